Context: an optimization exercise on an open-source flow, tuned for small area, a short achievable clock period and few clock cycles per item. The choices shown serve that exercise and are no tape-out recipe.
At most, simulation tests tie the RTL to the original design; equivalence was not proved.
Order is by start time. A run may have started before the one above it ended, and the first run may already hold edits.
The series may have gaps, and a smaller design here may also do less where the tests do not look.
The RTL of runs 2 to 13 and 27 to 36 was laid out without a check of its function.
Power figures rest on the tool's default switching activity, not on a simulated workload.

[flow/design.v]
module aes_sbox (
    input  wire [7:0] a,
    output reg  [7:0] y
);
    always @(*) begin
        case (a)
            8'h00: y = 8'h63;
            8'h01: y = 8'h7c;
            8'h02: y = 8'h77;
            8'h03: y = 8'h7b;
            8'h04: y = 8'hf2;
            8'h05: y = 8'h6b;
            8'h06: y = 8'h6f;
            8'h07: y = 8'hc5;
            8'h08: y = 8'h30;
            8'h09: y = 8'h01;
            8'h0a: y = 8'h67;
            8'h0b: y = 8'h2b;
            8'h0c: y = 8'hfe;
            8'h0d: y = 8'hd7;
            8'h0e: y = 8'hab;
            8'h0f: y = 8'h76;
            8'h10: y = 8'hca;
            8'h11: y = 8'h82;
            8'h12: y = 8'hc9;
            8'h13: y = 8'h7d;
            8'h14: y = 8'hfa;
            8'h15: y = 8'h59;
            8'h16: y = 8'h47;
            8'h17: y = 8'hf0;
            8'h18: y = 8'had;
            8'h19: y = 8'hd4;
            8'h1a: y = 8'ha2;
            8'h1b: y = 8'haf;
            8'h1c: y = 8'h9c;
            8'h1d: y = 8'ha4;
            8'h1e: y = 8'h72;
            8'h1f: y = 8'hc0;
            8'h20: y = 8'hb7;
            8'h21: y = 8'hfd;
            8'h22: y = 8'h93;
            8'h23: y = 8'h26;
            8'h24: y = 8'h36;
            8'h25: y = 8'h3f;
            8'h26: y = 8'hf7;
            8'h27: y = 8'hcc;
            8'h28: y = 8'h34;
            8'h29: y = 8'ha5;
            8'h2a: y = 8'he5;
            8'h2b: y = 8'hf1;
            8'h2c: y = 8'h71;
            8'h2d: y = 8'hd8;
            8'h2e: y = 8'h31;
            8'h2f: y = 8'h15;
            8'h30: y = 8'h04;
            8'h31: y = 8'hc7;
            8'h32: y = 8'h23;
            8'h33: y = 8'hc3;
            8'h34: y = 8'h18;
            8'h35: y = 8'h96;
            8'h36: y = 8'h05;
            8'h37: y = 8'h9a;
            8'h38: y = 8'h07;
            8'h39: y = 8'h12;
            8'h3a: y = 8'h80;
            8'h3b: y = 8'he2;
            8'h3c: y = 8'heb;
            8'h3d: y = 8'h27;
            8'h3e: y = 8'hb2;
            8'h3f: y = 8'h75;
            8'h40: y = 8'h09;
            8'h41: y = 8'h83;
            8'h42: y = 8'h2c;
            8'h43: y = 8'h1a;
            8'h44: y = 8'h1b;
            8'h45: y = 8'h6e;
            8'h46: y = 8'h5a;
            8'h47: y = 8'ha0;
            8'h48: y = 8'h52;
            8'h49: y = 8'h3b;
            8'h4a: y = 8'hd6;
            8'h4b: y = 8'hb3;
            8'h4c: y = 8'h29;
            8'h4d: y = 8'he3;
            8'h4e: y = 8'h2f;
            8'h4f: y = 8'h84;
            8'h50: y = 8'h53;
            8'h51: y = 8'hd1;
            8'h52: y = 8'h00;
            8'h53: y = 8'hed;
            8'h54: y = 8'h20;
            8'h55: y = 8'hfc;
            8'h56: y = 8'hb1;
            8'h57: y = 8'h5b;
            8'h58: y = 8'h6a;
            8'h59: y = 8'hcb;
            8'h5a: y = 8'hbe;
            8'h5b: y = 8'h39;
            8'h5c: y = 8'h4a;
            8'h5d: y = 8'h4c;
            8'h5e: y = 8'h58;
            8'h5f: y = 8'hcf;
            8'h60: y = 8'hd0;
            8'h61: y = 8'hef;
            8'h62: y = 8'haa;
            8'h63: y = 8'hfb;
            8'h64: y = 8'h43;
            8'h65: y = 8'h4d;
            8'h66: y = 8'h33;
            8'h67: y = 8'h85;
            8'h68: y = 8'h45;
            8'h69: y = 8'hf9;
            8'h6a: y = 8'h02;
            8'h6b: y = 8'h7f;
            8'h6c: y = 8'h50;
            8'h6d: y = 8'h3c;
            8'h6e: y = 8'h9f;
            8'h6f: y = 8'ha8;
            8'h70: y = 8'h51;
            8'h71: y = 8'ha3;
            8'h72: y = 8'h40;
            8'h73: y = 8'h8f;
            8'h74: y = 8'h92;
            8'h75: y = 8'h9d;
            8'h76: y = 8'h38;
            8'h77: y = 8'hf5;
            8'h78: y = 8'hbc;
            8'h79: y = 8'hb6;
            8'h7a: y = 8'hda;
            8'h7b: y = 8'h21;
            8'h7c: y = 8'h10;
            8'h7d: y = 8'hff;
            8'h7e: y = 8'hf3;
            8'h7f: y = 8'hd2;
            8'h80: y = 8'hcd;
            8'h81: y = 8'h0c;
            8'h82: y = 8'h13;
            8'h83: y = 8'hec;
            8'h84: y = 8'h5f;
            8'h85: y = 8'h97;
            8'h86: y = 8'h44;
            8'h87: y = 8'h17;
            8'h88: y = 8'hc4;
            8'h89: y = 8'ha7;
            8'h8a: y = 8'h7e;
            8'h8b: y = 8'h3d;
            8'h8c: y = 8'h64;
            8'h8d: y = 8'h5d;
            8'h8e: y = 8'h19;
            8'h8f: y = 8'h73;
            8'h90: y = 8'h60;
            8'h91: y = 8'h81;
            8'h92: y = 8'h4f;
            8'h93: y = 8'hdc;
            8'h94: y = 8'h22;
            8'h95: y = 8'h2a;
            8'h96: y = 8'h90;
            8'h97: y = 8'h88;
            8'h98: y = 8'h46;
            8'h99: y = 8'hee;
            8'h9a: y = 8'hb8;
            8'h9b: y = 8'h14;
            8'h9c: y = 8'hde;
            8'h9d: y = 8'h5e;
            8'h9e: y = 8'h0b;
            8'h9f: y = 8'hdb;
            8'ha0: y = 8'he0;
            8'ha1: y = 8'h32;
            8'ha2: y = 8'h3a;
            8'ha3: y = 8'h0a;
            8'ha4: y = 8'h49;
            8'ha5: y = 8'h06;
            8'ha6: y = 8'h24;
            8'ha7: y = 8'h5c;
            8'ha8: y = 8'hc2;
            8'ha9: y = 8'hd3;
            8'haa: y = 8'hac;
            8'hab: y = 8'h62;
            8'hac: y = 8'h91;
            8'had: y = 8'h95;
            8'hae: y = 8'he4;
            8'haf: y = 8'h79;
            8'hb0: y = 8'he7;
            8'hb1: y = 8'hc8;
            8'hb2: y = 8'h37;
            8'hb3: y = 8'h6d;
            8'hb4: y = 8'h8d;
            8'hb5: y = 8'hd5;
            8'hb6: y = 8'h4e;
            8'hb7: y = 8'ha9;
            8'hb8: y = 8'h6c;
            8'hb9: y = 8'h56;
            8'hba: y = 8'hf4;
            8'hbb: y = 8'hea;
            8'hbc: y = 8'h65;
            8'hbd: y = 8'h7a;
            8'hbe: y = 8'hae;
            8'hbf: y = 8'h08;
            8'hc0: y = 8'hba;
            8'hc1: y = 8'h78;
            8'hc2: y = 8'h25;
            8'hc3: y = 8'h2e;
            8'hc4: y = 8'h1c;
            8'hc5: y = 8'ha6;
            8'hc6: y = 8'hb4;
            8'hc7: y = 8'hc6;
            8'hc8: y = 8'he8;
            8'hc9: y = 8'hdd;
            8'hca: y = 8'h74;
            8'hcb: y = 8'h1f;
            8'hcc: y = 8'h4b;
            8'hcd: y = 8'hbd;
            8'hce: y = 8'h8b;
            8'hcf: y = 8'h8a;
            8'hd0: y = 8'h70;
            8'hd1: y = 8'h3e;
            8'hd2: y = 8'hb5;
            8'hd3: y = 8'h66;
            8'hd4: y = 8'h48;
            8'hd5: y = 8'h03;
            8'hd6: y = 8'hf6;
            8'hd7: y = 8'h0e;
            8'hd8: y = 8'h61;
            8'hd9: y = 8'h35;
            8'hda: y = 8'h57;
            8'hdb: y = 8'hb9;
            8'hdc: y = 8'h86;
            8'hdd: y = 8'hc1;
            8'hde: y = 8'h1d;
            8'hdf: y = 8'h9e;
            8'he0: y = 8'he1;
            8'he1: y = 8'hf8;
            8'he2: y = 8'h98;
            8'he3: y = 8'h11;
            8'he4: y = 8'h69;
            8'he5: y = 8'hd9;
            8'he6: y = 8'h8e;
            8'he7: y = 8'h94;
            8'he8: y = 8'h9b;
            8'he9: y = 8'h1e;
            8'hea: y = 8'h87;
            8'heb: y = 8'he9;
            8'hec: y = 8'hce;
            8'hed: y = 8'h55;
            8'hee: y = 8'h28;
            8'hef: y = 8'hdf;
            8'hf0: y = 8'h8c;
            8'hf1: y = 8'ha1;
            8'hf2: y = 8'h89;
            8'hf3: y = 8'h0d;
            8'hf4: y = 8'hbf;
            8'hf5: y = 8'he6;
            8'hf6: y = 8'h42;
            8'hf7: y = 8'h68;
            8'hf8: y = 8'h41;
            8'hf9: y = 8'h99;
            8'hfa: y = 8'h2d;
            8'hfb: y = 8'h0f;
            8'hfc: y = 8'hb0;
            8'hfd: y = 8'h54;
            8'hfe: y = 8'hbb;
            8'hff: y = 8'h16;
            default: y = 8'h00;
        endcase
    end
endmodule
module aes_inv_sbox (
    input  wire [7:0] a,
    output reg  [7:0] y
);
    always @(*) begin
        case (a)
            8'h00: y = 8'h52;
            8'h01: y = 8'h09;
            8'h02: y = 8'h6a;
            8'h03: y = 8'hd5;
            8'h04: y = 8'h30;
            8'h05: y = 8'h36;
            8'h06: y = 8'ha5;
            8'h07: y = 8'h38;
            8'h08: y = 8'hbf;
            8'h09: y = 8'h40;
            8'h0a: y = 8'ha3;
            8'h0b: y = 8'h9e;
            8'h0c: y = 8'h81;
            8'h0d: y = 8'hf3;
            8'h0e: y = 8'hd7;
            8'h0f: y = 8'hfb;
            8'h10: y = 8'h7c;
            8'h11: y = 8'he3;
            8'h12: y = 8'h39;
            8'h13: y = 8'h82;
            8'h14: y = 8'h9b;
            8'h15: y = 8'h2f;
            8'h16: y = 8'hff;
            8'h17: y = 8'h87;
            8'h18: y = 8'h34;
            8'h19: y = 8'h8e;
            8'h1a: y = 8'h43;
            8'h1b: y = 8'h44;
            8'h1c: y = 8'hc4;
            8'h1d: y = 8'hde;
            8'h1e: y = 8'he9;
            8'h1f: y = 8'hcb;
            8'h20: y = 8'h54;
            8'h21: y = 8'h7b;
            8'h22: y = 8'h94;
            8'h23: y = 8'h32;
            8'h24: y = 8'ha6;
            8'h25: y = 8'hc2;
            8'h26: y = 8'h23;
            8'h27: y = 8'h3d;
            8'h28: y = 8'hee;
            8'h29: y = 8'h4c;
            8'h2a: y = 8'h95;
            8'h2b: y = 8'h0b;
            8'h2c: y = 8'h42;
            8'h2d: y = 8'hfa;
            8'h2e: y = 8'hc3;
            8'h2f: y = 8'h4e;
            8'h30: y = 8'h08;
            8'h31: y = 8'h2e;
            8'h32: y = 8'ha1;
            8'h33: y = 8'h66;
            8'h34: y = 8'h28;
            8'h35: y = 8'hd9;
            8'h36: y = 8'h24;
            8'h37: y = 8'hb2;
            8'h38: y = 8'h76;
            8'h39: y = 8'h5b;
            8'h3a: y = 8'ha2;
            8'h3b: y = 8'h49;
            8'h3c: y = 8'h6d;
            8'h3d: y = 8'h8b;
            8'h3e: y = 8'hd1;
            8'h3f: y = 8'h25;
            8'h40: y = 8'h72;
            8'h41: y = 8'hf8;
            8'h42: y = 8'hf6;
            8'h43: y = 8'h64;
            8'h44: y = 8'h86;
            8'h45: y = 8'h68;
            8'h46: y = 8'h98;
            8'h47: y = 8'h16;
            8'h48: y = 8'hd4;
            8'h49: y = 8'ha4;
            8'h4a: y = 8'h5c;
            8'h4b: y = 8'hcc;
            8'h4c: y = 8'h5d;
            8'h4d: y = 8'h65;
            8'h4e: y = 8'hb6;
            8'h4f: y = 8'h92;
            8'h50: y = 8'h6c;
            8'h51: y = 8'h70;
            8'h52: y = 8'h48;
            8'h53: y = 8'h50;
            8'h54: y = 8'hfd;
            8'h55: y = 8'hed;
            8'h56: y = 8'hb9;
            8'h57: y = 8'hda;
            8'h58: y = 8'h5e;
            8'h59: y = 8'h15;
            8'h5a: y = 8'h46;
            8'h5b: y = 8'h57;
            8'h5c: y = 8'ha7;
            8'h5d: y = 8'h8d;
            8'h5e: y = 8'h9d;
            8'h5f: y = 8'h84;
            8'h60: y = 8'h90;
            8'h61: y = 8'hd8;
            8'h62: y = 8'hab;
            8'h63: y = 8'h00;
            8'h64: y = 8'h8c;
            8'h65: y = 8'hbc;
            8'h66: y = 8'hd3;
            8'h67: y = 8'h0a;
            8'h68: y = 8'hf7;
            8'h69: y = 8'he4;
            8'h6a: y = 8'h58;
            8'h6b: y = 8'h05;
            8'h6c: y = 8'hb8;
            8'h6d: y = 8'hb3;
            8'h6e: y = 8'h45;
            8'h6f: y = 8'h06;
            8'h70: y = 8'hd0;
            8'h71: y = 8'h2c;
            8'h72: y = 8'h1e;
            8'h73: y = 8'h8f;
            8'h74: y = 8'hca;
            8'h75: y = 8'h3f;
            8'h76: y = 8'h0f;
            8'h77: y = 8'h02;
            8'h78: y = 8'hc1;
            8'h79: y = 8'haf;
            8'h7a: y = 8'hbd;
            8'h7b: y = 8'h03;
            8'h7c: y = 8'h01;
            8'h7d: y = 8'h13;
            8'h7e: y = 8'h8a;
            8'h7f: y = 8'h6b;
            8'h80: y = 8'h3a;
            8'h81: y = 8'h91;
            8'h82: y = 8'h11;
            8'h83: y = 8'h41;
            8'h84: y = 8'h4f;
            8'h85: y = 8'h67;
            8'h86: y = 8'hdc;
            8'h87: y = 8'hea;
            8'h88: y = 8'h97;
            8'h89: y = 8'hf2;
            8'h8a: y = 8'hcf;
            8'h8b: y = 8'hce;
            8'h8c: y = 8'hf0;
            8'h8d: y = 8'hb4;
            8'h8e: y = 8'he6;
            8'h8f: y = 8'h73;
            8'h90: y = 8'h96;
            8'h91: y = 8'hac;
            8'h92: y = 8'h74;
            8'h93: y = 8'h22;
            8'h94: y = 8'he7;
            8'h95: y = 8'had;
            8'h96: y = 8'h35;
            8'h97: y = 8'h85;
            8'h98: y = 8'he2;
            8'h99: y = 8'hf9;
            8'h9a: y = 8'h37;
            8'h9b: y = 8'he8;
            8'h9c: y = 8'h1c;
            8'h9d: y = 8'h75;
            8'h9e: y = 8'hdf;
            8'h9f: y = 8'h6e;
            8'ha0: y = 8'h47;
            8'ha1: y = 8'hf1;
            8'ha2: y = 8'h1a;
            8'ha3: y = 8'h71;
            8'ha4: y = 8'h1d;
            8'ha5: y = 8'h29;
            8'ha6: y = 8'hc5;
            8'ha7: y = 8'h89;
            8'ha8: y = 8'h6f;
            8'ha9: y = 8'hb7;
            8'haa: y = 8'h62;
            8'hab: y = 8'h0e;
            8'hac: y = 8'haa;
            8'had: y = 8'h18;
            8'hae: y = 8'hbe;
            8'haf: y = 8'h1b;
            8'hb0: y = 8'hfc;
            8'hb1: y = 8'h56;
            8'hb2: y = 8'h3e;
            8'hb3: y = 8'h4b;
            8'hb4: y = 8'hc6;
            8'hb5: y = 8'hd2;
            8'hb6: y = 8'h79;
            8'hb7: y = 8'h20;
            8'hb8: y = 8'h9a;
            8'hb9: y = 8'hdb;
            8'hba: y = 8'hc0;
            8'hbb: y = 8'hfe;
            8'hbc: y = 8'h78;
            8'hbd: y = 8'hcd;
            8'hbe: y = 8'h5a;
            8'hbf: y = 8'hf4;
            8'hc0: y = 8'h1f;
            8'hc1: y = 8'hdd;
            8'hc2: y = 8'ha8;
            8'hc3: y = 8'h33;
            8'hc4: y = 8'h88;
            8'hc5: y = 8'h07;
            8'hc6: y = 8'hc7;
            8'hc7: y = 8'h31;
            8'hc8: y = 8'hb1;
            8'hc9: y = 8'h12;
            8'hca: y = 8'h10;
            8'hcb: y = 8'h59;
            8'hcc: y = 8'h27;
            8'hcd: y = 8'h80;
            8'hce: y = 8'hec;
            8'hcf: y = 8'h5f;
            8'hd0: y = 8'h60;
            8'hd1: y = 8'h51;
            8'hd2: y = 8'h7f;
            8'hd3: y = 8'ha9;
            8'hd4: y = 8'h19;
            8'hd5: y = 8'hb5;
            8'hd6: y = 8'h4a;
            8'hd7: y = 8'h0d;
            8'hd8: y = 8'h2d;
            8'hd9: y = 8'he5;
            8'hda: y = 8'h7a;
            8'hdb: y = 8'h9f;
            8'hdc: y = 8'h93;
            8'hdd: y = 8'hc9;
            8'hde: y = 8'h9c;
            8'hdf: y = 8'hef;
            8'he0: y = 8'ha0;
            8'he1: y = 8'he0;
            8'he2: y = 8'h3b;
            8'he3: y = 8'h4d;
            8'he4: y = 8'hae;
            8'he5: y = 8'h2a;
            8'he6: y = 8'hf5;
            8'he7: y = 8'hb0;
            8'he8: y = 8'hc8;
            8'he9: y = 8'heb;
            8'hea: y = 8'hbb;
            8'heb: y = 8'h3c;
            8'hec: y = 8'h83;
            8'hed: y = 8'h53;
            8'hee: y = 8'h99;
            8'hef: y = 8'h61;
            8'hf0: y = 8'h17;
            8'hf1: y = 8'h2b;
            8'hf2: y = 8'h04;
            8'hf3: y = 8'h7e;
            8'hf4: y = 8'hba;
            8'hf5: y = 8'h77;
            8'hf6: y = 8'hd6;
            8'hf7: y = 8'h26;
            8'hf8: y = 8'he1;
            8'hf9: y = 8'h69;
            8'hfa: y = 8'h14;
            8'hfb: y = 8'h63;
            8'hfc: y = 8'h55;
            8'hfd: y = 8'h21;
            8'hfe: y = 8'h0c;
            8'hff: y = 8'h7d;
            default: y = 8'h00;
        endcase
    end
endmodule
module aes_cell (
    input  wire         clk,
    input  wire         rst,           
    input  wire         in_valid,
    output wire         in_ready,
    input  wire         in_decrypt,    
    input  wire         in_key256,     
    input  wire [255:0] in_key,
    input  wire [127:0] in_block,
    output reg          out_valid,
    output reg  [127:0] out_block
);
    localparam [1:0] S_IDLE   = 2'd0,
                     S_EXPAND = 2'd1,
                     S_ROUND  = 2'd2;
    reg  [1:0]   fsm;
    reg          dec_r;
    reg          k256_r;
    reg  [127:0] blk_r;
    reg  [127:0] st;            
    reg  [255:0] kw;            
    reg  [3:0]   cnt;           
    reg  [3:0]   rnd;           
    reg  [127:0] rk [0:14];     
    wire [3:0] nr = k256_r ? 4'd14 : 4'd10;
    assign in_ready = (fsm == S_IDLE);
    function [7:0] xt;
        input [7:0] a;
        xt = {a[6:0], 1'b0} ^ (a[7] ? 8'h1b : 8'h00);
    endfunction
    function [7:0] gm;   
        input [7:0] a;
        input [3:0] b;
        reg [7:0] a2, a4, a8;
        begin
            a2 = xt(a);
            a4 = xt(a2);
            a8 = xt(a4);
            gm = (b[0] ? a : 8'h00) ^ (b[1] ? a2 : 8'h00) ^
                 (b[2] ? a4 : 8'h00) ^ (b[3] ? a8 : 8'h00);
        end
    endfunction
    function [31:0] mixcol;
        input [31:0] c;
        reg [7:0] a0, a1, a2, a3;
        begin
            {a0, a1, a2, a3} = c;
            mixcol = {gm(a0, 2) ^ gm(a1, 3) ^ a2 ^ a3,
                      a0 ^ gm(a1, 2) ^ gm(a2, 3) ^ a3,
                      a0 ^ a1 ^ gm(a2, 2) ^ gm(a3, 3),
                      gm(a0, 3) ^ a1 ^ a2 ^ gm(a3, 2)};
        end
    endfunction
    function [31:0] invmixcol;
        input [31:0] c;
        reg [7:0] a0, a1, a2, a3;
        begin
            {a0, a1, a2, a3} = c;
            invmixcol = {gm(a0, 14) ^ gm(a1, 11) ^ gm(a2, 13) ^ gm(a3, 9),
                         gm(a0, 9) ^ gm(a1, 14) ^ gm(a2, 11) ^ gm(a3, 13),
                         gm(a0, 13) ^ gm(a1, 9) ^ gm(a2, 14) ^ gm(a3, 11),
                         gm(a0, 11) ^ gm(a1, 13) ^ gm(a2, 9) ^ gm(a3, 14)};
        end
    endfunction
    function [7:0] byte_of;
        input [127:0] s;
        input integer i;
        byte_of = s[127 - 8 * i -: 8];
    endfunction
    wire [127:0] sub_out;
    wire [127:0] isub_out;
    reg  [127:0] shifted;       
    reg  [127:0] enc_mixed;
    reg  [127:0] ishifted;      
    wire [127:0] dec_keyed;     
    reg  [127:0] dec_mixed;
    genvar g;
    generate
        for (g = 0; g < 16; g = g + 1) begin : g_sbox
            aes_sbox     u_sb  (.a(st[127 - 8 * g -: 8]),       .y(sub_out[127 - 8 * g -: 8]));
            aes_inv_sbox u_isb (.a(ishifted[127 - 8 * g -: 8]), .y(isub_out[127 - 8 * g -: 8]));
        end
    endgenerate
    integer r, c;
    always @(*) begin
        for (c = 0; c < 4; c = c + 1)
            for (r = 0; r < 4; r = r + 1) begin
                shifted[127 - 8 * (r + 4 * c) -: 8]  = byte_of(sub_out, r + 4 * ((c + r) % 4));
                ishifted[127 - 8 * (r + 4 * c) -: 8] = byte_of(st, r + 4 * ((c + 4 - r) % 4));
            end
        for (c = 0; c < 4; c = c + 1)
            enc_mixed[127 - 32 * c -: 32] = mixcol(shifted[127 - 32 * c -: 32]);
    end
    wire [3:0]   rk_idx = dec_r ? (nr - rnd) : rnd;
    wire [127:0] rk_cur = rk[rk_idx];
    assign dec_keyed = isub_out ^ rk_cur;
    always @(*) begin
        for (c = 0; c < 4; c = c + 1)
            dec_mixed[127 - 32 * c -: 32] = invmixcol(dec_keyed[127 - 32 * c -: 32]);
    end
    reg [127:0] st_next;
    always @(*) begin
        if (rnd == 4'd0)
            st_next = blk_r ^ rk_cur;
        else if (!dec_r)
            st_next = ((rnd == nr) ? shifted : enc_mixed) ^ rk_cur;
        else
            st_next = (rnd == nr) ? dec_keyed : dec_mixed;
    end
    wire [31:0] kx_last = kw[31:0];                        
    wire        kx_rot  = !k256_r || !cnt[0];              
    wire [31:0] kx_in   = kx_rot ? {kx_last[23:0], kx_last[31:24]} : kx_last;
    wire [31:0] kx_sub;
    generate
        for (g = 0; g < 4; g = g + 1) begin : g_ksbox
            aes_sbox u_ksb (.a(kx_in[31 - 8 * g -: 8]), .y(kx_sub[31 - 8 * g -: 8]));
        end
    endgenerate
    wire [3:0] rc_i = k256_r ? {1'b0, cnt[3:1]} : cnt;
    reg  [7:0] rcon;
    always @(*) begin
        case (rc_i)
            4'd1:    rcon = 8'h01;
            4'd2:    rcon = 8'h02;
            4'd3:    rcon = 8'h04;
            4'd4:    rcon = 8'h08;
            4'd5:    rcon = 8'h10;
            4'd6:    rcon = 8'h20;
            4'd7:    rcon = 8'h40;
            4'd8:    rcon = 8'h80;
            4'd9:    rcon = 8'h1b;
            4'd10:   rcon = 8'h36;
            default: rcon = 8'h00;
        endcase
    end
    wire [31:0]  kx_t   = kx_sub ^ (kx_rot ? {rcon, 24'h0} : 32'h0);
    wire [127:0] kx_old = k256_r ? kw[255:128] : kw[127:0];
    wire [31:0]  nw0 = kx_old[127:96] ^ kx_t;
    wire [31:0]  nw1 = kx_old[95:64]  ^ nw0;
    wire [31:0]  nw2 = kx_old[63:32]  ^ nw1;
    wire [31:0]  nw3 = kx_old[31:0]   ^ nw2;
    wire [127:0] kx_new = {nw0, nw1, nw2, nw3};
    integer i;
    always @(posedge clk) begin
        if (rst) begin
            fsm       <= S_IDLE;
            out_valid <= 1'b0;
            out_block <= 128'h0;
            cnt       <= 4'd0;
            rnd       <= 4'd0;
        end else begin
            out_valid <= 1'b0;
            case (fsm)
                S_IDLE: begin
                    if (in_valid) begin
                        dec_r  <= in_decrypt;
                        k256_r <= in_key256;
                        blk_r  <= in_block;
                        rk[0]  <= in_key[255:128];
                        rk[1]  <= in_key[127:0];
                        kw     <= in_key256 ? in_key : {128'h0, in_key[255:128]};
                        cnt    <= in_key256 ? 4'd2 : 4'd1;
                        fsm    <= S_EXPAND;
                    end
                end
                S_EXPAND: begin
                    rk[cnt] <= kx_new;
                    kw      <= {kw[127:0], kx_new};
                    cnt     <= cnt + 4'd1;
                    if (cnt == nr) begin
                        rnd <= 4'd0;
                        fsm <= S_ROUND;
                    end
                end
                S_ROUND: begin
                    st  <= st_next;
                    rnd <= rnd + 4'd1;
                    if (rnd == nr) begin
                        out_valid <= 1'b1;
                        out_block <= st_next;
                        fsm       <= S_IDLE;
                    end
                end
                default: fsm <= S_IDLE;
            endcase
        end
    end
endmodule
[flow/run.sh]
#!/bin/bash
# synth_recipe.tcl (not shown) runs the flow's synth.tcl, then flattens the netlist and writes it again
# the make line also repeats each setting of config.mk as NAME=value (left out here)
make -C /OpenROAD-flow-scripts/flow DESIGN_CONFIG=/design/flow/config.mk WORK_HOME=/design/flow/orfs CLKGATE_MAP_FILE= SYNTH_SCRIPT=/design/flow/synth_recipe.tcl finish
[flow/config.mk]
export PLATFORM = sky130hd
export DESIGN_NAME = aes_cell
export DESIGN_NICKNAME = aes_cell
export VERILOG_FILES = /design/flow/design.v
export SDC_FILE = /design/flow/constraint.sdc
export NUM_CORES = 8
export LEC_CHECK = 0
export CAP_MARGIN = 20
export CORE_MARGIN = 2
export CORE_UTILIZATION = 25
export PLACE_DENSITY = 0.35
export SLEW_MARGIN = 20
[flow/constraint.sdc]
create_clock -name core_clock -period 12.0 [get_ports {clk}]
set_input_delay 2.4000 -clock core_clock [delete_from_list [all_inputs] [get_ports {clk}]]
set_output_delay 2.4000 -clock core_clock [all_outputs]
set_load 0.01 [all_outputs]
==> reports/metrics.yaml, run 1 <==
cells_and_area:
  regArea_sq_um: 84800
  fin_nets: 28794
  final_cells: 41374
  multi_input_area_sq_um: 151000
  final_area_sq_um: 284000
  n_fill_cell: 105121
  utilization_pct: 28.9
  area_growth_pct: 15.2
  drive_gt1_share_pct: 12.2
logic_synthesis:
  syn-cell-area_sq_um: 247000
  netlist_top_cells_count: "nand2_1 (3162), edfxtp_1 (2562), o21ai_0 (2369), a21oi_1 (2279), nor2_1 (2247)"
  synth_nets: 29036
  synth_top_area_share_pct: 31.2
  synth_edf_count: 2562
  async_flop_share_pct: 0
  synth_most_common_cell: "nand2_1"
  yosysSeqAreaShare_pct: 34.4
  synth_cells: 28214
  yosysWarnings: 3
  synth_top_area_cell: "edfxtp_1"
  synth_area_leaders: "edfxtp_1 (31%), nand2_1 (4.8%), o21ai_0 (4.8%)"
  ys_ff_latch: 2957
  synth_cell_types: 138
  syn_area_per_cell_sq_um: 8.75
  synth_flop_cell: "edfxtp_1"
min_path:
  hold_path_depth: 2
  hold_path.class: "register to register"
cts:
  cts.clk_slew.worst_paths_ns: 0.06
  clock_latency_ns: 1.08
  cts_tree: "built"
  cts_max_level: 5
  cts_hold_buf: 0
  clock_sinks: 2957
  ctsResizeCount: 0
  cts.path.max_buffers: 5
  post-cts-setup-buffers: 0
  cts_inserted_buffers: 396
  cts-root-buf: "clkbuf_16"
floorplanning:
  row_count: 364
  core_area_sq_um: 983000
  start_util_pct: 25.1
  dieArea_sq_um: 995000
  die_y_um: 997
  dieWidth_um: 997
  ioPinCount: 519
routing:
  viasPerCell: 6.44
  route.final.wire_length_mm: 1850
  drt_iter0_markers: 43077
  wl_per_cell_um: 44.7
  num_vias: 266263
  drc_errors: 0
  antenna_left: 0
  first_pass_iters: 9
setup_path:
  worstPathRequired_ns: 12.76
  critPathMaxFanout: 49
  ff2ff_path_depth: 22
  cp.arrival_ns: 12.17
  r2r_slack_ns: 0.60
  crit_type: "register to register"
  cp-start-kind: "register"
  crit_path_end_kind: "register"
global_routing:
  grt_pass1_wl_mm: 2430
  gr-total-overflow: 0
  grt_pass1_vias: 247150
  antenna_found_initial: 193
  gr-usage-all-layers_pct: 35.4
  grt_max_degree: 141
pwr:
  power_density_nw_per_um2: 126
  p_leak_uw: 0.0949
  power_uw: 35700
  max-vdd-ir-drop_uv: 129
place:
  gp_congestion: 1.08
  place_hpwl_mm: 1350
  portBuffers: 518
  place_area_sq_um: 272000
  place_inst: 40564
sta:
  clock_skew_ns: 0.114
  min_period_over_period_pct: 95.0
  worstMarginPinSlew_ns: 1.37
  max_freq_ghz: 0.0877
  drv_slew: 0
  relSlewSlack_pct: 7.93
  fin_crit_ns: 11.40
  setup_violations: 0
  fin_tns_setup_ns: 0
  rsz0062_at_grt: "false"
  hold_viol: 0
run:
  maxCapViolations: 0
status:
  status: "no timing/DRC/antenna violations"
==> logic make-up (layout without fill, tap and decap cells) <==
logic type | after synthesis | in the layout | share of synthesized area [%]
compound gates | 10060 | 10060 | 26.9
simple gates | 8371 | 8371 | 15.0
buf+inv | 3058 | 3121 | 5.67
flops | 2957 | 2957 | 34.4
xor+xnor | 1668 | 1668 | 7.54
mux | 1667 | 1667 | 8.21
fa+ha+maj | 433 | 433 | 2.20
other cells | 0 | 104 | 0
==> state kept, by name, summed over array words and instances (netlist names), 128 cells and up <==
name            flops
out_block         128
st                128
g_sbox.u_sb.y     128
rk               2048
g_sbox.u_isb.y    128
kw                256
blk_r             128
==> metal layers <==
metal / GRT usage (%) / up-vias / routed length (um) / share of wire (%)
li1: - / 107736 / - / -
met1: 48.8 / 136872 / 786000 / 42
met2: 51.2 / 18165 / 761000 / 41
met3: 7.64 / 3434 / 176000 / 9.5
met4: 19.3 / 56 / 126000 / 6.8
met5: 0 / - / 394 / 0.021
==> critical path: stages (launching register included) <==
cell	delay, ns
dfxtp_1	0.47
inv_1	0.15
ha_1	0.59
xor2_4	0.14
o21ai_4	0.69
buf_12	0.44
buf_12	0.40
mux4_2	0.40
mux2i_1	0.58
mux2i_2	0.45
xnor2_1	0.79
xnor2_1	0.43
xnor3_1	0.40
o221ai_2	0.35
mux2_2	0.60
inv_2	0.59
ha_1	1.03
nand2_1	0.63
nand3_1	0.36
a221oi_1	0.19
a41oi_1	0.24
a31oi_1	0.11
a211oi_1	0.91
==> placed cells by master, fill, tap and decap left out, types with 828 or more instances in the layout <==
cell type / instances
a211oi_1: 828
a21oi_1: 2258
buf_4: 1518
edfxtp_1: 2562
mux2i_1: 975
nand2_1: 3146
nand3_1: 937
nor2_1: 2202
o21ai_0: 2348
xnor2_1: 934
==> worst paths after layout <==
check,startpoint,to
setup / recovery,rnd[2],g_sbox[6].u_isb.y[7]
hold / removal,out_block[70],out_block[70]
setup reg to reg,rnd[2],g_sbox[6].u_isb.y[7]
hold reg to reg,out_block[70],out_block[70]
==> stage by stage <==
stage | worst slack (ns) | hold WS (ns)
6_report | 0.599 | 0.452
5_1_grt | 0.745 | 0.473
4_1_cts | 0.939 | 0.454
3_5_place_dp | 1.07 | 0.448
3_3_place_gp | 0.915 | 0.447
2_1_floorplan | -1.10 | 0.481
==> where the power goes <==
group          total [uW]  switching, uW  leakage (uW)  internal [uW]
Sequential          13000            187        0.0266          12800
Combinational       10700           7730        0.0623           3010
Clock               11900           5130       0.00605           6810
Total               35700          13000        0.0949          22700
==> area by class of cell <==
cell class / count / area share [%]
clock buffer: 503 / 3.70
multi-input combinational: 22199 / 53.1
tap: 12993 / 5.72
inverter: 281 / 0.382
antenna: 104 / 0.0915
timing repair buffer: 2137 / 6.52
clock inverter: 200 / 0.675
sequential: 2957 / 29.8
Testbench counts, summed over its fixed seeds: cycles 81,293, items 3,200.
==> run 2: changes to the inputs <==
==> flow/design.v (replaced) <==
module aes_sbox (
    input  wire [7:0] a,
    output wire [7:0] y
);
    wire U0, U1, U2, U3, U4, U5, U6, U7;
    wire T1, T2, T3, T4, T5, T6, T7, T8, T9, T10, T11, T12, T13, T14, T15, T16, T17, T18, T19, T20, T21, T22, T23, T24, T25, T26, T27, M1, M2, M3, M4, M5, M6, M7, M8, M9, M10, M11, M12, M13, M14, M15, M16, M17, M18, M19, M20, M21, M22, M23, M24, M25, M26, M27, M28, M29, M30, M31, M32, M33, M34, M35, M36, M37, M38, M39, M40, M41, M42, M43, M44, M45, M46, M47, M48, M49, M50, M51, M52, M53, M54, M55, M56, M57, M58, M59, M60, M61, M62, M63, L0, L1, L2, L3, L4, L5, L6, L7, L8, L9, L10, L11, L12, L13, L14, L15, L16, L17, L18, L19, L20, L21, L22, L23, L24, L25, L26, L27, L28, L29, S0, S1, S2, S3, S4, S5, S6, S7;
    assign T1 = U0 ^ U3;
    assign T2 = U0 ^ U5;
    assign T3 = U0 ^ U6;
    assign T4 = U3 ^ U5;
    assign T5 = U4 ^ U6;
    assign T6 = T1 ^ T5;
    assign T7 = U1 ^ U2;
    assign T8 = U7 ^ T6;
    assign T9 = U7 ^ T7;
    assign T10 = T6 ^ T7;
    assign T11 = U1 ^ U5;
    assign T12 = U2 ^ U5;
    assign T13 = T3 ^ T4;
    assign T14 = T6 ^ T11;
    assign T15 = T5 ^ T11;
    assign T16 = T5 ^ T12;
    assign T17 = T9 ^ T16;
    assign T18 = U3 ^ U7;
    assign T19 = T7 ^ T18;
    assign T20 = T1 ^ T19;
    assign T21 = U6 ^ U7;
    assign T22 = T7 ^ T21;
    assign T23 = T2 ^ T22;
    assign T24 = T2 ^ T10;
    assign T25 = T20 ^ T17;
    assign T26 = T3 ^ T16;
    assign T27 = T1 ^ T12;
    assign M1 = T13 & T6;
    assign M2 = T23 & T8;
    assign M3 = T14 ^ M1;
    assign M4 = T19 & U7;
    assign M5 = M4 ^ M1;
    assign M6 = T3 & T16;
    assign M7 = T22 & T9;
    assign M8 = T26 ^ M6;
    assign M9 = T20 & T17;
    assign M10 = M9 ^ M6;
    assign M11 = T1 & T15;
    assign M12 = T4 & T27;
    assign M13 = M12 ^ M11;
    assign M14 = T2 & T10;
    assign M15 = M14 ^ M11;
    assign M16 = M3 ^ M2;
    assign M17 = M5 ^ T24;
    assign M18 = M8 ^ M7;
    assign M19 = M10 ^ M15;
    assign M20 = M16 ^ M13;
    assign M21 = M17 ^ M15;
    assign M22 = M18 ^ M13;
    assign M23 = M19 ^ T25;
    assign M24 = M22 ^ M23;
    assign M25 = M22 & M20;
    assign M26 = M21 ^ M25;
    assign M27 = M20 ^ M21;
    assign M28 = M23 ^ M25;
    assign M29 = M28 & M27;
    assign M30 = M26 & M24;
    assign M31 = M20 & M23;
    assign M32 = M27 & M31;
    assign M33 = M27 ^ M25;
    assign M34 = M21 & M22;
    assign M35 = M24 & M34;
    assign M36 = M24 ^ M25;
    assign M37 = M21 ^ M29;
    assign M38 = M32 ^ M33;
    assign M39 = M23 ^ M30;
    assign M40 = M35 ^ M36;
    assign M41 = M38 ^ M40;
    assign M42 = M37 ^ M39;
    assign M43 = M37 ^ M38;
    assign M44 = M39 ^ M40;
    assign M45 = M42 ^ M41;
    assign M46 = M44 & T6;
    assign M47 = M40 & T8;
    assign M48 = M39 & U7;
    assign M49 = M43 & T16;
    assign M50 = M38 & T9;
    assign M51 = M37 & T17;
    assign M52 = M42 & T15;
    assign M53 = M45 & T27;
    assign M54 = M41 & T10;
    assign M55 = M44 & T13;
    assign M56 = M40 & T23;
    assign M57 = M39 & T19;
    assign M58 = M43 & T3;
    assign M59 = M38 & T22;
    assign M60 = M37 & T20;
    assign M61 = M42 & T1;
    assign M62 = M45 & T4;
    assign M63 = M41 & T2;
    assign L0 = M61 ^ M62;
    assign L1 = M50 ^ M56;
    assign L2 = M46 ^ M48;
    assign L3 = M47 ^ M55;
    assign L4 = M54 ^ M58;
    assign L5 = M49 ^ M61;
    assign L6 = M62 ^ L5;
    assign L7 = M46 ^ L3;
    assign L8 = M51 ^ M59;
    assign L9 = M52 ^ M53;
    assign L10 = M53 ^ L4;
    assign L11 = M60 ^ L2;
    assign L12 = M48 ^ M51;
    assign L13 = M50 ^ L0;
    assign L14 = M52 ^ M61;
    assign L15 = M55 ^ L1;
    assign L16 = M56 ^ L0;
    assign L17 = M57 ^ L1;
    assign L18 = M58 ^ L8;
    assign L19 = M63 ^ L4;
    assign L20 = L0 ^ L1;
    assign L21 = L1 ^ L7;
    assign L22 = L3 ^ L12;
    assign L23 = L18 ^ L2;
    assign L24 = L15 ^ L9;
    assign L25 = L6 ^ L10;
    assign L26 = L7 ^ L9;
    assign L27 = L8 ^ L10;
    assign L28 = L11 ^ L14;
    assign L29 = L11 ^ L17;
    assign S0 = L6 ^ L24;
    assign S1 = ~(L16 ^ L26);
    assign S2 = ~(L19 ^ L28);
    assign S3 = L6 ^ L21;
    assign S4 = L20 ^ L22;
    assign S5 = L25 ^ L29;
    assign S6 = ~(L13 ^ L27);
    assign S7 = ~(L6 ^ L23);
    assign {U0, U1, U2, U3, U4, U5, U6, U7} = a;
    assign y = {S0, S1, S2, S3, S4, S5, S6, S7};
endmodule
module aes_sbox_ed (
    input  wire [7:0] ae,
    input  wire [7:0] ad,
    input  wire       dec,
    output wire [7:0] y
);
    wire U0, U1, U2, U3, U4, U5, U6, U7;
    wire T1, T2, T3, T4, T5, T6, T7, T8, T9, T10, T11, T12, T13, T14, T15, T16, T17, T18, T19, T20, T21, T22, T23, T24, T25, T26, T27, M1, M2, M3, M4, M5, M6, M7, M8, M9, M10, M11, M12, M13, M14, M15, M16, M17, M18, M19, M20, M21, M22, M23, M24, M25, M26, M27, M28, M29, M30, M31, M32, M33, M34, M35, M36, M37, M38, M39, M40, M41, M42, M43, M44, M45, M46, M47, M48, M49, M50, M51, M52, M53, M54, M55, M56, M57, M58, M59, M60, M61, M62, M63, L0, L1, L2, L3, L4, L5, L6, L7, L8, L9, L10, L11, L12, L13, L14, L15, L16, L17, L18, L19, L20, L21, L22, L23, L24, L25, L26, L27, L28, L29, S0, S1, S2, S3, S4, S5, S6, S7;
    assign T1 = U0 ^ U3;
    assign T2 = U0 ^ U5;
    assign T3 = U0 ^ U6;
    assign T4 = U3 ^ U5;
    assign T5 = U4 ^ U6;
    assign T6 = T1 ^ T5;
    assign T7 = U1 ^ U2;
    assign T8 = U7 ^ T6;
    assign T9 = U7 ^ T7;
    assign T10 = T6 ^ T7;
    assign T11 = U1 ^ U5;
    assign T12 = U2 ^ U5;
    assign T13 = T3 ^ T4;
    assign T14 = T6 ^ T11;
    assign T15 = T5 ^ T11;
    assign T16 = T5 ^ T12;
    assign T17 = T9 ^ T16;
    assign T18 = U3 ^ U7;
    assign T19 = T7 ^ T18;
    assign T20 = T1 ^ T19;
    assign T21 = U6 ^ U7;
    assign T22 = T7 ^ T21;
    assign T23 = T2 ^ T22;
    assign T24 = T2 ^ T10;
    assign T25 = T20 ^ T17;
    assign T26 = T3 ^ T16;
    assign T27 = T1 ^ T12;
    assign M1 = T13 & T6;
    assign M2 = T23 & T8;
    assign M3 = T14 ^ M1;
    assign M4 = T19 & U7;
    assign M5 = M4 ^ M1;
    assign M6 = T3 & T16;
    assign M7 = T22 & T9;
    assign M8 = T26 ^ M6;
    assign M9 = T20 & T17;
    assign M10 = M9 ^ M6;
    assign M11 = T1 & T15;
    assign M12 = T4 & T27;
    assign M13 = M12 ^ M11;
    assign M14 = T2 & T10;
    assign M15 = M14 ^ M11;
    assign M16 = M3 ^ M2;
    assign M17 = M5 ^ T24;
    assign M18 = M8 ^ M7;
    assign M19 = M10 ^ M15;
    assign M20 = M16 ^ M13;
    assign M21 = M17 ^ M15;
    assign M22 = M18 ^ M13;
    assign M23 = M19 ^ T25;
    assign M24 = M22 ^ M23;
    assign M25 = M22 & M20;
    assign M26 = M21 ^ M25;
    assign M27 = M20 ^ M21;
    assign M28 = M23 ^ M25;
    assign M29 = M28 & M27;
    assign M30 = M26 & M24;
    assign M31 = M20 & M23;
    assign M32 = M27 & M31;
    assign M33 = M27 ^ M25;
    assign M34 = M21 & M22;
    assign M35 = M24 & M34;
    assign M36 = M24 ^ M25;
    assign M37 = M21 ^ M29;
    assign M38 = M32 ^ M33;
    assign M39 = M23 ^ M30;
    assign M40 = M35 ^ M36;
    assign M41 = M38 ^ M40;
    assign M42 = M37 ^ M39;
    assign M43 = M37 ^ M38;
    assign M44 = M39 ^ M40;
    assign M45 = M42 ^ M41;
    assign M46 = M44 & T6;
    assign M47 = M40 & T8;
    assign M48 = M39 & U7;
    assign M49 = M43 & T16;
    assign M50 = M38 & T9;
    assign M51 = M37 & T17;
    assign M52 = M42 & T15;
    assign M53 = M45 & T27;
    assign M54 = M41 & T10;
    assign M55 = M44 & T13;
    assign M56 = M40 & T23;
    assign M57 = M39 & T19;
    assign M58 = M43 & T3;
    assign M59 = M38 & T22;
    assign M60 = M37 & T20;
    assign M61 = M42 & T1;
    assign M62 = M45 & T4;
    assign M63 = M41 & T2;
    assign L0 = M61 ^ M62;
    assign L1 = M50 ^ M56;
    assign L2 = M46 ^ M48;
    assign L3 = M47 ^ M55;
    assign L4 = M54 ^ M58;
    assign L5 = M49 ^ M61;
    assign L6 = M62 ^ L5;
    assign L7 = M46 ^ L3;
    assign L8 = M51 ^ M59;
    assign L9 = M52 ^ M53;
    assign L10 = M53 ^ L4;
    assign L11 = M60 ^ L2;
    assign L12 = M48 ^ M51;
    assign L13 = M50 ^ L0;
    assign L14 = M52 ^ M61;
    assign L15 = M55 ^ L1;
    assign L16 = M56 ^ L0;
    assign L17 = M57 ^ L1;
    assign L18 = M58 ^ L8;
    assign L19 = M63 ^ L4;
    assign L20 = L0 ^ L1;
    assign L21 = L1 ^ L7;
    assign L22 = L3 ^ L12;
    assign L23 = L18 ^ L2;
    assign L24 = L15 ^ L9;
    assign L25 = L6 ^ L10;
    assign L26 = L7 ^ L9;
    assign L27 = L8 ^ L10;
    assign L28 = L11 ^ L14;
    assign L29 = L11 ^ L17;
    assign S0 = L6 ^ L24;
    assign S1 = ~(L16 ^ L26);
    assign S2 = ~(L19 ^ L28);
    assign S3 = L6 ^ L21;
    assign S4 = L20 ^ L22;
    assign S5 = L25 ^ L29;
    assign S6 = ~(L13 ^ L27);
    assign S7 = ~(L6 ^ L23);
    wire [7:0] ui;   
    assign ui[7] = ad[6] ^ ad[4] ^ ad[1];
    assign ui[6] = ad[5] ^ ad[3] ^ ad[0];
    assign ui[5] = ad[7] ^ ad[4] ^ ad[2];
    assign ui[4] = ad[6] ^ ad[3] ^ ad[1];
    assign ui[3] = ad[5] ^ ad[2] ^ ad[0];
    assign ui[2] = ~(ad[7] ^ ad[4] ^ ad[1]);
    assign ui[1] = ad[6] ^ ad[3] ^ ad[0];
    assign ui[0] = ~(ad[7] ^ ad[5] ^ ad[2]);
    assign {U0, U1, U2, U3, U4, U5, U6, U7} = dec ? ui : ae;
    wire [7:0] yd;   
    assign yd[7] = M49 ^ M51 ^ M52 ^ M54 ^ M58 ^ M59 ^ M61 ^ M62;
    assign yd[6] = M47 ^ M48 ^ M49 ^ M50 ^ M52 ^ M54 ^ M55 ^ M56 ^ M59 ^ M60 ^ M61 ^ M63;
    assign yd[5] = M47 ^ M48 ^ M49 ^ M50 ^ M52 ^ M54 ^ M56 ^ M57 ^ M58 ^ M60 ^ M61 ^ M62;
    assign yd[4] = M46 ^ M48 ^ M52 ^ M54 ^ M58 ^ M59 ^ M61 ^ M62;
    assign yd[3] = M46 ^ M48 ^ M50 ^ M51 ^ M52 ^ M53 ^ M56 ^ M57 ^ M58 ^ M59 ^ M61 ^ M63;
    assign yd[2] = M46 ^ M47 ^ M50 ^ M51 ^ M52 ^ M54 ^ M58 ^ M59 ^ M61 ^ M62;
    assign yd[1] = M49 ^ M50 ^ M52 ^ M53 ^ M58 ^ M59 ^ M61 ^ M62;
    assign yd[0] = M55 ^ M57 ^ M61 ^ M63;
    assign y = dec ? yd : {S0, S1, S2, S3, S4, S5, S6, S7};
endmodule
module aes_cell (
    input  wire         clk,
    input  wire         rst,           
    input  wire         in_valid,
    output wire         in_ready,
    input  wire         in_decrypt,    
    input  wire         in_key256,     
    input  wire [255:0] in_key,
    input  wire [127:0] in_block,
    output reg          out_valid,
    output wire [127:0] out_block
);
    reg          busy;
    reg          pre;           
    reg          dec_r;
    reg          k256_r;
    reg          par;           
    reg  [3:0]   cnt;
    reg  [7:0]   rc;
    reg  [127:0] st;
    reg  [255:0] kw;            
    assign in_ready  = !busy;
    assign out_block = st;
    wire accept = in_valid && !busy;
    function [7:0] xt;
        input [7:0] a;
        xt = {a[6:0], 1'b0} ^ (a[7] ? 8'h1b : 8'h00);
    endfunction
    function [7:0] xtinv;       
        input [7:0] a;
        xtinv = a[0] ? ({1'b1, a[7:1]} ^ 8'h0d) : {1'b0, a[7:1]};
    endfunction
    function [31:0] mixcol;
        input [31:0] c;
        reg [7:0] a0, a1, a2, a3, t;
        begin
            {a0, a1, a2, a3} = c;
            t = a0 ^ a1 ^ a2 ^ a3;
            mixcol = {a0 ^ t ^ xt(a0 ^ a1),
                      a1 ^ t ^ xt(a1 ^ a2),
                      a2 ^ t ^ xt(a2 ^ a3),
                      a3 ^ t ^ xt(a3 ^ a0)};
        end
    endfunction
    function [31:0] invmixcol;
        input [31:0] c;
        reg [7:0] a0, a1, a2, a3, u, v;
        begin
            {a0, a1, a2, a3} = c;
            u = xt(xt(a0 ^ a2));
            v = xt(xt(a1 ^ a3));
            invmixcol = mixcol({a0 ^ u, a1 ^ v, a2 ^ u, a3 ^ v});
        end
    endfunction
    wire last = (cnt == (k256_r ? 4'd14 : 4'd10));
    wire [127:0] sb;            
    genvar g;
    generate
        for (g = 0; g < 16; g = g + 1) begin : g_sbox
            localparam integer R  = g % 4;
            localparam integer C  = g / 4;
            localparam integer JE = R + 4 * ((C + R) % 4);
            localparam integer JD = R + 4 * ((C + 4 - R) % 4);
            aes_sbox_ed u_sb (
                .ae (st[127 - 8 * JE -: 8]),
                .ad (st[127 - 8 * JD -: 8]),
                .dec(dec_r),
                .y  (sb[127 - 8 * g -: 8])
            );
        end
    endgenerate
    wire [31:0] h0 = kw[255:224], h1 = kw[223:192], h2 = kw[191:160], h3 = kw[159:128];
    wire [31:0] l0 = kw[127:96],  l1 = kw[95:64],   l2 = kw[63:32],   l3 = kw[31:0];
    wire        kinv  = dec_r && !pre;
    wire        rot   = !k256_r || par;
    wire [7:0]  rci   = xtinv(rc);
    wire [7:0]  rcu   = kinv ? rci : rc;
    wire [31:0] ks_in = kinv ? (k256_r ? h3 : (h3 ^ h2)) : l3;
    wire [31:0] ks_sub;
    generate
        for (g = 0; g < 4; g = g + 1) begin : g_ksbox
            aes_sbox u_ksb (.a(ks_in[31 - 8 * g -: 8]), .y(ks_sub[31 - 8 * g -: 8]));
        end
    endgenerate
    wire [31:0] ks_t = rot ? {ks_sub[23:16] ^ rcu, ks_sub[15:0], ks_sub[31:24]} : ks_sub;
    wire [31:0] o0 = k256_r ? h0 : l0;
    wire [31:0] o1 = k256_r ? h1 : l1;
    wire [31:0] o2 = k256_r ? h2 : l2;
    wire [31:0] o3 = k256_r ? h3 : l3;
    wire [31:0] m0 = o0 ^ ks_t;
    wire [31:0] m1 = o1 ^ m0;
    wire [31:0] m2 = o2 ^ m1;
    wire [31:0] m3 = o3 ^ m2;
    wire [127:0] kf = {m0, m1, m2, m3};
    wire [31:0] p0 = k256_r ? l0 : h0;
    wire [31:0] p1 = k256_r ? l1 : h1;
    wire [31:0] p2 = k256_r ? l2 : h2;
    wire [31:0] p3 = k256_r ? l3 : h3;
    wire [127:0] kb = {p0 ^ ks_t, p1 ^ p0, p2 ^ p1, p3 ^ p2};
    wire [127:0] rk_e = k256_r ? kw[127:0] : kf;
    wire [127:0] mc;
    wire [127:0] dk = sb ^ kw[255:128];
    wire [127:0] imc;
    generate
        for (g = 0; g < 4; g = g + 1) begin : g_mix
            assign mc[127 - 32 * g -: 32]  = mixcol(sb[127 - 32 * g -: 32]);
            assign imc[127 - 32 * g -: 32] = invmixcol(dk[127 - 32 * g -: 32]);
        end
    endgenerate
    wire [127:0] enc_next = (last ? sb : mc) ^ rk_e;
    wire [127:0] dec_next = last ? dk : imc;
    wire lastpre = (cnt == (k256_r ? 4'd13 : 4'd10));
    always @(posedge clk) begin
        if (accept) begin
            st     <= in_block ^ (in_decrypt ? 128'h0 : in_key[255:128]);
            kw     <= {in_key[255:128], in_key256 ? in_key[127:0] : in_key[255:128]};
            dec_r  <= in_decrypt;
            k256_r <= in_key256;
            pre    <= in_decrypt;
            par    <= 1'b1;
            cnt    <= 4'd1;
            rc     <= 8'h01;
        end else if (busy) begin
            cnt <= cnt + 4'd1;
            if (k256_r) par <= !par;
            if (pre) begin
                kw <= {kw[127:0], kf};
                if (rot && !(lastpre && !k256_r)) rc <= xt(rc);
                if (lastpre) begin
                    st  <= st ^ kf;
                    pre <= 1'b0;
                    cnt <= 4'd1;
                    par <= 1'b1;
                end
            end else if (dec_r) begin
                kw <= {kb, kw[255:128]};
                if (rot) rc <= rci;
                st <= dec_next;
            end else begin
                kw <= {kw[127:0], kf};
                if (rot) rc <= xt(rc);
                st <= enc_next;
            end
        end
    end
    always @(posedge clk) begin
        if (rst) begin
            busy      <= 1'b0;
            out_valid <= 1'b0;
        end else begin
            out_valid <= busy && !pre && last;
            if (accept)
                busy <= 1'b1;
            else if (busy && !pre && last)
                busy <= 1'b0;
        end
    end
endmodule
==> run 2 against run 1 <==
Final cell count fell by 51%. Sequential share of layout area decreased by 21 points. Core utilization is 0.28 points lower. Routed wire length decreased by 61%. Worst hold slack better by 0.080 ns. Sequential cell count is 2555 lower. Non-clock buffer count down 821. Register-to-register slack better by 0.32 ns. Critical path depth up 5. Final area fell by 54%. Die area fell by 54%. Still clean. Synthesized cell count is 50% lower.
==> reports/metrics.yaml, run 2 <==
global_routing:
  grt_pass1_vias: 107800  # was 247150
  grt_max_degree: 120  # was 141
  grt_pass1_wl_mm: 964  # was 2430 mm
  gr-usage-all-layers_pct: 29.7  # was 35.4%
  gr-total-overflow: 0  # unchanged
  antenna_found_initial: 45  # was 193
floorplanning:
  ioPinCount: 519  # unchanged
  die_y_um: 680  # was 997 um
  dieArea_sq_um: 462000  # was 995000 sq um
  row_count: 248  # was 364
  core_area_sq_um: 456000  # was 983000 sq um
  dieWidth_um: 680  # was 997 um
  start_util_pct: 25.1  # about the same
cts:
  cts_hold_buf: 0  # unchanged
  clock_sinks: 402  # was 2957
  cts.path.max_buffers: 3  # was 5
  cts_tree: "built"  # unchanged
  clock_latency_ns: 0.81  # was 1.08 ns
  cts_inserted_buffers: 59  # was 396
  cts.clk_slew.worst_paths_ns: 0.06  # about the same
  post-cts-setup-buffers: 0  # unchanged
  ctsResizeCount: 0  # unchanged
  cts_max_level: 2  # was 5
  cts-root-buf: "clkbuf_16"  # unchanged
sta:
  setup_violations: 0  # unchanged
  min_period_over_period_pct: 92.4  # was 95.0%
  worstMarginPinSlew_ns: 1.34  # was 1.37 ns
  hold_viol: 0  # unchanged
  holdWs_ns: 0.531  # was 0.452 ns
  rsz0062_at_grt: "false"  # unchanged
  clock_skew_ns: 0.0749  # was 0.114 ns
  fin_tns_setup_ns: 0  # unchanged
  relSlewSlack_pct: 10.1  # was 7.93%
  setup_ws_ns: 0.915  # was 0.599 ns
  max_freq_ghz: 0.0902  # was 0.0877 GHz
  drv_slew: 0  # unchanged
  fin_crit_ns: 11.08  # was 11.40 ns
setup_path:
  cp.arrival_ns: 11.62  # was 12.17 ns
  crit_slowest_cell: "xnor3_1"  # was ha_1
  critPathMaxStageDelay_ns: 0.76  # was 1.03 ns
  critPathMaxFanout: 40  # was 49
  crit_type: "register to register"  # unchanged
  worstPathRequired_ns: 12.54  # was 12.76 ns
  cp-start-kind: "register"  # unchanged
  crit_path_end_kind: "register"  # unchanged
routing:
  first_pass_iters: 6  # was 9
  num_vias: 115450  # was 266263
  route.final.wire_length_mm: 718  # was 1850 mm
  antenna_left: 0  # unchanged
  drc_errors: 0  # unchanged
  wl_per_cell_um: 35.3  # was 44.7 um
  viasPerCell: 5.67  # was 6.44
  drt_iter0_markers: 14537  # was 43077
logic_synthesis:
  synth_top_area_share_pct: 18.8  # was 31.2%
  synth_flop_cell: "edfxtp_1"  # unchanged
  synth_cells: 14055  # was 28214
  synth_nets: 14487  # was 29036
  ys_ff_latch: 402  # was 2957
  netlist_top_cells_count: "xnor2_1 (2448), nand2_1 (1086), nor2_1 (1045), xor2_1 (973), o21ai_0 (901)"  # was nand2_1 (3162), edfxtp_1 (2562), o21ai_0 (2369), a21oi_1 (2279), nor2_1 (2247)
  synth_comb_area_leader: "XOR/XNOR gates"  # was compound AO/OA/AOI/OAI gates
  yosysSeqAreaShare_pct: 10.4  # was 34.4%
  syn-cell-area_sq_um: 114000  # was 247000 sq um
  synth_fa_ha_area_share_pct: 0.603  # was 2.20%
  synth_compound_area_share_pct: 22.9  # was 26.9%
  synth_most_common_cell: "xnor2_1"  # was nand2_1
  synthXorXnorAreaFrac_pct: 39.2  # was 7.54%
  synth_edf_count: 387  # was 2562
  synthSimpleGateAreaFrac_pct: 14.9  # was 15.0%
  synth_cell_types: 153  # was 138
  syn_area_per_cell_sq_um: 8.13  # was 8.75 sq um
  yosysWarnings: 1  # was 3
  synth_area_leaders: "xnor2_1 (19%), edfxtp_1 (10%), xor2_1 (7.5%)"  # was edfxtp_1 (31%), nand2_1 (4.8%), o21ai_0 (4.8%)
  synth.area.mux_share_pct: 7.16  # was 8.21%
  synth_top_area_cell: "xnor2_1"  # was edfxtp_1
  async_flop_share_pct: 0  # unchanged
min_path:
  hold_path.class: "register to register"  # unchanged
cells_and_area:
  final_common_cell: "xnor2_1"  # was nand2_1
  fin_nets: 14727  # was 28794
  area_growth_pct: 14.2  # was 15.2%
  regMostFlops: "kw"  # was rk
  reg.largest.list: "kw: 256 flops, st: 128 flops, rc: 8 flops"  # was rk: 2048 flops, kw: 256 flops
  largest_register_ff_count: 256  # was 2048
  most-common-layout-cells: "xnor2_1 (2420), nand2_1 (1079), nor2_1 (1032)"  # was nand2_1 (3146), edfxtp_1 (2562), o21ai_0 (2348)
  drive_gt1_share_pct: 11.4  # was 12.2%
place:
  portBuffers: 518  # unchanged
  gp_congestion: 1.00  # was 1.08
  dp_slack_ns: 1.16  # was 1.07 ns
  place_hpwl_mm: 582  # was 1350 mm
status:
  status: "no timing/DRC/antenna violations"  # unchanged
run:
  maxCapViolations: 0  # unchanged
run 2: routing by layer:
layer	vias up	part of all wire, %	global-route usage (%)
met3	887	6.9	3.95
li1	51257	-	-
met5	-	0.015	0
met2	5379	42	44.3
met4	16	7.0	16.8
met1	57911	44	40.8
run 2: kinds of logic after synthesis:
family                     Yosys count
AOI/OAI and AO/OA                 3891
xor gates and xnor gates          4111
adders and majority gates           58
buffers and inverters             1219
DFF                                402
muxes                              725
and+or+nand+nor                   3649
run 2: final cells by class:
| class | count | area, sq um |
|---|---|---|
| diodes | 7 | 17.5 |
| flip-flops and latches | 402 | 11900 |
| repair buffers | 1316 | 11400 |
| fillers | 49120 | 325000 |
| multi-input cells | 12434 | 97300 |
| inverters | 82 | 335 |
| well taps | 6000 | 7510 |
| clock inverters | 36 | 430 |
| clock buffers | 75 | 1600 |
run 2: final timing paths:
| path | from | end | slack, ns | cells past startpoint |
|---|---|---|---|---|
| max reg2reg | dec_r | st[115] | 0.92 | 27 |
| max | dec_r | st[115] | 0.92 | 27 |
| min | rc[5] | rc[5] | 0.53 | 2 |
| min reg2reg | rc[5] | rc[5] | 0.53 | 2 |
run 2: metrics by stage:
stage / area, sq um / cells / utilization (%)
3_3_place_gp: 128000 / 20233 / 28.2
5_1_grt: 131000 / 20346 / 28.6
4_1_cts: 130000 / 20345 / 28.6
2_1_floorplan: 114000 / 14055 / -
6_report: 131000 / 20352 / 28.6
3_5_place_dp: 128000 / 20234 / 28.2
run 2: critical path: cells and delay by family (launching register included):
kind            cells  cell delay (ns)
xor+xnor           12             5.14
compound gates      7             1.98
buf+inv             3             1.12
simple gates        2             1.08
flops               1             0.58
mux                 2             0.49
fa+ha+maj           1             0.39
Power of run 2 is left out: the tool's default activity adds up to more than one toggle a clock period on the data nets, which glitch-free logic cannot reach.
==> run 3: changes to the inputs <==
--- a/flow/config.mk
+++ b/flow/config.mk
@@ -9,4 +9,5 @@
 export CORE_MARGIN = 2
 export CORE_UTILIZATION = 25
 export PLACE_DENSITY = 0.35
+export SETUP_SLACK_MARGIN = 5
 export SLEW_MARGIN = 20
==> run 3 against run 2 <==
The layout now fails its checks (capacitance limit, slew limit). Global-route usage grew 2.2 points. First-iteration DRC count rose by 7.3%. Maximum frequency grew 40%. Critical endpoint is now st[121]. Largest cell class unchanged.
==> reports/metrics.yaml, run 3 <==
status:
  status: "failed layout checks"  # was no timing/DRC/antenna violations
  violations: "capacitance limit, slew limit"
cells_and_area:
  regMostFlops: "kw"  # unchanged
  final_common_cell: "buf_4"  # was xnor2_1
  reg.largest.list: "kw: 256 flops, st: 128 flops, rc: 8 flops"  # unchanged
  area_growth_pct: 55.8  # was 14.2%
  most-common-layout-cells: "buf_4 (2272), xnor2_1 (1732), nand2_1 (1011)"  # was xnor2_1 (2420), nand2_1 (1079), nor2_1 (1032)
  fin_nets: 16997  # was 14727
  drive_gt1_share_pct: 37.3  # was 11.4%
  n_fill_cell: 45693  # was 49120
  largest_register_ff_count: 256  # unchanged
sta:
  min_period_over_period_pct: 66.1  # was 92.4%
  setup_violations: 0  # unchanged
  drv_slew: 4  # was 0
  relSlewSlack_pct: -2.79  # was 10.1%
  hold_viol: 0  # unchanged
  worstMarginPinSlew_ns: 1.53  # was 1.34 ns
  max_freq_ghz: 0.126  # was 0.0902 GHz
  fin_tns_setup_ns: 0  # unchanged
  fin_crit_ns: 7.93  # was 11.08 ns
  clock_skew_ns: 0.0930  # was 0.0749 ns
  rsz0062_at_grt: "true"  # was false
setup_path:
  critPathMostFrequentCell: "buf_4"
  cp.arrival_ns: 8.49  # was 11.62 ns
  crit_type: "register to register"  # unchanged
  crit_slowest_cell: "xnor3_1"  # unchanged
  critPathBufInv: 10  # was 3
  crit_path_end_kind: "register"  # unchanged
  critPathMaxFanout: 20  # was 40
  cp-start-kind: "register"  # unchanged
  ff2ff_path_depth: 34  # was 27
  reg2reg_from: "dec_r"  # unchanged
  critPathMaxStageDelay_ns: 0.51  # was 0.76 ns
  worstPathRequired_ns: 12.57  # was 12.54 ns
  r2r_slack_ns: 4.07  # was 0.92 ns
  rr_endpoint: "st[121]"  # was st[115]
  critPathTopFamily: "XOR/XNOR gates"  # unchanged
routing:
  drt_iter0_markers: 15600  # was 14537
  route.final.wire_length_mm: 778  # was 718 mm
  wl_per_cell_um: 34.4  # was 35.3 um
  drc_errors: 0  # unchanged
  viasPerCell: 5.68  # was 5.67
  first_pass_iters: 9  # was 6
  num_vias: 128521  # was 115450
  antenna_left: 0  # unchanged
logic_synthesis:
  synth_most_common_cell: "xnor2_1"  # unchanged
  syn_area_per_cell_sq_um: 8.13  # unchanged
  synth_top_area_cell: "xnor2_1"  # unchanged
  yosysSeqAreaShare_pct: 10.4  # unchanged
  syn-cell-area_sq_um: 114000  # unchanged
  synth_area_leaders: "xnor2_1 (19%), edfxtp_1 (10%), xor2_1 (7.5%)"  # unchanged
  async_flop_share_pct: 0  # unchanged
  synth_top_area_share_pct: 18.8  # unchanged
  synth_nets: 14487  # unchanged
  synth_flop_cell: "edfxtp_1"  # unchanged
  synth_cells: 14055  # unchanged
  synth_edf_count: 387  # unchanged
  synth_cell_types: 153  # unchanged
  ys_ff_latch: 402  # unchanged
  netlist_top_cells_count: "xnor2_1 (2448), nand2_1 (1086), nor2_1 (1045), xor2_1 (973), o21ai_0 (901)"  # unchanged
  yosysWarnings: 1  # unchanged
min_path:
  hold_path.class: "register to register"  # unchanged
  hold_path_depth: 2  # unchanged
  holdPathEnd: "par"  # was rc[5]
  hp-start: "par"  # was rc[5]
floorplanning:
  dieWidth_um: 680  # unchanged
  die_y_um: 680  # unchanged
  start_util_pct: 25.1  # unchanged
  row_count: 248  # unchanged
  ioPinCount: 519  # unchanged
  dieArea_sq_um: 462000  # unchanged
  core_area_sq_um: 456000  # unchanged
cts:
  cts_hold_buf: 0  # unchanged
  clock_latency_ns: 0.81  # about the same
  cts.path.max_buffers: 3  # unchanged
  clock_sinks: 402  # unchanged
  cts_inserted_buffers: 58  # was 59
  cts.clk_slew.worst_paths_ns: 0.07  # was 0.06 ns
  cts_max_level: 2  # unchanged
  cts_tree: "built"  # unchanged
  cts-root-buf: "clkbuf_16"  # unchanged
global_routing:
  grt_pass1_vias: 118483  # was 107800
  gr-usage-all-layers_pct: 31.9  # was 29.7%
  gr-total-overflow: 0  # unchanged
  antenna_found_initial: 59  # was 45
  grt_max_degree: 105  # was 120
  grt_pass1_wl_mm: 1040  # was 964 mm
place:
  portBuffers: 518  # unchanged
  gp_congestion: 0.984  # was 1.00
  place_hpwl_mm: 584  # was 582 mm
run:
  maxCapViolations: 1  # was 0
## run 3: changes by cell type in the layout (fill, tap and decap cells not counted), sizes merged, moves of 4 or more
cell	delta
clkbuf	+11
bufinv	-4
diode	+9
clkinvlp	+6
buf	+2216
xnor3	+6
bufbuf	+27
## run 3: worst max-delay path by stage
stage,slack [ns],to,start,depth (start not counted)
global route,3.90,st[124],dec_r,29
global placement,1.64,st[124],dec_r,25
CTS,4.09,st[107],dec_r,33
floorplan,4.28,st[83],st[13],27
finish,4.07,st[121],dec_r,34
detailed placement,1.68,st[107],dec_r,27
## run 3: layout make-up
type | instances | area, sq um | share of cell area, %
multi-input combinational | 12452 | 121000 | 68.2
timing repair buffer | 3567 | 34800 | 19.6
sequential | 402 | 11900 | 6.69
tap | 6000 | 7510 | 4.22
clock buffer | 78 | 1590 | 0.892
inverter | 82 | 372 | 0.209
clock inverter | 31 | 337 | 0.189
antenna | 16 | 40.0 | 0.0225
timing repair inverter | 2 | 32.5 | 0.0183
## run 3: logic make-up after synthesis
| group | count (synthesis) | synth area share [%] |
|---|---|---|
| compound gates | 3891 | 22.9 |
| buf+inv | 1219 | 4.84 |
| flops | 402 | 10.4 |
| mux | 725 | 7.16 |
| xor+xnor | 4111 | 39.2 |
| fa+ha+maj | 58 | 0.603 |
| simple gates | 3649 | 14.9 |
## run 3: metrics by stage
step / instance area (sq um) / utilization [%] / worst slack [ns] / hold WS, ns / std cells
global placement: 133000 / 29.1 / 1.64 / 0.498 / 20117
global route: 178000 / 39.1 / 3.90 / 0.536 / 22616
CTS: 166000 / 36.3 / 4.09 / 0.504 / 21967
detailed placement: 133000 / 29.1 / 1.68 / 0.493 / 20119
finish: 178000 / 39.1 / 4.07 / 0.500 / 22630
floorplan: 120000 / - / 4.28 / 0.471 / 14055
## run 3: repair_timing
item | 4_1_cts | 5_1_grt
gates resized for setup | 2282 | 1212
setup buffers | 1684 | 636
pin swaps | 865 | 773
cloned | 55 | 11
endpoints found under the setup margin | 288 | 214
## run 3: per-layer routing
metal  track usage (%)  vias up  share of wire (%)
li1                  -    55766                  -
met5                 0        -              0.012
met4              18.1       14                7.2
met2              47.4     6577                 42
met3              4.81     1256                8.2
met1              43.8    64908                 42
## run 3: tightest hold or removal path, cell delays in order, from the launching register on
cell	delay, ns
dfxtp_1	0.31
inv_1	0.07
a22oi_1	0.07
Power of run 3 is left out for the same reason.
==> run 4: changes to the inputs <==
--- a/flow/config.mk
+++ b/flow/config.mk
@@ -5,9 +5,9 @@
 export SDC_FILE = /design/flow/constraint.sdc
 export NUM_CORES = 8
 export LEC_CHECK = 0
+export ABC_AREA = 1
 export CAP_MARGIN = 20
 export CORE_MARGIN = 2
 export CORE_UTILIZATION = 25
 export PLACE_DENSITY = 0.35
-export SETUP_SLACK_MARGIN = 5
 export SLEW_MARGIN = 20
==> run 4 against run 3 <==
Now clean on timing, DRC and antenna. Critical path depth is 10 higher. Register-to-register slack worse by 1.7 ns. Clock skew is 0.042 ns lower. Final cell count is 18% higher. Worst hold slack worse by 0.016 ns. Sequential share of layout area is 3.2 points higher. Routed wire length is 6.6% lower. Count of clock-buffer cells in the layout is 3 higher. First-iteration DRC count is 0.46% lower. Synthesized cell count is 47% higher. Synthesized area is 6.6% lower. Maximum frequency is 18% lower. Critical endpoint is now st[40].
==> reports/metrics.yaml, run 4 <==
cells_and_area:
  area_growth_pct: 12.8  # was 55.8%
  utilization_pct: 28.4  # was 39.1%
  regMostFlops: "kw"  # unchanged
  fin_nets: 21336  # was 16997
  final_common_cell: "nand2_1"  # was buf_4
  drive_gt1_share_pct: 5.47  # was 37.3%
  largest_register_ff_count: 256  # unchanged
  most-common-layout-cells: "nand2_1 (9656), nand3_1 (2766), inv_1 (1900)"  # was buf_4 (2272), xnor2_1 (1732), nand2_1 (1011)
  reg.largest.list: "kw: 256 flops, st: 128 flops, rc: 8 flops"  # unchanged
cts:
  cts_inserted_buffers: 66  # was 58
  ctsResizeCount: 0  # was 2282
  cts_max_level: 3  # was 2
  clock_latency_ns: 0.73  # was 0.81 ns
  cts_tree: "built"  # unchanged
  clock_sinks: 402  # unchanged
  post-cts-setup-buffers: 0  # was 1684
  cts.clk_slew.worst_paths_ns: 0.06  # was 0.07 ns
  cts-root-buf: "clkbuf_16"  # unchanged
  cts.path.max_buffers: 3  # unchanged
  cts_hold_buf: 0  # unchanged
floorplanning:
  ioPinCount: 519  # unchanged
  core_area_sq_um: 424000  # was 456000 sq um
  start_util_pct: 25.2  # was 25.1%
  dieWidth_um: 657  # was 680 um
  die_y_um: 657  # was 680 um
  dieArea_sq_um: 432000  # was 462000 sq um
  row_count: 239  # was 248
global_routing:
  busiest_layer: "met2"  # unchanged
  globalRouteMet3Util_pct: 3.79  # was 4.81%
  grt_max_degree: 145  # was 105
  use_met2_pct: 48.2  # was 47.4%
  gr-total-overflow: 0  # unchanged
  grt_pass1_wl_mm: 983  # was 1040 mm
  grt_util_met1_pct: 44.7  # was 43.8%
  grt_pass1_vias: 121052  # was 118483
  antenna_found_initial: 66  # was 59
  gr-usage-all-layers_pct: 32.1  # was 31.9%
run:
  maxCapViolations: 0  # was 1
place:
  portBuffers: 518  # unchanged
  place_hpwl_mm: 614  # was 584 mm
  gp_congestion: 1.03  # was 0.984
logic_synthesis:
  yosysWarnings: 1  # unchanged
  synth_edf_count: 387  # unchanged
  synth_area_leaders: "nand2_1 (34%), nand3_1 (13%), edfxtp_1 (11%)"  # was xnor2_1 (19%), edfxtp_1 (10%), xor2_1 (7.5%)
  async_flop_share_pct: 0  # unchanged
  yosysSeqAreaShare_pct: 11.2  # was 10.4%
  synth_nets: 21083  # was 14487
  ys_ff_latch: 402  # unchanged
  synth_cells: 20651  # was 14055
  netlist_top_cells_count: "nand2_1 (9657), nand3_1 (2766), inv_1 (1904), o21ai_0 (1153), xor2_1 (943)"  # was xnor2_1 (2448), nand2_1 (1086), nor2_1 (1045), xor2_1 (973), o21ai_0 (901)
  synth_top_area_share_pct: 34.0  # was 18.8%
  syn_area_per_cell_sq_um: 5.17  # was 8.13 sq um
  synth_cell_types: 69  # was 153
  synth_flop_cell: "edfxtp_1"  # unchanged
  synth_most_common_cell: "nand2_1"  # was xnor2_1
  syn-cell-area_sq_um: 107000  # was 114000 sq um
  synth_top_area_cell: "nand2_1"  # was xnor2_1
routing:
  route.final.wire_length_mm: 727  # was 778 mm
  antenna_left: 0  # unchanged
  wl_per_cell_um: 27.3  # was 34.4 um
  drc_errors: 0  # unchanged
  first_pass_iters: 8  # was 9
  drt_iter0_markers: 15528  # was 15600
  num_vias: 137229  # was 128521
  viasPerCell: 5.15  # was 5.68
min_path:
  holdPathEnd: "par"  # unchanged
  hold_path_depth: 2  # unchanged
  hp-start: "par"  # unchanged
  hold_path.class: "register to register"  # unchanged
setup_path:
  crit_type: "register to register"  # unchanged
  rr_endpoint: "st[40]"  # was st[121]
  cp.arrival_ns: 10.12  # was 8.49 ns
  critPathMaxFanout: 47  # was 20
  worstPathRequired_ns: 12.45  # was 12.57 ns
  critPathMostFrequentCell: "nand2_1"  # was buf_4
  crit_slowest_cell: "o211ai_1"  # was xnor3_1
  cp-start-kind: "register"  # unchanged
  r2r_slack_ns: 2.33  # was 4.07 ns
  ff2ff_path_depth: 44  # was 34
  crit_path_end_kind: "register"  # unchanged
  critPathMaxStageDelay_ns: 0.67  # was 0.51 ns
  reg2reg_from: "dec_r"  # unchanged
sta:
  fin_tns_setup_ns: 0  # unchanged
  hold_viol: 0  # unchanged
  fin_crit_ns: 9.67  # was 7.93 ns
  rsz0062_at_grt: "false"  # was true
  relSlewSlack_pct: 10.4  # was -2.79%
  worstMarginPinSlew_ns: 1.33  # was 1.53 ns
  drv_slew: 0  # was 4
  clock_skew_ns: 0.0510  # was 0.0930 ns
  setup_violations: 0  # unchanged
  min_period_over_period_pct: 80.6  # was 66.1%
  max_freq_ghz: 0.103  # was 0.126 GHz
status:
  status: "no timing/DRC/antenna violations"  # was failed layout checks
[run 4: final cells by class]
cell class,instances,area (sq um)
clock inverter,33,254
multi-input combinational,17682,84800
timing repair buffer,682,6660
inverter,2070,7830
fill,49096,304000
tap,5663,7090
sequential,402,11900
antenna,31,77.6
clock buffer,81,1740
[run 4: worst max path at each step]
stage | cells past startpoint | slack [ns] | start | to
floorplan | 7 | 1.61 | in_valid | st[0]
global placement | 44 | 2.24 | dec_r | st[8]
detailed placement | 45 | 2.59 | dec_r | st[49]
CTS | 43 | 2.54 | dec_r | st[8]
global route | 47 | 1.80 | st[19] | st[123]
finish | 44 | 2.33 | dec_r | st[40]
[run 4: metrics by stage]
stage	setup slack [ns]	cell area, sq um	instances	hold WS [ns]
2_1_floorplan	1.61	107000	20651	0.444
3_3_place_gp	2.24	118000	26491	0.470
3_5_place_dp	2.59	118000	26498	0.470
4_1_cts	2.54	120000	26612	0.478
5_1_grt	1.80	120000	26628	0.489
6_report	2.33	120000	26644	0.484
[run 4: logic make-up after synthesis]
logic type | synth area share, %
flip-flops | 11.2
XOR/XNOR | 12.6
AND/OR/NAND/NOR | 54.9
AO/OA/AOI/OAI | 11.4
multiplexers | 0.0188
buffers and inverters | 9.40
adder cells (fa/ha/maj) | 0.504
[run 4: per-layer routing]
layer	vias to the layer above	routed length (um)	part of all wire, %
li1	66402	-	-
met1	64699	329000	45
met2	5405	302000	42
met3	707	50000	6.9
met4	16	45400	6.3
met5	-	112	0.015
[run 4: critical path, delay by kind of cell (launching register included)]
family | cells | cell delay (ns)
flip-flops | 1 | 0.45
AO/OA/AOI/OAI | 2 | 1.20
AND/OR/NAND/NOR | 33 | 4.93
adder cells (fa/ha/maj) | 1 | 0.29
XOR/XNOR | 3 | 0.86
buffers and inverters | 5 | 1.54
Power of run 4 is left out for the same reason.
==> run 5: changes to the inputs <==
--- a/flow/config.mk
+++ b/flow/config.mk
@@ -6,6 +6,7 @@
 export NUM_CORES = 8
 export LEC_CHECK = 0
 export ABC_AREA = 1
+export ABC_CLOCK_PERIOD_IN_PS = 4000
 export CAP_MARGIN = 20
 export CORE_MARGIN = 2
 export CORE_UTILIZATION = 25
==> run 5 against run 4 <==
Clock skew stayed put. Global-route usage stayed put. Synthesized area stayed put. Via count stayed put. Sequential cell count stayed put. Core utilization stayed put. Final cell count stayed put.
==> reports/metrics.yaml, run 5 <==
status:
  status: "no timing/DRC/antenna violations"  # unchanged
floorplanning:
  dieWidth_um: 657  # unchanged
  row_count: 239  # unchanged
  core_area_sq_um: 424000  # unchanged
  ioPinCount: 519  # unchanged
  dieArea_sq_um: 432000  # unchanged
  die_y_um: 657  # unchanged
  start_util_pct: 25.2  # unchanged
routing:
  first_pass_iters: 8  # unchanged
  drc_errors: 0  # unchanged
  num_vias: 137229  # unchanged
  viasPerCell: 5.15  # unchanged
  drt_iter0_markers: 15528  # unchanged
  antenna_left: 0  # unchanged
  wl_per_cell_um: 27.3  # unchanged
  route.final.wire_length_mm: 727  # unchanged
logic_synthesis:
  synth_most_common_cell: "nand2_1"  # unchanged
  synth_cell_types: 69  # unchanged
  async_flop_share_pct: 0  # unchanged
  synth_edf_count: 387  # unchanged
  synth_top_area_cell: "nand2_1"  # unchanged
  synth_top_area_share_pct: 34.0  # unchanged
  synth_area_leaders: "nand2_1 (34%), nand3_1 (13%), edfxtp_1 (11%)"  # unchanged
  syn-cell-area_sq_um: 107000  # unchanged
  ys_ff_latch: 402  # unchanged
  syn_area_per_cell_sq_um: 5.17  # unchanged
  synth_cells: 20651  # unchanged
  netlist_top_cells_count: "nand2_1 (9657), nand3_1 (2766), inv_1 (1904), o21ai_0 (1153), xor2_1 (943)"  # unchanged
  yosysSeqAreaShare_pct: 11.2  # unchanged
  synth_nets: 21083  # unchanged
  yosysWarnings: 1  # unchanged
  synth_flop_cell: "edfxtp_1"  # unchanged
setup_path:
  crit_path_end_kind: "register"  # unchanged
  crit_type: "register to register"  # unchanged
  critPathBufInv: 5  # unchanged
  worstPathRequired_ns: 12.45  # about the same
  critPathMaxFanout: 47  # unchanged
  crit_slowest_cell: "o211ai_1"  # unchanged
  cp-start-kind: "register"  # unchanged
  critPathMaxStageDelay_ns: 0.67  # about the same
  critPathTopFamily: "simple AND/OR/NAND/NOR gates"  # unchanged
  critPathMostFrequentCell: "nand2_1"  # unchanged
  cp.arrival_ns: 10.12  # about the same
place:
  gp_congestion: 1.03  # unchanged
  dp_slack_ns: 2.59  # unchanged
  place_hpwl_mm: 614  # unchanged
  place_area_sq_um: 118000  # unchanged
  portBuffers: 518  # unchanged
sta:
  hold_viol: 0  # unchanged
  fin_tns_setup_ns: 0  # unchanged
  setup_ws_ns: 2.33  # unchanged
  fin_crit_ns: 9.67  # unchanged
  relSlewSlack_pct: 10.4  # unchanged
  drv_slew: 0  # unchanged
  max_freq_ghz: 0.103  # unchanged
  setup_violations: 0  # unchanged
  clock_skew_ns: 0.0510  # unchanged
  rsz0062_at_grt: "false"  # unchanged
  worstMarginPinSlew_ns: 1.33  # unchanged
  min_period_over_period_pct: 80.6  # unchanged
cts:
  clock_sinks: 402  # unchanged
  cts_hold_buf: 0  # unchanged
  cts-root-buf: "clkbuf_16"  # unchanged
  ctsResizeCount: 0  # unchanged
  cts.path.max_buffers: 3  # unchanged
  cts_inserted_buffers: 66  # unchanged
  cts_max_level: 3  # unchanged
  post-cts-setup-buffers: 0  # unchanged
  cts.clk_slew.worst_paths_ns: 0.06  # about the same
  clock_latency_ns: 0.73  # about the same
  cts_tree: "built"  # unchanged
min_path:
  hold_path.class: "register to register"  # unchanged
global_routing:
  grt_pass1_vias: 121052  # unchanged
  gr-total-overflow: 0  # unchanged
  grt_max_degree: 145  # unchanged
  gr-usage-all-layers_pct: 32.1  # unchanged
  grt_pass1_wl_mm: 983  # unchanged
  antenna_found_initial: 66  # unchanged
cells_and_area:
  n_fill_cell: 49096  # unchanged
  drive_gt1_share_pct: 5.47  # unchanged
  final_common_cell: "nand2_1"  # unchanged
  reg.largest.list: "kw: 256 flops, st: 128 flops, rc: 8 flops"  # unchanged
  regMostFlops: "kw"  # unchanged
  final_area_sq_um: 120000  # unchanged
  fin_nets: 21336  # unchanged
  regArea_sq_um: 11900  # unchanged
  multi_input_area_sq_um: 84800  # unchanged
  most-common-layout-cells: "nand2_1 (9656), nand3_1 (2766), inv_1 (1900)"  # unchanged
  largest_register_ff_count: 256  # unchanged
  area_growth_pct: 12.8  # unchanged
run:
  maxCapViolations: 0  # unchanged
## run 5: cell counts in the layout (fill, tap and decap cells not counted)
No cell type changed its count.
## run 5: through the flow
stage               util [%]  hold WS [ns]  instances
global route            28.4         0.489      26628
floorplan                  -         0.444      20651
global placement        27.9         0.470      26491
detailed placement      27.9         0.470      26498
finish                  28.4         0.484      26644
CTS                     28.4         0.478      26612
## run 5: area by class of cell
| class | instances | area share (%) |
|---|---|---|
| repair buffers | 682 | 5.53 |
| diodes | 31 | 0.0644 |
| clock inverters | 33 | 0.211 |
| inverters | 2070 | 6.50 |
| multi-input cells | 17682 | 70.5 |
| clock buffers | 81 | 1.44 |
| well taps | 5663 | 5.89 |
| flip-flops and latches | 402 | 9.90 |
## run 5: tightest hold or removal path, cell delays in order (launching register included)
cell and delay [ns]:
dfxtp_1 0.31, inv_1 0.07, a32oi_1 0.05
## run 5: cells by family after synthesis
group,Yosys count,share of synthesized area (%)
AO/OA/AOI/OAI,2239,11.4
XOR/XNOR,1439,12.6
adder cells (fa/ha/maj),43,0.504
buffers and inverters,2567,9.40
flip-flops,402,11.2
multiplexers,2,0.0188
AND/OR/NAND/NOR,13959,54.9
## run 5: final timing paths
path              start  slack [ns]  cells past startpoint  endpoint
setup / recovery  dec_r        2.33                     44    st[40]
hold / removal      par        0.48                      2       par
setup reg to reg  dec_r        2.33                     44    st[40]
hold reg to reg     par        0.48                      2       par
## run 5: routing by layer
layer | GRT usage (%) | wire, um
met3 | 3.79 | 50000
met2 | 48.2 | 302000
met4 | 16.9 | 45400
met5 | 0 | 112
met1 | 44.7 | 329000
Power of run 5 is left out for the same reason.
==> run 6: changes to the inputs <==
--- a/flow/design.v
+++ b/flow/design.v
@@ -136,8 +136,7 @@
     assign y = {S0, S1, S2, S3, S4, S5, S6, S7};
 endmodule
 module aes_sbox_ed (
-    input  wire [7:0] ae,
-    input  wire [7:0] ad,
+    input  wire [7:0] a,
     input  wire       dec,
     output wire [7:0] y
 );
@@ -272,15 +271,15 @@
     assign S6 = ~(L13 ^ L27);
     assign S7 = ~(L6 ^ L23);
     wire [7:0] ui;   
-    assign ui[7] = ad[6] ^ ad[4] ^ ad[1];
-    assign ui[6] = ad[5] ^ ad[3] ^ ad[0];
-    assign ui[5] = ad[7] ^ ad[4] ^ ad[2];
-    assign ui[4] = ad[6] ^ ad[3] ^ ad[1];
-    assign ui[3] = ad[5] ^ ad[2] ^ ad[0];
-    assign ui[2] = ~(ad[7] ^ ad[4] ^ ad[1]);
-    assign ui[1] = ad[6] ^ ad[3] ^ ad[0];
-    assign ui[0] = ~(ad[7] ^ ad[5] ^ ad[2]);
-    assign {U0, U1, U2, U3, U4, U5, U6, U7} = dec ? ui : ae;
+    assign ui[7] = a[6] ^ a[4] ^ a[1];
+    assign ui[6] = a[5] ^ a[3] ^ a[0];
+    assign ui[5] = a[7] ^ a[4] ^ a[2];
+    assign ui[4] = a[6] ^ a[3] ^ a[1];
+    assign ui[3] = a[5] ^ a[2] ^ a[0];
+    assign ui[2] = ~(a[7] ^ a[4] ^ a[1]);
+    assign ui[1] = a[6] ^ a[3] ^ a[0];
+    assign ui[0] = ~(a[7] ^ a[5] ^ a[2]);
+    assign {U0, U1, U2, U3, U4, U5, U6, U7} = dec ? ui : a;
     wire [7:0] yd;   
     assign yd[7] = M49 ^ M51 ^ M52 ^ M54 ^ M58 ^ M59 ^ M61 ^ M62;
     assign yd[6] = M47 ^ M48 ^ M49 ^ M50 ^ M52 ^ M54 ^ M55 ^ M56 ^ M59 ^ M60 ^ M61 ^ M63;
@@ -302,7 +301,7 @@
     input  wire [255:0] in_key,
     input  wire [127:0] in_block,
     output reg          out_valid,
-    output wire [127:0] out_block
+    output reg  [127:0] out_block
 );
     reg          busy;
     reg          pre;           
@@ -311,11 +310,12 @@
     reg          par;           
     reg  [3:0]   cnt;
     reg  [7:0]   rc;
-    reg  [127:0] st;
+    reg  [127:0] st;            
     reg  [255:0] kw;            
-    assign in_ready  = !busy;
-    assign out_block = st;
-    wire accept = in_valid && !busy;
+    wire last    = (cnt == (k256_r ? 4'd14 : 4'd10));
+    wire lastpre = (cnt == (k256_r ? 4'd13 : 4'd10));
+    wire fin     = busy && !pre && last;    
+    assign in_ready = !busy || fin;
     function [7:0] xt;
         input [7:0] a;
         xt = {a[6:0], 1'b0} ^ (a[7] ? 8'h1b : 8'h00);
@@ -346,21 +346,27 @@
             invmixcol = mixcol({a0 ^ u, a1 ^ v, a2 ^ u, a3 ^ v});
         end
     endfunction
-    wire last = (cnt == (k256_r ? 4'd14 : 4'd10));
+    function [127:0] shiftrows;
+        input [127:0] s;
+        integer i;
+        begin
+            for (i = 0; i < 16; i = i + 1)
+                shiftrows[127 - 8 * i -: 8] = s[127 - 8 * ((i % 4) + 4 * (((i / 4) + (i % 4)) % 4)) -: 8];
+        end
+    endfunction
+    function [127:0] invshiftrows;
+        input [127:0] s;
+        integer i;
+        begin
+            for (i = 0; i < 16; i = i + 1)
+                invshiftrows[127 - 8 * i -: 8] = s[127 - 8 * ((i % 4) + 4 * (((i / 4) + 4 - (i % 4)) % 4)) -: 8];
+        end
+    endfunction
     wire [127:0] sb;            
     genvar g;
     generate
         for (g = 0; g < 16; g = g + 1) begin : g_sbox
-            localparam integer R  = g % 4;
-            localparam integer C  = g / 4;
-            localparam integer JE = R + 4 * ((C + R) % 4);
-            localparam integer JD = R + 4 * ((C + 4 - R) % 4);
-            aes_sbox_ed u_sb (
-                .ae (st[127 - 8 * JE -: 8]),
-                .ad (st[127 - 8 * JD -: 8]),
-                .dec(dec_r),
-                .y  (sb[127 - 8 * g -: 8])
-            );
+            aes_sbox_ed u_sb (.a(st[127 - 8 * g -: 8]), .dec(dec_r), .y(sb[127 - 8 * g -: 8]));
         end
     endgenerate
     wire [31:0] h0 = kw[255:224], h1 = kw[223:192], h2 = kw[191:160], h3 = kw[159:128];
@@ -381,11 +387,7 @@
     wire [31:0] o1 = k256_r ? h1 : l1;
     wire [31:0] o2 = k256_r ? h2 : l2;
     wire [31:0] o3 = k256_r ? h3 : l3;
-    wire [31:0] m0 = o0 ^ ks_t;
-    wire [31:0] m1 = o1 ^ m0;
-    wire [31:0] m2 = o2 ^ m1;
-    wire [31:0] m3 = o3 ^ m2;
-    wire [127:0] kf = {m0, m1, m2, m3};
+    wire [127:0] kf = {o0 ^ ks_t, o0 ^ o1 ^ ks_t, o0 ^ o1 ^ o2 ^ ks_t, o0 ^ o1 ^ o2 ^ o3 ^ ks_t};
     wire [31:0] p0 = k256_r ? l0 : h0;
     wire [31:0] p1 = k256_r ? l1 : h1;
     wire [31:0] p2 = k256_r ? l2 : h2;
@@ -401,12 +403,11 @@
             assign imc[127 - 32 * g -: 32] = invmixcol(dk[127 - 32 * g -: 32]);
         end
     endgenerate
-    wire [127:0] enc_next = (last ? sb : mc) ^ rk_e;
-    wire [127:0] dec_next = last ? dk : imc;
-    wire lastpre = (cnt == (k256_r ? 4'd13 : 4'd10));
+    wire [127:0] ek = sb ^ rk_e;
     always @(posedge clk) begin
-        if (accept) begin
-            st     <= in_block ^ (in_decrypt ? 128'h0 : in_key[255:128]);
+        out_block <= dec_r ? dk : ek;
+        if (in_ready) begin
+            st     <= in_decrypt ? in_block : shiftrows(in_block ^ in_key[255:128]);
             kw     <= {in_key[255:128], in_key256 ? in_key[127:0] : in_key[255:128]};
             dec_r  <= in_decrypt;
             k256_r <= in_key256;
@@ -414,14 +415,14 @@
             par    <= 1'b1;
             cnt    <= 4'd1;
             rc     <= 8'h01;
-        end else if (busy) begin
+        end else begin
             cnt <= cnt + 4'd1;
             if (k256_r) par <= !par;
             if (pre) begin
                 kw <= {kw[127:0], kf};
                 if (rot && !(lastpre && !k256_r)) rc <= xt(rc);
                 if (lastpre) begin
-                    st  <= st ^ kf;
+                    st  <= invshiftrows(st ^ kf);
                     pre <= 1'b0;
                     cnt <= 4'd1;
                     par <= 1'b1;
@@ -429,11 +430,11 @@
             end else if (dec_r) begin
                 kw <= {kb, kw[255:128]};
                 if (rot) rc <= rci;
-                st <= dec_next;
+                st <= invshiftrows(imc);
             end else begin
                 kw <= {kw[127:0], kf};
                 if (rot) rc <= xt(rc);
-                st <= enc_next;
+                st <= shiftrows(mc ^ rk_e);
             end
         end
     end
@@ -442,11 +443,8 @@
             busy      <= 1'b0;
             out_valid <= 1'b0;
         end else begin
-            out_valid <= busy && !pre && last;
-            if (accept)
-                busy <= 1'b1;
-            else if (busy && !pre && last)
-                busy <= 1'b0;
+            out_valid <= fin;
+            busy      <= (in_ready && in_valid) || (busy && !fin);
         end
     end
 endmodule
--- a/flow/config.mk
+++ b/flow/config.mk
@@ -6,7 +6,6 @@
 export NUM_CORES = 8
 export LEC_CHECK = 0
 export ABC_AREA = 1
-export ABC_CLOCK_PERIOD_IN_PS = 4000
 export CAP_MARGIN = 20
 export CORE_MARGIN = 2
 export CORE_UTILIZATION = 25
==> run 6 against run 5 <==
Still clean on timing, DRC and antenna. Worst setup slack lost 0.050 ns. Core utilization about the same. Worst hold slack lost 0.026 ns. Routed wire length is 0.54% lower. Critical path depth fell by 16. Sequential cell count is 128 higher. Global-route usage fell by 0.77 points. Final cell count is 1.2% higher. Non-clock buffer count decreased by 21. Register-to-register slack got worse by 0.05 ns. Largest cell class unchanged. Highest routed layer unchanged.
==> reports/metrics.yaml, run 6 <==
cts:
  cts_tree: "built"  # unchanged
  cts_max_level: 3  # unchanged
  clock_latency_ns: 0.88  # was 0.73 ns
  cts_hold_buf: 0  # unchanged
  cts-root-buf: "clkbuf_16"  # unchanged
  post-cts-setup-buffers: 0  # unchanged
  ctsResizeCount: 0  # unchanged
  cts.clk_slew.worst_paths_ns: 0.07  # was 0.06 ns
  clock_sinks: 530  # was 402
  cts.path.max_buffers: 4  # was 3
  cts_inserted_buffers: 85  # was 66
logic_synthesis:
  syn_area_per_cell_sq_um: 5.22  # was 5.17 sq um
  netlist_top_cells_count: "nand2_1 (9803), nand3_1 (2545), inv_1 (1713), o21ai_0 (1111), xor2_1 (990)"  # was nand2_1 (9657), nand3_1 (2766), inv_1 (1904), o21ai_0 (1153), xor2_1 (943)
  yosysSeqAreaShare_pct: 10.9  # was 11.2%
  ys_ff_latch: 530  # was 402
  synth_most_common_cell: "nand2_1"  # unchanged
  synth_nets: 21273  # was 21083
  yosysWarnings: 1  # unchanged
  synth_top_area_cell: "nand2_1"  # unchanged
  synth_cells: 20841  # was 20651
  synth_top_area_share_pct: 33.8  # was 34.0%
  synth_flop_cell: "dfxtp_1"  # was edfxtp_1
  async_flop_share_pct: 0  # unchanged
  synth_edf_count: 130  # was 387
  syn-cell-area_sq_um: 109000  # was 107000 sq um
  synth_area_leaders: "nand2_1 (34%), nand3_1 (12%), xor2_1 (8.0%)"  # was nand2_1 (34%), nand3_1 (13%), edfxtp_1 (11%)
  synth_cell_types: 77  # was 69
cells_and_area:
  final_common_cell: "nand2_1"  # unchanged
  regMostFlops: "kw"  # unchanged
  largest_register_ff_count: 256  # unchanged
  area_growth_pct: 13.3  # was 12.8%
  fin_nets: 21551  # was 21336
  reg.largest.list: "kw: 256 flops, out_block: 128 flops, st: 128 flops"  # was kw: 256 flops, st: 128 flops, rc: 8 flops
  most-common-layout-cells: "nand2_1 (9802), nand3_1 (2544), inv_1 (1713)"  # was nand2_1 (9656), nand3_1 (2766), inv_1 (1900)
  drive_gt1_share_pct: 7.07  # was 5.47%
  final_area_sq_um: 123000  # was 120000 sq um
  n_fill_cell: 50346  # was 49096
floorplanning:
  row_count: 242  # was 239
  dieWidth_um: 664  # was 657 um
  die_y_um: 664  # was 657 um
  core_area_sq_um: 434000  # was 424000 sq um
  start_util_pct: 25.1  # was 25.2%
  ioPinCount: 519  # unchanged
  dieArea_sq_um: 441000  # was 432000 sq um
run:
  maxCapViolations: 0  # unchanged
setup_path:
  critPathMaxStageDelay_ns: 0.95  # was 0.67 ns
  cp.arrival_ns: 10.39  # was 10.12 ns
  critPathMostFrequentCell: "nand2_1"  # unchanged
  crit_path_end_kind: "register"  # unchanged
  setup.worst_path.end: "out_block[27]"  # was st[40]
  ff2ff_path_depth: 28  # was 44
  reg2reg_from: "dec_r"  # unchanged
  cp-start-kind: "register"  # unchanged
  worstPathRequired_ns: 12.67  # was 12.45 ns
  critPathMaxFanout: 208  # was 47
  crit_type: "register to register"  # unchanged
  crit_slowest_cell: "nor2_4"  # was o211ai_1
  rr_endpoint: "out_block[27]"  # was st[40]
  startpoint: "dec_r"  # unchanged
  r2r_slack_ns: 2.28  # was 2.33 ns
routing:
  num_vias: 136210  # was 137229
  route.final.wire_length_mm: 723  # was 727 mm
  antenna_left: 0  # unchanged
  drt_iter0_markers: 15232  # was 15528
  wl_per_cell_um: 26.8  # was 27.3 um
  first_pass_iters: 6  # was 8
  drc_errors: 0  # unchanged
  viasPerCell: 5.05  # was 5.15
sta:
  worstMarginPinSlew_ns: 1.30  # was 1.33 ns
  relSlewSlack_pct: 12.6  # was 10.4%
  rsz0062_at_grt: "false"  # unchanged
  fin_crit_ns: 9.72  # was 9.67 ns
  hold_viol: 0  # unchanged
  setup_violations: 0  # unchanged
  clock_skew_ns: 0.0460  # was 0.0510 ns
  fin_tns_setup_ns: 0  # unchanged
  max_freq_ghz: 0.103  # about the same
  drv_slew: 0  # unchanged
  min_period_over_period_pct: 81.0  # was 80.6%
place:
  portBuffers: 518  # unchanged
  place_hpwl_mm: 616  # was 614 mm
  gp_congestion: 0.996  # was 1.03
  place_area_sq_um: 120000  # was 118000 sq um
global_routing:
  grt_max_degree: 209  # was 145
  gr-total-overflow: 0  # unchanged
  gr-usage-all-layers_pct: 31.3  # was 32.1%
  grt_pass1_vias: 122039  # was 121052
  grt_pass1_wl_mm: 983  # about the same
  antenna_found_initial: 69  # was 66
status:
  status: "no timing/DRC/antenna violations"  # unchanged
min_path:
  hold_path.class: "register to register"  # unchanged
==> run 6: cell types whose count changed after synthesis, moves of 45 or more <==
cell,delta
o221ai_1,+66
buf_1,-45
a21oi_1,-181
o31ai_1,-52
dfxtp_1,+385
nand3_1,-221
xor2_1,+47
inv_1,-191
edfxtp_1,-257
xnor2_1,+74
nand2_1,+146
nand2_2,+132
==> run 6: layer usage <==
layer | vias to the layer above | global-route usage [%] | part of all wire, %
met1 | 63861 | 42.6 | 45
li1 | 66788 | - | -
met4 | 32 | 16.2 | 6.2
met5 | - | 0 | 0.029
met3 | 775 | 4.34 | 6.3
met2 | 4754 | 47.9 | 42
==> run 6: worst min-delay path by stage <==
| stage | start | endpoint | slack [ns] | cells past startpoint |
|---|---|---|---|---|
| after global placement | cnt[0] | cnt[0] | 0.44 | 1 |
| after floorplan | cnt[0] | cnt[0] | 0.41 | 1 |
| after global routing | cnt[0] | cnt[0] | 0.49 | 1 |
| final | cnt[0] | cnt[0] | 0.46 | 1 |
| after CTS | cnt[0] | cnt[0] | 0.46 | 1 |
| after detailed placement | cnt[0] | cnt[0] | 0.45 | 1 |
==> run 6: cell families (layout without fill, tap and decap cells) <==
| kind of cell | Yosys count | count (layout) | synth area share, % |
|---|---|---|---|
| AOI/OAI and AO/OA | 2071 | 2071 | 10.5 |
| DFF | 530 | 530 | 10.9 |
| other | 0 | 49 | 0 |
| xor gates and xnor gates | 1581 | 1581 | 13.7 |
| and+or+nand+nor | 14221 | 14221 | 55.6 |
| muxes | 2 | 2 | 0.0207 |
| adders and majority gates | 43 | 43 | 0.494 |
| buffers and inverters | 2393 | 2737 | 8.80 |
==> run 6: worst max-delay path, delay by kind of cell (launching register included) <==
family                     cells  cell delay, ns
buffers and inverters          4            1.47
DFF                            1            0.59
xor gates and xnor gates       7            2.39
AOI/OAI and AO/OA              3            1.13
and+or+nand+nor               13            3.50
adders and majority gates      1            0.32
==> run 6: through the flow <==
step,worst slack (ns),instances,util [%],hold slack [ns]
detailed placement,2.35,26766,27.7,0.449
global route,1.87,26942,28.4,0.492
global placement,2.30,26764,27.7,0.439
floorplan,5.79,20841,-,0.407
finish,2.28,26968,28.4,0.458
CTS,2.32,26919,28.4,0.462
==> run 6: area by class of cell <==
cell class	instances	area (sq um)	share of cell area, %
Antenna cell	49	123	0.0994
Clock buffer	118	2480	2.01
Clock inverter	35	439	0.356
Inverter	1923	7280	5.90
Multi-Input combinational cell	17918	87500	71.0
Sequential cell	530	11900	9.66
Tap cell	5734	7170	5.82
Timing Repair Buffer	661	6430	5.21
Power of run 6 is left out for the same reason.
==> run 7: changes to the inputs <==
==> flow/flow/run.sh (new file) <==
#!/bin/bash
# Own layout flow: the standard ORFS flow, except that synthesis maps the
# combinational logic with the ABC script in flow/abc.script instead of ORFS's.
# Everything else (registers, flattening, renaming, floorplan, placement,
# CTS, routing) is the standard flow.
set -euo pipefail
W=$PWD
cat > "$W/own_synth.tcl" <<EOF2
proc abc {args} {
  set i [lsearch -exact \$args -script]
  if {\$i >= 0} { set args [lreplace \$args [expr {\$i + 1}] [expr {\$i + 1}] $W/flow/abc.script] }
  puts "own_synth: abc with \$args"
  yosys abc {*}\$args
}
source $W/synth_recipe.tcl
EOF2
sed "s#SYNTH_SCRIPT=[^ ]*#SYNTH_SCRIPT=$W/own_synth.tcl#" standard.sh > own_standard.sh
grep -q "own_synth.tcl" own_standard.sh
bash own_standard.sh > "$W/flow_make.log" 2>&1
==> flow/flow/abc.script (new file) <==
strash
dch
map -a
==> flow/standard.sh (new file) <==
#!/bin/bash
# synth_recipe.tcl (not shown) runs the flow's synth.tcl, then flattens the netlist and writes it again
# the make line also repeats each setting of config.mk as NAME=value (left out here)
make -C /OpenROAD-flow-scripts/flow DESIGN_CONFIG=/design/flow/config.mk WORK_HOME=/design/flow/orfs CLKGATE_MAP_FILE= SYNTH_SCRIPT=/design/flow/synth_recipe.tcl "${@:-finish}"
--- a/flow/config.mk
+++ b/flow/config.mk
@@ -5,7 +5,6 @@
 export SDC_FILE = /design/flow/constraint.sdc
 export NUM_CORES = 8
 export LEC_CHECK = 0
-export ABC_AREA = 1
 export CAP_MARGIN = 20
 export CORE_MARGIN = 2
 export CORE_UTILIZATION = 25
removed: flow/run.sh
==> run 7 against run 6 <==
Global-route usage fell by 2.2 points. First-iteration DRC count decreased by 46%. Sequential share of layout area rose by 3.0 points. Final cell count is 37% lower. Final area fell by 24%. Still clean on timing, DRC and antenna.
==> reports/metrics.yaml, run 7 <==
logic_synthesis:
  synth_top_area_share_pct: 26.4  # was 33.8%
  yosysSeqAreaShare_pct: 15.4  # was 10.9%
  syn_area_per_cell_sq_um: 6.50  # was 5.22 sq um
  synth_most_common_cell: "xor2_1"  # was nand2_1
  yosysWarnings: 1  # unchanged
  synth_edf_count: 130  # unchanged
  synth_flop_cell: "dfxtp_1"  # unchanged
  synth_nets: 12315  # was 21273
  synth_top_area_cell: "xor2_1"  # was nand2_1
  netlist_top_cells_count: "xor2_1 (2329), nand2_1 (2315), clkinv_1 (1355), o21ai_0 (1331), nor2_1 (1033)"  # was nand2_1 (9803), nand3_1 (2545), inv_1 (1713), o21ai_0 (1111), xor2_1 (990)
  synth_area_leaders: "xor2_1 (26%), xnor2_1 (11%), nand2_1 (11%)"  # was nand2_1 (34%), nand3_1 (12%), xor2_1 (8.0%)
  ys_ff_latch: 530  # unchanged
  syn-cell-area_sq_um: 77200  # was 109000 sq um
  synth_cells: 11883  # was 20841
  synth_cell_types: 43  # was 77
  async_flop_share_pct: 0  # unchanged
cts:
  ctsResizeCount: 0  # unchanged
  cts_inserted_buffers: 89  # was 85
  cts_hold_buf: 0  # unchanged
  clock_latency_ns: 0.85  # was 0.88 ns
  post-cts-setup-buffers: 0  # unchanged
  cts-root-buf: "clkbuf_16"  # unchanged
  clock_sinks: 530  # unchanged
  cts.path.max_buffers: 4  # unchanged
  cts_tree: "built"  # unchanged
  cts.clk_slew.worst_paths_ns: 0.06  # was 0.07 ns
  cts_max_level: 3  # unchanged
setup_path:
  startpoint: "dec_r"  # unchanged
  reg2reg_from: "dec_r"  # unchanged
  cp-start-kind: "register"  # unchanged
  critPathMaxStageDelay_ns: 0.80  # was 0.95 ns
  worstPathRequired_ns: 12.56  # was 12.67 ns
  critPathTopFamily: "XOR/XNOR gates"  # was simple AND/OR/NAND/NOR gates
  crit_type: "register to register"  # unchanged
  critPathMaxFanout: 32  # was 208
  critPathBufInv: 9  # was 4
  crit_path_end_kind: "register"  # unchanged
  cp.arrival_ns: 11.77  # was 10.39 ns
  crit_slowest_cell: "o22ai_1"  # was nor2_4
routing:
  route.final.wire_length_mm: 475  # was 723 mm
  antenna_left: 0  # unchanged
  viasPerCell: 4.95  # was 5.05
  wl_per_cell_um: 28.0  # was 26.8 um
  first_pass_iters: 6  # unchanged
  drc_errors: 0  # unchanged
  num_vias: 83977  # was 136210
  drt_iter0_markers: 8277  # was 15232
cells_and_area:
  regArea_sq_um: 11900  # unchanged
  fin_nets: 13208  # was 21551
  largest_register_ff_count: 256  # unchanged
  reg.largest.list: "kw: 256 flops, out_block: 128 flops, st: 128 flops"  # unchanged
  most-common-layout-cells: "xor2_1 (2281), nand2_1 (2281), clkinv_1 (1338)"  # was nand2_1 (9802), nand3_1 (2544), inv_1 (1713)
  final_cells: 16968  # was 26968
  regMostFlops: "kw"  # unchanged
  drive_gt1_share_pct: 6.10  # was 7.07%
  multi_input_area_sq_um: 61300  # was 87500 sq um
  area_growth_pct: 21.5  # was 13.3%
  n_fill_cell: 34151  # was 50346
sta:
  rsz0062_at_grt: "false"  # unchanged
  worstMarginPinSlew_ns: 1.35  # was 1.30 ns
  setup_ws_ns: 0.792  # was 2.28 ns
  min_period_over_period_pct: 93.4  # was 81.0%
  hold_viol: 0  # unchanged
  clock_skew_ns: 0.0745  # was 0.0460 ns
  setup_violations: 0  # unchanged
  holdWs_ns: 0.457  # was 0.458 ns
  drv_slew: 0  # unchanged
  fin_crit_ns: 11.21  # was 9.72 ns
  fin_tns_setup_ns: 0  # unchanged
  relSlewSlack_pct: 9.83  # was 12.6%
  max_freq_ghz: 0.0892  # was 0.103 GHz
global_routing:
  gr-total-overflow: 0  # unchanged
  grt_pass1_wl_mm: 643  # was 983 mm
  gr-usage-all-layers_pct: 29.1  # was 31.3%
  grt_max_degree: 147  # was 209
  grt_pass1_vias: 78621  # was 122039
  antenna_found_initial: 30  # was 69
place:
  place_hpwl_mm: 400  # was 616 mm
  gp_congestion: 0.997  # was 0.996
  place_inst: 16805  # was 26766
  portBuffers: 518  # unchanged
  dp_slack_ns: 0.720  # was 2.35 ns
floorplanning:
  dieWidth_um: 560  # was 664 um
  ioPinCount: 519  # unchanged
  core_area_sq_um: 308000  # was 434000 sq um
  die_y_um: 560  # was 664 um
  dieArea_sq_um: 313000  # was 441000 sq um
  start_util_pct: 25.1  # about the same
  row_count: 204  # was 242
status:
  status: "no timing/DRC/antenna violations"  # unchanged
min_path:
  hp-start: "cnt[0]"  # unchanged
  hold_path.class: "register to register"  # unchanged
run:
  maxCapViolations: 0  # unchanged
[run 7: cell types whose count changed after synthesis, sizes merged, moves of 269 or more]
cell | previous run | this run
nand2 | 10374 | 2315
nand3 | 2664 | 165
inv | 1915 | 0
clkinv | 8 | 1355
xor2 | 1055 | 2329
xnor2 | 517 | 1000
a21oi | 505 | 979
clkbuf | 298 | 0
nor2 | 764 | 1033
[run 7: cell families after synthesis]
kind of cell / share of synthesized area, %
AO/OA/AOI/OAI: 20.2
XOR/XNOR: 37.7
adder cells (fa/ha/maj): 0.697
buffers and inverters: 6.59
flip-flops: 15.4
multiplexers: 0.350
AND/OR/NAND/NOR: 19.0
[run 7: worst paths after layout]
path,end,slack (ns),depth (start not counted)
worst min register to register,cnt[0],0.46,1
worst min-delay path,cnt[0],0.46,1
worst max-delay path,st[115],0.79,40
worst max register to register,st[115],0.79,40
[run 7: layout make-up]
class,count,area share [%]
clock inverter,34,0.316
inverter,1355,5.49
timing repair buffer,802,7.99
antenna,3,0.00800
multi-input combinational,9998,65.3
tap,4120,5.49
sequential,530,12.7
clock buffer,126,2.68
[run 7: metrics by stage]
| step | util [%] | instance area [sq um] |
|---|---|---|
| 2_1_floorplan | - | 78300 |
| 4_1_cts | 30.5 | 93800 |
| 3_3_place_gp | 29.5 | 91000 |
| 3_5_place_dp | 29.6 | 91000 |
| 6_report | 30.5 | 93900 |
| 5_1_grt | 30.5 | 93900 |
[run 7: per-layer routing]
metal | track usage [%] | wire length (um)
met5 | 0 | 28
met4 | 11.9 | 23100
met3 | 3.33 | 26700
met2 | 45.5 | 206000
met1 | 40.2 | 219000
[run 7: worst reg2reg max path, delay by kind of cell (launching register included)]
family | cells | cell delay, ns
AOI/OAI and AO/OA | 5 | 2.18
buffers and inverters | 9 | 1.99
xor gates and xnor gates | 13 | 3.91
adders and majority gates | 1 | 0.29
DFF | 1 | 0.56
and+or+nand+nor | 12 | 2.04
Power of run 7 is left out for the same reason.
==> run 8: changes to the inputs <==
--- a/flow/design.v
+++ b/flow/design.v
@@ -137,8 +137,8 @@
 endmodule
 module aes_sbox_ed (
     input  wire [7:0] a,
-    input  wire       dec,
-    output wire [7:0] y
+    output wire [7:0] ye,
+    output wire [7:0] yd
 );
     wire U0, U1, U2, U3, U4, U5, U6, U7;
     wire T1, T2, T3, T4, T5, T6, T7, T8, T9, T10, T11, T12, T13, T14, T15, T16, T17, T18, T19, T20, T21, T22, T23, T24, T25, T26, T27, M1, M2, M3, M4, M5, M6, M7, M8, M9, M10, M11, M12, M13, M14, M15, M16, M17, M18, M19, M20, M21, M22, M23, M24, M25, M26, M27, M28, M29, M30, M31, M32, M33, M34, M35, M36, M37, M38, M39, M40, M41, M42, M43, M44, M45, M46, M47, M48, M49, M50, M51, M52, M53, M54, M55, M56, M57, M58, M59, M60, M61, M62, M63, L0, L1, L2, L3, L4, L5, L6, L7, L8, L9, L10, L11, L12, L13, L14, L15, L16, L17, L18, L19, L20, L21, L22, L23, L24, L25, L26, L27, L28, L29, S0, S1, S2, S3, S4, S5, S6, S7;
@@ -270,17 +270,8 @@
     assign S5 = L25 ^ L29;
     assign S6 = ~(L13 ^ L27);
     assign S7 = ~(L6 ^ L23);
-    wire [7:0] ui;   
-    assign ui[7] = a[6] ^ a[4] ^ a[1];
-    assign ui[6] = a[5] ^ a[3] ^ a[0];
-    assign ui[5] = a[7] ^ a[4] ^ a[2];
-    assign ui[4] = a[6] ^ a[3] ^ a[1];
-    assign ui[3] = a[5] ^ a[2] ^ a[0];
-    assign ui[2] = ~(a[7] ^ a[4] ^ a[1]);
-    assign ui[1] = a[6] ^ a[3] ^ a[0];
-    assign ui[0] = ~(a[7] ^ a[5] ^ a[2]);
-    assign {U0, U1, U2, U3, U4, U5, U6, U7} = dec ? ui : a;
-    wire [7:0] yd;   
+    assign {U0, U1, U2, U3, U4, U5, U6, U7} = a;
+    assign ye = {S0, S1, S2, S3, S4, S5, S6, S7};
     assign yd[7] = M49 ^ M51 ^ M52 ^ M54 ^ M58 ^ M59 ^ M61 ^ M62;
     assign yd[6] = M47 ^ M48 ^ M49 ^ M50 ^ M52 ^ M54 ^ M55 ^ M56 ^ M59 ^ M60 ^ M61 ^ M63;
     assign yd[5] = M47 ^ M48 ^ M49 ^ M50 ^ M52 ^ M54 ^ M56 ^ M57 ^ M58 ^ M60 ^ M61 ^ M62;
@@ -289,7 +280,19 @@
     assign yd[2] = M46 ^ M47 ^ M50 ^ M51 ^ M52 ^ M54 ^ M58 ^ M59 ^ M61 ^ M62;
     assign yd[1] = M49 ^ M50 ^ M52 ^ M53 ^ M58 ^ M59 ^ M61 ^ M62;
     assign yd[0] = M55 ^ M57 ^ M61 ^ M63;
-    assign y = dec ? yd : {S0, S1, S2, S3, S4, S5, S6, S7};
+endmodule
+module aes_ain (
+    input  wire [7:0] a,
+    output wire [7:0] y
+);
+    assign y[7] = a[6] ^ a[4] ^ a[1];
+    assign y[6] = a[5] ^ a[3] ^ a[0];
+    assign y[5] = a[7] ^ a[4] ^ a[2];
+    assign y[4] = a[6] ^ a[3] ^ a[1];
+    assign y[3] = a[5] ^ a[2] ^ a[0];
+    assign y[2] = ~(a[7] ^ a[4] ^ a[1]);
+    assign y[1] = a[6] ^ a[3] ^ a[0];
+    assign y[0] = ~(a[7] ^ a[5] ^ a[2]);
 endmodule
 module aes_cell (
     input  wire         clk,
@@ -338,12 +341,17 @@
     endfunction
     function [31:0] invmixcol;
         input [31:0] c;
-        reg [7:0] a0, a1, a2, a3, u, v;
+        reg [7:0] a0, a1, a2, a3, s, s8, u, v;
         begin
             {a0, a1, a2, a3} = c;
-            u = xt(xt(a0 ^ a2));
-            v = xt(xt(a1 ^ a3));
-            invmixcol = mixcol({a0 ^ u, a1 ^ v, a2 ^ u, a3 ^ v});
+            s  = a0 ^ a1 ^ a2 ^ a3;
+            s8 = xt(xt(xt(s)));
+            u  = xt(xt(a0 ^ a2));
+            v  = xt(xt(a1 ^ a3));
+            invmixcol = {a0 ^ s ^ s8 ^ u ^ xt(a0 ^ a1),
+                         a1 ^ s ^ s8 ^ v ^ xt(a1 ^ a2),
+                         a2 ^ s ^ s8 ^ u ^ xt(a2 ^ a3),
+                         a3 ^ s ^ s8 ^ v ^ xt(a3 ^ a0)};
         end
     endfunction
     function [127:0] shiftrows;
@@ -362,11 +370,18 @@
                 invshiftrows[127 - 8 * i -: 8] = s[127 - 8 * ((i % 4) + 4 * (((i / 4) + 4 - (i % 4)) % 4)) -: 8];
         end
     endfunction
-    wire [127:0] sb;            
+    wire [127:0] sbe, sbd;
     genvar g;
     generate
         for (g = 0; g < 16; g = g + 1) begin : g_sbox
-            aes_sbox_ed u_sb (.a(st[127 - 8 * g -: 8]), .dec(dec_r), .y(sb[127 - 8 * g -: 8]));
+            aes_sbox_ed u_sb (.a(st[127 - 8 * g -: 8]), .ye(sbe[127 - 8 * g -: 8]), .yd(sbd[127 - 8 * g -: 8]));
+        end
+    endgenerate
+    wire [127:0] dnext_s, dnext, dfirst_s, dfirst;
+    generate
+        for (g = 0; g < 16; g = g + 1) begin : g_ain
+            aes_ain u_ain0 (.a(dnext_s[127 - 8 * g -: 8]),  .y(dnext[127 - 8 * g -: 8]));
+            aes_ain u_ain1 (.a(dfirst_s[127 - 8 * g -: 8]), .y(dfirst[127 - 8 * g -: 8]));
         end
     endgenerate
     wire [31:0] h0 = kw[255:224], h1 = kw[223:192], h2 = kw[191:160], h3 = kw[159:128];
@@ -395,15 +410,17 @@
     wire [127:0] kb = {p0 ^ ks_t, p1 ^ p0, p2 ^ p1, p3 ^ p2};
     wire [127:0] rk_e = k256_r ? kw[127:0] : kf;
     wire [127:0] mc;
-    wire [127:0] dk = sb ^ kw[255:128];
+    wire [127:0] dk = sbd ^ kw[255:128];
     wire [127:0] imc;
     generate
         for (g = 0; g < 4; g = g + 1) begin : g_mix
-            assign mc[127 - 32 * g -: 32]  = mixcol(sb[127 - 32 * g -: 32]);
+            assign mc[127 - 32 * g -: 32]  = mixcol(sbe[127 - 32 * g -: 32]);
             assign imc[127 - 32 * g -: 32] = invmixcol(dk[127 - 32 * g -: 32]);
         end
     endgenerate
-    wire [127:0] ek = sb ^ rk_e;
+    wire [127:0] ek = sbe ^ rk_e;
+    assign dnext_s  = invshiftrows(imc);
+    assign dfirst_s = invshiftrows(st ^ kf);
     always @(posedge clk) begin
         out_block <= dec_r ? dk : ek;
         if (in_ready) begin
@@ -422,7 +439,7 @@
                 kw <= {kw[127:0], kf};
                 if (rot && !(lastpre && !k256_r)) rc <= xt(rc);
                 if (lastpre) begin
-                    st  <= invshiftrows(st ^ kf);
+                    st  <= dfirst;
                     pre <= 1'b0;
                     cnt <= 4'd1;
                     par <= 1'b1;
@@ -430,7 +447,7 @@
             end else if (dec_r) begin
                 kw <= {kb, kw[255:128]};
                 if (rot) rc <= rci;
-                st <= invshiftrows(imc);
+                st <= dnext;
             end else begin
                 kw <= {kw[127:0], kf};
                 if (rot) rc <= xt(rc);
==> run 8 against run 7 <==
Synthesized area rose by 2.6%. Final cell count barely moved. Critical path depth fell by 8. Synthesized cell count rose by 0.18%. Via count fell by 1.9%. Worst hold slack improved by 0.018 ns. Worst setup slack got worse by 0.35 ns. Global-route usage fell by 0.20 points. First-iteration DRC count fell by 3.8%. Sequential cell count did not move. Sequential share of layout area fell by 0.15 points. Final area rose by 1.2%.
==> reports/metrics.yaml, run 8 <==
sta:
  rsz0062_at_grt: "false"  # unchanged
  drv_slew: 0  # unchanged
  max_freq_ghz: 0.0865  # was 0.0892 GHz
  setup_violations: 0  # unchanged
  hold_viol: 0  # unchanged
  min_period_over_period_pct: 96.3  # was 93.4%
  setup_ws_ns: 0.441  # was 0.792 ns
  relSlewSlack_pct: 13.6  # was 9.83%
  holdWs_ns: 0.475  # was 0.457 ns
  worstMarginPinSlew_ns: 1.28  # was 1.35 ns
  clock_skew_ns: 0.0668  # was 0.0745 ns
  fin_crit_ns: 11.56  # was 11.21 ns
logic_synthesis:
  synth_top_area_cell: "xor2_1"  # unchanged
  synth_cells: 11904  # was 11883
  synth_area_leaders: "xor2_1 (28%), xnor2_1 (13%), dfxtp_1 (10%)"  # was xor2_1 (26%), xnor2_1 (11%), nand2_1 (11%)
  yosysWarnings: 1  # unchanged
  syn_area_per_cell_sq_um: 6.65  # was 6.50 sq um
  ys_ff_latch: 530  # unchanged
  syn-cell-area_sq_um: 79200  # was 77200 sq um
  synth_nets: 12336  # was 12315
  netlist_top_cells_count: "xor2_1 (2568), nand2_1 (2120), clkinv_1 (1369), xnor2_1 (1206), nor2_1 (1110)"  # was xor2_1 (2329), nand2_1 (2315), clkinv_1 (1355), o21ai_0 (1331), nor2_1 (1033)
  synth_flop_cell: "dfxtp_1"  # unchanged
  synth_most_common_cell: "xor2_1"  # unchanged
  synth_edf_count: 130  # unchanged
  async_flop_share_pct: 0  # unchanged
  synth_top_area_share_pct: 28.4  # was 26.4%
  yosysSeqAreaShare_pct: 15.0  # was 15.4%
  synth_cell_types: 39  # was 43
cells_and_area:
  most-common-layout-cells: "xor2_1 (2528), nand2_1 (2091), clkinv_1 (1353)"  # was xor2_1 (2281), nand2_1 (2281), clkinv_1 (1338)
  fin_nets: 13155  # was 13208
  largest_register_ff_count: 256  # unchanged
  drive_gt1_share_pct: 6.15  # was 6.10%
  regMostFlops: "kw"  # unchanged
  final_cells: 16959  # was 16968
  area_growth_pct: 20.0  # was 21.5%
  n_fill_cell: 34796  # was 34151
  reg.largest.list: "kw: 256 flops, out_block: 128 flops, st: 128 flops"  # unchanged
  final_common_cell: "xor2_1"
  multi_input_area_sq_um: 63000  # was 61300 sq um
  regArea_sq_um: 11900  # unchanged
  utilization_pct: 30.1  # was 30.5%
floorplanning:
  ioPinCount: 519  # unchanged
  die_y_um: 567  # was 560 um
  row_count: 206  # was 204
  dieWidth_um: 567  # was 560 um
  start_util_pct: 25.1  # about the same
  core_area_sq_um: 315000  # was 308000 sq um
  dieArea_sq_um: 321000  # was 313000 sq um
setup_path:
  reg2reg_from: "dec_r"  # unchanged
  cp.arrival_ns: 12.02  # was 11.77 ns
  crit_path_end_kind: "register"  # unchanged
  critPathMaxStageDelay_ns: 0.84  # was 0.80 ns
  r2r_slack_ns: 0.44  # was 0.79 ns
  rr_endpoint: "st[81]"  # was st[115]
  worstPathRequired_ns: 12.47  # was 12.56 ns
  crit_slowest_cell: "a21oi_1"  # was o22ai_1
  startpoint: "dec_r"  # unchanged
  critPathBufInv: 7  # was 9
  path_depth: 32  # was 40
  ff2ff_path_depth: 32  # was 40
  cp-start-kind: "register"  # unchanged
  critPathMaxFanout: 65  # was 32
  critPathMostFrequentCell: "xor2_1"
  critPathTopFamily: "XOR/XNOR gates"  # unchanged
  crit_type: "register to register"  # unchanged
global_routing:
  gr-total-overflow: 0  # unchanged
  grt_max_degree: 143  # was 147
  gr-usage-all-layers_pct: 28.9  # was 29.1%
  grt_pass1_vias: 78265  # was 78621
  antenna_found_initial: 26  # was 30
  grt_pass1_wl_mm: 651  # was 643 mm
place:
  dp_slack_ns: -0.149  # was 0.720 ns
  place_inst: 16791  # was 16805
  portBuffers: 518  # unchanged
  gp_congestion: 0.985  # was 0.997
  place_hpwl_mm: 409  # was 400 mm
min_path:
  hp-start: "cnt[0]"  # unchanged
  hold_path_depth: 1  # unchanged
  hold_path.class: "register to register"  # unchanged
  holdPathEnd: "cnt[0]"  # unchanged
routing:
  drt_iter0_markers: 7963  # was 8277
  antenna_left: 0  # unchanged
  first_pass_iters: 6  # unchanged
  num_vias: 82361  # was 83977
  drc_errors: 0  # unchanged
  viasPerCell: 4.86  # was 4.95
  wl_per_cell_um: 28.4  # was 28.0 um
  route.final.wire_length_mm: 482  # was 475 mm
cts:
  cts_inserted_buffers: 89  # unchanged
  cts_hold_buf: 0  # unchanged
  cts_tree: "built"  # unchanged
  cts.path.max_buffers: 4  # unchanged
  cts.clk_slew.worst_paths_ns: 0.06  # about the same
  clock_latency_ns: 0.86  # was 0.85 ns
  clock_sinks: 530  # unchanged
  cts-root-buf: "clkbuf_16"  # unchanged
  post-cts-setup-buffers: 0  # unchanged
  cts_max_level: 3  # unchanged
status:
  status: "no timing/DRC/antenna violations"  # unchanged
run:
  maxCapViolations: 0  # unchanged
run 8: cells by family (layout without fill, tap and decap cells):
| logic type | Yosys count | after routing | synth area share [%] |
|---|---|---|---|
| AO/OA/AOI/OAI | 2408 | 2408 | 16.6 |
| multiplexers | 26 | 26 | 0.329 |
| adder cells (fa/ha/maj) | 43 | 43 | 0.679 |
| other | 0 | 10 | 0 |
| AND/OR/NAND/NOR | 3754 | 3754 | 19.2 |
| buffers and inverters | 1369 | 2254 | 6.49 |
| flip-flops | 530 | 530 | 15.0 |
| XOR/XNOR | 3774 | 3774 | 41.7 |
run 8: final cells by class:
class | instances | share of cell area, %
Multi-Input combinational cell | 10005 | 66.3
Sequential cell | 530 | 12.5
Timing Repair Buffer | 728 | 7.22
Tap cell | 4160 | 5.48
Inverter | 1369 | 5.47
Clock buffer | 138 | 2.79
Clock inverter | 19 | 0.184
Antenna cell | 10 | 0.0263
run 8: layer usage:
layer / part of all wire (%) / global-route usage, % / up-vias
met5: 0.0023 / 0 / -
met4: 3.6 / 9.31 / 2
met3: 5.5 / 3.30 / 364
met2: 44 / 46.2 / 2790
met1: 46 / 40.1 / 39313
li1: - / - / 39892
run 8: worst max path at each step:
stage              end  slack [ns]
6_report        st[81]        0.44
2_1_floorplan  st[103]      -20.53
3_5_place_dp    st[52]       -0.15
3_3_place_gp    st[52]       -0.18
4_1_cts         st[49]         0.1
5_1_grt         st[81]        0.02
run 8: timing repair:
item                                    in CTS  in global routing
gates resized for setup                      1                  4
endpoints found under the setup margin       1                  3
hold endpoints to repair                     0                  0
pin swaps                                    0                  0
run 8: metrics by stage:
stage / area, sq um / TNS [ns]
finish: 95000 / 0
global route: 95000 / 0
CTS: 95000 / 0
detailed placement: 92100 / -0.149
global placement: 92100 / -0.182
floorplan: 79900 / -
Power of run 8 is left out for the same reason.
==> run 9: changes to the inputs <==
==> flow/run.sh (new file) <==
#!/bin/bash
# synth_recipe.tcl (not shown) runs the flow's synth.tcl, then flattens the netlist and writes it again
# the make line also repeats each setting of config.mk as NAME=value (left out here)
make -C /OpenROAD-flow-scripts/flow DESIGN_CONFIG=/design/flow/config.mk WORK_HOME=/design/flow/orfs CLKGATE_MAP_FILE= SYNTH_SCRIPT=/design/flow/synth_recipe.tcl finish
--- a/flow/config.mk
+++ b/flow/config.mk
@@ -5,6 +5,7 @@
 export SDC_FILE = /design/flow/constraint.sdc
 export NUM_CORES = 8
 export LEC_CHECK = 0
+export ABC_AREA = 1
 export CAP_MARGIN = 20
 export CORE_MARGIN = 2
 export CORE_UTILIZATION = 25
removed: flow/flow/run.sh
removed: flow/flow/abc.script
removed: flow/standard.sh
==> run 9 against run 8 <==
Still clean on timing, DRC and antenna. Sequential cell count did not move. Final area rose by 29%. First-iteration DRC count rose by 74%. Maximum frequency rose by 25%. Global-route usage rose by 4.1 points. Largest cell class unchanged.
==> reports/metrics.yaml, run 9 <==
cts:
  cts_inserted_buffers: 97  # was 89
  cts_hold_buf: 0  # unchanged
  cts_max_level: 3  # unchanged
  cts.clk_slew.worst_paths_ns: 0.06  # about the same
  ctsResizeCount: 0  # was 1
  clock_latency_ns: 0.93  # was 0.86 ns
  cts_tree: "built"  # unchanged
  clock_sinks: 530  # unchanged
  post-cts-setup-buffers: 0  # unchanged
  cts.path.max_buffers: 4  # unchanged
  cts-root-buf: "clkbuf_16"  # unchanged
logic_synthesis:
  netlist_top_cells_count: "nand2_1 (8114), nand3_1 (2665), inv_1 (1932), xor2_1 (1354), o21ai_0 (980)"  # was xor2_1 (2568), nand2_1 (2120), clkinv_1 (1369), xnor2_1 (1206), nor2_1 (1110)
  syn_area_per_cell_sq_um: 5.49  # was 6.65 sq um
  synth_compound_area_share_pct: 8.70  # was 16.6%
  synthXorXnorAreaFrac_pct: 20.0  # was 41.7%
  synth_top_area_cell: "nand2_1"  # was xor2_1
  yosysWarnings: 1  # unchanged
  async_flop_share_pct: 0  # unchanged
  synth_cells: 19570  # was 11904
  synth_nets: 20002  # was 12336
  ys_ff_latch: 530  # unchanged
  syn-cell-area_sq_um: 107000  # was 79200 sq um
  synth_flop_cell: "dfxtp_1"  # unchanged
  synth_edf_count: 130  # unchanged
  yosysSeqAreaShare_pct: 11.1  # was 15.0%
  synth_fa_ha_area_share_pct: 0.501  # was 0.679%
  synth_most_common_cell: "nand2_1"  # was xor2_1
  synth_comb_area_leader: "simple AND/OR/NAND/NOR gates"  # was XOR/XNOR gates
  synth_cell_types: 70  # was 39
  synth_area_leaders: "nand2_1 (28%), nand3_1 (12%), xor2_1 (11%)"  # was xor2_1 (28%), xnor2_1 (13%), dfxtp_1 (10%)
  synthSimpleGateAreaFrac_pct: 50.0  # was 19.2%
  synth.area.mux_share_pct: 0.0653  # was 0.329%
  synth_top_area_share_pct: 28.4  # about the same
global_routing:
  grt_max_degree: 107  # was 143
  grt_pass1_wl_mm: 998  # was 651 mm
  gr-usage-all-layers_pct: 33.0  # was 28.9%
  gr-total-overflow: 0  # unchanged
  grt_pass1_vias: 118203  # was 78265
  antenna_found_initial: 54  # was 26
cells_and_area:
  fin_nets: 20366  # was 13155
  n_fill_cell: 49248  # was 34796
  drive_gt1_share_pct: 7.66  # was 6.15%
  area_growth_pct: 14.2  # was 20.0%
  multi_input_area_sq_um: 85200  # was 63000 sq um
  regArea_sq_um: 11900  # unchanged
  most-common-layout-cells: "nand2_1 (8113), nand3_1 (2664), inv_1 (1931)"  # was xor2_1 (2528), nand2_1 (2091), clkinv_1 (1353)
  regMostFlops: "kw"  # unchanged
  reg.largest.list: "kw: 256 flops, out_block: 128 flops, st: 128 flops"  # unchanged
  final_common_cell: "nand2_1"  # was xor2_1
  largest_register_ff_count: 256  # unchanged
min_path:
  hold_path.class: "register to register"  # unchanged
  hp-start: "cnt[0]"  # unchanged
run:
  maxCapViolations: 0  # unchanged
sta:
  relSlewSlack_pct: 9.41  # was 13.6%
  fin_tns_setup_ns: 0  # unchanged
  max_freq_ghz: 0.108  # was 0.0865 GHz
  rsz0062_at_grt: "false"  # unchanged
  drv_slew: 0  # unchanged
  worstMarginPinSlew_ns: 1.34  # was 1.28 ns
  clock_skew_ns: 0.101  # was 0.0668 ns
  setup_violations: 0  # unchanged
  holdWs_ns: 0.450  # was 0.475 ns
  fin_crit_ns: 9.22  # was 11.56 ns
  hold_viol: 0  # unchanged
  min_period_over_period_pct: 76.8  # was 96.3%
routing:
  num_vias: 129827  # was 82361
  antenna_left: 0  # unchanged
  viasPerCell: 5.04  # was 4.86
  drc_errors: 0  # unchanged
  drt_iter0_markers: 13846  # was 7963
  first_pass_iters: 9  # was 6
  route.final.wire_length_mm: 746  # was 482 mm
  wl_per_cell_um: 29.0  # was 28.4 um
setup_path:
  critPathMostFrequentCell: "nand2_1"  # was xor2_1
  crit_slowest_cell: "nand2_2"  # was a21oi_1
  critPathMaxStageDelay_ns: 0.78  # was 0.84 ns
  crit_type: "register to register"  # unchanged
  crit_path_end_kind: "register"  # unchanged
  reg2reg_from: "dec_r"  # unchanged
  startpoint: "dec_r"  # unchanged
  critPathTopFamily: "simple AND/OR/NAND/NOR gates"  # was XOR/XNOR gates
  worstPathRequired_ns: 12.67  # was 12.47 ns
  cp.arrival_ns: 9.89  # was 12.02 ns
  critPathMaxFanout: 101  # was 65
  cp-start-kind: "register"  # unchanged
  critPathBufInv: 8  # was 7
place:
  portBuffers: 518  # unchanged
  place_hpwl_mm: 643  # was 409 mm
  gp_congestion: 1.03  # was 0.985
floorplanning:
  dieWidth_um: 659  # was 567 um
  row_count: 240  # was 206
  dieArea_sq_um: 435000  # was 321000 sq um
  ioPinCount: 519  # unchanged
  die_y_um: 659  # was 567 um
  core_area_sq_um: 427000  # was 315000 sq um
  start_util_pct: 25.1  # about the same
status:
  status: "no timing/DRC/antenna violations"  # unchanged
-- run 9: cell types whose count changed in the layout (fill, tap and decap cells not counted), sizes merged, moves of 203 or more --
cell / change
xor2: -1095
inv: +2131
clkinv: -1347
a21oi: -405
nand2: +6462
nor2: -495
xnor2: -436
nand3: +2586
o22ai: -203
-- run 9: final cells by class --
class | instances | area share (%)
well taps | 5687 | 5.81
repair buffers | 719 | 5.57
flip-flops and latches | 530 | 9.72
clock buffers | 136 | 2.28
inverters | 2139 | 6.59
clock inverters | 40 | 0.367
diodes | 68 | 0.139
multi-input cells | 16447 | 69.5
-- run 9: stage by stage --
step | std cells | worst slack [ns] | utilization [%] | area, sq um
after CTS | 25698 | 3.02 | 28.6 | 122000
after global routing | 25740 | 2.29 | 28.7 | 123000
final | 25766 | 2.78 | 28.7 | 123000
after global placement | 25519 | 2.98 | 27.9 | 119000
after floorplan | 19570 | 5.53 | - | 107000
after detailed placement | 25522 | 2.96 | 27.9 | 119000
-- run 9: kinds of logic after synthesis --
logic type               count (synthesis)
XOR/XNOR                              2248
buffers and inverters                 2593
AND/OR/NAND/NOR                      12438
multiplexers                             7
AO/OA/AOI/OAI                         1711
adder cells (fa/ha/maj)                 43
flip-flops                             530
-- run 9: final timing paths --
path,to,slack (ns),cells after the start
max,st[25],2.78,46
min,cnt[0],0.45,1
max reg2reg,st[25],2.78,46
min reg2reg,cnt[0],0.45,1
-- run 9: worst reg2reg max path, delay by kind of cell (launching register included) --
family,cells,cell delay [ns]
AOI/OAI and AO/OA,1,0.13
xor gates and xnor gates,3,0.66
buffers and inverters,8,2.14
and+or+nand+nor,33,5.52
DFF,1,0.37
adders and majority gates,1,0.27
-- run 9: metal layers --
| metal | GRT usage, % | share of wire, % | up-vias |
|---|---|---|---|
| met5 | 0 | 0.0068 | - |
| met4 | 19.7 | 7.2 | 8 |
| met3 | 3.38 | 5.6 | 804 |
| met2 | 51.2 | 43 | 4702 |
| met1 | 44.1 | 44 | 61634 |
| li1 | - | - | 62679 |
Power of run 9 is left out for the same reason.
==> run 10: changes to the inputs <==
--- a/flow/design.v
+++ b/flow/design.v
@@ -384,30 +384,19 @@
             aes_ain u_ain1 (.a(dfirst_s[127 - 8 * g -: 8]), .y(dfirst[127 - 8 * g -: 8]));
         end
     endgenerate
+    reg  [31:0] ks;
     wire [31:0] h0 = kw[255:224], h1 = kw[223:192], h2 = kw[191:160], h3 = kw[159:128];
     wire [31:0] l0 = kw[127:96],  l1 = kw[95:64],   l2 = kw[63:32],   l3 = kw[31:0];
-    wire        kinv  = dec_r && !pre;
-    wire        rot   = !k256_r || par;
-    wire [7:0]  rci   = xtinv(rc);
-    wire [7:0]  rcu   = kinv ? rci : rc;
-    wire [31:0] ks_in = kinv ? (k256_r ? h3 : (h3 ^ h2)) : l3;
+    wire        rot = par;      
     wire [31:0] ks_sub;
     generate
         for (g = 0; g < 4; g = g + 1) begin : g_ksbox
-            aes_sbox u_ksb (.a(ks_in[31 - 8 * g -: 8]), .y(ks_sub[31 - 8 * g -: 8]));
+            aes_sbox u_ksb (.a(ks[31 - 8 * g -: 8]), .y(ks_sub[31 - 8 * g -: 8]));
         end
     endgenerate
-    wire [31:0] ks_t = rot ? {ks_sub[23:16] ^ rcu, ks_sub[15:0], ks_sub[31:24]} : ks_sub;
-    wire [31:0] o0 = k256_r ? h0 : l0;
-    wire [31:0] o1 = k256_r ? h1 : l1;
-    wire [31:0] o2 = k256_r ? h2 : l2;
-    wire [31:0] o3 = k256_r ? h3 : l3;
-    wire [127:0] kf = {o0 ^ ks_t, o0 ^ o1 ^ ks_t, o0 ^ o1 ^ o2 ^ ks_t, o0 ^ o1 ^ o2 ^ o3 ^ ks_t};
-    wire [31:0] p0 = k256_r ? l0 : h0;
-    wire [31:0] p1 = k256_r ? l1 : h1;
-    wire [31:0] p2 = k256_r ? l2 : h2;
-    wire [31:0] p3 = k256_r ? l3 : h3;
-    wire [127:0] kb = {p0 ^ ks_t, p1 ^ p0, p2 ^ p1, p3 ^ p2};
+    wire [31:0] ks_t = rot ? {ks_sub[23:16] ^ rc, ks_sub[15:0], ks_sub[31:24]} : ks_sub;
+    wire [127:0] kf = {h0 ^ ks_t, h0 ^ h1 ^ ks_t, h0 ^ h1 ^ h2 ^ ks_t, h0 ^ h1 ^ h2 ^ h3 ^ ks_t};
+    wire [127:0] kb = {l0 ^ ks_t, l1 ^ l0, l2 ^ l1, l3 ^ l2};
     wire [127:0] rk_e = k256_r ? kw[127:0] : kf;
     wire [127:0] mc;
     wire [127:0] dk = sbd ^ kw[255:128];
@@ -426,6 +415,7 @@
         if (in_ready) begin
             st     <= in_decrypt ? in_block : shiftrows(in_block ^ in_key[255:128]);
             kw     <= {in_key[255:128], in_key256 ? in_key[127:0] : in_key[255:128]};
+            ks     <= in_key256 ? in_key[31:0] : in_key[159:128];
             dec_r  <= in_decrypt;
             k256_r <= in_key256;
             pre    <= in_decrypt;
@@ -436,20 +426,29 @@
             cnt <= cnt + 4'd1;
             if (k256_r) par <= !par;
             if (pre) begin
-                kw <= {kw[127:0], kf};
-                if (rot && !(lastpre && !k256_r)) rc <= xt(rc);
+                if (k256_r)
+                    kw <= {kw[127:0], kf};
+                else if (!lastpre)
+                    kw <= {kf, kf};
                 if (lastpre) begin
                     st  <= dfirst;
                     pre <= 1'b0;
                     cnt <= 4'd1;
                     par <= 1'b1;
+                    ks  <= k256_r ? l3 : (l3 ^ l2);
+                    if (!k256_r) rc <= xtinv(rc);
+                end else begin
+                    ks  <= kf[31:0];
+                    if (rot) rc <= xt(rc);
                 end
             end else if (dec_r) begin
-                kw <= {kb, kw[255:128]};
-                if (rot) rc <= rci;
+                kw <= k256_r ? {kb, kw[255:128]} : {kb, kb};
+                ks <= k256_r ? (l3 ^ l2) : (l3 ^ l1);
+                if (rot) rc <= xtinv(rc);
                 st <= dnext;
             end else begin
-                kw <= {kw[127:0], kf};
+                kw <= k256_r ? {kw[127:0], kf} : {kf, kf};
+                ks <= kf[31:0];
                 if (rot) rc <= xt(rc);
                 st <= shiftrows(mc ^ rk_e);
             end
==> flow/flow/run.sh (new file) <==
#!/bin/bash
# Own layout flow: the standard ORFS flow, except that synthesis maps the
# combinational logic with the ABC script in flow/abc.script instead of ORFS's.
# Everything else (registers, flattening, renaming, floorplan, placement,
# CTS, routing) is the standard flow.
set -euo pipefail
W=$PWD
cat > "$W/own_synth.tcl" <<EOF2
proc abc {args} {
  set i [lsearch -exact \$args -script]
  if {\$i >= 0} { set args [lreplace \$args [expr {\$i + 1}] [expr {\$i + 1}] $W/flow/abc.script] }
  puts "own_synth: abc with \$args"
  yosys abc {*}\$args
}
source $W/synth_recipe.tcl
EOF2
sed "s#SYNTH_SCRIPT=[^ ]*#SYNTH_SCRIPT=$W/own_synth.tcl#" standard.sh > own_standard.sh
grep -q "own_synth.tcl" own_standard.sh
bash own_standard.sh > "$W/flow_make.log" 2>&1
==> flow/flow/abc.script (new file) <==
strash
dch
map -a
==> flow/standard.sh (new file) <==
#!/bin/bash
# synth_recipe.tcl (not shown) runs the flow's synth.tcl, then flattens the netlist and writes it again
# the make line also repeats each setting of config.mk as NAME=value (left out here)
make -C /OpenROAD-flow-scripts/flow DESIGN_CONFIG=/design/flow/config.mk WORK_HOME=/design/flow/orfs CLKGATE_MAP_FILE= SYNTH_SCRIPT=/design/flow/synth_recipe.tcl "${@:-finish}"
--- a/flow/config.mk
+++ b/flow/config.mk
@@ -5,7 +5,6 @@
 export SDC_FILE = /design/flow/constraint.sdc
 export NUM_CORES = 8
 export LEC_CHECK = 0
-export ABC_AREA = 1
 export CAP_MARGIN = 20
 export CORE_MARGIN = 2
 export CORE_UTILIZATION = 25
removed: flow/run.sh
==> run 10 against run 9 <==
Still clean. Synthesized cell count down 39%. Worst setup slack lost 1.4 ns. Maximum frequency down 13%. First-iteration DRC count down 41%. Count of clock-buffer cells in the layout fell by 18. Final cell count decreased by 34%. Sequential cell count grew 32. Critical path type unchanged. Critical endpoint is now st[112].
==> reports/metrics.yaml, run 10 <==
min_path:
  hold_path.class: "register to register"  # unchanged
logic_synthesis:
  synth_most_common_cell: "xor2_1"  # was nand2_1
  synth_nets: 12273  # was 20002
  synth_cells: 11842  # was 19570
  synth_cell_types: 45  # was 70
  syn-cell-area_sq_um: 82300  # was 107000 sq um
  ys_ff_latch: 562  # was 530
  yosysWarnings: 1  # unchanged
  async_flop_share_pct: 0  # unchanged
  synth_top_area_share_pct: 28.5  # was 28.4%
  netlist_top_cells_count: "xor2_1 (2680), nand2_1 (2149), clkinv_1 (1304), xnor2_1 (1114), o21ai_0 (1085)"  # was nand2_1 (8114), nand3_1 (2665), inv_1 (1932), xor2_1 (1354), o21ai_0 (980)
  synth_area_leaders: "xor2_1 (29%), edfxtp_1 (14%), xnor2_1 (12%)"  # was nand2_1 (28%), nand3_1 (12%), xor2_1 (11%)
  yosysSeqAreaShare_pct: 18.4  # was 11.1%
  synth_top_area_cell: "xor2_1"  # was nand2_1
  synth_edf_count: 386  # was 130
  syn_area_per_cell_sq_um: 6.95  # was 5.49 sq um
  synth_flop_cell: "edfxtp_1"  # was dfxtp_1
setup_path:
  cp-start-kind: "register"  # unchanged
  critPathMaxFanout: 5  # was 101
  critPathTopFamily: "XOR/XNOR gates"  # was simple AND/OR/NAND/NOR gates
  critPathBufInv: 7  # was 8
  critPathMaxStageDelay_ns: 0.53  # was 0.78 ns
  cp.arrival_ns: 11.22  # was 9.89 ns
  critPathMostFrequentCell: "nand2_1"  # unchanged
  worstPathRequired_ns: 12.56  # was 12.67 ns
  crit_path_end_kind: "register"  # unchanged
  crit_slowest_cell: "edfxtp_1"  # was nand2_2
  crit_type: "register to register"  # unchanged
sta:
  min_period_over_period_pct: 88.8  # was 76.8%
  relSlewSlack_pct: 10.5  # was 9.41%
  clock_skew_ns: 0.0529  # was 0.101 ns
  fin_crit_ns: 10.65  # was 9.22 ns
  hold_viol: 0  # unchanged
  max_freq_ghz: 0.0939  # was 0.108 GHz
  drv_slew: 0  # unchanged
  rsz0062_at_grt: "false"  # unchanged
  setup_violations: 0  # unchanged
  worstMarginPinSlew_ns: 1.34  # about the same
global_routing:
  gr-usage-all-layers_pct: 29.1  # was 33.0%
  grt_util_met1_pct: 39.9  # was 44.1%
  antenna_found_initial: 30  # was 54
  grt_pass1_vias: 79887  # was 118203
  gr-total-overflow: 0  # unchanged
  grt_pass1_wl_mm: 675  # was 998 mm
  grt_max_degree: 133  # was 107
  use_met2_pct: 46.9  # was 51.2%
  busiest_layer: "met2"  # unchanged
  globalRouteMet3Util_pct: 2.70  # was 3.38%
place:
  portBuffers: 518  # unchanged
  place_hpwl_mm: 424  # was 643 mm
  gp_congestion: 0.972  # was 1.03
  place_area_sq_um: 95000  # was 119000 sq um
cells_and_area:
  regMostFlops: "kw"  # unchanged
  final_area_sq_um: 98100  # was 123000 sq um
  n_fill_cell: 36128  # was 49248
  reg.largest.list: "kw: 256 flops, out_block: 128 flops, st: 128 flops"  # unchanged
  most-common-layout-cells: "xor2_1 (2674), nand2_1 (2147), clkinv_1 (1306)"  # was nand2_1 (8113), nand3_1 (2664), inv_1 (1931)
  largest_register_ff_count: 256  # unchanged
  drive_gt1_share_pct: 5.69  # was 7.66%
  final_common_cell: "xor2_1"  # was nand2_1
  area_growth_pct: 19.2  # was 14.2%
  fin_nets: 13125  # was 20366
  utilization_pct: 30.0  # was 28.7%
cts:
  cts.clk_slew.worst_paths_ns: 0.06  # about the same
  clock_latency_ns: 0.85  # was 0.93 ns
  cts.path.max_buffers: 4  # unchanged
  cts_hold_buf: 0  # unchanged
  cts_tree: "built"  # unchanged
  cts_inserted_buffers: 92  # was 97
  clock_sinks: 562  # was 530
  ctsResizeCount: 0  # unchanged
  post-cts-setup-buffers: 0  # unchanged
  cts-root-buf: "clkbuf_16"  # unchanged
  cts_max_level: 3  # unchanged
floorplanning:
  ioPinCount: 519  # unchanged
  start_util_pct: 25.1  # about the same
  die_y_um: 578  # was 659 um
  dieWidth_um: 578  # was 659 um
  core_area_sq_um: 327000  # was 427000 sq um
  row_count: 210  # was 240
  dieArea_sq_um: 334000  # was 435000 sq um
run:
  maxCapViolations: 0  # unchanged
routing:
  drt_iter0_markers: 8226  # was 13846
  wl_per_cell_um: 29.4  # was 29.0 um
  drc_errors: 0  # unchanged
  first_pass_iters: 6  # was 9
  num_vias: 84198  # was 129827
  antenna_left: 0  # unchanged
  viasPerCell: 4.92  # was 5.04
  route.final.wire_length_mm: 503  # was 746 mm
status:
  status: "no timing/DRC/antenna violations"  # unchanged
[run 10: cell type report]
class / instances / area, sq um / share of cell area (%)
Antenna cell: 20 / 50.0 / 0.0510
Clock buffer: 118 / 2610 / 2.66
Clock inverter: 46 / 450 / 0.459
Inverter: 1304 / 4950 / 5.04
Multi-Input combinational cell: 9976 / 62400 / 63.6
Sequential cell: 562 / 15100 / 15.4
Tap cell: 4346 / 5440 / 5.54
Timing Repair Buffer: 758 / 7060 / 7.20
[run 10: worst paths after layout]
path / startpoint / to / slack [ns] / cells after the start
worst max-delay path: st[5] / st[112] / 1.35 / 42
worst max register to register: st[5] / st[112] / 1.35 / 42
worst min-delay path: cnt[0] / cnt[0] / 0.45 / 1
worst min register to register: cnt[0] / cnt[0] / 0.45 / 1
[run 10: stage by stage]
step	hold slack, ns	std cells	TNS, ns	setup slack [ns]
6_report	0.451	17130	0	1.35
5_1_grt	0.479	17111	0	0.720
4_1_cts	0.455	17109	0	1.43
3_5_place_dp	0.441	16945	0	1.50
3_3_place_gp	0.438	16943	0	1.32
2_1_floorplan	0.412	11842	-7048.64	-15.22
[run 10: per-layer routing]
layer | routed length [um] | vias to the layer above
met4 | 22700 | 4
met2 | 226000 | 2977
met5 | 26 | -
li1 | - | 40197
met3 | 25400 | 484
met1 | 229000 | 40536
[run 10: kinds of logic (layout without fill, tap and decap cells)]
logic type      after synthesis  in the layout  synth area share, %
mux                          20             20                0.243
simple gates               3694           3694                 18.2
buf+inv                    1304           2226                 5.95
fa+ha+maj                    42             42                0.639
compound gates             2426           2426                 16.2
flops                       562            562                 18.4
xor+xnor                   3794           3794                 40.4
other cells                   0             20                    0
[run 10: worst register-to-register path, delay by kind of cell (launching register included)]
kind | cells | cell delay, ns
XOR/XNOR | 13 | 3.89
AND/OR/NAND/NOR | 17 | 3.57
buffers and inverters | 7 | 1.27
AO/OA/AOI/OAI | 4 | 0.84
flip-flops | 1 | 0.53
adder cells (fa/ha/maj) | 1 | 0.28
Power of run 10 is left out for the same reason.
==> run 11: changes to the inputs <==
==> flow/run.sh (new file) <==
#!/bin/bash
# synth_recipe.tcl (not shown) runs the flow's synth.tcl, then flattens the netlist and writes it again
# the make line also repeats each setting of config.mk as NAME=value (left out here)
make -C /OpenROAD-flow-scripts/flow DESIGN_CONFIG=/design/flow/config.mk WORK_HOME=/design/flow/orfs CLKGATE_MAP_FILE= SYNTH_SCRIPT=/design/flow/synth_recipe.tcl finish
--- a/flow/config.mk
+++ b/flow/config.mk
@@ -5,6 +5,7 @@
 export SDC_FILE = /design/flow/constraint.sdc
 export NUM_CORES = 8
 export LEC_CHECK = 0
+export ABC_AREA = 1
 export CAP_MARGIN = 20
 export CORE_MARGIN = 2
 export CORE_UTILIZATION = 25
removed: flow/flow/run.sh
removed: flow/flow/abc.script
removed: flow/standard.sh
==> run 11 against run 10 <==
Die area rose by 33%. Still clean. Register-to-register slack improved by 2.4 ns. Clock skew rose by 0.094 ns. Largest cell class unchanged. Highest routed layer unchanged. Synthesized cell count rose by 63%. Non-clock buffer count fell by 20. Critical path depth fell by 1. Maximum frequency rose by 29%. Sequential cell count did not move.
==> reports/metrics.yaml, run 11 <==
sta:
  drv_slew: 0  # unchanged
  fin_tns_setup_ns: 0  # unchanged
  relSlewSlack_pct: 12.0  # was 10.5%
  hold_viol: 0  # unchanged
  setup_violations: 0  # unchanged
  max_freq_ghz: 0.122  # was 0.0939 GHz
  rsz0062_at_grt: "false"  # unchanged
  clock_skew_ns: 0.147  # was 0.0529 ns
  fin_crit_ns: 8.23  # was 10.65 ns
  worstMarginPinSlew_ns: 1.31  # was 1.34 ns
  min_period_over_period_pct: 68.6  # was 88.8%
setup_path:
  crit_type: "register to register"  # unchanged
  critPathMaxFanout: 12  # was 5
  critPathMostFrequentCell: "nand2_1"  # unchanged
  crit_path_end_kind: "register"  # unchanged
  crit_slowest_cell: "edfxtp_1"  # unchanged
  cp-start-kind: "register"  # unchanged
  critPathMaxStageDelay_ns: 0.74  # was 0.53 ns
  rr_endpoint: "st[117]"  # was st[112]
  r2r_slack_ns: 3.77  # was 1.35 ns
  ff2ff_path_depth: 41  # was 42
  reg2reg_from: "st[16]"  # was st[5]
  setup.worst_path.end: "st[117]"  # was st[112]
  startpoint: "st[16]"  # was st[5]
  worstPathRequired_ns: 12.75  # was 12.56 ns
  cp.arrival_ns: 8.98  # was 11.22 ns
routing:
  route.final.wire_length_mm: 760  # was 503 mm
  drt_iter0_markers: 14561  # was 8226
  viasPerCell: 5.09  # was 4.92
  wl_per_cell_um: 29.7  # was 29.4 um
  drc_errors: 0  # unchanged
  first_pass_iters: 9  # was 6
  antenna_left: 0  # unchanged
  num_vias: 129981  # was 84198
cells_and_area:
  regMostFlops: "kw"  # unchanged
  multi_input_area_sq_um: 84400  # was 62400 sq um
  reg.largest.list: "kw: 256 flops, out_block: 128 flops, st: 128 flops"  # unchanged
  fin_nets: 20124  # was 13125
  final_common_cell: "nand2_1"  # was xor2_1
  final_area_sq_um: 125000  # was 98100 sq um
  area_growth_pct: 13.7  # was 19.2%
  regArea_sq_um: 15100  # about the same
  most-common-layout-cells: "nand2_1 (7940), nand3_1 (2406), inv_1 (1880)"  # was xor2_1 (2674), nand2_1 (2147), clkinv_1 (1306)
  utilization_pct: 28.5  # was 30.0%
  largest_register_ff_count: 256  # unchanged
  drive_gt1_share_pct: 7.73  # was 5.69%
  n_fill_cell: 49836  # was 36128
logic_synthesis:
  synth_cell_types: 69  # was 45
  synth_edf_count: 386  # unchanged
  synth_top_area_share_pct: 27.2  # was 28.5%
  synth_most_common_cell: "nand2_1"  # was xor2_1
  syn_area_per_cell_sq_um: 5.67  # was 6.95 sq um
  synth_nets: 19753  # was 12273
  synth_flop_cell: "edfxtp_1"  # unchanged
  async_flop_share_pct: 0  # unchanged
  syn-cell-area_sq_um: 110000  # was 82300 sq um
  yosysSeqAreaShare_pct: 13.8  # was 18.4%
  netlist_top_cells_count: "nand2_1 (7942), nand3_1 (2407), inv_1 (1884), xor2_1 (1524), o21ai_0 (797)"  # was xor2_1 (2680), nand2_1 (2149), clkinv_1 (1304), xnor2_1 (1114), o21ai_0 (1085)
  synth_cells: 19322  # was 11842
  ys_ff_latch: 562  # unchanged
  synth_top_area_cell: "nand2_1"  # was xor2_1
  yosysWarnings: 1  # unchanged
  synth_area_leaders: "nand2_1 (27%), xor2_1 (12%), nand3_1 (11%)"  # was xor2_1 (29%), edfxtp_1 (14%), xnor2_1 (12%)
cts:
  cts_hold_buf: 0  # unchanged
  clock_latency_ns: 0.97  # was 0.85 ns
  cts_tree: "built"  # unchanged
  clock_sinks: 562  # unchanged
  post-cts-setup-buffers: 0  # unchanged
  ctsResizeCount: 0  # unchanged
  cts_inserted_buffers: 93  # was 92
  cts_max_level: 3  # unchanged
  cts.path.max_buffers: 4  # unchanged
  cts-root-buf: "clkbuf_16"  # unchanged
  cts.clk_slew.worst_paths_ns: 0.06  # about the same
floorplanning:
  die_y_um: 666  # was 578 um
  start_util_pct: 25.1  # about the same
  row_count: 243  # was 210
  dieArea_sq_um: 444000  # was 334000 sq um
  core_area_sq_um: 437000  # was 327000 sq um
  ioPinCount: 519  # unchanged
  dieWidth_um: 666  # was 578 um
run:
  maxCapViolations: 0  # unchanged
global_routing:
  grt_pass1_vias: 118034  # was 79887
  grt_max_degree: 136  # was 133
  antenna_found_initial: 57  # was 30
  gr-total-overflow: 0  # unchanged
  gr-usage-all-layers_pct: 32.9  # was 29.1%
  grt_pass1_wl_mm: 1010  # was 675 mm
place:
  gp_congestion: 1.03  # was 0.972
  place_hpwl_mm: 655  # was 424 mm
  place_area_sq_um: 122000  # was 95000 sq um
  portBuffers: 518  # unchanged
status:
  status: "no timing/DRC/antenna violations"  # unchanged
min_path:
  hold_path.class: "register to register"  # unchanged
run 11: cell types whose count changed after synthesis, sizes merged, moves of 159 or more:
cell,previous run,this run
nand2,2149,8408
nand3,209,2514
inv,0,2098
clkinv,1304,7
xor2,2680,1644
xnor2,1114,599
a21oi,809,423
clkbuf,0,272
o21ai,1085,886
buf,0,188
nor2,1004,835
or2,281,122
run 11: routing by layer:
| layer | vias to the layer above | global-route usage (%) | share of wire, % |
|---|---|---|---|
| li1 | 62142 | - | - |
| met1 | 62085 | 43.5 | 43 |
| met5 | - | 0 | 0.016 |
| met2 | 4909 | 52.0 | 44 |
| met4 | 20 | 18.0 | 6.6 |
| met3 | 825 | 3.73 | 6.1 |
run 11: cell type report:
type,instances,share of cell area (%)
Multi-Input combinational cell,16193,67.8
Sequential cell,562,12.1
Inverter,2105,6.41
Tap cell,5757,5.79
Timing Repair Buffer,738,5.54
Clock buffer,125,2.07
Clock inverter,43,0.256
Antenna cell,16,0.0322
run 11: metrics by stage:
step | instances | hold slack (ns) | worst slack (ns)
2_1_floorplan | 19322 | 0.408 | 2.63
3_3_place_gp | 25354 | 0.439 | 3.79
3_5_place_dp | 25355 | 0.438 | 3.91
4_1_cts | 25523 | 0.455 | 3.83
5_1_grt | 25526 | 0.503 | 3.36
6_report | 25539 | 0.455 | 3.77
run 11: logic make-up after synthesis:
logic type | after synthesis | synth area share, %
xor+xnor | 2260 | 19.8
flops | 562 | 13.8
buf+inv | 2567 | 9.29
compound gates | 1715 | 8.69
fa+ha+maj | 42 | 0.480
simple gates | 12175 | 48.0
mux | 1 | 0.00914
run 11: worst min path at each step:
stage	endpoint	cells after the start	startpoint
after floorplan	cnt[0]	1	cnt[0]
after global placement	cnt[0]	1	cnt[0]
after detailed placement	cnt[0]	1	cnt[0]
after CTS	cnt[0]	1	cnt[0]
after global routing	cnt[0]	1	cnt[0]
final	cnt[0]	1	cnt[0]
run 11: critical path: cells and delay by family (launching register included):
| family | cells | cell delay [ns] |
|---|---|---|
| adder cells (fa/ha/maj) | 1 | 0.28 |
| AO/OA/AOI/OAI | 1 | 0.46 |
| AND/OR/NAND/NOR | 32 | 5.14 |
| buffers and inverters | 5 | 1.01 |
| XOR/XNOR | 2 | 0.38 |
| flip-flops | 1 | 0.74 |
Power of run 11 is left out for the same reason.
## Run 12: large edit since run 11, in outline
flow/design.v: 466 -> 440 lines; modules unchanged: 1
  aes_sbox_a: new, 99 lines, not shown
  aes_sbox_b: new, 47 lines, not shown
  aes_sbox_bd: new, 56 lines, not shown
  aes_cell: edited, 170 -> 225 lines, shown in part
  removed: aes_sbox, aes_sbox_ed
==> module aes_cell, changes in run 12, first 54 of 262 lines <==
@@ -7,22 +7,9 @@
     input  wire         in_key256,     
     input  wire [255:0] in_key,
     input  wire [127:0] in_block,
-    output reg          out_valid,
-    output reg  [127:0] out_block
+    output wire         out_valid,
+    output wire [127:0] out_block
 );
-    reg          busy;
-    reg          pre;           
-    reg          dec_r;
-    reg          k256_r;
-    reg          par;           
-    reg  [3:0]   cnt;
-    reg  [7:0]   rc;
-    reg  [127:0] st;            
-    reg  [255:0] kw;            
-    wire last    = (cnt == (k256_r ? 4'd14 : 4'd10));
-    wire lastpre = (cnt == (k256_r ? 4'd13 : 4'd10));
-    wire fin     = busy && !pre && last;    
-    assign in_ready = !busy || fin;
     function [7:0] xt;
         input [7:0] a;
         xt = {a[6:0], 1'b0} ^ (a[7] ? 8'h1b : 8'h00);
@@ -74,97 +61,165 @@
                 invshiftrows[127 - 8 * i -: 8] = s[127 - 8 * ((i % 4) + 4 * (((i / 4) + 4 - (i % 4)) % 4)) -: 8];
         end
     endfunction
-    wire [127:0] sbe, sbd;
+    reg  [127:0] q_st;
+    reg  [255:0] q_kw;
+    reg  [31:0]  q_ks;
+    reg          q_busy, q_dec, q_k256, q_pre, q_par;
+    reg  [3:0]   q_cnt;
+    reg  [7:0]   q_rc;
+    reg  [1:0]   q_tag;
+    reg  [287:0] p_m;           
+    reg  [71:0]  p_km;          
+    reg  [255:0] p_kw;
+    reg          p_busy, p_dec, p_k256, p_pre, p_par;
+    reg  [3:0]   p_cnt;
+    reg  [7:0]   p_rc;
+    reg  [1:0]   p_tag;
+    reg  [127:0] rb0, rb1, rb2;
+    reg  [2:0]   rb_v;
+    reg  [1:0]   rd_tag, wr_tag;
+    reg  [1:0]   n_open;        
     genvar g;
-    generate
-        for (g = 0; g < 16; g = g + 1) begin : g_sbox
-            aes_sbox_ed u_sb (.a(st[127 - 8 * g -: 8]), .ye(sbe[127 - 8 * g -: 8]), .yd(sbd[127 - 8 * g -: 8]));
-        end
-    endgenerate
removed: flow/run.sh
==> flow/flow/run.sh (new file) <==
#!/bin/bash
# Own layout flow: the standard ORFS flow, except that synthesis maps the
# combinational logic with the ABC script in flow/abc.script instead of ORFS's.
# Everything else (registers, flattening, renaming, floorplan, placement,
# CTS, routing) is the standard flow.
set -euo pipefail
W=$PWD
cat > "$W/own_synth.tcl" <<EOF2
proc abc {args} {
  set i [lsearch -exact \$args -script]
  if {\$i >= 0} { set args [lreplace \$args [expr {\$i + 1}] [expr {\$i + 1}] $W/flow/abc.script] }
  puts "own_synth: abc with \$args"
  yosys abc {*}\$args
}
source $W/synth_recipe.tcl
EOF2
sed "s#SYNTH_SCRIPT=[^ ]*#SYNTH_SCRIPT=$W/own_synth.tcl#" standard.sh > own_standard.sh
grep -q "own_synth.tcl" own_standard.sh
bash own_standard.sh > "$W/flow_make.log" 2>&1
==> flow/flow/abc.script (new file) <==
strash
dch
map -a
==> flow/standard.sh (new file) <==
#!/bin/bash
# synth_recipe.tcl (not shown) runs the flow's synth.tcl, then flattens the netlist and writes it again
# the make line also repeats each setting of config.mk as NAME=value (left out here)
make -C /OpenROAD-flow-scripts/flow DESIGN_CONFIG=/design/flow/config.mk WORK_HOME=/design/flow/orfs CLKGATE_MAP_FILE= SYNTH_SCRIPT=/design/flow/synth_recipe.tcl "${@:-finish}"
--- a/flow/config.mk
+++ b/flow/config.mk
@@ -5,7 +5,6 @@
 export SDC_FILE = /design/flow/constraint.sdc
 export NUM_CORES = 8
 export LEC_CHECK = 0
-export ABC_AREA = 1
 export CAP_MARGIN = 20
 export CORE_MARGIN = 2
 export CORE_UTILIZATION = 25
==> run 12 against run 11 <==
Via count is 20% lower. Final cell count decreased by 19%. Synthesized cell count is 28% lower. Critical path depth down 34. Highest routed layer unchanged. Non-clock buffer count up 108. Sequential share of layout area increased by 13 points.
==> reports/metrics.yaml, run 12 <==
status:
  status: "no timing/DRC/antenna violations"  # unchanged
sta:
  drv_slew: 0  # unchanged
  min_period_over_period_pct: 64.6  # was 68.6%
  clock_skew_ns: 0.0801  # was 0.147 ns
  relSlewSlack_pct: 6.58  # was 12.0%
  rsz0062_at_grt: "false"  # unchanged
  max_freq_ghz: 0.129  # was 0.122 GHz
  setup_violations: 0  # unchanged
  worstMarginPinSlew_ns: 1.40  # was 1.31 ns
  fin_crit_ns: 7.75  # was 8.23 ns
  hold_viol: 0  # unchanged
cells_and_area:
  regMostFlops: "p_m"  # was kw
  utilization_pct: 30.2  # was 28.5%
  reg.largest.list: "p_m: 288 flops, p_kw: 256 flops, q_kw: 256 flops"  # was kw: 256 flops, out_block: 128 flops, st: 128 flops
  most-common-layout-cells: "xor2_1 (2570), nand2_1 (2385), xnor2_1 (1444)"  # was nand2_1 (7940), nand3_1 (2406), inv_1 (1880)
  area_growth_pct: 20.7  # was 13.7%
  n_fill_cell: 46900  # was 49836
  fin_nets: 15357  # was 20124
  largest_register_ff_count: 288  # was 256
  final_common_cell: "xor2_1"  # was nand2_1
  drive_gt1_share_pct: 6.76  # was 7.73%
logic_synthesis:
  syn_area_per_cell_sq_um: 7.76  # was 5.67 sq um
  synth_cell_types: 43  # was 69
  synth_area_leaders: "xor2_1 (21%), dfxtp_1 (20%), xnor2_1 (12%)"  # was nand2_1 (27%), xor2_1 (12%), nand3_1 (11%)
  ys_ff_latch: 1463  # was 562
  yosysWarnings: 1  # unchanged
  synth_edf_count: 384  # was 386
  synth_fa_ha_area_share_pct: 0.511  # was 0.480%
  synth_cells: 13880  # was 19322
  synth.area.mux_share_pct: 0.0465  # was 0.00914%
  synthSimpleGateAreaFrac_pct: 15.1  # was 48.0%
  async_flop_share_pct: 0  # unchanged
  synth_top_area_share_pct: 20.9  # was 27.2%
  synth_most_common_cell: "xor2_1"  # was nand2_1
  syn-cell-area_sq_um: 108000  # was 110000 sq um
  synth_comb_area_leader: "XOR/XNOR gates"  # was simple AND/OR/NAND/NOR gates
  synth_top_area_cell: "xor2_1"  # was nand2_1
  synth_flop_cell: "dfxtp_1"  # was edfxtp_1
  synthXorXnorAreaFrac_pct: 32.7  # was 19.8%
  synth_compound_area_share_pct: 16.6  # was 8.69%
  netlist_top_cells_count: "xor2_1 (2575), nand2_1 (2388), xnor2_1 (1452), clkinv_1 (1217), nor2_1 (1117)"  # was nand2_1 (7942), nand3_1 (2407), inv_1 (1884), xor2_1 (1524), o21ai_0 (797)
  yosysSeqAreaShare_pct: 30.8  # was 13.8%
  synth_nets: 14313  # was 19753
floorplanning:
  start_util_pct: 25.1  # about the same
  dieArea_sq_um: 436000  # was 444000 sq um
  die_y_um: 660  # was 666 um
  dieWidth_um: 660  # was 666 um
  core_area_sq_um: 430000  # was 437000 sq um
  row_count: 241  # was 243
  ioPinCount: 519  # unchanged
global_routing:
  grt_pass1_vias: 98123  # was 118034
  gr-usage-all-layers_pct: 29.6  # was 32.9%
  grt_pass1_wl_mm: 883  # was 1010 mm
  grt_max_degree: 140  # was 136
  gr-total-overflow: 0  # unchanged
  antenna_found_initial: 59  # was 57
setup_path:
  crit_path_end_kind: "output port"  # was register
  critPathMaxFanout: 78  # was 12
  cp-start-kind: "register"  # unchanged
  crit_type: "register to output port"  # was register to register
  critPathMostFrequentCell: "inv_8"  # was nand2_1
  crit_slowest_cell: "nand4_1"  # was edfxtp_1
  critPathBufInv: 3  # was 5
  critPathMaxStageDelay_ns: 0.93  # was 0.74 ns
  cp.arrival_ns: 5.35  # was 8.98 ns
  critPathTopFamily: "simple AND/OR/NAND/NOR gates"  # unchanged
  path_cells: "inv_8 -> a21oi_1 -> nand4_1 -> nand2_2 -> nand2_8 -> inv_8 -> clkdlybuf4s50_1"
  worstPathRequired_ns: 9.60  # was 12.75 ns
cts:
  ctsResizeCount: 0  # unchanged
  cts.path.max_buffers: 4  # unchanged
  clock_latency_ns: 0.98  # was 0.97 ns
  clock_sinks: 1463  # was 562
  cts_tree: "built"  # unchanged
  cts.clk_slew.worst_paths_ns: 0.06  # about the same
  post-cts-setup-buffers: 0  # unchanged
  cts_max_level: 4  # was 3
  cts_inserted_buffers: 196  # was 93
  cts_hold_buf: 0  # unchanged
  cts-root-buf: "clkbuf_16"  # unchanged
routing:
  antenna_left: 0  # unchanged
  first_pass_iters: 6  # was 9
  viasPerCell: 5.02  # was 5.09
  route.final.wire_length_mm: 670  # was 760 mm
  drt_iter0_markers: 11585  # was 14561
  num_vias: 104413  # was 129981
  drc_errors: 0  # unchanged
  wl_per_cell_um: 32.2  # was 29.7 um
min_path:
  hold_path.class: "register to register"  # unchanged
place:
  place_hpwl_mm: 541  # was 655 mm
  portBuffers: 518  # unchanged
  gp_congestion: 1.01  # was 1.03
run:
  maxCapViolations: 0  # unchanged
[run 12: cell type report]
class	count	area [sq um]	share of cell area [%]
inverter	1217	4630	3.56
multi-input combinational	11200	70300	54.1
antenna	18	45.0	0.0346
tap	5710	7140	5.49
clock inverter	97	1390	1.07
sequential	1463	33100	25.5
timing repair buffer	846	7820	6.01
clock buffer	261	5550	4.27
[run 12: path summary, 6_finish.rpt]
check,from,end,slack [ns],depth (start not counted)
max,p_k256,in_ready,4.25,7
min,q_kw[108],p_kw[108],0.28,0
max reg2reg,p_m[68],q_st[114],5.02,21
min reg2reg,q_kw[108],p_kw[108],0.28,0
[run 12: stage by stage]
step / TNS [ns] / setup slack [ns] / hold slack (ns) / std cells / instance area (sq um)
finish: 0 / 4.25 / 0.278 / 20812 / 130000
floorplan: -2682.35 / -9.16 / 0.309 / 13880 / 108000
detailed placement: 0 / 5.23 / 0.312 / 20433 / 123000
global route: 0 / 4.19 / 0.283 / 20798 / 130000
global placement: 0 / 5.29 / 0.310 / 20424 / 123000
CTS: 0 / 4.24 / 0.281 / 20791 / 130000
[run 12: layer usage]
layer / wire, um / track usage [%] / vias up
li1: - / - / 48265
met1: 298000 / 40.4 / 51040
met2: 291000 / 45.9 / 4265
met3: 40200 / 3.36 / 841
met4: 41300 / 15.1 / 2
met5: 14 / 0 / -
[run 12: logic make-up after synthesis]
logic type                 after synthesis
adders and majority gates               44
buffers and inverters                 1217
and+or+nand+nor                       4050
muxes                                    5
AOI/OAI and AO/OA                     3074
DFF                                   1463
xor gates and xnor gates              4027
Power of run 12 is left out for the same reason.
==> run 13: changes to the inputs <==
==> flow/run.sh (new file) <==
#!/bin/bash
# synth_recipe.tcl (not shown) runs the flow's synth.tcl, then flattens the netlist and writes it again
# the make line also repeats each setting of config.mk as NAME=value (left out here)
make -C /OpenROAD-flow-scripts/flow DESIGN_CONFIG=/design/flow/config.mk WORK_HOME=/design/flow/orfs CLKGATE_MAP_FILE= SYNTH_SCRIPT=/design/flow/synth_recipe.tcl finish
--- a/flow/config.mk
+++ b/flow/config.mk
@@ -5,6 +5,7 @@
 export SDC_FILE = /design/flow/constraint.sdc
 export NUM_CORES = 8
 export LEC_CHECK = 0
+export ABC_AREA = 1
 export CAP_MARGIN = 20
 export CORE_MARGIN = 2
 export CORE_UTILIZATION = 25
removed: flow/flow/run.sh
removed: flow/flow/abc.script
removed: flow/standard.sh
==> run 13 against run 12 <==
Still clean. Maximum frequency is 15% higher. Clock skew rose by 0.039 ns. Critical path depth up 2. Synthesized area rose by 15%. Critical path type unchanged. Critical endpoint unchanged.
==> reports/metrics.yaml, run 13 <==
sta:
  rsz0062_at_grt: "false"  # unchanged
  max_freq_ghz: 0.148  # was 0.129 GHz
  min_period_over_period_pct: 56.2  # was 64.6%
  hold_viol: 0  # unchanged
  drv_slew: 0  # unchanged
  relSlewSlack_pct: 6.93  # was 6.58%
  fin_tns_setup_ns: 0  # unchanged
  clock_skew_ns: 0.119  # was 0.0801 ns
  worstMarginPinSlew_ns: 1.38  # was 1.40 ns
  fin_crit_ns: 6.75  # was 7.75 ns
  setup_violations: 0  # unchanged
routing:
  drc_errors: 0  # unchanged
  route.final.wire_length_mm: 872  # was 670 mm
  num_vias: 131305  # was 104413
  first_pass_iters: 6  # unchanged
  drt_iter0_markers: 17616  # was 11585
  viasPerCell: 5.13  # was 5.02
  wl_per_cell_um: 34.1  # was 32.2 um
  antenna_left: 0  # unchanged
cts:
  cts_inserted_buffers: 199  # was 196
  cts.clk_slew.worst_paths_ns: 0.06  # about the same
  ctsResizeCount: 0  # unchanged
  cts-root-buf: "clkbuf_16"  # unchanged
  cts.path.max_buffers: 4  # unchanged
  cts_max_level: 4  # unchanged
  cts_tree: "built"  # unchanged
  clock_sinks: 1463  # unchanged
  clock_latency_ns: 1.00  # was 0.98 ns
  post-cts-setup-buffers: 0  # unchanged
  cts_hold_buf: 0  # unchanged
cells_and_area:
  regMostFlops: "p_m"  # unchanged
  drive_gt1_share_pct: 6.94  # was 6.76%
  multi_input_area_sq_um: 81900  # was 70300 sq um
  regArea_sq_um: 33200  # was 33100 sq um
  n_fill_cell: 55267  # was 46900
  area_growth_pct: 16.3  # was 20.7%
  final_common_cell: "nand2_1"  # was xor2_1
  fin_nets: 19194  # was 15357
  reg.largest.list: "p_m: 288 flops, p_kw: 256 flops, q_kw: 256 flops"  # unchanged
  most-common-layout-cells: "nand2_1 (6044), xor2_1 (2090), inv_1 (1610)"  # was xor2_1 (2570), nand2_1 (2385), xnor2_1 (1444)
  largest_register_ff_count: 288  # unchanged
logic_synthesis:
  async_flop_share_pct: 0  # unchanged
  yosysSeqAreaShare_pct: 26.7  # was 30.8%
  yosysWarnings: 1  # unchanged
  netlist_top_cells_count: "nand2_1 (6046), xor2_1 (2101), inv_1 (1618), nand3_1 (1289), xnor2_1 (1096)"  # was xor2_1 (2575), nand2_1 (2388), xnor2_1 (1452), clkinv_1 (1217), nor2_1 (1117)
  syn_area_per_cell_sq_um: 6.73  # was 7.76 sq um
  ys_ff_latch: 1463  # unchanged
  syn-cell-area_sq_um: 124000  # was 108000 sq um
  synth_top_area_share_pct: 18.3  # was 20.9%
  synth_cell_types: 65  # was 43
  synth_flop_cell: "dfxtp_1"  # unchanged
  synth_most_common_cell: "nand2_1"  # was xor2_1
  synth_edf_count: 384  # unchanged
  synth_area_leaders: "nand2_1 (18%), dfxtp_1 (17%), xor2_1 (15%)"  # was xor2_1 (21%), dfxtp_1 (20%), xnor2_1 (12%)
  synth_top_area_cell: "nand2_1"  # was xor2_1
  synth_cells: 18456  # was 13880
  synth_nets: 18889  # was 14313
status:
  status: "no timing/DRC/antenna violations"  # unchanged
global_routing:
  grt_pass1_wl_mm: 1130  # was 883 mm
  grt_max_degree: 123  # was 140
  antenna_found_initial: 138  # was 59
  gr-total-overflow: 0  # unchanged
  grt_pass1_vias: 118048  # was 98123
  gr-usage-all-layers_pct: 33.3  # was 29.6%
floorplanning:
  core_area_sq_um: 495000  # was 430000 sq um
  dieWidth_um: 709  # was 660 um
  start_util_pct: 25.1  # about the same
  ioPinCount: 519  # unchanged
  row_count: 258  # was 241
  die_y_um: 709  # was 660 um
  dieArea_sq_um: 503000  # was 436000 sq um
setup_path:
  worstPathRequired_ns: 9.60  # about the same
  critPathMaxFanout: 39  # was 78
  crit_type: "register to output port"  # unchanged
  crit_path_end_kind: "output port"  # unchanged
  cp.arrival_ns: 4.35  # was 5.35 ns
  cp-start-kind: "register"  # unchanged
place:
  portBuffers: 518  # unchanged
  place_hpwl_mm: 727  # was 541 mm
  gp_congestion: 1.07  # was 1.01
run:
  maxCapViolations: 0  # unchanged
min_path:
  hold_path.class: "register to register"  # unchanged
## run 13: cell count changes after synthesis, moves of 131 or more
cell	before	now
nand2_1	2388	6046
inv_1	0	1618
clkinv_1	1217	4
nand3_1	222	1289
clkbuf_1	0	501
xor2_1	2575	2101
a21oi_1	1023	588
xnor2_1	1452	1096
nor2_1	1117	823
a22oi_1	311	36
nand2_2	0	141
o211ai_1	59	196
or2_2	271	140
## run 13: worst paths after layout
check,depth (start not counted),startpoint,endpoint,slack (ns)
hold / removal,0,q_kw[83],p_kw[83],0.29
setup reg to reg,15,p_km[8],rb1[110],6.06
setup / recovery,9,p_k256,in_ready,5.25
hold reg to reg,0,q_kw[83],p_kw[83],0.29
## run 13: through the flow
stage               cells  hold slack (ns)  utilization [%]  worst slack, ns  area (sq um)
floorplan           18456            0.310                -             1.59        124000
finish              25599            0.293             29.2             5.25        144000
CTS                 25550            0.293             29.2             5.24        144000
global route        25566            0.307             29.2             5.19        144000
detailed placement  25188            0.312             27.8             6.27        138000
global placement    25180            0.310             27.8             5.71        137000
## run 13: cells by family (layout without fill, tap and decap cells)
| kind of cell | Yosys count | after routing | share of synthesized area [%] |
|---|---|---|---|
| AO/OA/AOI/OAI | 2453 | 2453 | 11.5 |
| XOR/XNOR | 3386 | 3386 | 25.1 |
| adder cells (fa/ha/maj) | 44 | 44 | 0.443 |
| buffers and inverters | 2451 | 2917 | 7.67 |
| flip-flops | 1463 | 1463 | 26.7 |
| other | 0 | 47 | 0 |
| AND/OR/NAND/NOR | 8659 | 8659 | 28.6 |
## run 13: final cells by class
class	count	area share, %
Antenna cell	47	0.0814
Clock buffer	260	3.81
Clock inverter	102	0.895
Inverter	1727	4.53
Multi-Input combinational cell	14542	56.7
Sequential cell	1463	22.9
Tap cell	6630	5.74
Timing Repair Buffer	828	5.30
## run 13: routing by layer
layer | GRT usage (%) | share of wire [%] | vias to the layer above | wire, um
met1 | 46.0 | 44 | 64128 | 383000
met5 | 0 | 0.034 | - | 301
li1 | - | - | 59305 | -
met2 | 47.6 | 40 | 6632 | 351000
met3 | 7.56 | 9.3 | 1194 | 80800
met4 | 18.4 | 6.6 | 46 | 57300
## run 13: worst max-delay path, stage by stage (launching register included)
cell             delay, ns
dfxtp_4               0.54
inv_8                 0.21
nand2_1               0.12
nand2_1               0.05
nor2_1                0.21
nand4_1               0.46
nand2_1               0.29
nand2_4               0.40
inv_8                 0.39
clkdlybuf4s50_1       0.60
Power of run 13 is left out for the same reason.
--- run 14: outline of the changes from run 13 ---
flow/design.v: 440 -> 967 lines; modules unchanged: 4
  aes_mc: new, 143 lines, not shown
  aes_imc_ain: new, 269 lines, shown in part
  aes_sbox_bk: new, 105 lines, not shown
  aes_cell: edited, 225 -> 235 lines, not shown
==> module aes_imc_ain as of run 14, first 16 of 269 lines <==
module aes_imc_ain (input wire [31:0] a, output wire [31:0] y);
    wire t0, t1, t2, t3, t4, t5, t6, t7, t8, t9, t10, t11, t12, t13, t14, t15, t16, t17, t18, t19, t20, t21, t22, t23, t24, t25, t26, t27, t28, t29, t30, t31, t32, t33, t34, t35, t36, t37, t38, t39, t40, t41, t42, t43, t44, t45, t46, t47, t48, t49, t50, t51, t52, t53, t54, t55, t56, t57, t58, t59, t60, t61, t62, t63, t64, t65, t66, t67, t68, t69, t70, t71, t72, t73, t74, t75, t76, t77, t78, t79, t80, t81, t82, t83, t84, t85, t86, t87, t88, t89, t90, t91, t92, t93, t94, t95, t96, t97, t98, t99, t100, t101, t102, t103, t104, t105, t106, t107, t108, t109, t110, t111, t112, t113, t114, t115, t116, t117, t118, t119, t120, t121, t122, t123, t124, t125, t126, t127, t128, t129, t130, t131, t132, t133, t134, t135, t136, t137, t138, t139, t140, t141, t142, t143, t144, t145, t146, t147, t148, t149, t150, t151, t152, t153, t154, t155, t156, t157, t158, t159, t160, t161, t162, t163, t164, t165, t166, t167, t168, t169, t170, t171, t172, t173, t174, t175, t176, t177, t178, t179, t180, t181, t182, t183, t184, t185, t186, t187, t188, t189, t190, t191, t192, t193, t194, t195, t196, t197, t198, t199, t200, t201, t202, t203, t204, t205, t206, t207, t208, t209, t210, t211, t212, t213, t214, t215, t216, t217, t218, t219, t220, t221, t222, t223, t224, t225, t226, t227, t228, t229, t230, t231, t232, t233;
    assign t0 = a[2] ^ a[5];
    assign t1 = a[26] ^ a[29];
    assign t2 = a[18] ^ a[21];
    assign t3 = a[10] ^ a[13];
    assign t4 = a[15] ^ a[31];
    assign t5 = a[3] ^ a[6];
    assign t6 = a[27] ^ a[30];
    assign t7 = a[19] ^ a[22];
    assign t8 = a[23] ^ a[7];
    assign t9 = a[11] ^ a[14];
    assign t10 = a[16] ^ a[20];
    assign t11 = a[0] ^ a[4];
    assign t12 = a[24] ^ a[28];
    assign t13 = a[12] ^ a[8];
removed: flow/run.sh
==> flow/flow/run.sh (new file) <==
#!/bin/bash
# Own layout flow: the standard ORFS flow, except that synthesis maps the
# combinational logic with the ABC script in flow/abc.script instead of ORFS's.
# Everything else (registers, flattening, renaming, floorplan, placement,
# CTS, routing) is the standard flow.
set -euo pipefail
W=$PWD
cat > "$W/own_synth.tcl" <<EOF2
proc abc {args} {
  set i [lsearch -exact \$args -script]
  if {\$i >= 0} { set args [lreplace \$args [expr {\$i + 1}] [expr {\$i + 1}] $W/flow/abc.script] }
  puts "own_synth: abc with \$args"
  yosys abc {*}\$args
}
source $W/synth_recipe.tcl
EOF2
sed "s#SYNTH_SCRIPT=[^ ]*#SYNTH_SCRIPT=$W/own_synth.tcl#" standard.sh > own_standard.sh
grep -q "own_synth.tcl" own_standard.sh
bash own_standard.sh > "$W/flow_make.log" 2>&1
==> flow/flow/abc.script (new file) <==
strash
dch
map -a
==> flow/standard.sh (new file) <==
#!/bin/bash
# synth_recipe.tcl (not shown) runs the flow's synth.tcl, then flattens the netlist and writes it again
# the make line also repeats each setting of config.mk as NAME=value (left out here)
make -C /OpenROAD-flow-scripts/flow DESIGN_CONFIG=/design/flow/config.mk WORK_HOME=/design/flow/orfs CLKGATE_MAP_FILE= SYNTH_SCRIPT=/design/flow/synth_recipe.tcl "${@:-finish}"
--- a/flow/config.mk
+++ b/flow/config.mk
@@ -5,7 +5,6 @@
 export SDC_FILE = /design/flow/constraint.sdc
 export NUM_CORES = 8
 export LEC_CHECK = 0
-export ABC_AREA = 1
 export CAP_MARGIN = 20
 export CORE_MARGIN = 2
 export CORE_UTILIZATION = 25
==> run 14 against run 13 <==
Still clean on timing, DRC and antenna. Synthesized area shrank 14%. Critical path depth is 7 higher. Synthesized cell count is 25% lower. Critical endpoint is now q_st[36].
==> reports/metrics.yaml, run 14 <==
sta:
  holdWs_ns: 0.302  # was 0.293 ns
  clock_skew_ns: 0.0752  # was 0.119 ns
  rsz0062_at_grt: "false"  # unchanged
  worstMarginPinSlew_ns: 1.38  # about the same
  hold_viol: 0  # unchanged
  relSlewSlack_pct: 7.63  # was 6.93%
  max_freq_ghz: 0.153  # was 0.148 GHz
  min_period_over_period_pct: 54.6  # was 56.2%
  drv_slew: 0  # unchanged
  fin_crit_ns: 6.55  # was 6.75 ns
  setup_violations: 0  # unchanged
logic_synthesis:
  syn-cell-area_sq_um: 106000  # was 124000 sq um
  yosysWarnings: 1  # unchanged
  yosysSeqAreaShare_pct: 31.2  # was 26.7%
  synth_edf_count: 384  # unchanged
  synth_area_leaders: "dfxtp_1 (20%), xor2_1 (19%), xnor2_1 (12%)"  # was nand2_1 (18%), dfxtp_1 (17%), xor2_1 (15%)
  netlist_top_cells_count: "nand2_1 (2553), xor2_1 (2320), xnor2_1 (1492), o21ai_0 (1291), clkinv_1 (1204)"  # was nand2_1 (6046), xor2_1 (2101), inv_1 (1618), nand3_1 (1289), xnor2_1 (1096)
  synth_cells: 13872  # was 18456
  synthSimpleGateAreaFrac_pct: 16.2  # was 28.6%
  synth_nets: 14305  # was 18889
  synth_most_common_cell: "nand2_1"  # unchanged
  async_flop_share_pct: 0  # unchanged
  synth_top_area_cell: "dfxtp_1"  # was nand2_1
  synth_top_area_share_pct: 20.4  # was 18.3%
  synth_fa_ha_area_share_pct: 0.518  # was 0.443%
  synth.area.mux_share_pct: 0.0282  # was 0%
  ys_ff_latch: 1467  # was 1463
  syn_area_per_cell_sq_um: 7.67  # was 6.73 sq um
  synth_cell_types: 43  # was 65
  synth_comb_area_leader: "XOR/XNOR gates"  # was simple AND/OR/NAND/NOR gates
  synth_compound_area_share_pct: 16.4  # was 11.5%
  synthXorXnorAreaFrac_pct: 31.4  # was 25.1%
  synth_flop_cell: "dfxtp_1"  # unchanged
place:
  portBuffers: 518  # unchanged
  gp_congestion: 1.04  # was 1.07
  place_hpwl_mm: 558  # was 727 mm
  place_area_sq_um: 122000  # was 138000 sq um
setup_path:
  critPathMaxFanout: 5  # was 39
  cp-start-kind: "register"  # unchanged
  cp.arrival_ns: 7.39  # was 4.35 ns
  rr_endpoint: "q_st[36]"  # was rb1[110]
  reg2reg_from: "p_km[56]"  # was p_km[8]
  crit_type: "register to register"  # was register to output port
  r2r_slack_ns: 5.45  # was 6.06 ns
  ff2ff_path_depth: 16  # was 15
  worstPathRequired_ns: 12.84  # was 9.60 ns
  crit_path_end_kind: "register"  # was output port
floorplanning:
  die_y_um: 656  # was 709 um
  row_count: 239  # was 258
  start_util_pct: 25.1  # about the same
  core_area_sq_um: 424000  # was 495000 sq um
  ioPinCount: 519  # unchanged
  dieWidth_um: 656  # was 709 um
  dieArea_sq_um: 431000  # was 503000 sq um
cells_and_area:
  area_growth_pct: 20.5  # was 16.3%
  regArea_sq_um: 33200  # about the same
  final_area_sq_um: 128000  # was 144000 sq um
  final_common_cell: "nand2_1"  # unchanged
  drive_gt1_share_pct: 6.66  # was 6.94%
  reg.largest.list: "p_m: 288 flops, p_kw: 256 flops, q_kw: 256 flops"  # unchanged
  n_fill_cell: 46235  # was 55267
  multi_input_area_sq_um: 68900  # was 81900 sq um
  fin_nets: 15349  # was 19194
  largest_register_ff_count: 288  # unchanged
  most-common-layout-cells: "nand2_1 (2550), xor2_1 (2310), xnor2_1 (1478)"  # was nand2_1 (6044), xor2_1 (2090), inv_1 (1610)
  regMostFlops: "p_m"  # unchanged
routing:
  first_pass_iters: 6  # unchanged
  viasPerCell: 5.04  # was 5.13
  drc_errors: 0  # unchanged
  antenna_left: 0  # unchanged
  num_vias: 104656  # was 131305
  drt_iter0_markers: 11848  # was 17616
  route.final.wire_length_mm: 688  # was 872 mm
  wl_per_cell_um: 33.1  # was 34.1 um
min_path:
  hold_path_depth: 0  # unchanged
  hold_path.class: "register to register"  # unchanged
  holdPathEnd: "p_kw[22]"  # was p_kw[83]
  hp-start: "q_kw[22]"  # was q_kw[83]
cts:
  cts_max_level: 4  # unchanged
  clock_latency_ns: 0.96  # was 1.00 ns
  post-cts-setup-buffers: 0  # unchanged
  cts.path.max_buffers: 4  # unchanged
  cts_hold_buf: 0  # unchanged
  ctsResizeCount: 0  # unchanged
  cts-root-buf: "clkbuf_16"  # unchanged
  cts_tree: "built"  # unchanged
  cts_inserted_buffers: 196  # was 199
  clock_sinks: 1467  # was 1463
  cts.clk_slew.worst_paths_ns: 0.07  # was 0.06 ns
status:
  status: "no timing/DRC/antenna violations"  # unchanged
global_routing:
  grt_max_degree: 138  # was 123
  grt_pass1_wl_mm: 904  # was 1130 mm
  grt_pass1_vias: 98219  # was 118048
  gr-usage-all-layers_pct: 30.7  # was 33.3%
  gr-total-overflow: 0  # unchanged
  antenna_found_initial: 64  # was 138
run:
  maxCapViolations: 0  # unchanged
==> run 14: cell count changes in the layout (fill, tap and decap cells not counted), sizes merged, moves of 142 or more <==
cell,delta
a21oi,+237
xnor2,+309
o21ai,+183
a22oi,+142
nand2,-3649
nor2,+305
nand3,-997
o22ai,+186
clkinv,+1202
inv,-1713
==> run 14: layout make-up <==
class,instances,share of cell area (%)
diodes,21,0.0410
clock buffers,273,4.40
clock inverters,90,0.675
inverters,1204,3.58
multi-input cells,11201,53.8
flip-flops and latches,1467,25.9
well taps,5663,5.53
repair buffers,846,6.05
==> run 14: cell families (layout without fill, tap and decap cells) <==
family / after synthesis / in the layout
AO/OA/AOI/OAI: 3041 / 3041
other: 0 / 21
adder cells (fa/ha/maj): 44 / 44
AND/OR/NAND/NOR: 4301 / 4301
multiplexers: 3 / 3
XOR/XNOR: 3812 / 3812
flip-flops: 1467 / 1467
buffers and inverters: 1204 / 2413
==> run 14: worst max-delay path: stages (launching register included) <==
cell and delay (ns):
dfxtp_1 0.33, xnor2_1 0.42, xor2_1 0.24, xor2_1 0.26, xnor2_1 0.37, or2_2 0.41, o21ai_1 0.48, clkinv_1 0.27
or2_2 0.36, nand2_1 0.29, xor2_1 0.69, xor2_1 0.58, xor2_1 0.38, xor2_1 0.66, o22ai_1 0.31, o21ai_0 0.23
o21ai_0 0.13
==> run 14: worst max path at each step <==
| stage | start | end | slack (ns) | depth (start not counted) |
|---|---|---|---|---|
| finish | p_km[56] | q_st[36] | 5.45 | 16 |
| global route | p_km[56] | q_st[36] | 5.34 | 16 |
| CTS | p_km[56] | q_st[36] | 5.62 | 16 |
| detailed placement | p_km[56] | q_st[36] | 5.63 | 16 |
| global placement | p_km[56] | q_st[36] | 5.44 | 16 |
| floorplan | p_k256 | q_kw[48] | -6.59 | 9 |
==> run 14: routing by layer <==
layer	vias up	GRT usage [%]	share of wire [%]
met2	4375	47.3	43
met5	-	0	0.021
li1	48168	-	-
met3	896	3.91	6.2
met1	51195	41.6	44
met4	22	16.5	6.4
==> run 14: through the flow <==
step	utilization (%)	setup TNS, ns	cells	worst slack (ns)
detailed placement	28.7	0	20378	5.63
global route	30.2	0	20746	5.34
global placement	28.7	0	20375	5.44
floorplan	-	-1786.78	13872	-6.59
CTS	30.2	0	20741	5.62
finish	30.2	0	20765	5.45
Testbench counts for the RTL of run 14, summed over its fixed seeds: cycles 48,025, items 3,200.
Power of run 14 is left out for the same reason.
==> run 15: changes to the inputs <==
==> flow/flow/run.sh (replaced) <==
#!/bin/bash
# Own layout flow: the standard ORFS flow, except that
#  - synthesis maps the combinational logic with the ABC script in
#    flow/abc.script instead of ORFS's, and
#  - repair_timing aims for the setup margin in flow/margin.txt (ns below the
#    12 ns clock), so that the design is sized for a shorter achieved period.
# The clock period, SDC and everything else are the standard flow's.
set -euo pipefail
W=$PWD
MARGIN=$(cat "$W/flow/margin.txt")
cat > "$W/own_synth.tcl" <<EOF2
proc abc {args} {
  set i [lsearch -exact \$args -script]
  if {\$i >= 0} { set args [lreplace \$args [expr {\$i + 1}] [expr {\$i + 1}] $W/flow/abc.script] }
  puts "own_synth: abc with \$args"
  yosys abc {*}\$args
}
source $W/synth_recipe.tcl
EOF2
sed "s#SYNTH_SCRIPT=[^ ]*#SYNTH_SCRIPT=$W/own_synth.tcl#" standard.sh > own_standard.sh
grep -q "own_synth.tcl" own_standard.sh
bash own_standard.sh SETUP_SLACK_MARGIN=$MARGIN finish > "$W/flow_make.log" 2>&1
==> flow/flow/margin.txt (new file) <==
6.0
==> run 15 against run 14 <==
Maximum frequency grew 9.7%. Worst setup slack gained 0.58 ns. Final area is essentially flat. Critical path depth grew 3. Worst hold slack gained 0.0024 ns. Sequential cell count is the same. Clock skew grew 0.0038 ns. Final cell count is essentially flat. Synthesized area is the same. Critical path type unchanged. Largest cell class unchanged.
==> reports/metrics.yaml, run 15 <==
cts:
  clock_latency_ns: 0.97  # was 0.96 ns
  cts_hold_buf: 0  # unchanged
  cts.clk_slew.worst_paths_ns: 0.06  # was 0.07 ns
  clock_sinks: 1467  # unchanged
  cts.path.max_buffers: 4  # unchanged
  cts_max_level: 4  # unchanged
  cts_inserted_buffers: 196  # unchanged
  cts-root-buf: "clkbuf_16"  # unchanged
  cts_tree: "built"  # unchanged
sta:
  hold_viol: 0  # unchanged
  rsz0062_at_grt: "true"  # was false
  relSlewSlack_pct: 15.4  # was 7.63%
  worstMarginPinSlew_ns: 1.26  # was 1.38 ns
  setup_violations: 0  # unchanged
  clock_skew_ns: 0.0790  # was 0.0752 ns
  min_period_over_period_pct: 49.7  # was 54.6%
  fin_crit_ns: 5.97  # was 6.55 ns
  drv_slew: 0  # unchanged
  max_freq_ghz: 0.168  # was 0.153 GHz
cells_and_area:
  fin_nets: 15349  # unchanged
  n_fill_cell: 46228  # was 46235
  most-common-layout-cells: "nand2_1 (2548), xor2_1 (2304), xnor2_1 (1478)"  # was nand2_1 (2550), xor2_1 (2310), xnor2_1 (1478)
  final_cells: 20761  # was 20765
  area_growth_pct: 20.5  # about the same
  largest_register_ff_count: 288  # unchanged
  final_common_cell: "nand2_1"  # unchanged
  regMostFlops: "p_m"  # unchanged
  drive_gt1_share_pct: 6.72  # was 6.66%
  reg.largest.list: "p_m: 288 flops, p_kw: 256 flops, q_kw: 256 flops"  # unchanged
place:
  place_inst: 20378  # unchanged
  portBuffers: 518  # unchanged
  gp_congestion: 1.04  # unchanged
  place_hpwl_mm: 558  # unchanged
logic_synthesis:
  netlist_top_cells_count: "nand2_1 (2553), xor2_1 (2320), xnor2_1 (1492), o21ai_0 (1291), clkinv_1 (1204)"  # unchanged
  yosysSeqAreaShare_pct: 31.2  # unchanged
  yosysWarnings: 1  # unchanged
  synth_cell_types: 43  # unchanged
  synth_most_common_cell: "nand2_1"  # unchanged
  synth_flop_cell: "dfxtp_1"  # unchanged
  synth_area_leaders: "dfxtp_1 (20%), xor2_1 (19%), xnor2_1 (12%)"  # unchanged
  synth_nets: 14305  # unchanged
  ys_ff_latch: 1467  # unchanged
  syn-cell-area_sq_um: 106000  # unchanged
  synth_top_area_cell: "dfxtp_1"  # unchanged
  syn_area_per_cell_sq_um: 7.67  # unchanged
  synth_edf_count: 384  # unchanged
  synth_cells: 13872  # unchanged
  synth_top_area_share_pct: 20.4  # unchanged
  async_flop_share_pct: 0  # unchanged
routing:
  drc_errors: 0  # unchanged
  antenna_left: 0  # unchanged
  viasPerCell: 5.06  # was 5.04
  first_pass_iters: 6  # unchanged
  wl_per_cell_um: 33.1  # about the same
  num_vias: 105014  # was 104656
  route.final.wire_length_mm: 688  # about the same
  drt_iter0_markers: 12014  # was 11848
setup_path:
  crit_path_end_kind: "register"  # unchanged
  reg2reg_from: "p_m[54]"  # was p_km[56]
  rr_endpoint: "q_st[118]"  # was q_st[36]
  cp.arrival_ns: 6.83  # was 7.39 ns
  crit_type: "register to register"  # unchanged
  r2r_slack_ns: 6.03  # was 5.45 ns
  critPathMaxFanout: 7  # was 5
  worstPathRequired_ns: 12.86  # was 12.84 ns
  cp-start-kind: "register"  # unchanged
  ff2ff_path_depth: 19  # was 16
global_routing:
  gr-usage-all-layers_pct: 30.7  # about the same
  grt_util_met1_pct: 41.5  # was 41.6%
  busiest_layer: "met2"  # unchanged
  gr-total-overflow: 0  # unchanged
  grt_pass1_wl_mm: 904  # about the same
  grt_max_degree: 138  # unchanged
  use_met2_pct: 47.3  # about the same
  antenna_found_initial: 67  # was 64
  globalRouteMet3Util_pct: 3.92  # was 3.91%
  grt_pass1_vias: 98229  # was 98219
min_path:
  hp-start: "q_kw[22]"  # unchanged
  hold_path.class: "register to register"  # unchanged
  holdPathEnd: "p_kw[22]"  # unchanged
  hold_path_depth: 0  # unchanged
floorplanning:
  die_y_um: 656  # unchanged
  start_util_pct: 25.1  # unchanged
  row_count: 239  # unchanged
  ioPinCount: 519  # unchanged
  dieWidth_um: 656  # unchanged
  core_area_sq_um: 424000  # unchanged
  dieArea_sq_um: 431000  # unchanged
status:
  status: "no timing/DRC/antenna violations"  # unchanged
run:
  maxCapViolations: 0  # unchanged
[run 15: how the worst max path moves through the flow]
| stage | from | to | slack (ns) |
|---|---|---|---|
| final | p_m[54] | q_st[118] | 6.03 |
| after global routing | p_km[56] | q_st[36] | 5.91 |
| after CTS | rd1h[1] | out_block[19] | 5.90 |
| after detailed placement | p_km[56] | q_st[36] | 5.63 |
| after global placement | p_km[56] | q_st[36] | 5.44 |
| after floorplan | p_k256 | q_kw[48] | -6.59 |
[run 15: layout make-up]
cell class / count / area (sq um) / share of cell area [%]
multi-input combinational: 11201 / 69000 / 53.8
sequential: 1467 / 33200 / 25.9
timing repair buffer: 846 / 7780 / 6.07
tap: 5663 / 7090 / 5.53
clock buffer: 273 / 5640 / 4.40
inverter: 1204 / 4590 / 3.58
clock inverter: 90 / 865 / 0.674
antenna: 17 / 42.5 / 0.0332
[run 15: cell families (layout without fill, tap and decap cells)]
family / after synthesis / in the layout / synth area share [%]
flops: 1467 / 1467 / 31.2
other cells: 0 / 17 / 0
xor+xnor: 3812 / 3812 / 31.4
simple gates: 4301 / 4301 / 16.2
compound gates: 3041 / 3041 / 16.4
buf+inv: 1204 / 2413 / 4.25
fa+ha+maj: 44 / 44 / 0.518
mux: 3 / 3 / 0.0282
[run 15: routing by layer]
metal / part of all wire [%] / vias up
met3: 6.4 / 900
met2: 43 / 4499
met4: 6.4 / 24
met1: 44 / 51424
met5: 0.023 / -
li1: - / 48167
[run 15: what timing repair did]
item                       CTS  global route
resized for setup            6             9
setup endpoints to repair   20            23
gates cloned                 0             0
setup buffers                0             0
[run 15: critical path: stages, from the launching register on]
cell and delay [ns]:
dfxtp_1 0.30, buf_4 0.21, clkinv_1 0.52, nand2_1 0.24
nand2_1 0.11, xnor2_1 0.23, xnor2_1 0.13, or2_2 0.30
nand2_1 0.37, clkinv_1 0.18, nand2_1 0.10, nand2_1 0.20
xnor2_1 0.75, xor2_1 0.24, xnor2_1 0.21, xnor2_1 0.50
nand2_1 0.21, a21oi_1 0.76, a221oi_1 0.11, o22ai_1 0.17
[run 15: metrics by stage]
step	hold WS (ns)	cell area [sq um]	utilization (%)	setup TNS, ns	setup slack, ns
3_5_place_dp	0.312	122000	28.7	0	5.63
4_1_cts	0.316	128000	30.2	0	5.90
5_1_grt	0.317	128000	30.3	0	5.91
6_report	0.305	128000	30.3	0	6.03
3_3_place_gp	0.310	122000	28.7	0	5.44
2_1_floorplan	0.310	106000	-	-1786.78	-6.59
Power of run 15 is left out for the same reason.
==> run 16: changes to the inputs <==
--- a/flow/design.v
+++ b/flow/design.v
@@ -739,8 +739,8 @@
     input  wire         in_key256,     
     input  wire [255:0] in_key,
     input  wire [127:0] in_block,
-    output wire         out_valid,
-    output wire [127:0] out_block
+    output reg          out_valid,
+    output reg  [127:0] out_block
 );
     function [7:0] xt;
         input [7:0] a;
@@ -750,33 +750,6 @@
         input [7:0] a;
         xtinv = a[0] ? ({1'b1, a[7:1]} ^ 8'h0d) : {1'b0, a[7:1]};
     endfunction
-    function [31:0] mixcol;
-        input [31:0] c;
-        reg [7:0] a0, a1, a2, a3, t;
-        begin
-            {a0, a1, a2, a3} = c;
-            t = a0 ^ a1 ^ a2 ^ a3;
-            mixcol = {a0 ^ t ^ xt(a0 ^ a1),
-                      a1 ^ t ^ xt(a1 ^ a2),
-                      a2 ^ t ^ xt(a2 ^ a3),
-                      a3 ^ t ^ xt(a3 ^ a0)};
-        end
-    endfunction
-    function [31:0] invmixcol;
-        input [31:0] c;
-        reg [7:0] a0, a1, a2, a3, s, s8, u, v;
-        begin
-            {a0, a1, a2, a3} = c;
-            s  = a0 ^ a1 ^ a2 ^ a3;
-            s8 = xt(xt(xt(s)));
-            u  = xt(xt(a0 ^ a2));
-            v  = xt(xt(a1 ^ a3));
-            invmixcol = {a0 ^ s ^ s8 ^ u ^ xt(a0 ^ a1),
-                         a1 ^ s ^ s8 ^ v ^ xt(a1 ^ a2),
-                         a2 ^ s ^ s8 ^ u ^ xt(a2 ^ a3),
-                         a3 ^ s ^ s8 ^ v ^ xt(a3 ^ a0)};
-        end
-    endfunction
     function [127:0] shiftrows;
         input [127:0] s;
         integer i;
@@ -793,28 +766,24 @@
                 invshiftrows[127 - 8 * i -: 8] = s[127 - 8 * ((i % 4) + 4 * (((i / 4) + 4 - (i % 4)) % 4)) -: 8];
         end
     endfunction
-    reg  [127:0] q_st;
+    reg  [127:0] q_st, q_kt;
     reg  [255:0] q_kw;
     reg  [31:0]  q_ks;
-    reg          q_busy, q_dec, q_k256, q_pre, q_par;
+    reg          q_busy, q_dec, q_k256, q_pre, q_ark, q_par;
     reg  [3:0]   q_cnt;
     reg  [7:0]   q_rc;
     reg  [1:0]   q_tag;
     reg  [287:0] p_m;           
     reg  [71:0]  p_km;          
     reg  [255:0] p_kw;
-    reg          p_busy, p_dec, p_k256, p_pre, p_par;
+    reg          p_busy, p_dec, p_k256, p_pre, p_ark, p_par;
     reg  [3:0]   p_cnt;
     reg  [7:0]   p_rc;
     reg  [1:0]   p_tag;
-    reg  [127:0] rb0, rb1, rb2;
-    reg  [2:0]   rb_v;
-    reg  [1:0]   rd_tag, wr_tag;
-    reg  [1:0]   n_open;        
     genvar g;
+    wire [127:0] x1 = q_st ^ q_kt;
     wire [287:0] m1;
     wire [71:0]  km1;
-    wire [127:0] x1 = q_st ^ (q_dec ? 128'h0 : shiftrows(q_kw[255:128]));
     generate
         for (g = 0; g < 16; g = g + 1) begin : g_s1
             aes_sbox_a u_sa (.a(x1[127 - 8 * g -: 8]), .m(m1[287 - 18 * g -: 18]));
@@ -830,6 +799,7 @@
         p_dec  <= q_dec;
         p_k256 <= q_k256;
         p_pre  <= q_pre;
+        p_ark  <= q_ark;
         p_par  <= q_par;
         p_cnt  <= q_cnt;
         p_rc   <= q_rc;
@@ -852,7 +822,8 @@
     wire [31:0] ks_t = p_par ? {ks_sub[23:16] ^ p_rc, ks_sub[15:0], ks_sub[31:24]} : ks_sub;
     wire [31:0] h01 = h0 ^ h1, h012 = h01 ^ h2, h0123 = h012 ^ h3;
     wire [127:0] kf = {h0 ^ ks_t, h01 ^ ks_t, h012 ^ ks_t, h0123 ^ ks_t};
-    wire [127:0] kb = {l0 ^ ks_t, l1 ^ l0, l2 ^ l1, l3 ^ l2};
+    wire [31:0] b0 = p_k256 ? l0 : h0, b1 = p_k256 ? l1 : h1, b2 = p_k256 ? l2 : h2, b3 = p_k256 ? l3 : h3;
+    wire [127:0] kb = {b0 ^ ks_t, b1 ^ b0, b2 ^ b1, b3 ^ b2};
     wire [127:0] mc, dnext_s;
     generate
         for (g = 0; g < 4; g = g + 1) begin : g_mix
@@ -860,29 +831,39 @@
             aes_imc_ain u_imc (.a(dk[127 - 32 * g -: 32]),  .y(dnext_s[127 - 32 * g -: 32]));
         end
     endgenerate
-    wire [127:0] dnext    = invshiftrows(dnext_s);
-    wire [127:0] dfirst_s = invshiftrows(p_m[127:0] ^ kf);
-    wire [127:0] dfirst;
+    wire [127:0] dnext = invshiftrows(dnext_s);
+    wire [127:0] lo_s = invshiftrows(p_kw[127:0]);
+    wire [127:0] lo_a0;
     generate
         for (g = 0; g < 16; g = g + 1) begin : g_ain
-            aes_ain u_ain (.a(dfirst_s[127 - 8 * g -: 8]), .y(dfirst[127 - 8 * g -: 8]));
+            aes_ain u_ain (.a(lo_s[127 - 8 * g -: 8]), .y(lo_a0[127 - 8 * g -: 8]));
+        end
+    endgenerate
+    wire [127:0] lo_a = lo_a0 ^ {16{8'h05}};
+    wire [127:0] in_s = invshiftrows(in_block);
+    wire [127:0] in_a;
+    generate
+        for (g = 0; g < 16; g = g + 1) begin : g_ain_in
+            aes_ain u_ain (.a(in_s[127 - 8 * g -: 8]), .y(in_a[127 - 8 * g -: 8]));
         end
     endgenerate
     wire last    = (p_cnt == (p_k256 ? 4'd14 : 4'd10));
     wire lastpre = (p_cnt == (p_k256 ? 4'd13 : 4'd10));
     wire fin     = p_busy && !p_pre && last;    
+    wire q_last  = (q_cnt == (q_k256 ? 4'd14 : 4'd10));
     reg    rdy;
-    assign in_ready = rdy;      
+    assign in_ready = rdy;
     wire   accept   = in_ready && in_valid;
-    wire   q_last   = (q_cnt == (q_k256 ? 4'd14 : 4'd10));
     always @(posedge clk) begin
         if (in_ready) begin
-            q_st   <= in_decrypt ? in_block : shiftrows(in_block);
+            q_st   <= in_decrypt ? in_a : shiftrows(in_block);
+            q_kt   <= shiftrows(in_key[255:128]);
             q_kw   <= {in_key[255:128], in_key256 ? in_key[127:0] : in_key[255:128]};
             q_ks   <= in_key256 ? in_key[31:0] : in_key[159:128];
             q_dec  <= in_decrypt;
             q_k256 <= in_key256;
             q_pre  <= in_decrypt;
+            q_ark  <= 1'b0;
             q_par  <= 1'b1;
             q_cnt  <= 4'd1;
             q_rc   <= 8'h01;
@@ -894,74 +875,76 @@
             q_cnt  <= p_cnt + 4'd1;
             q_par  <= p_k256 ? !p_par : p_par;
             q_pre  <= p_pre;
+            q_ark  <= p_ark;
             q_rc   <= p_rc;
             q_kw   <= p_kw;
             q_st   <= p_m[127:0];
-            if (p_pre) begin
-                if (p_k256)
-                    q_kw <= {p_kw[127:0], kf};
-                else if (!lastpre)
-                    q_kw <= {kf, kf};
+            q_kt   <= 128'h0;
+            if (p_pre && p_ark) begin
+                q_kt  <= lo_a;
+                q_pre <= 1'b0;
+                q_ark <= 1'b0;
+                q_cnt <= 4'd1;
+                q_par <= 1'b1;
+                q_ks  <= p_k256 ? h3 : (h3 ^ h2);
+            end else if (p_pre) begin
+                q_kw <= (p_k256 || lastpre) ? {p_kw[127:0], kf} : {kf, kf};
+                q_ks <= kf[31:0];
                 if (lastpre) begin
-                    q_st  <= dfirst;
-                    q_pre <= 1'b0;
-                    q_cnt <= 4'd1;
-                    q_par <= 1'b1;
-                    q_ks  <= p_k256 ? l3 : (l3 ^ l2);
+                    q_ark <= 1'b1;
                     if (!p_k256) q_rc <= xtinv(p_rc);
-                end else begin
-                    q_ks  <= kf[31:0];
-                    if (p_par) q_rc <= xt(p_rc);
+                end else if (p_par) begin
+                    q_rc <= xt(p_rc);
                 end
             end else if (p_dec) begin
-                q_kw <= p_k256 ? {kb, p_kw[255:128]} : {kb, kb};
-                q_ks <= p_k256 ? (l3 ^ l2) : (l3 ^ l1);
+                q_kw <= {kb, p_kw[255:128]};
+                q_ks <= p_k256 ? (l3 ^ l2) : (h3 ^ h1);
                 if (p_par) q_rc <= xtinv(p_rc);
                 q_st <= dnext;
             end else begin
                 q_kw <= p_k256 ? {p_kw[127:0], kf} : {kf, kf};
+                q_kt <= shiftrows(p_k256 ? p_kw[127:0] : kf);
                 q_ks <= kf[31:0];
                 if (p_par) q_rc <= xt(p_rc);
                 q_st <= shiftrows(mc);
             end
         end
     end
-    wire [127:0] res = p_dec ? dk : (sbe ^ (p_k256 ? p_kw[127:0] : kf));
+    reg  [127:0] rb0, rb1;
+    reg  [1:0]   rb_v;
+    reg  [1:0]   rb0_tag, rb1_tag;
+    reg  [1:0]   rd_tag, wr_tag;
+    reg  [1:0]   n_open;        
+    wire [127:0] res   = p_dec ? dk : (sbe ^ (p_k256 ? p_kw[127:0] : kf));
+    wire         byp   = fin && (p_tag == rd_tag);
+    wire         from_rb = rd_tag[0] ? (rb_v[1] && rb1_tag == rd_tag) : (rb_v[0] && rb0_tag == rd_tag);
+    wire         load  = byp || from_rb;
+    wire [1:0]   n_open_nx = n_open + (accept ? 2'd1 : 2'd0) - (load ? 2'd1 : 2'd0);
     always @(posedge clk) begin
-        if (fin && p_tag == 2'd0) rb0 <= res;
-        if (fin && p_tag == 2'd1) rb1 <= res;
-        if (fin && p_tag == 2'd2) rb2 <= res;
+        out_block <= byp ? res : (rd_tag[0] ? rb1 : rb0);
+        if (fin && !byp && !p_tag[0]) begin rb0 <= res; rb0_tag <= p_tag; end
+        if (fin && !byp &&  p_tag[0]) begin rb1 <= res; rb1_tag <= p_tag; end
     end
-    reg  [2:0]   rd1h;          
-    assign out_valid = |(rb_v & rd1h);
-    assign out_block = ({128{rd1h[0]}} & rb0) | ({128{rd1h[1]}} & rb1) | ({128{rd1h[2]}} & rb2);
-    wire [1:0]   n_open_nx = n_open + (accept ? 2'd1 : 2'd0) - (out_valid ? 2'd1 : 2'd0);
-    function [1:0] inc3;
-        input [1:0] t;
-        inc3 = (t == 2'd2) ? 2'd0 : t + 2'd1;
-    endfunction
     always @(posedge clk) begin
         if (rst) begin
-            q_busy <= 1'b0;
-            p_busy <= 1'b0;
-            rb_v   <= 3'b000;
-            rd_tag <= 2'd0;
-            rd1h   <= 3'b001;
-            rdy    <= 1'b1;
-            wr_tag <= 2'd0;
-            n_open <= 2'd0;
+            q_busy    <= 1'b0;
+            p_busy    <= 1'b0;
+            rb_v      <= 2'b00;
+            rd_tag    <= 2'd0;
+            wr_tag    <= 2'd0;
+            n_open    <= 2'd0;
+            rdy       <= 1'b1;
+            out_valid <= 1'b0;
         end else begin
-            p_busy <= q_busy;
-            q_busy <= in_ready ? in_valid : (p_busy && !fin);
-            if (accept) wr_tag <= inc3(wr_tag);
-            if (out_valid) begin
-                rd_tag <= inc3(rd_tag);
-                rd1h   <= {rd1h[1:0], rd1h[2]};
-            end
-            n_open <= n_open_nx;
-            rdy    <= (!q_busy || (!q_pre && q_last)) && (n_open_nx != 2'd3);
-            rb_v <= (rb_v & ~((out_valid ? 3'b001 : 3'b000) << rd_tag))
-                         | ((fin ? 3'b001 : 3'b000) << p_tag);
+            p_busy    <= q_busy;
+            q_busy    <= in_ready ? in_valid : (p_busy && !fin);
+            if (accept) wr_tag <= wr_tag + 2'd1;
+            if (load)   rd_tag <= rd_tag + 2'd1;
+            out_valid <= load;
+            n_open    <= n_open_nx;
+            rdy       <= (!q_busy || (!q_pre && q_last)) && (n_open_nx != 2'd3);
+            rb_v      <= (rb_v & ~((!byp && from_rb) ? (rd_tag[0] ? 2'b10 : 2'b01) : 2'b00))
+                              | ((fin && !byp) ? (p_tag[0] ? 2'b10 : 2'b01) : 2'b00);
         end
     end
 endmodule
==> flow/flow/run.sh (replaced) <==
#!/bin/bash
# Own layout flow: the standard ORFS flow, except that synthesis maps the
# combinational logic with the ABC script in flow/abc.script instead of ORFS's.
# Everything else (registers, flattening, renaming, floorplan, placement,
# CTS, routing) is the standard flow.
set -euo pipefail
W=$PWD
cat > "$W/own_synth.tcl" <<EOF2
proc abc {args} {
  set i [lsearch -exact \$args -script]
  if {\$i >= 0} { set args [lreplace \$args [expr {\$i + 1}] [expr {\$i + 1}] $W/flow/abc.script] }
  puts "own_synth: abc with \$args"
  yosys abc {*}\$args
}
source $W/synth_recipe.tcl
EOF2
sed "s#SYNTH_SCRIPT=[^ ]*#SYNTH_SCRIPT=$W/own_synth.tcl#" standard.sh > own_standard.sh
grep -q "own_synth.tcl" own_standard.sh
bash own_standard.sh > "$W/flow_make.log" 2>&1
removed: flow/flow/margin.txt
==> run 16 against run 15 <==
Final area is 1.5% higher. Highest routed layer unchanged. Synthesized cell count is 2.0% higher. Via count is 0.35% lower. Critical path type unchanged. Sequential cell count is 131 higher. Largest cell class unchanged.
==> reports/metrics.yaml, run 16 <==
logic_synthesis:
  yosysWarnings: 1  # unchanged
  synth_nets: 14586  # was 14305
  synth_most_common_cell: "nand2_1"  # unchanged
  synth_top_area_cell: "dfxtp_1"  # unchanged
  syn-cell-area_sq_um: 108000  # was 106000 sq um
  synth_cell_types: 44  # was 43
  synthXorXnorAreaFrac_pct: 29.5  # was 31.4%
  synth_compound_area_share_pct: 18.1  # was 16.4%
  async_flop_share_pct: 0  # unchanged
  syn_area_per_cell_sq_um: 7.65  # was 7.67 sq um
  synth_comb_area_leader: "XOR/XNOR gates"  # unchanged
  synth_cells: 14153  # was 13872
  synth_flop_cell: "dfxtp_1"  # unchanged
  yosysSeqAreaShare_pct: 31.9  # was 31.2%
  netlist_top_cells_count: "nand2_1 (2202), xor2_1 (2151), o21ai_0 (1522), xnor2_1 (1494), dfxtp_1 (1338)"  # was nand2_1 (2553), xor2_1 (2320), xnor2_1 (1492), o21ai_0 (1291), clkinv_1 (1204)
  synth_area_leaders: "dfxtp_1 (25%), xor2_1 (17%), xnor2_1 (12%)"  # was dfxtp_1 (20%), xor2_1 (19%), xnor2_1 (12%)
  synth.area.mux_share_pct: 0.0185  # was 0.0282%
  synth_fa_ha_area_share_pct: 0.508  # was 0.518%
  synth_top_area_share_pct: 24.7  # was 20.4%
  synthSimpleGateAreaFrac_pct: 15.4  # was 16.2%
  synth_edf_count: 260  # was 384
  ys_ff_latch: 1598  # was 1467
cts:
  cts_max_level: 4  # unchanged
  ctsResizeCount: 0  # was 6
  post-cts-setup-buffers: 0  # unchanged
  cts_tree: "built"  # unchanged
  clock_latency_ns: 0.99  # was 0.97 ns
  cts_hold_buf: 0  # unchanged
  clock_sinks: 1598  # was 1467
  cts-root-buf: "clkbuf_16"  # unchanged
  cts.clk_slew.worst_paths_ns: 0.06  # about the same
  cts.path.max_buffers: 4  # unchanged
  cts_inserted_buffers: 208  # was 196
setup_path:
  cp.arrival_ns: 6.47  # was 6.83 ns
  reg2reg_from: "p_km[2]"  # was p_m[54]
  worstPathRequired_ns: 12.88  # was 12.86 ns
  cp-start-kind: "register"  # unchanged
  critPathMaxFanout: 4  # was 7
  startpoint: "p_km[2]"  # was p_m[54]
  crit_path_end_kind: "register"  # unchanged
  crit_type: "register to register"  # unchanged
  r2r_slack_ns: 6.41  # was 6.03 ns
cells_and_area:
  regMostFlops: "p_m"  # unchanged
  area_growth_pct: 20.2  # was 20.5%
  final_common_cell: "nand2_1"  # unchanged
  largest_register_ff_count: 288  # unchanged
  reg.largest.list: "p_m: 288 flops, p_kw: 256 flops, q_kw: 256 flops"  # unchanged
  drive_gt1_share_pct: 6.60  # was 6.72%
  most-common-layout-cells: "nand2_1 (2202), xor2_1 (2147), o21ai_0 (1499)"  # was nand2_1 (2548), xor2_1 (2304), xnor2_1 (1478)
  final_cells: 21045  # was 20761
  fin_nets: 15555  # was 15349
routing:
  viasPerCell: 4.97  # was 5.06
  drc_errors: 0  # unchanged
  antenna_left: 0  # unchanged
  first_pass_iters: 6  # unchanged
  wl_per_cell_um: 31.5  # was 33.1 um
  num_vias: 104650  # was 105014
  route.final.wire_length_mm: 663  # was 688 mm
  drt_iter0_markers: 10936  # was 12014
place:
  place_hpwl_mm: 536  # was 558 mm
  place_inst: 20621  # was 20378
  gp_congestion: 1.00  # was 1.04
  portBuffers: 518  # unchanged
floorplanning:
  row_count: 241  # was 239
  dieArea_sq_um: 438000  # was 431000 sq um
  ioPinCount: 519  # unchanged
  dieWidth_um: 662  # was 656 um
  start_util_pct: 25.1  # about the same
  die_y_um: 662  # was 656 um
  core_area_sq_um: 431000  # was 424000 sq um
sta:
  worstMarginPinSlew_ns: 1.30  # was 1.26 ns
  drv_slew: 0  # unchanged
  rsz0062_at_grt: "false"  # was true
  hold_viol: 0  # unchanged
  fin_crit_ns: 5.59  # was 5.97 ns
  relSlewSlack_pct: 12.3  # was 15.4%
  clock_skew_ns: 0.0706  # was 0.0790 ns
  max_freq_ghz: 0.179  # was 0.168 GHz
  setup_violations: 0  # unchanged
  min_period_over_period_pct: 46.6  # was 49.7%
  fin_tns_setup_ns: 0  # unchanged
run:
  maxCapViolations: 0  # unchanged
min_path:
  hold_path.class: "register to register"  # unchanged
  hp-start: "q_kw[138]"  # was q_kw[22]
global_routing:
  grt_pass1_vias: 98740  # was 98229
  antenna_found_initial: 88  # was 67
  gr-usage-all-layers_pct: 29.2  # was 30.7%
  grt_pass1_wl_mm: 879  # was 904 mm
  grt_max_degree: 142  # was 138
  gr-total-overflow: 0  # unchanged
status:
  status: "no timing/DRC/antenna violations"  # unchanged
## run 16: changes by cell type after synthesis, moves of 124 or more
| cell | change |
|---|---|
| edfxtp_1 | -124 |
| o21ai_0 | +231 |
| a21oi_1 | +225 |
| xor2_1 | -169 |
| nand2_1 | -351 |
| dfxtp_1 | +255 |
| a22oi_1 | -150 |
## run 16: worst paths after layout
| kind | depth (start not counted) | to |
|---|---|---|
| min | 0 | p_kw[138] |
| max reg2reg | 14 | out_block[79] |
| max | 14 | out_block[79] |
| min reg2reg | 0 | p_kw[138] |
## run 16: critical path, stage by stage, from the launching register on
cell and delay, ns:
dfxtp_1 0.32, xnor2_1 0.45, xor2_1 0.36, xor2_1 0.17, xnor2_1 0.99, o21ai_1 0.63, xor2_1 0.51, xor2_1 0.75
clkinv_1 0.21, a21oi_1 0.29, xor2_1 0.23, nand2_1 0.08, o21ai_0 0.25, nor2_1 0.07, a31oi_1 0.17
## run 16: per-stage QoR
| step | setup WS [ns] | util (%) | hold slack (ns) | instance area, sq um |
|---|---|---|---|---|
| final | 6.41 | 30.2 | 0.285 | 130000 |
| after global routing | 6.04 | 30.2 | 0.300 | 130000 |
| after global placement | 6.32 | 28.5 | 0.310 | 123000 |
| after floorplan | -3.44 | - | 0.309 | 108000 |
| after detailed placement | 6.43 | 28.5 | 0.312 | 123000 |
| after CTS | 6.43 | 30.2 | 0.290 | 130000 |
## run 16: final cells by class
cell class                 instances  area, sq um
sequential                      1598        34600
timing repair buffer             759         7140
multi-input combinational      11266        69100
fill                           46913       301000
tap                             5710         7140
clock buffer                     299         6100
inverter                        1289         4920
antenna                           40          100
clock inverter                    84         1040
## run 16: metal layers
layer / GRT usage [%] / routed length [um] / vias to the layer above / share of wire, %
met5: 0 / 55 / - / 0.0083
met4: 14.1 / 36600 / 8 / 5.5
met3: 3.72 / 39600 / 843 / 6.0
met2: 45.2 / 288000 / 3977 / 43
met1: 40.0 / 299000 / 50773 / 45
li1: - / - / 49049 / -
## run 16: kinds of logic (layout without fill, tap and decap cells)
group           after synthesis  count (layout)
flops                      1598            1598
mux                           2               2
simple gates               4077            4077
xor+xnor                   3645            3645
compound gates             3498            3498
fa+ha+maj                    44              44
buf+inv                    1289            2431
other cells                   0              40
Testbench counts for the RTL of run 16, summed over its fixed seeds: cycles 48,720, items 3,200.
Power of run 16 is left out for the same reason.
==> run 17: changes to the inputs <==
==> flow/flow/run.sh (replaced) <==
#!/bin/bash
# Own layout flow: the standard ORFS flow, except that
#  - synthesis maps the combinational logic with the ABC script in
#    flow/abc.script instead of ORFS's, and
#  - repair_timing aims for the setup margin in flow/margin.txt (ns below the
#    12 ns clock), so that the design is sized for a shorter achieved period.
# The clock period, SDC and everything else are the standard flow's.
set -euo pipefail
W=$PWD
MARGIN=$(cat "$W/flow/margin.txt")
cat > "$W/own_synth.tcl" <<EOF2
proc abc {args} {
  set i [lsearch -exact \$args -script]
  if {\$i >= 0} { set args [lreplace \$args [expr {\$i + 1}] [expr {\$i + 1}] $W/flow/abc.script] }
  puts "own_synth: abc with \$args"
  yosys abc {*}\$args
}
source $W/synth_recipe.tcl
EOF2
sed "s#SYNTH_SCRIPT=[^ ]*#SYNTH_SCRIPT=$W/own_synth.tcl#" standard.sh > own_standard.sh
grep -q "own_synth.tcl" own_standard.sh
bash own_standard.sh SETUP_SLACK_MARGIN=$MARGIN finish > "$W/flow_make.log" 2>&1
==> flow/flow/margin.txt (new file) <==
7.0
==> run 17 against run 16 <==
Still clean. Via count increased by 0.16%. Die area unchanged. Global-route usage barely moved. Non-clock buffer count increased by 14. Register-to-register slack gained 0.60 ns. Count of clock-buffer cells in the layout fell by 8. Worst hold slack lost 0.0068 ns. Sequential share of layout area down 0.21 points. Highest routed layer unchanged.
==> reports/metrics.yaml, run 17 <==
status:
  status: "no timing/DRC/antenna violations"  # unchanged
min_path:
  hold_path_depth: 0  # unchanged
  hold_path.class: "register to register"  # unchanged
cells_and_area:
  reg.largest.list: "p_m: 288 flops, p_kw: 256 flops, q_kw: 256 flops"  # unchanged
  fin_nets: 15571  # was 15555
  final_common_cell: "nand2_1"  # unchanged
  regMostFlops: "p_m"  # unchanged
  final_area_sq_um: 131000  # was 130000 sq um
  regArea_sq_um: 34600  # about the same
  most-common-layout-cells: "nand2_1 (2191), xor2_1 (2094), xnor2_1 (1466)"  # was nand2_1 (2202), xor2_1 (2147), o21ai_0 (1499)
  utilization_pct: 30.4  # was 30.2%
  n_fill_cell: 47055  # was 46913
  drive_gt1_share_pct: 7.46  # was 6.60%
  largest_register_ff_count: 288  # unchanged
  area_growth_pct: 21.2  # was 20.2%
  multi_input_area_sq_um: 69800  # was 69100 sq um
sta:
  worstMarginPinSlew_ns: 1.40  # was 1.30 ns
  holdWs_ns: 0.278  # was 0.285 ns
  hold_viol: 0  # unchanged
  fin_crit_ns: 4.99  # was 5.59 ns
  drv_slew: 0  # unchanged
  relSlewSlack_pct: 6.65  # was 12.3%
  min_period_over_period_pct: 41.6  # was 46.6%
  clock_skew_ns: 0.0718  # was 0.0706 ns
  setup_violations: 0  # unchanged
  max_freq_ghz: 0.200  # was 0.179 GHz
  rsz0062_at_grt: "true"  # was false
routing:
  drt_iter0_markers: 11234  # was 10936
  antenna_left: 0  # unchanged
  num_vias: 104813  # was 104650
  viasPerCell: 4.97  # about the same
  route.final.wire_length_mm: 663  # about the same
  drc_errors: 0  # unchanged
  wl_per_cell_um: 31.5  # about the same
  first_pass_iters: 6  # unchanged
logic_synthesis:
  synth_flop_cell: "dfxtp_1"  # unchanged
  synth_most_common_cell: "nand2_1"  # unchanged
  synth_top_area_share_pct: 24.7  # unchanged
  synth_cells: 14153  # unchanged
  netlist_top_cells_count: "nand2_1 (2202), xor2_1 (2151), o21ai_0 (1522), xnor2_1 (1494), dfxtp_1 (1338)"  # unchanged
  synth_nets: 14586  # unchanged
  syn-cell-area_sq_um: 108000  # unchanged
  synth_area_leaders: "dfxtp_1 (25%), xor2_1 (17%), xnor2_1 (12%)"  # unchanged
  synth_top_area_cell: "dfxtp_1"  # unchanged
  synth_cell_types: 44  # unchanged
  yosysSeqAreaShare_pct: 31.9  # unchanged
  synth_edf_count: 260  # unchanged
  yosysWarnings: 1  # unchanged
  async_flop_share_pct: 0  # unchanged
  syn_area_per_cell_sq_um: 7.65  # unchanged
  ys_ff_latch: 1598  # unchanged
floorplanning:
  dieWidth_um: 662  # unchanged
  die_y_um: 662  # unchanged
  row_count: 241  # unchanged
  core_area_sq_um: 431000  # unchanged
  start_util_pct: 25.1  # unchanged
  ioPinCount: 519  # unchanged
  dieArea_sq_um: 438000  # unchanged
cts:
  cts_max_level: 4  # unchanged
  clock_sinks: 1598  # unchanged
  cts-root-buf: "clkbuf_16"  # unchanged
  cts.path.max_buffers: 4  # unchanged
  cts.clk_slew.worst_paths_ns: 0.07  # was 0.06 ns
  cts_tree: "built"  # unchanged
  clock_latency_ns: 0.98  # was 0.99 ns
  cts_inserted_buffers: 210  # was 208
setup_path:
  cp.arrival_ns: 5.80  # was 6.47 ns
  critPathTopFamily: "simple AND/OR/NAND/NOR gates"  # was XOR/XNOR gates
  path_depth: 18  # was 14
  crit_path_end_kind: "register"  # unchanged
  cp-start-kind: "register"  # unchanged
  path_cells: "clkinv_1 -> or2_2 -> nand2_1 -> xor2_1 -> xor2_1 -> or2_2 -> nand2_1 -> clkinv_1 -> nand2_1 -> nand2_1 -> clkinv_1 -> nand2_1 -> nand2_1 -> xor2_1 -> xnor2_1 -> xor2_1 -> a211oi_1 -> o22ai_1"  # was xnor2_1 -> xor2_1 -> xor2_1 -> xnor2_1 -> o21ai_1 -> xor2_1 -> xor2_1 -> clkinv_1 -> a21oi_1 -> xor2_1 -> nand2_1 -> o21ai_0 -> nor2_1 -> a31oi_1
  critPathMaxStageDelay_ns: 0.56  # was 0.99 ns
  r2r_slack_ns: 7.01  # was 6.41 ns
  critPathMaxFanout: 6  # was 4
  critPathMostFrequentCell: "nand2_1"  # was xor2_1
  critPathBufInv: 3  # was 1
  worstPathRequired_ns: 12.81  # was 12.88 ns
  crit_slowest_cell: "clkinv_1"  # was xnor2_1
  crit_type: "register to register"  # unchanged
  ff2ff_path_depth: 18  # was 14
place:
  portBuffers: 518  # unchanged
  place_hpwl_mm: 536  # about the same
  gp_congestion: 0.978  # was 1.00
  place_area_sq_um: 123000  # about the same
global_routing:
  grt_pass1_wl_mm: 878  # was 879 mm
  gr-total-overflow: 0  # unchanged
  grt_max_degree: 142  # unchanged
  antenna_found_initial: 96  # was 88
  grt_pass1_vias: 98482  # was 98740
  gr-usage-all-layers_pct: 29.2  # about the same
run:
  maxCapViolations: 0  # unchanged
## run 17: repair_timing
item | in CTS | in global routing
pin swaps | 1 | 6
endpoints found under the setup margin | 128 | 166
setup buffers | 0 | 6
resized for setup | 39 | 87
hold buffers | 0 | 0
## run 17: final cells by class
type                            count  share of cell area [%]
Tap cell                         5710                    5.44
Clock inverter                     97                   0.957
Inverter                         1289                    3.77
Sequential cell                  1598                    26.4
Timing Repair Buffer              773                    5.50
Antenna cell                       59                   0.112
Multi-Input combinational cell  11266                    53.2
Clock buffer                      291                    4.65
## run 17: cell families after synthesis
logic type      synth area share (%)
simple gates                    15.4
compound gates                  18.1
xor+xnor                        29.5
buf+inv                         4.47
flops                           31.9
fa+ha+maj                      0.508
mux                           0.0185
## run 17: per-layer routing
metal | part of all wire (%) | GRT usage [%] | vias up | routed length [um]
met5 | 0.024 | 0 | - | 157
met4 | 5.7 | 14.7 | 24 | 38000
li1 | - | - | 49056 | -
met2 | 43 | 44.8 | 3944 | 286000
met1 | 45 | 40.1 | 50878 | 299000
met3 | 6.1 | 3.69 | 911 | 40600
## run 17: worst paths after layout
path,to,start
setup / recovery,q_st[54],p_m[205]
setup reg to reg,q_st[54],p_m[205]
hold reg to reg,p_kw[231],q_kw[231]
hold / removal,p_kw[231],q_kw[231]
## run 17: stage by stage
stage | setup TNS, ns | setup WS, ns | cells
2_1_floorplan | -264.36 | -3.40 | 14153
3_3_place_gp | 0 | 6.35 | 20629
3_5_place_dp | 0 | 6.43 | 20630
4_1_cts | 0 | 6.91 | 21018
5_1_grt | 0 | 6.97 | 21051
6_report | 0 | 7.01 | 21083
Power of run 17 is left out for the same reason.
==> run 18: changes to the inputs <==
==> flow/flow/margin.txt (replaced) <==
8.0
==> run 18 against run 17 <==
Still clean. Register-to-register slack improved by 0.92 ns. Synthesized area unchanged. Worst setup slack improved by 0.92 ns. Final area increased by 7.1%. Count of clock-buffer cells in the layout increased by 6. Maximum frequency increased by 22%. Non-clock buffer count increased by 209. Die area unchanged. Critical path type unchanged.
==> reports/metrics.yaml, run 18 <==
routing:
  num_vias: 105707  # was 104813
  drc_errors: 0  # unchanged
  antenna_left: 0  # unchanged
  first_pass_iters: 5  # was 6
  route.final.wire_length_mm: 662  # was 663 mm
  wl_per_cell_um: 31.1  # was 31.5 um
  drt_iter0_markers: 11144  # was 11234
  viasPerCell: 4.96  # was 4.97
cts:
  cts-root-buf: "clkbuf_16"  # unchanged
  cts.clk_slew.worst_paths_ns: 0.06  # was 0.07 ns
  cts.path.max_buffers: 4  # unchanged
  cts_tree: "built"  # unchanged
  cts_inserted_buffers: 216  # was 210
  clock_sinks: 1598  # unchanged
  clock_latency_ns: 1.00  # was 0.98 ns
  cts_max_level: 4  # unchanged
  cts_hold_buf: 0  # unchanged
logic_synthesis:
  synth_cell_types: 44  # unchanged
  synth_cells: 14153  # unchanged
  yosysWarnings: 1  # unchanged
  synth_most_common_cell: "nand2_1"  # unchanged
  synth_top_area_cell: "dfxtp_1"  # unchanged
  ys_ff_latch: 1598  # unchanged
  synth.area.mux_share_pct: 0.0185  # unchanged
  synth_comb_area_leader: "XOR/XNOR gates"  # unchanged
  synth_nets: 14586  # unchanged
  synth_flop_cell: "dfxtp_1"  # unchanged
  synth_compound_area_share_pct: 18.1  # unchanged
  synth_top_area_share_pct: 24.7  # unchanged
  synth_area_leaders: "dfxtp_1 (25%), xor2_1 (17%), xnor2_1 (12%)"  # unchanged
  synthSimpleGateAreaFrac_pct: 15.4  # unchanged
  syn-cell-area_sq_um: 108000  # unchanged
  synth_fa_ha_area_share_pct: 0.508  # unchanged
  synth_edf_count: 260  # unchanged
  syn_area_per_cell_sq_um: 7.65  # unchanged
  async_flop_share_pct: 0  # unchanged
  yosysSeqAreaShare_pct: 31.9  # unchanged
  synthXorXnorAreaFrac_pct: 29.5  # unchanged
  netlist_top_cells_count: "nand2_1 (2202), xor2_1 (2151), o21ai_0 (1522), xnor2_1 (1494), dfxtp_1 (1338)"  # unchanged
floorplanning:
  start_util_pct: 25.1  # unchanged
  row_count: 241  # unchanged
  dieWidth_um: 662  # unchanged
  core_area_sq_um: 431000  # unchanged
  dieArea_sq_um: 438000  # unchanged
  ioPinCount: 519  # unchanged
  die_y_um: 662  # unchanged
sta:
  setup_violations: 0  # unchanged
  fin_crit_ns: 4.08  # was 4.99 ns
  relSlewSlack_pct: 15.8  # was 6.65%
  drv_slew: 0  # unchanged
  clock_skew_ns: 0.0561  # was 0.0718 ns
  worstMarginPinSlew_ns: 1.25  # was 1.40 ns
  rsz0062_at_grt: "true"  # unchanged
  hold_viol: 0  # unchanged
  max_freq_ghz: 0.245  # was 0.200 GHz
  min_period_over_period_pct: 34.0  # was 41.6%
cells_and_area:
  fin_nets: 15788  # was 15571
  drive_gt1_share_pct: 16.4  # was 7.46%
  area_growth_pct: 29.8  # was 21.2%
  final_area_sq_um: 141000  # was 131000 sq um
  most-common-layout-cells: "nand2_1 (1987), xor2_1 (1827), o21ai_0 (1361)"  # was nand2_1 (2191), xor2_1 (2094), xnor2_1 (1466)
  final_common_cell: "nand2_1"  # unchanged
  largest_register_ff_count: 288  # unchanged
  regMostFlops: "p_m"  # unchanged
  reg.largest.list: "p_m: 288 flops, p_kw: 256 flops, q_kw: 256 flops"  # unchanged
place:
  place_hpwl_mm: 528  # was 536 mm
  gp_congestion: 0.972  # was 0.978
  portBuffers: 518  # unchanged
  place_area_sq_um: 123000  # about the same
run:
  maxCapViolations: 0  # unchanged
global_routing:
  gr-usage-all-layers_pct: 29.2  # about the same
  grt_pass1_wl_mm: 878  # about the same
  grt_max_degree: 137  # was 142
  grt_pass1_vias: 100041  # was 98482
  gr-total-overflow: 0  # unchanged
  antenna_found_initial: 98  # was 96
min_path:
  hold_path.class: "register to register"  # unchanged
  hp-start: "q_kw[23]"  # was q_kw[231]
setup_path:
  crit_type: "register to register"  # unchanged
  crit_path_end_kind: "register"  # unchanged
  r2r_slack_ns: 7.92  # was 7.01 ns
  cp-start-kind: "register"  # unchanged
  startpoint: "p_m[55]"  # was p_m[205]
  critPathMaxFanout: 5  # was 6
  worstPathRequired_ns: 12.84  # was 12.81 ns
  cp.arrival_ns: 4.91  # was 5.80 ns
  reg2reg_from: "p_m[55]"  # was p_m[205]
status:
  status: "no timing/DRC/antenna violations"  # unchanged
## run 18: cell counts after synthesis
No cell type changed its count.
## run 18: final timing paths
kind / to / cells past startpoint
max: q_st[52] / 12
min: p_kw[23] / 0
max reg2reg: q_st[52] / 12
min reg2reg: p_kw[23] / 0
## run 18: through the flow
stage                     TNS (ns)  hold slack (ns)  instances  util [%]  worst slack [ns]
final                            0            0.306      21300      32.6              7.92
after floorplan            -264.56            0.309      14153         -             -3.40
after CTS                        0            0.315      21139      31.6              7.83
after global placement           0            0.310      20609      28.5              6.23
after global routing             0            0.314      21275      32.6              7.86
after detailed placement         0            0.312      20609      28.5              6.23
## run 18: cells by family (layout without fill, tap and decap cells)
| logic type | Yosys count | after routing |
|---|---|---|
| xor gates and xnor gates | 3645 | 3645 |
| muxes | 2 | 2 |
| other | 0 | 51 |
| and+or+nand+nor | 4077 | 4078 |
| DFF | 1598 | 1598 |
| AOI/OAI and AO/OA | 3498 | 3498 |
| buffers and inverters | 1289 | 2674 |
| adders and majority gates | 44 | 44 |
## run 18: layer usage
| metal | global-route usage (%) | up-vias | routed length [um] |
|---|---|---|---|
| li1 | - | 49345 | - |
| met5 | 0 | - | 114 |
| met1 | 39.9 | 51460 | 295000 |
| met4 | 14.4 | 18 | 38300 |
| met3 | 3.74 | 894 | 40300 |
| met2 | 45.0 | 3990 | 288000 |
## run 18: timing repair
item / 4_1_cts / 5_1_grt
pin swaps: 111 / 168
setup buffers: 126 / 110
resized for setup: 1428 / 707
cloned: 2 / 0
setup endpoints to repair: 1304 / 625
## run 18: worst max-delay path, cell delays in order, from the launching register on
cell	delay, ns
dfxtp_2	0.50
xnor2_1	0.22
xor2_1	0.48
xor2_1	0.21
xor2_1	0.37
buf_4	0.27
xnor2_1	0.30
xor2_1	0.31
xnor2_1	0.12
a21oi_1	0.51
o21ai_1	0.31
o211ai_1	0.18
o21ai_0	0.11
## run 18: cell type report
type | count | area, sq um
Antenna cell | 51 | 128
Sequential cell | 1598 | 35000
Timing Repair inverter | 1 | 8.76
Inverter | 1289 | 5100
Clock inverter | 105 | 1290
Fill cell | 46394 | 291000
Tap cell | 5710 | 7140
Clock buffer | 297 | 6280
Multi-Input combinational cell | 11267 | 76500
Timing Repair Buffer | 982 | 9150
Power of run 18 is left out for the same reason.
==> run 19: changes to the inputs <==
==> flow/design.v: back to that of run 14 <==
==> flow/flow/margin.txt (replaced) <==
6.5
==> run 19 against run 18 <==
Core utilization shrank 2.2 points. Routed wire length grew 4.2%. Clock skew grew 0.021 ns. Count of clock-buffer cells in the layout shrank 24. Global-route usage grew 1.6 points. Final cell count shrank 2.4%. Final area shrank 8.3%. Via count shrank 0.84%. Sequential share of layout area grew 0.90 points. Synthesized area shrank 1.8%.
==> reports/metrics.yaml, run 19 <==
logic_synthesis:
  syn-cell-area_sq_um: 106000  # was 108000 sq um
  synth_nets: 14305  # was 14586
  syn_area_per_cell_sq_um: 7.67  # was 7.65 sq um
  netlist_top_cells_count: "nand2_1 (2553), xor2_1 (2320), xnor2_1 (1492), o21ai_0 (1291), clkinv_1 (1204)"  # was nand2_1 (2202), xor2_1 (2151), o21ai_0 (1522), xnor2_1 (1494), dfxtp_1 (1338)
  ys_ff_latch: 1467  # was 1598
  synth_edf_count: 384  # was 260
  synthXorXnorAreaFrac_pct: 31.4  # was 29.5%
  async_flop_share_pct: 0  # unchanged
  synth_flop_cell: "dfxtp_1"  # unchanged
  synth_compound_area_share_pct: 16.4  # was 18.1%
  synth_top_area_cell: "dfxtp_1"  # unchanged
  synth_comb_area_leader: "XOR/XNOR gates"  # unchanged
  synth_area_leaders: "dfxtp_1 (20%), xor2_1 (19%), xnor2_1 (12%)"  # was dfxtp_1 (25%), xor2_1 (17%), xnor2_1 (12%)
  synth_top_area_share_pct: 20.4  # was 24.7%
  synth_fa_ha_area_share_pct: 0.518  # was 0.508%
  synth_cell_types: 43  # was 44
  synthSimpleGateAreaFrac_pct: 16.2  # was 15.4%
  synth_most_common_cell: "nand2_1"  # unchanged
  synth.area.mux_share_pct: 0.0282  # was 0.0185%
  yosysSeqAreaShare_pct: 31.2  # was 31.9%
  synth_cells: 13872  # was 14153
  yosysWarnings: 1  # unchanged
cts:
  cts_inserted_buffers: 196  # was 216
  cts_max_level: 4  # unchanged
  clock_latency_ns: 0.97  # was 1.00 ns
  cts-root-buf: "clkbuf_16"  # unchanged
  clock_sinks: 1467  # was 1598
  cts_tree: "built"  # unchanged
  cts.clk_slew.worst_paths_ns: 0.06  # about the same
  cts.path.max_buffers: 4  # unchanged
  cts_hold_buf: 0  # unchanged
floorplanning:
  die_y_um: 656  # was 662 um
  row_count: 239  # was 241
  start_util_pct: 25.1  # about the same
  dieArea_sq_um: 431000  # was 438000 sq um
  dieWidth_um: 656  # was 662 um
  core_area_sq_um: 424000  # was 431000 sq um
  ioPinCount: 519  # unchanged
setup_path:
  reg2reg_from: "p_m[193]"  # was p_m[55]
  critPathMaxFanout: 6  # was 5
  cp-start-kind: "register"  # unchanged
  cp.arrival_ns: 6.40  # was 4.91 ns
  r2r_slack_ns: 6.44  # was 7.92 ns
  crit_path_end_kind: "register"  # unchanged
  crit_type: "register to register"  # unchanged
  worstPathRequired_ns: 12.84  # about the same
  ff2ff_path_depth: 17  # was 12
  rr_endpoint: "q_st[93]"  # was q_st[52]
global_routing:
  grt_pass1_vias: 98287  # was 100041
  antenna_found_initial: 69  # was 98
  grt_max_degree: 138  # was 137
  gr-total-overflow: 0  # unchanged
  grt_pass1_wl_mm: 907  # was 878 mm
  gr-usage-all-layers_pct: 30.8  # was 29.2%
status:
  status: "no timing/DRC/antenna violations"  # unchanged
place:
  place_hpwl_mm: 558  # was 528 mm
  dp_slack_ns: 5.63  # was 6.23 ns
  gp_congestion: 1.04  # was 0.972
  place_inst: 20378  # was 20609
  portBuffers: 518  # unchanged
sta:
  min_period_over_period_pct: 46.4  # was 34.0%
  relSlewSlack_pct: 8.49  # was 15.8%
  fin_crit_ns: 5.56  # was 4.08 ns
  clock_skew_ns: 0.0767  # was 0.0561 ns
  worstMarginPinSlew_ns: 1.37  # was 1.25 ns
  rsz0062_at_grt: "true"  # unchanged
  drv_slew: 0  # unchanged
  setup_violations: 0  # unchanged
  max_freq_ghz: 0.180  # was 0.245 GHz
  hold_viol: 0  # unchanged
  setup_ws_ns: 6.44  # was 7.92 ns
routing:
  viasPerCell: 5.04  # was 4.96
  first_pass_iters: 6  # was 5
  wl_met1_mm: 306  # was 295 mm
  num_vias: 104815  # was 105707
  route.final.wire_length_mm: 690  # was 662 mm
  met2_length_mm: 299  # was 288 mm
  wl_per_cell_um: 33.2  # was 31.1 um
  routed.top_layer: "met5"  # unchanged
  antenna_left: 0  # unchanged
  drc_errors: 0  # unchanged
  drt_iter0_markers: 12174  # was 11144
  wl_met3_mm: 42.1  # was 40.3 mm
cells_and_area:
  n_fill_cell: 46180  # was 46394
  fin_nets: 15361  # was 15788
  largest_register_ff_count: 288  # unchanged
  reg.largest.list: "p_m: 288 flops, p_kw: 256 flops, q_kw: 256 flops"  # unchanged
  most-common-layout-cells: "nand2_1 (2544), xor2_1 (2284), xnor2_1 (1472)"  # was nand2_1 (1987), xor2_1 (1827), o21ai_0 (1361)
  final_common_cell: "nand2_1"  # unchanged
  utilization_pct: 30.4  # was 32.6%
  drive_gt1_share_pct: 7.10  # was 16.4%
  final_cells: 20780  # was 21300
  area_growth_pct: 21.1  # was 29.8%
  regMostFlops: "p_m"  # unchanged
min_path:
  hp-start: "q_kw[22]"  # was q_kw[23]
  holdPathEnd: "p_kw[22]"  # was p_kw[23]
  hold_path_depth: 0  # unchanged
  hold_path.class: "register to register"  # unchanged
run:
  maxCapViolations: 0  # unchanged
## run 19: how the worst max path moves through the flow
stage,slack [ns],from,endpoint
after global placement,5.44,p_km[56],q_st[36]
final,6.44,p_m[193],q_st[93]
after global routing,6.37,q_dec,p_m[127]
after floorplan,-6.59,p_k256,q_kw[48]
after CTS,6.33,p_km[56],q_st[36]
after detailed placement,5.63,p_km[56],q_st[36]
## run 19: area by class of cell
| cell class | count | area (sq um) | area share (%) |
|---|---|---|---|
| antenna | 24 | 60.1 | 0.0466 |
| clock buffer | 273 | 5640 | 4.38 |
| clock inverter | 90 | 865 | 0.671 |
| inverter | 1204 | 4610 | 3.58 |
| multi-input combinational | 11201 | 69300 | 53.8 |
| sequential | 1467 | 33200 | 25.8 |
| tap | 5663 | 7090 | 5.50 |
| timing repair buffer | 858 | 8070 | 6.26 |
## run 19: repair_timing
item / CTS / global route
setup buffers: 9 / 1
endpoints found under the setup margin: 126 / 133
gates resized for setup: 44 / 60
cloned: 2 / 0
pin swaps: 1 / 2
## run 19: logic make-up after synthesis
group / count (synthesis)
flip-flops: 1467
AO/OA/AOI/OAI: 3041
adder cells (fa/ha/maj): 44
buffers and inverters: 1204
AND/OR/NAND/NOR: 4301
XOR/XNOR: 3812
multiplexers: 3
## run 19: worst max-delay path: stages (launching register included)
cell and delay (ns):
dfxtp_1 0.43, xnor2_1 0.16, or2_2 0.29, nand2_1 0.12
clkinv_1 0.10, nand3_1 0.07, nand2_1 0.07, or2_2 0.27
nand2_1 0.56, clkinv_1 0.22, nand3_1 0.35, nand2_1 0.39
xnor2_1 0.63, xor2_1 0.30, nor2_1 0.07, o22ai_1 0.88
a22oi_1 0.22, a31oi_1 0.31
## run 19: metrics by stage
stage | TNS [ns] | hold WS, ns | area (sq um)
final | 0 | 0.299 | 129000
after floorplan | -1786.78 | 0.310 | 106000
after global routing | 0 | 0.317 | 129000
after global placement | 0 | 0.310 | 122000
after detailed placement | 0 | 0.312 | 122000
after CTS | 0 | 0.316 | 128000
## run 19: metal layers
layer  global-route usage [%]  vias up
li1                         -    48200
met1                     41.9    51279
met2                     47.9     4445
met3                     3.63      877
met4                     15.8       14
met5                        0        -
Testbench counts for the RTL of run 19, summed over its fixed seeds: cycles 48,025, items 3,200.
Power of run 19 is left out for the same reason.
==> run 20: changes to the inputs <==
==> flow/design.v: back to that of run 16 <==
==> flow/flow/run.sh (replaced) <==
#!/bin/bash
# Own layout flow: the standard ORFS flow (standard.sh), except that
#  - synthesis maps the combinational logic with the ABC script in
#    flow/abc.script instead of ORFS's (registers are mapped before ABC, as
#    in the standard synthesis), and
#  - the ORFS make variables in flow/make_args.txt (one per line) are added:
#    a setup margin for repair_timing, so the design is sized for a shorter
#    achieved period than the 12 ns clock, and the buffer cell for the port
#    buffers.
# The clock period, SDC and everything else are the standard flow's.
set -euo pipefail
W=$PWD
cat > "$W/own_synth.tcl" <<EOF2
proc abc {args} {
  set i [lsearch -exact \$args -script]
  if {\$i >= 0} { set args [lreplace \$args [expr {\$i + 1}] [expr {\$i + 1}] $W/flow/abc.script] }
  puts "own_synth: abc with \$args"
  yosys abc {*}\$args
}
source $W/synth_recipe.tcl
EOF2
sed "s#SYNTH_SCRIPT=[^ ]*#SYNTH_SCRIPT=$W/own_synth.tcl#" standard.sh > own_standard.sh
grep -q "own_synth.tcl" own_standard.sh
ARGS=()
while IFS= read -r line; do
  [[ -n "$line" && "$line" != \#* ]] && ARGS+=("$line")
done < "$W/flow/make_args.txt"
bash own_standard.sh "${ARGS[@]}" finish > "$W/flow_make.log" 2>&1
==> flow/flow/make_args.txt (new file) <==
SETUP_SLACK_MARGIN=8.0
BUFFER_PORTS_ARGS=-buffer_cell sky130_fd_sc_hd__buf_1
removed: flow/flow/margin.txt
==> run 20 against run 19 <==
Still clean on timing, DRC and antenna. Core utilization up 1.5 points. First-iteration DRC count down 12%. Global-route usage is 1.8 points lower. Final cell count up 2.8%. Register-to-register slack better by 1.4 ns. Synthesized area rose by 1.8%. Worst hold slack got worse by 0.0053 ns. Maximum frequency rose by 33%. Critical path type unchanged. Critical endpoint is now q_st[112].
==> reports/metrics.yaml, run 20 <==
cells_and_area:
  multi_input_area_sq_um: 76800  # was 69300 sq um
  final_common_cell: "nand2_1"  # unchanged
  final_area_sq_um: 138000  # was 129000 sq um
  fin_nets: 15814  # was 15361
  drive_gt1_share_pct: 16.3  # was 7.10%
  most-common-layout-cells: "nand2_1 (1981), xor2_1 (1818), o21ai_0 (1353)"  # was nand2_1 (2544), xor2_1 (2284), xnor2_1 (1472)
  regArea_sq_um: 35000  # was 33200 sq um
  n_fill_cell: 46946  # was 46180
  final_cells: 21353  # was 20780
  reg.largest.list: "p_m: 288 flops, p_kw: 256 flops, q_kw: 256 flops"  # unchanged
  area_growth_pct: 27.2  # was 21.1%
  utilization_pct: 31.9  # was 30.4%
  largest_register_ff_count: 288  # unchanged
  regMostFlops: "p_m"  # unchanged
run:
  maxCapViolations: 0  # unchanged
global_routing:
  gr-total-overflow: 0  # unchanged
  antenna_found_initial: 134  # was 69
  grt_pass1_wl_mm: 874  # was 907 mm
  grt_pass1_vias: 99330  # was 98287
  grt_max_degree: 127  # was 138
  gr-usage-all-layers_pct: 29.0  # was 30.8%
floorplanning:
  start_util_pct: 25.1  # about the same
  dieWidth_um: 662  # was 656 um
  dieArea_sq_um: 438000  # was 431000 sq um
  row_count: 241  # was 239
  core_area_sq_um: 431000  # was 424000 sq um
  die_y_um: 662  # was 656 um
  ioPinCount: 519  # unchanged
logic_synthesis:
  netlist_top_cells_count: "nand2_1 (2202), xor2_1 (2151), o21ai_0 (1522), xnor2_1 (1494), dfxtp_1 (1338)"  # was nand2_1 (2553), xor2_1 (2320), xnor2_1 (1492), o21ai_0 (1291), clkinv_1 (1204)
  synth_area_leaders: "dfxtp_1 (25%), xor2_1 (17%), xnor2_1 (12%)"  # was dfxtp_1 (20%), xor2_1 (19%), xnor2_1 (12%)
  yosysWarnings: 1  # unchanged
  syn-cell-area_sq_um: 108000  # was 106000 sq um
  synth_top_area_cell: "dfxtp_1"  # unchanged
  ys_ff_latch: 1598  # was 1467
  syn_area_per_cell_sq_um: 7.65  # was 7.67 sq um
  synth_edf_count: 260  # was 384
  synth_nets: 14586  # was 14305
  synth_cells: 14153  # was 13872
  synth_flop_cell: "dfxtp_1"  # unchanged
  async_flop_share_pct: 0  # unchanged
  synth_top_area_share_pct: 24.7  # was 20.4%
  synth_cell_types: 44  # was 43
  yosysSeqAreaShare_pct: 31.9  # was 31.2%
  synth_most_common_cell: "nand2_1"  # unchanged
cts:
  cts.clk_slew.worst_paths_ns: 0.06  # about the same
  clock_sinks: 1598  # was 1467
  cts_inserted_buffers: 209  # was 196
  cts-root-buf: "clkbuf_16"  # unchanged
  cts_max_level: 4  # unchanged
  cts_tree: "built"  # unchanged
  cts.path.max_buffers: 4  # unchanged
  cts_hold_buf: 0  # unchanged
  clock_latency_ns: 0.99  # was 0.97 ns
sta:
  max_freq_ghz: 0.238  # was 0.180 GHz
  min_period_over_period_pct: 35.0  # was 46.4%
  clock_skew_ns: 0.0664  # was 0.0767 ns
  rsz0062_at_grt: "true"  # unchanged
  drv_slew: 0  # unchanged
  fin_tns_setup_ns: 0  # unchanged
  setup_violations: 0  # unchanged
  fin_crit_ns: 4.20  # was 5.56 ns
  worstMarginPinSlew_ns: 1.36  # was 1.37 ns
  hold_viol: 0  # unchanged
  relSlewSlack_pct: 8.28  # was 8.49%
routing:
  drt_iter0_markers: 10748  # was 12174
  route.final.wire_length_mm: 663  # was 690 mm
  first_pass_iters: 6  # unchanged
  wl_per_cell_um: 31.0  # was 33.2 um
  num_vias: 106292  # was 104815
  viasPerCell: 4.98  # was 5.04
  antenna_left: 0  # unchanged
  drc_errors: 0  # unchanged
setup_path:
  critPathMaxFanout: 7  # was 6
  crit_type: "register to register"  # unchanged
  cp-start-kind: "register"  # unchanged
  crit_path_end_kind: "register"  # unchanged
  worstPathRequired_ns: 12.83  # was 12.84 ns
  cp.arrival_ns: 5.02  # was 6.40 ns
  r2r_slack_ns: 7.80  # was 6.44 ns
place:
  place_inst: 20617  # was 20378
  place_hpwl_mm: 530  # was 558 mm
  portBuffers: 518  # unchanged
  gp_congestion: 0.994  # was 1.04
  place_area_sq_um: 120000  # was 122000 sq um
status:
  status: "no timing/DRC/antenna violations"  # unchanged
min_path:
  hold_path.class: "register to register"  # unchanged
-- run 20: final timing paths --
kind              startpoint        end  cells after the start
setup / recovery   p_kw[132]  q_st[112]                     13
setup reg to reg   p_kw[132]  q_st[112]                     13
hold reg to reg    q_kw[254]  p_kw[254]                      0
hold / removal     q_kw[254]  p_kw[254]                      0
-- run 20: metrics by stage --
stage | hold slack, ns | setup slack [ns]
2_1_floorplan | 0.309 | -3.40
3_3_place_gp | 0.309 | 6.41
3_5_place_dp | 0.312 | 6.50
4_1_cts | 0.283 | 7.84
5_1_grt | 0.307 | 7.89
6_report | 0.294 | 7.80
-- run 20: cell type report --
type                            instances  area share (%)
Timing Repair inverter                  1         0.00817
Antenna cell                           82           0.149
Sequential cell                      1598            25.4
Tap cell                             5710            5.19
Timing Repair Buffer                 1016            4.57
Clock inverter                        121            1.06
Multi-Input combinational cell      11266            55.7
Inverter                             1289            3.71
Clock buffer                          270            4.23
-- run 20: critical path, cell delays in order, from the launching register on --
cell and delay [ns]:
dfxtp_1 1.03, xor2_1 0.24, xor2_1 0.46, nand2_1 0.20
nand2_4 0.23, nand2_1 0.10, nand2_1 0.21, nand2_1 0.10
nand2_2 0.15, xor2_4 0.28, xnor2_1 0.22, o21ai_0 0.15
a21oi_2 0.47, o22ai_1 0.16
-- run 20: per-layer routing --
metal,share of wire [%],vias up,global-route usage (%)
met4,6.2,14,15.6
met3,6.6,916,3.91
met2,43,4168,44.6
li1,-,49421,-
met1,44,51773,39.3
met5,0.012,-,0
-- run 20: logic make-up (layout without fill, tap and decap cells) --
| group | after synthesis | after routing | share of synthesized area (%) |
|---|---|---|---|
| other | 0 | 82 | 0 |
| multiplexers | 2 | 2 | 0.0185 |
| AND/OR/NAND/NOR | 4077 | 4077 | 15.4 |
| adder cells (fa/ha/maj) | 44 | 44 | 0.508 |
| AO/OA/AOI/OAI | 3498 | 3498 | 18.1 |
| XOR/XNOR | 3645 | 3645 | 29.5 |
| buffers and inverters | 1289 | 2697 | 4.47 |
| flip-flops | 1598 | 1598 | 31.9 |
-- run 20: timing repair --
action | in CTS | in global routing
endpoints found under the setup margin | 1059 | 599
cloned | 0 | 2
resized for setup | 1032 | 753
pin swaps | 120 | 198
setup buffers | 135 | 126
Testbench counts for the RTL of run 20, summed over its fixed seeds: cycles 48,720, items 3,200.
Power of run 20 is left out for the same reason.
==> run 21: changes to the inputs <==
==> flow/flow/make_args.txt (replaced) <==
SETUP_SLACK_MARGIN=9.0
BUFFER_PORTS_ARGS=-buffer_cell sky130_fd_sc_hd__buf_1
==> run 21 against run 20 <==
Via count rose by 13%. Worst hold slack got worse by 0.0069 ns. Global-route usage rose by 3.0 points. Critical endpoint is now out_block[48]. Count of clock-buffer cells in the layout did not move. Die area did not move. Core utilization rose by 12 points. Synthesized area did not move. Largest cell class unchanged. Still clean on timing, DRC and antenna.
==> reports/metrics.yaml, run 21 <==
logic_synthesis:
  synth_area_leaders: "dfxtp_1 (25%), xor2_1 (17%), xnor2_1 (12%)"  # unchanged
  synth_cells: 14153  # unchanged
  syn-cell-area_sq_um: 108000  # unchanged
  synth_edf_count: 260  # unchanged
  synth_cell_types: 44  # unchanged
  yosysSeqAreaShare_pct: 31.9  # unchanged
  synth_flop_cell: "dfxtp_1"  # unchanged
  synth_top_area_share_pct: 24.7  # unchanged
  yosysWarnings: 1  # unchanged
  netlist_top_cells_count: "nand2_1 (2202), xor2_1 (2151), o21ai_0 (1522), xnor2_1 (1494), dfxtp_1 (1338)"  # unchanged
  syn_area_per_cell_sq_um: 7.65  # unchanged
  synth_most_common_cell: "nand2_1"  # unchanged
  synth_top_area_cell: "dfxtp_1"  # unchanged
  synth_nets: 14586  # unchanged
  ys_ff_latch: 1598  # unchanged
  async_flop_share_pct: 0  # unchanged
cells_and_area:
  reg.largest.list: "p_m: 288 flops, p_kw: 256 flops, q_kw: 256 flops"  # unchanged
  regMostFlops: "p_m"  # unchanged
  final_common_cell: "buf_4"  # was nand2_1
  area_growth_pct: 76.5  # was 27.2%
  largest_register_ff_count: 288  # unchanged
  fin_nets: 17982  # was 15814
  final_cells: 23501  # was 21353
  most-common-layout-cells: "buf_4 (1502), nand2_1 (1381), xor2_1 (1200)"  # was nand2_1 (1981), xor2_1 (1818), o21ai_0 (1353)
  drive_gt1_share_pct: 47.9  # was 16.3%
global_routing:
  grt_pass1_wl_mm: 966  # was 874 mm
  antenna_found_initial: 131  # was 134
  grt_pass1_vias: 113083  # was 99330
  gr-usage-all-layers_pct: 32.0  # was 29.0%
  grt_max_degree: 94  # was 127
  gr-total-overflow: 0  # unchanged
place:
  gp_congestion: 0.994  # unchanged
  portBuffers: 518  # unchanged
  place_inst: 20617  # unchanged
  place_hpwl_mm: 530  # unchanged
  dp_slack_ns: 6.50  # unchanged
sta:
  setup_violations: 0  # unchanged
  fin_crit_ns: 4.09  # was 4.20 ns
  fin_tns_setup_ns: 0  # unchanged
  min_period_over_period_pct: 34.0  # was 35.0%
  relSlewSlack_pct: 13.3  # was 8.28%
  holdWs_ns: 0.287  # was 0.294 ns
  setup_ws_ns: 7.91  # was 7.80 ns
  max_freq_ghz: 0.245  # was 0.238 GHz
  rsz0062_at_grt: "true"  # unchanged
  hold_viol: 0  # unchanged
  worstMarginPinSlew_ns: 1.29  # was 1.36 ns
  clock_skew_ns: 0.0832  # was 0.0664 ns
  drv_slew: 0  # unchanged
setup_path:
  crit_path_end_kind: "output port"  # was register
  critPathTopFamily: "flip-flops"  # was XOR/XNOR gates
  rr_endpoint: "p_m[104]"  # was q_st[112]
  cp.arrival_ns: 1.69  # was 5.02 ns
  reg2reg_from: "q_kt[40]"  # was p_kw[132]
  r2r_slack_ns: 8.06  # was 7.80 ns
  cp-start-kind: "register"  # unchanged
  crit_type: "register to output port"  # was register to register
  critPathMaxStageDelay_ns: 0.50  # was 1.03 ns
  path_cells: "buf_6"  # was xor2_1 -> xor2_1 -> nand2_1 -> nand2_4 -> nand2_1 -> nand2_1 -> nand2_1 -> nand2_2 -> xor2_4 -> xnor2_1 -> o21ai_0 -> a21oi_2 -> o22ai_1
  worstPathRequired_ns: 9.60  # was 12.83 ns
  ff2ff_path_depth: 15  # was 13
  setup.worst_path.end: "out_block[48]"  # was q_st[112]
  startpoint: "out_block[48]"  # was p_kw[132]
  critPathMaxFanout: 1  # was 7
  crit_slowest_cell: "dfxtp_4"  # was dfxtp_1
  critPathBufInv: 1  # was 0
  path_depth: 1  # was 13
cts:
  cts_tree: "built"  # unchanged
  cts-root-buf: "clkbuf_16"  # unchanged
  cts_inserted_buffers: 209  # unchanged
  clock_sinks: 1598  # unchanged
  cts.path.max_buffers: 4  # unchanged
  cts.clk_slew.worst_paths_ns: 0.06  # about the same
  clock_latency_ns: 1.00  # was 0.99 ns
  cts_max_level: 4  # unchanged
min_path:
  hold_path.class: "register to register"  # unchanged
  hp-start: "q_kw[254]"  # unchanged
floorplanning:
  core_area_sq_um: 431000  # unchanged
  dieArea_sq_um: 438000  # unchanged
  dieWidth_um: 662  # unchanged
  start_util_pct: 25.1  # unchanged
  row_count: 241  # unchanged
  ioPinCount: 519  # unchanged
  die_y_um: 662  # unchanged
routing:
  viasPerCell: 5.10  # was 4.98
  route.final.wire_length_mm: 744  # was 663 mm
  num_vias: 119920  # was 106292
  antenna_left: 0  # unchanged
  drt_iter0_markers: 11504  # was 10748
  drc_errors: 0  # unchanged
  wl_per_cell_um: 31.6  # was 31.0 um
  first_pass_iters: 6  # unchanged
run:
  maxCapViolations: 0  # unchanged
status:
  status: "no timing/DRC/antenna violations"  # unchanged
==> run 21: layout make-up <==
| cell class | instances | area, sq um |
|---|---|---|
| Sequential cell | 1598 | 36000 |
| Timing Repair Buffer | 3177 | 29700 |
| Antenna cell | 62 | 155 |
| Tap cell | 5710 | 7140 |
| Inverter | 1289 | 6250 |
| Timing Repair inverter | 8 | 105 |
| Multi-Input combinational cell | 11266 | 105000 |
| Clock buffer | 270 | 5830 |
| Fill cell | 41591 | 240000 |
| Clock inverter | 121 | 1460 |
==> run 21: cell families (layout without fill, tap and decap cells) <==
group,after synthesis,count (layout),share of synthesized area (%)
AND/OR/NAND/NOR,4077,4077,15.4
multiplexers,2,2,0.0185
other,0,62,0
XOR/XNOR,3645,3645,29.5
flip-flops,1598,1598,31.9
buffers and inverters,1289,4865,4.47
AO/OA/AOI/OAI,3498,3498,18.1
adder cells (fa/ha/maj),44,44,0.508
==> run 21: worst min-delay path by stage <==
stage | to | slack (ns) | cells past startpoint
3_3_place_gp | p_dec | 0.31 | 0
5_1_grt | p_kw[139] | 0.31 | 0
6_report | p_kw[254] | 0.29 | 0
2_1_floorplan | p_dec | 0.31 | 0
3_5_place_dp | p_dec | 0.31 | 0
4_1_cts | p_kw[139] | 0.28 | 0
==> run 21: layer usage <==
layer | GRT usage (%) | vias up | share of wire, %
met5 | 0 | - | 0.016
met3 | 5.47 | 1655 | 8.0
met1 | 41.8 | 59540 | 41
met2 | 48.2 | 5348 | 42
met4 | 21.7 | 18 | 9.0
li1 | - | 53359 | -
==> run 21: metrics by stage <==
step / instance area [sq um] / utilization (%)
after floorplan: 108000 / -
after global placement: 120000 / 27.7
after detailed placement: 120000 / 27.8
after CTS: 172000 / 39.8
after global routing: 191000 / 44.3
final: 191000 / 44.3
==> run 21: timing repair <==
| action | in CTS | in global routing |
|---|---|---|
| setup buffers | 1638 | 754 |
| resized for setup | 6766 | 2815 |
| pin swaps | 1478 | 1600 |
| cloned | 34 | 5 |
| endpoints found under the setup margin | 1658 | 1315 |
| hold buffers | 0 | 0 |
Power of run 21 is left out for the same reason.
==> run 22: changes to the inputs <==
==> flow/flow/run.sh (replaced) <==
#!/bin/bash
# Own layout flow: the standard ORFS flow, except that
#  - synthesis maps the combinational logic with the ABC script in
#    flow/abc.script instead of ORFS's, and
#  - repair_timing aims for the setup margin in flow/margin.txt (ns below the
#    12 ns clock), so that the design is sized for a shorter achieved period.
# The clock period, SDC and everything else are the standard flow's.
set -euo pipefail
W=$PWD
MARGIN=$(cat "$W/flow/margin.txt")
cat > "$W/own_synth.tcl" <<EOF2
proc abc {args} {
  set i [lsearch -exact \$args -script]
  if {\$i >= 0} { set args [lreplace \$args [expr {\$i + 1}] [expr {\$i + 1}] $W/flow/abc.script] }
  puts "own_synth: abc with \$args"
  yosys abc {*}\$args
}
source $W/synth_recipe.tcl
EOF2
sed "s#SYNTH_SCRIPT=[^ ]*#SYNTH_SCRIPT=$W/own_synth.tcl#" standard.sh > own_standard.sh
grep -q "own_synth.tcl" own_standard.sh
bash own_standard.sh SETUP_SLACK_MARGIN=$MARGIN finish > "$W/flow_make.log" 2>&1
==> flow/flow/margin.txt (new file) <==
8.0
--- a/flow/config.mk
+++ b/flow/config.mk
@@ -7,6 +7,6 @@
 export LEC_CHECK = 0
 export CAP_MARGIN = 20
 export CORE_MARGIN = 2
-export CORE_UTILIZATION = 25
-export PLACE_DENSITY = 0.35
+export CORE_UTILIZATION = 55
+export PLACE_DENSITY = 0.75
 export SLEW_MARGIN = 20
removed: flow/flow/make_args.txt
==> run 22 against run 21 <==
Still clean on timing, DRC and antenna. Final cell count down 23%. First-iteration DRC count increased by 63%. Synthesized area stayed put. Via count decreased by 6.9%. Worst hold slack better by 0.020 ns. Worst setup slack worse by 0.047 ns. Critical path type is now register to register. Largest cell class unchanged. Highest routed layer unchanged.
==> reports/metrics.yaml, run 22 <==
status:
  status: "no timing/DRC/antenna violations"  # unchanged
logic_synthesis:
  synth_cells: 14153  # unchanged
  syn-cell-area_sq_um: 108000  # unchanged
  netlist_top_cells_count: "nand2_1 (2202), xor2_1 (2151), o21ai_0 (1522), xnor2_1 (1494), dfxtp_1 (1338)"  # unchanged
  synth_area_leaders: "dfxtp_1 (25%), xor2_1 (17%), xnor2_1 (12%)"  # unchanged
  synth_most_common_cell: "nand2_1"  # unchanged
  yosysSeqAreaShare_pct: 31.9  # unchanged
  ys_ff_latch: 1598  # unchanged
  synth_edf_count: 260  # unchanged
  synth_top_area_cell: "dfxtp_1"  # unchanged
  synth_flop_cell: "dfxtp_1"  # unchanged
  synth_top_area_share_pct: 24.7  # unchanged
  yosysWarnings: 1  # unchanged
  async_flop_share_pct: 0  # unchanged
  syn_area_per_cell_sq_um: 7.65  # unchanged
  synth_cell_types: 44  # unchanged
  synth_nets: 14586  # unchanged
sta:
  worstMarginPinSlew_ns: 1.41  # was 1.29 ns
  hold_viol: 0  # unchanged
  fin_crit_ns: 4.13  # was 4.09 ns
  max_freq_ghz: 0.242  # was 0.245 GHz
  rsz0062_at_grt: "true"  # unchanged
  relSlewSlack_pct: 5.13  # was 13.3%
  min_period_over_period_pct: 34.4  # was 34.0%
  clock_skew_ns: 0.0597  # was 0.0832 ns
  drv_slew: 0  # unchanged
  setup_violations: 0  # unchanged
place:
  place_inst: 17465  # was 20617
  portBuffers: 518  # unchanged
  place_hpwl_mm: 421  # was 530 mm
  gp_congestion: 1.15  # was 0.994
global_routing:
  grt_max_degree: 167  # was 94
  grt_pass1_vias: 99590  # was 113083
  antenna_found_initial: 51  # was 131
  grt_pass1_wl_mm: 740  # was 966 mm
  gr-total-overflow: 0  # unchanged
  gr-usage-all-layers_pct: 52.1  # was 32.0%
cells_and_area:
  final_cells: 18042  # was 23501
  largest_register_ff_count: 288  # unchanged
  final_common_cell: "nand2_1"  # was buf_4
  reg.largest.list: "p_m: 288 flops, p_kw: 256 flops, q_kw: 256 flops"  # unchanged
  drive_gt1_share_pct: 13.5  # was 47.9%
  area_growth_pct: 22.4  # was 76.5%
  n_fill_cell: 16411  # was 41591
  most-common-layout-cells: "nand2_1 (2003), xor2_1 (1870), o21ai_0 (1386)"  # was buf_4 (1502), nand2_1 (1381), xor2_1 (1200)
  regMostFlops: "p_m"  # unchanged
  fin_nets: 15663  # was 17982
routing:
  wl_per_cell_um: 30.3  # was 31.6 um
  first_pass_iters: 11  # was 6
  drt_iter0_markers: 18698  # was 11504
  route.final.wire_length_mm: 546  # was 744 mm
  viasPerCell: 6.19  # was 5.10
  antenna_left: 0  # unchanged
  num_vias: 111682  # was 119920
  drc_errors: 0  # unchanged
setup_path:
  crit_slowest_cell: "xnor2_1"  # was dfxtp_4
  critPathMaxStageDelay_ns: 1.00  # was 0.50 ns
  worstPathRequired_ns: 12.70  # was 9.60 ns
  crit_path_end_kind: "register"  # was output port
  critPathMaxFanout: 5  # was 1
  cp.arrival_ns: 4.84  # was 1.69 ns
  rr_endpoint: "q_st[51]"  # was p_m[104]
  reg2reg_from: "p_m[32]"  # was q_kt[40]
  path_cells: "xor2_1 -> xor2_1 -> xnor2_1 -> xnor2_1 -> xor2_1 -> xor2_1 -> xor2_1 -> a21oi_1 -> a22oi_1 -> o22ai_1"  # was buf_6
  r2r_slack_ns: 7.87  # was 8.06 ns
  critPathMostFrequentCell: "xor2_1"
  crit_type: "register to register"  # was register to output port
  ff2ff_path_depth: 10  # was 15
  cp-start-kind: "register"  # unchanged
min_path:
  hold_path_depth: 0  # unchanged
  holdPathEnd: "p_kw[219]"  # was p_kw[254]
  hp-start: "q_kw[219]"  # was q_kw[254]
  hold_path.class: "register to register"  # unchanged
cts:
  cts.path.max_buffers: 3  # was 4
  clock_sinks: 1598  # unchanged
  cts_tree: "built"  # unchanged
  cts_max_level: 4  # unchanged
  clock_latency_ns: 0.89  # was 1.00 ns
  cts_inserted_buffers: 174  # was 209
  cts-root-buf: "clkbuf_16"  # unchanged
  cts.clk_slew.worst_paths_ns: 0.06  # about the same
floorplanning:
  ioPinCount: 519  # unchanged
  dieWidth_um: 448  # was 662 um
  core_area_sq_um: 195000  # was 431000 sq um
  dieArea_sq_um: 200000  # was 438000 sq um
  row_count: 162  # was 241
  start_util_pct: 55.5  # was 25.1%
  die_y_um: 448  # was 662 um
run:
  maxCapViolations: 0  # unchanged
==> run 22: cell counts after synthesis <==
Identical to the previous run, type by type.
==> run 22: layout make-up <==
cell class,instances,area [sq um],area share (%)
clock inverter,84,1010,0.763
inverter,1289,5050,3.81
tap,2624,3280,2.48
antenna,40,100,0.0755
timing repair buffer,901,8260,6.23
multi-input combinational,11266,75100,56.7
sequential,1598,34800,26.3
clock buffer,240,4900,3.70
==> run 22: kinds of logic after synthesis <==
logic type	share of synthesized area (%)
DFF	31.9
muxes	0.0185
adders and majority gates	0.508
AOI/OAI and AO/OA	18.1
xor gates and xnor gates	29.5
buffers and inverters	4.47
and+or+nand+nor	15.4
==> run 22: repair_timing <==
item,4_1_cts,5_1_grt
gates resized for setup,790,727
setup buffers,78,134
hold buffers,0,0
pin swaps,78,168
endpoints found under the setup margin,1053,750
==> run 22: metal layers <==
metal / global-route usage, % / up-vias / share of wire (%) / wire [um]
li1: - / 49034 / - / -
met1: 64.9 / 51736 / 36 / 196000
met3: 19.8 / 2293 / 15 / 82500
met5: 0 / - / 0.067 / 367
met4: 43.0 / 18 / 11 / 58000
met2: 70.6 / 8601 / 38 / 209000
==> run 22: worst max-delay path: cells and delay by family, from the launching register on <==
family,cells,cell delay [ns]
flops,1,0.48
xor+xnor,7,2.93
compound gates,3,0.56
==> run 22: worst max-delay path by stage <==
stage | end | from | slack (ns) | cells past startpoint
floorplan | q_kw[62] | rdy | -3.40 | 6
global placement | out_block[108] | p_km[2] | 6.90 | 13
detailed placement | out_block[108] | p_km[2] | 6.92 | 13
CTS | out_block[18] | p_km[41] | 7.96 | 16
global route | p_m[127] | q_st[61] | 7.81 | 21
finish | q_st[51] | p_m[32] | 7.87 | 10
==> run 22: metrics by stage <==
stage	instance area (sq um)	setup TNS [ns]	utilization, %	hold slack (ns)	setup slack (ns)
after floorplan	108000	-264.56	-	0.309	-3.40
after global placement	118000	0	60.6	0.310	6.90
after detailed placement	118000	0	60.7	0.312	6.92
after CTS	128000	0	65.5	0.319	7.96
after global routing	132000	0	67.9	0.325	7.81
final	133000	0	67.9	0.308	7.87
Power of run 22 is left out for the same reason.
==> run 23: changes to the inputs <==
--- a/flow/config.mk
+++ b/flow/config.mk
@@ -7,6 +7,8 @@
 export LEC_CHECK = 0
 export CAP_MARGIN = 20
 export CORE_MARGIN = 2
-export CORE_UTILIZATION = 55
-export PLACE_DENSITY = 0.75
+export CORE_UTILIZATION = 40
+export CTS_BUF_LIST = sky130_fd_sc_hd__clkbuf_8
+export CTS_CLUSTER_SIZE = 24
+export PLACE_DENSITY = 0.6
 export SLEW_MARGIN = 20
==> run 23 against run 22 <==
Still clean on timing, DRC and antenna. Synthesized area did not move. Count of clock-buffer cells in the layout grew 111. Routed wire length is 4.8% higher. Via count decreased by 2.3%. Critical endpoint is now out_block[18]. Largest cell class unchanged.
==> reports/metrics.yaml, run 23 <==
status:
  status: "no timing/DRC/antenna violations"  # unchanged
cells_and_area:
  drive_gt1_share_pct: 16.2  # was 13.5%
  n_fill_cell: 26677  # was 16411
  largest_register_ff_count: 288  # unchanged
  area_growth_pct: 24.6  # was 22.4%
  final_area_sq_um: 135000  # was 133000 sq um
  fin_nets: 15832  # was 15663
  most-common-layout-cells: "nand2_1 (1997), xor2_1 (1844), o21ai_0 (1378)"  # was nand2_1 (2003), xor2_1 (1870), o21ai_0 (1386)
  final_cells: 19249  # was 18042
  final_common_cell: "nand2_1"  # unchanged
  reg.largest.list: "p_m: 288 flops, p_kw: 256 flops, q_kw: 256 flops"  # unchanged
  regMostFlops: "p_m"  # unchanged
sta:
  hold_viol: 0  # unchanged
  relSlewSlack_pct: 7.10  # was 5.13%
  setup_violations: 0  # unchanged
  setup_ws_ns: 7.86  # was 7.87 ns
  min_period_over_period_pct: 34.5  # was 34.4%
  fin_crit_ns: 4.14  # was 4.13 ns
  worstMarginPinSlew_ns: 1.38  # was 1.41 ns
  clock_skew_ns: 0.0954  # was 0.0597 ns
  rsz0062_at_grt: "true"  # unchanged
  drv_slew: 0  # unchanged
  max_freq_ghz: 0.242  # about the same
logic_synthesis:
  synthXorXnorAreaFrac_pct: 29.5  # unchanged
  synth_fa_ha_area_share_pct: 0.508  # unchanged
  synth_comb_area_leader: "XOR/XNOR gates"  # unchanged
  synth_cell_types: 44  # unchanged
  synth_edf_count: 260  # unchanged
  netlist_top_cells_count: "nand2_1 (2202), xor2_1 (2151), o21ai_0 (1522), xnor2_1 (1494), dfxtp_1 (1338)"  # unchanged
  synth_top_area_cell: "dfxtp_1"  # unchanged
  synth_flop_cell: "dfxtp_1"  # unchanged
  yosysWarnings: 1  # unchanged
  synth_nets: 14586  # unchanged
  synth_area_leaders: "dfxtp_1 (25%), xor2_1 (17%), xnor2_1 (12%)"  # unchanged
  async_flop_share_pct: 0  # unchanged
  synth.area.mux_share_pct: 0.0185  # unchanged
  synthSimpleGateAreaFrac_pct: 15.4  # unchanged
  syn_area_per_cell_sq_um: 7.65  # unchanged
  synth_top_area_share_pct: 24.7  # unchanged
  synth_most_common_cell: "nand2_1"  # unchanged
  syn-cell-area_sq_um: 108000  # unchanged
  synth_cells: 14153  # unchanged
  synth_compound_area_share_pct: 18.1  # unchanged
  ys_ff_latch: 1598  # unchanged
  yosysSeqAreaShare_pct: 31.9  # unchanged
place:
  gp_congestion: 1.09  # was 1.15
  place_hpwl_mm: 449  # was 421 mm
  portBuffers: 518  # unchanged
  place_inst: 18435  # was 17465
  place_area_sq_um: 120000  # was 118000 sq um
  dp_slack_ns: 6.65  # was 6.92 ns
routing:
  route.final.wire_length_mm: 572  # was 546 mm
  drc_errors: 0  # unchanged
  first_pass_iters: 6  # was 11
  antenna_left: 0  # unchanged
  drt_iter0_markers: 14600  # was 18698
  wl_per_cell_um: 29.7  # was 30.3 um
  num_vias: 109083  # was 111682
  viasPerCell: 5.67  # was 6.19
global_routing:
  gr-usage-all-layers_pct: 39.8  # was 52.1%
  grt_pass1_wl_mm: 769  # was 740 mm
  gr-total-overflow: 0  # unchanged
  grt_pass1_vias: 98075  # was 99590
  antenna_found_initial: 60  # was 51
  grt_max_degree: 133  # was 167
run:
  maxCapViolations: 0  # unchanged
floorplanning:
  core_area_sq_um: 270000  # was 195000 sq um
  ioPinCount: 519  # unchanged
  start_util_pct: 40.1  # was 55.5%
  dieArea_sq_um: 275000  # was 200000 sq um
  row_count: 191  # was 162
  die_y_um: 524  # was 448 um
  dieWidth_um: 524  # was 448 um
cts:
  cts_max_level: 5  # was 4
  cts_tree: "built"  # unchanged
  cts.clk_slew.worst_paths_ns: 0.06  # about the same
  cts_hold_buf: 0  # unchanged
  cts_inserted_buffers: 298  # was 174
  cts-root-buf: "clkbuf_8"  # was clkbuf_16
  cts.path.max_buffers: 4  # was 3
  clock_sinks: 1598  # unchanged
  clock_latency_ns: 1.15  # was 0.89 ns
setup_path:
  crit_slowest_cell: "dfxtp_4"  # was xnor2_1
  critPathBufInv: 1  # was 0
  path_cells: "buf_6"  # was xor2_1 -> xor2_1 -> xnor2_1 -> xnor2_1 -> xor2_1 -> xor2_1 -> xor2_1 -> a21oi_1 -> a22oi_1 -> o22ai_1
  worstPathRequired_ns: 9.60  # was 12.70 ns
  crit_type: "register to output port"  # was register to register
  critPathTopFamily: "flip-flops"  # was XOR/XNOR gates
  critPathMaxFanout: 1  # was 5
  critPathMaxStageDelay_ns: 0.47  # was 1.00 ns
  crit_path_end_kind: "output port"  # was register
  cp.arrival_ns: 1.74  # was 4.84 ns
  cp-start-kind: "register"  # unchanged
min_path:
  hold_path.class: "register to register"  # unchanged
## run 23: cell types whose count changed in the layout (fill, tap and decap cells not counted), moves of 26 or more
cell | previous run | this run
buf_6 | 20 | 49
inv_1 | 0 | 71
clkbuf_8 | 15 | 353
buf_4 | 340 | 390
clkbuf_16 | 181 | 0
clkbuf_1 | 44 | 0
xnor2_1 | 1334 | 1307
buf_2 | 1 | 95
dfxtp_1 | 1220 | 1187
dlygate4sd2_1 | 121 | 0
clkinv_2 | 36 | 64
xor2_1 | 1870 | 1844
## run 23: stage by stage
| stage | hold WS, ns | setup TNS (ns) | utilization (%) |
|---|---|---|---|
| 6_report | 0.287 | 0 | 50.0 |
| 5_1_grt | 0.306 | 0 | 50.0 |
| 4_1_cts | 0.281 | 0 | 48.2 |
| 3_5_place_dp | 0.312 | 0 | 44.4 |
| 3_3_place_gp | 0.310 | 0 | 44.4 |
| 2_1_floorplan | 0.309 | -264.56 | - |
## run 23: routing by layer
layer / global-route usage [%] / part of all wire (%) / wire length [um] / vias to the layer above
met5: 0 / 0.012 / 71 / -
met4: 25.6 / 8.0 / 45500 / 12
met3: 9.72 / 11 / 65200 / 1386
met2: 56.5 / 40 / 230000 / 6607
met1: 53.4 / 41 / 232000 / 51639
li1: - / - / - / 49439
## run 23: layout make-up
class / count / area, sq um / area share (%)
well taps: 3570 / 4470 / 3.31
clock inverters: 189 / 1670 / 1.24
repair inverters: 1 / 11.3 / 0.00834
repair buffers: 945 / 8280 / 6.14
diodes: 40 / 100 / 0.0742
flip-flops and latches: 1598 / 34900 / 25.9
inverters: 1289 / 5070 / 3.75
multi-input cells: 11266 / 75600 / 56.0
clock buffers: 351 / 4830 / 3.58
## run 23: path summary, 6_finish.rpt
path / cells past startpoint / slack [ns] / to / from
worst min-delay path: 0 / 0.29 / p_kw[253] / q_kw[253]
worst min register to register: 0 / 0.29 / p_kw[253] / q_kw[253]
worst max-delay path: 1 / 7.86 / out_block[18] / out_block[18]
worst max register to register: 9 / 7.91 / q_kw[9] / rdy
## run 23: logic make-up (layout without fill, tap and decap cells)
| family | after synthesis | count (layout) |
|---|---|---|
| AOI/OAI and AO/OA | 3498 | 3498 |
| muxes | 2 | 2 |
| other | 0 | 40 |
| DFF | 1598 | 1598 |
| and+or+nand+nor | 4077 | 4077 |
| xor gates and xnor gates | 3645 | 3645 |
| buffers and inverters | 1289 | 2775 |
| adders and majority gates | 44 | 44 |
## run 23: what timing repair did
action,4_1_cts,5_1_grt
setup buffers,81,152
cloned,0,1
endpoints found under the setup margin,1051,604
pin swaps,79,180
resized for setup,1349,713
Power of run 23 is left out for the same reason.
==> run 24: changes to the inputs <==
==> flow/flow/abc.script (replaced) <==
strash
dch
map
--- a/flow/config.mk
+++ b/flow/config.mk
@@ -8,7 +8,5 @@
 export CAP_MARGIN = 20
 export CORE_MARGIN = 2
 export CORE_UTILIZATION = 40
-export CTS_BUF_LIST = sky130_fd_sc_hd__clkbuf_8
-export CTS_CLUSTER_SIZE = 24
 export PLACE_DENSITY = 0.6
 export SLEW_MARGIN = 20
==> run 24 against run 23 <==
Highest routed layer unchanged. Critical path type is now register to register. Sequential share of layout area shrank 5.5 points. Now fails the layout checks on capacitance limit, slew limit. Critical endpoint is now q_st[119]. Clock skew rose by 0.037 ns. Non-clock buffer count is 178 higher. Die area increased by 31%. Worst hold slack worse by 0.049 ns. Core utilization fell by 1.3 points.
==> reports/metrics.yaml, run 24 <==
cells_and_area:
  final_area_sq_um: 173000  # was 135000 sq um
  reg.largest.list: "p_m: 288 flops, p_kw: 256 flops, q_kw: 256 flops"  # unchanged
  drive_gt1_share_pct: 11.5  # was 16.2%
  area_growth_pct: 21.5  # was 24.6%
  final_common_cell: "nand2_1"  # unchanged
  largest_register_ff_count: 288  # unchanged
  most-common-layout-cells: "nand2_1 (7260), nand3_1 (3198), nand4_1 (1576)"  # was nand2_1 (1997), xor2_1 (1844), o21ai_0 (1378)
  fin_nets: 24577  # was 15832
  regMostFlops: "p_m"  # unchanged
logic_synthesis:
  synth_compound_area_share_pct: 16.7  # was 18.1%
  synth_nets: 23258  # was 14586
  synth.area.mux_share_pct: 0.127  # was 0.0185%
  yosysWarnings: 1  # unchanged
  synth_top_area_share_pct: 20.1  # was 24.7%
  synth_cells: 22825  # was 14153
  synth_cell_types: 53  # was 44
  synth_flop_cell: "dfxtp_1"  # unchanged
  ys_ff_latch: 1598  # unchanged
  netlist_top_cells_count: "nand2_1 (7633), nand3_1 (3390), nand4_1 (1576), o21ai_0 (1398), clkinv_1 (1391)"  # was nand2_1 (2202), xor2_1 (2151), o21ai_0 (1522), xnor2_1 (1494), dfxtp_1 (1338)
  synth_comb_area_leader: "simple AND/OR/NAND/NOR gates"  # was XOR/XNOR gates
  synth_fa_ha_area_share_pct: 0.387  # was 0.508%
  synth_most_common_cell: "nand2_1"  # unchanged
  synth_area_leaders: "nand2_1 (20%), dfxtp_1 (19%), nand3_1 (12%)"  # was dfxtp_1 (25%), xor2_1 (17%), xnor2_1 (12%)
  async_flop_share_pct: 0  # unchanged
  synth_edf_count: 260  # unchanged
  syn_area_per_cell_sq_um: 6.23  # was 7.65 sq um
  synthSimpleGateAreaFrac_pct: 44.2  # was 15.4%
  yosysSeqAreaShare_pct: 24.3  # was 31.9%
  syn-cell-area_sq_um: 142000  # was 108000 sq um
  synth_top_area_cell: "nand2_1"  # was dfxtp_1
  synthXorXnorAreaFrac_pct: 10.6  # was 29.5%
global_routing:
  use_met2_pct: 74.3  # was 56.5%
  antenna_found_initial: 200  # was 60
  gr-total-overflow: 0  # unchanged
  gr-usage-all-layers_pct: 57.5  # was 39.8%
  busiest_layer: "met2"  # unchanged
  grt_pass1_wl_mm: 1440  # was 769 mm
  globalRouteMet3Util_pct: 29.9  # was 9.72%
  grt_pass1_vias: 171182  # was 98075
  grt_util_met1_pct: 65.1  # was 53.4%
  grt_max_degree: 177  # was 133
run:
  maxCapViolations: 1  # was 0
routing:
  first_pass_iters: 12  # was 6
  viasPerCell: 6.82  # was 5.67
  antenna_left: 0  # unchanged
  wl_per_cell_um: 37.6  # was 29.7 um
  drc_errors: 0  # unchanged
  drt_iter0_markers: 35181  # was 14600
  num_vias: 199304  # was 109083
  route.final.wire_length_mm: 1100  # was 572 mm
sta:
  drv_slew: 2  # was 0
  max_freq_ghz: 0.224  # was 0.242 GHz
  fin_crit_ns: 4.46  # was 4.14 ns
  hold_viol: 0  # unchanged
  relSlewSlack_pct: -8.42  # was 7.10%
  setup_ws_ns: 7.54  # was 7.86 ns
  holdWs_ns: 0.238  # was 0.287 ns
  worstMarginPinSlew_ns: 1.61  # was 1.38 ns
  clock_skew_ns: 0.132  # was 0.0954 ns
  rsz0062_at_grt: "true"  # unchanged
  setup_violations: 0  # unchanged
  min_period_over_period_pct: 37.2  # was 34.5%
place:
  place_hpwl_mm: 883  # was 449 mm
  place_area_sq_um: 156000  # was 120000 sq um
  portBuffers: 518  # unchanged
  dp_slack_ns: 6.21  # was 6.65 ns
  gp_congestion: 1.22  # was 1.09
setup_path:
  worstPathRequired_ns: 12.83  # was 9.60 ns
  startpoint: "p_kw[159]"  # was out_block[18]
  cp-start-kind: "register"  # unchanged
  reg2reg_from: "p_kw[159]"  # was rdy
  crit_type: "register to register"  # was register to output port
  cp.arrival_ns: 5.29  # was 1.74 ns
  critPathMaxFanout: 10  # was 1
  crit_path_end_kind: "register"  # was output port
cts:
  cts_hold_buf: 0  # unchanged
  cts_inserted_buffers: 194  # was 298
  cts_tree: "built"  # unchanged
  cts.clk_slew.worst_paths_ns: 0.07  # was 0.06 ns
  cts_max_level: 4  # was 5
  cts-root-buf: "clkbuf_16"  # was clkbuf_8
  clock_sinks: 1598  # unchanged
  clock_latency_ns: 1.06  # was 1.15 ns
  cts.path.max_buffers: 4  # unchanged
min_path:
  hold_path.class: "register to register"  # unchanged
  hp-start: "q_kw[12]"  # was q_kw[253]
floorplanning:
  row_count: 219  # was 191
  dieArea_sq_um: 361000  # was 275000 sq um
  dieWidth_um: 600  # was 524 um
  die_y_um: 600  # was 524 um
  core_area_sq_um: 355000  # was 270000 sq um
  start_util_pct: 40.1  # about the same
  ioPinCount: 519  # unchanged
status:
  violations: "capacitance limit, slew limit"
  status: "failed layout checks"  # was no timing/DRC/antenna violations
-- run 24: layer usage --
layer  part of all wire, %  wire length, um
met1                    34           376000
met2                    36           398000
met3                    17           183000
met4                    13           142000
met5                 0.072              787
-- run 24: worst paths after layout --
kind	endpoint	slack (ns)	depth (start not counted)
setup / recovery	q_st[119]	7.54	12
hold / removal	p_kw[12]	0.24	0
setup reg to reg	q_st[119]	7.54	12
hold reg to reg	p_kw[12]	0.24	0
-- run 24: critical path, stage by stage, from the launching register on --
cell and delay, ns:
dfxtp_1 1.04, xnor2_1 0.21, nand3_1 0.18, nand4_1 0.22
buf_4 0.23, nand4_1 0.14, nand2_2 0.23, nand3_1 0.23
nand3_1 0.45, nand4_1 0.39, a31oi_1 0.18, a2bb2oi_4 0.60
o22ai_1 0.18
-- run 24: what timing repair did --
item | in CTS | in global routing
setup endpoints to repair | 784 | 553
setup buffers | 144 | 156
resized for setup | 1110 | 881
pin swaps | 98 | 156
endpoints found under the hold margin | 0 | 0
-- run 24: layout make-up --
class                   count  area (sq um)
diodes                    172           430
well taps                4751          5940
multi-input cells       19836        109000
clock buffers             255          5590
repair buffers           1123          9960
fillers                 36237        182000
clock inverters           104          1370
flip-flops and latches   1598         35200
inverters                1391          5590
-- run 24: logic make-up (layout without fill, tap and decap cells) --
family                   Yosys count  after routing
adder cells (fa/ha/maj)           44             44
XOR/XNOR                        1721           1721
buffers and inverters           1391           2873
AO/OA/AOI/OAI                   3933           3933
other                              0            172
flip-flops                      1598           1598
AND/OR/NAND/NOR                14120          14120
multiplexers                      18             18
-- run 24: metrics by stage --
stage | utilization, % | TNS, ns | std cells
floorplan | - | -2138.22 | 22825
global placement | 44.0 | 0 | 28392
detailed placement | 44.1 | 0 | 28399
CTS | 47.2 | 0 | 28902
global route | 48.6 | 0 | 29102
finish | 48.7 | 0 | 29230
Power of run 24 is left out for the same reason.
==> run 25: changes to the inputs <==
==> flow/flow/abc.script (replaced) <==
&get -n
&st
&dch
&nf
&put
==> run 25 against run 24 <==
The run now finishes clean. Worst hold slack gained 0.029 ns. Non-clock buffer count shrank 244. Critical path depth is the same. Global-route usage shrank 20 points. Core utilization grew 0.66 points. Count of clock-buffer cells in the layout is the same. First-iteration DRC count shrank 64%. Clock skew shrank 0.042 ns. Via count shrank 53%. Register-to-register slack gained 0.29 ns. Critical endpoint is now q_st[1]. Sequential share of layout area grew 6.2 points. Maximum frequency grew 7.0%.
==> reports/metrics.yaml, run 25 <==
global_routing:
  antenna_found_initial: 52  # was 200
  gr-total-overflow: 0  # unchanged
  gr-usage-all-layers_pct: 37.3  # was 57.5%
  grt_pass1_wl_mm: 714  # was 1440 mm
  grt_pass1_vias: 89496  # was 171182
  grt_max_degree: 159  # was 177
setup_path:
  r2r_slack_ns: 7.83  # was 7.54 ns
  cp.arrival_ns: 4.95  # was 5.29 ns
  crit_path_end_kind: "register"  # unchanged
  cp-start-kind: "register"  # unchanged
  crit_type: "register to register"  # unchanged
  reg2reg_from: "p_m[218]"  # was p_kw[159]
  critPathMaxFanout: 4  # was 10
  rr_endpoint: "q_st[1]"  # was q_st[119]
  worstPathRequired_ns: 12.78  # was 12.83 ns
  ff2ff_path_depth: 12  # unchanged
sta:
  fin_tns_setup_ns: 0  # unchanged
  min_period_over_period_pct: 34.8  # was 37.2%
  relSlewSlack_pct: 8.80  # was -8.42%
  setup_violations: 0  # unchanged
  max_freq_ghz: 0.240  # was 0.224 GHz
  drv_slew: 0  # was 2
  fin_crit_ns: 4.17  # was 4.46 ns
  clock_skew_ns: 0.0906  # was 0.132 ns
  rsz0062_at_grt: "true"  # unchanged
  hold_viol: 0  # unchanged
  worstMarginPinSlew_ns: 1.36  # was 1.61 ns
routing:
  viasPerCell: 5.80  # was 6.82
  first_pass_iters: 9  # was 12
  num_vias: 93771  # was 199304
  drt_iter0_markers: 12522  # was 35181
  antenna_left: 0  # unchanged
  drc_errors: 0  # unchanged
  route.final.wire_length_mm: 524  # was 1100 mm
  wl_per_cell_um: 32.4  # was 37.6 um
run:
  maxCapViolations: 0  # was 1
floorplanning:
  row_count: 189  # was 219
  core_area_sq_um: 265000  # was 355000 sq um
  start_util_pct: 40.2  # was 40.1%
  ioPinCount: 519  # unchanged
  die_y_um: 520  # was 600 um
  dieArea_sq_um: 271000  # was 361000 sq um
  dieWidth_um: 520  # was 600 um
logic_synthesis:
  synth_nets: 11809  # was 23258
  synth_cells: 11376  # was 22825
  async_flop_share_pct: 0  # unchanged
  synth_area_leaders: "dfxtp_1 (25%), xnor2_1 (22%), xor2_1 (11%)"  # was nand2_1 (20%), dfxtp_1 (19%), nand3_1 (12%)
  syn-cell-area_sq_um: 107000  # was 142000 sq um
  synth_most_common_cell: "xnor2_1"  # was nand2_1
  synth_edf_count: 260  # unchanged
  synth_cell_types: 51  # was 53
  synth_top_area_share_pct: 25.1  # was 20.1%
  syn_area_per_cell_sq_um: 9.37  # was 6.23 sq um
  synth_flop_cell: "dfxtp_1"  # unchanged
  synth_top_area_cell: "dfxtp_1"  # was nand2_1
  yosysWarnings: 1  # unchanged
  yosysSeqAreaShare_pct: 32.5  # was 24.3%
  netlist_top_cells_count: "xnor2_1 (2674), o21ai_0 (1503), xor2_1 (1382), dfxtp_1 (1338), nand2_1 (1016)"  # was nand2_1 (7633), nand3_1 (3390), nand4_1 (1576), o21ai_0 (1398), clkinv_1 (1391)
  ys_ff_latch: 1598  # unchanged
place:
  portBuffers: 518  # unchanged
  gp_congestion: 1.06  # was 1.22
  place_hpwl_mm: 413  # was 883 mm
cells_and_area:
  largest_register_ff_count: 288  # unchanged
  fin_nets: 12884  # was 24577
  drive_gt1_share_pct: 11.0  # was 11.5%
  area_growth_pct: 22.8  # was 21.5%
  final_common_cell: "xnor2_1"  # was nand2_1
  regMostFlops: "p_m"  # unchanged
  n_fill_cell: 24733  # was 36237
  most-common-layout-cells: "xnor2_1 (2412), o21ai_0 (1419), dfxtp_1 (1251)"  # was nand2_1 (7260), nand3_1 (3198), nand4_1 (1576)
  reg.largest.list: "p_m: 288 flops, p_kw: 256 flops, q_kw: 256 flops"  # unchanged
cts:
  cts_tree: "built"  # unchanged
  cts.clk_slew.worst_paths_ns: 0.06  # was 0.07 ns
  clock_sinks: 1598  # unchanged
  cts-root-buf: "clkbuf_16"  # unchanged
  cts_max_level: 4  # unchanged
  clock_latency_ns: 0.93  # was 1.06 ns
  cts.path.max_buffers: 4  # unchanged
  cts_inserted_buffers: 194  # unchanged
min_path:
  hold_path.class: "register to register"  # unchanged
  holdPathEnd: "p_kw[190]"  # was p_kw[12]
  hold_path_depth: 0  # unchanged
  hp-start: "q_kw[190]"  # was q_kw[12]
status:
  status: "no timing/DRC/antenna violations"  # was failed layout checks
## run 25: worst max-delay path by stage
stage	startpoint	end
6_report	p_m[218]	q_st[1]
5_1_grt	p_m[265]	q_st[1]
4_1_cts	p_m[218]	q_st[64]
3_5_place_dp	in_decrypt	q_st[112]
3_3_place_gp	p_km[2]	q_kt[0]
2_1_floorplan	p_dec	q_kw[230]
## run 25: worst max-delay path, cell delays in order (launching register included)
cell     delay, ns
dfxtp_1       0.50
xnor3_1       0.51
xor2_1        0.20
xnor3_1       0.70
buf_4         0.34
xnor2_1       0.21
xnor2_1       0.19
xnor2_1       0.13
xnor2_2       0.39
nand2_1       0.14
a21oi_2       0.52
a21oi_1       0.07
o21ai_0       0.17
## run 25: final cells by class
type	count	area, sq um	area share (%)
antenna	45	113	0.0860
clock buffer	255	5430	4.15
clock inverter	92	977	0.747
inverter	57	231	0.177
multi-input combinational	9721	77000	58.8
sequential	1598	34700	26.5
tap	3533	4420	3.38
timing repair buffer	879	8000	6.11
## run 25: kinds of logic after synthesis
logic type,Yosys count,synth area share [%]
mux,279,2.63
fa+ha+maj,44,0.517
compound gates,3003,15.8
flops,1598,32.5
buf+inv,57,0.201
simple gates,1997,7.79
xor+xnor,4398,40.6
## run 25: per-layer routing
| metal | vias to the layer above | track usage [%] | part of all wire [%] |
|---|---|---|---|
| li1 | 41351 | - | - |
| met1 | 45659 | 47.6 | 39 |
| met2 | 5497 | 55.0 | 42 |
| met3 | 1226 | 8.55 | 10 |
| met4 | 38 | 27.5 | 8.9 |
| met5 | - | 0 | 0.045 |
## run 25: per-stage QoR
| stage | cells | instance area, sq um | hold slack (ns) | setup slack, ns | util [%] |
|---|---|---|---|---|---|
| final | 16180 | 131000 | 0.267 | 7.83 | 49.4 |
| after detailed placement | 15717 | 119000 | 0.312 | 6.82 | 44.8 |
| after floorplan | 11376 | 107000 | 0.309 | -0.464 | - |
| after CTS | 16087 | 128000 | 0.270 | 7.77 | 48.3 |
| after global placement | 15715 | 119000 | 0.310 | 6.46 | 44.8 |
| after global routing | 16172 | 131000 | 0.272 | 7.82 | 49.4 |
## run 25: what timing repair did
item                       4_1_cts  5_1_grt
pin swaps                       21       45
hold buffers                     0        0
setup buffers                   23       48
gates resized for setup        659      374
setup endpoints to repair      703      420
gates cloned                     0        0
Power of run 25 is left out for the same reason.
==> run 26: changes to the inputs <==
==> flow/flow/abc.script (replaced) <==
strash
dch
map -a
==> run 26 against run 25 <==
Sequential cell count is the same. Worst hold slack gained 0.049 ns. Synthesized cell count is 24% higher. Sequential share of layout area is 0.68 points lower. Critical path type unchanged.
==> reports/metrics.yaml, run 26 <==
cells_and_area:
  reg.largest.list: "p_m: 288 flops, p_kw: 256 flops, q_kw: 256 flops"  # unchanged
  most-common-layout-cells: "nand2_1 (1988), xor2_1 (1852), o21ai_0 (1378)"  # was xnor2_1 (2412), o21ai_0 (1419), dfxtp_1 (1251)
  final_area_sq_um: 135000  # was 131000 sq um
  final_common_cell: "nand2_1"  # was xnor2_1
  multi_input_area_sq_um: 75600  # was 77000 sq um
  n_fill_cell: 26521  # was 24733
  area_growth_pct: 24.4  # was 22.8%
  drive_gt1_share_pct: 14.3  # was 11.0%
  largest_register_ff_count: 288  # unchanged
  regMostFlops: "p_m"  # unchanged
  regArea_sq_um: 34800  # was 34700 sq um
  fin_nets: 15692  # was 12884
  utilization_pct: 49.9  # was 49.4%
logic_synthesis:
  synth_edf_count: 260  # unchanged
  synth_nets: 14586  # was 11809
  synth_most_common_cell: "nand2_1"  # was xnor2_1
  syn-cell-area_sq_um: 108000  # was 107000 sq um
  synth_flop_cell: "dfxtp_1"  # unchanged
  netlist_top_cells_count: "nand2_1 (2202), xor2_1 (2151), o21ai_0 (1522), xnor2_1 (1494), dfxtp_1 (1338)"  # was xnor2_1 (2674), o21ai_0 (1503), xor2_1 (1382), dfxtp_1 (1338), nand2_1 (1016)
  synth_top_area_cell: "dfxtp_1"  # unchanged
  synth_cells: 14153  # was 11376
  yosysSeqAreaShare_pct: 31.9  # was 32.5%
  synth_area_leaders: "dfxtp_1 (25%), xor2_1 (17%), xnor2_1 (12%)"  # was dfxtp_1 (25%), xnor2_1 (22%), xor2_1 (11%)
  synth_cell_types: 44  # was 51
  synth_top_area_share_pct: 24.7  # was 25.1%
  yosysWarnings: 1  # unchanged
  syn_area_per_cell_sq_um: 7.65  # was 9.37 sq um
  async_flop_share_pct: 0  # unchanged
  ys_ff_latch: 1598  # unchanged
floorplanning:
  dieArea_sq_um: 275000  # was 271000 sq um
  ioPinCount: 519  # unchanged
  die_y_um: 524  # was 520 um
  row_count: 191  # was 189
  core_area_sq_um: 270000  # was 265000 sq um
  dieWidth_um: 524  # was 520 um
  start_util_pct: 40.1  # was 40.2%
cts:
  cts.clk_slew.worst_paths_ns: 0.06  # about the same
  cts-root-buf: "clkbuf_16"  # unchanged
  cts_tree: "built"  # unchanged
  clock_sinks: 1598  # unchanged
  cts_hold_buf: 0  # unchanged
  cts_inserted_buffers: 186  # was 194
  clock_latency_ns: 0.93  # about the same
  cts_max_level: 4  # unchanged
  cts.path.max_buffers: 4  # unchanged
setup_path:
  cp-start-kind: "register"  # unchanged
  reg2reg_from: "p_m[22]"  # was p_m[218]
  worstPathRequired_ns: 12.82  # was 12.78 ns
  cp.arrival_ns: 4.91  # was 4.95 ns
  ff2ff_path_depth: 10  # was 12
  crit_path_end_kind: "register"  # unchanged
  rr_endpoint: "q_st[49]"  # was q_st[1]
  crit_type: "register to register"  # unchanged
  r2r_slack_ns: 7.91  # was 7.83 ns
  critPathMaxFanout: 3  # was 4
min_path:
  hold_path.class: "register to register"  # unchanged
  hold_path_depth: 0  # unchanged
  hp-start: "q_kw[16]"  # was q_kw[190]
  holdPathEnd: "p_kw[16]"  # was p_kw[190]
global_routing:
  grt_pass1_vias: 96943  # was 89496
  grt_pass1_wl_mm: 766  # was 714 mm
  antenna_found_initial: 62  # was 52
  gr-total-overflow: 0  # unchanged
  grt_max_degree: 133  # was 159
  gr-usage-all-layers_pct: 39.6  # was 37.3%
sta:
  min_period_over_period_pct: 34.1  # was 34.8%
  setup_violations: 0  # unchanged
  rsz0062_at_grt: "true"  # unchanged
  clock_skew_ns: 0.0711  # was 0.0906 ns
  hold_viol: 0  # unchanged
  fin_crit_ns: 4.09  # was 4.17 ns
  holdWs_ns: 0.316  # was 0.267 ns
  relSlewSlack_pct: 13.9  # was 8.80%
  drv_slew: 0  # unchanged
  max_freq_ghz: 0.244  # was 0.240 GHz
  setup_ws_ns: 7.91  # was 7.83 ns
  worstMarginPinSlew_ns: 1.29  # was 1.36 ns
place:
  place_hpwl_mm: 449  # was 413 mm
  gp_congestion: 1.09  # was 1.06
  place_area_sq_um: 120000  # was 119000 sq um
  portBuffers: 518  # unchanged
  dp_slack_ns: 6.65  # was 6.82 ns
routing:
  drt_iter0_markers: 14563  # was 12522
  num_vias: 107893  # was 93771
  first_pass_iters: 7  # was 9
  viasPerCell: 5.67  # was 5.80
  route.final.wire_length_mm: 569  # was 524 mm
  wl_per_cell_um: 29.9  # was 32.4 um
  drc_errors: 0  # unchanged
  antenna_left: 0  # unchanged
run:
  maxCapViolations: 0  # unchanged
status:
  status: "no timing/DRC/antenna violations"  # unchanged
## run 26: cell count changes after synthesis, moves of 265 or more
cell | previous run | this run
clkinv_1 | 57 | 1289
nand2_1 | 1016 | 2202
xnor2_1 | 2674 | 1494
xor2_1 | 1382 | 2151
nor2_1 | 586 | 1156
or2_2 | 0 | 353
xnor3_1 | 305 | 0
mux2i_1 | 267 | 2
## run 26: worst max-delay path, cell delays in order (launching register included)
cell and delay (ns):
dfxtp_1 0.53, buf_4 0.27, xnor2_1 0.21, xor2_1 0.22, xor2_1 0.19, xor2_1 0.65, clkinv_1 0.51, xor2_1 0.32
o21ai_0 0.67, a22oi_1 0.20, o22ai_1 0.20
## run 26: how the worst max path moves through the flow
stage / start / end / slack (ns) / depth (start not counted)
after global placement: p_km[51] / out_block[21] / 6.44 / 14
after floorplan: rdy / q_kw[62] / -3.40 / 6
final: p_m[22] / q_st[49] / 7.91 / 10
after global routing: p_m[38] / q_st[119] / 7.90 / 20
after detailed placement: p_km[2] / q_kt[75] / 6.65 / 14
after CTS: p_km[17] / out_block[45] / 7.80 / 15
## run 26: what timing repair did
action	4_1_cts	5_1_grt
endpoints found under the hold margin	0	0
gates resized for setup	941	685
cloned	0	1
setup buffers	74	131
endpoints found under the setup margin	1059	599
pin swaps	73	156
## run 26: area by class of cell
cell class / count / area share [%]
Sequential cell: 1598 / 25.8
Tap cell: 3570 / 3.32
Antenna cell: 34 / 0.0631
Multi-Input combinational cell: 11266 / 56.1
Timing Repair Buffer: 917 / 6.17
Timing Repair inverter: 1 / 0.00836
Inverter: 1289 / 3.75
Clock buffer: 259 / 3.94
Clock inverter: 87 / 0.819
## run 26: kinds of logic after synthesis
| kind of cell | Yosys count | synth area share, % |
|---|---|---|
| AND/OR/NAND/NOR | 4077 | 15.4 |
| XOR/XNOR | 3645 | 29.5 |
| AO/OA/AOI/OAI | 3498 | 18.1 |
| flip-flops | 1598 | 31.9 |
| buffers and inverters | 1289 | 4.47 |
| adder cells (fa/ha/maj) | 44 | 0.508 |
| multiplexers | 2 | 0.0185 |
## run 26: stage by stage
step	instances	setup TNS, ns
2_1_floorplan	14153	-264.56
3_3_place_gp	18434	0
3_5_place_dp	18435	0
4_1_cts	18855	0
5_1_grt	19009	0
6_report	19021	0
## run 26: routing by layer
| metal | vias to the layer above | global-route usage, % | wire length, um |
|---|---|---|---|
| li1 | 49105 | - | - |
| met1 | 51049 | 53.6 | 230000 |
| met2 | 6406 | 55.9 | 229000 |
| met3 | 1307 | 8.99 | 64400 |
| met4 | 26 | 26.6 | 45800 |
| met5 | - | 0 | 169 |
Power of run 26 is left out for the same reason.
==> run 27: changes to the inputs <==
--- a/flow/design.v
+++ b/flow/design.v
@@ -769,6 +769,7 @@
     reg  [127:0] q_st, q_kt;
     reg  [255:0] q_kw;
     reg  [31:0]  q_ks;
+    reg          q_ks1;         
     reg          q_busy, q_dec, q_k256, q_pre, q_ark, q_par;
     reg  [3:0]   q_cnt;
     reg  [7:0]   q_rc;
@@ -782,6 +783,7 @@
     reg  [1:0]   p_tag;
     genvar g;
     wire [127:0] x1 = q_st ^ q_kt;
+    wire [31:0]  ks1 = q_ks1 ? q_kw[31:0] : q_ks;
     wire [287:0] m1;
     wire [71:0]  km1;
     generate
@@ -789,7 +791,7 @@
             aes_sbox_a u_sa (.a(x1[127 - 8 * g -: 8]), .m(m1[287 - 18 * g -: 18]));
         end
         for (g = 0; g < 4; g = g + 1) begin : g_k1
-            aes_sbox_a u_ka (.a(q_ks[31 - 8 * g -: 8]), .m(km1[71 - 18 * g -: 18]));
+            aes_sbox_a u_ka (.a(ks1[31 - 8 * g -: 8]), .m(km1[71 - 18 * g -: 18]));
         end
     endgenerate
     always @(posedge clk) begin
@@ -832,6 +834,13 @@
         end
     endgenerate
     wire [127:0] dnext = invshiftrows(dnext_s);
+    wire [127:0] blk_s = invshiftrows(invshiftrows(p_m[127:0]));
+    wire [127:0] blk_a;
+    generate
+        for (g = 0; g < 16; g = g + 1) begin : g_ain_blk
+            aes_ain u_ain (.a(blk_s[127 - 8 * g -: 8]), .y(blk_a[127 - 8 * g -: 8]));
+        end
+    endgenerate
     wire [127:0] lo_s = invshiftrows(p_kw[127:0]);
     wire [127:0] lo_a0;
     generate
@@ -840,13 +849,6 @@
         end
     endgenerate
     wire [127:0] lo_a = lo_a0 ^ {16{8'h05}};
-    wire [127:0] in_s = invshiftrows(in_block);
-    wire [127:0] in_a;
-    generate
-        for (g = 0; g < 16; g = g + 1) begin : g_ain_in
-            aes_ain u_ain (.a(in_s[127 - 8 * g -: 8]), .y(in_a[127 - 8 * g -: 8]));
-        end
-    endgenerate
     wire last    = (p_cnt == (p_k256 ? 4'd14 : 4'd10));
     wire lastpre = (p_cnt == (p_k256 ? 4'd13 : 4'd10));
     wire fin     = p_busy && !p_pre && last;    
@@ -856,10 +858,11 @@
     wire   accept   = in_ready && in_valid;
     always @(posedge clk) begin
         if (in_ready) begin
-            q_st   <= in_decrypt ? in_a : shiftrows(in_block);
+            q_st   <= shiftrows(in_block);
             q_kt   <= shiftrows(in_key[255:128]);
-            q_kw   <= {in_key[255:128], in_key256 ? in_key[127:0] : in_key[255:128]};
-            q_ks   <= in_key256 ? in_key[31:0] : in_key[159:128];
+            q_kw   <= in_key;       
+            q_ks   <= in_key[159:128];
+            q_ks1  <= in_key256;
             q_dec  <= in_decrypt;
             q_k256 <= in_key256;
             q_pre  <= in_decrypt;
@@ -880,8 +883,10 @@
             q_kw   <= p_kw;
             q_st   <= p_m[127:0];
             q_kt   <= 128'h0;
+            q_ks1  <= 1'b0;
             if (p_pre && p_ark) begin
                 q_kt  <= lo_a;
+                q_st  <= blk_a;
                 q_pre <= 1'b0;
                 q_ark <= 1'b0;
                 q_cnt <= 4'd1;
==> run 27 against run 26 <==
Still clean on timing, DRC and antenna. Die area fell by 1.3%. Sequential cell count increased by 1. Synthesized cell count down 0.71%.
==> reports/metrics.yaml, run 27 <==
routing:
  first_pass_iters: 6  # was 7
  num_vias: 108798  # was 107893
  antenna_left: 0  # unchanged
  drt_iter0_markers: 15225  # was 14563
  drc_errors: 0  # unchanged
  route.final.wire_length_mm: 582  # was 569 mm
  viasPerCell: 5.72  # was 5.67
  wl_per_cell_um: 30.6  # was 29.9 um
global_routing:
  gr-total-overflow: 0  # unchanged
  grt_pass1_vias: 97705  # was 96943
  busiest_layer: "met2"  # unchanged
  grt_pass1_wl_mm: 779  # was 766 mm
  globalRouteMet3Util_pct: 12.3  # was 8.99%
  grt_util_met1_pct: 53.6  # about the same
  antenna_found_initial: 58  # was 62
  gr-usage-all-layers_pct: 41.0  # was 39.6%
  grt_max_degree: 120  # was 133
  use_met2_pct: 56.0  # was 55.9%
setup_path:
  crit_slowest_cell: "dfxtp_4"  # was o21ai_0
  critPathMostFrequentCell: "o21ai_0"  # was xor2_1
  critPathMaxFanout: 111  # was 3
  critPathBufInv: 4  # was 2
  cp-start-kind: "register"  # unchanged
  critPathTopFamily: "compound AO/OA/AOI/OAI gates"  # was XOR/XNOR gates
  cp.arrival_ns: 4.94  # was 4.91 ns
  startpoint: "p_k256"  # was p_m[22]
  critPathMaxStageDelay_ns: 0.45  # was 0.67 ns
  crit_type: "register to register"  # unchanged
  crit_path_end_kind: "register"  # unchanged
  path_cells: "clkinv_8 -> o21ai_0 -> nor2_1 -> buf_4 -> nor2_4 -> inv_8 -> buf_16 -> o21ai_0 -> nand3_1 -> o21ai_0 -> o21ai_0"  # was buf_4 -> xnor2_1 -> xor2_1 -> xor2_1 -> xor2_1 -> clkinv_1 -> xor2_1 -> o21ai_0 -> a22oi_1 -> o22ai_1
  reg2reg_from: "p_k256"  # was p_m[22]
  worstPathRequired_ns: 12.77  # was 12.82 ns
cells_and_area:
  drive_gt1_share_pct: 16.3  # was 14.3%
  n_fill_cell: 25868  # was 26521
  fin_nets: 15722  # was 15692
  regMostFlops: "p_m"  # unchanged
  reg.largest.list: "p_m: 288 flops, p_kw: 256 flops, q_kw: 256 flops"  # unchanged
  area_growth_pct: 27.9  # was 24.4%
  final_common_cell: "nand2_1"  # unchanged
  most-common-layout-cells: "nand2_1 (2227), xor2_1 (1796), o21ai_0 (1239)"  # was nand2_1 (1988), xor2_1 (1852), o21ai_0 (1378)
  largest_register_ff_count: 288  # unchanged
  final_area_sq_um: 137000  # was 135000 sq um
sta:
  fin_crit_ns: 4.17  # was 4.09 ns
  drv_slew: 0  # unchanged
  worstMarginPinSlew_ns: 1.34  # was 1.29 ns
  clock_skew_ns: 0.0746  # was 0.0711 ns
  hold_viol: 0  # unchanged
  relSlewSlack_pct: 10.1  # was 13.9%
  min_period_over_period_pct: 34.8  # was 34.1%
  max_freq_ghz: 0.240  # was 0.244 GHz
  rsz0062_at_grt: "true"  # unchanged
  setup_violations: 0  # unchanged
min_path:
  hold_path.class: "register to register"  # unchanged
  hp-start: "q_kw[243]"  # was q_kw[16]
cts:
  cts_tree: "built"  # unchanged
  cts_inserted_buffers: 197  # was 186
  cts-root-buf: "clkbuf_16"  # unchanged
  clock_sinks: 1599  # was 1598
  cts.path.max_buffers: 4  # unchanged
  cts.clk_slew.worst_paths_ns: 0.07  # was 0.06 ns
  cts_max_level: 4  # unchanged
  clock_latency_ns: 0.93  # about the same
logic_synthesis:
  synth_flop_cell: "dfxtp_1"  # unchanged
  synth_area_leaders: "dfxtp_1 (25%), xor2_1 (18%), xnor2_1 (12%)"  # was dfxtp_1 (25%), xor2_1 (17%), xnor2_1 (12%)
  synth_nets: 14485  # was 14586
  ys_ff_latch: 1599  # was 1598
  syn-cell-area_sq_um: 107000  # was 108000 sq um
  syn_area_per_cell_sq_um: 7.61  # was 7.65 sq um
  synth_cells: 14052  # was 14153
  synth_edf_count: 260  # unchanged
  synth_cell_types: 46  # was 44
  yosysSeqAreaShare_pct: 32.4  # was 31.9%
  netlist_top_cells_count: "nand2_1 (2447), xor2_1 (2183), o21ai_0 (1491), xnor2_1 (1428), dfxtp_1 (1339)"  # was nand2_1 (2202), xor2_1 (2151), o21ai_0 (1522), xnor2_1 (1494), dfxtp_1 (1338)
  synth_top_area_cell: "dfxtp_1"  # unchanged
  synth_most_common_cell: "nand2_1"  # unchanged
  async_flop_share_pct: 0  # unchanged
  synth_top_area_share_pct: 25.1  # was 24.7%
  yosysWarnings: 1  # unchanged
place:
  place_hpwl_mm: 460  # was 449 mm
  portBuffers: 518  # unchanged
  place_area_sq_um: 118000  # was 120000 sq um
  gp_congestion: 1.12  # was 1.09
floorplanning:
  row_count: 189  # was 191
  dieArea_sq_um: 271000  # was 275000 sq um
  start_util_pct: 40.3  # was 40.1%
  dieWidth_um: 521  # was 524 um
  core_area_sq_um: 266000  # was 270000 sq um
  ioPinCount: 519  # unchanged
  die_y_um: 521  # was 524 um
status:
  status: "no timing/DRC/antenna violations"  # unchanged
run:
  maxCapViolations: 0  # unchanged
[run 27: cell type report]
| type | instances | area (sq um) | area share [%] |
|---|---|---|---|
| diodes | 31 | 77.6 | 0.0567 |
| clock inverters | 85 | 1200 | 0.876 |
| inverters | 1222 | 4800 | 3.51 |
| repair buffers | 1038 | 9520 | 6.97 |
| flip-flops and latches | 1599 | 34900 | 25.5 |
| clock buffers | 270 | 5640 | 4.13 |
| multi-input cells | 11231 | 76100 | 55.7 |
| well taps | 3533 | 4420 | 3.23 |
[run 27: cell families (layout without fill, tap and decap cells)]
family / count (synthesis) / in the layout / synth area share, %
AO/OA/AOI/OAI: 3360 / 3360 / 17.2
XOR/XNOR: 3611 / 3611 / 29.6
adder cells (fa/ha/maj): 44 / 44 / 0.515
buffers and inverters: 1222 / 2615 / 4.29
flip-flops: 1599 / 1599 / 32.4
multiplexers: 2 / 2 / 0.0187
other: 0 / 31 / 0
AND/OR/NAND/NOR: 4214 / 4214 / 16.0
[run 27: through the flow]
stage | TNS, ns | setup slack, ns | instances | utilization [%] | hold WS, ns
after floorplan | -1479.63 | -6.92 | 14052 | - | 0.309
after global placement | 0 | 5.85 | 18292 | 44.5 | 0.310
after detailed placement | 0 | 6.29 | 18294 | 44.5 | 0.312
after CTS | 0 | 7.72 | 18782 | 49.3 | 0.308
after global routing | 0 | 7.80 | 18981 | 51.5 | 0.310
final | 0 | 7.83 | 19009 | 51.5 | 0.318
[run 27: worst paths after layout]
check / to / slack, ns / cells after the start
max: q_kw[172] / 7.83 / 11
max reg2reg: q_kw[172] / 7.83 / 11
min reg2reg: p_kw[243] / 0.32 / 0
min: p_kw[243] / 0.32 / 0
[run 27: layer usage]
layer / vias to the layer above / wire length [um]
li1: 48706 / -
met1: 51247 / 227000
met2: 7278 / 225000
met3: 1547 / 74900
met4: 20 / 54900
met5: - / 131
[run 27: timing repair]
item | in CTS | in global routing
cloned | 1 | 2
hold buffers | 0 | 0
endpoints found under the setup margin | 952 | 598
pin swaps | 119 | 228
setup buffers | 132 | 194
gates resized for setup | 1163 | 809
Power of run 27 is left out for the same reason.
==> run 28: changes to the inputs <==
--- a/flow/design.v
+++ b/flow/design.v
@@ -770,14 +770,15 @@
     reg  [255:0] q_kw;
     reg  [31:0]  q_ks;
     reg          q_ks1;         
-    reg          q_busy, q_dec, q_k256, q_pre, q_ark, q_par;
+    reg          q_busy, q_dec, q_k256, q_pre, q_par;
+    reg          q_done;        
     reg  [3:0]   q_cnt;
     reg  [7:0]   q_rc;
     reg  [1:0]   q_tag;
     reg  [287:0] p_m;           
     reg  [71:0]  p_km;          
     reg  [255:0] p_kw;
-    reg          p_busy, p_dec, p_k256, p_pre, p_ark, p_par;
+    reg          p_busy, p_dec, p_k256, p_pre, p_par, p_done;
     reg  [3:0]   p_cnt;
     reg  [7:0]   p_rc;
     reg  [1:0]   p_tag;
@@ -795,13 +796,13 @@
         end
     endgenerate
     always @(posedge clk) begin
-        p_m    <= {m1[287:128], q_pre ? q_st : m1[127:0]};
+        p_m    <= {m1[287:128], (q_pre || q_done) ? q_st : m1[127:0]};
+        p_done <= q_done;
         p_km   <= km1;
         p_kw   <= q_kw;
         p_dec  <= q_dec;
         p_k256 <= q_k256;
         p_pre  <= q_pre;
-        p_ark  <= q_ark;
         p_par  <= q_par;
         p_cnt  <= q_cnt;
         p_rc   <= q_rc;
@@ -841,17 +842,17 @@
             aes_ain u_ain (.a(blk_s[127 - 8 * g -: 8]), .y(blk_a[127 - 8 * g -: 8]));
         end
     endgenerate
-    wire [127:0] lo_s = invshiftrows(p_kw[127:0]);
-    wire [127:0] lo_a0;
+    wire [127:0] kf_s = invshiftrows(kf);
+    wire [127:0] kf_a0;
     generate
         for (g = 0; g < 16; g = g + 1) begin : g_ain
-            aes_ain u_ain (.a(lo_s[127 - 8 * g -: 8]), .y(lo_a0[127 - 8 * g -: 8]));
+            aes_ain u_ain (.a(kf_s[127 - 8 * g -: 8]), .y(kf_a0[127 - 8 * g -: 8]));
         end
     endgenerate
-    wire [127:0] lo_a = lo_a0 ^ {16{8'h05}};
+    wire [127:0] kf_a = kf_a0 ^ {16{8'h05}};
     wire last    = (p_cnt == (p_k256 ? 4'd14 : 4'd10));
     wire lastpre = (p_cnt == (p_k256 ? 4'd13 : 4'd10));
-    wire fin     = p_busy && !p_pre && last;    
+    wire fin     = p_busy && !p_pre && !p_done && last;    
     wire q_last  = (q_cnt == (q_k256 ? 4'd14 : 4'd10));
     reg    rdy;
     assign in_ready = rdy;
@@ -866,37 +867,38 @@
             q_dec  <= in_decrypt;
             q_k256 <= in_key256;
             q_pre  <= in_decrypt;
-            q_ark  <= 1'b0;
             q_par  <= 1'b1;
             q_cnt  <= 4'd1;
             q_rc   <= 8'h01;
             q_tag  <= wr_tag;
+            q_done <= 1'b0;
         end else begin
+            q_done <= p_done;
             q_dec  <= p_dec;
             q_k256 <= p_k256;
             q_tag  <= p_tag;
             q_cnt  <= p_cnt + 4'd1;
             q_par  <= p_k256 ? !p_par : p_par;
             q_pre  <= p_pre;
-            q_ark  <= p_ark;
             q_rc   <= p_rc;
             q_kw   <= p_kw;
             q_st   <= p_m[127:0];
             q_kt   <= 128'h0;
             q_ks1  <= 1'b0;
-            if (p_pre && p_ark) begin
-                q_kt  <= lo_a;
-                q_st  <= blk_a;
-                q_pre <= 1'b0;
-                q_ark <= 1'b0;
-                q_cnt <= 4'd1;
-                q_par <= 1'b1;
-                q_ks  <= p_k256 ? h3 : (h3 ^ h2);
+            if (p_done) begin
+            end else if (hold) begin
+                q_st   <= res;
+                q_done <= 1'b1;
             end else if (p_pre) begin
                 q_kw <= (p_k256 || lastpre) ? {p_kw[127:0], kf} : {kf, kf};
                 q_ks <= kf[31:0];
                 if (lastpre) begin
-                    q_ark <= 1'b1;
+                    q_kt  <= kf_a;
+                    q_st  <= blk_a;
+                    q_pre <= 1'b0;
+                    q_cnt <= 4'd1;
+                    q_par <= 1'b1;
+                    q_ks  <= p_k256 ? l3 : (h3 ^ h2);
                     if (!p_k256) q_rc <= xtinv(p_rc);
                 end else if (p_par) begin
                     q_rc <= xt(p_rc);
@@ -915,26 +917,38 @@
             end
         end
     end
-    reg  [127:0] rb0, rb1;
-    reg  [1:0]   rb_v;
-    reg  [1:0]   rb0_tag, rb1_tag;
+    reg  [127:0] rb;
+    reg          rb_v;
+    reg  [1:0]   rb_tag;
     reg  [1:0]   rd_tag, wr_tag;
     reg  [1:0]   n_open;        
-    wire [127:0] res   = p_dec ? dk : (sbe ^ (p_k256 ? p_kw[127:0] : kf));
-    wire         byp   = fin && (p_tag == rd_tag);
-    wire         from_rb = rd_tag[0] ? (rb_v[1] && rb1_tag == rd_tag) : (rb_v[0] && rb0_tag == rd_tag);
-    wire         load  = byp || from_rb;
+    wire [127:0] res     = p_dec ? dk : (sbe ^ (p_k256 ? p_kw[127:0] : kf));
+    wire         p_next  = (p_tag == rd_tag);
+    wire         byp     = fin && p_next;                       
+    wire         from_p  = p_busy && p_done && p_next;          
+    wire         from_rb = rb_v && (rb_tag == rd_tag);
+    wire         to_rb   = fin && !p_next && !rb_v;
+    wire         hold    = fin && !p_next && rb_v;              
+    wire         load    = byp || from_p || from_rb;
+    wire         p_free  = !p_busy || byp || to_rb || from_p;   
+    wire [1:0]   rd_nx   = rd_tag + (load ? 2'd1 : 2'd0);
+    wire         rb_v_nx = to_rb || (rb_v && !from_rb);
     wire [1:0]   n_open_nx = n_open + (accept ? 2'd1 : 2'd0) - (load ? 2'd1 : 2'd0);
+    wire         q_fin   = q_busy && !q_pre && !q_done && q_last;
+    wire         q_free  = !q_busy || (q_fin && (q_tag == rd_nx || !rb_v_nx))
+                                   || (q_done && q_tag == rd_nx);
     always @(posedge clk) begin
-        out_block <= byp ? res : (rd_tag[0] ? rb1 : rb0);
-        if (fin && !byp && !p_tag[0]) begin rb0 <= res; rb0_tag <= p_tag; end
-        if (fin && !byp &&  p_tag[0]) begin rb1 <= res; rb1_tag <= p_tag; end
+        out_block <= from_rb ? rb : from_p ? p_m[127:0] : res;
+        if (to_rb) begin
+            rb     <= res;
+            rb_tag <= p_tag;
+        end
     end
     always @(posedge clk) begin
         if (rst) begin
             q_busy    <= 1'b0;
             p_busy    <= 1'b0;
-            rb_v      <= 2'b00;
+            rb_v      <= 1'b0;
             rd_tag    <= 2'd0;
             wr_tag    <= 2'd0;
             n_open    <= 2'd0;
@@ -942,14 +956,13 @@
             out_valid <= 1'b0;
         end else begin
             p_busy    <= q_busy;
-            q_busy    <= in_ready ? in_valid : (p_busy && !fin);
+            q_busy    <= in_ready ? in_valid : (p_busy && !p_free);
             if (accept) wr_tag <= wr_tag + 2'd1;
-            if (load)   rd_tag <= rd_tag + 2'd1;
+            rd_tag    <= rd_nx;
             out_valid <= load;
             n_open    <= n_open_nx;
-            rdy       <= (!q_busy || (!q_pre && q_last)) && (n_open_nx != 2'd3);
-            rb_v      <= (rb_v & ~((!byp && from_rb) ? (rd_tag[0] ? 2'b10 : 2'b01) : 2'b00))
-                              | ((fin && !byp) ? (p_tag[0] ? 2'b10 : 2'b01) : 2'b00);
+            rb_v      <= rb_v_nx;
+            rdy       <= q_free && (n_open_nx != 2'd3);
         end
     end
 endmodule
==> flow/flow/abc.script (replaced) <==
&get -n
&st
&dch
&nf
&put
==> run 28 against run 27 <==
Still clean. Maximum frequency is 0.36% lower. Via count is 7.6% lower. Synthesized area is 0.85% lower. Count of clock-buffer cells in the layout is 28 lower. Clock skew is 0.011 ns lower. Final area is 1.5% higher. Register-to-register slack hardly changed. First-iteration DRC count is 4.4% lower. Final cell count is 13% lower. Critical path type unchanged. Highest routed layer unchanged.
==> reports/metrics.yaml, run 28 <==
cells_and_area:
  n_fill_cell: 24391  # was 25868
  most-common-layout-cells: "xnor2_1 (2291), o21ai_0 (1156), dfxtp_1 (1029)"  # was nand2_1 (2227), xor2_1 (1796), o21ai_0 (1239)
  utilization_pct: 52.5  # was 51.5%
  final_common_cell: "xnor2_1"  # was nand2_1
  area_growth_pct: 30.9  # was 27.9%
  regMostFlops: "p_m"  # unchanged
  largest_register_ff_count: 288  # unchanged
  reg.largest.list: "p_m: 288 flops, p_kw: 256 flops, q_kw: 256 flops"  # unchanged
  drive_gt1_share_pct: 19.0  # was 16.3%
  fin_nets: 13224  # was 15722
  regArea_sq_um: 31600  # was 34900 sq um
  multi_input_area_sq_um: 84600  # was 76100 sq um
  final_cells: 16506  # was 19009
sta:
  drv_slew: 0  # unchanged
  relSlewSlack_pct: 18.5  # was 10.1%
  hold_viol: 0  # unchanged
  holdWs_ns: 0.306  # was 0.318 ns
  fin_tns_setup_ns: 0  # unchanged
  worstMarginPinSlew_ns: 1.22  # was 1.34 ns
  clock_skew_ns: 0.0640  # was 0.0746 ns
  max_freq_ghz: 0.239  # was 0.240 GHz
  fin_crit_ns: 4.19  # was 4.17 ns
  setup_violations: 0  # unchanged
  rsz0062_at_grt: "true"  # unchanged
  min_period_over_period_pct: 34.9  # was 34.8%
floorplanning:
  start_util_pct: 40.1  # was 40.3%
  die_y_um: 519  # was 521 um
  row_count: 189  # unchanged
  core_area_sq_um: 264000  # was 266000 sq um
  dieWidth_um: 519  # was 521 um
  dieArea_sq_um: 269000  # was 271000 sq um
  ioPinCount: 519  # unchanged
logic_synthesis:
  netlist_top_cells_count: "xnor2_1 (2772), dfxtp_1 (1306), o21ai_0 (1262), xor2_1 (1154), nor2_1 (974)"  # was nand2_1 (2447), xor2_1 (2183), o21ai_0 (1491), xnor2_1 (1428), dfxtp_1 (1339)
  syn-cell-area_sq_um: 106000  # was 107000 sq um
  synth_most_common_cell: "xnor2_1"  # was nand2_1
  ys_ff_latch: 1468  # was 1599
  syn_area_per_cell_sq_um: 9.34  # was 7.61 sq um
  synth_flop_cell: "dfxtp_1"  # unchanged
  async_flop_share_pct: 0  # unchanged
  synth_top_area_cell: "dfxtp_1"  # unchanged
  synth_top_area_share_pct: 24.7  # was 25.1%
  synth_nets: 11782  # was 14485
  synth_area_leaders: "dfxtp_1 (25%), xnor2_1 (23%), xor2_1 (9.5%)"  # was dfxtp_1 (25%), xor2_1 (18%), xnor2_1 (12%)
  synth_cell_types: 59  # was 46
  yosysSeqAreaShare_pct: 29.3  # was 32.4%
  synth_edf_count: 162  # was 260
  yosysWarnings: 1  # unchanged
  synth_cells: 11348  # was 14052
global_routing:
  gr-usage-all-layers_pct: 43.6  # was 41.0%
  grt_pass1_vias: 94939  # was 97705
  grt_max_degree: 178  # was 120
  antenna_found_initial: 62  # was 58
  gr-total-overflow: 0  # unchanged
  grt_pass1_wl_mm: 818  # was 779 mm
setup_path:
  cp-start-kind: "register"  # unchanged
  crit_type: "register to register"  # unchanged
  reg2reg_from: "p_k256"  # unchanged
  cp.arrival_ns: 5.00  # was 4.94 ns
  crit_path_end_kind: "register"  # unchanged
  path_depth: 13  # was 11
  ff2ff_path_depth: 13  # was 11
  crit_slowest_cell: "buf_4"  # was dfxtp_4
  critPathTopFamily: "simple AND/OR/NAND/NOR gates"  # was compound AO/OA/AOI/OAI gates
  path_cells: "xnor2_1 -> and2_1 -> nand4_1 -> nor2_4 -> and2_4 -> nor2_4 -> buf_4 -> buf_8 -> nand2_8 -> buf_12 -> a21oi_1 -> o21ai_0 -> nand2_1"  # was clkinv_8 -> o21ai_0 -> nor2_1 -> buf_4 -> nor2_4 -> inv_8 -> buf_16 -> o21ai_0 -> nand3_1 -> o21ai_0 -> o21ai_0
  critPathMaxStageDelay_ns: 0.41  # was 0.45 ns
  critPathMaxFanout: 37  # was 111
  r2r_slack_ns: 7.81  # was 7.83 ns
  rr_endpoint: "q_kt[71]"  # was q_kw[172]
  critPathBufInv: 3  # was 4
  critPathMostFrequentCell: "nor2_4"  # was o21ai_0
  worstPathRequired_ns: 12.81  # was 12.77 ns
min_path:
  hold_path.class: "register to register"  # unchanged
  hp-start: "q_kw[83]"  # was q_kw[243]
  hold_path_depth: 0  # unchanged
  holdPathEnd: "p_kw[83]"  # was p_kw[243]
place:
  place_hpwl_mm: 467  # was 460 mm
  gp_congestion: 1.03  # was 1.12
  portBuffers: 518  # unchanged
  place_inst: 15748  # was 18294
cts:
  cts-root-buf: "clkbuf_16"  # unchanged
  cts_hold_buf: 0  # unchanged
  cts.path.max_buffers: 4  # unchanged
  clock_latency_ns: 0.94  # was 0.93 ns
  clock_sinks: 1468  # was 1599
  cts_tree: "built"  # unchanged
  cts_inserted_buffers: 182  # was 197
  cts.clk_slew.worst_paths_ns: 0.06  # was 0.07 ns
  cts_max_level: 4  # unchanged
status:
  status: "no timing/DRC/antenna violations"  # unchanged
run:
  maxCapViolations: 0  # unchanged
routing:
  drc_errors: 0  # unchanged
  wl_per_cell_um: 37.0  # was 30.6 um
  first_pass_iters: 7  # was 6
  antenna_left: 0  # unchanged
  drt_iter0_markers: 14555  # was 15225
  route.final.wire_length_mm: 611  # was 582 mm
  num_vias: 100522  # was 108798
  viasPerCell: 6.09  # was 5.72
-- run 28: changes by cell type in the layout (fill, tap and decap cells not counted), sizes merged, moves of 416 or more --
cell,change
xor2,-1029
a21oi,-592
xnor3,+416
clkinv,-1015
xnor2,+1344
nand2,-1479
-- run 28: area by class of cell --
type / count / share of cell area, %
Multi-Input combinational cell: 9748 / 60.9
Sequential cell: 1468 / 22.7
Timing Repair Buffer: 1256 / 8.32
Clock buffer: 242 / 3.62
Tap cell: 3533 / 3.18
Clock inverter: 92 / 0.764
Inverter: 134 / 0.380
Antenna cell: 33 / 0.0595
-- run 28: per-layer routing --
layer  vias up  part of all wire (%)  global-route usage [%]  routed length, um
li1      42567                     -                       -                  -
met1     49461                    39                    57.1             237000
met2      6865                    41                    63.2             251000
met3      1593                    11                    10.5              69400
met4        36                   8.8                    29.9              53800
met5         -                 0.040                       0                243
-- run 28: worst register-to-register path, stage by stage, from the launching register on --
cell	delay, ns
dfxtp_4	0.37
xnor2_1	0.12
and2_1	0.21
nand4_1	0.24
nor2_4	0.11
and2_4	0.23
nor2_4	0.40
buf_4	0.41
buf_8	0.37
nand2_8	0.33
buf_12	0.43
a21oi_1	0.49
o21ai_0	0.14
nand2_1	0.22
-- run 28: timing repair --
item | in CTS | in global routing
setup endpoints to repair | 1142 | 419
pin swaps | 110 | 193
gates resized for setup | 1442 | 669
setup buffers | 152 | 235
gates cloned | 2 | 1
-- run 28: cell families (layout without fill, tap and decap cells) --
| family | Yosys count | in the layout | synth area share [%] |
|---|---|---|---|
| DFF | 1468 | 1468 | 29.3 |
| and+or+nand+nor | 2139 | 2141 | 7.98 |
| xor gates and xnor gates | 4394 | 4394 | 42.4 |
| adders and majority gates | 45 | 45 | 0.531 |
| other | 0 | 33 | 0 |
| AOI/OAI and AO/OA | 2972 | 2972 | 17.4 |
| muxes | 196 | 196 | 1.89 |
| buffers and inverters | 134 | 1724 | 0.474 |
-- run 28: worst max-delay path by stage --
stage	start	end	slack [ns]
6_report	p_k256	q_kt[71]	7.81
5_1_grt	q_ks1	p_km[10]	7.88
4_1_cts	p_m[4]	q_st[35]	7.66
3_5_place_dp	p_km[10]	q_st[9]	6.25
3_3_place_gp	p_m[38]	q_st[113]	5.65
2_1_floorplan	p_k256	q_ks[0]	-1.96
-- run 28: metrics by stage --
| step | cell area, sq um | worst slack, ns |
|---|---|---|
| 5_1_grt | 139000 | 7.88 |
| 6_report | 139000 | 7.81 |
| 4_1_cts | 133000 | 7.66 |
| 2_1_floorplan | 106000 | -1.96 |
| 3_5_place_dp | 119000 | 6.25 |
| 3_3_place_gp | 119000 | 5.65 |
Power of run 28 is left out for the same reason.
==> run 29: changes to the inputs <==
--- a/flow/design.v
+++ b/flow/design.v
@@ -857,13 +857,16 @@
     reg    rdy;
     assign in_ready = rdy;
     wire   accept   = in_ready && in_valid;
+    wire c_pass = !in_ready && p_done;                             
+    wire c_hold = !in_ready && !p_done && hold;                    
+    wire c_run  = !in_ready && !p_done && !hold;                   
+    wire c_pre  = c_run && p_pre && !lastpre;                      
+    wire c_last = c_run && p_pre && lastpre;                       
+    wire c_dec  = c_run && !p_pre && p_dec;                        
+    wire c_enc  = c_run && !p_pre && !p_dec;                       
+    wire c_fwd  = c_pre || c_last || c_enc;                        
     always @(posedge clk) begin
         if (in_ready) begin
-            q_st   <= shiftrows(in_block);
-            q_kt   <= shiftrows(in_key[255:128]);
-            q_kw   <= in_key;       
-            q_ks   <= in_key[159:128];
-            q_ks1  <= in_key256;
             q_dec  <= in_decrypt;
             q_k256 <= in_key256;
             q_pre  <= in_decrypt;
@@ -872,51 +875,43 @@
             q_rc   <= 8'h01;
             q_tag  <= wr_tag;
             q_done <= 1'b0;
+            q_ks1  <= in_key256;
         end else begin
-            q_done <= p_done;
+            q_done <= p_done || hold;
             q_dec  <= p_dec;
             q_k256 <= p_k256;
             q_tag  <= p_tag;
-            q_cnt  <= p_cnt + 4'd1;
-            q_par  <= p_k256 ? !p_par : p_par;
-            q_pre  <= p_pre;
-            q_rc   <= p_rc;
-            q_kw   <= p_kw;
-            q_st   <= p_m[127:0];
-            q_kt   <= 128'h0;
+            q_cnt  <= c_last ? 4'd1 : p_cnt + 4'd1;
+            q_par  <= c_last ? 1'b1 : p_k256 ? !p_par : p_par;
+            q_pre  <= p_pre && !c_last;
             q_ks1  <= 1'b0;
-            if (p_done) begin
-            end else if (hold) begin
-                q_st   <= res;
-                q_done <= 1'b1;
-            end else if (p_pre) begin
-                q_kw <= (p_k256 || lastpre) ? {p_kw[127:0], kf} : {kf, kf};
-                q_ks <= kf[31:0];
-                if (lastpre) begin
-                    q_kt  <= kf_a;
-                    q_st  <= blk_a;
-                    q_pre <= 1'b0;
-                    q_cnt <= 4'd1;
-                    q_par <= 1'b1;
-                    q_ks  <= p_k256 ? l3 : (h3 ^ h2);
-                    if (!p_k256) q_rc <= xtinv(p_rc);
-                end else if (p_par) begin
-                    q_rc <= xt(p_rc);
-                end
-            end else if (p_dec) begin
-                q_kw <= {kb, p_kw[255:128]};
-                q_ks <= p_k256 ? (l3 ^ l2) : (h3 ^ h1);
-                if (p_par) q_rc <= xtinv(p_rc);
-                q_st <= dnext;
-            end else begin
-                q_kw <= p_k256 ? {p_kw[127:0], kf} : {kf, kf};
-                q_kt <= shiftrows(p_k256 ? p_kw[127:0] : kf);
-                q_ks <= kf[31:0];
-                if (p_par) q_rc <= xt(p_rc);
-                q_st <= shiftrows(mc);
-            end
+            q_rc   <= p_rc;
+            if (c_last && !p_k256)                 q_rc <= xtinv(p_rc);
+            else if ((c_pre || c_enc) && p_par)    q_rc <= xt(p_rc);
+            else if (c_dec && p_par)               q_rc <= xtinv(p_rc);
         end
     end
+    wire [127:0] st_early = in_ready ? shiftrows(in_block) : c_last ? blk_a : p_m[127:0];
+    wire [127:0] kh_early = in_ready ? in_key[255:128] : (c_fwd && (p_k256 || c_last)) ? p_kw[127:0] : p_kw[255:128];
+    wire [127:0] kl_early = in_ready ? in_key[127:0] : c_dec ? p_kw[255:128] : p_kw[127:0];
+    wire         kh_kf    = c_fwd && !(p_k256 || c_last);       
+    wire         kl_kf    = c_fwd;                                
+    wire [127:0] kt_early = in_ready ? shiftrows(in_key[255:128]) : (c_enc && p_k256) ? shiftrows(p_kw[127:0]) : 128'h0;
+    wire         kt_kf    = c_enc && !p_k256;
+    wire [31:0]  ks_early = in_ready ? in_key[159:128] : c_last ? (p_k256 ? l3 : (h3 ^ h2))
+                          : c_dec ? (p_k256 ? (l3 ^ l2) : (h3 ^ h1)) : q_ks_hold;
+    wire [31:0]  q_ks_hold = q_ks;
+    wire         ks_kf    = c_pre || c_enc;
+    always @(posedge clk) begin
+        q_st <= ({128{c_dec}}  & dnext)
+              | ({128{c_enc}}  & shiftrows(mc))
+              | ({128{c_hold}} & res)
+              | ({128{!(c_dec || c_enc || c_hold)}} & st_early);
+        q_kw <= {({128{kh_kf}} & kf) | ({128{c_dec}} & kb) | ({128{!(kh_kf || c_dec)}} & kh_early),
+                 ({128{kl_kf}} & kf) | ({128{!kl_kf}} & kl_early)};
+        q_kt <= ({128{c_last}} & kf_a) | ({128{kt_kf}} & shiftrows(kf)) | ({128{!(c_last || kt_kf)}} & kt_early);
+        q_ks <= ({32{ks_kf}} & kf[31:0]) | ({32{!ks_kf}} & ks_early);
+    end
     reg  [127:0] rb;
     reg          rb_v;
     reg  [1:0]   rb_tag;
==> run 29 against run 28 <==
Clock skew up 0.0054 ns. Synthesized cell count down 1.6%. Still clean. Critical path depth down 2. Critical endpoint is now out_block[119]. Worst setup slack worse by 0.0034 ns. Maximum frequency about the same.
==> reports/metrics.yaml, run 29 <==
status:
  status: "no timing/DRC/antenna violations"  # unchanged
place:
  place_hpwl_mm: 468  # was 467 mm
  gp_congestion: 1.09  # was 1.03
  portBuffers: 518  # unchanged
cts:
  clock_sinks: 1468  # unchanged
  cts.clk_slew.worst_paths_ns: 0.07  # was 0.06 ns
  cts_max_level: 4  # unchanged
  cts.path.max_buffers: 3  # was 4
  cts_inserted_buffers: 180  # was 182
  clock_latency_ns: 0.90  # was 0.94 ns
  cts-root-buf: "clkbuf_16"  # unchanged
  cts_tree: "built"  # unchanged
logic_synthesis:
  syn-cell-area_sq_um: 102000  # was 106000 sq um
  netlist_top_cells_count: "xnor2_1 (2961), xor2_1 (1335), dfxtp_1 (1306), o21ai_0 (1051), nor2_1 (920)"  # was xnor2_1 (2772), dfxtp_1 (1306), o21ai_0 (1262), xor2_1 (1154), nor2_1 (974)
  synth_cells: 11163  # was 11348
  synth_flop_cell: "dfxtp_1"  # unchanged
  yosysSeqAreaShare_pct: 30.3  # was 29.3%
  synth_cell_types: 54  # was 59
  synth_nets: 11597  # was 11782
  synth_top_area_share_pct: 25.6  # was 24.7%
  synth_top_area_cell: "dfxtp_1"  # unchanged
  syn_area_per_cell_sq_um: 9.16  # was 9.34 sq um
  ys_ff_latch: 1468  # unchanged
  synthXorXnorAreaFrac_pct: 42.8  # was 42.4%
  synth_edf_count: 162  # unchanged
  synthSimpleGateAreaFrac_pct: 8.10  # was 7.98%
  synth.area.mux_share_pct: 2.33  # was 1.89%
  synth_fa_ha_area_share_pct: 0.551  # was 0.531%
  synth_comb_area_leader: "XOR/XNOR gates"  # unchanged
  synth_most_common_cell: "xnor2_1"  # unchanged
  yosysWarnings: 1  # unchanged
  async_flop_share_pct: 0  # unchanged
  synth_compound_area_share_pct: 15.4  # was 17.4%
  synth_area_leaders: "dfxtp_1 (26%), xnor2_1 (25%), xor2_1 (11%)"  # was dfxtp_1 (25%), xnor2_1 (23%), xor2_1 (9.5%)
floorplanning:
  ioPinCount: 519  # unchanged
  start_util_pct: 40.2  # was 40.1%
  row_count: 185  # was 189
  core_area_sq_um: 254000  # was 264000 sq um
  dieArea_sq_um: 260000  # was 269000 sq um
  dieWidth_um: 510  # was 519 um
  die_y_um: 510  # was 519 um
setup_path:
  crit_path_end_kind: "register"  # unchanged
  critPathTopFamily: "XOR/XNOR gates"  # was simple AND/OR/NAND/NOR gates
  worstPathRequired_ns: 12.78  # was 12.81 ns
  critPathMaxFanout: 6  # was 37
  cp.arrival_ns: 4.97  # was 5.00 ns
  critPathMaxStageDelay_ns: 0.72  # was 0.41 ns
  cp-start-kind: "register"  # unchanged
  crit_type: "register to register"  # unchanged
  critPathMostFrequentCell: "o21ai_1"  # was nor2_4
  crit_slowest_cell: "o21ai_1"  # was buf_4
  path_cells: "xor3_1 -> xor2_2 -> xnor2_1 -> mux2i_4 -> xnor2_2 -> clkinv_1 -> o21ai_1 -> xor2_1 -> o21ai_1 -> nor2_1 -> o21ai_0"  # was xnor2_1 -> and2_1 -> nand4_1 -> nor2_4 -> and2_4 -> nor2_4 -> buf_4 -> buf_8 -> nand2_8 -> buf_12 -> a21oi_1 -> o21ai_0 -> nand2_1
  critPathBufInv: 1  # was 3
sta:
  worstMarginPinSlew_ns: 1.33  # was 1.22 ns
  relSlewSlack_pct: 10.5  # was 18.5%
  clock_skew_ns: 0.0694  # was 0.0640 ns
  min_period_over_period_pct: 34.9  # about the same
  fin_crit_ns: 4.19  # about the same
  holdWs_ns: 0.296  # was 0.306 ns
  hold_viol: 0  # unchanged
  max_freq_ghz: 0.239  # about the same
  drv_slew: 0  # unchanged
  setup_violations: 0  # unchanged
  rsz0062_at_grt: "true"  # unchanged
cells_and_area:
  drive_gt1_share_pct: 15.7  # was 19.0%
  utilization_pct: 51.9  # was 52.5%
  final_common_cell: "xnor2_1"  # unchanged
  regMostFlops: "p_m"  # unchanged
  most-common-layout-cells: "xnor2_1 (2564), dfxtp_1 (1148), xor2_1 (1118)"  # was xnor2_1 (2291), o21ai_0 (1156), dfxtp_1 (1029)
  largest_register_ff_count: 288  # unchanged
  area_growth_pct: 29.0  # was 30.9%
  reg.largest.list: "p_m: 288 flops, p_kw: 256 flops, q_kw: 256 flops"  # unchanged
  fin_nets: 12888  # was 13224
routing:
  drt_iter0_markers: 14742  # was 14555
  num_vias: 96973  # was 100522
  first_pass_iters: 6  # was 7
  route.final.wire_length_mm: 601  # was 611 mm
  wl_per_cell_um: 37.6  # was 37.0 um
  viasPerCell: 6.06  # was 6.09
  drc_errors: 0  # unchanged
  antenna_left: 0  # unchanged
run:
  maxCapViolations: 0  # unchanged
global_routing:
  grt_pass1_wl_mm: 793  # was 818 mm
  grt_max_degree: 179  # was 178
  antenna_found_initial: 54  # was 62
  gr-total-overflow: 0  # unchanged
  grt_pass1_vias: 90848  # was 94939
  gr-usage-all-layers_pct: 44.6  # was 43.6%
min_path:
  hold_path.class: "register to register"  # unchanged
==> run 29: changes by cell type in the layout (fill, tap and decap cells not counted), moves of 105 or more <==
cell and delta:
xor2_1 +179, o22ai_1 +111, a21oi_1 +120, o21ai_0 -251, dfxtp_1 +119, buf_4 -129, nand2_1 -109, xnor3_1 -105
xnor2_1 +273
==> run 29: logic make-up (layout without fill, tap and decap cells) <==
family | count (synthesis) | count (layout)
buffers and inverters | 132 | 1575
XOR/XNOR | 4565 | 4565
flip-flops | 1468 | 1468
multiplexers | 236 | 236
other | 0 | 23
AO/OA/AOI/OAI | 2658 | 2659
AND/OR/NAND/NOR | 2059 | 2064
adder cells (fa/ha/maj) | 45 | 45
==> run 29: worst paths after layout <==
| path | from | end | slack, ns | depth (start not counted) |
|---|---|---|---|---|
| setup reg to reg | p_km[37] | out_block[119] | 7.81 | 11 |
| hold reg to reg | q_kw[134] | p_kw[134] | 0.30 | 0 |
| setup / recovery | p_km[37] | out_block[119] | 7.81 | 11 |
| hold / removal | q_kw[134] | p_kw[134] | 0.30 | 0 |
==> run 29: final cells by class <==
| class | count | area (sq um) |
|---|---|---|
| Timing Repair Buffer | 1103 | 10300 |
| Clock inverter | 102 | 1300 |
| Multi-Input combinational cell | 9569 | 79100 |
| Clock buffer | 238 | 5140 |
| Sequential cell | 1468 | 31300 |
| Fill cell | 23404 | 122000 |
| Inverter | 132 | 512 |
| Antenna cell | 23 | 57.6 |
| Tap cell | 3366 | 4210 |
==> run 29: through the flow <==
stage               worst slack [ns]  cells  TNS (ns)  instance area, sq um
floorplan                      -8.34  11163  -1060.75                102000
global placement                5.81  15458         0                115000
detailed placement              5.74  15459         0                116000
CTS                             7.70  15883         0                128000
global route                    7.76  15979         0                132000
finish                          7.81  16001         0                132000
==> run 29: timing repair <==
action / 4_1_cts / 5_1_grt
hold buffers: 0 / 0
endpoints found under the setup margin: 1174 / 528
pin swaps: 36 / 73
resized for setup: 1089 / 474
cloned: 6 / 4
setup buffers: 78 / 91
==> run 29: layer usage <==
| metal | GRT usage [%] | share of wire [%] | up-vias | wire [um] |
|---|---|---|---|---|
| met5 | 0 | 0.030 | - | 179 |
| met4 | 25.3 | 7.3 | 26 | 44000 |
| met1 | 59.5 | 40 | 47954 | 239000 |
| met2 | 63.4 | 40 | 6674 | 242000 |
| li1 | - | - | 40945 | - |
| met3 | 13.6 | 13 | 1374 | 75600 |
Power of run 29 is left out for the same reason.
==> run 30: changes to the inputs <==
--- a/flow/design.v
+++ b/flow/design.v
@@ -779,6 +779,8 @@
     reg  [71:0]  p_km;          
     reg  [255:0] p_kw;
     reg          p_busy, p_dec, p_k256, p_pre, p_par, p_done;
+    reg          p_last, p_lastpre;    
+    reg          p_nxt;                
     reg  [3:0]   p_cnt;
     reg  [7:0]   p_rc;
     reg  [1:0]   p_tag;
@@ -798,6 +800,9 @@
     always @(posedge clk) begin
         p_m    <= {m1[287:128], (q_pre || q_done) ? q_st : m1[127:0]};
         p_done <= q_done;
+        p_last    <= q_last;
+        p_lastpre <= (q_cnt == (q_k256 ? 4'd13 : 4'd10));
+        p_nxt     <= (q_tag == rd_nx);
         p_km   <= km1;
         p_kw   <= q_kw;
         p_dec  <= q_dec;
@@ -850,8 +855,8 @@
         end
     endgenerate
     wire [127:0] kf_a = kf_a0 ^ {16{8'h05}};
-    wire last    = (p_cnt == (p_k256 ? 4'd14 : 4'd10));
-    wire lastpre = (p_cnt == (p_k256 ? 4'd13 : 4'd10));
+    wire last    = p_last;
+    wire lastpre = p_lastpre;
     wire fin     = p_busy && !p_pre && !p_done && last;    
     wire q_last  = (q_cnt == (q_k256 ? 4'd14 : 4'd10));
     reg    rdy;
@@ -918,7 +923,7 @@
     reg  [1:0]   rd_tag, wr_tag;
     reg  [1:0]   n_open;        
     wire [127:0] res     = p_dec ? dk : (sbe ^ (p_k256 ? p_kw[127:0] : kf));
-    wire         p_next  = (p_tag == rd_tag);
+    wire         p_next  = p_nxt;
     wire         byp     = fin && p_next;                       
     wire         from_p  = p_busy && p_done && p_next;          
     wire         from_rb = rb_v && (rb_tag == rd_tag);
==> run 30 against run 29 <==
First-iteration DRC count up 4.9%. Highest routed layer unchanged. Final cell count down 0.91%. Still clean. Non-clock buffer count down 47. Critical endpoint is now out_block[18]. Count of clock-buffer cells in the layout up 21. Die area down 0.20%.
==> reports/metrics.yaml, run 30 <==
status:
  status: "no timing/DRC/antenna violations"  # unchanged
floorplanning:
  ioPinCount: 519  # unchanged
  row_count: 185  # unchanged
  core_area_sq_um: 254000  # about the same
  die_y_um: 509  # was 510 um
  dieArea_sq_um: 259000  # was 260000 sq um
  start_util_pct: 40.2  # about the same
  dieWidth_um: 509  # was 510 um
cells_and_area:
  drive_gt1_share_pct: 14.9  # was 15.7%
  final_cells: 15856  # was 16001
  most-common-layout-cells: "xnor2_1 (2602), xor2_1 (1139), dfxtp_1 (1126)"  # was xnor2_1 (2564), dfxtp_1 (1148), xor2_1 (1118)
  largest_register_ff_count: 288  # unchanged
  fin_nets: 12737  # was 12888
  area_growth_pct: 27.6  # was 29.0%
  n_fill_cell: 23377  # was 23404
  reg.largest.list: "p_m: 288 flops, p_kw: 256 flops, q_kw: 256 flops"  # unchanged
  final_common_cell: "xnor2_1"  # unchanged
  regMostFlops: "p_m"  # unchanged
logic_synthesis:
  synth_comb_area_leader: "XOR/XNOR gates"  # unchanged
  synth_cells: 11070  # was 11163
  yosysWarnings: 1  # unchanged
  synthXorXnorAreaFrac_pct: 43.0  # was 42.8%
  synth_most_common_cell: "xnor2_1"  # unchanged
  synth_cell_types: 48  # was 54
  synth_nets: 11503  # was 11597
  syn_area_per_cell_sq_um: 9.22  # was 9.16 sq um
  synth.area.mux_share_pct: 2.33  # about the same
  ys_ff_latch: 1471  # was 1468
  synth_fa_ha_area_share_pct: 0.540  # was 0.551%
  async_flop_share_pct: 0  # unchanged
  yosysSeqAreaShare_pct: 30.5  # was 30.3%
  syn-cell-area_sq_um: 102000  # about the same
  synth_top_area_share_pct: 25.7  # was 25.6%
  synth_area_leaders: "dfxtp_1 (26%), xnor2_1 (25%), xor2_1 (11%)"  # unchanged
  netlist_top_cells_count: "xnor2_1 (2970), xor2_1 (1318), dfxtp_1 (1309), o21ai_0 (1126), nor2_1 (986)"  # was xnor2_1 (2961), xor2_1 (1335), dfxtp_1 (1306), o21ai_0 (1051), nor2_1 (920)
  synth_compound_area_share_pct: 15.4  # about the same
  synth_flop_cell: "dfxtp_1"  # unchanged
  synth_top_area_cell: "dfxtp_1"  # unchanged
  synth_edf_count: 162  # unchanged
  synthSimpleGateAreaFrac_pct: 7.96  # was 8.10%
sta:
  drv_slew: 0  # unchanged
  setup_violations: 0  # unchanged
  clock_skew_ns: 0.0577  # was 0.0694 ns
  fin_tns_setup_ns: 0  # unchanged
  fin_crit_ns: 4.24  # was 4.19 ns
  hold_viol: 0  # unchanged
  holdWs_ns: 0.313  # was 0.296 ns
  worstMarginPinSlew_ns: 1.21  # was 1.33 ns
  min_period_over_period_pct: 35.3  # was 34.9%
  relSlewSlack_pct: 18.2  # was 10.5%
  rsz0062_at_grt: "true"  # unchanged
  max_freq_ghz: 0.236  # was 0.239 GHz
setup_path:
  setup.worst_path.end: "out_block[18]"  # was out_block[119]
  crit_type: "register to register"  # unchanged
  crit_path_end_kind: "register"  # unchanged
  rr_endpoint: "out_block[18]"  # was out_block[119]
  path_depth: 10  # was 11
  critPathMostFrequentCell: "o21ai_0"  # was o21ai_1
  path_cells: "xnor3_1 -> xnor2_1 -> xnor3_2 -> mux2i_4 -> xnor2_2 -> o21ai_2 -> xor2_1 -> o21ai_0 -> nor2_1 -> o21ai_0"  # was xor3_1 -> xor2_2 -> xnor2_1 -> mux2i_4 -> xnor2_2 -> clkinv_1 -> o21ai_1 -> xor2_1 -> o21ai_1 -> nor2_1 -> o21ai_0
  critPathTopFamily: "XOR/XNOR gates"  # unchanged
  startpoint: "p_km[20]"  # was p_km[37]
  critPathBufInv: 0  # was 1
  critPathMaxStageDelay_ns: 0.68  # was 0.72 ns
  cp-start-kind: "register"  # unchanged
  critPathMaxFanout: 7  # was 6
  cp.arrival_ns: 5.02  # was 4.97 ns
  worstPathRequired_ns: 12.78  # about the same
  ff2ff_path_depth: 10  # was 11
  reg2reg_from: "p_km[20]"  # was p_km[37]
  r2r_slack_ns: 7.76  # was 7.81 ns
  crit_slowest_cell: "o21ai_0"  # was o21ai_1
cts:
  cts-root-buf: "clkbuf_16"  # unchanged
  cts_max_level: 4  # unchanged
  cts_tree: "built"  # unchanged
  clock_latency_ns: 0.90  # about the same
  cts.clk_slew.worst_paths_ns: 0.06  # was 0.07 ns
  cts.path.max_buffers: 3  # unchanged
  cts_hold_buf: 0  # unchanged
  clock_sinks: 1471  # was 1468
  cts_inserted_buffers: 173  # was 180
routing:
  wl_per_cell_um: 35.6  # was 37.6 um
  route.final.wire_length_mm: 565  # was 601 mm
  viasPerCell: 6.04  # was 6.06
  num_vias: 95733  # was 96973
  first_pass_iters: 10  # was 6
  drc_errors: 0  # unchanged
  drt_iter0_markers: 15470  # was 14742
  antenna_left: 0  # unchanged
global_routing:
  gr-usage-all-layers_pct: 41.8  # was 44.6%
  use_met2_pct: 57.5  # was 63.4%
  busiest_layer: "met2"  # unchanged
  gr-total-overflow: 0  # unchanged
  grt_pass1_vias: 88536  # was 90848
  grt_max_degree: 192  # was 179
  grt_pass1_wl_mm: 751  # was 793 mm
  antenna_found_initial: 51  # was 54
  globalRouteMet3Util_pct: 13.3  # was 13.6%
  grt_util_met1_pct: 56.1  # was 59.5%
place:
  portBuffers: 518  # unchanged
  place_hpwl_mm: 439  # was 468 mm
  place_inst: 15311  # was 15459
  gp_congestion: 1.08  # was 1.09
min_path:
  hold_path.class: "register to register"  # unchanged
  hold_path_depth: 0  # unchanged
run:
  maxCapViolations: 0  # unchanged
-- run 30: cell count changes after synthesis, sizes merged, moves of 18 or more --
cell,change
o21ai,+75
a221o,-18
o22ai,-20
nor3,+37
a21oi,-101
clkinv,-42
nor2,+66
a21o,-31
a211oi,+50
nand2,-105
-- run 30: routing by layer --
metal	routed length (um)	vias up
met4	44500	18
met2	222000	6931
met3	74500	1377
li1	-	40631
met5	115	-
met1	224000	46776
-- run 30: final cells by class --
| class | instances | area [sq um] | share of cell area [%] |
|---|---|---|---|
| diodes | 35 | 87.6 | 0.0673 |
| clock buffers | 259 | 5230 | 4.02 |
| clock inverters | 67 | 967 | 0.743 |
| inverters | 90 | 345 | 0.265 |
| multi-input cells | 9512 | 78300 | 60.2 |
| flip-flops and latches | 1471 | 31400 | 24.1 |
| well taps | 3366 | 4210 | 3.23 |
| repair buffers | 1056 | 9660 | 7.42 |
-- run 30: metrics by stage --
step | util, % | instance area, sq um | worst slack (ns)
6_report | 51.3 | 130000 | 7.76
4_1_cts | 49.6 | 126000 | 7.77
2_1_floorplan | - | 102000 | -25.56
3_3_place_gp | 45.1 | 115000 | 6.19
5_1_grt | 51.3 | 130000 | 7.77
3_5_place_dp | 45.1 | 115000 | 6.29
-- run 30: logic make-up after synthesis --
logic type / Yosys count
AOI/OAI and AO/OA: 2639
xor gates and xnor gates: 4567
adders and majority gates: 44
buffers and inverters: 90
DFF: 1471
muxes: 236
and+or+nand+nor: 2023
-- run 30: worst min-delay path by stage --
stage	startpoint	to	slack (ns)
floorplan	q_dec	p_dec	0.31
global placement	q_kw[105]	p_kw[105]	0.31
detailed placement	q_kw[109]	p_kw[109]	0.31
CTS	q_dec	p_dec	0.32
global route	q_dec	p_dec	0.31
finish	q_kw[121]	p_kw[121]	0.31
-- run 30: timing repair --
item,CTS,global route
setup endpoints to repair,995,569
pin swaps,34,78
setup buffers,51,124
gates cloned,3,5
resized for setup,1016,514
endpoints found under the hold margin,0,0
Power of run 30 is left out for the same reason.
==> run 31: changes to the inputs <==
--- a/flow/design.v
+++ b/flow/design.v
@@ -896,25 +896,29 @@
             else if (c_dec && p_par)               q_rc <= xtinv(p_rc);
         end
     end
+    wire k_new  = in_ready;
+    wire k_fwd  = !in_ready && (p_pre || !p_dec);                   
+    wire k_last = !in_ready && p_pre && lastpre;                    
+    wire k_dec  = !in_ready && !p_pre && p_dec;                     
+    wire k_enc  = !in_ready && !p_pre && !p_dec;                    
     wire [127:0] st_early = in_ready ? shiftrows(in_block) : c_last ? blk_a : p_m[127:0];
-    wire [127:0] kh_early = in_ready ? in_key[255:128] : (c_fwd && (p_k256 || c_last)) ? p_kw[127:0] : p_kw[255:128];
-    wire [127:0] kl_early = in_ready ? in_key[127:0] : c_dec ? p_kw[255:128] : p_kw[127:0];
-    wire         kh_kf    = c_fwd && !(p_k256 || c_last);       
-    wire         kl_kf    = c_fwd;                                
-    wire [127:0] kt_early = in_ready ? shiftrows(in_key[255:128]) : (c_enc && p_k256) ? shiftrows(p_kw[127:0]) : 128'h0;
-    wire         kt_kf    = c_enc && !p_k256;
-    wire [31:0]  ks_early = in_ready ? in_key[159:128] : c_last ? (p_k256 ? l3 : (h3 ^ h2))
-                          : c_dec ? (p_k256 ? (l3 ^ l2) : (h3 ^ h1)) : q_ks_hold;
-    wire [31:0]  q_ks_hold = q_ks;
-    wire         ks_kf    = c_pre || c_enc;
+    wire [127:0] kh_early = k_new ? in_key[255:128] : (k_fwd && (p_k256 || k_last)) ? p_kw[127:0] : p_kw[255:128];
+    wire [127:0] kl_early = k_new ? in_key[127:0] : k_dec ? p_kw[255:128] : p_kw[127:0];
+    wire         kh_kf    = k_fwd && !(p_k256 || k_last);        
+    wire         kl_kf    = k_fwd;                                
+    wire [127:0] kt_early = k_new ? shiftrows(in_key[255:128]) : (k_enc && p_k256) ? shiftrows(p_kw[127:0]) : 128'h0;
+    wire         kt_kf    = k_enc && !p_k256;
+    wire [31:0]  ks_early = k_new ? in_key[159:128] : k_last ? (p_k256 ? l3 : (h3 ^ h2))
+                          : (p_k256 ? (l3 ^ l2) : (h3 ^ h1));
+    wire         ks_kf    = k_fwd && !k_last;
     always @(posedge clk) begin
         q_st <= ({128{c_dec}}  & dnext)
               | ({128{c_enc}}  & shiftrows(mc))
               | ({128{c_hold}} & res)
               | ({128{!(c_dec || c_enc || c_hold)}} & st_early);
-        q_kw <= {({128{kh_kf}} & kf) | ({128{c_dec}} & kb) | ({128{!(kh_kf || c_dec)}} & kh_early),
+        q_kw <= {({128{kh_kf}} & kf) | ({128{k_dec}} & kb) | ({128{!(kh_kf || k_dec)}} & kh_early),
                  ({128{kl_kf}} & kf) | ({128{!kl_kf}} & kl_early)};
-        q_kt <= ({128{c_last}} & kf_a) | ({128{kt_kf}} & shiftrows(kf)) | ({128{!(c_last || kt_kf)}} & kt_early);
+        q_kt <= ({128{k_last}} & kf_a) | ({128{kt_kf}} & shiftrows(kf)) | ({128{!(k_last || kt_kf)}} & kt_early);
         q_ks <= ({32{ks_kf}} & kf[31:0]) | ({32{!ks_kf}} & ks_early);
     end
     reg  [127:0] rb;
@@ -922,7 +926,9 @@
     reg  [1:0]   rb_tag;
     reg  [1:0]   rd_tag, wr_tag;
     reg  [1:0]   n_open;        
-    wire [127:0] res     = p_dec ? dk : (sbe ^ (p_k256 ? p_kw[127:0] : kf));
+    wire [127:0] ek0     = sbe ^ (p_k256 ? p_kw[127:0] : {h0, h01, h012, h0123});
+    wire [127:0] ek      = ek0 ^ ({4{ks_t}} & {128{!p_k256}});
+    wire [127:0] res     = p_dec ? dk : ek;
     wire         p_next  = p_nxt;
     wire         byp     = fin && p_next;                       
     wire         from_p  = p_busy && p_done && p_next;          
@@ -938,7 +944,8 @@
     wire         q_free  = !q_busy || (q_fin && (q_tag == rd_nx || !rb_v_nx))
                                    || (q_done && q_tag == rd_nx);
     always @(posedge clk) begin
-        out_block <= from_rb ? rb : from_p ? p_m[127:0] : res;
+        out_block <= ({128{byp && !p_dec}} & ek) | ({128{byp && p_dec}} & dk)
+                   | ({128{!byp}} & (from_rb ? rb : p_m[127:0]));
         if (to_rb) begin
             rb     <= res;
             rb_tag <= p_tag;
==> run 31 against run 30 <==
Still clean. Via count shrank 1.3%. Worst hold slack lost 0.015 ns. Clock skew about the same. Sequential share of layout area increased by 0.54 points. Core utilization shrank 0.72 points. Register-to-register slack better by 0.04 ns. Sequential cell count unchanged. Final area shrank 3.6%. Synthesized area fell by 2.3%. Die area is 2.2% lower. Count of clock-buffer cells in the layout is 11 lower. Critical path type unchanged. Critical endpoint is now q_st[8]. Highest routed layer unchanged.
==> reports/metrics.yaml, run 31 <==
setup_path:
  critPathMaxFanout: 5  # was 7
  ff2ff_path_depth: 8  # was 10
  crit_path_end_kind: "register"  # unchanged
  cp-start-kind: "register"  # unchanged
  worstPathRequired_ns: 12.73  # was 12.78 ns
  cp.arrival_ns: 4.92  # was 5.02 ns
  crit_type: "register to register"  # unchanged
logic_synthesis:
  yosysSeqAreaShare_pct: 30.8  # was 30.5%
  syn-cell-area_sq_um: 99700  # was 102000 sq um
  synth_cell_types: 49  # was 48
  async_flop_share_pct: 0  # unchanged
  synth_top_area_cell: "xnor2_1"  # was dfxtp_1
  synth_flop_cell: "dfxtp_1"  # unchanged
  ys_ff_latch: 1471  # unchanged
  yosysWarnings: 1  # unchanged
  synth_cells: 11029  # was 11070
  synth_top_area_share_pct: 28.8  # was 25.7%
  syn_area_per_cell_sq_um: 9.04  # was 9.22 sq um
  synth_area_leaders: "xnor2_1 (29%), dfxtp_1 (27%), xor2_1 (12%)"  # was dfxtp_1 (26%), xnor2_1 (25%), xor2_1 (11%)
  synth_nets: 11462  # was 11503
  netlist_top_cells_count: "xnor2_1 (3280), xor2_1 (1391), dfxtp_1 (1341), o21ai_0 (1046), nor2_1 (908)"  # was xnor2_1 (2970), xor2_1 (1318), dfxtp_1 (1309), o21ai_0 (1126), nor2_1 (986)
  synth_most_common_cell: "xnor2_1"  # unchanged
  synth_edf_count: 130  # was 162
cts:
  cts_tree: "built"  # unchanged
  cts-root-buf: "clkbuf_16"  # unchanged
  cts_hold_buf: 0  # unchanged
  cts_inserted_buffers: 174  # was 173
  cts.clk_slew.worst_paths_ns: 0.07  # was 0.06 ns
  cts_max_level: 4  # unchanged
  clock_sinks: 1471  # unchanged
  clock_latency_ns: 0.89  # was 0.90 ns
  cts.path.max_buffers: 3  # unchanged
sta:
  hold_viol: 0  # unchanged
  drv_slew: 0  # unchanged
  clock_skew_ns: 0.0575  # was 0.0577 ns
  worstMarginPinSlew_ns: 1.32  # was 1.21 ns
  setup_violations: 0  # unchanged
  max_freq_ghz: 0.238  # was 0.236 GHz
  fin_crit_ns: 4.20  # was 4.24 ns
  rsz0062_at_grt: "true"  # unchanged
  min_period_over_period_pct: 35.0  # was 35.3%
  relSlewSlack_pct: 11.5  # was 18.2%
floorplanning:
  core_area_sq_um: 248000  # was 254000 sq um
  dieWidth_um: 503  # was 509 um
  start_util_pct: 40.2  # about the same
  dieArea_sq_um: 253000  # was 259000 sq um
  ioPinCount: 519  # unchanged
  die_y_um: 503  # was 509 um
  row_count: 183  # was 185
min_path:
  hold_path_depth: 0  # unchanged
  hold_path.class: "register to register"  # unchanged
routing:
  viasPerCell: 6.00  # was 6.04
  drc_errors: 0  # unchanged
  drt_iter0_markers: 15228  # was 15470
  first_pass_iters: 10  # unchanged
  route.final.wire_length_mm: 579  # was 565 mm
  num_vias: 94454  # was 95733
  wl_per_cell_um: 36.8  # was 35.6 um
  antenna_left: 0  # unchanged
global_routing:
  antenna_found_initial: 61  # was 51
  gr-usage-all-layers_pct: 43.8  # was 41.8%
  grt_pass1_vias: 87019  # was 88536
  grt_pass1_wl_mm: 760  # was 751 mm
  grt_max_degree: 191  # was 192
  gr-total-overflow: 0  # unchanged
cells_and_area:
  drive_gt1_share_pct: 13.2  # was 14.9%
  final_common_cell: "xnor2_1"  # unchanged
  multi_input_area_sq_um: 74300  # was 78300 sq um
  final_area_sq_um: 126000  # was 130000 sq um
  regArea_sq_um: 30900  # was 31400 sq um
  n_fill_cell: 23436  # was 23377
  most-common-layout-cells: "xnor2_1 (2903), xor2_1 (1234), dfxtp_1 (1234)"  # was xnor2_1 (2602), xor2_1 (1139), dfxtp_1 (1126)
  regMostFlops: "p_m"  # unchanged
  fin_nets: 12679  # was 12737
  reg.largest.list: "p_m: 288 flops, p_kw: 256 flops, q_kw: 256 flops"  # unchanged
  utilization_pct: 50.6  # was 51.3%
  area_growth_pct: 25.9  # was 27.6%
  largest_register_ff_count: 288  # unchanged
run:
  maxCapViolations: 0  # unchanged
place:
  gp_congestion: 1.09  # was 1.08
  place_hpwl_mm: 460  # was 439 mm
  place_area_sq_um: 113000  # was 115000 sq um
  portBuffers: 518  # unchanged
status:
  status: "no timing/DRC/antenna violations"  # unchanged
==> run 31: worst paths after layout <==
check                            endpoint  startpoint  slack (ns)
worst min-delay path            p_kw[202]   q_kw[202]        0.30
worst max register to register    q_st[8]   p_kw[136]        7.80
worst max-delay path              q_st[8]   p_kw[136]        7.80
worst min register to register  p_kw[202]   q_kw[202]        0.30
==> run 31: cells by family after synthesis <==
| group | share of synthesized area (%) |
|---|---|
| and+or+nand+nor | 6.74 |
| muxes | 2.89 |
| AOI/OAI and AO/OA | 15.7 |
| DFF | 30.8 |
| xor gates and xnor gates | 42.6 |
| buffers and inverters | 0.651 |
| adders and majority gates | 0.552 |
==> run 31: metrics by stage <==
stage / hold slack (ns) / std cells / setup slack (ns) / TNS [ns]
after floorplan: 0.310 / 11029 / -7.35 / -1036.67
after global placement: 0.310 / 15288 / 6.44 / 0
after global routing: 0.303 / 15727 / 7.75 / 0
after CTS: 0.305 / 15656 / 7.82 / 0
after detailed placement: 0.312 / 15289 / 6.44 / 0
final: 0.298 / 15740 / 7.80 / 0
==> run 31: cell type report <==
cell class	count	share of cell area [%]
diodes	14	0.0279
clock buffers	248	4.01
clock inverters	78	0.764
inverters	173	0.527
multi-input cells	9389	59.2
flip-flops and latches	1471	24.6
well taps	3330	3.32
repair buffers	1037	7.51
==> run 31: what timing repair did <==
item / in CTS / in global routing
gates resized for setup: 682 / 380
setup endpoints to repair: 885 / 383
setup buffers: 38 / 67
pin swaps: 22 / 51
gates cloned: 3 / 3
==> run 31: routing by layer <==
| metal | vias to the layer above | GRT usage, % | part of all wire (%) |
|---|---|---|---|
| met5 | - | 0 | 0.048 |
| met4 | 42 | 26.6 | 7.4 |
| met3 | 1244 | 12.0 | 12 |
| met2 | 6629 | 60.9 | 40 |
| met1 | 46314 | 59.7 | 41 |
| li1 | 40225 | - | - |
==> run 31: worst max-delay path: stages, from the launching register on <==
cell	delay [ns]
dfxtp_1	1.12
clkinv_1	0.33
xnor2_1	0.26
o21ai_2	0.51
xor2_1	0.16
xnor2_1	0.58
o21ai_0	0.38
a21oi_1	0.55
o21ai_0	0.17
Power of run 31 is left out for the same reason.
==> run 32: changes to the inputs <==
==> flow/design.v: back to that of run 30 <==
==> flow/flow/abc.script (replaced) <==
&get -n
&st
&dch
&nf -p
&put
==> run 32 against run 31 <==
Clock skew rose by 0.022 ns. Via count increased by 0.99%. Final cell count rose by 0.60%. Critical path depth grew 4. Synthesized cell count barely moved. Worst hold slack gained 0.015 ns. Core utilization grew 0.56 points. Routed wire length down 2.5%. Non-clock buffer count up 39. Die area increased by 2.1%. Worst setup slack better by 0.067 ns. Sequential cell count unchanged.
==> reports/metrics.yaml, run 32 <==
min_path:
  hold_path.class: "register to register"  # unchanged
logic_synthesis:
  synth_cells: 11025  # was 11029
  yosysWarnings: 1  # unchanged
  synth_flop_cell: "dfxtp_1"  # unchanged
  synth_top_area_share_pct: 25.7  # was 28.8%
  synth_most_common_cell: "xnor2_1"  # unchanged
  ys_ff_latch: 1471  # unchanged
  async_flop_share_pct: 0  # unchanged
  synth_nets: 11458  # was 11462
  synth_edf_count: 162  # was 130
  synth_area_leaders: "dfxtp_1 (26%), xnor2_1 (25%), xor2_1 (11%)"  # was xnor2_1 (29%), dfxtp_1 (27%), xor2_1 (12%)
  syn_area_per_cell_sq_um: 9.24  # was 9.04 sq um
  yosysSeqAreaShare_pct: 30.5  # was 30.8%
  synth_top_area_cell: "dfxtp_1"  # was xnor2_1
  netlist_top_cells_count: "xnor2_1 (2966), dfxtp_1 (1309), xor2_1 (1307), o21ai_0 (1116), nor2_1 (953)"  # was xnor2_1 (3280), xor2_1 (1391), dfxtp_1 (1341), o21ai_0 (1046), nor2_1 (908)
  syn-cell-area_sq_um: 102000  # was 99700 sq um
  synth_cell_types: 49  # unchanged
cells_and_area:
  most-common-layout-cells: "xnor2_1 (2603), dfxtp_1 (1145), xor2_1 (1139)"  # was xnor2_1 (2903), xor2_1 (1234), dfxtp_1 (1234)
  area_growth_pct: 27.3  # was 25.9%
  fin_nets: 12721  # was 12679
  n_fill_cell: 23581  # was 23436
  regMostFlops: "p_m"  # unchanged
  final_common_cell: "xnor2_1"  # unchanged
  largest_register_ff_count: 288  # unchanged
  drive_gt1_share_pct: 14.7  # was 13.2%
  reg.largest.list: "p_m: 288 flops, p_kw: 256 flops, q_kw: 256 flops"  # unchanged
global_routing:
  antenna_found_initial: 61  # unchanged
  gr-total-overflow: 0  # unchanged
  grt_max_degree: 168  # was 191
  grt_pass1_wl_mm: 754  # was 760 mm
  grt_pass1_vias: 89187  # was 87019
  gr-usage-all-layers_pct: 42.1  # was 43.8%
place:
  place_hpwl_mm: 440  # was 460 mm
  gp_congestion: 1.11  # was 1.09
  portBuffers: 518  # unchanged
routing:
  drt_iter0_markers: 14851  # was 15228
  num_vias: 95391  # was 94454
  viasPerCell: 6.02  # was 6.00
  route.final.wire_length_mm: 565  # was 579 mm
  antenna_left: 0  # unchanged
  drc_errors: 0  # unchanged
  wl_per_cell_um: 35.7  # was 36.8 um
  first_pass_iters: 9  # was 10
floorplanning:
  start_util_pct: 40.2  # about the same
  row_count: 185  # was 183
  dieWidth_um: 509  # was 503 um
  die_y_um: 509  # was 503 um
  dieArea_sq_um: 259000  # was 253000 sq um
  core_area_sq_um: 254000  # was 248000 sq um
  ioPinCount: 519  # unchanged
run:
  maxCapViolations: 0  # unchanged
sta:
  worstMarginPinSlew_ns: 1.28  # was 1.32 ns
  drv_slew: 0  # unchanged
  rsz0062_at_grt: "true"  # unchanged
  min_period_over_period_pct: 34.4  # was 35.0%
  fin_crit_ns: 4.13  # was 4.20 ns
  fin_tns_setup_ns: 0  # unchanged
  relSlewSlack_pct: 13.5  # was 11.5%
  setup_violations: 0  # unchanged
  clock_skew_ns: 0.0792  # was 0.0575 ns
  max_freq_ghz: 0.242  # was 0.238 GHz
  hold_viol: 0  # unchanged
cts:
  clock_latency_ns: 0.91  # was 0.89 ns
  cts_tree: "built"  # unchanged
  clock_sinks: 1471  # unchanged
  cts_hold_buf: 0  # unchanged
  cts_inserted_buffers: 177  # was 174
  cts-root-buf: "clkbuf_16"  # unchanged
  cts_max_level: 4  # unchanged
  cts.clk_slew.worst_paths_ns: 0.07  # about the same
  cts.path.max_buffers: 3  # unchanged
setup_path:
  ff2ff_path_depth: 12  # was 8
  startpoint: "p_km[8]"  # was p_kw[136]
  worstPathRequired_ns: 12.71  # was 12.73 ns
  path_cells: "xnor3_1 -> xnor3_2 -> mux2i_4 -> buf_12 -> xnor2_4 -> xnor2_4 -> xnor2_4 -> o21ai_1 -> xor2_1 -> mux2i_1 -> a21oi_1 -> o21ai_0"  # was clkinv_1 -> xnor2_1 -> o21ai_2 -> xor2_1 -> xnor2_1 -> o21ai_0 -> a21oi_1 -> o21ai_0
  critPathTopFamily: "XOR/XNOR gates"  # was compound AO/OA/AOI/OAI gates
  crit_path_end_kind: "register"  # unchanged
  path_depth: 12  # was 8
  cp-start-kind: "register"  # unchanged
  critPathMaxStageDelay_ns: 0.56  # was 1.12 ns
  r2r_slack_ns: 7.87  # was 7.80 ns
  critPathBufInv: 1  # unchanged
  critPathMaxFanout: 7  # was 5
  critPathMostFrequentCell: "xnor2_4"
  cp.arrival_ns: 4.84  # was 4.92 ns
  rr_endpoint: "q_st[7]"  # was q_st[8]
  crit_slowest_cell: "xnor3_2"  # was dfxtp_1
  reg2reg_from: "p_km[8]"  # was p_kw[136]
  setup.worst_path.end: "q_st[7]"  # was q_st[8]
  crit_type: "register to register"  # unchanged
status:
  status: "no timing/DRC/antenna violations"  # unchanged
## run 32: cell types whose count changed after synthesis, sizes merged, moves of 84 or more
cell	delta
a222oi	-103
xnor2	-314
nand2	+169
xnor3	+196
a21oi	-179
clkinv	-101
xor2	-84
## run 32: worst min path at each step
stage	from	end	slack (ns)	depth (start not counted)
2_1_floorplan	q_dec	p_dec	0.31	0
3_3_place_gp	q_kw[132]	p_kw[132]	0.31	0
3_5_place_dp	q_kw[152]	p_kw[152]	0.31	0
4_1_cts	q_kw[250]	p_kw[250]	0.32	0
5_1_grt	q_kw[250]	p_kw[250]	0.32	0
6_report	q_kw[135]	p_kw[135]	0.31	0
## run 32: stage by stage
step,instance area (sq um),setup WS (ns),cells,util (%),hold WS (ns)
CTS,126000,7.72,15710,49.7,0.318
detailed placement,115000,6.26,15304,45.3,0.312
floorplan,102000,-11.80,11025,-,0.310
global route,130000,7.92,15818,51.1,0.322
finish,130000,7.87,15834,51.1,0.313
global placement,115000,6.30,15302,45.3,0.310
## run 32: logic make-up after synthesis
group | count (synthesis) | synth area share (%)
xor+xnor | 4553 | 43.0
flops | 1471 | 30.5
mux | 234 | 2.31
fa+ha+maj | 44 | 0.540
simple gates | 2033 | 8.16
buf+inv | 72 | 0.265
compound gates | 2618 | 15.3
## run 32: layout make-up
type                       instances  area (sq um)  share of cell area [%]
tap                             3366          4210                    3.25
sequential                      1471         31300                    24.2
clock buffer                     235          5060                    3.90
clock inverter                   101          1110                   0.853
multi-input combinational       9490         77900                    60.0
antenna                           23          57.6                  0.0444
inverter                          72           278                   0.214
timing repair buffer            1076          9770                    7.53
## run 32: what timing repair did
item,in CTS,in global routing
gates resized for setup,980,436
endpoints found under the setup margin,1015,529
cloned,12,0
pin swaps,29,68
setup buffers,58,99
## run 32: per-layer routing
metal / GRT usage (%) / routed length, um / vias up
met5: 0 / 225 / -
met4: 27.7 / 46400 / 32
met3: 14.4 / 74700 / 1365
met2: 57.3 / 221000 / 6710
met1: 55.7 / 223000 / 46701
li1: - / - / 40583
Power of run 32 is left out for the same reason.
--- run 33: outline of the changes from run 32 ---
flow/design.v: 968 -> 941 lines; modules unchanged: 5
  aes_imc_ain: edited, 269 -> 246 lines, shown in part
  aes_sbox_bk: edited, 105 -> 94 lines, not shown
  aes_cell: edited, 236 -> 243 lines, not shown
==> module aes_imc_ain as of run 33, first 21 of 246 lines <==
module aes_imc_ain (input wire [31:0] a, output wire [31:0] y);
    wire t0, t1, t2, t3, t4, t5, t6, t7, t8, t9, t10, t11, t12, t13, t14, t15, t16, t17, t18, t19, t20, t21, t22, t23, t24, t25, t26, t27, t28, t29, t30, t31, t32, t33, t34, t35, t36, t37, t38, t39, t40, t41, t42, t43, t44, t45, t46, t47, t48, t49, t50, t51, t52, t53, t54, t55, t56, t57, t58, t59, t60, t61, t62, t63, t64, t65, t66, t67, t68, t69, t70, t71, t72, t73, t74, t75, t76, t77, t78, t79, t80, t81, t82, t83, t84, t85, t86, t87, t88, t89, t90, t91, t92, t93, t94, t95, t96, t97, t98, t99, t100, t101, t102, t103, t104, t105, t106, t107, t108, t109, t110, t111, t112, t113, t114, t115, t116, t117, t118, t119, t120, t121, t122, t123, t124, t125, t126, t127, t128, t129, t130, t131, t132, t133, t134, t135, t136, t137, t138, t139, t140, t141, t142, t143, t144, t145, t146, t147, t148, t149, t150, t151, t152, t153, t154, t155, t156, t157, t158, t159, t160, t161, t162, t163, t164, t165, t166, t167, t168, t169, t170, t171, t172, t173, t174, t175, t176, t177, t178, t179, t180, t181, t182, t183, t184, t185, t186, t187, t188, t189, t190, t191, t192, t193, t194, t195, t196, t197, t198, t199, t200, t201, t202, t203, t204, t205, t206, t207, t208, t209, t210;
    assign t0 = a[18] ^ a[21];
    assign t1 = a[10] ^ a[13];
    assign t2 = a[26] ^ a[29];
    assign t3 = a[2] ^ a[5];
    assign t4 = a[23] ^ a[7];
    assign t5 = a[11] ^ a[14];
    assign t6 = a[19] ^ a[22];
    assign t7 = a[15] ^ a[31];
    assign t8 = a[27] ^ a[30];
    assign t9 = a[3] ^ a[6];
    assign t10 = a[0] ^ a[4];
    assign t11 = a[24] ^ a[28];
    assign t12 = a[16] ^ a[20];
    assign t13 = a[12] ^ a[8];
    assign t14 = a[9] ^ t1;
    assign t15 = a[25] ^ t2;
    assign t16 = a[1] ^ t3;
    assign t17 = a[17] ^ t0;
    assign t18 = t7 ^ t9;
==> flow/flow/abc.script (replaced) <==
&get -n
&st
&dch
&nf
&put
==> run 33 against run 32 <==
Synthesized area decreased by 4.8%. Worst hold slack improved by 0.0044 ns. First-iteration DRC count increased by 2.7%. Non-clock buffer count decreased by 46. Worst setup slack got worse by 0.071 ns. Count of clock-buffer cells in the layout decreased by 1. Final area decreased by 5.1%. Critical path depth decreased by 4. Clock skew decreased by 0.035 ns. Synthesized cell count decreased by 2.8%.
==> reports/metrics.yaml, run 33 <==
logic_synthesis:
  synth_nets: 11145  # was 11458
  ys_ff_latch: 1471  # unchanged
  synth_most_common_cell: "xnor2_1"  # unchanged
  synth_top_area_cell: "dfxtp_1"  # unchanged
  synth_edf_count: 130  # was 162
  synth_flop_cell: "dfxtp_1"  # unchanged
  syn-cell-area_sq_um: 97000  # was 102000 sq um
  synth_cells: 10712  # was 11025
  yosysWarnings: 1  # unchanged
  netlist_top_cells_count: "xnor2_1 (3003), dfxtp_1 (1341), xor2_1 (1336), o21ai_0 (961), nor2_1 (875)"  # was xnor2_1 (2966), dfxtp_1 (1309), xor2_1 (1307), o21ai_0 (1116), nor2_1 (953)
  synth_top_area_share_pct: 27.7  # was 25.7%
  synth_area_leaders: "dfxtp_1 (28%), xnor2_1 (27%), xor2_1 (12%)"  # was dfxtp_1 (26%), xnor2_1 (25%), xor2_1 (11%)
  yosysSeqAreaShare_pct: 31.7  # was 30.5%
  async_flop_share_pct: 0  # unchanged
  syn_area_per_cell_sq_um: 9.05  # was 9.24 sq um
  synth_cell_types: 51  # was 49
routing:
  wl_per_cell_um: 36.4  # was 35.7 um
  first_pass_iters: 13  # was 9
  num_vias: 93566  # was 95391
  route.final.wire_length_mm: 557  # was 565 mm
  drt_iter0_markers: 15253  # was 14851
  drc_errors: 0  # unchanged
  viasPerCell: 6.12  # was 6.02
  antenna_left: 0  # unchanged
floorplanning:
  start_util_pct: 40.3  # was 40.2%
  row_count: 180  # was 185
  core_area_sq_um: 241000  # was 254000 sq um
  dieWidth_um: 496  # was 509 um
  die_y_um: 496  # was 509 um
  ioPinCount: 519  # unchanged
  dieArea_sq_um: 246000  # was 259000 sq um
cts:
  cts.clk_slew.worst_paths_ns: 0.06  # was 0.07 ns
  cts.path.max_buffers: 3  # unchanged
  cts-root-buf: "clkbuf_16"  # unchanged
  cts_hold_buf: 0  # unchanged
  cts_max_level: 4  # unchanged
  cts_tree: "built"  # unchanged
  cts_inserted_buffers: 173  # was 177
  clock_sinks: 1471  # unchanged
  clock_latency_ns: 0.90  # was 0.91 ns
place:
  place_inst: 14778  # was 15304
  gp_congestion: 1.14  # was 1.11
  portBuffers: 518  # unchanged
  place_hpwl_mm: 436  # was 440 mm
status:
  status: "no timing/DRC/antenna violations"  # unchanged
cells_and_area:
  n_fill_cell: 22251  # was 23581
  drive_gt1_share_pct: 14.0  # was 14.7%
  largest_register_ff_count: 288  # unchanged
  area_growth_pct: 26.9  # was 27.3%
  final_common_cell: "xnor2_1"  # unchanged
  regMostFlops: "p_m"  # unchanged
  regArea_sq_um: 30900  # was 31300 sq um
  fin_nets: 12353  # was 12721
  final_cells: 15278  # was 15834
  reg.largest.list: "p_m: 288 flops, p_kw: 256 flops, q_kw: 256 flops"  # unchanged
  multi_input_area_sq_um: 72000  # was 77900 sq um
  most-common-layout-cells: "xnor2_1 (2650), dfxtp_1 (1237), xor2_1 (1133)"  # was xnor2_1 (2603), dfxtp_1 (1145), xor2_1 (1139)
setup_path:
  cp-start-kind: "register"  # unchanged
  critPathTopFamily: "buffers and inverters"  # was XOR/XNOR gates
  crit_type: "register to register"  # unchanged
  path_cells: "inv_8 -> and3_4 -> buf_4 -> buf_4 -> nor2_4 -> buf_4 -> a21oi_1 -> o21ai_0"  # was xnor3_1 -> xnor3_2 -> mux2i_4 -> buf_12 -> xnor2_4 -> xnor2_4 -> xnor2_4 -> o21ai_1 -> xor2_1 -> mux2i_1 -> a21oi_1 -> o21ai_0
  cp.arrival_ns: 4.87  # was 4.84 ns
  critPathBufInv: 4  # was 1
  worstPathRequired_ns: 12.67  # was 12.71 ns
  crit_path_end_kind: "register"  # unchanged
  critPathMaxFanout: 48  # was 7
  critPathMostFrequentCell: "buf_4"  # was xnor2_4
  critPathMaxStageDelay_ns: 0.86  # was 0.56 ns
  crit_slowest_cell: "o21ai_0"  # was xnor3_2
sta:
  max_freq_ghz: 0.238  # was 0.242 GHz
  min_period_over_period_pct: 35.0  # was 34.4%
  setup_violations: 0  # unchanged
  rsz0062_at_grt: "true"  # unchanged
  relSlewSlack_pct: 14.0  # was 13.5%
  worstMarginPinSlew_ns: 1.25  # was 1.28 ns
  drv_slew: 0  # unchanged
  fin_crit_ns: 4.20  # was 4.13 ns
  fin_tns_setup_ns: 0  # unchanged
  hold_viol: 0  # unchanged
  holdWs_ns: 0.317  # was 0.313 ns
  clock_skew_ns: 0.0438  # was 0.0792 ns
global_routing:
  gr-total-overflow: 0  # unchanged
  grt_max_degree: 168  # unchanged
  antenna_found_initial: 62  # was 61
  grt_pass1_wl_mm: 734  # was 754 mm
  grt_pass1_vias: 86240  # was 89187
  gr-usage-all-layers_pct: 43.2  # was 42.1%
min_path:
  hold_path.class: "register to register"  # unchanged
run:
  maxCapViolations: 0  # unchanged
## run 33: cell count changes in the layout (fill, tap and decap cells not counted), sizes merged, moves of 57 or more
cell    previous run  this run
a21oi            567       801
nor3             127        40
nor2             953       877
clkinv           134       203
nand2            739       604
o21ai           1116       961
o221ai            89        32
xnor3            248        61
a222oi            23       114
## run 33: cells by family after synthesis
family / synth area share, %
DFF: 31.7
and+or+nand+nor: 7.07
adders and majority gates: 0.568
AOI/OAI and AO/OA: 16.1
buffers and inverters: 0.673
muxes: 2.92
xor gates and xnor gates: 41.0
## run 33: per-layer routing
layer / up-vias / routed length [um] / part of all wire (%) / track usage (%)
met5: - / 199 / 0.036 / 0
met4: 28 / 49400 / 8.9 / 30.3
met3: 1512 / 76400 / 14 / 13.7
met2: 7054 / 215000 / 39 / 58.7
met1: 45771 / 215000 / 39 / 57.5
li1: 39201 / - / - / -
## run 33: path summary, 6_finish.rpt
kind,start,to,slack [ns],cells after the start
hold reg to reg,q_kw[134],p_kw[134],0.32,0
hold / removal,q_kw[134],p_kw[134],0.32,0
setup / recovery,rdy,q_ks[1],7.80,8
setup reg to reg,rdy,q_ks[1],7.80,8
## run 33: area by class of cell
type / instances / area share (%)
Clock buffer: 234 / 4.11
Sequential cell: 1471 / 25.1
Timing Repair Buffer: 1030 / 7.58
Inverter: 174 / 0.545
Multi-Input combinational cell: 9070 / 58.5
Tap cell: 3185 / 3.24
Clock inverter: 85 / 0.908
Antenna cell: 29 / 0.0590
## run 33: what timing repair did
action,CTS,global route
gates cloned,3,1
gates resized for setup,686,435
setup buffers,39,109
pin swaps,15,49
setup endpoints to repair,806,374
## run 33: through the flow
step / instance area [sq um] / utilization [%] / setup slack (ns)
2_1_floorplan: 97000 / - / -6.58
3_3_place_gp: 110000 / 45.5 / 6.84
3_5_place_dp: 110000 / 45.5 / 6.84
4_1_cts: 119000 / 49.5 / 7.78
5_1_grt: 123000 / 51.1 / 7.88
6_report: 123000 / 51.1 / 7.80
## run 33: worst register-to-register path, stage by stage, from the launching register on
cell and delay (ns):
dfxtp_4 0.42, inv_8 0.18, and3_4 0.36, buf_4 0.27
buf_4 0.42, nor2_4 0.61, buf_4 0.70, a21oi_1 0.17
o21ai_0 0.86
Power of run 33 is left out for the same reason.
==> run 34: changes to the inputs <==
==> flow/flow/abc.script (replaced) <==
&get -n
&st
&dch
&nf -p
&put
==> run 34 against run 33 <==
Critical path depth grew 1. Core utilization increased by 0.61 points. Maximum frequency rose by 0.58%. Sequential cell count did not move. Clock skew increased by 0.023 ns. Count of clock-buffer cells in the layout increased by 3. Highest routed layer unchanged. Register-to-register slack improved by 0.02 ns. Critical path type unchanged. Largest cell class unchanged. Via count grew 0.15%. Sequential share of layout area decreased by 0.25 points.
==> reports/metrics.yaml, run 34 <==
cells_and_area:
  reg.largest.list: "p_m: 288 flops, p_kw: 256 flops, q_kw: 256 flops"  # unchanged
  regMostFlops: "p_m"  # unchanged
  n_fill_cell: 22276  # was 22251
  final_common_cell: "xnor2_1"  # unchanged
  most-common-layout-cells: "xnor2_1 (2582), dfxtp_1 (1199), xor2_1 (1146)"  # was xnor2_1 (2650), dfxtp_1 (1237), xor2_1 (1133)
  drive_gt1_share_pct: 14.9  # was 14.0%
  area_growth_pct: 28.6  # was 26.9%
  largest_register_ff_count: 288  # unchanged
  fin_nets: 12351  # was 12353
global_routing:
  grt_pass1_wl_mm: 776  # was 734 mm
  gr-total-overflow: 0  # unchanged
  antenna_found_initial: 79  # was 62
  grt_pass1_vias: 86655  # was 86240
  grt_max_degree: 127  # was 168
  gr-usage-all-layers_pct: 46.3  # was 43.2%
setup_path:
  worstPathRequired_ns: 12.66  # was 12.67 ns
  critPathMaxFanout: 6  # was 48
  crit_type: "register to register"  # unchanged
  cp-start-kind: "register"  # unchanged
  crit_path_end_kind: "register"  # unchanged
  cp.arrival_ns: 4.84  # was 4.87 ns
logic_synthesis:
  synth_edf_count: 130  # unchanged
  synth_flop_cell: "dfxtp_1"  # unchanged
  synth_most_common_cell: "xnor2_1"  # unchanged
  yosysWarnings: 1  # unchanged
  synth_top_area_cell: "dfxtp_1"  # unchanged
  yosysSeqAreaShare_pct: 31.7  # about the same
  synth_area_leaders: "dfxtp_1 (28%), xnor2_1 (27%), xor2_1 (12%)"  # unchanged
  syn_area_per_cell_sq_um: 9.08  # was 9.05 sq um
  synth_cells: 10671  # was 10712
  synth_nets: 11104  # was 11145
  synth_cell_types: 51  # unchanged
  syn-cell-area_sq_um: 96900  # was 97000 sq um
  async_flop_share_pct: 0  # unchanged
  synth_top_area_share_pct: 27.7  # about the same
  netlist_top_cells_count: "xnor2_1 (2998), dfxtp_1 (1341), xor2_1 (1339), o21ai_0 (955), nor2_1 (805)"  # was xnor2_1 (3003), dfxtp_1 (1341), xor2_1 (1336), o21ai_0 (961), nor2_1 (875)
  ys_ff_latch: 1471  # unchanged
cts:
  clock_sinks: 1471  # unchanged
  cts_tree: "built"  # unchanged
  cts.clk_slew.worst_paths_ns: 0.06  # about the same
  clock_latency_ns: 0.89  # was 0.90 ns
  cts-root-buf: "clkbuf_16"  # unchanged
  cts_inserted_buffers: 175  # was 173
  cts_max_level: 4  # unchanged
  cts.path.max_buffers: 3  # unchanged
run:
  maxCapViolations: 0  # unchanged
sta:
  hold_viol: 0  # unchanged
  fin_crit_ns: 4.18  # was 4.20 ns
  max_freq_ghz: 0.239  # was 0.238 GHz
  worstMarginPinSlew_ns: 1.32  # was 1.25 ns
  rsz0062_at_grt: "true"  # unchanged
  drv_slew: 0  # unchanged
  min_period_over_period_pct: 34.8  # was 35.0%
  setup_ws_ns: 7.82  # was 7.80 ns
  setup_violations: 0  # unchanged
  clock_skew_ns: 0.0666  # was 0.0438 ns
  relSlewSlack_pct: 11.8  # was 14.0%
floorplanning:
  start_util_pct: 40.2  # was 40.3%
  ioPinCount: 519  # unchanged
  row_count: 180  # unchanged
  dieWidth_um: 496  # about the same
  core_area_sq_um: 241000  # unchanged
  die_y_um: 496  # about the same
  dieArea_sq_um: 246000  # about the same
place:
  dp_slack_ns: 6.05  # was 6.84 ns
  gp_congestion: 1.10  # was 1.14
  portBuffers: 518  # unchanged
  place_hpwl_mm: 472  # was 436 mm
routing:
  viasPerCell: 6.13  # was 6.12
  drc_errors: 0  # unchanged
  num_vias: 93708  # was 93566
  wl_per_cell_um: 38.7  # was 36.4 um
  drt_iter0_markers: 16378  # was 15253
  first_pass_iters: 12  # was 13
  antenna_left: 0  # unchanged
  route.final.wire_length_mm: 592  # was 557 mm
status:
  status: "no timing/DRC/antenna violations"  # unchanged
min_path:
  hold_path.class: "register to register"  # unchanged
run 34: worst max-delay path, stage by stage, from the launching register on:
cell     delay [ns]
dfxtp_1        0.56
xnor2_1        0.68
xor2_1         0.50
xor2_1         0.18
o21ai_1        0.66
xnor2_1        0.18
xnor2_1        0.46
mux2i_1        0.33
a21oi_1        0.20
o21ai_0        0.18
run 34: layer usage:
| metal | track usage (%) | wire [um] |
|---|---|---|
| met4 | 25.0 | 42000 |
| met1 | 61.5 | 233000 |
| met2 | 65.4 | 235000 |
| met3 | 16.1 | 81600 |
| met5 | 0 | 348 |
run 34: final timing paths:
| check | startpoint | to | slack [ns] | cells after the start |
|---|---|---|---|---|
| min reg2reg | q_kw[165] | p_kw[165] | 0.32 | 0 |
| max reg2reg | p_kw[210] | q_st[18] | 7.82 | 9 |
| min | q_kw[165] | p_kw[165] | 0.32 | 0 |
| max | p_kw[210] | q_st[18] | 7.82 | 9 |
run 34: stage by stage:
stage	hold WS, ns	cell area, sq um	cells	utilization [%]	TNS, ns
after CTS	0.316	121000	15141	50.1	0
after detailed placement	0.312	110000	14743	45.7	0
final	0.321	125000	15297	51.7	0
after global routing	0.320	124000	15267	51.7	0
after floorplan	0.310	96900	10671	-	-960.54
after global placement	0.310	110000	14734	45.6	0
run 34: final cells by class:
type	count	area, sq um	share of cell area, %
multi-input cells	9043	72700	58.4
repair buffers	1068	9870	7.92
diodes	43	108	0.0864
inverters	159	616	0.494
clock buffers	237	4980	4.00
clock inverters	91	1320	1.06
flip-flops and latches	1471	31000	24.9
well taps	3185	3990	3.20
run 34: timing repair:
action | 4_1_cts | 5_1_grt
gates resized for setup | 804 | 408
setup buffers | 64 | 109
endpoints found under the setup margin | 892 | 324
cloned | 6 | 3
hold buffers | 0 | 0
pin swaps | 32 | 49
run 34: cells by family after synthesis:
kind of cell	after synthesis	share of synthesized area (%)
AND/OR/NAND/NOR	1713	7.34
buffers and inverters	159	0.616
adder cells (fa/ha/maj)	44	0.568
AO/OA/AOI/OAI	2619	16.1
flip-flops	1471	31.7
multiplexers	252	2.62
XOR/XNOR	4413	41.0
Power of run 34 is left out for the same reason.
==> run 35: changes to the inputs <==
--- a/flow/design.v
+++ b/flow/design.v
@@ -806,21 +806,13 @@
         end
     endgenerate
     wire [127:0] dnext = invshiftrows(dnext_s);
-    wire [127:0] blk_s = invshiftrows(invshiftrows(p_m[127:0]));
+    wire [127:0] blk_s = invshiftrows(invshiftrows(p_m[127:0])) ^ invshiftrows(kf);
     wire [127:0] blk_a;
     generate
         for (g = 0; g < 16; g = g + 1) begin : g_ain_blk
             aes_ain u_ain (.a(blk_s[127 - 8 * g -: 8]), .y(blk_a[127 - 8 * g -: 8]));
         end
     endgenerate
-    wire [127:0] kf_s = invshiftrows(kf);
-    wire [127:0] kf_a0;
-    generate
-        for (g = 0; g < 16; g = g + 1) begin : g_ain
-            aes_ain u_ain (.a(kf_s[127 - 8 * g -: 8]), .y(kf_a0[127 - 8 * g -: 8]));
-        end
-    endgenerate
-    wire [127:0] kf_a = kf_a0 ^ {16{8'h05}};
     wire last    = p_last;
     wire lastpre = p_lastpre;
     wire fin     = p_busy && !p_pre && !p_done && last;    
@@ -884,7 +876,7 @@
               | ({128{!(c_dec || c_enc || c_hold)}} & st_early);
         q_kw <= {({128{kh_kf}} & kf) | ({128{k_dec}} & kb) | ({128{!(kh_kf || k_dec)}} & kh_early),
                  ({128{kl_kf}} & kf) | ({128{!kl_kf}} & kl_early)};
-        q_kt <= ({128{k_last}} & kf_a) | ({128{kt_kf}} & shiftrows(kf)) | ({128{!(k_last || kt_kf)}} & kt_early);
+        q_kt <= ({128{kt_kf}} & shiftrows(kf)) | ({128{!kt_kf}} & kt_early);
         q_ks <= ({32{ks_kf}} & kf[31:0]) | ({32{!ks_kf}} & ks_early);
     end
     reg  [127:0] rb;
==> flow/flow/abc.script (replaced) <==
&get -n
&st
&dch
&nf
&put
==> run 35 against run 34 <==
Still clean. Final cell count is 2.3% lower. Worst setup slack lost 0.015 ns. First-iteration DRC count fell by 24%. Die area decreased by 0.76%. Core utilization grew 0.12 points. Routed wire length shrank 7.0%. Sequential cell count did not move. Via count shrank 4.8%. Final area shrank 0.69%. Sequential share of layout area up 0.11 points. Critical path depth is 1 lower. Non-clock buffer count is 50 lower. Critical endpoint is now out_block[108]. Largest cell class unchanged.
==> reports/metrics.yaml, run 35 <==
routing:
  route.final.wire_length_mm: 551  # was 592 mm
  first_pass_iters: 8  # was 12
  wl_per_cell_um: 36.8  # was 38.7 um
  viasPerCell: 5.97  # was 6.13
  drc_errors: 0  # unchanged
  drt_iter0_markers: 12506  # was 16378
  num_vias: 89176  # was 93708
  antenna_left: 0  # unchanged
cts:
  cts_inserted_buffers: 174  # was 175
  cts.path.max_buffers: 3  # unchanged
  cts.clk_slew.worst_paths_ns: 0.06  # about the same
  cts-root-buf: "clkbuf_16"  # unchanged
  cts_max_level: 4  # unchanged
  clock_latency_ns: 0.91  # was 0.89 ns
  clock_sinks: 1471  # unchanged
  cts_tree: "built"  # unchanged
sta:
  min_period_over_period_pct: 34.9  # was 34.8%
  drv_slew: 0  # unchanged
  setup_ws_ns: 7.81  # was 7.82 ns
  max_freq_ghz: 0.239  # about the same
  clock_skew_ns: 0.0698  # was 0.0666 ns
  setup_violations: 0  # unchanged
  rsz0062_at_grt: "true"  # unchanged
  relSlewSlack_pct: 11.4  # was 11.8%
  fin_tns_setup_ns: 0  # unchanged
  fin_crit_ns: 4.19  # was 4.18 ns
  hold_viol: 0  # unchanged
  worstMarginPinSlew_ns: 1.32  # about the same
cells_and_area:
  drive_gt1_share_pct: 15.2  # was 14.9%
  regMostFlops: "p_m"  # unchanged
  fin_nets: 12045  # was 12351
  reg.largest.list: "p_m: 288 flops, p_kw: 256 flops, q_kw: 256 flops"  # unchanged
  area_growth_pct: 28.7  # was 28.6%
  final_area_sq_um: 124000  # was 125000 sq um
  largest_register_ff_count: 288  # unchanged
  final_common_cell: "xnor2_1"  # unchanged
  most-common-layout-cells: "xnor2_1 (2544), dfxtp_1 (1257), xor2_1 (1070)"  # was xnor2_1 (2582), dfxtp_1 (1199), xor2_1 (1146)
setup_path:
  path_cells: "buf_12 -> mux2i_1 -> xor2_1 -> xnor2_1 -> nor2_1 -> a21oi_1 -> nor2_1 -> a21oi_1"  # was xnor2_1 -> xor2_1 -> xor2_1 -> o21ai_1 -> xnor2_1 -> xnor2_1 -> mux2i_1 -> a21oi_1 -> o21ai_0
  reg2reg_from: "p_k256"  # was p_kw[210]
  crit_slowest_cell: "dfxtp_4"  # was xnor2_1
  startpoint: "p_k256"  # was p_kw[210]
  critPathTopFamily: "compound AO/OA/AOI/OAI gates"  # was XOR/XNOR gates
  crit_type: "register to register"  # unchanged
  cp.arrival_ns: 4.87  # was 4.84 ns
  critPathBufInv: 1  # was 0
  ff2ff_path_depth: 8  # was 9
  r2r_slack_ns: 7.81  # was 7.82 ns
  crit_path_end_kind: "register"  # unchanged
  critPathMaxStageDelay_ns: 0.84  # was 0.68 ns
  cp-start-kind: "register"  # unchanged
  rr_endpoint: "out_block[108]"  # was q_st[18]
  worstPathRequired_ns: 12.68  # was 12.66 ns
  critPathMaxFanout: 170  # was 6
logic_synthesis:
  synth_edf_count: 130  # unchanged
  syn_area_per_cell_sq_um: 9.23  # was 9.08 sq um
  synth_cells: 10417  # was 10671
  ys_ff_latch: 1471  # unchanged
  netlist_top_cells_count: "xnor2_1 (3005), dfxtp_1 (1341), xor2_1 (1300), o21ai_0 (1026), nor2_1 (709)"  # was xnor2_1 (2998), dfxtp_1 (1341), xor2_1 (1339), o21ai_0 (955), nor2_1 (805)
  synth_top_area_share_pct: 27.9  # was 27.7%
  syn-cell-area_sq_um: 96100  # was 96900 sq um
  synth_cell_types: 46  # was 51
  synth_nets: 10850  # was 11104
  synth_area_leaders: "dfxtp_1 (28%), xnor2_1 (27%), xor2_1 (12%)"  # unchanged
  synth_flop_cell: "dfxtp_1"  # unchanged
  yosysWarnings: 1  # unchanged
  yosysSeqAreaShare_pct: 32.0  # was 31.7%
  synth_top_area_cell: "dfxtp_1"  # unchanged
  synth_most_common_cell: "xnor2_1"  # unchanged
  async_flop_share_pct: 0  # unchanged
floorplanning:
  ioPinCount: 519  # unchanged
  dieArea_sq_um: 244000  # was 246000 sq um
  core_area_sq_um: 239000  # was 241000 sq um
  die_y_um: 494  # was 496 um
  row_count: 179  # was 180
  start_util_pct: 40.3  # was 40.2%
  dieWidth_um: 494  # was 496 um
run:
  maxCapViolations: 0  # unchanged
global_routing:
  gr-total-overflow: 0  # unchanged
  busiest_layer: "met2"  # unchanged
  grt_max_degree: 171  # was 127
  grt_pass1_wl_mm: 726  # was 776 mm
  grt_pass1_vias: 83832  # was 86655
  use_met2_pct: 61.2  # was 65.4%
  grt_util_met1_pct: 57.3  # was 61.5%
  gr-usage-all-layers_pct: 43.2  # was 46.3%
  antenna_found_initial: 41  # was 79
  globalRouteMet3Util_pct: 11.5  # was 16.1%
min_path:
  hp-start: "q_kw[34]"  # was q_kw[165]
  hold_path_depth: 0  # unchanged
  hold_path.class: "register to register"  # unchanged
  holdPathEnd: "p_kw[34]"  # was p_kw[165]
status:
  status: "no timing/DRC/antenna violations"  # unchanged
place:
  place_hpwl_mm: 432  # was 472 mm
  portBuffers: 518  # unchanged
  dp_slack_ns: 6.63  # was 6.05 ns
  place_area_sq_um: 109000  # was 110000 sq um
  gp_congestion: 1.09  # was 1.10
==> run 35: cell types whose count changed after synthesis, sizes merged, moves of 66 or more <==
cell    delta
a21oi    -304
o21ai     +71
a211oi   -149
a222oi    -88
o211ai   +107
a22oi    +162
nor2      -96
nand3     +66
==> run 35: layer usage <==
layer / up-vias / part of all wire (%)
met5: - / 0.022
met1: 43941 / 40
li1: 37936 / -
met4: 20 / 8.3
met2: 5969 / 40
met3: 1310 / 12
==> run 35: through the flow <==
stage          utilization [%]  std cells  hold WS (ns)
6_report                  51.9      14948         0.305
2_1_floorplan                -      10417         0.309
4_1_cts                   50.1      14805         0.283
3_3_place_gp              45.6      14421         0.309
5_1_grt                   51.8      14934         0.299
3_5_place_dp              45.6      14424         0.312
==> run 35: worst register-to-register path, cell delays in order (launching register included) <==
cell,delay [ns]
dfxtp_4,0.84
buf_12,0.49
mux2i_1,1.07
xor2_1,0.26
xnor2_1,0.15
nor2_1,0.06
a21oi_1,0.28
nor2_1,0.08
a21oi_1,0.77
==> run 35: cell type report <==
| class | instances | area, sq um |
|---|---|---|
| multi-input combinational | 8820 | 72900 |
| inverter | 127 | 488 |
| tap | 3167 | 3960 |
| timing repair buffer | 1018 | 9300 |
| antenna | 21 | 52.6 |
| clock buffer | 225 | 4810 |
| fill | 22152 | 115000 |
| sequential | 1471 | 30900 |
| clock inverter | 99 | 1280 |
==> run 35: repair_timing <==
item                                   4_1_cts  5_1_grt
hold buffers                                 0        0
endpoints found under the hold margin        0        0
setup buffers                               56      115
setup endpoints to repair                  774      353
cloned                                       1        4
resized for setup                          782      458
pin swaps                                   29       86
==> run 35: kinds of logic (layout without fill, tap and decap cells) <==
| family | count (synthesis) | count (layout) | synth area share [%] |
|---|---|---|---|
| other | 0 | 21 | 0 |
| AND/OR/NAND/NOR | 1698 | 1699 | 7.32 |
| AO/OA/AOI/OAI | 2382 | 2382 | 14.9 |
| buffers and inverters | 127 | 1469 | 0.496 |
| multiplexers | 283 | 283 | 2.96 |
| XOR/XNOR | 4412 | 4412 | 41.8 |
| adder cells (fa/ha/maj) | 44 | 44 | 0.573 |
| flip-flops | 1471 | 1471 | 32.0 |
==> run 35: worst max path at each step <==
stage	end	slack, ns	cells past startpoint
global route	out_block[108]	7.85	8
CTS	p_km[37]	7.79	16
finish	out_block[108]	7.81	8
detailed placement	p_km[37]	6.63	15
global placement	q_st[48]	6.00	10
floorplan	q_kw[128]	-1.45	8
Power of run 35 is left out for the same reason.
==> run 36: changes to the inputs <==
--- a/flow/design.v
+++ b/flow/design.v
@@ -806,13 +806,21 @@
         end
     endgenerate
     wire [127:0] dnext = invshiftrows(dnext_s);
-    wire [127:0] blk_s = invshiftrows(invshiftrows(p_m[127:0])) ^ invshiftrows(kf);
+    wire [127:0] blk_s = invshiftrows(invshiftrows(p_m[127:0]));
     wire [127:0] blk_a;
     generate
         for (g = 0; g < 16; g = g + 1) begin : g_ain_blk
             aes_ain u_ain (.a(blk_s[127 - 8 * g -: 8]), .y(blk_a[127 - 8 * g -: 8]));
         end
     endgenerate
+    wire [127:0] kf_s = invshiftrows(kf);
+    wire [127:0] kf_a0;
+    generate
+        for (g = 0; g < 16; g = g + 1) begin : g_ain
+            aes_ain u_ain (.a(kf_s[127 - 8 * g -: 8]), .y(kf_a0[127 - 8 * g -: 8]));
+        end
+    endgenerate
+    wire [127:0] kf_a = kf_a0 ^ {16{8'h05}};
     wire last    = p_last;
     wire lastpre = p_lastpre;
     wire fin     = p_busy && !p_pre && !p_done && last;    
@@ -876,7 +884,7 @@
               | ({128{!(c_dec || c_enc || c_hold)}} & st_early);
         q_kw <= {({128{kh_kf}} & kf) | ({128{k_dec}} & kb) | ({128{!(kh_kf || k_dec)}} & kh_early),
                  ({128{kl_kf}} & kf) | ({128{!kl_kf}} & kl_early)};
-        q_kt <= ({128{kt_kf}} & shiftrows(kf)) | ({128{!kt_kf}} & kt_early);
+        q_kt <= ({128{k_last}} & kf_a) | ({128{kt_kf}} & shiftrows(kf)) | ({128{!(k_last || kt_kf)}} & kt_early);
         q_ks <= ({32{ks_kf}} & kf[31:0]) | ({32{!ks_kf}} & ks_early);
     end
     reg  [127:0] rb;
==> flow/flow/run.sh (replaced) <==
#!/bin/bash
# Own layout flow: the standard ORFS flow (standard.sh), except that
#  - synthesis maps the combinational logic with the ABC script in
#    flow/abc.script instead of ORFS's (registers are mapped before ABC, as
#    in the standard synthesis), and
#  - the ORFS make variables in flow/make_args.txt (one per line) are added:
#    a setup margin for repair_timing, so the design is sized for a shorter
#    achieved period than the 12 ns clock, and the buffer cell for the port
#    buffers.
# The clock period, SDC and everything else are the standard flow's.
set -euo pipefail
W=$PWD
cat > "$W/own_synth.tcl" <<EOF2
proc abc {args} {
  set i [lsearch -exact \$args -script]
  if {\$i >= 0} { set args [lreplace \$args [expr {\$i + 1}] [expr {\$i + 1}] $W/flow/abc.script] }
  puts "own_synth: abc with \$args"
  yosys abc {*}\$args
}
source $W/synth_recipe.tcl
EOF2
sed "s#SYNTH_SCRIPT=[^ ]*#SYNTH_SCRIPT=$W/own_synth.tcl#" standard.sh > own_standard.sh
grep -q "own_synth.tcl" own_standard.sh
ARGS=()
while IFS= read -r line; do
  [[ -n "$line" && "$line" != \#* ]] && ARGS+=("$line")
done < "$W/flow/make_args.txt"
bash own_standard.sh "${ARGS[@]}" finish > "$W/flow_make.log" 2>&1
==> flow/flow/make_args.txt (new file) <==
SETUP_SLACK_MARGIN=8.0
BUFFER_PORTS_ARGS=-buffer_cell sky130_fd_sc_hd__buf_1
removed: flow/flow/margin.txt
==> run 36 against run 35 <==
Clock skew shrank 0.012 ns. Sequential share of layout area up 0.53 points. Sequential cell count unchanged. Final cell count rose by 2.6%. Maximum frequency is 0.48% higher. Die area is 0.90% higher. Critical endpoint is now out_block[72]. Final area fell by 1.8%. Register-to-register slack gained 0.02 ns. Count of clock-buffer cells in the layout increased by 18.
==> reports/metrics.yaml, run 36 <==
logic_synthesis:
  synth_area_leaders: "dfxtp_1 (28%), xnor2_1 (27%), xor2_1 (12%)"  # unchanged
  synth_nets: 11145  # was 10850
  synth_cells: 10712  # was 10417
  yosysSeqAreaShare_pct: 31.7  # was 32.0%
  ys_ff_latch: 1471  # unchanged
  synth_edf_count: 130  # unchanged
  synth_fa_ha_area_share_pct: 0.568  # was 0.573%
  synth_flop_cell: "dfxtp_1"  # unchanged
  synth_cell_types: 51  # was 46
  synthSimpleGateAreaFrac_pct: 7.07  # was 7.32%
  syn-cell-area_sq_um: 97000  # was 96100 sq um
  synth_compound_area_share_pct: 16.1  # was 14.9%
  synth_comb_area_leader: "XOR/XNOR gates"  # unchanged
  synth_most_common_cell: "xnor2_1"  # unchanged
  synth_top_area_share_pct: 27.7  # was 27.9%
  yosysWarnings: 1  # unchanged
  synthXorXnorAreaFrac_pct: 41.0  # was 41.8%
  synth_top_area_cell: "dfxtp_1"  # unchanged
  async_flop_share_pct: 0  # unchanged
  netlist_top_cells_count: "xnor2_1 (3003), dfxtp_1 (1341), xor2_1 (1336), o21ai_0 (961), nor2_1 (875)"  # was xnor2_1 (3005), dfxtp_1 (1341), xor2_1 (1300), o21ai_0 (1026), nor2_1 (709)
  synth.area.mux_share_pct: 2.92  # was 2.96%
  syn_area_per_cell_sq_um: 9.05  # was 9.23 sq um
routing:
  drt_iter0_markers: 14771  # was 12506
  antenna_left: 0  # unchanged
  drc_errors: 0  # unchanged
  wl_per_cell_um: 38.4  # was 36.8 um
  num_vias: 93069  # was 89176
  route.final.wire_length_mm: 590  # was 551 mm
  viasPerCell: 6.07  # was 5.97
  first_pass_iters: 11  # was 8
floorplanning:
  ioPinCount: 519  # unchanged
  dieWidth_um: 496  # was 494 um
  dieArea_sq_um: 246000  # was 244000 sq um
  core_area_sq_um: 241000  # was 239000 sq um
  start_util_pct: 40.3  # about the same
  row_count: 180  # was 179
  die_y_um: 496  # was 494 um
place:
  dp_slack_ns: 6.57  # was 6.63 ns
  place_inst: 14805  # was 14424
  portBuffers: 518  # unchanged
  gp_congestion: 1.11  # was 1.09
  place_hpwl_mm: 469  # was 432 mm
  place_area_sq_um: 107000  # was 109000 sq um
cts:
  cts_tree: "built"  # unchanged
  cts-root-buf: "clkbuf_16"  # unchanged
  cts.path.max_buffers: 3  # unchanged
  clock_latency_ns: 0.88  # was 0.91 ns
  cts_max_level: 4  # unchanged
  clock_sinks: 1471  # unchanged
  cts.clk_slew.worst_paths_ns: 0.06  # about the same
  cts_hold_buf: 0  # unchanged
  cts_inserted_buffers: 177  # was 174
global_routing:
  antenna_found_initial: 85  # was 41
  grt_pass1_wl_mm: 772  # was 726 mm
  gr-total-overflow: 0  # unchanged
  grt_pass1_vias: 86508  # was 83832
  gr-usage-all-layers_pct: 46.0  # was 43.2%
  grt_max_degree: 145  # was 171
cells_and_area:
  area_growth_pct: 25.3  # was 28.7%
  n_fill_cell: 22634  # was 22152
  fin_nets: 12390  # was 12045
  regMostFlops: "p_m"  # unchanged
  final_area_sq_um: 122000  # was 124000 sq um
  drive_gt1_share_pct: 14.9  # was 15.2%
  reg.largest.list: "p_m: 288 flops, p_kw: 256 flops, q_kw: 256 flops"  # unchanged
  final_common_cell: "xnor2_1"  # unchanged
  largest_register_ff_count: 288  # unchanged
  most-common-layout-cells: "xnor2_1 (2587), dfxtp_1 (1202), xor2_1 (1124)"  # was xnor2_1 (2544), dfxtp_1 (1257), xor2_1 (1070)
  final_cells: 15344  # was 14948
run:
  maxCapViolations: 0  # unchanged
setup_path:
  rr_endpoint: "out_block[72]"  # was out_block[108]
  critPathMaxFanout: 6  # was 170
  ff2ff_path_depth: 10  # was 8
  reg2reg_from: "p_m[164]"  # was p_k256
  cp.arrival_ns: 4.89  # was 4.87 ns
  crit_path_end_kind: "register"  # unchanged
  cp-start-kind: "register"  # unchanged
  r2r_slack_ns: 7.83  # was 7.81 ns
  worstPathRequired_ns: 12.72  # was 12.68 ns
  crit_type: "register to register"  # unchanged
sta:
  max_freq_ghz: 0.240  # was 0.239 GHz
  clock_skew_ns: 0.0581  # was 0.0698 ns
  drv_slew: 0  # unchanged
  min_period_over_period_pct: 34.8  # was 34.9%
  rsz0062_at_grt: "true"  # unchanged
  setup_ws_ns: 7.83  # was 7.81 ns
  setup_violations: 0  # unchanged
  worstMarginPinSlew_ns: 1.37  # was 1.32 ns
  relSlewSlack_pct: 8.02  # was 11.4%
  fin_crit_ns: 4.17  # was 4.19 ns
  hold_viol: 0  # unchanged
min_path:
  hold_path.class: "register to register"  # unchanged
  holdPathEnd: "p_kw[210]"  # was p_kw[34]
  hp-start: "q_kw[210]"  # was q_kw[34]
  hold_path_depth: 0  # unchanged
status:
  status: "no timing/DRC/antenna violations"  # unchanged
-- run 36: cell count changes after synthesis, sizes merged, moves of 65 or more --
cell	change
o211ai	-105
a222oi	+88
a22oi	-163
nor2	+166
o21ai	-65
a21oi	+317
a211oi	+123
-- run 36: cell type report --
class	count	area (sq um)	area share, %
multi-input cells	9068	72900	60.0
flip-flops and latches	1471	31000	25.5
repair buffers	1065	6460	5.32
clock buffers	243	5120	4.22
well taps	3185	3990	3.28
clock inverters	92	1260	1.04
inverters	174	664	0.547
diodes	46	115	0.0947
-- run 36: logic make-up after synthesis --
family,count (synthesis)
fa+ha+maj,44
flops,1471
xor+xnor,4415
simple gates,1703
mux,278
buf+inv,174
compound gates,2627
-- run 36: worst max-delay path by stage --
stage                         from       endpoint  slack (ns)  cells past startpoint
after global placement    q_st[36]        p_m[82]        6.52                     12
after detailed placement  q_st[36]        p_m[82]        6.57                     12
after CTS                 p_km[20]       q_st[50]        7.79                     11
after global routing        p_m[2]      q_st[116]        7.77                     14
final                     p_m[164]  out_block[72]        7.83                     10
after floorplan                rdy      q_kw[160]       -6.58                      8
-- run 36: timing repair --
item,CTS,global route
setup buffers,49,105
endpoints found under the hold margin,0,0
pin swaps,24,67
endpoints found under the setup margin,875,360
gates cloned,3,1
gates resized for setup,640,444
-- run 36: critical path, stage by stage, from the launching register on --
cell	delay (ns)
dfxtp_1	0.33
xor2_1	0.17
xnor2_1	0.46
xor2_4	0.28
xnor2_2	0.91
xnor2_1	0.37
o21bai_1	0.23
a21oi_1	0.06
a21oi_1	0.83
nor2_1	0.07
a21oi_1	0.31
-- run 36: layer usage --
| layer | global-route usage [%] | routed length, um |
|---|---|---|
| met5 | 0 | 308 |
| met4 | 26.5 | 41600 |
| met3 | 15.4 | 77300 |
| met2 | 64.6 | 237000 |
| met1 | 61.1 | 234000 |
-- run 36: per-stage QoR --
stage	util, %	hold WS (ns)	setup TNS, ns
final	50.5	0.295	0
after CTS	48.8	0.280	0
after global placement	44.4	0.309	0
after detailed placement	44.4	0.312	0
after global routing	50.4	0.300	0
after floorplan	-	0.310	-957.32
Power of run 36 is left out for the same reason.
==> run 37: changes to the inputs <==
--- a/flow/design.v
+++ b/flow/design.v
@@ -427,114 +427,114 @@
     assign t66 = t19 ^ t9;
     assign t67 = a[27] ^ t49;
     assign t68 = a[23] ^ t18;
-    assign t69 = a[0] ^ a[25];
-    assign t70 = a[19] ^ t62;
-    assign t71 = t69 ^ t70;
-    assign t72 = t37 ^ t68;
-    assign t73 = t71 ^ t22;
+    assign t69 = a[25] ^ a[19];
+    assign t70 = a[0] ^ t62;
+    assign t71 = t69 ^ t37;
+    assign t72 = t70 ^ t22;
+    assign t73 = t71 ^ t68;
     assign t74 = t73 ^ t72;
-    assign t75 = a[20] ^ t10;
-    assign t76 = t2 ^ t41;
+    assign t75 = a[20] ^ t2;
+    assign t76 = t10 ^ t41;
     assign t77 = t52 ^ t76;
-    assign t78 = t16 ^ t75;
+    assign t78 = t75 ^ t16;
     assign t79 = t77 ^ t78;
     assign t80 = a[24] ^ t0;
-    assign t81 = t16 ^ t80;
-    assign t82 = t36 ^ t68;
-    assign t83 = t81 ^ t82;
-    assign t84 = a[7] ^ a[31];
+    assign t81 = t16 ^ t36;
+    assign t82 = t80 ^ t81;
+    assign t83 = t68 ^ t82;
+    assign t84 = a[31] ^ a[7];
     assign t85 = t84 ^ t11;
     assign t86 = t85 ^ t40;
-    assign t87 = t61 ^ t86;
+    assign t87 = t86 ^ t61;
     assign t88 = a[4] ^ a[9];
     assign t89 = t4 ^ t88;
     assign t90 = t89 ^ t23;
     assign t91 = t61 ^ t90;
-    assign t92 = a[2] ^ t48;
-    assign t93 = t36 ^ t52;
+    assign t92 = a[2] ^ t52;
+    assign t93 = t36 ^ t48;
     assign t94 = t93 ^ t92;
     assign t95 = t33 ^ t94;
     assign t96 = a[22] ^ a[1];
     assign t97 = t1 ^ t96;
-    assign t98 = t36 ^ t97;
+    assign t98 = t97 ^ t36;
     assign t99 = t66 ^ t98;
-    assign t100 = t57 ^ t99;
-    assign t101 = a[18] ^ t11;
-    assign t102 = t62 ^ t101;
+    assign t100 = t99 ^ t57;
+    assign t101 = a[18] ^ t62;
+    assign t102 = t11 ^ t101;
     assign t103 = t102 ^ t28;
     assign t104 = t103 ^ t46;
-    assign t105 = a[27] ^ a[8];
-    assign t106 = a[5] ^ a[31];
-    assign t107 = t35 ^ t106;
-    assign t108 = t105 ^ t19;
-    assign t109 = t107 ^ t108;
+    assign t105 = a[8] ^ a[31];
+    assign t106 = a[5] ^ a[27];
+    assign t107 = t106 ^ t35;
+    assign t108 = t105 ^ t107;
+    assign t109 = t19 ^ t108;
     assign t110 = t109 ^ t60;
     assign t111 = a[28] ^ t50;
-    assign t112 = t14 ^ t111;
+    assign t112 = t111 ^ t14;
     assign t113 = t112 ^ t54;
     assign t114 = a[0] ^ t13;
-    assign t115 = t48 ^ t14;
-    assign t116 = t114 ^ t115;
-    assign t117 = t66 ^ t116;
+    assign t115 = t48 ^ t114;
+    assign t116 = t14 ^ t66;
+    assign t117 = t115 ^ t116;
     assign t118 = a[15] ^ a[7];
-    assign t119 = t10 ^ t118;
-    assign t120 = t5 ^ t119;
+    assign t119 = t118 ^ t5;
+    assign t120 = t10 ^ t119;
     assign t121 = t33 ^ t120;
     assign t122 = t59 ^ t121;
-    assign t123 = t42 ^ t44;
-    assign t124 = t123 ^ t33;
-    assign t125 = t22 ^ t124;
-    assign t126 = a[7] ^ a[10];
-    assign t127 = t9 ^ t126;
+    assign t123 = t44 ^ t42;
+    assign t124 = t22 ^ t123;
+    assign t125 = t33 ^ t124;
+    assign t126 = a[10] ^ a[7];
+    assign t127 = t126 ^ t9;
     assign t128 = t127 ^ t56;
     assign t129 = t54 ^ t128;
-    assign t130 = t5 ^ t0;
-    assign t131 = t51 ^ t31;
-    assign t132 = t130 ^ t131;
-    assign t133 = t58 ^ t63;
+    assign t130 = t0 ^ t5;
+    assign t131 = t31 ^ t130;
+    assign t132 = t51 ^ t58;
+    assign t133 = t131 ^ t63;
     assign t134 = t132 ^ t133;
-    assign t135 = a[26] ^ a[5];
-    assign t136 = a[6] ^ t135;
-    assign t137 = t136 ^ t39;
-    assign t138 = t28 ^ t25;
+    assign t135 = a[26] ^ a[6];
+    assign t136 = a[5] ^ t135;
+    assign t137 = t136 ^ t28;
+    assign t138 = t25 ^ t39;
     assign t139 = t138 ^ t137;
-    assign t140 = a[16] ^ a[3];
+    assign t140 = a[3] ^ a[16];
     assign t141 = a[7] ^ a[13];
-    assign t142 = t27 ^ t140;
+    assign t142 = t140 ^ t27;
     assign t143 = t141 ^ t142;
     assign t144 = t143 ^ t28;
-    assign t145 = t144 ^ t57;
-    assign t146 = a[4] ^ t1;
-    assign t147 = t41 ^ t64;
-    assign t148 = t146 ^ t147;
+    assign t145 = t57 ^ t144;
+    assign t146 = a[4] ^ t41;
+    assign t147 = t1 ^ t146;
+    assign t148 = t64 ^ t147;
     assign t149 = t34 ^ t148;
-    assign t150 = a[8] ^ a[7];
-    assign t151 = t150 ^ t6;
-    assign t152 = t3 ^ t44;
-    assign t153 = t151 ^ t34;
-    assign t154 = t152 ^ t153;
+    assign t150 = a[7] ^ a[8];
+    assign t151 = t150 ^ t3;
+    assign t152 = t6 ^ t151;
+    assign t153 = t44 ^ t152;
+    assign t154 = t34 ^ t153;
     assign t155 = a[23] ^ t13;
-    assign t156 = t65 ^ t9;
-    assign t157 = t156 ^ t51;
-    assign t158 = t155 ^ t34;
+    assign t156 = t9 ^ t65;
+    assign t157 = t156 ^ t155;
+    assign t158 = t51 ^ t34;
     assign t159 = t157 ^ t158;
     assign t160 = t4 ^ t40;
     assign t161 = t56 ^ t25;
     assign t162 = t160 ^ t161;
     assign t163 = a[18] ^ t5;
-    assign t164 = t64 ^ t163;
-    assign t165 = t53 ^ t164;
+    assign t164 = t163 ^ t53;
+    assign t165 = t64 ^ t164;
     assign t166 = t165 ^ t55;
-    assign t167 = a[17] ^ a[6];
+    assign t167 = a[6] ^ a[17];
     assign t168 = t2 ^ t167;
-    assign t169 = t30 ^ t168;
-    assign t170 = t37 ^ t169;
+    assign t169 = t37 ^ t168;
+    assign t170 = t30 ^ t169;
     assign t171 = t46 ^ t170;
     assign t172 = a[2] ^ t37;
-    assign t173 = t43 ^ t39;
-    assign t174 = t172 ^ t24;
+    assign t173 = t43 ^ t172;
+    assign t174 = t39 ^ t24;
     assign t175 = t173 ^ t174;
-    assign t176 = a[11] ^ a[21];
+    assign t176 = a[21] ^ a[11];
     assign t177 = a[4] ^ t29;
     assign t178 = t65 ^ t176;
     assign t179 = t178 ^ t177;
@@ -543,22 +543,22 @@
     assign t182 = a[12] ^ t50;
     assign t183 = t15 ^ t182;
     assign t184 = t183 ^ t67;
-    assign t185 = a[16] ^ t4;
-    assign t186 = t11 ^ t185;
-    assign t187 = t30 ^ t53;
-    assign t188 = t15 ^ t187;
+    assign t185 = a[16] ^ t11;
+    assign t186 = t4 ^ t185;
+    assign t187 = t15 ^ t30;
+    assign t188 = t53 ^ t187;
     assign t189 = t186 ^ t188;
     assign t190 = a[23] ^ a[31];
-    assign t191 = t190 ^ t5;
-    assign t192 = t8 ^ t42;
-    assign t193 = t191 ^ t192;
-    assign t194 = t55 ^ t193;
+    assign t191 = t8 ^ t190;
+    assign t192 = t5 ^ t191;
+    assign t193 = t42 ^ t192;
+    assign t194 = t193 ^ t55;
     assign t195 = a[0] ^ t7;
-    assign t196 = t195 ^ t15;
-    assign t197 = t59 ^ t24;
+    assign t196 = t15 ^ t195;
+    assign t197 = t24 ^ t59;
     assign t198 = t196 ^ t197;
     assign t199 = a[23] ^ a[26];
-    assign t200 = t199 ^ t6;
+    assign t200 = t6 ^ t199;
     assign t201 = t200 ^ t32;
     assign t202 = t67 ^ t201;
     assign t203 = t30 ^ t38;
@@ -567,7 +567,7 @@
     assign t206 = a[10] ^ a[22];
     assign t207 = t206 ^ t26;
     assign t208 = t19 ^ t58;
-    assign t209 = t207 ^ t23;
+    assign t209 = t23 ^ t207;
     assign t210 = t209 ^ t208;
     assign y[0] = ~t74;
     assign y[1] = t79;
@@ -634,11 +634,11 @@
     assign q20 = M57 ^ q6;
     assign q21 = q1 ^ q5;
     assign q22 = q9 ^ q14;
-    assign q23 = M56 ^ q9;
-    assign q24 = q12 ^ q23;
+    assign q23 = M56 ^ q12;
+    assign q24 = q9 ^ q23;
     assign q25 = q8 ^ q24;
-    assign q26 = q6 ^ q10;
-    assign q27 = q13 ^ q26;
+    assign q26 = q6 ^ q13;
+    assign q27 = q10 ^ q26;
     assign q28 = q12 ^ q14;
     assign q29 = q11 ^ q8;
     assign q30 = q15 ^ q29;
@@ -652,32 +652,32 @@
     assign q38 = k[7] ^ q4;
     assign q39 = q19 ^ q38;
     assign q40 = q39 ^ q3;
-    assign q41 = M59 ^ k[6];
-    assign q42 = q41 ^ q11;
-    assign q43 = q17 ^ q42;
-    assign q44 = q5 ^ q10;
+    assign q41 = k[6] ^ M59;
+    assign q42 = q11 ^ q41;
+    assign q43 = q5 ^ q42;
+    assign q44 = q17 ^ q10;
     assign q45 = q43 ^ q44;
     assign q46 = k[5] ^ M57;
     assign q47 = q11 ^ q46;
     assign q48 = q10 ^ q47;
     assign q49 = q21 ^ q48;
-    assign q50 = k[4] ^ q6;
-    assign q51 = q4 ^ q50;
+    assign q50 = k[4] ^ q4;
+    assign q51 = q6 ^ q50;
     assign q52 = q51 ^ q3;
-    assign q53 = k[3] ^ M59;
+    assign q53 = M59 ^ k[3];
     assign q54 = q53 ^ q9;
-    assign q55 = q13 ^ q54;
-    assign q56 = q15 ^ q20;
+    assign q55 = q54 ^ q15;
+    assign q56 = q20 ^ q13;
     assign q57 = q55 ^ q56;
-    assign q58 = k[2] ^ q4;
-    assign q59 = q18 ^ q12;
+    assign q58 = k[2] ^ q12;
+    assign q59 = q18 ^ q4;
     assign q60 = q58 ^ q59;
-    assign q61 = q60 ^ q3;
-    assign q62 = k[1] ^ M49;
-    assign q63 = M50 ^ q62;
+    assign q61 = q3 ^ q60;
+    assign q62 = M50 ^ M49;
+    assign q63 = k[1] ^ q62;
     assign q64 = q9 ^ q63;
     assign q65 = q64 ^ q3;
-    assign q66 = k[0] ^ M57;
+    assign q66 = M57 ^ k[0];
     assign q67 = q66 ^ q17;
     assign ye[7] = q22;
     assign ye[6] = ~q25;
@@ -806,21 +806,13 @@
         end
     endgenerate
     wire [127:0] dnext = invshiftrows(dnext_s);
-    wire [127:0] blk_s = invshiftrows(invshiftrows(p_m[127:0]));
+    wire [127:0] blk_s = invshiftrows(invshiftrows(p_m[127:0])) ^ invshiftrows(kf);
     wire [127:0] blk_a;
     generate
         for (g = 0; g < 16; g = g + 1) begin : g_ain_blk
             aes_ain u_ain (.a(blk_s[127 - 8 * g -: 8]), .y(blk_a[127 - 8 * g -: 8]));
         end
     endgenerate
-    wire [127:0] kf_s = invshiftrows(kf);
-    wire [127:0] kf_a0;
-    generate
-        for (g = 0; g < 16; g = g + 1) begin : g_ain
-            aes_ain u_ain (.a(kf_s[127 - 8 * g -: 8]), .y(kf_a0[127 - 8 * g -: 8]));
-        end
-    endgenerate
-    wire [127:0] kf_a = kf_a0 ^ {16{8'h05}};
     wire last    = p_last;
     wire lastpre = p_lastpre;
     wire fin     = p_busy && !p_pre && !p_done && last;    
@@ -884,7 +876,7 @@
               | ({128{!(c_dec || c_enc || c_hold)}} & st_early);
         q_kw <= {({128{kh_kf}} & kf) | ({128{k_dec}} & kb) | ({128{!(kh_kf || k_dec)}} & kh_early),
                  ({128{kl_kf}} & kf) | ({128{!kl_kf}} & kl_early)};
-        q_kt <= ({128{k_last}} & kf_a) | ({128{kt_kf}} & shiftrows(kf)) | ({128{!(k_last || kt_kf)}} & kt_early);
+        q_kt <= ({128{kt_kf}} & shiftrows(kf)) | ({128{!kt_kf}} & kt_early);
         q_ks <= ({32{ks_kf}} & kf[31:0]) | ({32{!ks_kf}} & ks_early);
     end
     reg  [127:0] rb;
==> run 37 against run 36 <==
Via count shrank 3.9%. First-iteration DRC count down 7.5%. Die area down 0.83%. Sequential share of layout area grew 0.23 points. Synthesized cell count fell by 2.7%. Synthesized area decreased by 0.84%. Core utilization shrank 0.46 points. Maximum frequency rose by 0.88%. Still clean. Final cell count shrank 2.6%. Global-route usage fell by 4.6 points.
==> reports/metrics.yaml, run 37 <==
status:
  status: "no timing/DRC/antenna violations"  # unchanged
global_routing:
  grt_max_degree: 128  # was 145
  grt_pass1_vias: 83631  # was 86508
  gr-usage-all-layers_pct: 41.4  # was 46.0%
  gr-total-overflow: 0  # unchanged
  grt_pass1_wl_mm: 701  # was 772 mm
  antenna_found_initial: 56  # was 85
sta:
  worstMarginPinSlew_ns: 1.31  # was 1.37 ns
  rsz0062_at_grt: "true"  # unchanged
  clock_skew_ns: 0.0594  # was 0.0581 ns
  min_period_over_period_pct: 34.5  # was 34.8%
  relSlewSlack_pct: 12.6  # was 8.02%
  fin_tns_setup_ns: 0  # unchanged
  max_freq_ghz: 0.242  # was 0.240 GHz
  fin_crit_ns: 4.14  # was 4.17 ns
  setup_violations: 0  # unchanged
  hold_viol: 0  # unchanged
  drv_slew: 0  # unchanged
setup_path:
  path_cells: "nor4bb_2 -> nor2b_1 -> nor2b_4 -> buf_4 -> buf_4"  # was xor2_1 -> xnor2_1 -> xor2_4 -> xnor2_2 -> xnor2_1 -> o21bai_1 -> a21oi_1 -> a21oi_1 -> nor2_1 -> a21oi_1
  critPathBufInv: 2  # was 0
  crit_path_end_kind: "register"  # unchanged
  cp-start-kind: "register"  # unchanged
  critPathMostFrequentCell: "buf_4"  # was a21oi_1
  critPathMaxStageDelay_ns: 0.84  # was 0.91 ns
  worstPathRequired_ns: 12.49  # was 12.72 ns
  cp.arrival_ns: 4.63  # was 4.89 ns
  crit_slowest_cell: "nor2b_4"  # was xnor2_2
  critPathTopFamily: "simple AND/OR/NAND/NOR gates"  # was XOR/XNOR gates
  critPathMaxFanout: 44  # was 6
  crit_type: "register to register"  # unchanged
floorplanning:
  ioPinCount: 519  # unchanged
  die_y_um: 494  # was 496 um
  dieWidth_um: 494  # was 496 um
  core_area_sq_um: 240000  # was 241000 sq um
  dieArea_sq_um: 244000  # was 246000 sq um
  start_util_pct: 40.1  # was 40.3%
  row_count: 180  # unchanged
logic_synthesis:
  synth_top_area_share_pct: 27.9  # was 27.7%
  netlist_top_cells_count: "xnor2_1 (3005), dfxtp_1 (1341), xor2_1 (1267), o21ai_0 (1054), nand2_1 (698)"  # was xnor2_1 (3003), dfxtp_1 (1341), xor2_1 (1336), o21ai_0 (961), nor2_1 (875)
  syn-cell-area_sq_um: 96200  # was 97000 sq um
  synth_most_common_cell: "xnor2_1"  # unchanged
  synth_top_area_cell: "dfxtp_1"  # unchanged
  yosysSeqAreaShare_pct: 32.0  # was 31.7%
  synth_flop_cell: "dfxtp_1"  # unchanged
  synth_cells: 10428  # was 10712
  synth_area_leaders: "dfxtp_1 (28%), xnor2_1 (27%), xor2_1 (12%)"  # unchanged
  synth_edf_count: 130  # unchanged
  synth_cell_types: 50  # was 51
  ys_ff_latch: 1471  # unchanged
  synth_nets: 10861  # was 11145
  yosysWarnings: 1  # unchanged
  syn_area_per_cell_sq_um: 9.22  # was 9.05 sq um
  async_flop_share_pct: 0  # unchanged
routing:
  met2_length_mm: 208  # was 237 mm
  wl_met3_mm: 68.3  # was 77.3 mm
  wl_met1_mm: 204  # was 234 mm
  first_pass_iters: 7  # was 11
  wl_per_cell_um: 35.2  # was 38.4 um
  drt_iter0_markers: 13667  # was 14771
  drc_errors: 0  # unchanged
  route.final.wire_length_mm: 526  # was 590 mm
  viasPerCell: 5.98  # was 6.07
  antenna_left: 0  # unchanged
  num_vias: 89393  # was 93069
  routed.top_layer: "met5"  # unchanged
cts:
  cts.path.max_buffers: 3  # unchanged
  cts_max_level: 4  # unchanged
  clock_sinks: 1471  # unchanged
  cts.clk_slew.worst_paths_ns: 0.06  # about the same
  cts_tree: "built"  # unchanged
  cts_inserted_buffers: 170  # was 177
  clock_latency_ns: 0.90  # was 0.88 ns
  cts_hold_buf: 0  # unchanged
  cts-root-buf: "clkbuf_16"  # unchanged
cells_and_area:
  area_growth_pct: 24.7  # was 25.3%
  largest_register_ff_count: 288  # unchanged
  fin_nets: 12036  # was 12390
  most-common-layout-cells: "xnor2_1 (2584), dfxtp_1 (1264), xor2_1 (1033)"  # was xnor2_1 (2587), dfxtp_1 (1202), xor2_1 (1124)
  reg.largest.list: "p_m: 288 flops, p_kw: 256 flops, q_kw: 256 flops"  # unchanged
  regMostFlops: "p_m"  # unchanged
  utilization_pct: 50.0  # was 50.5%
  final_common_cell: "xnor2_1"  # unchanged
  drive_gt1_share_pct: 14.3  # was 14.9%
  n_fill_cell: 22511  # was 22634
place:
  gp_congestion: 1.13  # was 1.11
  portBuffers: 518  # unchanged
  place_hpwl_mm: 417  # was 469 mm
run:
  maxCapViolations: 0  # unchanged
min_path:
  hold_path.class: "register to register"  # unchanged
run 37: cell types whose count changed after synthesis, moves of 94 or more:
cell / previous run / this run
nor2_1: 875 / 688
a211oi_1: 144 / 20
o211ai_1: 75 / 176
a22oi_1: 134 / 302
a21oi_1: 801 / 487
nand2_1: 604 / 698
run 37: what timing repair did:
action | 4_1_cts | 5_1_grt
resized for setup | 617 | 440
pin swaps | 22 | 57
cloned | 0 | 2
endpoints found under the setup margin | 710 | 515
setup buffers | 49 | 106
run 37: routing by layer:
metal	vias to the layer above	GRT usage [%]
met4	30	28.4
li1	37973	-
met5	-	0
met3	1452	12.3
met1	43399	54.8
met2	6539	57.4
run 37: per-stage QoR:
step           hold WS (ns)  worst slack (ns)  instances  instance area, sq um
2_1_floorplan         0.309             -1.73      10428                 96200
3_3_place_gp          0.310              6.37      14455                105000
3_5_place_dp          0.312              6.48      14459                105000
4_1_cts               0.301              7.73      14822                116000
5_1_grt               0.312              7.82      14933                120000
6_report              0.300              7.86      14952                120000
run 37: final timing paths:
| check | slack (ns) | cells after the start | from | to |
|---|---|---|---|---|
| hold reg to reg | 0.30 | 0 | q_kw[151] | p_kw[151] |
| setup / recovery | 7.86 | 5 | p_pre | rb[33] |
| setup reg to reg | 7.86 | 5 | p_pre | rb[33] |
| hold / removal | 0.30 | 0 | q_kw[151] | p_kw[151] |
run 37: logic make-up (layout without fill, tap and decap cells):
| kind of cell | after synthesis | in the layout | share of synthesized area (%) |
|---|---|---|---|
| mux | 287 | 287 | 3.00 |
| compound gates | 2402 | 2402 | 15.0 |
| xor+xnor | 4387 | 4387 | 41.6 |
| flops | 1471 | 1471 | 32.0 |
| simple gates | 1710 | 1710 | 7.36 |
| buf+inv | 127 | 1444 | 0.496 |
| fa+ha+maj | 44 | 44 | 0.572 |
| other cells | 0 | 22 | 0 |
run 37: layout make-up:
class                           instances  area (sq um)  area share, %
Sequential cell                      1471         30900           25.7
Clock buffer                          242          5070           4.23
Inverter                              127           489          0.408
Timing Repair Buffer                 1003          6100           5.08
Antenna cell                           22          55.1         0.0459
Multi-Input combinational cell       8830         72400           60.3
Tap cell                             3185          3990           3.32
Clock inverter                         72          1020          0.847
Testbench counts for the RTL of run 37, summed over its fixed seeds: cycles 47,949, items 3,200.
Power of run 37 is left out for the same reason.
==> run 38: changes to the inputs <==
--- a/flow/design.v
+++ b/flow/design.v
@@ -356,6 +356,181 @@
     assign y[30] = t104;
     assign y[31] = t107;
 endmodule
+module aes_mck (input wire [31:0] a, input wire [31:0] k, output wire [31:0] y);
+    wire t0, t1, t2, t3, t4, t5, t6, t7, t8, t9, t10, t11, t12, t13, t14, t15, t16, t17, t18, t19, t20, t21, t22, t23, t24, t25, t26, t27, t28, t29, t30, t31, t32, t33, t34, t35, t36, t37, t38, t39, t40, t41, t42, t43, t44, t45, t46, t47, t48, t49, t50, t51, t52, t53, t54, t55, t56, t57, t58, t59, t60, t61, t62, t63, t64, t65, t66, t67, t68, t69, t70, t71, t72, t73, t74, t75, t76, t77, t78, t79, t80, t81, t82, t83, t84, t85, t86, t87, t88, t89, t90, t91, t92, t93, t94, t95, t96, t97, t98, t99, t100, t101, t102, t103, t104, t105, t106, t107, t108, t109, t110, t111, t112, t113, t114, t115, t116, t117, t118, t119, t120, t121, t122, t123, t124, t125, t126, t127, t128, t129, t130, t131, t132, t133, t134, t135, t136, t137, t138, t139;
+    assign t0 = a[15] ^ a[7];
+    assign t1 = a[23] ^ a[31];
+    assign t2 = a[31] ^ a[7];
+    assign t3 = a[15] ^ a[23];
+    assign t4 = a[1] ^ a[25];
+    assign t5 = a[13] ^ a[5];
+    assign t6 = a[0] ^ a[24];
+    assign t7 = a[30] ^ a[6];
+    assign t8 = a[17] ^ a[9];
+    assign t9 = a[18] ^ a[26];
+    assign t10 = a[16] ^ a[8];
+    assign t11 = a[11] ^ a[19];
+    assign t12 = a[28] ^ a[4];
+    assign t13 = a[12] ^ a[20];
+    assign t14 = a[27] ^ a[3];
+    assign t15 = a[14] ^ a[22];
+    assign t16 = a[21] ^ a[29];
+    assign t17 = a[10] ^ a[2];
+    assign t18 = k[0] ^ a[24];
+    assign t19 = t2 ^ t18;
+    assign t20 = t10 ^ t19;
+    assign t21 = a[25] ^ k[1];
+    assign t22 = t21 ^ t8;
+    assign t23 = t6 ^ t2;
+    assign t24 = t22 ^ t23;
+    assign t25 = a[10] ^ k[2];
+    assign t26 = t25 ^ t9;
+    assign t27 = t4 ^ t26;
+    assign t28 = a[27] ^ a[2];
+    assign t29 = k[3] ^ a[26];
+    assign t30 = t11 ^ t29;
+    assign t31 = t2 ^ t28;
+    assign t32 = t31 ^ t30;
+    assign t33 = a[28] ^ k[4];
+    assign t34 = t13 ^ t2;
+    assign t35 = t14 ^ t33;
+    assign t36 = t35 ^ t34;
+    assign t37 = k[5] ^ a[13];
+    assign t38 = t16 ^ t37;
+    assign t39 = t12 ^ t38;
+    assign t40 = a[5] ^ a[30];
+    assign t41 = a[29] ^ k[6];
+    assign t42 = t41 ^ t15;
+    assign t43 = t40 ^ t42;
+    assign t44 = k[7] ^ a[15];
+    assign t45 = t1 ^ t7;
+    assign t46 = t44 ^ t45;
+    assign t47 = a[16] ^ k[8];
+    assign t48 = t6 ^ t47;
+    assign t49 = t0 ^ t48;
+    assign t50 = a[17] ^ k[9];
+    assign t51 = a[8] ^ a[0];
+    assign t52 = t0 ^ t51;
+    assign t53 = t4 ^ t50;
+    assign t54 = t53 ^ t52;
+    assign t55 = a[9] ^ k[10];
+    assign t56 = a[2] ^ a[1];
+    assign t57 = t55 ^ t9;
+    assign t58 = t56 ^ t57;
+    assign t59 = k[11] ^ a[19];
+    assign t60 = t0 ^ t59;
+    assign t61 = t14 ^ t17;
+    assign t62 = t61 ^ t60;
+    assign t63 = a[3] ^ a[11];
+    assign t64 = k[12] ^ a[20];
+    assign t65 = t63 ^ t0;
+    assign t66 = t64 ^ t12;
+    assign t67 = t65 ^ t66;
+    assign t68 = a[5] ^ k[13];
+    assign t69 = a[12] ^ a[4];
+    assign t70 = t16 ^ t69;
+    assign t71 = t68 ^ t70;
+    assign t72 = a[22] ^ k[14];
+    assign t73 = t72 ^ t7;
+    assign t74 = t5 ^ t73;
+    assign t75 = a[14] ^ a[6];
+    assign t76 = a[7] ^ k[15];
+    assign t77 = t76 ^ t1;
+    assign t78 = t75 ^ t77;
+    assign t79 = a[8] ^ k[16];
+    assign t80 = t3 ^ t6;
+    assign t81 = t79 ^ t80;
+    assign t82 = k[17] ^ a[9];
+    assign t83 = t10 ^ t3;
+    assign t84 = t82 ^ t4;
+    assign t85 = t84 ^ t83;
+    assign t86 = a[26] ^ k[18];
+    assign t87 = t8 ^ t86;
+    assign t88 = t17 ^ t87;
+    assign t89 = k[19] ^ a[18];
+    assign t90 = a[10] ^ a[11];
+    assign t91 = t90 ^ t89;
+    assign t92 = t3 ^ t14;
+    assign t93 = t92 ^ t91;
+    assign t94 = a[12] ^ k[20];
+    assign t95 = t94 ^ t12;
+    assign t96 = t11 ^ t3;
+    assign t97 = t95 ^ t96;
+    assign t98 = a[29] ^ k[21];
+    assign t99 = t13 ^ t98;
+    assign t100 = t5 ^ t99;
+    assign t101 = k[22] ^ a[21];
+    assign t102 = a[13] ^ a[14];
+    assign t103 = t102 ^ t101;
+    assign t104 = t7 ^ t103;
+    assign t105 = a[31] ^ k[23];
+    assign t106 = t105 ^ t15;
+    assign t107 = t0 ^ t106;
+    assign t108 = a[0] ^ k[24];
+    assign t109 = t10 ^ t1;
+    assign t110 = t108 ^ t109;
+    assign t111 = a[16] ^ a[1];
+    assign t112 = k[25] ^ a[24];
+    assign t113 = t1 ^ t8;
+    assign t114 = t112 ^ t111;
+    assign t115 = t114 ^ t113;
+    assign t116 = k[26] ^ a[18];
+    assign t117 = a[17] ^ a[25];
+    assign t118 = t116 ^ t117;
+    assign t119 = t17 ^ t118;
+    assign t120 = k[27] ^ a[3];
+    assign t121 = t1 ^ t9;
+    assign t122 = t11 ^ t120;
+    assign t123 = t122 ^ t121;
+    assign t124 = a[19] ^ a[4];
+    assign t125 = k[28] ^ a[27];
+    assign t126 = t1 ^ t124;
+    assign t127 = t125 ^ t13;
+    assign t128 = t126 ^ t127;
+    assign t129 = k[29] ^ a[28];
+    assign t130 = a[20] ^ a[21];
+    assign t131 = t129 ^ t130;
+    assign t132 = t5 ^ t131;
+    assign t133 = a[6] ^ k[30];
+    assign t134 = t133 ^ t16;
+    assign t135 = t15 ^ t134;
+    assign t136 = k[31] ^ a[23];
+    assign t137 = a[30] ^ a[22];
+    assign t138 = t136 ^ t137;
+    assign t139 = t0 ^ t138;
+    assign y[0] = t20;
+    assign y[1] = t24;
+    assign y[2] = t27;
+    assign y[3] = t32;
+    assign y[4] = t36;
+    assign y[5] = t39;
+    assign y[6] = t43;
+    assign y[7] = t46;
+    assign y[8] = t49;
+    assign y[9] = t54;
+    assign y[10] = t58;
+    assign y[11] = t62;
+    assign y[12] = t67;
+    assign y[13] = t71;
+    assign y[14] = t74;
+    assign y[15] = t78;
+    assign y[16] = t81;
+    assign y[17] = t85;
+    assign y[18] = t88;
+    assign y[19] = t93;
+    assign y[20] = t97;
+    assign y[21] = t100;
+    assign y[22] = t104;
+    assign y[23] = t107;
+    assign y[24] = t110;
+    assign y[25] = t115;
+    assign y[26] = t119;
+    assign y[27] = t123;
+    assign y[28] = t128;
+    assign y[29] = t132;
+    assign y[30] = t135;
+    assign y[31] = t139;
+endmodule
 module aes_imc_ain (input wire [31:0] a, output wire [31:0] y);
     wire t0, t1, t2, t3, t4, t5, t6, t7, t8, t9, t10, t11, t12, t13, t14, t15, t16, t17, t18, t19, t20, t21, t22, t23, t24, t25, t26, t27, t28, t29, t30, t31, t32, t33, t34, t35, t36, t37, t38, t39, t40, t41, t42, t43, t44, t45, t46, t47, t48, t49, t50, t51, t52, t53, t54, t55, t56, t57, t58, t59, t60, t61, t62, t63, t64, t65, t66, t67, t68, t69, t70, t71, t72, t73, t74, t75, t76, t77, t78, t79, t80, t81, t82, t83, t84, t85, t86, t87, t88, t89, t90, t91, t92, t93, t94, t95, t96, t97, t98, t99, t100, t101, t102, t103, t104, t105, t106, t107, t108, t109, t110, t111, t112, t113, t114, t115, t116, t117, t118, t119, t120, t121, t122, t123, t124, t125, t126, t127, t128, t129, t130, t131, t132, t133, t134, t135, t136, t137, t138, t139, t140, t141, t142, t143, t144, t145, t146, t147, t148, t149, t150, t151, t152, t153, t154, t155, t156, t157, t158, t159, t160, t161, t162, t163, t164, t165, t166, t167, t168, t169, t170, t171, t172, t173, t174, t175, t176, t177, t178, t179, t180, t181, t182, t183, t184, t185, t186, t187, t188, t189, t190, t191, t192, t193, t194, t195, t196, t197, t198, t199, t200, t201, t202, t203, t204, t205, t206, t207, t208, t209, t210;
     assign t0 = a[18] ^ a[21];
@@ -732,7 +907,7 @@
                 invshiftrows[127 - 8 * i -: 8] = s[127 - 8 * ((i % 4) + 4 * (((i / 4) + 4 - (i % 4)) % 4)) -: 8];
         end
     endfunction
-    reg  [127:0] q_st, q_kt;
+    reg  [127:0] q_st;
     reg  [255:0] q_kw;
     reg  [31:0]  q_ks;
     reg          q_ks1;         
@@ -751,7 +926,7 @@
     reg  [7:0]   p_rc;
     reg  [1:0]   p_tag;
     genvar g;
-    wire [127:0] x1 = q_st ^ q_kt;
+    wire [127:0] x1 = q_st;
     wire [31:0]  ks1 = q_ks1 ? q_kw[31:0] : q_ks;
     wire [287:0] m1;
     wire [71:0]  km1;
@@ -798,10 +973,12 @@
     wire [127:0] kf = {h0 ^ ks_t, h01 ^ ks_t, h012 ^ ks_t, h0123 ^ ks_t};
     wire [31:0] b0 = p_k256 ? l0 : h0, b1 = p_k256 ? l1 : h1, b2 = p_k256 ? l2 : h2, b3 = p_k256 ? l3 : h3;
     wire [127:0] kb = {b0 ^ ks_t, b1 ^ b0, b2 ^ b1, b3 ^ b2};
-    wire [127:0] mc, dnext_s;
+    wire [127:0] rk0 = p_k256 ? p_kw[127:0] : {h0, h01, h012, h0123};
+    wire [127:0] rkx = {4{ks_t}} & {128{!p_k256}};
+    wire [127:0] mc, dnext_s;      
     generate
         for (g = 0; g < 4; g = g + 1) begin : g_mix
-            aes_mc      u_mc  (.a(sbe[127 - 32 * g -: 32]), .y(mc[127 - 32 * g -: 32]));
+            aes_mck     u_mc  (.a(sbe[127 - 32 * g -: 32]), .k(rk0[127 - 32 * g -: 32]), .y(mc[127 - 32 * g -: 32]));
             aes_imc_ain u_imc (.a(dk[127 - 32 * g -: 32]),  .y(dnext_s[127 - 32 * g -: 32]));
         end
     endgenerate
@@ -859,24 +1036,22 @@
     wire k_last = !in_ready && p_pre && lastpre;                    
     wire k_dec  = !in_ready && !p_pre && p_dec;                     
     wire k_enc  = !in_ready && !p_pre && !p_dec;                    
-    wire [127:0] st_early = in_ready ? shiftrows(in_block) : c_last ? blk_a : p_m[127:0];
+    wire [127:0] st_new   = shiftrows(in_block ^ (in_key[255:128] & {128{!in_decrypt}}));
+    wire [127:0] st_early = in_ready ? st_new : c_last ? blk_a : p_m[127:0];
     wire [127:0] kh_early = k_new ? in_key[255:128] : (k_fwd && (p_k256 || k_last)) ? p_kw[127:0] : p_kw[255:128];
     wire [127:0] kl_early = k_new ? in_key[127:0] : k_dec ? p_kw[255:128] : p_kw[127:0];
     wire         kh_kf    = k_fwd && !(p_k256 || k_last);        
     wire         kl_kf    = k_fwd;                                
-    wire [127:0] kt_early = k_new ? shiftrows(in_key[255:128]) : (k_enc && p_k256) ? shiftrows(p_kw[127:0]) : 128'h0;
-    wire         kt_kf    = k_enc && !p_k256;
     wire [31:0]  ks_early = k_new ? in_key[159:128] : k_last ? (p_k256 ? l3 : (h3 ^ h2))
                           : (p_k256 ? (l3 ^ l2) : (h3 ^ h1));
     wire         ks_kf    = k_fwd && !k_last;
     always @(posedge clk) begin
         q_st <= ({128{c_dec}}  & dnext)
-              | ({128{c_enc}}  & shiftrows(mc))
+              | ({128{c_enc}}  & shiftrows(mc ^ rkx))
               | ({128{c_hold}} & res)
               | ({128{!(c_dec || c_enc || c_hold)}} & st_early);
         q_kw <= {({128{kh_kf}} & kf) | ({128{k_dec}} & kb) | ({128{!(kh_kf || k_dec)}} & kh_early),
                  ({128{kl_kf}} & kf) | ({128{!kl_kf}} & kl_early)};
-        q_kt <= ({128{kt_kf}} & shiftrows(kf)) | ({128{!kt_kf}} & kt_early);
         q_ks <= ({32{ks_kf}} & kf[31:0]) | ({32{!ks_kf}} & ks_early);
     end
     reg  [127:0] rb;
@@ -884,8 +1059,8 @@
     reg  [1:0]   rb_tag;
     reg  [1:0]   rd_tag, wr_tag;
     reg  [1:0]   n_open;        
-    wire [127:0] ek0     = sbe ^ (p_k256 ? p_kw[127:0] : {h0, h01, h012, h0123});
-    wire [127:0] ek      = ek0 ^ ({4{ks_t}} & {128{!p_k256}});
+    wire [127:0] ek0     = sbe ^ rk0;
+    wire [127:0] ek      = ek0 ^ rkx;
     wire [127:0] res     = p_dec ? dk : ek;
     wire         p_next  = p_nxt;
     wire         byp     = fin && p_next;                       
==> run 38 against run 37 <==
Sequential share of layout area is 1.8 points lower. Die area down 1.1%. Synthesized cell count is 3.6% higher. Via count rose by 2.5%. Non-clock buffer count grew 100. Sequential cell count is 128 lower. Worst hold slack improved by 0.012 ns. Final area is 1.3% lower. Maximum frequency decreased by 3.2%. Synthesized area fell by 1.1%. First-iteration DRC count down 2.0%.
==> reports/metrics.yaml, run 38 <==
status:
  status: "no timing/DRC/antenna violations"  # unchanged
routing:
  wl_met3_mm: 70.1  # was 68.3 mm
  wl_met1_mm: 219  # was 204 mm
  antenna_left: 0  # unchanged
  viasPerCell: 5.95  # was 5.98
  num_vias: 91669  # was 89393
  first_pass_iters: 8  # was 7
  drc_errors: 0  # unchanged
  route.final.wire_length_mm: 571  # was 526 mm
  met2_length_mm: 231  # was 208 mm
  routed.top_layer: "met5"  # unchanged
  wl_per_cell_um: 37.1  # was 35.2 um
  drt_iter0_markers: 13400  # was 13667
sta:
  holdWs_ns: 0.312  # was 0.300 ns
  fin_tns_setup_ns: 0  # unchanged
  fin_crit_ns: 4.27  # was 4.14 ns
  relSlewSlack_pct: 10.6  # was 12.6%
  rsz0062_at_grt: "true"  # unchanged
  drv_slew: 0  # unchanged
  clock_skew_ns: 0.0475  # was 0.0594 ns
  setup_violations: 0  # unchanged
  worstMarginPinSlew_ns: 1.34  # was 1.31 ns
  min_period_over_period_pct: 35.6  # was 34.5%
  hold_viol: 0  # unchanged
  max_freq_ghz: 0.234  # was 0.242 GHz
setup_path:
  worstPathRequired_ns: 12.76  # was 12.49 ns
  startpoint: "p_kw[194]"  # was p_pre
  crit_type: "register to register"  # unchanged
  critPathMaxFanout: 6  # was 44
  cp-start-kind: "register"  # unchanged
  crit_path_end_kind: "register"  # unchanged
  r2r_slack_ns: 7.73  # was 7.86 ns
  reg2reg_from: "p_kw[194]"  # was p_pre
  cp.arrival_ns: 5.03  # was 4.63 ns
logic_synthesis:
  synth_edf_count: 130  # unchanged
  syn_area_per_cell_sq_um: 8.80  # was 9.22 sq um
  netlist_top_cells_count: "xnor2_1 (3356), xor2_1 (1216), dfxtp_1 (1213), nand2_1 (1153), a21oi_1 (755)"  # was xnor2_1 (3005), dfxtp_1 (1341), xor2_1 (1267), o21ai_0 (1054), nand2_1 (698)
  synth_area_leaders: "xnor2_1 (31%), dfxtp_1 (26%), xor2_1 (11%)"  # was dfxtp_1 (28%), xnor2_1 (27%), xor2_1 (12%)
  synth_top_area_share_pct: 30.9  # was 27.9%
  ys_ff_latch: 1343  # was 1471
  syn-cell-area_sq_um: 95100  # was 96200 sq um
  synth_cells: 10805  # was 10428
  synth_top_area_cell: "xnor2_1"  # was dfxtp_1
  yosysSeqAreaShare_pct: 29.6  # was 32.0%
  yosysWarnings: 1  # unchanged
  synth_most_common_cell: "xnor2_1"  # unchanged
  synth_cell_types: 52  # was 50
  synth_nets: 11238  # was 10861
  synth_flop_cell: "dfxtp_1"  # unchanged
  async_flop_share_pct: 0  # unchanged
cts:
  cts_inserted_buffers: 162  # was 170
  clock_latency_ns: 0.89  # was 0.90 ns
  cts.clk_slew.worst_paths_ns: 0.06  # about the same
  cts-root-buf: "clkbuf_16"  # unchanged
  cts_hold_buf: 0  # unchanged
  cts_tree: "built"  # unchanged
  cts.path.max_buffers: 3  # unchanged
  cts_max_level: 4  # unchanged
  clock_sinks: 1343  # was 1471
global_routing:
  antenna_found_initial: 41  # was 56
  grt_pass1_wl_mm: 750  # was 701 mm
  gr-total-overflow: 0  # unchanged
  grt_pass1_vias: 84967  # was 83631
  gr-usage-all-layers_pct: 45.4  # was 41.4%
  grt_max_degree: 174  # was 128
min_path:
  hold_path.class: "register to register"  # unchanged
  hp-start: "q_kw[143]"  # was q_kw[151]
floorplanning:
  row_count: 179  # was 180
  core_area_sq_um: 237000  # was 240000 sq um
  dieArea_sq_um: 242000  # was 244000 sq um
  die_y_um: 492  # was 494 um
  start_util_pct: 40.1  # about the same
  ioPinCount: 519  # unchanged
  dieWidth_um: 492  # was 494 um
cells_and_area:
  fin_nets: 12505  # was 12036
  n_fill_cell: 22534  # was 22511
  area_growth_pct: 24.5  # was 24.7%
  multi_input_area_sq_um: 73200  # was 72400 sq um
  most-common-layout-cells: "xnor2_1 (2941), nand2_1 (1140), dfxtp_1 (1125)"  # was xnor2_1 (2584), dfxtp_1 (1264), xor2_1 (1033)
  drive_gt1_share_pct: 14.5  # was 14.3%
  reg.largest.list: "p_m: 288 flops, p_kw: 256 flops, q_kw: 256 flops"  # unchanged
  regArea_sq_um: 28300  # was 30900 sq um
  final_common_cell: "xnor2_1"  # unchanged
  regMostFlops: "p_m"  # unchanged
  largest_register_ff_count: 288  # unchanged
  utilization_pct: 49.9  # was 50.0%
run:
  maxCapViolations: 0  # unchanged
place:
  place_hpwl_mm: 457  # was 417 mm
  portBuffers: 518  # unchanged
  gp_congestion: 1.15  # was 1.13
[run 38: changes by cell type in the layout (fill, tap and decap cells not counted), moves of 125 or more]
cell	previous run	this run
nand2_1	690	1140
mux2i_1	229	103
nor2b_1	61	186
a21oi_1	474	726
o211ai_1	176	29
xnor2_1	2584	2941
o21ai_0	995	605
dfxtp_1	1264	1125
[run 38: logic make-up after synthesis]
family          synth area share [%]
flops                           29.6
fa+ha+maj                      0.579
xor+xnor                        44.2
simple gates                    10.1
compound gates                  13.1
mux                             1.98
buf+inv                        0.454
[run 38: final timing paths]
| kind | to | cells after the start |
|---|---|---|
| max | q_st[98] | 9 |
| min reg2reg | p_kw[143] | 0 |
| min | p_kw[143] | 0 |
| max reg2reg | q_st[98] | 9 |
[run 38: layout make-up]
class,instances,area share (%)
clock buffer,223,4.00
antenna,20,0.0423
multi-input combinational,9347,61.8
clock inverter,79,0.737
sequential,1343,23.9
timing repair buffer,1103,5.81
tap,3167,3.35
inverter,115,0.364
[run 38: worst max-delay path, stage by stage (launching register included)]
cell     delay, ns
dfxtp_1       0.50
xnor2_1       0.71
xor2_1        0.39
xor2_1        0.24
o21ai_0       0.94
xnor2_1       0.18
xnor2_1       0.21
xnor2_2       0.63
a22oi_1       0.17
nand3_1       0.19
[run 38: what timing repair did]
action	CTS	global route
cloned	1	0
setup endpoints to repair	540	288
setup buffers	58	73
gates resized for setup	517	441
pin swaps	23	47
[run 38: layer usage]
layer	global-route usage [%]	up-vias
met5	0	-
met4	33.3	20
met3	13.8	1527
met2	64.4	6514
met1	57.8	44875
li1	-	38733
[run 38: through the flow]
stage               cell area (sq um)  worst slack (ns)  instances
global route                   118000              7.84      15380
finish                         118000              7.73      15397
CTS                            115000              7.82      15303
floorplan                       95100             -8.57      10805
detailed placement             106000              6.51      14942
global placement               105000              6.30      14941
Testbench counts for the RTL of run 38, summed over its fixed seeds: cycles 47,949, items 3,200.
Power of run 38 is left out for the same reason.
==> run 39: changes to the inputs <==
--- a/flow/config.mk
+++ b/flow/config.mk
@@ -8,5 +8,7 @@
 export CAP_MARGIN = 20
 export CORE_MARGIN = 2
 export CORE_UTILIZATION = 40
+export CTS_CLUSTER_DIAMETER = 150
+export CTS_CLUSTER_SIZE = 20
 export PLACE_DENSITY = 0.6
 export SLEW_MARGIN = 20
==> run 39 against run 38 <==
Sequential cell count unchanged. Sequential share of layout area up 0.70 points. Synthesized area unchanged. Register-to-register slack better by 0.05 ns. Non-clock buffer count down 12. Final area down 2.8%. Highest routed layer unchanged. First-iteration DRC count down 2.7%. Synthesized cell count unchanged. Still clean.
==> reports/metrics.yaml, run 39 <==
setup_path:
  worstPathRequired_ns: 12.67  # was 12.76 ns
  startpoint: "p_kw[193]"  # was p_kw[194]
  cp-start-kind: "register"  # unchanged
  ff2ff_path_depth: 9  # unchanged
  critPathMaxFanout: 6  # unchanged
  crit_path_end_kind: "register"  # unchanged
  r2r_slack_ns: 7.78  # was 7.73 ns
  rr_endpoint: "out_block[1]"  # was q_st[98]
  cp.arrival_ns: 4.89  # was 5.03 ns
  reg2reg_from: "p_kw[193]"  # was p_kw[194]
  crit_type: "register to register"  # unchanged
cts:
  cts-root-buf: "clkbuf_16"  # unchanged
  cts.path.max_buffers: 3  # unchanged
  cts_inserted_buffers: 80  # was 162
  clock_latency_ns: 0.83  # was 0.89 ns
  cts_tree: "built"  # unchanged
  cts_hold_buf: 0  # unchanged
  clock_sinks: 1343  # unchanged
  cts_max_level: 3  # was 4
  cts.clk_slew.worst_paths_ns: 0.10  # was 0.06 ns
logic_synthesis:
  syn-cell-area_sq_um: 95100  # unchanged
  synth_top_area_share_pct: 30.9  # unchanged
  syn_area_per_cell_sq_um: 8.80  # unchanged
  synth_top_area_cell: "xnor2_1"  # unchanged
  netlist_top_cells_count: "xnor2_1 (3356), xor2_1 (1216), dfxtp_1 (1213), nand2_1 (1153), a21oi_1 (755)"  # unchanged
  ys_ff_latch: 1343  # unchanged
  yosysSeqAreaShare_pct: 29.6  # unchanged
  synth_cells: 10805  # unchanged
  synth_most_common_cell: "xnor2_1"  # unchanged
  yosysWarnings: 1  # unchanged
  synth_nets: 11238  # unchanged
  synth_flop_cell: "dfxtp_1"  # unchanged
  synth_edf_count: 130  # unchanged
  synth_area_leaders: "xnor2_1 (31%), dfxtp_1 (26%), xor2_1 (11%)"  # unchanged
  async_flop_share_pct: 0  # unchanged
  synth_cell_types: 52  # unchanged
sta:
  hold_viol: 0  # unchanged
  setup_violations: 0  # unchanged
  rsz0062_at_grt: "true"  # unchanged
  worstMarginPinSlew_ns: 1.32  # was 1.34 ns
  fin_crit_ns: 4.22  # was 4.27 ns
  clock_skew_ns: 0.0646  # was 0.0475 ns
  fin_tns_setup_ns: 0  # unchanged
  relSlewSlack_pct: 11.1  # was 10.6%
  drv_slew: 0  # unchanged
  min_period_over_period_pct: 35.2  # was 35.6%
  max_freq_ghz: 0.237  # was 0.234 GHz
min_path:
  hp-start: "q_kw[160]"  # was q_kw[143]
  holdPathEnd: "p_kw[160]"  # was p_kw[143]
  hold_path_depth: 0  # unchanged
  hold_path.class: "register to register"  # unchanged
cells_and_area:
  drive_gt1_share_pct: 13.2  # was 14.5%
  most-common-layout-cells: "xnor2_1 (2947), nand2_1 (1141), dfxtp_1 (1120)"  # was xnor2_1 (2941), nand2_1 (1140), dfxtp_1 (1125)
  area_growth_pct: 21.0  # was 24.5%
  regArea_sq_um: 28300  # about the same
  regMostFlops: "p_m"  # unchanged
  reg.largest.list: "p_m: 288 flops, p_kw: 256 flops, q_kw: 256 flops"  # unchanged
  fin_nets: 12411  # was 12505
  final_common_cell: "xnor2_1"  # unchanged
  largest_register_ff_count: 288  # unchanged
  n_fill_cell: 22935  # was 22534
  multi_input_area_sq_um: 73200  # about the same
global_routing:
  antenna_found_initial: 46  # was 41
  gr-total-overflow: 0  # unchanged
  grt_max_degree: 174  # unchanged
  grt_util_met1_pct: 57.8  # about the same
  grt_pass1_vias: 83972  # was 84967
  globalRouteMet3Util_pct: 13.3  # was 13.8%
  use_met2_pct: 64.7  # was 64.4%
  busiest_layer: "met2"  # unchanged
  gr-usage-all-layers_pct: 45.2  # was 45.4%
  grt_pass1_wl_mm: 746  # was 750 mm
routing:
  drc_errors: 0  # unchanged
  wl_per_cell_um: 37.4  # was 37.1 um
  viasPerCell: 5.93  # was 5.95
  drt_iter0_markers: 13033  # was 13400
  num_vias: 90227  # was 91669
  first_pass_iters: 7  # was 8
  antenna_left: 0  # unchanged
  route.final.wire_length_mm: 569  # was 571 mm
floorplanning:
  die_y_um: 492  # unchanged
  dieArea_sq_um: 242000  # unchanged
  ioPinCount: 519  # unchanged
  start_util_pct: 40.1  # unchanged
  row_count: 179  # unchanged
  core_area_sq_um: 237000  # unchanged
  dieWidth_um: 492  # unchanged
place:
  gp_congestion: 1.15  # unchanged
  portBuffers: 518  # unchanged
  place_hpwl_mm: 457  # unchanged
status:
  status: "no timing/DRC/antenna violations"  # unchanged
run:
  maxCapViolations: 0  # unchanged
==> run 39: cell counts after synthesis <==
Identical to the previous run, type by type.
==> run 39: worst max path at each step <==
stage                   endpoint  cells after the start
floorplan              q_kw[149]                      8
global placement        q_st[71]                     11
detailed placement      q_st[41]                      7
CTS                     q_st[41]                     14
global route            p_km[64]                     16
finish              out_block[1]                      9
==> run 39: metrics by stage <==
stage          worst slack (ns)  instances  util (%)  cell area (sq um)  hold slack (ns)
2_1_floorplan             -8.57      10805         -              95100            0.310
3_3_place_gp               6.30      14941      44.5             105000            0.310
3_5_place_dp               6.51      14942      44.5             106000            0.312
4_1_cts                    7.82      15126      47.1             112000            0.302
5_1_grt                    7.88      15193      48.5             115000            0.305
6_report                   7.78      15211      48.5             115000            0.303
==> run 39: metal layers <==
metal  vias to the layer above  wire length, um
met4                        14            50500
met2                      6149           231000
li1                      38427                -
met3                      1347            67500
met5                         -              118
met1                     44290           220000
==> run 39: area by class of cell <==
class	instances	area share (%)
tap	3167	3.44
inverter	115	0.375
clock inverter	12	0.152
sequential	1343	24.6
timing repair buffer	1091	5.88
multi-input combinational	9347	63.6
clock buffer	115	1.88
antenna	21	0.0457
==> run 39: repair_timing <==
action,CTS,global route
resized for setup,526,440
cloned,1,0
setup endpoints to repair,551,306
pin swaps,24,46
setup buffers,56,64
==> run 39: cells by family (layout without fill, tap and decap cells) <==
logic type | Yosys count | after routing | synth area share (%)
AO/OA/AOI/OAI | 2152 | 2152 | 13.1
AND/OR/NAND/NOR | 2304 | 2304 | 10.1
multiplexers | 186 | 186 | 1.98
flip-flops | 1343 | 1343 | 29.6
other | 0 | 21 | 0
adder cells (fa/ha/maj) | 44 | 44 | 0.579
buffers and inverters | 115 | 1333 | 0.454
XOR/XNOR | 4661 | 4661 | 44.2
==> run 39: worst max-delay path, cell delays in order, from the launching register on <==
cell,delay (ns)
dfxtp_1,0.79
xnor2_1,0.36
xnor2_1,0.43
xnor2_1,0.15
o21ai_0,0.92
xnor2_1,0.21
xnor2_1,0.19
o21ai_0,0.48
nor2_1,0.09
a31oi_1,0.46
Power of run 39 is left out for the same reason.
==> run 40: changes to the inputs <==
==> flow/design.v: back to that of run 37 <==
==> run 40 against run 39 <==
Clock skew rose by 0.022 ns. Worst hold slack got worse by 0.023 ns. Final cell count fell by 2.9%. Critical path type unchanged. Register-to-register slack barely moved. Maximum frequency barely moved. Critical path depth rose by 5. Non-clock buffer count fell by 91. Worst setup slack improved by 0.0030 ns. First-iteration DRC count rose by 4.4%. Sequential cell count rose by 128. Synthesized cell count fell by 3.5%. Count of clock-buffer cells in the layout rose by 10.
==> reports/metrics.yaml, run 40 <==
setup_path:
  cp.arrival_ns: 4.91  # was 4.89 ns
  worstPathRequired_ns: 12.69  # was 12.67 ns
  path_cells: "buf_4 -> inv_12 -> buf_8 -> nand2_1 -> o21ai_4 -> buf_6 -> buf_8 -> nand2_2 -> buf_6 -> nor2_4 -> nor2_4 -> buf_6 -> a22oi_1 -> o21ai_0"  # was xnor2_1 -> xnor2_1 -> xnor2_1 -> o21ai_0 -> xnor2_1 -> xnor2_1 -> o21ai_0 -> nor2_1 -> a31oi_1
  critPathMaxFanout: 64  # was 6
  critPathBufInv: 7  # was 0
  crit_path_end_kind: "register"  # unchanged
  ff2ff_path_depth: 14  # was 9
  r2r_slack_ns: 7.78  # about the same
  critPathMaxStageDelay_ns: 0.40  # was 0.92 ns
  critPathTopFamily: "buffers and inverters"  # was compound AO/OA/AOI/OAI gates
  crit_type: "register to register"  # unchanged
  path_depth: 14  # was 9
  critPathMostFrequentCell: "buf_6"  # was xnor2_1
  cp-start-kind: "register"  # unchanged
  crit_slowest_cell: "a22oi_1"  # was o21ai_0
logic_synthesis:
  synth_compound_area_share_pct: 15.0  # was 13.1%
  synth_cell_types: 50  # was 52
  netlist_top_cells_count: "xnor2_1 (3005), dfxtp_1 (1341), xor2_1 (1267), o21ai_0 (1054), nand2_1 (698)"  # was xnor2_1 (3356), xor2_1 (1216), dfxtp_1 (1213), nand2_1 (1153), a21oi_1 (755)
  synth_comb_area_leader: "XOR/XNOR gates"  # unchanged
  synthSimpleGateAreaFrac_pct: 7.36  # was 10.1%
  synth_top_area_share_pct: 27.9  # was 30.9%
  yosysSeqAreaShare_pct: 32.0  # was 29.6%
  synth_flop_cell: "dfxtp_1"  # unchanged
  synth_most_common_cell: "xnor2_1"  # unchanged
  synth.area.mux_share_pct: 3.00  # was 1.98%
  synth_fa_ha_area_share_pct: 0.572  # was 0.579%
  synthXorXnorAreaFrac_pct: 41.6  # was 44.2%
  async_flop_share_pct: 0  # unchanged
  syn_area_per_cell_sq_um: 9.22  # was 8.80 sq um
  synth_edf_count: 130  # unchanged
  yosysWarnings: 1  # unchanged
  synth_cells: 10428  # was 10805
  synth_nets: 10861  # was 11238
  synth_top_area_cell: "dfxtp_1"  # was xnor2_1
  ys_ff_latch: 1471  # was 1343
  syn-cell-area_sq_um: 96200  # was 95100 sq um
  synth_area_leaders: "dfxtp_1 (28%), xnor2_1 (27%), xor2_1 (12%)"  # was xnor2_1 (31%), dfxtp_1 (26%), xor2_1 (11%)
routing:
  num_vias: 88957  # was 90227
  first_pass_iters: 9  # was 7
  wl_per_cell_um: 35.5  # was 37.4 um
  met2_length_mm: 208  # was 231 mm
  wl_met3_mm: 67.9  # was 67.5 mm
  drc_errors: 0  # unchanged
  drt_iter0_markers: 13605  # was 13033
  routed.top_layer: "met5"  # unchanged
  route.final.wire_length_mm: 523  # was 569 mm
  wl_met1_mm: 204  # was 220 mm
  viasPerCell: 6.02  # was 5.93
  antenna_left: 0  # unchanged
sta:
  relSlewSlack_pct: 12.8  # was 11.1%
  worstMarginPinSlew_ns: 1.30  # was 1.32 ns
  hold_viol: 0  # unchanged
  max_freq_ghz: 0.237  # about the same
  fin_crit_ns: 4.22  # about the same
  drv_slew: 0  # unchanged
  rsz0062_at_grt: "true"  # unchanged
  setup_violations: 0  # unchanged
  clock_skew_ns: 0.0864  # was 0.0646 ns
  min_period_over_period_pct: 35.2  # about the same
cells_and_area:
  fin_nets: 11949  # was 12411
  reg.largest.list: "p_m: 288 flops, p_kw: 256 flops, q_kw: 256 flops"  # unchanged
  final_common_cell: "xnor2_1"  # unchanged
  largest_register_ff_count: 288  # unchanged
  area_growth_pct: 20.8  # was 21.0%
  most-common-layout-cells: "xnor2_1 (2604), dfxtp_1 (1261), xor2_1 (1030)"  # was xnor2_1 (2947), nand2_1 (1141), dfxtp_1 (1120)
  drive_gt1_share_pct: 12.8  # was 13.2%
  regMostFlops: "p_m"  # unchanged
  final_cells: 14765  # was 15211
global_routing:
  grt_max_degree: 128  # was 174
  gr-usage-all-layers_pct: 41.2  # was 45.2%
  grt_pass1_vias: 82618  # was 83972
  antenna_found_initial: 48  # was 46
  gr-total-overflow: 0  # unchanged
  grt_pass1_wl_mm: 697  # was 746 mm
min_path:
  hold_path.class: "register to register"  # unchanged
  hold_path_depth: 0  # unchanged
floorplanning:
  start_util_pct: 40.1  # about the same
  die_y_um: 494  # was 492 um
  core_area_sq_um: 240000  # was 237000 sq um
  dieWidth_um: 494  # was 492 um
  ioPinCount: 519  # unchanged
  row_count: 180  # was 179
  dieArea_sq_um: 244000  # was 242000 sq um
place:
  place_hpwl_mm: 417  # was 457 mm
  portBuffers: 518  # unchanged
  place_inst: 14459  # was 14942
  gp_congestion: 1.13  # was 1.15
cts:
  cts_max_level: 3  # unchanged
  cts-root-buf: "clkbuf_16"  # unchanged
  cts_tree: "built"  # unchanged
  cts_inserted_buffers: 85  # was 80
  cts.path.max_buffers: 3  # unchanged
  cts.clk_slew.worst_paths_ns: 0.09  # was 0.10 ns
  clock_latency_ns: 0.88  # was 0.83 ns
  clock_sinks: 1471  # was 1343
status:
  status: "no timing/DRC/antenna violations"  # unchanged
run:
  maxCapViolations: 0  # unchanged
[run 40: changes by cell type in the layout (fill, tap and decap cells not counted), moves of 34 or more]
cell | before | now
xnor2_1 | 2947 | 2604
o21ai_0 | 605 | 995
nor2b_1 | 186 | 59
dfxtp_1 | 1120 | 1261
o221ai_1 | 11 | 67
mux2i_1 | 104 | 229
buf_4 | 525 | 428
o211ai_1 | 29 | 176
o31ai_1 | 62 | 96
nand2_1 | 1141 | 690
a21oi_1 | 726 | 471
a31oi_1 | 109 | 11
and2_0 | 18 | 62
[run 40: metal layers]
| layer | vias up | GRT usage (%) |
|---|---|---|
| met2 | 6603 | 57.5 |
| met5 | - | 0.822 |
| met3 | 1344 | 12.5 |
| met4 | 36 | 27.3 |
| li1 | 37722 | - |
| met1 | 43252 | 54.3 |
[run 40: path summary, 6_finish.rpt]
check | start | endpoint
hold / removal | q_rc[0] | p_rc[0]
setup reg to reg | rdy | q_kw[235]
setup / recovery | rdy | q_kw[235]
hold reg to reg | q_rc[0] | p_rc[0]
[run 40: metrics by stage]
stage | utilization (%) | area, sq um | setup TNS, ns | hold WS [ns] | setup slack, ns
2_1_floorplan | - | 96200 | -209.50 | 0.309 | -1.73
3_3_place_gp | 43.9 | 105000 | 0 | 0.310 | 6.37
3_5_place_dp | 43.9 | 105000 | 0 | 0.312 | 6.48
4_1_cts | 46.9 | 112000 | 0 | 0.290 | 7.77
5_1_grt | 48.4 | 116000 | 0 | 0.303 | 7.84
6_report | 48.4 | 116000 | 0 | 0.280 | 7.78
[run 40: logic make-up (layout without fill, tap and decap cells)]
family,Yosys count,after routing
AND/OR/NAND/NOR,1710,1711
XOR/XNOR,4387,4387
flip-flops,1471,1471
adder cells (fa/ha/maj),44,44
AO/OA/AOI/OAI,2402,2402
other,0,18
buffers and inverters,127,1260
multiplexers,287,287
[run 40: what timing repair did]
| item | in CTS | in global routing |
|---|---|---|
| setup buffers | 49 | 104 |
| pin swaps | 25 | 56 |
| gates resized for setup | 633 | 419 |
| hold buffers | 0 | 0 |
| cloned | 0 | 1 |
| endpoints found under the setup margin | 740 | 492 |
[run 40: worst register-to-register path, stage by stage (launching register included)]
cell and delay (ns):
dfxtp_4 0.38, buf_4 0.18, inv_12 0.25, buf_8 0.45, nand2_1 0.21, o21ai_4 0.10, buf_6 0.35, buf_8 0.34
nand2_2 0.14, buf_6 0.30, nor2_4 0.25, nor2_4 0.05, buf_6 0.20, a22oi_1 0.73, o21ai_0 0.12
[run 40: area by class of cell]
| type | instances | area [sq um] |
|---|---|---|
| Antenna cell | 18 | 45.0 |
| Multi-Input combinational cell | 8831 | 72300 |
| Fill cell | 22863 | 124000 |
| Timing Repair Buffer | 1000 | 6060 |
| Sequential cell | 1471 | 30900 |
| Clock inverter | 8 | 97.6 |
| Tap cell | 3185 | 3990 |
| Clock buffer | 125 | 2340 |
| Inverter | 127 | 489 |
Testbench counts for the RTL of run 40, summed over its fixed seeds: cycles 47,949, items 3,200.
Power of run 40 is left out for the same reason.
==> run 41: changes to the inputs <==
==> flow/design.v: back to that of run 38 <==
==> flow/flow/abc.script (replaced) <==
&get -n
&st
&dch
&nf -p -R 10
&put
==> run 41 against run 40 <==
Still clean on timing, DRC and antenna. Global-route usage grew 5.0 points. Register-to-register slack is essentially flat. Critical path depth shrank 1. Largest cell class unchanged. Highest routed layer unchanged.
==> reports/metrics.yaml, run 41 <==
sta:
  max_freq_ghz: 0.237  # about the same
  fin_crit_ns: 4.22  # about the same
  setup_violations: 0  # unchanged
  hold_viol: 0  # unchanged
  clock_skew_ns: 0.0632  # was 0.0864 ns
  relSlewSlack_pct: 5.87  # was 12.8%
  worstMarginPinSlew_ns: 1.37  # was 1.30 ns
  drv_slew: 0  # unchanged
  rsz0062_at_grt: "true"  # unchanged
  fin_tns_setup_ns: 0  # unchanged
  setup_ws_ns: 7.78  # about the same
  min_period_over_period_pct: 35.2  # about the same
logic_synthesis:
  synth_flop_cell: "dfxtp_1"  # unchanged
  netlist_top_cells_count: "xnor2_1 (3392), xor2_1 (1238), dfxtp_1 (1213), nand2_1 (1151), a21oi_1 (789)"  # was xnor2_1 (3005), dfxtp_1 (1341), xor2_1 (1267), o21ai_0 (1054), nand2_1 (698)
  synth_most_common_cell: "xnor2_1"  # unchanged
  ys_ff_latch: 1343  # was 1471
  synth_cell_types: 48  # was 50
  yosysWarnings: 1  # unchanged
  synth_top_area_cell: "xnor2_1"  # was dfxtp_1
  synth_edf_count: 130  # unchanged
  syn_area_per_cell_sq_um: 8.74  # was 9.22 sq um
  syn-cell-area_sq_um: 94400  # was 96200 sq um
  synth_nets: 11227  # was 10861
  yosysSeqAreaShare_pct: 29.9  # was 32.0%
  synth_top_area_share_pct: 31.5  # was 27.9%
  synth_area_leaders: "xnor2_1 (31%), dfxtp_1 (26%), xor2_1 (11%)"  # was dfxtp_1 (28%), xnor2_1 (27%), xor2_1 (12%)
  synth_cells: 10794  # was 10428
  async_flop_share_pct: 0  # unchanged
setup_path:
  critPathMaxFanout: 6  # was 64
  path_cells: "xor2_1 -> xnor2_1 -> xor2_2 -> xnor2_1 -> buf_4 -> xor2_2 -> xnor2_2 -> xnor2_2 -> xnor2_1 -> xnor2_2 -> o22ai_1 -> a21oi_1 -> nand2_1"  # was buf_4 -> inv_12 -> buf_8 -> nand2_1 -> o21ai_4 -> buf_6 -> buf_8 -> nand2_2 -> buf_6 -> nor2_4 -> nor2_4 -> buf_6 -> a22oi_1 -> o21ai_0
  worstPathRequired_ns: 12.74  # was 12.69 ns
  critPathTopFamily: "XOR/XNOR gates"  # was buffers and inverters
  critPathMaxStageDelay_ns: 0.76  # was 0.40 ns
  cp-start-kind: "register"  # unchanged
  crit_type: "register to register"  # unchanged
  crit_path_end_kind: "register"  # unchanged
  crit_slowest_cell: "o22ai_1"  # was a22oi_1
  critPathBufInv: 1  # was 7
  cp.arrival_ns: 4.96  # was 4.91 ns
floorplanning:
  dieArea_sq_um: 240000  # was 244000 sq um
  core_area_sq_um: 235000  # was 240000 sq um
  ioPinCount: 519  # unchanged
  dieWidth_um: 490  # was 494 um
  die_y_um: 490  # was 494 um
  start_util_pct: 40.2  # was 40.1%
  row_count: 178  # was 180
global_routing:
  grt_pass1_wl_mm: 750  # was 697 mm
  grt_pass1_vias: 83516  # was 82618
  antenna_found_initial: 50  # was 48
  grt_max_degree: 105  # was 128
  gr-usage-all-layers_pct: 46.2  # was 41.2%
  gr-total-overflow: 0  # unchanged
cts:
  cts_inserted_buffers: 78  # was 85
  clock_latency_ns: 0.83  # was 0.88 ns
  cts.path.max_buffers: 3  # unchanged
  cts_max_level: 3  # unchanged
  cts_tree: "built"  # unchanged
  clock_sinks: 1343  # was 1471
  cts_hold_buf: 0  # unchanged
  cts-root-buf: "clkbuf_16"  # unchanged
  cts.clk_slew.worst_paths_ns: 0.10  # was 0.09 ns
place:
  place_area_sq_um: 104000  # was 105000 sq um
  gp_congestion: 1.09  # was 1.13
  dp_slack_ns: 6.28  # was 6.48 ns
  portBuffers: 518  # unchanged
  place_hpwl_mm: 455  # was 417 mm
cells_and_area:
  reg.largest.list: "p_m: 288 flops, p_kw: 256 flops, q_kw: 256 flops"  # unchanged
  largest_register_ff_count: 288  # unchanged
  area_growth_pct: 22.0  # was 20.8%
  final_common_cell: "xnor2_1"  # unchanged
  final_area_sq_um: 115000  # was 116000 sq um
  regMostFlops: "p_m"  # unchanged
  fin_nets: 12441  # was 11949
  drive_gt1_share_pct: 13.8  # was 12.8%
  most-common-layout-cells: "xnor2_1 (2999), nand2_1 (1139), dfxtp_1 (1094)"  # was xnor2_1 (2604), dfxtp_1 (1261), xor2_1 (1030)
routing:
  drc_errors: 0  # unchanged
  antenna_left: 0  # unchanged
  viasPerCell: 5.98  # was 6.02
  wl_per_cell_um: 37.7  # was 35.5 um
  drt_iter0_markers: 13918  # was 13605
  first_pass_iters: 8  # was 9
  route.final.wire_length_mm: 574  # was 523 mm
  num_vias: 91112  # was 88957
run:
  maxCapViolations: 0  # unchanged
min_path:
  hold_path.class: "register to register"  # unchanged
status:
  status: "no timing/DRC/antenna violations"  # unchanged
-- run 41: cell count changes after synthesis, sizes merged, moves of 46 or more --
cell / change
a22oi: -55
mux2i: -115
xnor2: +387
nor2b: +204
o221ai: -55
o211ai: -149
o21ai: -360
o22ai: +49
nand2: +453
clkinv: -46
xnor3: -63
a21oi: +302
dfxtp: -128
a31oi: +103
-- run 41: worst paths after layout --
check,end,cells after the start,startpoint,slack (ns)
setup / recovery,q_st[87],13,p_m[272],7.78
hold / removal,p_kw[38],0,q_kw[38],0.31
setup reg to reg,q_st[87],13,p_m[272],7.78
hold reg to reg,p_kw[38],0,q_kw[38],0.31
-- run 41: layout make-up --
class	count	area [sq um]
fill	22604	120000
sequential	1343	28400
clock inverter	11	143
timing repair buffer	1132	7230
clock buffer	114	2090
tap	3150	3940
multi-input combinational	9372	73000
inverter	81	305
antenna	24	60.1
-- run 41: routing by layer --
layer	track usage [%]	part of all wire [%]
met1	60.6	39
met2	63.6	39
met3	14.1	12
met4	33.1	8.8
met5	1.09	0.078
-- run 41: repair_timing --
action | in CTS | in global routing
setup endpoints to repair | 474 | 312
setup buffers | 81 | 103
gates resized for setup | 629 | 440
pin swaps | 26 | 66
gates cloned | 7 | 1
-- run 41: per-stage QoR --
step | instances | hold slack, ns | utilization, %
after floorplan | 10794 | 0.310 | -
after global placement | 14883 | 0.310 | 44.3
after detailed placement | 14885 | 0.312 | 44.4
after CTS | 15098 | 0.308 | 47.3
after global routing | 15204 | 0.311 | 49.0
final | 15227 | 0.310 | 49.0
-- run 41: kinds of logic (layout without fill, tap and decap cells) --
kind of cell / count (synthesis) / count (layout) / share of synthesized area [%]
xor gates and xnor gates: 4666 / 4666 / 43.8
and+or+nand+nor: 2299 / 2301 / 10.2
AOI/OAI and AO/OA: 2188 / 2188 / 13.3
DFF: 1343 / 1343 / 29.9
muxes: 173 / 173 / 1.85
buffers and inverters: 81 / 1338 / 0.322
adders and majority gates: 44 / 44 / 0.583
other: 0 / 24 / 0
-- run 41: worst reg2reg max path: cells and delay by family (launching register included) --
family / cells / cell delay, ns
AOI/OAI and AO/OA: 2 / 0.89
xor gates and xnor gates: 9 / 2.56
buffers and inverters: 1 / 0.25
DFF: 1 / 0.36
and+or+nand+nor: 1 / 0.12
Testbench counts for the RTL of run 41, summed over its fixed seeds: cycles 47,949, items 3,200.
Power of run 41 is left out for the same reason.

static timing again, ports no longer ideal:
No port has a modelled driver above. Below, the same layouts with a new extraction and two added sets of constraints. Step 1 assumes that a clkbuf_16 drives the clock port and a buf_2 every other input. Step 2 moves the port delays by t, midway between the first and last clock arrival at a register: inputs arrive t later, outputs are due t later. That takes back most of the time a late clock gives input paths. Three values: ideal, step 1, step 2; two values: the first two.
run | shift t [ns] | slack for setup (ns) | worst setup path at the end
run 1 | 1.185 | 0.599 / 0.599 / 0.599 | register to register
run 2 | 0.869 | 0.915 / 0.915 / 0.915 | register to register
run 3 | 0.863 | 4.073 / 4.073 / 4.073 | register to register
run 4 | 0.816 | 2.329 / 2.329 / 2.329 | register to register
run 5 | 0.816 | 2.329 / 2.329 / 2.329 | register to register
run 6 | 0.964 | 2.279 / 2.279 / 2.279 | register to register
run 7 | 0.912 | 0.792 / 0.792 / 0.792 | register to register
run 8 | 0.940 | 0.441 / 0.441 / 0.441 | register to register
run 9 | 0.989 | 2.781 / 2.781 / 2.781 | register to register
run 10 | 0.918 | 1.348 / 1.348 / 1.348 | register to register
run 11 | 1.016 | 3.770 / 3.770 / 3.770 | register to register
run 12 | 1.069 | 4.253 / 4.127 / 5.016 | register to register
run 13 | 1.066 | 5.255 / 5.131 / 6.063 | register to register
run 14 | 1.042 | 5.450 / 5.450 / 5.450 | register to register
run 15 | 1.055 | 6.031 / 6.024 / 6.031 | register to register
run 16 | 1.065 | 6.410 / 6.410 / 6.393 | input to register
run 17 | 1.066 | 7.007 / 6.967 / 6.591 | input to register
run 18 | 1.082 | 7.924 / 7.829 / 7.058 | input to register
run 19 | 1.063 | 6.438 / 6.438 / 6.438 | register to register
run 20 | 1.062 | 7.804 / 7.804 / 7.029 | input to register
run 21 | 1.079 | 7.914 / 7.793 / 7.818 | input to register
run 22 | 0.966 | 7.868 / 7.868 / 7.101 | input to register
run 23 | 1.202 | 7.861 / 7.754 / 6.873 | input to register
run 24 | 1.126 | 7.538 / 7.538 / 6.786 | input to register
run 25 | 1.002 | 7.830 / 7.830 / 7.060 | input to register
run 26 | 1.003 | 7.909 / 7.908 / 7.082 | input to register
run 27 | 1.002 | 7.829 / 7.829 / 7.734 | input to register
run 28 | 1.012 | 7.814 / 7.814 / 7.814 | register to register
run 29 | 0.972 | 7.811 / 7.811 / 7.485 | input to register
run 30 | 0.972 | 7.761 / 7.761 / 7.387 | input to register
run 31 | 0.967 | 7.803 / 7.803 / 7.186 | input to register
run 32 | 0.964 | 7.870 / 7.870 / 7.652 | input to register
run 33 | 0.977 | 7.799 / 7.799 / 7.303 | input to register
run 34 | 0.970 | 7.824 / 7.824 / 7.347 | input to register
run 35 | 0.960 | 7.808 / 7.808 / 7.653 | input to register
run 36 | 0.953 | 7.828 / 7.828 / 7.755 | input to register
run 37 | 0.979 | 7.865 / 7.865 / 7.865 | register to register
run 38 | 0.962 | 7.729 / 7.729 / 7.103 | input to register
run 39 | 0.903 | 7.776 / 7.776 / 7.141 | input to register
run 40 | 0.938 | 7.779 / 7.779 / 7.779 | register to register
run 41 | 0.907 | 7.778 / 7.778 / 7.110 | input to register
The setup slack of run 23, which loses most, moves by -0.107 ns with the drivers and by -0.988 ns with both steps.
